This is an optimization exercise on Yosys and OpenROAD, whose aim is small area and a short achievable clock period, not a production implementation.
At most, simulation tests tie the RTL to the original design; equivalence was not proved.
Runs are listed by start time; runs that overlapped did not see each other's results, and the first one shown may already differ from the original design.
The series may have gaps, and a smaller design here may also do less where the tests do not look.
Function not checked in runs 2 to 5 and 7: the RTL went through the layout flow alone.

## constraint.sdc

```tcl
create_clock -name core_clock -period 90.0 [get_ports {clk}]
set_input_delay 18.0000 -clock core_clock [delete_from_list [all_inputs] [get_ports {clk}]]
set_output_delay 18.0000 -clock core_clock [all_outputs]
set_load 0.01 [all_outputs]
```

## run.sh

```bash
#!/bin/bash
# synth_recipe.tcl (not shown) runs the flow's synth.tcl, then flattens the netlist and writes it again
# the make line also repeats each setting of config.mk as NAME=value (left out here)
make -C /OpenROAD-flow-scripts/flow DESIGN_CONFIG=/design/flow/config.mk WORK_HOME=/design/flow/orfs CLKGATE_MAP_FILE= SYNTH_SCRIPT=/design/flow/synth_recipe.tcl finish
```

## design.v

```verilog
module pxp_layer_engine (
    input  wire         clk,
    input  wire         rst,
    input  wire         cfg_we,
    input  wire [2:0]   cfg_sel,
    input  wire [39:0]  cfg_data,
    input  wire         in_valid,
    input  wire [159:0] in_pix,
    input  wire [3:0]   in_transp,
    input  wire [3:0]   in_err,
    output reg          out_valid,
    output reg  [29:0]  out_pix,
    output reg          out_err
);
    localparam NL = 4;
    reg        l_en      [0:NL-1];
    reg        l_premult [0:NL-1];
    reg [1:0]  l_key     [0:NL-1];
    reg        l_invert  [0:NL-1];
    reg [1:0]  l_keylay  [0:NL-1];
    reg [9:0]  l_global  [0:NL-1];
    reg [9:0]  l_clip_lo [0:NL-1];
    reg [9:0]  l_clip_hi [0:NL-1];
    reg [29:0] bg;
    reg [2:0]  nlayers;
    integer i;
    always @(posedge clk) begin
        if (rst) begin
            for (i = 0; i < NL; i = i + 1) begin
                l_en[i]      <= 1'b0;
                l_premult[i] <= 1'b0;
                l_key[i]     <= 2'd0;
                l_invert[i]  <= 1'b0;
                l_keylay[i]  <= 2'd0;
                l_global[i]  <= 10'd0;
                l_clip_lo[i] <= 10'd0;
                l_clip_hi[i] <= 10'd0;
            end
            bg      <= {10'd64, 10'd512, 10'd512};
            nlayers <= 3'd0;
        end else if (cfg_we) begin
            if (cfg_sel < NL) begin
                l_en[cfg_sel[1:0]]      <= cfg_data[39];
                l_premult[cfg_sel[1:0]] <= cfg_data[38];
                l_key[cfg_sel[1:0]]     <= cfg_data[37:36];
                l_invert[cfg_sel[1:0]]  <= cfg_data[35];
                l_keylay[cfg_sel[1:0]]  <= cfg_data[33:32];
                l_global[cfg_sel[1:0]]  <= cfg_data[29:20];
                l_clip_lo[cfg_sel[1:0]] <= cfg_data[19:10];
                l_clip_hi[cfg_sel[1:0]] <= cfg_data[9:0];
            end else if (cfg_sel == 3'd4) begin
                bg      <= cfg_data[29:0];
                nlayers <= (cfg_data[32:30] > NL) ? NL[2:0] : cfg_data[32:30];
            end
        end
    end
    function [9:0] clamp10;
        input [10:0] v;
        begin
            if (v < 11'd4)         clamp10 = 10'd4;
            else if (v > 11'd1019) clamp10 = 10'd1019;
            else                   clamp10 = v[9:0];
        end
    endfunction
    function [9:0] luma_key;
        input [9:0] y;
        input [9:0] lo;
        input [9:0] hi;
        reg   [19:0] num;
        reg   [9:0]  den;
        begin
            if (y <= lo)
                luma_key = 10'd0;
            else if (y >= hi)
                luma_key = 10'd1023;
            else begin
                den      = hi - lo;
                num      = (y - lo) * 10'd1023 + {1'b0, den[9:1]};
                luma_key = num / den;
            end
        end
    endfunction
    function [9:0] blend;
        input       premult;
        input [9:0] a;
        input [9:0] f;
        input [9:0] b;
        reg   [20:0] num;
        reg   [10:0] sum;
        begin
            if (premult) begin
                num = (10'd1023 - a) * b + 21'd511;
                sum = f + num / 21'd1023;
            end else begin
                num = a * f + (10'd1023 - a) * b + 21'd511;
                sum = num / 21'd1023;
            end
            blend = clamp10(sum);
        end
    endfunction
    reg         s1_valid;
    reg [159:0] s1_pix;
    reg [3:0]   s1_transp;
    reg [3:0]   s1_err;
    always @(posedge clk) begin
        if (rst) s1_valid <= 1'b0;
        else     s1_valid <= in_valid;
        s1_pix    <= in_pix;
        s1_transp <= in_transp;
        s1_err    <= in_err;
    end
    reg  [9:0] k_c    [0:NL-1];
    reg  [9:0] a_c    [0:NL-1];
    reg        act_c  [0:NL-1];    
    reg  [9:0] ky;
    reg        kact;
    reg  [19:0] ag;
    always @* begin
        ky   = 10'd0;
        kact = 1'b0;
        ag   = 20'd0;
        for (i = 0; i < NL; i = i + 1)
            act_c[i] = l_en[i] && (i < nlayers) && !s1_transp[i];
        for (i = 0; i < NL; i = i + 1) begin
            if (l_key[i] == 2'd3) begin
                ky   = s1_pix[40*l_keylay[i]+20 +: 10];
                kact = act_c[l_keylay[i]];
            end else begin
                ky   = s1_pix[40*i+20 +: 10];
                kact = 1'b1;
            end
            case (l_key[i])
                2'd0:    k_c[i] = 10'd1023;
                2'd1:    k_c[i] = s1_pix[40*i+30 +: 10];
                default: k_c[i] = kact ? luma_key(ky, l_clip_lo[i], l_clip_hi[i]) : 10'd0;
            endcase
            if (l_invert[i])
                k_c[i] = 10'd1023 - k_c[i];
            ag     = k_c[i] * l_global[i] + 20'd511;
            a_c[i] = ag / 20'd1023;
        end
    end
    reg         s2_valid;
    reg [119:0] s2_f;         
    reg [39:0]  s2_a;
    reg [3:0]   s2_act;
    reg [3:0]   s2_err;
    always @(posedge clk) begin
        if (rst) s2_valid <= 1'b0;
        else     s2_valid <= s1_valid;
        for (i = 0; i < NL; i = i + 1) begin
            s2_f[30*i +: 30] <= s1_pix[40*i +: 30];
            s2_a[10*i +: 10] <= a_c[i];
            s2_act[i]        <= act_c[i];
        end
        s2_err <= s1_err;
    end
    reg         c_valid [0:NL];
    reg [29:0]  c_pix   [0:NL];
    reg         c_err   [0:NL];
    reg [119:0] c_f     [0:NL];
    reg [39:0]  c_a     [0:NL];
    reg [3:0]   c_act   [0:NL];
    reg [3:0]   c_lerr  [0:NL];
    always @* begin
        c_valid[0] = s2_valid;
        c_pix[0]   = {clamp10({1'b0, bg[29:20]}), clamp10({1'b0, bg[19:10]}),
                      clamp10({1'b0, bg[9:0]})};
        c_err[0]   = 1'b0;
        c_f[0]     = s2_f;
        c_a[0]     = s2_a;
        c_act[0]   = s2_act;
        c_lerr[0]  = s2_err;
    end
    genvar g;
    generate
        for (g = 0; g < NL; g = g + 1) begin : layer
            wire [9:0]  a  = c_a[g][10*g +: 10];
            wire [29:0] f  = c_f[g][30*g +: 30];
            wire [29:0] b  = c_pix[g];
            wire        on = c_act[g][g];
            wire [29:0] mixed = {blend(l_premult[g], a, f[29:20], b[29:20]),
                                 blend(l_premult[g], a, f[19:10], b[19:10]),
                                 blend(l_premult[g], a, f[9:0],   b[9:0])};
            always @(posedge clk) begin
                if (rst) c_valid[g+1] <= 1'b0;
                else     c_valid[g+1] <= c_valid[g];
                c_pix[g+1]  <= on ? mixed : b;
                c_err[g+1]  <= c_err[g] | (on && a != 10'd0 && c_lerr[g][g]);
                c_f[g+1]    <= c_f[g];
                c_a[g+1]    <= c_a[g];
                c_act[g+1]  <= c_act[g];
                c_lerr[g+1] <= c_lerr[g];
            end
        end
    endgenerate
    always @* begin
        out_valid = c_valid[NL];
        out_pix   = c_pix[NL];
        out_err   = c_err[NL];
    end
endmodule
```

## config.mk

```make
export PLATFORM = sky130hd
export DESIGN_NAME = pxp_layer_engine
export DESIGN_NICKNAME = pxp_layer_engine
export VERILOG_FILES = /design/flow/design.v
export SDC_FILE = /design/flow/constraint.sdc
export NUM_CORES = 4
export LEC_CHECK = 0
export CAP_MARGIN = 20
export CORE_MARGIN = 2
export CORE_UTILIZATION = 25
export SLEW_MARGIN = 20
```

==> impl_metrics.xml, run 1 <==
<?xml version="1.0" encoding="UTF-8"?>
<metrics>
  <group name="route">
    <metric name="detail_route.wirelength.met1" unit="microns">411000</metric>
    <metric name="detailroute.wirelength.met2" unit="microns">391000</metric>
    <metric name="vias_per_std_cell" unit="">5.22</metric>
    <metric name="drtPass1Iterations" unit="">9</metric>
    <metric name="drc_errors" unit="">0</metric>
    <metric name="total_via_count_after_detailed_routing" unit="">272000</metric>
    <metric name="topRoutingLayerUsed" unit="">met5</metric>
    <metric name="met3_wirelength" unit="microns">57800</metric>
    <metric name="drt_iter0_drcs" unit="">21300</metric>
    <metric name="drt-total-wl" unit="microns">886000</metric>
    <metric name="antenna_violating_nets_post_route" unit="">0</metric>
    <metric name="routedWlPerCell" unit="microns">17.0</metric>
  </group>
  <group name="synth">
    <metric name="seq_area_frac_synth" unit="">0.0688</metric>
    <metric name="post_synth_main_area_contributors" unit="">fa_1, ha_1, dfxtp_1</metric>
    <metric name="ys_flop_type" unit="">dfxtp_1</metric>
    <metric name="synthDominantAreaCellType" unit="">fa_1</metric>
    <metric name="netlist-cell-type-count" unit="">157</metric>
    <metric name="yosysMostFrequentCell" unit="">inv_1</metric>
    <metric name="ys_ff_latch" unit="">899</metric>
    <metric name="synth_edf_count" unit="">148</metric>
    <metric name="yosysTopAreaCellShare" unit="">0.167</metric>
    <metric name="syn-instance-count" unit="">37300</metric>
    <metric name="yosys-top-cells-count" unit="">inv_1, nand2_1, ha_1</metric>
    <metric name="yosys_warnings" unit="">11</metric>
    <metric name="asyncSetResetFlopFracSynth" unit="">0</metric>
    <metric name="netlist_area" unit="sq um">283000</metric>
    <metric name="synthesis.area_per_instance" unit="sq um">7.60</metric>
  </group>
  <group name="cts">
    <metric name="cts_tree" unit="">done</metric>
    <metric name="clock_latency_on_the_worst_skew_pair" unit="ps">1050</metric>
    <metric name="clkSlewWorstSetupHoldPaths" unit="ps">80</metric>
    <metric name="ctsHtreeMaxLevel" unit="">3</metric>
    <metric name="cts_hold_buf" unit="">0</metric>
    <metric name="clockBufferDepth" unit="">4</metric>
    <metric name="cts_num_sinks" unit="">899</metric>
    <metric name="cts_made_buffers" unit="">116</metric>
    <metric name="cts_setup_buffers" unit="">0</metric>
    <metric name="cts.root.buffer_cell" unit="">clkbuf_16</metric>
    <metric name="post_cts_resized" unit="">0</metric>
  </group>
  <group name="outcome">
    <metric name="outcome" unit="">no timing/DRC/antenna violations</metric>
  </group>
  <group name="sta">
    <metric name="timing.setup.tns" unit="ps">0</metric>
    <metric name="finalHoldViolCount" unit="">0</metric>
    <metric name="worstMarginPinSlew" unit="ps">1280</metric>
    <metric name="clock.fmax" unit="MHz">12.5</metric>
    <metric name="fin_max_slew_vios" unit="">0</metric>
    <metric name="fin_crit_sh" unit="">0.886</metric>
    <metric name="clock-skew-final" unit="ps">180</metric>
    <metric name="fin_worst_hold_slack" unit="ps">307</metric>
    <metric name="slew_headroom" unit="">0.147</metric>
    <metric name="rsz_0062_raised_after_global_routing" unit="">false</metric>
    <metric name="finalWorstPathRequiredPeriod" unit="ps">79720</metric>
    <metric name="report.final.setup_viol" unit="">0</metric>
  </group>
  <group name="critical_path">
    <metric name="endpoint_kind" unit="">flip-flop</metric>
    <metric name="path_depth_of_the_worst_reg2reg_path" unit="">327</metric>
    <metric name="worst-endpoint-required" unit="ps">90900</metric>
    <metric name="critical_path.max_stage_delay" unit="ps">890</metric>
    <metric name="worst-setup-path-type" unit="">flip-flop to flip-flop</metric>
    <metric name="crit_path_dat" unit="ps">80620</metric>
    <metric name="critPathLaunchType" unit="">flip-flop</metric>
    <metric name="slowest_cell_on_crit_path" unit="">o32ai_1</metric>
    <metric name="crit_top_cell" unit="">o21a_1</metric>
    <metric name="path_max_fanout" unit="">19</metric>
  </group>
  <group name="die">
    <metric name="core.rowCount" unit="">391</metric>
    <metric name="initial_core_util" unit="">0.250</metric>
    <metric name="coreArea" unit="sq um">1130000</metric>
    <metric name="fp.dieW" unit="microns">1070</metric>
    <metric name="chipHeight" unit="microns">1070</metric>
    <metric name="fp.dieArea" unit="sq um">1140000</metric>
    <metric name="ioPinCount" unit="">247</metric>
  </group>
  <group name="global_routing">
    <metric name="grt_pass1_vias" unit="">255000</metric>
    <metric name="grt_util_all_layers" unit="">0.148</metric>
    <metric name="first_pass_grt_wire_length" unit="microns">1410000</metric>
    <metric name="antenna_found_initial" unit="">79</metric>
    <metric name="overflow" unit="">0</metric>
    <metric name="grt_max_degree" unit="">62</metric>
  </group>
  <group name="placement">
    <metric name="gp_congestion" unit="">0.927</metric>
    <metric name="port_buffers" unit="">245</metric>
    <metric name="dp_hpwl" unit="microns">722000</metric>
  </group>
  <group name="worst_hold_path">
    <metric name="whs_path_depth" unit="">0</metric>
    <metric name="hp-class" unit="">flip-flop to flip-flop</metric>
  </group>
  <group name="run">
    <metric name="max_cap_violations" unit="">0</metric>
  </group>
  <group name="finish">
    <metric name="drive_gt1_frac" unit="">0.0481</metric>
    <metric name="nNetsFinal" unit="">42000</metric>
    <metric name="area_growth_from_synthesis_to_layout" unit="%">8.29</metric>
  </group>
</metrics>
cells in the final DEF (no fill, tap or decap), types with 156 or more instances in the layout:
| master | count |
|---|---|
| or4_1 | 189 |
| o21a_1 | 748 |
| a211oi_1 | 423 |
| o211a_1 | 156 |
| a31oi_1 | 510 |
| a211o_1 | 212 |
| nor2_1 | 2591 |
| nand3_1 | 929 |
| and3_1 | 455 |
| o22ai_1 | 194 |
| buf_4 | 272 |
| a21o_1 | 584 |
| and2_1 | 1077 |
| xor2_1 | 556 |
| nand2_1 | 3227 |
| o21ai_0 | 1479 |
| nor4_1 | 399 |
| mux2i_1 | 326 |
| clkdlybuf4s50_1 | 244 |
| mux2_2 | 319 |
| fa_1 | 2360 |
| or2_2 | 383 |
| o211ai_1 | 402 |
| nor3_1 | 1296 |
| o21bai_1 | 215 |
| nor2b_1 | 715 |
| nand4_1 | 454 |
| ha_1 | 2660 |
| o31ai_1 | 420 |
| dfxtp_1 | 709 |
| nand2b_1 | 1077 |
| a21oi_1 | 1851 |
| or3_1 | 406 |
| inv_1 | 3992 |
| xnor2_1 | 1311 |
worst max-delay path, delay by kind of cell (launching register included):
kind,cells,cell delay [ps]
AOI/OAI and AO/OA,177,40110
xor gates and xnor gates,5,1730
muxes,6,2270
DFF,1,600
adders and majority gates,34,11660
buffers and inverters,17,1950
and+or+nand+nor,88,21160
kinds of logic after synthesis:
| group | after synthesis | share of synthesized area |
|---|---|---|
| other | 1 | 0.0000132 |
| flip-flops | 899 | 0.0688 |
| adder cells (fa/ha/maj) | 5069 | 0.286 |
| AND/OR/NAND/NOR | 14000 | 0.256 |
| XOR/XNOR | 1884 | 0.0587 |
| AO/OA/AOI/OAI | 9557 | 0.236 |
| buffers and inverters | 5215 | 0.0699 |
| multiplexers | 653 | 0.0247 |
final timing paths:
kind | startpoint | to | slack [ps]
worst max-delay path | l_key[2][1] | s2_a[20] | 10280
worst min-delay path | s2_a[21] | c_a[1][21] | 310
worst max register to register | l_key[2][1] | s2_a[20] | 10280
worst min register to register | s2_a[21] | c_a[1][21] | 310
per-layer routing:
metal  vias up  track usage
met5         -            0
li1     132000            -
met1    131000        0.206
met2      7876        0.240
met3      1119       0.0212
met4        30       0.0373
registers in the layout, summed over array words and instances, names as in the netlist, 40 cells and up:
name / count
l_clip_hi: 40
l_global: 40
c_a: 60
s2_a: 40
s1_pix: 160
l_clip_lo: 40
s2_f: 120
c_f: 180
c_pix: 120
layout make-up:
class,count,area (sq um)
Fill cell,124000,825000
Inverter,4022,15100
Tap cell,15100,18900
Multi-Input combinational cell,31200,244000
Timing Repair Buffer,524,4600
Sequential cell,899,19500
Clock buffer,136,3160
Antenna cell,84,210
Clock inverter,79,980
per-stage QoR:
stage	std cells	worst slack, ps	util	area [sq um]
5_1_grt	52000	3190	0.271	306000
6_report	52000	10280	0.271	307000
3_3_place_gp	51700	11660	0.267	302000
3_5_place_dp	51700	11000	0.267	302000
2_1_floorplan	37300	20830	-	283000
4_1_cts	52000	10760	0.271	306000
Power of run 1 is not shown: default switching activity piles up to over one toggle a cycle in this logic, so the estimate is an artifact.
==> run 2, diff against run 1 <==
==> design.v (replaced) <==
module pxp_layer_engine (
    input  wire         clk,
    input  wire         rst,
    input  wire         cfg_we,
    input  wire [2:0]   cfg_sel,
    input  wire [39:0]  cfg_data,
    input  wire         in_valid,
    input  wire [159:0] in_pix,
    input  wire [3:0]   in_transp,
    input  wire [3:0]   in_err,
    output wire         out_valid,
    output wire [29:0]  out_pix,
    output wire         out_err
);
    localparam NL = 4;
    reg        l_en      [0:NL-1];
    reg        l_premult [0:NL-1];
    reg [1:0]  l_key     [0:NL-1];
    reg        l_invert  [0:NL-1];
    reg [1:0]  l_keylay  [0:NL-1];
    reg [9:0]  l_global  [0:NL-1];
    reg [9:0]  l_clip_lo [0:NL-1];
    reg [9:0]  l_clip_hi [0:NL-1];
    reg [29:0] bg;
    reg [2:0]  nlayers;
    integer i;
    always @(posedge clk) begin
        if (rst) begin
            for (i = 0; i < NL; i = i + 1) begin
                l_en[i]      <= 1'b0;
                l_premult[i] <= 1'b0;
                l_key[i]     <= 2'd0;
                l_invert[i]  <= 1'b0;
                l_keylay[i]  <= 2'd0;
                l_global[i]  <= 10'd0;
                l_clip_lo[i] <= 10'd0;
                l_clip_hi[i] <= 10'd0;
            end
            bg      <= {10'd64, 10'd512, 10'd512};
            nlayers <= 3'd0;
        end else if (cfg_we) begin
            if (cfg_sel < NL) begin
                l_en[cfg_sel[1:0]]      <= cfg_data[39];
                l_premult[cfg_sel[1:0]] <= cfg_data[38];
                l_key[cfg_sel[1:0]]     <= cfg_data[37:36];
                l_invert[cfg_sel[1:0]]  <= cfg_data[35];
                l_keylay[cfg_sel[1:0]]  <= cfg_data[33:32];
                l_global[cfg_sel[1:0]]  <= cfg_data[29:20];
                l_clip_lo[cfg_sel[1:0]] <= cfg_data[19:10];
                l_clip_hi[cfg_sel[1:0]] <= cfg_data[9:0];
            end else if (cfg_sel == 3'd4) begin
                bg      <= cfg_data[29:0];
                nlayers <= (cfg_data[32:30] > NL) ? NL[2:0] : cfg_data[32:30];
            end
        end
    end
    function [9:0] clamp10;
        input [10:0] v;
        begin
            if (v < 11'd4)         clamp10 = 10'd4;
            else if (v > 11'd1019) clamp10 = 10'd1019;
            else                   clamp10 = v[9:0];
        end
    endfunction
    function [10:0] div1023;
        input [19:0] x;
        reg   [10:0] t;
        begin
            t       = {1'b0, x[9:0]} + {1'b0, x[19:10]} + 11'd1;
            div1023 = {1'b0, x[19:10]} + {10'd0, t[10]};
        end
    endfunction
    function [10:0] divstep;       
        input [9:0] r;
        input       nb;
        input [9:0] d;
        reg   [11:0] t;
        begin
            t = {1'b0, r, nb} - {2'b0, d};
            if (t[11]) divstep = {1'b0, r[8:0], nb};
            else       divstep = {1'b1, t[9:0]};
        end
    endfunction
    function [9:0] blend;
        input       pm;
        input [9:0] a;
        input [9:0] f;
        input [9:0] b;
        reg   [9:0]  fm;
        reg   [10:0] d;
        reg   [19:0] num;
        reg   [10:0] q;
        begin
            fm  = pm ? 10'd0 : f;
            d   = {1'b0, fm} - {1'b0, b};
            num = a * d[9:0] + {b - (d[10] ? a : 10'd0), 10'd0} - {10'd0, b} + 20'd511;
            q   = div1023(num);
            blend = clamp10(q + (pm ? {1'b0, f} : 11'd0));
        end
    endfunction
    reg         r0_v;
    reg [159:0] r0_pix;
    reg [3:0]   r0_tr;
    reg [3:0]   r0_er;
    always @(posedge clk) begin
        if (rst) r0_v <= 1'b0;
        else     r0_v <= in_valid;
        r0_pix <= in_pix;
        r0_tr  <= in_transp;
        r0_er  <= in_err;
    end
    reg         r1_v;
    reg [119:0] r1_f;
    reg [3:0]   r1_act, r1_er, r1_div;
    reg [9:0]   r1_r  [0:NL-1];    
    reg [4:0]   r1_q  [0:NL-1];
    reg [4:0]   r1_nl [0:NL-1];    
    reg [3:0]   act_c;
    reg [9:0]   ys, dd, rr, n;
    reg         ka, le, ge;
    reg [19:0]  num_c;
    reg [10:0]  st;
    reg [4:0]   qc;
    integer     j;
    always @* begin
        for (i = 0; i < NL; i = i + 1)
            act_c[i] = l_en[i] && (i < nlayers) && !r0_tr[i];
    end
    always @(posedge clk) begin
        if (rst) r1_v <= 1'b0;
        else     r1_v <= r0_v;
        for (i = 0; i < NL; i = i + 1) begin
            r1_f[30*i +: 30] <= act_c[i] ? r0_pix[40*i +: 30] : 30'd0;
            r1_act[i] <= act_c[i];
            r1_er[i]  <= r0_er[i];
            if (l_key[i] == 2'd3) begin
                ys = r0_pix[40*l_keylay[i]+20 +: 10];
                ka = act_c[l_keylay[i]];
            end else begin
                ys = r0_pix[40*i+20 +: 10];
                ka = 1'b1;
            end
            le = ys <= l_clip_lo[i];
            ge = ys >= l_clip_hi[i];
            dd = l_clip_hi[i] - l_clip_lo[i];
            n  = ys - l_clip_lo[i];
            num_c = {n, 10'd0} - {10'd0, n} + {11'd0, dd[9:1]};
            rr = num_c[19:10];
            for (j = 9; j >= 5; j = j - 1) begin
                st = divstep(rr, num_c[j], dd);
                qc[j-5] = st[10];
                rr = st[9:0];
            end
            r1_q[i]  <= qc;
            r1_nl[i] <= num_c[4:0];
            if (l_key[i] == 2'd0) begin
                r1_div[i] <= 1'b0;
                r1_r[i]   <= 10'd1023;
            end else if (l_key[i] == 2'd1) begin
                r1_div[i] <= 1'b0;
                r1_r[i]   <= r0_pix[40*i+30 +: 10];
            end else if (!ka || le) begin
                r1_div[i] <= 1'b0;
                r1_r[i]   <= 10'd0;
            end else if (ge) begin
                r1_div[i] <= 1'b0;
                r1_r[i]   <= 10'd1023;
            end else begin
                r1_div[i] <= 1'b1;
                r1_r[i]   <= rr;
            end
        end
    end
    reg         r2_v;
    reg [119:0] r2_f;
    reg [3:0]   r2_act, r2_er;
    reg [9:0]   r2_k [0:NL-1];
    reg [9:0]   kk;
    always @(posedge clk) begin
        if (rst) r2_v <= 1'b0;
        else     r2_v <= r1_v;
        r2_f   <= r1_f;
        r2_act <= r1_act;
        r2_er  <= r1_er;
        for (i = 0; i < NL; i = i + 1) begin
            dd = l_clip_hi[i] - l_clip_lo[i];
            rr = r1_r[i];
            for (j = 4; j >= 0; j = j - 1) begin
                st = divstep(rr, r1_nl[i][j], dd);
                qc[j] = st[10];
                rr = st[9:0];
            end
            kk = r1_div[i] ? {r1_q[i], qc} : r1_r[i];
            r2_k[i] <= l_invert[i] ? ~kk : kk;
        end
    end
    reg         r3_v;
    reg [119:0] r3_f;
    reg [39:0]  r3_a;
    reg         r3_er;
    reg [10:0]  ac;
    reg         ec;
    always @(posedge clk) begin
        if (rst) r3_v <= 1'b0;
        else     r3_v <= r2_v;
        r3_f <= r2_f;
        ec = 1'b0;
        for (i = 0; i < NL; i = i + 1) begin
            ac = div1023(r2_k[i] * l_global[i] + 20'd511);
            if (!r2_act[i]) ac = 11'd0;
            r3_a[10*i +: 10] <= ac[9:0];
            if (ac[9:0] != 10'd0 && r2_er[i]) ec = 1'b1;
        end
        r3_er <= ec;
    end
    wire [29:0] bgc = {clamp10({1'b0, bg[29:20]}), clamp10({1'b0, bg[19:10]}),
                       clamp10({1'b0, bg[9:0]})};
    reg         r4_v, r5_v, r6_v, r7_v;
    reg         r4_er, r5_er, r6_er, r7_er;
    reg [29:0]  r4_b, r5_b, r6_b, r7_b;
    reg [89:0]  r4_f;
    reg [29:0]  r4_a;
    reg [59:0]  r5_f;
    reg [19:0]  r5_a;
    reg [29:0]  r6_f;
    reg [9:0]   r6_a;
    always @(posedge clk) begin
        if (rst) begin
            r4_v <= 1'b0; r5_v <= 1'b0; r6_v <= 1'b0; r7_v <= 1'b0;
        end else begin
            r4_v <= r3_v; r5_v <= r4_v; r6_v <= r5_v; r7_v <= r6_v;
        end
        r4_er <= r3_er; r5_er <= r4_er; r6_er <= r5_er; r7_er <= r6_er;
        r4_f <= r3_f[119:30];  r4_a <= r3_a[39:10];
        r5_f <= r4_f[89:30];   r5_a <= r4_a[29:10];
        r6_f <= r5_f[59:30];   r6_a <= r5_a[19:10];
        r4_b <= {blend(l_premult[0], r3_a[9:0], r3_f[29:20], bgc[29:20]),
                 blend(l_premult[0], r3_a[9:0], r3_f[19:10], bgc[19:10]),
                 blend(l_premult[0], r3_a[9:0], r3_f[9:0],   bgc[9:0])};
        r5_b <= {blend(l_premult[1], r4_a[9:0], r4_f[29:20], r4_b[29:20]),
                 blend(l_premult[1], r4_a[9:0], r4_f[19:10], r4_b[19:10]),
                 blend(l_premult[1], r4_a[9:0], r4_f[9:0],   r4_b[9:0])};
        r6_b <= {blend(l_premult[2], r5_a[9:0], r5_f[29:20], r5_b[29:20]),
                 blend(l_premult[2], r5_a[9:0], r5_f[19:10], r5_b[19:10]),
                 blend(l_premult[2], r5_a[9:0], r5_f[9:0],   r5_b[9:0])};
        r7_b <= {blend(l_premult[3], r6_a[9:0], r6_f[29:20], r6_b[29:20]),
                 blend(l_premult[3], r6_a[9:0], r6_f[19:10], r6_b[19:10]),
                 blend(l_premult[3], r6_a[9:0], r6_f[9:0],   r6_b[9:0])};
    end
    assign out_valid = r7_v;
    assign out_pix   = r7_b;
    assign out_err   = r7_er;
endmodule
==> run 2 against run 1 <==
Still clean. Synthesized area fell by 51%. Setup slack better by 60000 ps. Worst hold slack got worse by 13 ps. Synthesized cell count decreased by 58%. Non-clock buffer count down 136. Die area is 51% lower. Critical path type is now input pin to flip-flop.
==> impl_metrics.xml, run 2 <==
<?xml version="1.0" encoding="UTF-8"?>
<metrics>
  <group name="synth">
    <metric name="yosys-top-cells-count" unit="">inv_1, ha_1, nand2_1</metric>
    <metric name="netlist-cell-type-count" unit="">120</metric>
    <metric name="seq_area_frac_synth" unit="">0.193</metric>
    <metric name="synthDominantAreaCellType" unit="">fa_1</metric>
    <metric name="post_synth_main_area_contributors" unit="">fa_1, ha_1, dfxtp_1</metric>
    <metric name="yosysMostFrequentCell" unit="">inv_1</metric>
    <metric name="netlist_area" unit="sq um">139000</metric>
    <metric name="synth_edf_count" unit="">148</metric>
    <metric name="synth_comb_area_leader" unit="">adder cells</metric>
    <metric name="syn-instance-count" unit="">15500</metric>
    <metric name="asyncSetResetFlopFracSynth" unit="">0</metric>
    <metric name="synth_mux_area_frac" unit="">0.0239</metric>
    <metric name="synthesis.area_per_instance" unit="sq um">8.95</metric>
    <metric name="yosys_warnings" unit="">5</metric>
    <metric name="ys_flop_type" unit="">dfxtp_1</metric>
    <metric name="yosysTopAreaCellShare" unit="">0.194</metric>
    <metric name="synthXorXnorAreaFrac" unit="">0.0567</metric>
    <metric name="synth_adder_area_share" unit="">0.379</metric>
    <metric name="synth_compound_gate_area_share" unit="">0.114</metric>
    <metric name="synth-simple-area-share" unit="">0.154</metric>
    <metric name="ys_ff_latch" unit="">1262</metric>
  </group>
  <group name="global_routing">
    <metric name="grt_max_degree" unit="">69</metric>
    <metric name="first_pass_grt_wire_length" unit="microns">597000</metric>
    <metric name="grt_util_all_layers" unit="">0.134</metric>
    <metric name="antenna_found_initial" unit="">59</metric>
    <metric name="grt_pass1_vias" unit="">106000</metric>
    <metric name="overflow" unit="">0</metric>
  </group>
  <group name="cts">
    <metric name="cts.root.buffer_cell" unit="">clkbuf_16</metric>
    <metric name="post_cts_resized" unit="">0</metric>
    <metric name="cts_hold_buf" unit="">0</metric>
    <metric name="cts_setup_buffers" unit="">0</metric>
    <metric name="cts_num_sinks" unit="">1262</metric>
    <metric name="ctsHtreeMaxLevel" unit="">4</metric>
    <metric name="clkSlewWorstSetupHoldPaths" unit="ps">70</metric>
    <metric name="cts_made_buffers" unit="">159</metric>
    <metric name="clock_latency_on_the_worst_skew_pair" unit="ps">920</metric>
    <metric name="cts_tree" unit="">done</metric>
    <metric name="clockBufferDepth" unit="">4</metric>
  </group>
  <group name="sta">
    <metric name="clock.fmax" unit="MHz">49.9</metric>
    <metric name="rsz_0062_raised_after_global_routing" unit="">false</metric>
    <metric name="finalWorstPathRequiredPeriod" unit="ps">20030</metric>
    <metric name="fin_crit_sh" unit="">0.223</metric>
    <metric name="timing.setup.tns" unit="ps">0</metric>
    <metric name="report.final.setup_viol" unit="">0</metric>
    <metric name="slew_headroom" unit="">0.180</metric>
    <metric name="worstMarginPinSlew" unit="ps">1210</metric>
    <metric name="clock-skew-final" unit="ps">83.6</metric>
    <metric name="fin_max_slew_vios" unit="">0</metric>
    <metric name="finalHoldViolCount" unit="">0</metric>
  </group>
  <group name="placement">
    <metric name="port_buffers" unit="">245</metric>
    <metric name="gp_congestion" unit="">0.892</metric>
    <metric name="dp_hpwl" unit="microns">306000</metric>
  </group>
  <group name="finish">
    <metric name="drive_gt1_frac" unit="">0.0473</metric>
    <metric name="layout.cells.most_common" unit="">inv_1</metric>
    <metric name="nFillCells" unit="">58300</metric>
    <metric name="final_cell_mix" unit="">inv_1, ha_1, nand2_1, fa_1, dfxtp_1</metric>
    <metric name="largest-register" unit="">r0_pix</metric>
    <metric name="area_growth_from_synthesis_to_layout" unit="%">12.2</metric>
    <metric name="flip_flop_count_of_the_largest_register_all_copies_and_words_added" unit="">160</metric>
    <metric name="nNetsFinal" unit="">19300</metric>
  </group>
  <group name="critical_path">
    <metric name="worst-endpoint-required" unit="ps">90480</metric>
    <metric name="critPathLaunchType" unit="">input pin</metric>
    <metric name="path_max_fanout" unit="">37</metric>
    <metric name="worst-setup-path-type" unit="">input pin to flip-flop</metric>
    <metric name="crit_path_dat" unit="ps">20500</metric>
    <metric name="endpoint_kind" unit="">flip-flop</metric>
  </group>
  <group name="run">
    <metric name="max_cap_violations" unit="">0</metric>
  </group>
  <group name="die">
    <metric name="initial_core_util" unit="">0.251</metric>
    <metric name="coreArea" unit="sq um">553000</metric>
    <metric name="core.rowCount" unit="">273</metric>
    <metric name="fp.dieW" unit="microns">749</metric>
    <metric name="fp.dieArea" unit="sq um">560000</metric>
    <metric name="chipHeight" unit="microns">749</metric>
    <metric name="ioPinCount" unit="">247</metric>
  </group>
  <group name="route">
    <metric name="drc_errors" unit="">0</metric>
    <metric name="antenna_violating_nets_post_route" unit="">0</metric>
    <metric name="drt_iter0_drcs" unit="">6015</metric>
    <metric name="drt-total-wl" unit="microns">381000</metric>
    <metric name="routedWlPerCell" unit="microns">16.5</metric>
    <metric name="total_via_count_after_detailed_routing" unit="">104000</metric>
    <metric name="vias_per_std_cell" unit="">4.51</metric>
    <metric name="drtPass1Iterations" unit="">6</metric>
  </group>
  <group name="outcome">
    <metric name="outcome" unit="">no timing/DRC/antenna violations</metric>
  </group>
  <group name="worst_hold_path">
    <metric name="hp-class" unit="">flip-flop to flip-flop</metric>
  </group>
</metrics>
[run 2: changes by cell type after synthesis, sizes merged, moves of 1065 or more]
cell,delta
a21oi,-1074
inv,-1492
nand2,-1720
nor2,-2010
nor3,-1176
o21ai,-1065
[run 2: critical path: stages]
cell	delay, ps
clkdlybuf4s50_1	490
buf_4	260
nand2b_1	290
nor2_2	160
buf_4	370
or2_2	900
[run 2: logic make-up after synthesis]
logic type / Yosys count
muxes: 299
buffers and inverters: 2879
adders and majority gates: 3400
AOI/OAI and AO/OA: 2493
xor gates and xnor gates: 891
DFF: 1262
and+or+nand+nor: 4264
[run 2: metrics by stage]
stage / instances / instance area (sq um) / utilization / hold WS [ps] / setup WS, ps
final: 23100 / 155000 / 0.281 / 294 / 69970
after global routing: 23100 / 155000 / 0.281 / 268 / 68520
after CTS: 23100 / 155000 / 0.281 / 273 / 70110
after detailed placement: 22800 / 150000 / 0.271 / 312 / 69150
after global placement: 22800 / 150000 / 0.271 / 310 / 69250
after floorplan: 15500 / 139000 / - / 310 / 70130
[run 2: layer usage]
metal  global-route usage  routed length, microns
met5                    0                      66
met2                0.225                  174000
met3               0.0252                   24700
met1                0.177                  172000
met4               0.0349                   10700
[run 2: path summary, 6_finish.rpt]
check | start | endpoint | slack (ps) | cells past startpoint
worst min-delay path | r1_er[0] | r2_er[0] | 290 | 0
worst max register to register | l_keylay[2][1] | r1_r[2][9] | 70210 | 80
worst min register to register | r1_er[0] | r2_er[0] | 290 | 0
worst max-delay path | cfg_sel[0] | l_global[1][8] | 69970 | 6
[run 2: cell type report]
cell class / count / area, sq um / area share
inverter: 2515 / 9450 / 0.0608
antenna: 15 / 37.5 / 0.000241
timing repair buffer: 388 / 3530 / 0.0227
clock buffer: 197 / 4310 / 0.0277
sequential: 1262 / 26700 / 0.172
tap: 7287 / 9120 / 0.0586
clock inverter: 90 / 1160 / 0.00748
multi-input combinational: 11300 / 101000 / 0.650
Power of run 2 is left out for the same reason.
==> run 3, diff against run 2 <==
==> design.v (replaced) <==
module pxp_layer_engine (
    input  wire         clk,
    input  wire         rst,
    input  wire         cfg_we,
    input  wire [2:0]   cfg_sel,
    input  wire [39:0]  cfg_data,
    input  wire         in_valid,
    input  wire [159:0] in_pix,
    input  wire [3:0]   in_transp,
    input  wire [3:0]   in_err,
    output wire         out_valid,
    output wire [29:0]  out_pix,
    output wire         out_err
);
    localparam NL = 4;
    reg        l_en      [0:NL-1];
    reg        l_premult [0:NL-1];
    reg [1:0]  l_key     [0:NL-1];
    reg        l_invert  [0:NL-1];
    reg [1:0]  l_keylay  [0:NL-1];
    reg [9:0]  l_global  [0:NL-1];
    reg [9:0]  l_clip_lo [0:NL-1];
    reg [9:0]  l_clip_hi [0:NL-1];
    reg [29:0] bg;
    reg [2:0]  nlayers;
    integer i;
    always @(posedge clk) begin
        if (rst) begin
            for (i = 0; i < NL; i = i + 1)
                l_en[i] <= 1'b0;
            bg      <= {10'd64, 10'd512, 10'd512};
            nlayers <= 3'd0;
        end else if (cfg_we) begin
            if (cfg_sel < NL) begin
                l_en[cfg_sel[1:0]] <= cfg_data[39];
            end else if (cfg_sel == 3'd4) begin
                bg      <= cfg_data[29:0];
                nlayers <= (cfg_data[32:30] > NL) ? NL[2:0] : cfg_data[32:30];
            end
        end
    end
    always @(posedge clk) begin
        if (cfg_we && cfg_sel < NL) begin
            l_premult[cfg_sel[1:0]] <= cfg_data[38];
            l_key[cfg_sel[1:0]]     <= cfg_data[37:36];
            l_invert[cfg_sel[1:0]]  <= cfg_data[35];
            l_keylay[cfg_sel[1:0]]  <= cfg_data[33:32];
            l_global[cfg_sel[1:0]]  <= cfg_data[29:20];
            l_clip_lo[cfg_sel[1:0]] <= cfg_data[19:10];
            l_clip_hi[cfg_sel[1:0]] <= cfg_data[9:0];
        end
    end
    function [9:0] clamp10;
        input [10:0] v;
        begin
            if (v < 11'd4)         clamp10 = 10'd4;
            else if (v > 11'd1019) clamp10 = 10'd1019;
            else                   clamp10 = v[9:0];
        end
    endfunction
    function [10:0] divstep;       
        input [9:0] r;
        input       nb;
        input [9:0] d;
        reg   [11:0] t;
        begin
            t = {1'b0, r, nb} - {2'b0, d};
            if (t[11]) divstep = {1'b0, r[8:0], nb};
            else       divstep = {1'b1, t[9:0]};
        end
    endfunction
    reg         r0_v;
    reg [159:0] r0_pix;
    reg [3:0]   r0_tr;
    reg [3:0]   r0_er;
    always @(posedge clk) begin
        if (rst) r0_v <= 1'b0;
        else     r0_v <= in_valid;
        r0_pix <= in_pix;
        r0_tr  <= in_transp;
        r0_er  <= in_err;
    end
    reg         r1_v;
    reg [119:0] r1_f;
    reg [3:0]   r1_act, r1_er, r1_div;
    reg [9:0]   r1_r  [0:NL-1];    
    reg [5:0]   r1_q  [0:NL-1];
    reg [3:0]   r1_nl [0:NL-1];    
    reg [3:0]   act_c;
    reg [9:0]   ys, dd, rr, n;
    reg         ka, le, ge;
    reg [19:0]  num_c;
    reg [10:0]  st;
    reg [5:0]   qc;
    integer     j;
    always @* begin
        for (i = 0; i < NL; i = i + 1)
            act_c[i] = l_en[i] && (i < nlayers) && !r0_tr[i];
    end
    always @(posedge clk) begin
        if (rst) r1_v <= 1'b0;
        else     r1_v <= r0_v;
        r1_act <= act_c;
        r1_er  <= r0_er;
        for (i = 0; i < NL; i = i + 1) begin
            r1_f[30*i +: 30] <= r0_pix[40*i +: 30];
            if (l_key[i] == 2'd3) begin
                ys = r0_pix[40*l_keylay[i]+20 +: 10];
                ka = act_c[l_keylay[i]];
            end else begin
                ys = r0_pix[40*i+20 +: 10];
                ka = 1'b1;
            end
            le = ys <= l_clip_lo[i];
            ge = ys >= l_clip_hi[i];
            dd = l_clip_hi[i] - l_clip_lo[i];
            n  = ys - l_clip_lo[i];
            num_c = {n, 10'd0} - {10'd0, n} + {11'd0, dd[9:1]};
            rr = num_c[19:10];
            for (j = 9; j >= 4; j = j - 1) begin
                st = divstep(rr, num_c[j], dd);
                qc[j-4] = st[10];
                rr = st[9:0];
            end
            r1_q[i]  <= qc;
            r1_nl[i] <= num_c[3:0];
            if (!act_c[i]) begin
                r1_div[i] <= 1'b0;
                r1_r[i]   <= 10'd0;
            end else if (l_key[i] == 2'd0) begin
                r1_div[i] <= 1'b0;
                r1_r[i]   <= 10'd1023;
            end else if (l_key[i] == 2'd1) begin
                r1_div[i] <= 1'b0;
                r1_r[i]   <= r0_pix[40*i+30 +: 10];
            end else if (!ka || le) begin
                r1_div[i] <= 1'b0;
                r1_r[i]   <= 10'd0;
            end else if (ge) begin
                r1_div[i] <= 1'b0;
                r1_r[i]   <= 10'd1023;
            end else begin
                r1_div[i] <= 1'b1;
                r1_r[i]   <= rr;
            end
        end
    end
    reg         r2_v;
    reg [119:0] r2_f;
    reg [3:0]   r2_act;
    reg [39:0]  r2_a;
    reg         r2_er;
    reg [9:0]   kk;
    reg [3:0]   qd;
    reg [9:0]   k_c [0:NL-1];
    wire [9:0]  a_c [0:NL-1];
    always @* begin
        for (i = 0; i < NL; i = i + 1) begin
            dd = l_clip_hi[i] - l_clip_lo[i];
            rr = r1_r[i];
            for (j = 3; j >= 0; j = j - 1) begin
                st = divstep(rr, r1_nl[i][j], dd);
                qd[j] = st[10];
                rr = st[9:0];
            end
            kk = r1_div[i] ? {r1_q[i], qd} : r1_r[i];
            k_c[i] = (l_invert[i] && r1_act[i]) ? ~kk : kk;
        end
    end
    genvar g;
    generate
        for (g = 0; g < NL; g = g + 1) begin : alpha
            pxp_alpha_unit u (.k(k_c[g]), .g(l_global[g]), .y(a_c[g]));
        end
    endgenerate
    always @(posedge clk) begin
        if (rst) r2_v <= 1'b0;
        else     r2_v <= r1_v;
        r2_f   <= r1_f;
        r2_act <= r1_act;
        r2_er  <= |{a_c[3] != 10'd0 && r1_er[3], a_c[2] != 10'd0 && r1_er[2],
                    a_c[1] != 10'd0 && r1_er[1], a_c[0] != 10'd0 && r1_er[0]};
        r2_a   <= {a_c[3], a_c[2], a_c[1], a_c[0]};
    end
    wire [29:0] bgc = {clamp10({1'b0, bg[29:20]}), clamp10({1'b0, bg[19:10]}),
                       clamp10({1'b0, bg[9:0]})};
    reg         r3_v, r4_v, r5_v, r6_v;
    reg         r3_er, r4_er, r5_er, r6_er;
    reg [29:0]  r3_b, r4_b, r5_b, r6_b;
    reg [89:0]  r3_f;
    reg [29:0]  r3_a;
    reg [2:0]   r3_act;
    reg [59:0]  r4_f;
    reg [19:0]  r4_a;
    reg [1:0]   r4_act;
    reg [29:0]  r5_f;
    reg [9:0]   r5_a;
    reg         r5_act;
    wire [29:0] b1, b2, b3, b4;
    pxp_blend3 u_l0 (.pm(l_premult[0] & r2_act[0]), .a(r2_a[9:0]), .f(r2_f[29:0]), .b(bgc),  .y(b1));
    pxp_blend3 u_l1 (.pm(l_premult[1] & r3_act[0]), .a(r3_a[9:0]), .f(r3_f[29:0]), .b(r3_b), .y(b2));
    pxp_blend3 u_l2 (.pm(l_premult[2] & r4_act[0]), .a(r4_a[9:0]), .f(r4_f[29:0]), .b(r4_b), .y(b3));
    pxp_blend3 u_l3 (.pm(l_premult[3] & r5_act),    .a(r5_a),      .f(r5_f),       .b(r5_b), .y(b4));
    always @(posedge clk) begin
        if (rst) begin
            r3_v <= 1'b0; r4_v <= 1'b0; r5_v <= 1'b0; r6_v <= 1'b0;
        end else begin
            r3_v <= r2_v; r4_v <= r3_v; r5_v <= r4_v; r6_v <= r5_v;
        end
        r3_er <= r2_er; r4_er <= r3_er; r5_er <= r4_er; r6_er <= r5_er;
        r3_f <= r2_f[119:30];  r3_a <= r2_a[39:10];  r3_act <= r2_act[3:1];
        r4_f <= r3_f[89:30];   r4_a <= r3_a[29:10];  r4_act <= r3_act[2:1];
        r5_f <= r4_f[59:30];   r5_a <= r4_a[19:10];  r5_act <= r4_act[1];
        r3_b <= b1; r4_b <= b2; r5_b <= b3; r6_b <= b4;
    end
    assign out_valid = r6_v;
    assign out_pix   = r6_b;
    assign out_err   = r6_er;
endmodule
module pxp_blend3 (
    input  wire        pm,
    input  wire [9:0]  a,
    input  wire [29:0] f,
    input  wire [29:0] b,
    output wire [29:0] y
);
    pxp_blend_unit u2 (.pm(pm), .a(a), .f(f[29:20]), .b(b[29:20]), .y(y[29:20]));
    pxp_blend_unit u1 (.pm(pm), .a(a), .f(f[19:10]), .b(b[19:10]), .y(y[19:10]));
    pxp_blend_unit u0 (.pm(pm), .a(a), .f(f[9:0]),   .b(b[9:0]),   .y(y[9:0]));
endmodule
module pxp_blend_unit (input wire pm, input wire [9:0] a, input wire [9:0] f,
                       input wire [9:0] b, output wire [9:0] y);
    wire [9:0] fm = pm ? 10'd0 : f;
    wire [9:0] fp = pm ? f : 10'd0;
    wire [9:0] m0 = a[0] ? fm : b;
    wire [9:0] m1 = a[1] ? fm : b;
    wire [9:0] m2 = a[2] ? fm : b;
    wire [9:0] m3 = a[3] ? fm : b;
    wire [9:0] m4 = a[4] ? fm : b;
    wire [9:0] m5 = a[5] ? fm : b;
    wire [9:0] m6 = a[6] ? fm : b;
    wire [9:0] m7 = a[7] ? fm : b;
    wire [9:0] m8 = a[8] ? fm : b;
    wire [9:0] m9 = a[9] ? fm : b;
    wire w1 = m0[8] ^ m1[7];
    wire w2 = m0[8] & m1[7];
    wire w3 = m0[9] ^ m1[8] ^ m2[7];
    wire w4 = (m0[9] & m1[8]) | (m0[9] & m2[7]) | (m1[8] & m2[7]);
    wire w5 = m1[9] ^ m2[8];
    wire w6 = m1[9] & m2[8];
    wire w7 = m0[5] ^ m1[4];
    wire w8 = m0[5] & m1[4];
    wire w9 = m0[6] ^ m1[5] ^ m2[4];
    wire w10 = (m0[6] & m1[5]) | (m0[6] & m2[4]) | (m1[5] & m2[4]);
    wire w11 = m3[3] ^ m4[2];
    wire w12 = m3[3] & m4[2];
    wire w13 = m0[7] ^ m1[6] ^ m2[5];
    wire w14 = (m0[7] & m1[6]) | (m0[7] & m2[5]) | (m1[6] & m2[5]);
    wire w15 = m3[4] ^ m4[3] ^ m5[2];
    wire w16 = (m3[4] & m4[3]) | (m3[4] & m5[2]) | (m4[3] & m5[2]);
    wire w17 = m6[1] ^ m7[0];
    wire w18 = m6[1] & m7[0];
    wire w19 = m2[6] ^ m3[5] ^ m4[4];
    wire w20 = (m2[6] & m3[5]) | (m2[6] & m4[4]) | (m3[5] & m4[4]);
    wire w21 = m5[3] ^ m6[2] ^ m7[1];
    wire w22 = (m5[3] & m6[2]) | (m5[3] & m7[1]) | (m6[2] & m7[1]);
    wire w23 = ~(m8[0] ^ w1);
    wire w24 = m8[0] | w1;
    wire w25 = m3[6] ^ m4[5] ^ m5[4];
    wire w26 = (m3[6] & m4[5]) | (m3[6] & m5[4]) | (m4[5] & m5[4]);
    wire w27 = m6[3] ^ m7[2] ^ m8[1];
    wire w28 = (m6[3] & m7[2]) | (m6[3] & m8[1]) | (m7[2] & m8[1]);
    wire w29 = m9[0] ^ w2 ^ w3;
    wire w30 = (m9[0] & w2) | (m9[0] & w3) | (w2 & w3);
    wire w31 = m3[7] ^ m4[6] ^ m5[5];
    wire w32 = (m3[7] & m4[6]) | (m3[7] & m5[5]) | (m4[6] & m5[5]);
    wire w33 = m6[4] ^ m7[3] ^ m8[2];
    wire w34 = (m6[4] & m7[3]) | (m6[4] & m8[2]) | (m7[3] & m8[2]);
    wire w35 = m9[1] ^ w4 ^ w5;
    wire w36 = (m9[1] & w4) | (m9[1] & w5) | (w4 & w5);
    wire w37 = m2[9] ^ m3[8] ^ m4[7];
    wire w38 = (m2[9] & m3[8]) | (m2[9] & m4[7]) | (m3[8] & m4[7]);
    wire w39 = m5[6] ^ m6[5] ^ m7[4];
    wire w40 = (m5[6] & m6[5]) | (m5[6] & m7[4]) | (m6[5] & m7[4]);
    wire w41 = m8[3] ^ m9[2] ^ w6;
    wire w42 = (m8[3] & m9[2]) | (m8[3] & w6) | (m9[2] & w6);
    wire w43 = m3[9] ^ m4[8] ^ m5[7];
    wire w44 = (m3[9] & m4[8]) | (m3[9] & m5[7]) | (m4[8] & m5[7]);
    wire w45 = m6[6] ^ m7[5] ^ m8[4];
    wire w46 = (m6[6] & m7[5]) | (m6[6] & m8[4]) | (m7[5] & m8[4]);
    wire w47 = m4[9] ^ m5[8] ^ m6[7];
    wire w48 = (m4[9] & m5[8]) | (m4[9] & m6[7]) | (m5[8] & m6[7]);
    wire w49 = m0[3] ^ m1[2];
    wire w50 = m0[3] & m1[2];
    wire w51 = m0[4] ^ m1[3] ^ m2[2];
    wire w52 = (m0[4] & m1[3]) | (m0[4] & m2[2]) | (m1[3] & m2[2]);
    wire w53 = m3[1] ^ m4[0];
    wire w54 = m3[1] & m4[0];
    wire w55 = m2[3] ^ m3[2] ^ m4[1];
    wire w56 = (m2[3] & m3[2]) | (m2[3] & m4[1]) | (m3[2] & m4[1]);
    wire w57 = ~(m5[0] ^ w7);
    wire w58 = m5[0] | w7;
    wire w59 = ~(m5[1] ^ m6[0]);
    wire w60 = m5[1] | m6[0];
    wire w61 = w8 ^ w9 ^ w11;
    wire w62 = (w8 & w9) | (w8 & w11) | (w9 & w11);
    wire w63 = ~(w10 ^ w12);
    wire w64 = w10 | w12;
    wire w65 = w13 ^ w15 ^ w17;
    wire w66 = (w13 & w15) | (w13 & w17) | (w15 & w17);
    wire w67 = w14 ^ w16 ^ w18;
    wire w68 = (w14 & w16) | (w14 & w18) | (w16 & w18);
    wire w69 = w19 ^ w21 ^ w23;
    wire w70 = (w19 & w21) | (w19 & w23) | (w21 & w23);
    wire w71 = w20 ^ w22 ^ w24;
    wire w72 = (w20 & w22) | (w20 & w24) | (w22 & w24);
    wire w73 = w25 ^ w27 ^ w29;
    wire w74 = (w25 & w27) | (w25 & w29) | (w27 & w29);
    wire w75 = w26 ^ w28 ^ w30;
    wire w76 = (w26 & w28) | (w26 & w30) | (w28 & w30);
    wire w77 = w31 ^ w33 ^ w35;
    wire w78 = (w31 & w33) | (w31 & w35) | (w33 & w35);
    wire w79 = w32 ^ w34 ^ w36;
    wire w80 = (w32 & w34) | (w32 & w36) | (w34 & w36);
    wire w81 = w37 ^ w39 ^ w41;
    wire w82 = (w37 & w39) | (w37 & w41) | (w39 & w41);
    wire w83 = m9[3] ^ w38 ^ w40;
    wire w84 = (m9[3] & w38) | (m9[3] & w40) | (w38 & w40);
    wire w85 = w42 ^ w43 ^ w45;
    wire w86 = (w42 & w43) | (w42 & w45) | (w43 & w45);
    wire w87 = m7[6] ^ m8[5] ^ m9[4];
    wire w88 = (m7[6] & m8[5]) | (m7[6] & m9[4]) | (m8[5] & m9[4]);
    wire w89 = w44 ^ w46 ^ w47;
    wire w90 = (w44 & w46) | (w44 & w47) | (w46 & w47);
    wire w91 = m5[9] ^ m6[8] ^ m7[7];
    wire w92 = (m5[9] & m6[8]) | (m5[9] & m7[7]) | (m6[8] & m7[7]);
    wire w93 = m8[6] ^ m9[5] ^ w48;
    wire w94 = (m8[6] & m9[5]) | (m8[6] & w48) | (m9[5] & w48);
    wire w95 = m6[9] ^ m7[8] ^ m8[7];
    wire w96 = (m6[9] & m7[8]) | (m6[9] & m8[7]) | (m7[8] & m8[7]);
    wire w97 = m0[2] ^ m1[1];
    wire w98 = m0[2] & m1[1];
    wire w99 = ~(m2[1] ^ m3[0]);
    wire w100 = m2[1] | m3[0];
    wire w101 = ~(w50 ^ w51);
    wire w102 = w50 | w51;
    wire w103 = w52 ^ w54 ^ w55;
    wire w104 = (w52 & w54) | (w52 & w55) | (w54 & w55);
    wire w105 = w56 ^ w58 ^ w59;
    wire w106 = (w56 & w58) | (w56 & w59) | (w58 & w59);
    wire w107 = w60 ^ w62 ^ w63;
    wire w108 = (w60 & w62) | (w60 & w63) | (w62 & w63);
    wire w109 = w64 ^ w66 ^ w67;
    wire w110 = (w64 & w66) | (w64 & w67) | (w66 & w67);
    wire w111 = w68 ^ w70 ^ w71;
    wire w112 = (w68 & w70) | (w68 & w71) | (w70 & w71);
    wire w113 = w72 ^ w74 ^ w75;
    wire w114 = (w72 & w74) | (w72 & w75) | (w74 & w75);
    wire w115 = w76 ^ w78 ^ w79;
    wire w116 = (w76 & w78) | (w76 & w79) | (w78 & w79);
    wire w117 = w80 ^ w82 ^ w83;
    wire w118 = (w80 & w82) | (w80 & w83) | (w82 & w83);
    wire w119 = w84 ^ w86 ^ w87;
    wire w120 = (w84 & w86) | (w84 & w87) | (w86 & w87);
    wire w121 = w88 ^ w90 ^ w91;
    wire w122 = (w88 & w90) | (w88 & w91) | (w90 & w91);
    wire w123 = m9[6] ^ w92 ^ w94;
    wire w124 = (m9[6] & w92) | (m9[6] & w94) | (w92 & w94);
    wire w125 = m7[9] ^ m8[8] ^ m9[7];
    wire w126 = (m7[9] & m8[8]) | (m7[9] & m9[7]) | (m8[8] & m9[7]);
    wire w127 = m0[1] ^ m1[0];
    wire w128 = m0[1] & m1[0];
    wire w129 = ~(m2[0] ^ w97);
    wire w130 = m2[0] | w97;
    wire w131 = w49 ^ w98 ^ w99;
    wire w132 = (w49 & w98) | (w49 & w99) | (w98 & w99);
    wire w133 = w53 ^ w100 ^ w101;
    wire w134 = (w53 & w100) | (w53 & w101) | (w100 & w101);
    wire w135 = w57 ^ w102 ^ w103;
    wire w136 = (w57 & w102) | (w57 & w103) | (w102 & w103);
    wire w137 = w61 ^ w104 ^ w105;
    wire w138 = (w61 & w104) | (w61 & w105) | (w104 & w105);
    wire w139 = w65 ^ w106 ^ w107;
    wire w140 = (w65 & w106) | (w65 & w107) | (w106 & w107);
    wire w141 = w69 ^ w108 ^ w109;
    wire w142 = (w69 & w108) | (w69 & w109) | (w108 & w109);
    wire w143 = w73 ^ w110 ^ w111;
    wire w144 = (w73 & w110) | (w73 & w111) | (w110 & w111);
    wire w145 = w77 ^ w112 ^ w113;
    wire w146 = (w77 & w112) | (w77 & w113) | (w112 & w113);
    wire w147 = w81 ^ w114 ^ w115;
    wire w148 = (w81 & w114) | (w81 & w115) | (w114 & w115);
    wire w149 = w85 ^ w116 ^ w117;
    wire w150 = (w85 & w116) | (w85 & w117) | (w116 & w117);
    wire w151 = w89 ^ w118 ^ w119;
    wire w152 = (w89 & w118) | (w89 & w119) | (w118 & w119);
    wire w153 = w93 ^ w120 ^ w121;
    wire w154 = (w93 & w120) | (w93 & w121) | (w120 & w121);
    wire w155 = w95 ^ w122 ^ w123;
    wire w156 = (w95 & w122) | (w95 & w123) | (w122 & w123);
    wire w157 = w96 ^ w124 ^ w125;
    wire w158 = (w96 & w124) | (w96 & w125) | (w124 & w125);
    wire w159 = m8[9] ^ m9[8] ^ w126;
    wire w160 = (m8[9] & m9[8]) | (m8[9] & w126) | (m9[8] & w126);
    wire w161 = ~m0[0];
    wire w162 = ~(w127 ^ m0[0]);
    wire w163 = w127 | m0[0];
    wire w164 = w128 ^ w129 ^ w163;
    wire w165 = (w128 & w129) | (w128 & w163) | (w129 & w163);
    wire w166 = w130 ^ w131 ^ w165;
    wire w167 = (w130 & w131) | (w130 & w165) | (w131 & w165);
    wire w168 = w132 ^ w133 ^ w167;
    wire w169 = (w132 & w133) | (w132 & w167) | (w133 & w167);
    wire w170 = w134 ^ w135 ^ w169;
    wire w171 = (w134 & w135) | (w134 & w169) | (w135 & w169);
    wire w172 = w136 ^ w137 ^ w171;
    wire w173 = (w136 & w137) | (w136 & w171) | (w137 & w171);
    wire w174 = w138 ^ w139 ^ w173;
    wire w175 = (w138 & w139) | (w138 & w173) | (w139 & w173);
    wire w176 = w140 ^ w141 ^ w175;
    wire w177 = (w140 & w141) | (w140 & w175) | (w141 & w175);
    wire w178 = w142 ^ w143 ^ w177;
    wire w179 = (w142 & w143) | (w142 & w177) | (w143 & w177);
    wire w180 = w144 ^ w145 ^ w179;
    wire w181 = (w144 & w145) | (w144 & w179) | (w145 & w179);
    wire w182 = w146 ^ w147 ^ w181;
    wire w183 = (w146 & w147) | (w146 & w181) | (w147 & w181);
    wire w184 = w148 ^ w149 ^ w183;
    wire w185 = (w148 & w149) | (w148 & w183) | (w149 & w183);
    wire w186 = w150 ^ w151 ^ w185;
    wire w187 = (w150 & w151) | (w150 & w185) | (w151 & w185);
    wire w188 = w152 ^ w153 ^ w187;
    wire w189 = (w152 & w153) | (w152 & w187) | (w153 & w187);
    wire w190 = w154 ^ w155 ^ w189;
    wire w191 = (w154 & w155) | (w154 & w189) | (w155 & w189);
    wire w192 = w156 ^ w157 ^ w191;
    wire w193 = (w156 & w157) | (w156 & w191) | (w157 & w191);
    wire w194 = w158 ^ w159 ^ w193;
    wire w195 = (w158 & w159) | (w158 & w193) | (w159 & w193);
    wire w196 = m9[9] ^ w160 ^ w195;
    wire w197 = (m9[9] & w160) | (m9[9] & w195) | (w160 & w195);
    wire w198 = ~(w161 ^ w180);
    wire w199 = w161 | w180;
    wire w200 = w162 ^ w182 ^ w199;
    wire w201 = (w162 & w182) | (w162 & w199) | (w182 & w199);
    wire w202 = w164 ^ w184 ^ w201;
    wire w203 = (w164 & w184) | (w164 & w201) | (w184 & w201);
    wire w204 = w166 ^ w186 ^ w203;
    wire w205 = (w166 & w186) | (w166 & w203) | (w186 & w203);
    wire w206 = w168 ^ w188 ^ w205;
    wire w207 = (w168 & w188) | (w168 & w205) | (w188 & w205);
    wire w208 = w170 ^ w190 ^ w207;
    wire w209 = (w170 & w190) | (w170 & w207) | (w190 & w207);
    wire w210 = w172 ^ w192 ^ w209;
    wire w211 = (w172 & w192) | (w172 & w209) | (w192 & w209);
    wire w212 = w174 ^ w194 ^ w211;
    wire w213 = (w174 & w194) | (w174 & w211) | (w194 & w211);
    wire w214 = w176 ^ w196 ^ w213;
    wire w215 = (w176 & w196) | (w176 & w213) | (w196 & w213);
    wire w216 = w178 ^ w197 ^ w215;
    wire w217 = (w178 & w197) | (w178 & w215) | (w197 & w215);
    wire w218 = w180 ^ fp[0] ^ w217;
    wire w219 = (w180 & fp[0]) | (w180 & w217) | (fp[0] & w217);
    wire w220 = w182 ^ fp[1] ^ w219;
    wire w221 = (w182 & fp[1]) | (w182 & w219) | (fp[1] & w219);
    wire w222 = w184 ^ fp[2] ^ w221;
    wire w223 = (w184 & fp[2]) | (w184 & w221) | (fp[2] & w221);
    wire w224 = w186 ^ fp[3] ^ w223;
    wire w225 = (w186 & fp[3]) | (w186 & w223) | (fp[3] & w223);
    wire w226 = w188 ^ fp[4] ^ w225;
    wire w227 = (w188 & fp[4]) | (w188 & w225) | (fp[4] & w225);
    wire w228 = w190 ^ fp[5] ^ w227;
    wire w229 = (w190 & fp[5]) | (w190 & w227) | (fp[5] & w227);
    wire w230 = w192 ^ fp[6] ^ w229;
    wire w231 = (w192 & fp[6]) | (w192 & w229) | (fp[6] & w229);
    wire w232 = w194 ^ fp[7] ^ w231;
    wire w233 = (w194 & fp[7]) | (w194 & w231) | (fp[7] & w231);
    wire w234 = w196 ^ fp[8] ^ w233;
    wire w235 = (w196 & fp[8]) | (w196 & w233) | (fp[8] & w233);
    wire w236 = w197 ^ fp[9] ^ w235;
    wire w237 = (w197 & fp[9]) | (w197 & w235) | (fp[9] & w235);
    wire [10:0] s = {w237, w236, w234, w232, w230, w228, w226, w224, w222, w220, w218};
    assign y = (s < 11'd4) ? 10'd4 : (s > 11'd1019) ? 10'd1019 : s[9:0];
endmodule
module pxp_alpha_unit (input wire [9:0] k, input wire [9:0] g, output wire [9:0] y);
    wire [9:0] m0 = k[0] ? g : 10'd0;
    wire [9:0] m1 = k[1] ? g : 10'd0;
    wire [9:0] m2 = k[2] ? g : 10'd0;
    wire [9:0] m3 = k[3] ? g : 10'd0;
    wire [9:0] m4 = k[4] ? g : 10'd0;
    wire [9:0] m5 = k[5] ? g : 10'd0;
    wire [9:0] m6 = k[6] ? g : 10'd0;
    wire [9:0] m7 = k[7] ? g : 10'd0;
    wire [9:0] m8 = k[8] ? g : 10'd0;
    wire [9:0] m9 = k[9] ? g : 10'd0;
    wire w1 = m0[8] ^ m1[7];
    wire w2 = m0[8] & m1[7];
    wire w3 = m0[9] ^ m1[8] ^ m2[7];
    wire w4 = (m0[9] & m1[8]) | (m0[9] & m2[7]) | (m1[8] & m2[7]);
    wire w5 = m1[9] ^ m2[8];
    wire w6 = m1[9] & m2[8];
    wire w7 = m0[5] ^ m1[4];
    wire w8 = m0[5] & m1[4];
    wire w9 = m0[6] ^ m1[5] ^ m2[4];
    wire w10 = (m0[6] & m1[5]) | (m0[6] & m2[4]) | (m1[5] & m2[4]);
    wire w11 = m3[3] ^ m4[2];
    wire w12 = m3[3] & m4[2];
    wire w13 = m0[7] ^ m1[6] ^ m2[5];
    wire w14 = (m0[7] & m1[6]) | (m0[7] & m2[5]) | (m1[6] & m2[5]);
    wire w15 = m3[4] ^ m4[3] ^ m5[2];
    wire w16 = (m3[4] & m4[3]) | (m3[4] & m5[2]) | (m4[3] & m5[2]);
    wire w17 = m6[1] ^ m7[0];
    wire w18 = m6[1] & m7[0];
    wire w19 = m2[6] ^ m3[5] ^ m4[4];
    wire w20 = (m2[6] & m3[5]) | (m2[6] & m4[4]) | (m3[5] & m4[4]);
    wire w21 = m5[3] ^ m6[2] ^ m7[1];
    wire w22 = (m5[3] & m6[2]) | (m5[3] & m7[1]) | (m6[2] & m7[1]);
    wire w23 = ~(m8[0] ^ w1);
    wire w24 = m8[0] | w1;
    wire w25 = m3[6] ^ m4[5] ^ m5[4];
    wire w26 = (m3[6] & m4[5]) | (m3[6] & m5[4]) | (m4[5] & m5[4]);
    wire w27 = m6[3] ^ m7[2] ^ m8[1];
    wire w28 = (m6[3] & m7[2]) | (m6[3] & m8[1]) | (m7[2] & m8[1]);
    wire w29 = m9[0] ^ w2 ^ w3;
    wire w30 = (m9[0] & w2) | (m9[0] & w3) | (w2 & w3);
    wire w31 = m3[7] ^ m4[6] ^ m5[5];
    wire w32 = (m3[7] & m4[6]) | (m3[7] & m5[5]) | (m4[6] & m5[5]);
    wire w33 = m6[4] ^ m7[3] ^ m8[2];
    wire w34 = (m6[4] & m7[3]) | (m6[4] & m8[2]) | (m7[3] & m8[2]);
    wire w35 = m9[1] ^ w4 ^ w5;
    wire w36 = (m9[1] & w4) | (m9[1] & w5) | (w4 & w5);
    wire w37 = m2[9] ^ m3[8] ^ m4[7];
    wire w38 = (m2[9] & m3[8]) | (m2[9] & m4[7]) | (m3[8] & m4[7]);
    wire w39 = m5[6] ^ m6[5] ^ m7[4];
    wire w40 = (m5[6] & m6[5]) | (m5[6] & m7[4]) | (m6[5] & m7[4]);
    wire w41 = m8[3] ^ m9[2] ^ w6;
    wire w42 = (m8[3] & m9[2]) | (m8[3] & w6) | (m9[2] & w6);
    wire w43 = m3[9] ^ m4[8] ^ m5[7];
    wire w44 = (m3[9] & m4[8]) | (m3[9] & m5[7]) | (m4[8] & m5[7]);
    wire w45 = m6[6] ^ m7[5] ^ m8[4];
    wire w46 = (m6[6] & m7[5]) | (m6[6] & m8[4]) | (m7[5] & m8[4]);
    wire w47 = m4[9] ^ m5[8] ^ m6[7];
    wire w48 = (m4[9] & m5[8]) | (m4[9] & m6[7]) | (m5[8] & m6[7]);
    wire w49 = m0[3] ^ m1[2];
    wire w50 = m0[3] & m1[2];
    wire w51 = m0[4] ^ m1[3] ^ m2[2];
    wire w52 = (m0[4] & m1[3]) | (m0[4] & m2[2]) | (m1[3] & m2[2]);
    wire w53 = m3[1] ^ m4[0];
    wire w54 = m3[1] & m4[0];
    wire w55 = m2[3] ^ m3[2] ^ m4[1];
    wire w56 = (m2[3] & m3[2]) | (m2[3] & m4[1]) | (m3[2] & m4[1]);
    wire w57 = ~(m5[0] ^ w7);
    wire w58 = m5[0] | w7;
    wire w59 = ~(m5[1] ^ m6[0]);
    wire w60 = m5[1] | m6[0];
    wire w61 = w8 ^ w9 ^ w11;
    wire w62 = (w8 & w9) | (w8 & w11) | (w9 & w11);
    wire w63 = ~(w10 ^ w12);
    wire w64 = w10 | w12;
    wire w65 = w13 ^ w15 ^ w17;
    wire w66 = (w13 & w15) | (w13 & w17) | (w15 & w17);
    wire w67 = w14 ^ w16 ^ w18;
    wire w68 = (w14 & w16) | (w14 & w18) | (w16 & w18);
    wire w69 = w19 ^ w21 ^ w23;
    wire w70 = (w19 & w21) | (w19 & w23) | (w21 & w23);
    wire w71 = w20 ^ w22 ^ w24;
    wire w72 = (w20 & w22) | (w20 & w24) | (w22 & w24);
    wire w73 = w25 ^ w27 ^ w29;
    wire w74 = (w25 & w27) | (w25 & w29) | (w27 & w29);
    wire w75 = w26 ^ w28 ^ w30;
    wire w76 = (w26 & w28) | (w26 & w30) | (w28 & w30);
    wire w77 = w31 ^ w33 ^ w35;
    wire w78 = (w31 & w33) | (w31 & w35) | (w33 & w35);
    wire w79 = w32 ^ w34 ^ w36;
    wire w80 = (w32 & w34) | (w32 & w36) | (w34 & w36);
    wire w81 = w37 ^ w39 ^ w41;
    wire w82 = (w37 & w39) | (w37 & w41) | (w39 & w41);
    wire w83 = m9[3] ^ w38 ^ w40;
    wire w84 = (m9[3] & w38) | (m9[3] & w40) | (w38 & w40);
    wire w85 = w42 ^ w43 ^ w45;
    wire w86 = (w42 & w43) | (w42 & w45) | (w43 & w45);
    wire w87 = m7[6] ^ m8[5] ^ m9[4];
    wire w88 = (m7[6] & m8[5]) | (m7[6] & m9[4]) | (m8[5] & m9[4]);
    wire w89 = w44 ^ w46 ^ w47;
    wire w90 = (w44 & w46) | (w44 & w47) | (w46 & w47);
    wire w91 = m5[9] ^ m6[8] ^ m7[7];
    wire w92 = (m5[9] & m6[8]) | (m5[9] & m7[7]) | (m6[8] & m7[7]);
    wire w93 = m8[6] ^ m9[5] ^ w48;
    wire w94 = (m8[6] & m9[5]) | (m8[6] & w48) | (m9[5] & w48);
    wire w95 = m6[9] ^ m7[8] ^ m8[7];
    wire w96 = (m6[9] & m7[8]) | (m6[9] & m8[7]) | (m7[8] & m8[7]);
    wire w97 = m0[2] ^ m1[1];
    wire w98 = m0[2] & m1[1];
    wire w99 = ~(m2[1] ^ m3[0]);
    wire w100 = m2[1] | m3[0];
    wire w101 = ~(w50 ^ w51);
    wire w102 = w50 | w51;
    wire w103 = w52 ^ w54 ^ w55;
    wire w104 = (w52 & w54) | (w52 & w55) | (w54 & w55);
    wire w105 = w56 ^ w58 ^ w59;
    wire w106 = (w56 & w58) | (w56 & w59) | (w58 & w59);
    wire w107 = w60 ^ w62 ^ w63;
    wire w108 = (w60 & w62) | (w60 & w63) | (w62 & w63);
    wire w109 = w64 ^ w66 ^ w67;
    wire w110 = (w64 & w66) | (w64 & w67) | (w66 & w67);
    wire w111 = w68 ^ w70 ^ w71;
    wire w112 = (w68 & w70) | (w68 & w71) | (w70 & w71);
    wire w113 = w72 ^ w74 ^ w75;
    wire w114 = (w72 & w74) | (w72 & w75) | (w74 & w75);
    wire w115 = w76 ^ w78 ^ w79;
    wire w116 = (w76 & w78) | (w76 & w79) | (w78 & w79);
    wire w117 = w80 ^ w82 ^ w83;
    wire w118 = (w80 & w82) | (w80 & w83) | (w82 & w83);
    wire w119 = w84 ^ w86 ^ w87;
    wire w120 = (w84 & w86) | (w84 & w87) | (w86 & w87);
    wire w121 = w88 ^ w90 ^ w91;
    wire w122 = (w88 & w90) | (w88 & w91) | (w90 & w91);
    wire w123 = m9[6] ^ w92 ^ w94;
    wire w124 = (m9[6] & w92) | (m9[6] & w94) | (w92 & w94);
    wire w125 = m7[9] ^ m8[8] ^ m9[7];
    wire w126 = (m7[9] & m8[8]) | (m7[9] & m9[7]) | (m8[8] & m9[7]);
    wire w127 = m0[1] ^ m1[0];
    wire w128 = m0[1] & m1[0];
    wire w129 = ~(m2[0] ^ w97);
    wire w130 = m2[0] | w97;
    wire w131 = w49 ^ w98 ^ w99;
    wire w132 = (w49 & w98) | (w49 & w99) | (w98 & w99);
    wire w133 = w53 ^ w100 ^ w101;
    wire w134 = (w53 & w100) | (w53 & w101) | (w100 & w101);
    wire w135 = w57 ^ w102 ^ w103;
    wire w136 = (w57 & w102) | (w57 & w103) | (w102 & w103);
    wire w137 = w61 ^ w104 ^ w105;
    wire w138 = (w61 & w104) | (w61 & w105) | (w104 & w105);
    wire w139 = w65 ^ w106 ^ w107;
    wire w140 = (w65 & w106) | (w65 & w107) | (w106 & w107);
    wire w141 = w69 ^ w108 ^ w109;
    wire w142 = (w69 & w108) | (w69 & w109) | (w108 & w109);
    wire w143 = w73 ^ w110 ^ w111;
    wire w144 = (w73 & w110) | (w73 & w111) | (w110 & w111);
    wire w145 = w77 ^ w112 ^ w113;
    wire w146 = (w77 & w112) | (w77 & w113) | (w112 & w113);
    wire w147 = w81 ^ w114 ^ w115;
    wire w148 = (w81 & w114) | (w81 & w115) | (w114 & w115);
    wire w149 = w85 ^ w116 ^ w117;
    wire w150 = (w85 & w116) | (w85 & w117) | (w116 & w117);
    wire w151 = w89 ^ w118 ^ w119;
    wire w152 = (w89 & w118) | (w89 & w119) | (w118 & w119);
    wire w153 = w93 ^ w120 ^ w121;
    wire w154 = (w93 & w120) | (w93 & w121) | (w120 & w121);
    wire w155 = w95 ^ w122 ^ w123;
    wire w156 = (w95 & w122) | (w95 & w123) | (w122 & w123);
    wire w157 = w96 ^ w124 ^ w125;
    wire w158 = (w96 & w124) | (w96 & w125) | (w124 & w125);
    wire w159 = m8[9] ^ m9[8] ^ w126;
    wire w160 = (m8[9] & m9[8]) | (m8[9] & w126) | (m9[8] & w126);
    wire w161 = ~m0[0];
    wire w162 = ~(w127 ^ m0[0]);
    wire w163 = w127 | m0[0];
    wire w164 = w128 ^ w129 ^ w163;
    wire w165 = (w128 & w129) | (w128 & w163) | (w129 & w163);
    wire w166 = w130 ^ w131 ^ w165;
    wire w167 = (w130 & w131) | (w130 & w165) | (w131 & w165);
    wire w168 = w132 ^ w133 ^ w167;
    wire w169 = (w132 & w133) | (w132 & w167) | (w133 & w167);
    wire w170 = w134 ^ w135 ^ w169;
    wire w171 = (w134 & w135) | (w134 & w169) | (w135 & w169);
    wire w172 = w136 ^ w137 ^ w171;
    wire w173 = (w136 & w137) | (w136 & w171) | (w137 & w171);
    wire w174 = w138 ^ w139 ^ w173;
    wire w175 = (w138 & w139) | (w138 & w173) | (w139 & w173);
    wire w176 = w140 ^ w141 ^ w175;
    wire w177 = (w140 & w141) | (w140 & w175) | (w141 & w175);
    wire w178 = w142 ^ w143 ^ w177;
    wire w179 = (w142 & w143) | (w142 & w177) | (w143 & w177);
    wire w180 = w144 ^ w145 ^ w179;
    wire w181 = (w144 & w145) | (w144 & w179) | (w145 & w179);
    wire w182 = w146 ^ w147 ^ w181;
    wire w183 = (w146 & w147) | (w146 & w181) | (w147 & w181);
    wire w184 = w148 ^ w149 ^ w183;
    wire w185 = (w148 & w149) | (w148 & w183) | (w149 & w183);
    wire w186 = w150 ^ w151 ^ w185;
    wire w187 = (w150 & w151) | (w150 & w185) | (w151 & w185);
    wire w188 = w152 ^ w153 ^ w187;
    wire w189 = (w152 & w153) | (w152 & w187) | (w153 & w187);
    wire w190 = w154 ^ w155 ^ w189;
    wire w191 = (w154 & w155) | (w154 & w189) | (w155 & w189);
    wire w192 = w156 ^ w157 ^ w191;
    wire w193 = (w156 & w157) | (w156 & w191) | (w157 & w191);
    wire w194 = w158 ^ w159 ^ w193;
    wire w195 = (w158 & w159) | (w158 & w193) | (w159 & w193);
    wire w196 = m9[9] ^ w160 ^ w195;
    wire w197 = (m9[9] & w160) | (m9[9] & w195) | (w160 & w195);
    wire w198 = ~(w161 ^ w180);
    wire w199 = w161 | w180;
    wire w200 = w162 ^ w182 ^ w199;
    wire w201 = (w162 & w182) | (w162 & w199) | (w182 & w199);
    wire w202 = w164 ^ w184 ^ w201;
    wire w203 = (w164 & w184) | (w164 & w201) | (w184 & w201);
    wire w204 = w166 ^ w186 ^ w203;
    wire w205 = (w166 & w186) | (w166 & w203) | (w186 & w203);
    wire w206 = w168 ^ w188 ^ w205;
    wire w207 = (w168 & w188) | (w168 & w205) | (w188 & w205);
    wire w208 = w170 ^ w190 ^ w207;
    wire w209 = (w170 & w190) | (w170 & w207) | (w190 & w207);
    wire w210 = w172 ^ w192 ^ w209;
    wire w211 = (w172 & w192) | (w172 & w209) | (w192 & w209);
    wire w212 = w174 ^ w194 ^ w211;
    wire w213 = (w174 & w194) | (w174 & w211) | (w194 & w211);
    wire w214 = w176 ^ w196 ^ w213;
    wire w215 = (w176 & w196) | (w176 & w213) | (w196 & w213);
    wire w216 = w178 ^ w197 ^ w215;
    wire w217 = (w178 & w197) | (w178 & w215) | (w197 & w215);
    wire w218 = w180 ^ w217;
    wire w219 = w180 & w217;
    wire w220 = w182 ^ w219;
    wire w221 = w182 & w219;
    wire w222 = w184 ^ w221;
    wire w223 = w184 & w221;
    wire w224 = w186 ^ w223;
    wire w225 = w186 & w223;
    wire w226 = w188 ^ w225;
    wire w227 = w188 & w225;
    wire w228 = w190 ^ w227;
    wire w229 = w190 & w227;
    wire w230 = w192 ^ w229;
    wire w231 = w192 & w229;
    wire w232 = w194 ^ w231;
    wire w233 = w194 & w231;
    wire w234 = w196 ^ w233;
    wire w235 = w196 & w233;
    wire w236 = w197 ^ w235;
    wire w237 = w197 & w235;
    assign y = {w236, w234, w232, w230, w228, w226, w224, w222, w220, w218};
endmodule
==> run 3 against run 2 <==
Highest routed layer unchanged. Setup slack worse by 3300 ps. Critical path type is now flip-flop to flip-flop. Design area is 23% lower. Sequential share of layout area is 2.2 points higher. Via count is 28% lower.
==> impl_metrics.xml, run 3 <==
<?xml version="1.0" encoding="UTF-8"?>
<metrics>
  <group name="die">
    <metric name="fp.dieW" unit="microns">658</metric>
    <metric name="ioPinCount" unit="">247</metric>
    <metric name="chipHeight" unit="microns">658</metric>
    <metric name="coreArea" unit="sq um">427000</metric>
    <metric name="core.rowCount" unit="">240</metric>
    <metric name="fp.dieArea" unit="sq um">433000</metric>
    <metric name="initial_core_util" unit="">0.251</metric>
  </group>
  <group name="critical_path">
    <metric name="endpoint_kind" unit="">flip-flop</metric>
    <metric name="crit_path_dat" unit="ps">24180</metric>
    <metric name="startpoint_of_the_lowest_slack_register_to_register_path" unit="">l_key[0][0]</metric>
    <metric name="beginning_of_the_critical_path" unit="">l_key[0][0]</metric>
    <metric name="worst-setup-path-type" unit="">flip-flop to flip-flop</metric>
    <metric name="critPathLaunchType" unit="">flip-flop</metric>
    <metric name="worst-endpoint-required" unit="ps">90820</metric>
    <metric name="crit_top_cell" unit="">a21o_1</metric>
    <metric name="critical_path.max_stage_delay" unit="ps">810</metric>
    <metric name="slowest_cell_on_crit_path" unit="">edfxtp_1</metric>
    <metric name="path_max_fanout" unit="">16</metric>
  </group>
  <group name="finish">
    <metric name="nNetsFinal" unit="">13200</metric>
    <metric name="layout.cells.most_common" unit="">inv_1</metric>
    <metric name="postLayoutCellArea" unit="sq um">120000</metric>
    <metric name="area_growth_from_synthesis_to_layout" unit="%">12.5</metric>
    <metric name="final_cell_mix" unit="">inv_1, fa_1, dfxtp_1, mux2i_1, ha_1</metric>
    <metric name="largest-register" unit="">r0_pix</metric>
    <metric name="registers_with_the_most_flip_flops" unit="">r0_pix x160, r1_f x120, r2_f x120</metric>
    <metric name="drive_gt1_frac" unit="">0.0807</metric>
    <metric name="flip_flop_count_of_the_largest_register_all_copies_and_words_added" unit="">160</metric>
  </group>
  <group name="route">
    <metric name="vias_per_std_cell" unit="">4.47</metric>
    <metric name="drc_errors" unit="">0</metric>
    <metric name="drt_iter0_drcs" unit="">4488</metric>
    <metric name="antenna_violating_nets_post_route" unit="">0</metric>
    <metric name="drtPass1Iterations" unit="">6</metric>
    <metric name="routedWlPerCell" unit="microns">18.3</metric>
    <metric name="total_via_count_after_detailed_routing" unit="">74500</metric>
    <metric name="drt-total-wl" unit="microns">305000</metric>
  </group>
  <group name="synth">
    <metric name="synthDominantAreaCellType" unit="">fa_1</metric>
    <metric name="syn-instance-count" unit="">10900</metric>
    <metric name="ys_ff_latch" unit="">1093</metric>
    <metric name="yosys_warnings" unit="">40</metric>
    <metric name="post_synth_main_area_contributors" unit="">fa_1, dfxtp_1, mux2i_1</metric>
    <metric name="synth_edf_count" unit="">148</metric>
    <metric name="seq_area_frac_synth" unit="">0.218</metric>
    <metric name="yosysTopAreaCellShare" unit="">0.272</metric>
    <metric name="synthesis.area_per_instance" unit="sq um">9.83</metric>
    <metric name="ys_flop_type" unit="">dfxtp_1</metric>
    <metric name="netlist-cell-type-count" unit="">117</metric>
    <metric name="netlist_area" unit="sq um">107000</metric>
    <metric name="yosys-top-cells-count" unit="">inv_1, fa_1, dfxtp_1</metric>
    <metric name="asyncSetResetFlopFracSynth" unit="">0</metric>
    <metric name="yosysMostFrequentCell" unit="">inv_1</metric>
  </group>
  <group name="cts">
    <metric name="cts_tree" unit="">done</metric>
    <metric name="cts_made_buffers" unit="">139</metric>
    <metric name="clock_latency_on_the_worst_skew_pair" unit="ps">890</metric>
    <metric name="cts_hold_buf" unit="">0</metric>
    <metric name="post_cts_resized" unit="">0</metric>
    <metric name="cts_setup_buffers" unit="">0</metric>
    <metric name="cts.root.buffer_cell" unit="">clkbuf_16</metric>
    <metric name="clkSlewWorstSetupHoldPaths" unit="ps">60</metric>
    <metric name="ctsHtreeMaxLevel" unit="">4</metric>
    <metric name="clockBufferDepth" unit="">4</metric>
    <metric name="cts_num_sinks" unit="">1093</metric>
  </group>
  <group name="placement">
    <metric name="dp_hpwl" unit="microns">235000</metric>
    <metric name="area_after_detailed_placement" unit="sq um">116000</metric>
    <metric name="port_buffers" unit="">245</metric>
    <metric name="gp_congestion" unit="">0.866</metric>
  </group>
  <group name="global_routing">
    <metric name="first_pass_grt_wire_length" unit="microns">468000</metric>
    <metric name="grt_max_degree" unit="">47</metric>
    <metric name="overflow" unit="">0</metric>
    <metric name="antenna_found_initial" unit="">38</metric>
    <metric name="grt_util_all_layers" unit="">0.139</metric>
    <metric name="grt_pass1_vias" unit="">77800</metric>
  </group>
  <group name="sta">
    <metric name="slew_headroom" unit="">0.228</metric>
    <metric name="timing.setup.tns" unit="ps">0</metric>
    <metric name="clock-skew-final" unit="ps">103</metric>
    <metric name="worstMarginPinSlew" unit="ps">1150</metric>
    <metric name="rsz_0062_raised_after_global_routing" unit="">false</metric>
    <metric name="finalHoldViolCount" unit="">0</metric>
    <metric name="finalWorstPathRequiredPeriod" unit="ps">23360</metric>
    <metric name="fin_max_slew_vios" unit="">0</metric>
    <metric name="clock.fmax" unit="MHz">42.8</metric>
    <metric name="report.final.setup_viol" unit="">0</metric>
    <metric name="fin_crit_sh" unit="">0.260</metric>
  </group>
  <group name="outcome">
    <metric name="outcome" unit="">no timing/DRC/antenna violations</metric>
  </group>
  <group name="worst_hold_path">
    <metric name="hp-class" unit="">flip-flop to flip-flop</metric>
    <metric name="worst_hold_startpoint" unit="">r3_f[68]</metric>
  </group>
  <group name="run">
    <metric name="max_cap_violations" unit="">0</metric>
  </group>
</metrics>
run 3: changes by cell type in the layout (fill, tap and decap cells not counted), sizes merged, moves of 133 or more:
| cell | before | now |
|---|---|---|
| ha | 2059 | 699 |
| nand2 | 1509 | 595 |
| mux2i | 118 | 891 |
| and2 | 986 | 317 |
| xnor2 | 659 | 186 |
| inv | 2549 | 2123 |
| a21oi | 791 | 372 |
| mux2 | 177 | 413 |
| nor2 | 588 | 364 |
| nor2b | 371 | 172 |
| o21ai | 542 | 347 |
| dfxtp | 1114 | 945 |
| o21bai | 179 | 17 |
| a21o | 248 | 115 |
run 3: layout make-up:
| class | instances | area [sq um] |
|---|---|---|
| Tap cell | 5687 | 7120 |
| Antenna cell | 21 | 52.6 |
| Inverter | 2107 | 7910 |
| Timing Repair Buffer | 368 | 3370 |
| Fill cell | 44700 | 306000 |
| Clock inverter | 77 | 1050 |
| Sequential cell | 1093 | 23400 |
| Clock buffer | 166 | 3750 |
| Multi-Input combinational cell | 7149 | 73700 |
run 3: cell families after synthesis:
logic type                 share of synthesized area
adders and majority gates                      0.364
and+or+nand+nor                               0.0955
buffers and inverters                         0.0930
AOI/OAI and AO/OA                             0.0768
xor gates and xnor gates                      0.0245
DFF                                            0.218
muxes                                          0.128
run 3: path summary, 6_finish.rpt:
path                            slack [ps]  depth (start not counted)    endpoint
worst max-delay path                 66640                        101  r1_r[0][1]
worst min-delay path                   240                          0    r4_f[38]
worst max register to register       66640                        101  r1_r[0][1]
worst min register to register         240                          0    r4_f[38]
run 3: per-stage QoR:
| step | hold WS, ps | util | instances | setup slack (ps) |
|---|---|---|---|---|
| global route | 269 | 0.282 | 16700 | 64930 |
| global placement | 310 | 0.271 | 16400 | 67300 |
| CTS | 253 | 0.282 | 16600 | 67040 |
| floorplan | 310 | - | 10900 | 68360 |
| finish | 238 | 0.282 | 16700 | 66640 |
| detailed placement | 312 | 0.271 | 16400 | 67120 |
run 3: critical path, delay by kind of cell (launching register included):
| kind | cells | cell delay (ps) |
|---|---|---|
| buf+inv | 7 | 490 |
| xor+xnor | 1 | 240 |
| mux | 6 | 2340 |
| flops | 1 | 810 |
| simple gates | 27 | 5710 |
| fa+ha+maj | 10 | 2890 |
| compound gates | 50 | 10700 |
run 3: routing by layer:
layer	track usage	vias to the layer above	part of all wire
met5	0	-	0.00075
met4	0.0576	36	0.044
met3	0.0253	516	0.059
met2	0.232	1904	0.47
met1	0.176	37200	0.43
li1	-	34800	-
Power of run 3 is left out for the same reason.
==> run 4, diff against run 3 <==
==> design.v (replaced) <==
module pxp_layer_engine (
    input  wire         clk,
    input  wire         rst,
    input  wire         cfg_we,
    input  wire [2:0]   cfg_sel,
    input  wire [39:0]  cfg_data,
    input  wire         in_valid,
    input  wire [159:0] in_pix,
    input  wire [3:0]   in_transp,
    input  wire [3:0]   in_err,
    output wire         out_valid,
    output wire [29:0]  out_pix,
    output wire         out_err
);
    localparam NL = 4;
    reg        l_en      [0:NL-1];
    reg        l_premult [0:NL-1];
    reg [1:0]  l_key     [0:NL-1];
    reg        l_invert  [0:NL-1];
    reg [1:0]  l_keylay  [0:NL-1];
    reg [9:0]  l_global  [0:NL-1];
    reg [9:0]  l_clip_lo [0:NL-1];
    reg [9:0]  l_clip_hi [0:NL-1];
    reg [29:0] bg;
    reg [2:0]  nlayers;
    integer i;
    always @(posedge clk) begin
        if (rst) begin
            for (i = 0; i < NL; i = i + 1)
                l_en[i] <= 1'b0;
            bg      <= {10'd64, 10'd512, 10'd512};
            nlayers <= 3'd0;
        end else if (cfg_we) begin
            if (cfg_sel < NL) begin
                l_en[cfg_sel[1:0]] <= cfg_data[39];
            end else if (cfg_sel == 3'd4) begin
                bg      <= cfg_data[29:0];
                nlayers <= (cfg_data[32:30] > NL) ? NL[2:0] : cfg_data[32:30];
            end
        end
    end
    always @(posedge clk) begin
        if (cfg_we && cfg_sel < NL) begin
            l_premult[cfg_sel[1:0]] <= cfg_data[38];
            l_key[cfg_sel[1:0]]     <= cfg_data[37:36];
            l_invert[cfg_sel[1:0]]  <= cfg_data[35];
            l_keylay[cfg_sel[1:0]]  <= cfg_data[33:32];
            l_global[cfg_sel[1:0]]  <= cfg_data[29:20];
            l_clip_lo[cfg_sel[1:0]] <= cfg_data[19:10];
            l_clip_hi[cfg_sel[1:0]] <= cfg_data[9:0];
        end
    end
    function [9:0] clamp10;
        input [10:0] v;
        begin
            if (v < 11'd4)         clamp10 = 10'd4;
            else if (v > 11'd1019) clamp10 = 10'd1019;
            else                   clamp10 = v[9:0];
        end
    endfunction
    function [10:0] divstep;       
        input [9:0] r;
        input       nb;
        input [9:0] d;
        reg   [11:0] t;
        begin
            t = {1'b0, r, nb} - {2'b0, d};
            if (t[11]) divstep = {1'b0, r[8:0], nb};
            else       divstep = {1'b1, t[9:0]};
        end
    endfunction
    function [10:0] radd10;
        input [9:0] x;
        input [9:0] y;
        input       cin;
        reg   [9:0] s;
        reg         c;
        integer     b;
        begin
            c = cin;
            for (b = 0; b < 10; b = b + 1) begin
                s[b] = x[b] ^ y[b] ^ c;
                c    = (x[b] & y[b]) | (x[b] & c) | (y[b] & c);
            end
            radd10 = {c, s};
        end
    endfunction
    reg         r0_v;
    reg [159:0] r0_pix;
    reg [3:0]   r0_tr;
    reg [3:0]   r0_er;
    always @(posedge clk) begin
        if (rst) r0_v <= 1'b0;
        else     r0_v <= in_valid;
        r0_pix <= in_pix;
        r0_tr  <= in_transp;
        r0_er  <= in_err;
    end
    reg [3:0]   act_c;
    reg [9:0]   ys_c  [0:NL-1];
    reg         ka_c  [0:NL-1];
    wire [9:0]  dd    [0:NL-1];    
    wire [9:0]  ddn   [0:NL-1];    
    integer ia;
    always @* begin
        for (ia = 0; ia < NL; ia = ia + 1)
            act_c[ia] = l_en[ia] && (ia < nlayers) && !r0_tr[ia];
    end
    task automatic fixkey;
        input        act;
        input [1:0]  key;
        input [9:0]  alpha;
        input        ka;
        input        le;
        input        ge;
        output       fix;
        output [9:0] kf;
        begin
            fix = 1'b1;
            if (!act)              kf = 10'd0;
            else if (key == 2'd0)  kf = 10'd1023;
            else if (key == 2'd1)  kf = alpha;
            else if (!ka || le)    kf = 10'd0;
            else if (ge)           kf = 10'd1023;
            else begin
                kf  = 10'd0;
                fix = 1'b0;
            end
        end
    endtask
    reg         r1_v, r2_v, r3_v;
    reg [119:0] r1_f, r2_f, r3_f;
    reg [3:0]   r1_act, r2_act, r3_act;
    reg [3:0]   r1_er, r2_er, r3_er;
    always @(posedge clk) begin
        if (rst) begin
            r1_v <= 1'b0; r2_v <= 1'b0; r3_v <= 1'b0;
        end else begin
            r1_v <= r0_v; r2_v <= r1_v; r3_v <= r2_v;
        end
        r1_f   <= {r0_pix[120 +: 30], r0_pix[80 +: 30], r0_pix[40 +: 30], r0_pix[0 +: 30]};
        r2_f   <= r1_f;
        r3_f   <= r2_f;
        r1_act <= act_c;  r2_act <= r1_act;  r3_act <= r2_act;
        r1_er  <= r0_er;  r2_er  <= r1_er;   r3_er  <= r2_er;
    end
    genvar g;
    generate
        for (g = 0; g < NL; g = g + 1) begin : key
            reg [9:0] dd_r;
            always @(posedge clk) dd_r <= l_clip_hi[g] - l_clip_lo[g];
            assign dd[g]  = dd_r;
            assign ddn[g] = ~dd_r;
            always @* begin
                if (l_key[g] == 2'd3) begin
                    ys_c[g] = r0_pix[40*l_keylay[g]+20 +: 10];
                    ka_c[g] = act_c[l_keylay[g]];
                end else begin
                    ys_c[g] = r0_pix[40*g+20 +: 10];
                    ka_c[g] = 1'b1;
                end
            end
            if (g < 2) begin : fast
                reg [9:0]  n, rr, kf, rr2, kk;
                reg [19:0] num;
                reg [10:0] st, st2, st3;
                reg        le, ge, fx;
                reg [3:0]  q1;
                reg [4:0]  q2;
                integer    j, j2;
                reg        s1_fix, s2_fix;
                reg [9:0]  s1_r, s2_r;
                reg [3:0]  s1_q;
                reg [8:0]  s2_q;
                reg [5:0]  s1_n;
                reg        s2_n;
                always @(posedge clk) begin
                    le  = ys_c[g] <= l_clip_lo[g];
                    ge  = ys_c[g] >= l_clip_hi[g];
                    n   = ys_c[g] - l_clip_lo[g];
                    num = {n, 10'd0} - {10'd0, n} + {11'd0, dd[g][9:1]};
                    rr  = num[19:10];
                    for (j = 9; j >= 6; j = j - 1) begin
                        st = divstep(rr, num[j], dd[g]);
                        q1[j-6] = st[10];
                        rr = st[9:0];
                    end
                    fixkey(act_c[g], l_key[g], r0_pix[40*g+30 +: 10], ka_c[g], le, ge, fx, kf);
                    s1_fix <= fx;
                    s1_r   <= fx ? kf : rr;
                    s1_q   <= q1;
                    s1_n   <= num[5:0];
                end
                always @(posedge clk) begin
                    rr2 = s1_r;
                    for (j2 = 5; j2 >= 1; j2 = j2 - 1) begin
                        st2 = divstep(rr2, s1_n[j2], dd[g]);
                        q2[j2-1] = st2[10];
                        rr2 = st2[9:0];
                    end
                    s2_fix <= s1_fix;
                    s2_r   <= s1_fix ? s1_r : rr2;
                    s2_q   <= {s1_q, q2};
                    s2_n   <= s1_n[0];
                end
                always @* begin
                    st3 = divstep(s2_r, s2_n, dd[g]);
                    kk  = s2_fix ? s2_r : {s2_q, st3[10]};
                    k3_c[g] = (l_invert[g] && r2_act[g]) ? ~kk : kk;
                end
            end else begin : slow
                reg [10:0] t, st, t2;
                reg [9:0]  n, kf;
                reg        le, ge, fx;
                wire [9:0] r_a, r_b, r_c, r_d, r_e, r_f, r_g, r_h, r_i, r_j;
                wire       q_a, q_b, q_c, q_d, q_e, q_f, q_g, q_h, q_i, q_j;
                reg [9:0]  nhi_c, nlo_c;
                always @* begin
                    t     = radd10(ys_c[g], ~l_clip_lo[g], 1'b1);
                    n     = t[9:0];
                    t     = radd10(~n, {1'b0, dd[g][9:1]}, 1'b1);
                    nlo_c = t[9:0];
                    st    = radd10(n, 10'h3FF, t[10]);
                    nhi_c = st[9:0];
                end
                pxp_rstep u9 (.r(nhi_c), .nb(nlo_c[9]), .dn(ddn[g]), .q(q_a), .rn(r_a));
                reg        s1_fix, s2_fix, s3_fix;
                reg [9:0]  s1_r, s2_r, s3_r;
                reg        s1_q;
                reg [3:0]  s2_q;
                reg [6:0]  s3_q;
                reg [8:0]  s1_n;
                reg [5:0]  s2_n;
                reg [2:0]  s3_n;
                always @(posedge clk) begin
                    t2 = radd10(ys_c[g], ~l_clip_lo[g], 1'b1);
                    le = ~t2[10] | (t2[9:0] == 10'd0);
                    t2 = radd10(ys_c[g], ~l_clip_hi[g], 1'b1);
                    ge = t2[10];
                    fixkey(act_c[g], l_key[g], r0_pix[40*g+30 +: 10], ka_c[g], le, ge, fx, kf);
                    s1_fix <= fx;
                    s1_r   <= fx ? kf : r_a;
                    s1_q   <= q_a;
                    s1_n   <= nlo_c[8:0];
                end
                pxp_rstep u8 (.r(s1_r), .nb(s1_n[8]), .dn(ddn[g]), .q(q_b), .rn(r_b));
                pxp_rstep u7 (.r(r_b),  .nb(s1_n[7]), .dn(ddn[g]), .q(q_c), .rn(r_c));
                pxp_rstep u6 (.r(r_c),  .nb(s1_n[6]), .dn(ddn[g]), .q(q_d), .rn(r_d));
                always @(posedge clk) begin
                    s2_fix <= s1_fix;
                    s2_r   <= s1_fix ? s1_r : r_d;
                    s2_q   <= {s1_q, q_b, q_c, q_d};
                    s2_n   <= s1_n[5:0];
                end
                pxp_rstep u5 (.r(s2_r), .nb(s2_n[5]), .dn(ddn[g]), .q(q_e), .rn(r_e));
                pxp_rstep u4 (.r(r_e),  .nb(s2_n[4]), .dn(ddn[g]), .q(q_f), .rn(r_f));
                pxp_rstep u3 (.r(r_f),  .nb(s2_n[3]), .dn(ddn[g]), .q(q_g), .rn(r_g));
                always @(posedge clk) begin
                    s3_fix <= s2_fix;
                    s3_r   <= s2_fix ? s2_r : r_g;
                    s3_q   <= {s2_q, q_e, q_f, q_g};
                    s3_n   <= s2_n[2:0];
                end
                pxp_rstep u2 (.r(s3_r), .nb(s3_n[2]), .dn(ddn[g]), .q(q_h), .rn(r_h));
                pxp_rstep u1 (.r(r_h),  .nb(s3_n[1]), .dn(ddn[g]), .q(q_i), .rn(r_i));
                pxp_rstep u0 (.r(r_i),  .nb(s3_n[0]), .dn(ddn[g]), .q(q_j), .rn(r_j));
                wire [9:0] kk = s3_fix ? s3_r : {s3_q, q_h, q_i, q_j};
                always @* k4_c[g] = (l_invert[g] && r3_act[g]) ? ~kk : kk;
            end
        end
    endgenerate
    reg  [9:0] k3_c [0:1];
    reg  [9:0] k4_c [2:3];
    wire [9:0] a0_c;
    pxp_alpha_unit u_a0 (.k(k3_c[0]), .g(l_global[0]), .y(a0_c));
    reg  [9:0] r3_a0, r3_k1;
    reg        r3_e;
    always @(posedge clk) begin
        r3_a0 <= a0_c;
        r3_k1 <= k3_c[1];
        r3_e  <= a0_c != 10'd0 && r2_er[0];
    end
    wire [29:0] bgc = {clamp10({1'b0, bg[29:20]}), clamp10({1'b0, bg[19:10]}),
                       clamp10({1'b0, bg[9:0]})};
    wire [29:0] b1, b2, b3, b4;
    wire [9:0]  a1_c, a2_c, a3_c;
    pxp_blend3 u_l0 (.pm(l_premult[0] & r3_act[0]), .a(r3_a0), .f(r3_f[29:0]), .b(bgc), .y(b1));
    pxp_alpha_unit u_a1 (.k(r3_k1), .g(l_global[1]), .y(a1_c));
    reg         r4_v, r4_e;
    reg [29:0]  r4_b;
    reg [89:0]  r4_f;
    reg [3:1]   r4_act;
    reg [3:2]   r4_er;
    reg [9:0]   r4_a1, r4_k2, r4_k3;
    always @(posedge clk) begin
        if (rst) r4_v <= 1'b0;
        else     r4_v <= r3_v;
        r4_b   <= b1;
        r4_f   <= r3_f[119:30];
        r4_act <= r3_act[3:1];
        r4_er  <= r3_er[3:2];
        r4_a1  <= a1_c;
        r4_e   <= r3_e | (a1_c != 10'd0 && r3_er[1]);
        r4_k2  <= k4_c[2];
        r4_k3  <= k4_c[3];
    end
    pxp_blend3 u_l1 (.pm(l_premult[1] & r4_act[1]), .a(r4_a1), .f(r4_f[29:0]), .b(r4_b), .y(b2));
    pxp_alpha_unit u_a2 (.k(r4_k2), .g(l_global[2]), .y(a2_c));
    reg         r5_v, r5_e;
    reg [29:0]  r5_b;
    reg [59:0]  r5_f;
    reg [3:2]   r5_act;
    reg         r5_er3;
    reg [9:0]   r5_a2, r5_k3;
    always @(posedge clk) begin
        if (rst) r5_v <= 1'b0;
        else     r5_v <= r4_v;
        r5_b   <= b2;
        r5_f   <= r4_f[89:30];
        r5_act <= r4_act[3:2];
        r5_er3 <= r4_er[3];
        r5_a2  <= a2_c;
        r5_e   <= r4_e | (a2_c != 10'd0 && r4_er[2]);
        r5_k3  <= r4_k3;
    end
    pxp_blend3 u_l2 (.pm(l_premult[2] & r5_act[2]), .a(r5_a2), .f(r5_f[29:0]), .b(r5_b), .y(b3));
    pxp_alpha_unit u_a3 (.k(r5_k3), .g(l_global[3]), .y(a3_c));
    reg         r6_v, r6_e, r6_act;
    reg [29:0]  r6_b, r6_f;
    reg [9:0]   r6_a3;
    always @(posedge clk) begin
        if (rst) r6_v <= 1'b0;
        else     r6_v <= r5_v;
        r6_b   <= b3;
        r6_f   <= r5_f[59:30];
        r6_act <= r5_act[3];
        r6_a3  <= a3_c;
        r6_e   <= r5_e | (a3_c != 10'd0 && r5_er3);
    end
    pxp_blend3 u_l3 (.pm(l_premult[3] & r6_act), .a(r6_a3), .f(r6_f), .b(r6_b), .y(b4));
    reg         r7_v, r7_e;
    reg [29:0]  r7_b;
    always @(posedge clk) begin
        if (rst) r7_v <= 1'b0;
        else     r7_v <= r6_v;
        r7_b <= b4;
        r7_e <= r6_e;
    end
    assign out_valid = r7_v;
    assign out_pix   = r7_b;
    assign out_err   = r7_e;
endmodule
module pxp_blend3 (
    input  wire        pm,
    input  wire [9:0]  a,
    input  wire [29:0] f,
    input  wire [29:0] b,
    output wire [29:0] y
);
    pxp_blend_unit u2 (.pm(pm), .a(a), .f(f[29:20]), .b(b[29:20]), .y(y[29:20]));
    pxp_blend_unit u1 (.pm(pm), .a(a), .f(f[19:10]), .b(b[19:10]), .y(y[19:10]));
    pxp_blend_unit u0 (.pm(pm), .a(a), .f(f[9:0]),   .b(b[9:0]),   .y(y[9:0]));
endmodule
module pxp_blend_unit (input wire pm, input wire [9:0] a, input wire [9:0] f,
                       input wire [9:0] b, output wire [9:0] y);
    wire [9:0] fm = pm ? 10'd0 : f;
    wire [9:0] fp = pm ? f : 10'd0;
    wire [9:0] m0 = a[0] ? fm : b;
    wire [9:0] m1 = a[1] ? fm : b;
    wire [9:0] m2 = a[2] ? fm : b;
    wire [9:0] m3 = a[3] ? fm : b;
    wire [9:0] m4 = a[4] ? fm : b;
    wire [9:0] m5 = a[5] ? fm : b;
    wire [9:0] m6 = a[6] ? fm : b;
    wire [9:0] m7 = a[7] ? fm : b;
    wire [9:0] m8 = a[8] ? fm : b;
    wire [9:0] m9 = a[9] ? fm : b;
    wire s1, c1;
    pxp_ha ha1 (.a(m0[8]), .b(m1[7]), .s(s1), .co(c1));
    wire s2, c2;
    pxp_fa fa2 (.a(m0[9]), .b(m1[8]), .ci(m2[7]), .s(s2), .co(c2));
    wire s3, c3;
    pxp_ha ha3 (.a(m1[9]), .b(m2[8]), .s(s3), .co(c3));
    wire s4, c4;
    pxp_ha ha4 (.a(m0[5]), .b(m1[4]), .s(s4), .co(c4));
    wire s5, c5;
    pxp_fa fa5 (.a(m0[6]), .b(m1[5]), .ci(m2[4]), .s(s5), .co(c5));
    wire s6, c6;
    pxp_ha ha6 (.a(m3[3]), .b(m4[2]), .s(s6), .co(c6));
    wire s7, c7;
    pxp_fa fa7 (.a(m0[7]), .b(m1[6]), .ci(m2[5]), .s(s7), .co(c7));
    wire s8, c8;
    pxp_fa fa8 (.a(m3[4]), .b(m4[3]), .ci(m5[2]), .s(s8), .co(c8));
    wire s9, c9;
    pxp_ha ha9 (.a(m6[1]), .b(m7[0]), .s(s9), .co(c9));
    wire s10, c10;
    pxp_fa fa10 (.a(m2[6]), .b(m3[5]), .ci(m4[4]), .s(s10), .co(c10));
    wire s11, c11;
    pxp_fa fa11 (.a(m5[3]), .b(m6[2]), .ci(m7[1]), .s(s11), .co(c11));
    wire w12 = ~(m8[0] ^ s1);
    wire w13 = m8[0] | s1;
    wire s14, c14;
    pxp_fa fa14 (.a(m3[6]), .b(m4[5]), .ci(m5[4]), .s(s14), .co(c14));
    wire s15, c15;
    pxp_fa fa15 (.a(m6[3]), .b(m7[2]), .ci(m8[1]), .s(s15), .co(c15));
    wire s16, c16;
    pxp_fa fa16 (.a(m9[0]), .b(c1), .ci(s2), .s(s16), .co(c16));
    wire s17, c17;
    pxp_fa fa17 (.a(m3[7]), .b(m4[6]), .ci(m5[5]), .s(s17), .co(c17));
    wire s18, c18;
    pxp_fa fa18 (.a(m6[4]), .b(m7[3]), .ci(m8[2]), .s(s18), .co(c18));
    wire s19, c19;
    pxp_fa fa19 (.a(m9[1]), .b(c2), .ci(s3), .s(s19), .co(c19));
    wire s20, c20;
    pxp_fa fa20 (.a(m2[9]), .b(m3[8]), .ci(m4[7]), .s(s20), .co(c20));
    wire s21, c21;
    pxp_fa fa21 (.a(m5[6]), .b(m6[5]), .ci(m7[4]), .s(s21), .co(c21));
    wire s22, c22;
    pxp_fa fa22 (.a(m8[3]), .b(m9[2]), .ci(c3), .s(s22), .co(c22));
    wire s23, c23;
    pxp_fa fa23 (.a(m3[9]), .b(m4[8]), .ci(m5[7]), .s(s23), .co(c23));
    wire s24, c24;
    pxp_fa fa24 (.a(m6[6]), .b(m7[5]), .ci(m8[4]), .s(s24), .co(c24));
    wire s25, c25;
    pxp_fa fa25 (.a(m4[9]), .b(m5[8]), .ci(m6[7]), .s(s25), .co(c25));
    wire s26, c26;
    pxp_ha ha26 (.a(m0[3]), .b(m1[2]), .s(s26), .co(c26));
    wire s27, c27;
    pxp_fa fa27 (.a(m0[4]), .b(m1[3]), .ci(m2[2]), .s(s27), .co(c27));
    wire s28, c28;
    pxp_ha ha28 (.a(m3[1]), .b(m4[0]), .s(s28), .co(c28));
    wire s29, c29;
    pxp_fa fa29 (.a(m2[3]), .b(m3[2]), .ci(m4[1]), .s(s29), .co(c29));
    wire w30 = ~(m5[0] ^ s4);
    wire w31 = m5[0] | s4;
    wire w32 = ~(m5[1] ^ m6[0]);
    wire w33 = m5[1] | m6[0];
    wire s34, c34;
    pxp_fa fa34 (.a(c4), .b(s5), .ci(s6), .s(s34), .co(c34));
    wire w35 = ~(c5 ^ c6);
    wire w36 = c5 | c6;
    wire s37, c37;
    pxp_fa fa37 (.a(s7), .b(s8), .ci(s9), .s(s37), .co(c37));
    wire s38, c38;
    pxp_fa fa38 (.a(c7), .b(c8), .ci(c9), .s(s38), .co(c38));
    wire s39, c39;
    pxp_fa fa39 (.a(s10), .b(s11), .ci(w12), .s(s39), .co(c39));
    wire s40, c40;
    pxp_fa fa40 (.a(c10), .b(c11), .ci(w13), .s(s40), .co(c40));
    wire s41, c41;
    pxp_fa fa41 (.a(s14), .b(s15), .ci(s16), .s(s41), .co(c41));
    wire s42, c42;
    pxp_fa fa42 (.a(c14), .b(c15), .ci(c16), .s(s42), .co(c42));
    wire s43, c43;
    pxp_fa fa43 (.a(s17), .b(s18), .ci(s19), .s(s43), .co(c43));
    wire s44, c44;
    pxp_fa fa44 (.a(c17), .b(c18), .ci(c19), .s(s44), .co(c44));
    wire s45, c45;
    pxp_fa fa45 (.a(s20), .b(s21), .ci(s22), .s(s45), .co(c45));
    wire s46, c46;
    pxp_fa fa46 (.a(m9[3]), .b(c20), .ci(c21), .s(s46), .co(c46));
    wire s47, c47;
    pxp_fa fa47 (.a(c22), .b(s23), .ci(s24), .s(s47), .co(c47));
    wire s48, c48;
    pxp_fa fa48 (.a(m7[6]), .b(m8[5]), .ci(m9[4]), .s(s48), .co(c48));
    wire s49, c49;
    pxp_fa fa49 (.a(c23), .b(c24), .ci(s25), .s(s49), .co(c49));
    wire s50, c50;
    pxp_fa fa50 (.a(m5[9]), .b(m6[8]), .ci(m7[7]), .s(s50), .co(c50));
    wire s51, c51;
    pxp_fa fa51 (.a(m8[6]), .b(m9[5]), .ci(c25), .s(s51), .co(c51));
    wire s52, c52;
    pxp_fa fa52 (.a(m6[9]), .b(m7[8]), .ci(m8[7]), .s(s52), .co(c52));
    wire s53, c53;
    pxp_ha ha53 (.a(m0[2]), .b(m1[1]), .s(s53), .co(c53));
    wire w54 = ~(m2[1] ^ m3[0]);
    wire w55 = m2[1] | m3[0];
    wire w56 = ~(c26 ^ s27);
    wire w57 = c26 | s27;
    wire s58, c58;
    pxp_fa fa58 (.a(c27), .b(c28), .ci(s29), .s(s58), .co(c58));
    wire s59, c59;
    pxp_fa fa59 (.a(c29), .b(w31), .ci(w32), .s(s59), .co(c59));
    wire s60, c60;
    pxp_fa fa60 (.a(w33), .b(c34), .ci(w35), .s(s60), .co(c60));
    wire s61, c61;
    pxp_fa fa61 (.a(w36), .b(c37), .ci(s38), .s(s61), .co(c61));
    wire s62, c62;
    pxp_fa fa62 (.a(c38), .b(c39), .ci(s40), .s(s62), .co(c62));
    wire s63, c63;
    pxp_fa fa63 (.a(c40), .b(c41), .ci(s42), .s(s63), .co(c63));
    wire s64, c64;
    pxp_fa fa64 (.a(c42), .b(c43), .ci(s44), .s(s64), .co(c64));
    wire s65, c65;
    pxp_fa fa65 (.a(c44), .b(c45), .ci(s46), .s(s65), .co(c65));
    wire s66, c66;
    pxp_fa fa66 (.a(c46), .b(c47), .ci(s48), .s(s66), .co(c66));
    wire s67, c67;
    pxp_fa fa67 (.a(c48), .b(c49), .ci(s50), .s(s67), .co(c67));
    wire s68, c68;
    pxp_fa fa68 (.a(m9[6]), .b(c50), .ci(c51), .s(s68), .co(c68));
    wire s69, c69;
    pxp_fa fa69 (.a(m7[9]), .b(m8[8]), .ci(m9[7]), .s(s69), .co(c69));
    wire s70, c70;
    pxp_ha ha70 (.a(m0[1]), .b(m1[0]), .s(s70), .co(c70));
    wire w71 = ~(m2[0] ^ s53);
    wire w72 = m2[0] | s53;
    wire s73, c73;
    pxp_fa fa73 (.a(s26), .b(c53), .ci(w54), .s(s73), .co(c73));
    wire s74, c74;
    pxp_fa fa74 (.a(s28), .b(w55), .ci(w56), .s(s74), .co(c74));
    wire s75, c75;
    pxp_fa fa75 (.a(w30), .b(w57), .ci(s58), .s(s75), .co(c75));
    wire s76, c76;
    pxp_fa fa76 (.a(s34), .b(c58), .ci(s59), .s(s76), .co(c76));
    wire s77, c77;
    pxp_fa fa77 (.a(s37), .b(c59), .ci(s60), .s(s77), .co(c77));
    wire s78, c78;
    pxp_fa fa78 (.a(s39), .b(c60), .ci(s61), .s(s78), .co(c78));
    wire s79, c79;
    pxp_fa fa79 (.a(s41), .b(c61), .ci(s62), .s(s79), .co(c79));
    wire s80, c80;
    pxp_fa fa80 (.a(s43), .b(c62), .ci(s63), .s(s80), .co(c80));
    wire s81, c81;
    pxp_fa fa81 (.a(s45), .b(c63), .ci(s64), .s(s81), .co(c81));
    wire s82, c82;
    pxp_fa fa82 (.a(s47), .b(c64), .ci(s65), .s(s82), .co(c82));
    wire s83, c83;
    pxp_fa fa83 (.a(s49), .b(c65), .ci(s66), .s(s83), .co(c83));
    wire s84, c84;
    pxp_fa fa84 (.a(s51), .b(c66), .ci(s67), .s(s84), .co(c84));
    wire s85, c85;
    pxp_fa fa85 (.a(s52), .b(c67), .ci(s68), .s(s85), .co(c85));
    wire s86, c86;
    pxp_fa fa86 (.a(c52), .b(c68), .ci(s69), .s(s86), .co(c86));
    wire s87, c87;
    pxp_fa fa87 (.a(m8[9]), .b(m9[8]), .ci(c69), .s(s87), .co(c87));
    wire w88 = ~m0[0];
    wire w89 = ~(s70 ^ m0[0]);
    wire w90 = s70 | m0[0];
    wire s91, c91;
    pxp_fa fa91 (.a(c70), .b(w71), .ci(w90), .s(s91), .co(c91));
    wire s92, c92;
    pxp_fa fa92 (.a(w72), .b(s73), .ci(c91), .s(s92), .co(c92));
    wire s93, c93;
    pxp_fa fa93 (.a(c73), .b(s74), .ci(c92), .s(s93), .co(c93));
    wire s94, c94;
    pxp_fa fa94 (.a(c74), .b(s75), .ci(c93), .s(s94), .co(c94));
    wire s95, c95;
    pxp_fa fa95 (.a(c75), .b(s76), .ci(c94), .s(s95), .co(c95));
    wire s96, c96;
    pxp_fa fa96 (.a(c76), .b(s77), .ci(c95), .s(s96), .co(c96));
    wire s97, c97;
    pxp_fa fa97 (.a(c77), .b(s78), .ci(c96), .s(s97), .co(c97));
    wire s98, c98;
    pxp_fa fa98 (.a(c78), .b(s79), .ci(c97), .s(s98), .co(c98));
    wire s99, c99;
    pxp_fa fa99 (.a(c79), .b(s80), .ci(c98), .s(s99), .co(c99));
    wire s100, c100;
    pxp_fa fa100 (.a(c80), .b(s81), .ci(c99), .s(s100), .co(c100));
    wire s101, c101;
    pxp_fa fa101 (.a(c81), .b(s82), .ci(c100), .s(s101), .co(c101));
    wire s102, c102;
    pxp_fa fa102 (.a(c82), .b(s83), .ci(c101), .s(s102), .co(c102));
    wire s103, c103;
    pxp_fa fa103 (.a(c83), .b(s84), .ci(c102), .s(s103), .co(c103));
    wire s104, c104;
    pxp_fa fa104 (.a(c84), .b(s85), .ci(c103), .s(s104), .co(c104));
    wire s105, c105;
    pxp_fa fa105 (.a(c85), .b(s86), .ci(c104), .s(s105), .co(c105));
    wire s106, c106;
    pxp_fa fa106 (.a(c86), .b(s87), .ci(c105), .s(s106), .co(c106));
    wire s107, c107;
    pxp_fa fa107 (.a(m9[9]), .b(c87), .ci(c106), .s(s107), .co(c107));
    wire w108 = ~(w88 ^ s99);
    wire w109 = w88 | s99;
    wire s110, c110;
    pxp_fa fa110 (.a(w89), .b(s100), .ci(w109), .s(s110), .co(c110));
    wire s111, c111;
    pxp_fa fa111 (.a(s91), .b(s101), .ci(c110), .s(s111), .co(c111));
    wire s112, c112;
    pxp_fa fa112 (.a(s92), .b(s102), .ci(c111), .s(s112), .co(c112));
    wire s113, c113;
    pxp_fa fa113 (.a(s93), .b(s103), .ci(c112), .s(s113), .co(c113));
    wire s114, c114;
    pxp_fa fa114 (.a(s94), .b(s104), .ci(c113), .s(s114), .co(c114));
    wire s115, c115;
    pxp_fa fa115 (.a(s95), .b(s105), .ci(c114), .s(s115), .co(c115));
    wire s116, c116;
    pxp_fa fa116 (.a(s96), .b(s106), .ci(c115), .s(s116), .co(c116));
    wire s117, c117;
    pxp_fa fa117 (.a(s97), .b(s107), .ci(c116), .s(s117), .co(c117));
    wire s118, c118;
    pxp_fa fa118 (.a(s98), .b(c107), .ci(c117), .s(s118), .co(c118));
    wire s119, c119;
    pxp_fa fa119 (.a(s99), .b(fp[0]), .ci(c118), .s(s119), .co(c119));
    wire s120, c120;
    pxp_fa fa120 (.a(s100), .b(fp[1]), .ci(c119), .s(s120), .co(c120));
    wire s121, c121;
    pxp_fa fa121 (.a(s101), .b(fp[2]), .ci(c120), .s(s121), .co(c121));
    wire s122, c122;
    pxp_fa fa122 (.a(s102), .b(fp[3]), .ci(c121), .s(s122), .co(c122));
    wire s123, c123;
    pxp_fa fa123 (.a(s103), .b(fp[4]), .ci(c122), .s(s123), .co(c123));
    wire s124, c124;
    pxp_fa fa124 (.a(s104), .b(fp[5]), .ci(c123), .s(s124), .co(c124));
    wire s125, c125;
    pxp_fa fa125 (.a(s105), .b(fp[6]), .ci(c124), .s(s125), .co(c125));
    wire s126, c126;
    pxp_fa fa126 (.a(s106), .b(fp[7]), .ci(c125), .s(s126), .co(c126));
    wire s127, c127;
    pxp_fa fa127 (.a(s107), .b(fp[8]), .ci(c126), .s(s127), .co(c127));
    wire s128, c128;
    pxp_fa fa128 (.a(c107), .b(fp[9]), .ci(c127), .s(s128), .co(c128));
    wire [10:0] s = {c128, s128, s127, s126, s125, s124, s123, s122, s121, s120, s119};
    assign y = (s < 11'd4) ? 10'd4 : (s > 11'd1019) ? 10'd1019 : s[9:0];
endmodule
module pxp_alpha_unit (input wire [9:0] k, input wire [9:0] g, output wire [9:0] y);
    wire [9:0] m0 = k[0] ? g : 10'd0;
    wire [9:0] m1 = k[1] ? g : 10'd0;
    wire [9:0] m2 = k[2] ? g : 10'd0;
    wire [9:0] m3 = k[3] ? g : 10'd0;
    wire [9:0] m4 = k[4] ? g : 10'd0;
    wire [9:0] m5 = k[5] ? g : 10'd0;
    wire [9:0] m6 = k[6] ? g : 10'd0;
    wire [9:0] m7 = k[7] ? g : 10'd0;
    wire [9:0] m8 = k[8] ? g : 10'd0;
    wire [9:0] m9 = k[9] ? g : 10'd0;
    wire s1, c1;
    pxp_ha ha1 (.a(m0[8]), .b(m1[7]), .s(s1), .co(c1));
    wire s2, c2;
    pxp_fa fa2 (.a(m0[9]), .b(m1[8]), .ci(m2[7]), .s(s2), .co(c2));
    wire s3, c3;
    pxp_ha ha3 (.a(m1[9]), .b(m2[8]), .s(s3), .co(c3));
    wire s4, c4;
    pxp_ha ha4 (.a(m0[5]), .b(m1[4]), .s(s4), .co(c4));
    wire s5, c5;
    pxp_fa fa5 (.a(m0[6]), .b(m1[5]), .ci(m2[4]), .s(s5), .co(c5));
    wire s6, c6;
    pxp_ha ha6 (.a(m3[3]), .b(m4[2]), .s(s6), .co(c6));
    wire s7, c7;
    pxp_fa fa7 (.a(m0[7]), .b(m1[6]), .ci(m2[5]), .s(s7), .co(c7));
    wire s8, c8;
    pxp_fa fa8 (.a(m3[4]), .b(m4[3]), .ci(m5[2]), .s(s8), .co(c8));
    wire s9, c9;
    pxp_ha ha9 (.a(m6[1]), .b(m7[0]), .s(s9), .co(c9));
    wire s10, c10;
    pxp_fa fa10 (.a(m2[6]), .b(m3[5]), .ci(m4[4]), .s(s10), .co(c10));
    wire s11, c11;
    pxp_fa fa11 (.a(m5[3]), .b(m6[2]), .ci(m7[1]), .s(s11), .co(c11));
    wire w12 = ~(m8[0] ^ s1);
    wire w13 = m8[0] | s1;
    wire s14, c14;
    pxp_fa fa14 (.a(m3[6]), .b(m4[5]), .ci(m5[4]), .s(s14), .co(c14));
    wire s15, c15;
    pxp_fa fa15 (.a(m6[3]), .b(m7[2]), .ci(m8[1]), .s(s15), .co(c15));
    wire s16, c16;
    pxp_fa fa16 (.a(m9[0]), .b(c1), .ci(s2), .s(s16), .co(c16));
    wire s17, c17;
    pxp_fa fa17 (.a(m3[7]), .b(m4[6]), .ci(m5[5]), .s(s17), .co(c17));
    wire s18, c18;
    pxp_fa fa18 (.a(m6[4]), .b(m7[3]), .ci(m8[2]), .s(s18), .co(c18));
    wire s19, c19;
    pxp_fa fa19 (.a(m9[1]), .b(c2), .ci(s3), .s(s19), .co(c19));
    wire s20, c20;
    pxp_fa fa20 (.a(m2[9]), .b(m3[8]), .ci(m4[7]), .s(s20), .co(c20));
    wire s21, c21;
    pxp_fa fa21 (.a(m5[6]), .b(m6[5]), .ci(m7[4]), .s(s21), .co(c21));
    wire s22, c22;
    pxp_fa fa22 (.a(m8[3]), .b(m9[2]), .ci(c3), .s(s22), .co(c22));
    wire s23, c23;
    pxp_fa fa23 (.a(m3[9]), .b(m4[8]), .ci(m5[7]), .s(s23), .co(c23));
    wire s24, c24;
    pxp_fa fa24 (.a(m6[6]), .b(m7[5]), .ci(m8[4]), .s(s24), .co(c24));
    wire s25, c25;
    pxp_fa fa25 (.a(m4[9]), .b(m5[8]), .ci(m6[7]), .s(s25), .co(c25));
    wire s26, c26;
    pxp_ha ha26 (.a(m0[3]), .b(m1[2]), .s(s26), .co(c26));
    wire s27, c27;
    pxp_fa fa27 (.a(m0[4]), .b(m1[3]), .ci(m2[2]), .s(s27), .co(c27));
    wire s28, c28;
    pxp_ha ha28 (.a(m3[1]), .b(m4[0]), .s(s28), .co(c28));
    wire s29, c29;
    pxp_fa fa29 (.a(m2[3]), .b(m3[2]), .ci(m4[1]), .s(s29), .co(c29));
    wire w30 = ~(m5[0] ^ s4);
    wire w31 = m5[0] | s4;
    wire w32 = ~(m5[1] ^ m6[0]);
    wire w33 = m5[1] | m6[0];
    wire s34, c34;
    pxp_fa fa34 (.a(c4), .b(s5), .ci(s6), .s(s34), .co(c34));
    wire w35 = ~(c5 ^ c6);
    wire w36 = c5 | c6;
    wire s37, c37;
    pxp_fa fa37 (.a(s7), .b(s8), .ci(s9), .s(s37), .co(c37));
    wire s38, c38;
    pxp_fa fa38 (.a(c7), .b(c8), .ci(c9), .s(s38), .co(c38));
    wire s39, c39;
    pxp_fa fa39 (.a(s10), .b(s11), .ci(w12), .s(s39), .co(c39));
    wire s40, c40;
    pxp_fa fa40 (.a(c10), .b(c11), .ci(w13), .s(s40), .co(c40));
    wire s41, c41;
    pxp_fa fa41 (.a(s14), .b(s15), .ci(s16), .s(s41), .co(c41));
    wire s42, c42;
    pxp_fa fa42 (.a(c14), .b(c15), .ci(c16), .s(s42), .co(c42));
    wire s43, c43;
    pxp_fa fa43 (.a(s17), .b(s18), .ci(s19), .s(s43), .co(c43));
    wire s44, c44;
    pxp_fa fa44 (.a(c17), .b(c18), .ci(c19), .s(s44), .co(c44));
    wire s45, c45;
    pxp_fa fa45 (.a(s20), .b(s21), .ci(s22), .s(s45), .co(c45));
    wire s46, c46;
    pxp_fa fa46 (.a(m9[3]), .b(c20), .ci(c21), .s(s46), .co(c46));
    wire s47, c47;
    pxp_fa fa47 (.a(c22), .b(s23), .ci(s24), .s(s47), .co(c47));
    wire s48, c48;
    pxp_fa fa48 (.a(m7[6]), .b(m8[5]), .ci(m9[4]), .s(s48), .co(c48));
    wire s49, c49;
    pxp_fa fa49 (.a(c23), .b(c24), .ci(s25), .s(s49), .co(c49));
    wire s50, c50;
    pxp_fa fa50 (.a(m5[9]), .b(m6[8]), .ci(m7[7]), .s(s50), .co(c50));
    wire s51, c51;
    pxp_fa fa51 (.a(m8[6]), .b(m9[5]), .ci(c25), .s(s51), .co(c51));
    wire s52, c52;
    pxp_fa fa52 (.a(m6[9]), .b(m7[8]), .ci(m8[7]), .s(s52), .co(c52));
    wire s53, c53;
    pxp_ha ha53 (.a(m0[2]), .b(m1[1]), .s(s53), .co(c53));
    wire w54 = ~(m2[1] ^ m3[0]);
    wire w55 = m2[1] | m3[0];
    wire w56 = ~(c26 ^ s27);
    wire w57 = c26 | s27;
    wire s58, c58;
    pxp_fa fa58 (.a(c27), .b(c28), .ci(s29), .s(s58), .co(c58));
    wire s59, c59;
    pxp_fa fa59 (.a(c29), .b(w31), .ci(w32), .s(s59), .co(c59));
    wire s60, c60;
    pxp_fa fa60 (.a(w33), .b(c34), .ci(w35), .s(s60), .co(c60));
    wire s61, c61;
    pxp_fa fa61 (.a(w36), .b(c37), .ci(s38), .s(s61), .co(c61));
    wire s62, c62;
    pxp_fa fa62 (.a(c38), .b(c39), .ci(s40), .s(s62), .co(c62));
    wire s63, c63;
    pxp_fa fa63 (.a(c40), .b(c41), .ci(s42), .s(s63), .co(c63));
    wire s64, c64;
    pxp_fa fa64 (.a(c42), .b(c43), .ci(s44), .s(s64), .co(c64));
    wire s65, c65;
    pxp_fa fa65 (.a(c44), .b(c45), .ci(s46), .s(s65), .co(c65));
    wire s66, c66;
    pxp_fa fa66 (.a(c46), .b(c47), .ci(s48), .s(s66), .co(c66));
    wire s67, c67;
    pxp_fa fa67 (.a(c48), .b(c49), .ci(s50), .s(s67), .co(c67));
    wire s68, c68;
    pxp_fa fa68 (.a(m9[6]), .b(c50), .ci(c51), .s(s68), .co(c68));
    wire s69, c69;
    pxp_fa fa69 (.a(m7[9]), .b(m8[8]), .ci(m9[7]), .s(s69), .co(c69));
    wire s70, c70;
    pxp_ha ha70 (.a(m0[1]), .b(m1[0]), .s(s70), .co(c70));
    wire w71 = ~(m2[0] ^ s53);
    wire w72 = m2[0] | s53;
    wire s73, c73;
    pxp_fa fa73 (.a(s26), .b(c53), .ci(w54), .s(s73), .co(c73));
    wire s74, c74;
    pxp_fa fa74 (.a(s28), .b(w55), .ci(w56), .s(s74), .co(c74));
    wire s75, c75;
    pxp_fa fa75 (.a(w30), .b(w57), .ci(s58), .s(s75), .co(c75));
    wire s76, c76;
    pxp_fa fa76 (.a(s34), .b(c58), .ci(s59), .s(s76), .co(c76));
    wire s77, c77;
    pxp_fa fa77 (.a(s37), .b(c59), .ci(s60), .s(s77), .co(c77));
    wire s78, c78;
    pxp_fa fa78 (.a(s39), .b(c60), .ci(s61), .s(s78), .co(c78));
    wire s79, c79;
    pxp_fa fa79 (.a(s41), .b(c61), .ci(s62), .s(s79), .co(c79));
    wire s80, c80;
    pxp_fa fa80 (.a(s43), .b(c62), .ci(s63), .s(s80), .co(c80));
    wire s81, c81;
    pxp_fa fa81 (.a(s45), .b(c63), .ci(s64), .s(s81), .co(c81));
    wire s82, c82;
    pxp_fa fa82 (.a(s47), .b(c64), .ci(s65), .s(s82), .co(c82));
    wire s83, c83;
    pxp_fa fa83 (.a(s49), .b(c65), .ci(s66), .s(s83), .co(c83));
    wire s84, c84;
    pxp_fa fa84 (.a(s51), .b(c66), .ci(s67), .s(s84), .co(c84));
    wire s85, c85;
    pxp_fa fa85 (.a(s52), .b(c67), .ci(s68), .s(s85), .co(c85));
    wire s86, c86;
    pxp_fa fa86 (.a(c52), .b(c68), .ci(s69), .s(s86), .co(c86));
    wire s87, c87;
    pxp_fa fa87 (.a(m8[9]), .b(m9[8]), .ci(c69), .s(s87), .co(c87));
    wire w88 = ~m0[0];
    wire w89 = ~(s70 ^ m0[0]);
    wire w90 = s70 | m0[0];
    wire s91, c91;
    pxp_fa fa91 (.a(c70), .b(w71), .ci(w90), .s(s91), .co(c91));
    wire s92, c92;
    pxp_fa fa92 (.a(w72), .b(s73), .ci(c91), .s(s92), .co(c92));
    wire s93, c93;
    pxp_fa fa93 (.a(c73), .b(s74), .ci(c92), .s(s93), .co(c93));
    wire s94, c94;
    pxp_fa fa94 (.a(c74), .b(s75), .ci(c93), .s(s94), .co(c94));
    wire s95, c95;
    pxp_fa fa95 (.a(c75), .b(s76), .ci(c94), .s(s95), .co(c95));
    wire s96, c96;
    pxp_fa fa96 (.a(c76), .b(s77), .ci(c95), .s(s96), .co(c96));
    wire s97, c97;
    pxp_fa fa97 (.a(c77), .b(s78), .ci(c96), .s(s97), .co(c97));
    wire s98, c98;
    pxp_fa fa98 (.a(c78), .b(s79), .ci(c97), .s(s98), .co(c98));
    wire s99, c99;
    pxp_fa fa99 (.a(c79), .b(s80), .ci(c98), .s(s99), .co(c99));
    wire s100, c100;
    pxp_fa fa100 (.a(c80), .b(s81), .ci(c99), .s(s100), .co(c100));
    wire s101, c101;
    pxp_fa fa101 (.a(c81), .b(s82), .ci(c100), .s(s101), .co(c101));
    wire s102, c102;
    pxp_fa fa102 (.a(c82), .b(s83), .ci(c101), .s(s102), .co(c102));
    wire s103, c103;
    pxp_fa fa103 (.a(c83), .b(s84), .ci(c102), .s(s103), .co(c103));
    wire s104, c104;
    pxp_fa fa104 (.a(c84), .b(s85), .ci(c103), .s(s104), .co(c104));
    wire s105, c105;
    pxp_fa fa105 (.a(c85), .b(s86), .ci(c104), .s(s105), .co(c105));
    wire s106, c106;
    pxp_fa fa106 (.a(c86), .b(s87), .ci(c105), .s(s106), .co(c106));
    wire s107, c107;
    pxp_fa fa107 (.a(m9[9]), .b(c87), .ci(c106), .s(s107), .co(c107));
    wire w108 = ~(w88 ^ s99);
    wire w109 = w88 | s99;
    wire s110, c110;
    pxp_fa fa110 (.a(w89), .b(s100), .ci(w109), .s(s110), .co(c110));
    wire s111, c111;
    pxp_fa fa111 (.a(s91), .b(s101), .ci(c110), .s(s111), .co(c111));
    wire s112, c112;
    pxp_fa fa112 (.a(s92), .b(s102), .ci(c111), .s(s112), .co(c112));
    wire s113, c113;
    pxp_fa fa113 (.a(s93), .b(s103), .ci(c112), .s(s113), .co(c113));
    wire s114, c114;
    pxp_fa fa114 (.a(s94), .b(s104), .ci(c113), .s(s114), .co(c114));
    wire s115, c115;
    pxp_fa fa115 (.a(s95), .b(s105), .ci(c114), .s(s115), .co(c115));
    wire s116, c116;
    pxp_fa fa116 (.a(s96), .b(s106), .ci(c115), .s(s116), .co(c116));
    wire s117, c117;
    pxp_fa fa117 (.a(s97), .b(s107), .ci(c116), .s(s117), .co(c117));
    wire s118, c118;
    pxp_fa fa118 (.a(s98), .b(c107), .ci(c117), .s(s118), .co(c118));
    wire s119, c119;
    pxp_ha ha119 (.a(s99), .b(c118), .s(s119), .co(c119));
    wire s120, c120;
    pxp_ha ha120 (.a(s100), .b(c119), .s(s120), .co(c120));
    wire s121, c121;
    pxp_ha ha121 (.a(s101), .b(c120), .s(s121), .co(c121));
    wire s122, c122;
    pxp_ha ha122 (.a(s102), .b(c121), .s(s122), .co(c122));
    wire s123, c123;
    pxp_ha ha123 (.a(s103), .b(c122), .s(s123), .co(c123));
    wire s124, c124;
    pxp_ha ha124 (.a(s104), .b(c123), .s(s124), .co(c124));
    wire s125, c125;
    pxp_ha ha125 (.a(s105), .b(c124), .s(s125), .co(c125));
    wire s126, c126;
    pxp_ha ha126 (.a(s106), .b(c125), .s(s126), .co(c126));
    wire s127, c127;
    pxp_ha ha127 (.a(s107), .b(c126), .s(s127), .co(c127));
    wire s128, c128;
    pxp_ha ha128 (.a(c107), .b(c127), .s(s128), .co(c128));
    assign y = {s128, s127, s126, s125, s124, s123, s122, s121, s120, s119};
endmodule
module pxp_rstep (input wire [9:0] r, input wire nb, input wire [9:0] dn,
                  output wire q, output wire [9:0] rn);
    wire w1 = ~(nb ^ dn[0]);
    wire w2 = nb | dn[0];
    wire s3, c3;
    pxp_fa fa3 (.a(r[0]), .b(dn[1]), .ci(w2), .s(s3), .co(c3));
    wire s4, c4;
    pxp_fa fa4 (.a(r[1]), .b(dn[2]), .ci(c3), .s(s4), .co(c4));
    wire s5, c5;
    pxp_fa fa5 (.a(r[2]), .b(dn[3]), .ci(c4), .s(s5), .co(c5));
    wire s6, c6;
    pxp_fa fa6 (.a(r[3]), .b(dn[4]), .ci(c5), .s(s6), .co(c6));
    wire s7, c7;
    pxp_fa fa7 (.a(r[4]), .b(dn[5]), .ci(c6), .s(s7), .co(c7));
    wire s8, c8;
    pxp_fa fa8 (.a(r[5]), .b(dn[6]), .ci(c7), .s(s8), .co(c8));
    wire s9, c9;
    pxp_fa fa9 (.a(r[6]), .b(dn[7]), .ci(c8), .s(s9), .co(c9));
    wire s10, c10;
    pxp_fa fa10 (.a(r[7]), .b(dn[8]), .ci(c9), .s(s10), .co(c10));
    wire s11, c11;
    pxp_fa fa11 (.a(r[8]), .b(dn[9]), .ci(c10), .s(s11), .co(c11));
    wire w12 = ~(r[9] ^ c11);
    wire w13 = r[9] | c11;
    assign q  = w13;
    assign rn = q ? {s11, s10, s9, s8, s7, s6, s5, s4, s3, w1} : {r[8:0], nb};
endmodule
module pxp_fa (input wire a, input wire b, input wire ci, output wire s, output wire co);
    assign s  = a ^ b ^ ci;
    assign co = (a & b) | (a & ci) | (b & ci);
endmodule
module pxp_ha (input wire a, input wire b, output wire s, output wire co);
    assign s  = a ^ b;
    assign co = a & b;
endmodule
--- a/config.mk
+++ b/config.mk
@@ -6,6 +6,8 @@
 export NUM_CORES = 4
 export LEC_CHECK = 0
+export ABC_AREA = 1
 export CAP_MARGIN = 20
 export CORE_MARGIN = 2
-export CORE_UTILIZATION = 25
+export CORE_UTILIZATION = 40
 export SLEW_MARGIN = 20
+export SYNTH_HIERARCHICAL = 1
==> run 4 against run 3 <==
Synthesized cell count increased by 16%. Design area increased by 2.6%. Critical path depth decreased by 100. Sequential cell count increased by 291. Via count increased by 8.4%. Setup slack improved by 3600 ps. Sequential share of layout area increased by 4.2 points. Critical path type is now flip-flop to output port. Critical endpoint is now out_err.
==> impl_metrics.xml, run 4 <==
<?xml version="1.0" encoding="UTF-8"?>
<metrics>
  <group name="outcome">
    <metric name="outcome" unit="">no timing/DRC/antenna violations</metric>
  </group>
  <group name="finish">
    <metric name="nFillCells" unit="">27500</metric>
    <metric name="flip_flop_count_of_the_largest_register_all_copies_and_words_added" unit="">160</metric>
    <metric name="area_growth_from_synthesis_to_layout" unit="%">8.95</metric>
    <metric name="finalCoreUtilization" unit="">0.438</metric>
    <metric name="drive_gt1_frac" unit="">0.0449</metric>
    <metric name="final_cell_mix" unit="">nand2_1, inv_1, fa_1, o21ai_0, dfxtp_1</metric>
    <metric name="layout.cells.most_common" unit="">nand2_1</metric>
    <metric name="nNetsFinal" unit="">15200</metric>
    <metric name="largest-register" unit="">r0_pix</metric>
  </group>
  <group name="cts">
    <metric name="cts.root.buffer_cell" unit="">clkbuf_16</metric>
    <metric name="clockBufferDepth" unit="">4</metric>
    <metric name="clkSlewWorstSetupHoldPaths" unit="ps">70</metric>
    <metric name="cts_hold_buf" unit="">0</metric>
    <metric name="ctsHtreeMaxLevel" unit="">4</metric>
    <metric name="cts_made_buffers" unit="">163</metric>
    <metric name="clock_latency_on_the_worst_skew_pair" unit="ps">880</metric>
    <metric name="cts_num_sinks" unit="">1384</metric>
    <metric name="cts_setup_buffers" unit="">0</metric>
    <metric name="cts_tree" unit="">done</metric>
    <metric name="post_cts_resized" unit="">0</metric>
  </group>
  <group name="critical_path">
    <metric name="path_max_fanout" unit="">1</metric>
    <metric name="critical_path.top_delay_family" unit="">buffers and inverters</metric>
    <metric name="path_cells" unit="">clkdlybuf4s50_1</metric>
    <metric name="worst-setup-path-type" unit="">flip-flop to output port</metric>
    <metric name="timing.critical_path.buf_inv" unit="">1</metric>
    <metric name="critPathLaunchType" unit="">flip-flop</metric>
    <metric name="r2r_end" unit="">r4_b[23]</metric>
    <metric name="startpoint_of_the_lowest_slack_register_to_register_path" unit="">bg[24]</metric>
    <metric name="critical_path_depth" unit="">1</metric>
    <metric name="critical_path.max_stage_delay" unit="ps">540</metric>
    <metric name="crit_path_dat" unit="ps">1720</metric>
    <metric name="slowest_cell_on_crit_path" unit="">clkdlybuf4s50_1</metric>
    <metric name="endpoint_kind" unit="">output port</metric>
    <metric name="path_depth_of_the_worst_reg2reg_path" unit="">43</metric>
    <metric name="reg2reg_setup_slack" unit="ps">74600</metric>
    <metric name="worst-endpoint-required" unit="ps">72000</metric>
    <metric name="beginning_of_the_critical_path" unit="">r7_e</metric>
    <metric name="worst_setup_path_endpoint" unit="">out_err</metric>
  </group>
  <group name="sta">
    <metric name="timing.setup.tns" unit="ps">0</metric>
    <metric name="slew_headroom" unit="">0.314</metric>
    <metric name="timing.final.ws_setup" unit="ps">70280</metric>
    <metric name="rsz_0062_raised_after_global_routing" unit="">false</metric>
    <metric name="fin_max_slew_vios" unit="">0</metric>
    <metric name="worstMarginPinSlew" unit="ps">1030</metric>
    <metric name="clock.fmax" unit="MHz">50.7</metric>
    <metric name="finalWorstPathRequiredPeriod" unit="ps">19720</metric>
    <metric name="fin_crit_sh" unit="">0.219</metric>
    <metric name="clock-skew-final" unit="ps">104</metric>
    <metric name="report.final.setup_viol" unit="">0</metric>
    <metric name="finalHoldViolCount" unit="">0</metric>
  </group>
  <group name="route">
    <metric name="drtPass1Iterations" unit="">6</metric>
    <metric name="drt_iter0_drcs" unit="">6852</metric>
    <metric name="routedWlPerCell" unit="microns">18.1</metric>
    <metric name="drc_errors" unit="">0</metric>
    <metric name="antenna_violating_nets_post_route" unit="">0</metric>
    <metric name="vias_per_std_cell" unit="">4.91</metric>
    <metric name="total_via_count_after_detailed_routing" unit="">80700</metric>
    <metric name="drt-total-wl" unit="microns">298000</metric>
  </group>
  <group name="placement">
    <metric name="gp_congestion" unit="">0.906</metric>
    <metric name="port_buffers" unit="">245</metric>
    <metric name="dp_hpwl" unit="microns">231000</metric>
    <metric name="preCtsSetupSlack" unit="ps">69640</metric>
  </group>
  <group name="die">
    <metric name="fp.dieArea" unit="sq um">288000</metric>
    <metric name="fp.dieW" unit="microns">536</metric>
    <metric name="ioPinCount" unit="">247</metric>
    <metric name="chipHeight" unit="microns">536</metric>
    <metric name="coreArea" unit="sq um">282000</metric>
    <metric name="core.rowCount" unit="">195</metric>
    <metric name="initial_core_util" unit="">0.402</metric>
  </group>
  <group name="worst_hold_path">
    <metric name="hp-class" unit="">flip-flop to flip-flop</metric>
    <metric name="worst_hold_startpoint" unit="">r4_f[52]</metric>
  </group>
  <group name="global_routing">
    <metric name="overflow" unit="">0</metric>
    <metric name="first_pass_grt_wire_length" unit="microns">468000</metric>
    <metric name="grt_util_all_layers" unit="">0.208</metric>
    <metric name="grt_max_degree" unit="">48</metric>
    <metric name="grt_pass1_vias" unit="">81500</metric>
    <metric name="antenna_found_initial" unit="">17</metric>
  </group>
  <group name="synth">
    <metric name="yosys_warnings" unit="">15</metric>
    <metric name="syn-instance-count" unit="">12600</metric>
    <metric name="netlist_area" unit="sq um">113000</metric>
    <metric name="synthesis.area_per_instance" unit="sq um">8.97</metric>
  </group>
  <group name="run">
    <metric name="max_cap_violations" unit="">0</metric>
  </group>
</metrics>
run 4: per-layer routing:
metal,GRT usage,up-vias,wire length [microns]
li1,-,38800,-
met1,0.285,38900,131000
met2,0.339,2603,138000
met3,0.0332,381,20900
met4,0.0603,8,8450
met5,0,-,49
run 4: layout make-up:
class	instances	area, sq um	area share
inverter	1869	7050	0.0570
timing repair buffer	319	3030	0.0245
clock buffer	205	4560	0.0369
sequential	1384	29200	0.236
tap	3743	4680	0.0379
antenna	10	25.0	0.000203
multi-input combinational	8812	73800	0.598
clock inverter	92	1170	0.00947
run 4: worst min path at each step:
stage,end,slack [ps],cells past startpoint
floorplan,key[0].fast.s2_n,310,0
global placement,r5_k3[1],310,0
detailed placement,r2_f[94],310,0
CTS,r5_f[22],280,0
global route,r5_f[22],290,0
finish,r5_f[22],290,0
run 4: per-stage QoR:
step	hold WS, ps	cells	area [sq um]
after global placement	310	16100	118000
after global routing	294	16400	123000
final	288	16400	124000
after floorplan	310	12600	113000
after CTS	285	16400	123000
after detailed placement	312	16100	118000
Power of run 4 is left out for the same reason.
==> run 5, diff against run 4 <==
==> flow/run.sh (new file) <==
#!/bin/bash
# The standard layout (standard.sh, unchanged synthesis and steps),
# with one change: the port buffers that global placement inserts are
# sky130_fd_sc_hd__buf_2 instead of the default pick (a slow delay buffer),
# so paths from the inputs and to the outputs are shorter.
set -euo pipefail
bash standard.sh "BUFFER_PORTS_ARGS=-buffer_cell sky130_fd_sc_hd__buf_2" finish 2>&1 | tee standard.log
==> standard.sh (new file) <==
#!/bin/bash
# synth_recipe.tcl (not shown) runs the flow's synth.tcl, then flattens the netlist and writes it again
# the make line also repeats each setting of config.mk as NAME=value (left out here)
make -C /OpenROAD-flow-scripts/flow DESIGN_CONFIG=/design/flow/config.mk WORK_HOME=/design/flow/orfs CLKGATE_MAP_FILE= SYNTH_SCRIPT=/design/flow/synth_recipe.tcl "${@:-finish}"
removed: run.sh
==> run 5 against run 4 <==
Largest cell class unchanged. Critical endpoint is now out_pix[24]. Worst hold slack worse by 40 ps. Critical path type unchanged. Clock-buffer cell count fell by 1. Highest routed layer unchanged. First-iteration DRC count fell by 8.4%.
==> impl_metrics.xml, run 5 <==
<?xml version="1.0" encoding="UTF-8"?>
<metrics>
  <group name="outcome">
    <metric name="outcome" unit="">no timing/DRC/antenna violations</metric>
  </group>
  <group name="sta">
    <metric name="report.final.setup_viol" unit="">0</metric>
    <metric name="timing.setup.tns" unit="ps">0</metric>
    <metric name="fin_worst_hold_slack" unit="ps">248</metric>
    <metric name="clock-skew-final" unit="ps">96.2</metric>
    <metric name="finalHoldViolCount" unit="">0</metric>
    <metric name="clock.fmax" unit="MHz">51.7</metric>
    <metric name="fin_crit_sh" unit="">0.215</metric>
    <metric name="timing.final.ws_setup" unit="ps">70670</metric>
    <metric name="slew_headroom" unit="">0.242</metric>
    <metric name="finalWorstPathRequiredPeriod" unit="ps">19330</metric>
    <metric name="rsz_0062_raised_after_global_routing" unit="">false</metric>
    <metric name="fin_max_slew_vios" unit="">0</metric>
    <metric name="worstMarginPinSlew" unit="ps">1130</metric>
  </group>
  <group name="route">
    <metric name="antenna_violating_nets_post_route" unit="">0</metric>
    <metric name="detailroute.wirelength.met2" unit="microns">137000</metric>
    <metric name="topRoutingLayerUsed" unit="">met5</metric>
    <metric name="detail_route.wirelength.met1" unit="microns">130000</metric>
    <metric name="vias_per_std_cell" unit="">4.91</metric>
    <metric name="met3_wirelength" unit="microns">19900</metric>
    <metric name="total_via_count_after_detailed_routing" unit="">80600</metric>
    <metric name="routedWlPerCell" unit="microns">18.1</metric>
    <metric name="drt_iter0_drcs" unit="">6278</metric>
    <metric name="drt-total-wl" unit="microns">298000</metric>
    <metric name="drc_errors" unit="">0</metric>
    <metric name="drtPass1Iterations" unit="">6</metric>
  </group>
  <group name="critical_path">
    <metric name="reg2reg_setup_slack" unit="ps">74620</metric>
    <metric name="crit_path_dat" unit="ps">1330</metric>
    <metric name="critical_path.top_delay_family" unit="">flip-flops</metric>
    <metric name="startpoint_of_the_lowest_slack_register_to_register_path" unit="">bg[8]</metric>
    <metric name="worst-setup-path-type" unit="">flip-flop to output port</metric>
    <metric name="critPathLaunchType" unit="">flip-flop</metric>
    <metric name="timing.critical_path.buf_inv" unit="">1</metric>
    <metric name="endpoint_kind" unit="">output port</metric>
    <metric name="path_cells" unit="">buf_2</metric>
    <metric name="path_depth_of_the_worst_reg2reg_path" unit="">40</metric>
    <metric name="slowest_cell_on_crit_path" unit="">dfxtp_1</metric>
    <metric name="path_max_fanout" unit="">1</metric>
    <metric name="critical_path.max_stage_delay" unit="ps">320</metric>
    <metric name="r2r_end" unit="">r4_b[4]</metric>
    <metric name="worst-endpoint-required" unit="ps">72000</metric>
  </group>
  <group name="cts">
    <metric name="cts_tree" unit="">done</metric>
    <metric name="cts_setup_buffers" unit="">0</metric>
    <metric name="cts_made_buffers" unit="">161</metric>
    <metric name="cts_num_sinks" unit="">1384</metric>
    <metric name="ctsHtreeMaxLevel" unit="">4</metric>
    <metric name="clock_latency_on_the_worst_skew_pair" unit="ps">880</metric>
    <metric name="clockBufferDepth" unit="">4</metric>
    <metric name="clkSlewWorstSetupHoldPaths" unit="ps">80</metric>
    <metric name="cts_hold_buf" unit="">0</metric>
    <metric name="cts.root.buffer_cell" unit="">clkbuf_16</metric>
    <metric name="post_cts_resized" unit="">0</metric>
  </group>
  <group name="finish">
    <metric name="nNetsFinal" unit="">15200</metric>
    <metric name="flip_flop_count_of_the_largest_register_all_copies_and_words_added" unit="">160</metric>
    <metric name="layout.cells.most_common" unit="">nand2_1</metric>
    <metric name="final_cell_mix" unit="">nand2_1, inv_1, fa_1, o21ai_0, dfxtp_1</metric>
    <metric name="drive_gt1_frac" unit="">0.0636</metric>
    <metric name="finalNonFillerCells" unit="">16400</metric>
    <metric name="largest-register" unit="">r0_pix</metric>
    <metric name="area_growth_from_synthesis_to_layout" unit="%">7.61</metric>
    <metric name="nFillCells" unit="">27600</metric>
  </group>
  <group name="placement">
    <metric name="port_buffers" unit="">245</metric>
    <metric name="post-place-cells" unit="">16100</metric>
    <metric name="dp_hpwl" unit="microns">232000</metric>
    <metric name="preCtsSetupSlack" unit="ps">69970</metric>
    <metric name="gp_congestion" unit="">0.910</metric>
  </group>
  <group name="die">
    <metric name="initial_core_util" unit="">0.402</metric>
    <metric name="coreArea" unit="sq um">282000</metric>
    <metric name="chipHeight" unit="microns">536</metric>
    <metric name="ioPinCount" unit="">247</metric>
    <metric name="core.rowCount" unit="">195</metric>
    <metric name="fp.dieArea" unit="sq um">288000</metric>
    <metric name="fp.dieW" unit="microns">536</metric>
  </group>
  <group name="global_routing">
    <metric name="first_pass_grt_wire_length" unit="microns">470000</metric>
    <metric name="overflow" unit="">0</metric>
    <metric name="grt_pass1_vias" unit="">81300</metric>
    <metric name="grt_max_degree" unit="">46</metric>
    <metric name="antenna_found_initial" unit="">17</metric>
    <metric name="grt_util_all_layers" unit="">0.208</metric>
  </group>
  <group name="worst_hold_path">
    <metric name="hp-class" unit="">flip-flop to flip-flop</metric>
    <metric name="whs_path_depth" unit="">0</metric>
    <metric name="worst_hold_startpoint" unit="">r0_pix[134]</metric>
    <metric name="hold_critical_path_endpoint" unit="">r1_f[104]</metric>
  </group>
  <group name="synth">
    <metric name="yosys_warnings" unit="">15</metric>
    <metric name="synthesis.area_per_instance" unit="sq um">8.97</metric>
    <metric name="netlist_area" unit="sq um">113000</metric>
    <metric name="syn-instance-count" unit="">12600</metric>
  </group>
  <group name="run">
    <metric name="max_cap_violations" unit="">0</metric>
  </group>
</metrics>
[run 5: metrics by stage]
| stage | utilization | area (sq um) |
|---|---|---|
| 4_1_cts | 0.432 | 122000 |
| 6_report | 0.433 | 122000 |
| 3_3_place_gp | 0.413 | 117000 |
| 2_1_floorplan | - | 113000 |
| 5_1_grt | 0.432 | 122000 |
| 3_5_place_dp | 0.413 | 117000 |
[run 5: worst max path at each step]
stage                          start          end  slack (ps)  cells past startpoint
after floorplan           cfg_sel[2]      l_en[2]       68670                      4
after global placement    cfg_sel[0]       bg[24]       69980                      8
after global routing        r7_b[20]  out_pix[20]       70590                      1
after detailed placement  cfg_sel[0]       bg[24]       69970                      8
final                       r7_b[24]  out_pix[24]       70670                      1
after CTS                   r7_b[24]  out_pix[24]       70590                      1
[run 5: layer usage]
layer / track usage / vias to the layer above
li1: - / 38900
met1: 0.283 / 38800
met2: 0.339 / 2532
met3: 0.0324 / 457
met4: 0.0693 / 10
met5: 0 / -
[run 5: cell type report]
type                    count  area [sq um]  area share
inverters                1869          7050      0.0578
well taps                3743          4680      0.0384
repair buffers            318          1770      0.0145
flip-flops and latches   1384         29200       0.239
clock inverters            91           965     0.00791
clock buffers             204          4510      0.0369
diodes                      7          17.5    0.000144
multi-input cells        8812         73800       0.605
Power of run 5 is left out for the same reason.
==> run 6, diff against run 5 <==
==> design.v (replaced) <==
module pxp_layer_engine (
    input  wire         clk,
    input  wire         rst,
    input  wire         cfg_we,
    input  wire [2:0]   cfg_sel,
    input  wire [39:0]  cfg_data,
    input  wire         in_valid,
    input  wire [159:0] in_pix,
    input  wire [3:0]   in_transp,
    input  wire [3:0]   in_err,
    output wire         out_valid,
    output wire [29:0]  out_pix,
    output wire         out_err
);
    localparam NL = 4;
    reg        l_en      [0:NL-1];
    reg        l_premult [0:NL-1];
    reg [1:0]  l_key     [0:NL-1];
    reg        l_invert  [0:NL-1];
    reg [1:0]  l_keylay  [0:NL-1];
    reg [9:0]  l_global  [0:NL-1];
    reg [9:0]  l_clip_lo [0:NL-1];
    reg [9:0]  l_clip_hi [0:NL-1];
    reg [29:0] bg;
    reg [2:0]  nlayers;
    integer i;
    always @(posedge clk) begin
        if (rst) begin
            for (i = 0; i < NL; i = i + 1)
                l_en[i] <= 1'b0;
            bg      <= {10'd64, 10'd512, 10'd512};
            nlayers <= 3'd0;
        end else if (cfg_we) begin
            if (cfg_sel < NL) begin
                l_en[cfg_sel[1:0]] <= cfg_data[39];
            end else if (cfg_sel == 3'd4) begin
                bg      <= cfg_data[29:0];
                nlayers <= (cfg_data[32:30] > NL) ? NL[2:0] : cfg_data[32:30];
            end
        end
    end
    always @(posedge clk) begin
        if (cfg_we && cfg_sel < NL) begin
            l_premult[cfg_sel[1:0]] <= cfg_data[38];
            l_key[cfg_sel[1:0]]     <= cfg_data[37:36];
            l_invert[cfg_sel[1:0]]  <= cfg_data[35];
            l_keylay[cfg_sel[1:0]]  <= cfg_data[33:32];
            l_global[cfg_sel[1:0]]  <= cfg_data[29:20];
            l_clip_lo[cfg_sel[1:0]] <= cfg_data[19:10];
            l_clip_hi[cfg_sel[1:0]] <= cfg_data[9:0];
        end
    end
    function [9:0] clamp10;
        input [10:0] v;
        begin
            if (v < 11'd4)         clamp10 = 10'd4;
            else if (v > 11'd1019) clamp10 = 10'd1019;
            else                   clamp10 = v[9:0];
        end
    endfunction
    function [10:0] divstep;       
        input [9:0] r;
        input       nb;
        input [9:0] d;
        reg   [11:0] t;
        begin
            t = {1'b0, r, nb} - {2'b0, d};
            if (t[11]) divstep = {1'b0, r[8:0], nb};
            else       divstep = {1'b1, t[9:0]};
        end
    endfunction
    function [10:0] radd10;
        input [9:0] x;
        input [9:0] y;
        input       cin;
        reg   [9:0] s;
        reg         c;
        integer     b;
        begin
            c = cin;
            for (b = 0; b < 10; b = b + 1) begin
                s[b] = x[b] ^ y[b] ^ c;
                c    = (x[b] & y[b]) | (x[b] & c) | (y[b] & c);
            end
            radd10 = {c, s};
        end
    endfunction
    reg         r0_v;
    reg [159:0] r0_pix;
    reg [3:0]   r0_tr;
    reg [3:0]   r0_er;
    always @(posedge clk) begin
        if (rst) r0_v <= 1'b0;
        else     r0_v <= in_valid;
        r0_pix <= in_pix;
        r0_tr  <= in_transp;
        r0_er  <= in_err;
    end
    reg [3:0]   act_c;
    reg [9:0]   ys_c  [0:NL-1];
    reg         ka_c  [0:NL-1];
    wire [9:0]  dd    [0:NL-1];    
    wire [9:0]  ddn   [0:NL-1];    
    integer ia;
    always @* begin
        for (ia = 0; ia < NL; ia = ia + 1)
            act_c[ia] = l_en[ia] && (ia < nlayers) && !r0_tr[ia];
    end
    task automatic fixkey;
        input        act;
        input [1:0]  key;
        input [9:0]  alpha;
        input        ka;
        input        le;
        input        ge;
        output       fix;
        output [9:0] kf;
        begin
            fix = 1'b1;
            if (!act)              kf = 10'd0;
            else if (key == 2'd0)  kf = 10'd1023;
            else if (key == 2'd1)  kf = alpha;
            else if (!ka || le)    kf = 10'd0;
            else if (ge)           kf = 10'd1023;
            else begin
                kf  = 10'd0;
                fix = 1'b0;
            end
        end
    endtask
    reg         r1_v, r2_v, r3_v;
    reg [119:0] r1_f, r2_f, r3_f;
    reg [3:0]   r1_act, r2_act, r3_act;
    reg [3:0]   r1_er, r2_er, r3_er;
    always @(posedge clk) begin
        if (rst) begin
            r1_v <= 1'b0; r2_v <= 1'b0; r3_v <= 1'b0;
        end else begin
            r1_v <= r0_v; r2_v <= r1_v; r3_v <= r2_v;
        end
        r1_f   <= {r0_pix[120 +: 30], r0_pix[80 +: 30], r0_pix[40 +: 30], r0_pix[0 +: 30]};
        r2_f   <= r1_f;
        r3_f   <= r2_f;
        r1_act <= act_c;  r2_act <= r1_act;  r3_act <= r2_act;
        r1_er  <= r0_er;  r2_er  <= r1_er;   r3_er  <= r2_er;
    end
    genvar g;
    generate
        for (g = 0; g < NL; g = g + 1) begin : key
            reg [9:0] dd_r;
            always @(posedge clk) dd_r <= l_clip_hi[g] - l_clip_lo[g];
            assign dd[g]  = dd_r;
            assign ddn[g] = ~dd_r;
            always @* begin
                if (l_key[g] == 2'd3) begin
                    ys_c[g] = r0_pix[40*l_keylay[g]+20 +: 10];
                    ka_c[g] = act_c[l_keylay[g]];
                end else begin
                    ys_c[g] = r0_pix[40*g+20 +: 10];
                    ka_c[g] = 1'b1;
                end
            end
            if (g < 2) begin : fast
                reg [9:0]  n, rr, kf, rr2, kk;
                reg [19:0] num;
                reg [10:0] st, st2, st3;
                reg        le, ge, fx;
                reg [3:0]  q1;
                reg [4:0]  q2;
                integer    j, j2;
                reg        s1_fix, s2_fix;
                reg [9:0]  s1_r, s2_r;
                reg [3:0]  s1_q;
                reg [8:0]  s2_q;
                reg [5:0]  s1_n;
                reg        s2_n;
                always @(posedge clk) begin
                    le  = ys_c[g] <= l_clip_lo[g];
                    ge  = ys_c[g] >= l_clip_hi[g];
                    n   = ys_c[g] - l_clip_lo[g];
                    num = {n, 10'd0} - {10'd0, n} + {11'd0, dd[g][9:1]};
                    rr  = num[19:10];
                    for (j = 9; j >= 6; j = j - 1) begin
                        st = divstep(rr, num[j], dd[g]);
                        q1[j-6] = st[10];
                        rr = st[9:0];
                    end
                    fixkey(act_c[g], l_key[g], r0_pix[40*g+30 +: 10], ka_c[g], le, ge, fx, kf);
                    s1_fix <= fx;
                    s1_r   <= fx ? kf : rr;
                    s1_q   <= q1;
                    s1_n   <= num[5:0];
                end
                always @(posedge clk) begin
                    rr2 = s1_r;
                    for (j2 = 5; j2 >= 1; j2 = j2 - 1) begin
                        st2 = divstep(rr2, s1_n[j2], dd[g]);
                        q2[j2-1] = st2[10];
                        rr2 = st2[9:0];
                    end
                    s2_fix <= s1_fix;
                    s2_r   <= s1_fix ? s1_r : rr2;
                    s2_q   <= {s1_q, q2};
                    s2_n   <= s1_n[0];
                end
                always @* begin
                    st3 = divstep(s2_r, s2_n, dd[g]);
                    kk  = s2_fix ? s2_r : {s2_q, st3[10]};
                    k3_c[g] = (l_invert[g] && r2_act[g]) ? ~kk : kk;
                end
            end else begin : slow
                reg [10:0] t, st, t2;
                reg [9:0]  n, kf;
                reg        le, ge, fx;
                wire [9:0] rn_a, r_b, rn_c, r_d, rn_e, rn_f, r_g, rn_h, rn_i, r_j;
                wire       q_a, q_b, q_c, q_d, q_e, q_f, q_g, q_h, q_i, q_j;
                reg [9:0]  nhi_c, nlo_c;
                always @* begin
                    t     = radd10(ys_c[g], ~l_clip_lo[g], 1'b1);
                    n     = t[9:0];
                    t     = radd10(~n, {1'b0, dd[g][9:1]}, 1'b1);
                    nlo_c = t[9:0];
                    st    = radd10(n, 10'h3FF, t[10]);
                    nhi_c = st[9:0];
                end
                pxp_rstep_p u9 (.r(nhi_c), .nb(nlo_c[9]),  .dn(ddn[g]), .q(q_a), .rnn(rn_a));
                pxp_rstep_n u8 (.rn_(rn_a), .nbn(~nlo_c[8]), .d(dd[g]),  .q(q_b), .rn(r_b));
                reg        s1_fix, s2_fix;
                reg [9:0]  s1_r, s2_r;
                reg [1:0]  s1_q;
                reg [4:0]  s2_q;
                reg [7:0]  s1_n;
                reg [4:0]  s2_n;
                always @(posedge clk) begin
                    t2 = radd10(ys_c[g], ~l_clip_lo[g], 1'b1);
                    le = ~t2[10] | (t2[9:0] == 10'd0);
                    t2 = radd10(ys_c[g], ~l_clip_hi[g], 1'b1);
                    ge = t2[10];
                    fixkey(act_c[g], l_key[g], r0_pix[40*g+30 +: 10], ka_c[g], le, ge, fx, kf);
                    s1_fix <= fx;
                    s1_r   <= fx ? kf : r_b;
                    s1_q   <= {q_a, q_b};
                    s1_n   <= nlo_c[7:0];
                end
                pxp_rstep_p u7 (.r(s1_r), .nb(s1_n[7]),   .dn(ddn[g]), .q(q_c), .rnn(rn_c));
                pxp_rstep_n u6 (.rn_(rn_c), .nbn(~s1_n[6]), .d(dd[g]),  .q(q_d), .rn(r_d));
                pxp_rstep_p u5 (.r(r_d),  .nb(s1_n[5]),   .dn(ddn[g]), .q(q_e), .rnn(rn_e));
                reg        s3_fix;
                reg [9:0]  s3_r;
                reg [7:0]  s3_q;
                reg [1:0]  s3_n;
                always @(posedge clk) begin
                    s2_fix <= s1_fix;
                    s2_r   <= s1_fix ? s1_r : ~rn_e;
                    s2_q   <= {s1_q, q_c, q_d, q_e};
                    s2_n   <= s1_n[4:0];
                end
                pxp_rstep_p u4 (.r(s2_r), .nb(s2_n[4]),   .dn(ddn[g]), .q(q_f), .rnn(rn_f));
                pxp_rstep_n u3 (.rn_(rn_f), .nbn(~s2_n[3]), .d(dd[g]),  .q(q_g), .rn(r_g));
                pxp_rstep_p u2 (.r(r_g),  .nb(s2_n[2]),   .dn(ddn[g]), .q(q_h), .rnn(rn_h));
                always @(posedge clk) begin
                    s3_fix <= s2_fix;
                    s3_r   <= s2_fix ? s2_r : ~rn_h;
                    s3_q   <= {s2_q, q_f, q_g, q_h};
                    s3_n   <= s2_n[1:0];
                end
                pxp_rstep_p u1 (.r(s3_r), .nb(s3_n[1]),   .dn(ddn[g]), .q(q_i), .rnn(rn_i));
                pxp_rstep_n u0 (.rn_(rn_i), .nbn(~s3_n[0]), .d(dd[g]),  .q(q_j), .rn(r_j));
                wire [9:0] kk = s3_fix ? s3_r : {s3_q, q_i, q_j};
                always @* k4_c[g] = (l_invert[g] && r3_act[g]) ? ~kk : kk;
            end
        end
    endgenerate
    reg  [9:0] k3_c [0:1];
    reg  [9:0] k4_c [2:3];
    wire [9:0] a0_c;
    pxp_alpha_unit u_a0 (.k(k3_c[0]), .g(l_global[0]), .y(a0_c));
    reg  [9:0] r3_a0, r3_k1;
    reg        r3_e;
    always @(posedge clk) begin
        r3_a0 <= a0_c;
        r3_k1 <= k3_c[1];
        r3_e  <= a0_c != 10'd0 && r2_er[0];
    end
    wire [29:0] bgc = {clamp10({1'b0, bg[29:20]}), clamp10({1'b0, bg[19:10]}),
                       clamp10({1'b0, bg[9:0]})};
    wire [29:0] b1, b2, b3, b4;
    wire [9:0]  a1_c, a2_c, a3_c;
    pxp_blend3 u_l0 (.pm(l_premult[0] & r3_act[0]), .a(r3_a0), .f(r3_f[29:0]), .b(bgc), .y(b1));
    pxp_alpha_unit u_a1 (.k(r3_k1), .g(l_global[1]), .y(a1_c));
    reg         r4_v, r4_e;
    reg [29:0]  r4_b;
    reg [89:0]  r4_f;
    reg [3:1]   r4_act;
    reg [3:2]   r4_er;
    reg [9:0]   r4_a1, r4_k2, r4_k3;
    always @(posedge clk) begin
        if (rst) r4_v <= 1'b0;
        else     r4_v <= r3_v;
        r4_b   <= b1;
        r4_f   <= r3_f[119:30];
        r4_act <= r3_act[3:1];
        r4_er  <= r3_er[3:2];
        r4_a1  <= a1_c;
        r4_e   <= r3_e | (a1_c != 10'd0 && r3_er[1]);
        r4_k2  <= k4_c[2];
        r4_k3  <= k4_c[3];
    end
    pxp_blend3 u_l1 (.pm(l_premult[1] & r4_act[1]), .a(r4_a1), .f(r4_f[29:0]), .b(r4_b), .y(b2));
    pxp_alpha_unit u_a2 (.k(r4_k2), .g(l_global[2]), .y(a2_c));
    reg         r5_v, r5_e;
    reg [29:0]  r5_b;
    reg [59:0]  r5_f;
    reg [3:2]   r5_act;
    reg         r5_er3;
    reg [9:0]   r5_a2, r5_k3;
    always @(posedge clk) begin
        if (rst) r5_v <= 1'b0;
        else     r5_v <= r4_v;
        r5_b   <= b2;
        r5_f   <= r4_f[89:30];
        r5_act <= r4_act[3:2];
        r5_er3 <= r4_er[3];
        r5_a2  <= a2_c;
        r5_e   <= r4_e | (a2_c != 10'd0 && r4_er[2]);
        r5_k3  <= r4_k3;
    end
    pxp_blend3 u_l2 (.pm(l_premult[2] & r5_act[2]), .a(r5_a2), .f(r5_f[29:0]), .b(r5_b), .y(b3));
    pxp_alpha_unit u_a3 (.k(r5_k3), .g(l_global[3]), .y(a3_c));
    reg         r6_v, r6_e, r6_act;
    reg [29:0]  r6_b, r6_f;
    reg [9:0]   r6_a3;
    always @(posedge clk) begin
        if (rst) r6_v <= 1'b0;
        else     r6_v <= r5_v;
        r6_b   <= b3;
        r6_f   <= r5_f[59:30];
        r6_act <= r5_act[3];
        r6_a3  <= a3_c;
        r6_e   <= r5_e | (a3_c != 10'd0 && r5_er3);
    end
    pxp_blend3 u_l3 (.pm(l_premult[3] & r6_act), .a(r6_a3), .f(r6_f), .b(r6_b), .y(b4));
    reg         r7_v, r7_e;
    reg [29:0]  r7_b;
    always @(posedge clk) begin
        if (rst) r7_v <= 1'b0;
        else     r7_v <= r6_v;
        r7_b <= b4;
        r7_e <= r6_e;
    end
    assign out_valid = r7_v;
    assign out_pix   = r7_b;
    assign out_err   = r7_e;
endmodule
module pxp_blend3 (
    input  wire        pm,
    input  wire [9:0]  a,
    input  wire [29:0] f,
    input  wire [29:0] b,
    output wire [29:0] y
);
    pxp_blend_unit u2 (.pm(pm), .a(a), .f(f[29:20]), .b(b[29:20]), .y(y[29:20]));
    pxp_blend_unit u1 (.pm(pm), .a(a), .f(f[19:10]), .b(b[19:10]), .y(y[19:10]));
    pxp_blend_unit u0 (.pm(pm), .a(a), .f(f[9:0]),   .b(b[9:0]),   .y(y[9:0]));
endmodule
module pxp_blend_unit (input wire pm, input wire [9:0] a, input wire [9:0] f,
                       input wire [9:0] b, output wire [9:0] y);
    wire [9:0] fm  = pm ? 10'd0 : f;        
    wire [9:0] fpn = ~(pm ? f : 10'd0);     
    wire [9:0] mn0;
    pxp_mux2i_10 m0 (.s(a[0]), .a1(fm), .a0(b), .y(mn0));
    wire [9:0] mn1;
    pxp_mux2i_10 m1 (.s(a[1]), .a1(fm), .a0(b), .y(mn1));
    wire [9:0] mn2;
    pxp_mux2i_10 m2 (.s(a[2]), .a1(fm), .a0(b), .y(mn2));
    wire [9:0] mn3;
    pxp_mux2i_10 m3 (.s(a[3]), .a1(fm), .a0(b), .y(mn3));
    wire [9:0] mn4;
    pxp_mux2i_10 m4 (.s(a[4]), .a1(fm), .a0(b), .y(mn4));
    wire [9:0] mn5;
    pxp_mux2i_10 m5 (.s(a[5]), .a1(fm), .a0(b), .y(mn5));
    wire [9:0] mn6;
    pxp_mux2i_10 m6 (.s(a[6]), .a1(fm), .a0(b), .y(mn6));
    wire [9:0] mn7;
    pxp_mux2i_10 m7 (.s(a[7]), .a1(fm), .a0(b), .y(mn7));
    wire [9:0] mn8;
    pxp_mux2i_10 m8 (.s(a[8]), .a1(fm), .a0(b), .y(mn8));
    wire [9:0] mn9;
    pxp_mux2i_10 m9 (.s(a[9]), .a1(fm), .a0(b), .y(mn9));
    wire w1 = ~(mn0[8] ^ mn1[7]);
    wire w2 = mn0[8] | mn1[7];
    wire s3, c3;
    pxp_fa fa3 (.a(mn0[9]), .b(mn1[8]), .ci(mn2[7]), .s(s3), .co(c3));
    wire w4 = ~(mn1[9] ^ mn2[8]);
    wire w5 = mn1[9] | mn2[8];
    wire w6 = ~(mn0[5] ^ mn1[4]);
    wire w7 = mn0[5] | mn1[4];
    wire s8, c8;
    pxp_fa fa8 (.a(mn0[6]), .b(mn1[5]), .ci(mn2[4]), .s(s8), .co(c8));
    wire w9 = ~(mn3[3] ^ mn4[2]);
    wire w10 = mn3[3] | mn4[2];
    wire s11, c11;
    pxp_fa fa11 (.a(mn0[7]), .b(mn1[6]), .ci(mn2[5]), .s(s11), .co(c11));
    wire s12, c12;
    pxp_fa fa12 (.a(mn3[4]), .b(mn4[3]), .ci(mn5[2]), .s(s12), .co(c12));
    wire w13 = ~(mn6[1] ^ mn7[0]);
    wire w14 = mn6[1] | mn7[0];
    wire s15, c15;
    pxp_fa fa15 (.a(mn2[6]), .b(mn3[5]), .ci(mn4[4]), .s(s15), .co(c15));
    wire s16, c16;
    pxp_fa fa16 (.a(mn5[3]), .b(mn6[2]), .ci(mn7[1]), .s(s16), .co(c16));
    wire s17, c17;
    pxp_ha ha17 (.a(mn8[0]), .b(w1), .s(s17), .co(c17));
    wire s18, c18;
    pxp_fa fa18 (.a(mn3[6]), .b(mn4[5]), .ci(mn5[4]), .s(s18), .co(c18));
    wire s19, c19;
    pxp_fa fa19 (.a(mn6[3]), .b(mn7[2]), .ci(mn8[1]), .s(s19), .co(c19));
    wire s20, c20;
    pxp_fa fa20 (.a(mn9[0]), .b(w2), .ci(s3), .s(s20), .co(c20));
    wire s21, c21;
    pxp_fa fa21 (.a(mn3[7]), .b(mn4[6]), .ci(mn5[5]), .s(s21), .co(c21));
    wire s22, c22;
    pxp_fa fa22 (.a(mn6[4]), .b(mn7[3]), .ci(mn8[2]), .s(s22), .co(c22));
    wire s23, c23;
    pxp_fa fa23 (.a(mn9[1]), .b(c3), .ci(w4), .s(s23), .co(c23));
    wire s24, c24;
    pxp_fa fa24 (.a(mn2[9]), .b(mn3[8]), .ci(mn4[7]), .s(s24), .co(c24));
    wire s25, c25;
    pxp_fa fa25 (.a(mn5[6]), .b(mn6[5]), .ci(mn7[4]), .s(s25), .co(c25));
    wire s26, c26;
    pxp_fa fa26 (.a(mn8[3]), .b(mn9[2]), .ci(w5), .s(s26), .co(c26));
    wire s27, c27;
    pxp_fa fa27 (.a(mn3[9]), .b(mn4[8]), .ci(mn5[7]), .s(s27), .co(c27));
    wire s28, c28;
    pxp_fa fa28 (.a(mn6[6]), .b(mn7[5]), .ci(mn8[4]), .s(s28), .co(c28));
    wire s29, c29;
    pxp_fa fa29 (.a(mn4[9]), .b(mn5[8]), .ci(mn6[7]), .s(s29), .co(c29));
    wire w30 = ~(mn0[3] ^ mn1[2]);
    wire w31 = mn0[3] | mn1[2];
    wire s32, c32;
    pxp_fa fa32 (.a(mn0[4]), .b(mn1[3]), .ci(mn2[2]), .s(s32), .co(c32));
    wire w33 = ~(mn3[1] ^ mn4[0]);
    wire w34 = mn3[1] | mn4[0];
    wire s35, c35;
    pxp_fa fa35 (.a(mn2[3]), .b(mn3[2]), .ci(mn4[1]), .s(s35), .co(c35));
    wire s36, c36;
    pxp_ha ha36 (.a(mn5[0]), .b(w6), .s(s36), .co(c36));
    wire s37, c37;
    pxp_ha ha37 (.a(mn5[1]), .b(mn6[0]), .s(s37), .co(c37));
    wire s38, c38;
    pxp_fa fa38 (.a(w7), .b(s8), .ci(w9), .s(s38), .co(c38));
    wire s39, c39;
    pxp_ha ha39 (.a(c8), .b(w10), .s(s39), .co(c39));
    wire s40, c40;
    pxp_fa fa40 (.a(s11), .b(s12), .ci(w13), .s(s40), .co(c40));
    wire s41, c41;
    pxp_fa fa41 (.a(c11), .b(c12), .ci(w14), .s(s41), .co(c41));
    wire s42, c42;
    pxp_fa fa42 (.a(s15), .b(s16), .ci(s17), .s(s42), .co(c42));
    wire s43, c43;
    pxp_fa fa43 (.a(c15), .b(c16), .ci(c17), .s(s43), .co(c43));
    wire s44, c44;
    pxp_fa fa44 (.a(s18), .b(s19), .ci(s20), .s(s44), .co(c44));
    wire s45, c45;
    pxp_fa fa45 (.a(c18), .b(c19), .ci(c20), .s(s45), .co(c45));
    wire s46, c46;
    pxp_fa fa46 (.a(s21), .b(s22), .ci(s23), .s(s46), .co(c46));
    wire s47, c47;
    pxp_fa fa47 (.a(c21), .b(c22), .ci(c23), .s(s47), .co(c47));
    wire s48, c48;
    pxp_fa fa48 (.a(s24), .b(s25), .ci(s26), .s(s48), .co(c48));
    wire s49, c49;
    pxp_fa fa49 (.a(mn9[3]), .b(c24), .ci(c25), .s(s49), .co(c49));
    wire s50, c50;
    pxp_fa fa50 (.a(c26), .b(s27), .ci(s28), .s(s50), .co(c50));
    wire s51, c51;
    pxp_fa fa51 (.a(mn7[6]), .b(mn8[5]), .ci(mn9[4]), .s(s51), .co(c51));
    wire s52, c52;
    pxp_fa fa52 (.a(c27), .b(c28), .ci(s29), .s(s52), .co(c52));
    wire s53, c53;
    pxp_fa fa53 (.a(mn5[9]), .b(mn6[8]), .ci(mn7[7]), .s(s53), .co(c53));
    wire s54, c54;
    pxp_fa fa54 (.a(mn8[6]), .b(mn9[5]), .ci(c29), .s(s54), .co(c54));
    wire s55, c55;
    pxp_fa fa55 (.a(mn6[9]), .b(mn7[8]), .ci(mn8[7]), .s(s55), .co(c55));
    wire w56 = ~(mn0[2] ^ mn1[1]);
    wire w57 = mn0[2] | mn1[1];
    wire s58, c58;
    pxp_ha ha58 (.a(mn2[1]), .b(mn3[0]), .s(s58), .co(c58));
    wire s59, c59;
    pxp_ha ha59 (.a(w31), .b(s32), .s(s59), .co(c59));
    wire s60, c60;
    pxp_fa fa60 (.a(c32), .b(w34), .ci(s35), .s(s60), .co(c60));
    wire s61, c61;
    pxp_fa fa61 (.a(c35), .b(c36), .ci(s37), .s(s61), .co(c61));
    wire s62, c62;
    pxp_fa fa62 (.a(c37), .b(c38), .ci(s39), .s(s62), .co(c62));
    wire s63, c63;
    pxp_fa fa63 (.a(c39), .b(c40), .ci(s41), .s(s63), .co(c63));
    wire s64, c64;
    pxp_fa fa64 (.a(c41), .b(c42), .ci(s43), .s(s64), .co(c64));
    wire s65, c65;
    pxp_fa fa65 (.a(c43), .b(c44), .ci(s45), .s(s65), .co(c65));
    wire s66, c66;
    pxp_fa fa66 (.a(c45), .b(c46), .ci(s47), .s(s66), .co(c66));
    wire s67, c67;
    pxp_fa fa67 (.a(c47), .b(c48), .ci(s49), .s(s67), .co(c67));
    wire s68, c68;
    pxp_fa fa68 (.a(c49), .b(c50), .ci(s51), .s(s68), .co(c68));
    wire s69, c69;
    pxp_fa fa69 (.a(c51), .b(c52), .ci(s53), .s(s69), .co(c69));
    wire s70, c70;
    pxp_fa fa70 (.a(mn9[6]), .b(c53), .ci(c54), .s(s70), .co(c70));
    wire s71, c71;
    pxp_fa fa71 (.a(mn7[9]), .b(mn8[8]), .ci(mn9[7]), .s(s71), .co(c71));
    wire w72 = ~(mn0[1] ^ mn1[0]);
    wire w73 = mn0[1] | mn1[0];
    wire s74, c74;
    pxp_ha ha74 (.a(mn2[0]), .b(w56), .s(s74), .co(c74));
    wire s75, c75;
    pxp_fa fa75 (.a(w30), .b(w57), .ci(s58), .s(s75), .co(c75));
    wire s76, c76;
    pxp_fa fa76 (.a(w33), .b(c58), .ci(s59), .s(s76), .co(c76));
    wire s77, c77;
    pxp_fa fa77 (.a(s36), .b(c59), .ci(s60), .s(s77), .co(c77));
    wire s78, c78;
    pxp_fa fa78 (.a(s38), .b(c60), .ci(s61), .s(s78), .co(c78));
    wire s79, c79;
    pxp_fa fa79 (.a(s40), .b(c61), .ci(s62), .s(s79), .co(c79));
    wire s80, c80;
    pxp_fa fa80 (.a(s42), .b(c62), .ci(s63), .s(s80), .co(c80));
    wire s81, c81;
    pxp_fa fa81 (.a(s44), .b(c63), .ci(s64), .s(s81), .co(c81));
    wire s82, c82;
    pxp_fa fa82 (.a(s46), .b(c64), .ci(s65), .s(s82), .co(c82));
    wire s83, c83;
    pxp_fa fa83 (.a(s48), .b(c65), .ci(s66), .s(s83), .co(c83));
    wire s84, c84;
    pxp_fa fa84 (.a(s50), .b(c66), .ci(s67), .s(s84), .co(c84));
    wire s85, c85;
    pxp_fa fa85 (.a(s52), .b(c67), .ci(s68), .s(s85), .co(c85));
    wire s86, c86;
    pxp_fa fa86 (.a(s54), .b(c68), .ci(s69), .s(s86), .co(c86));
    wire s87, c87;
    pxp_fa fa87 (.a(s55), .b(c69), .ci(s70), .s(s87), .co(c87));
    wire s88, c88;
    pxp_fa fa88 (.a(c55), .b(c70), .ci(s71), .s(s88), .co(c88));
    wire s89, c89;
    pxp_fa fa89 (.a(mn8[9]), .b(mn9[8]), .ci(c71), .s(s89), .co(c89));
    wire w90 = ~mn0[0];
    wire s91, c91;
    pxp_ha ha91 (.a(w72), .b(mn0[0]), .s(s91), .co(c91));
    wire s92, c92;
    pxp_fa fa92 (.a(w73), .b(s74), .ci(c91), .s(s92), .co(c92));
    wire s93, c93;
    pxp_fa fa93 (.a(c74), .b(s75), .ci(c92), .s(s93), .co(c93));
    wire s94, c94;
    pxp_fa fa94 (.a(c75), .b(s76), .ci(c93), .s(s94), .co(c94));
    wire s95, c95;
    pxp_fa fa95 (.a(c76), .b(s77), .ci(c94), .s(s95), .co(c95));
    wire s96, c96;
    pxp_fa fa96 (.a(c77), .b(s78), .ci(c95), .s(s96), .co(c96));
    wire s97, c97;
    pxp_fa fa97 (.a(c78), .b(s79), .ci(c96), .s(s97), .co(c97));
    wire s98, c98;
    pxp_fa fa98 (.a(c79), .b(s80), .ci(c97), .s(s98), .co(c98));
    wire s99, c99;
    pxp_fa fa99 (.a(c80), .b(s81), .ci(c98), .s(s99), .co(c99));
    wire s100, c100;
    pxp_fa fa100 (.a(c81), .b(s82), .ci(c99), .s(s100), .co(c100));
    wire s101, c101;
    pxp_fa fa101 (.a(c82), .b(s83), .ci(c100), .s(s101), .co(c101));
    wire s102, c102;
    pxp_fa fa102 (.a(c83), .b(s84), .ci(c101), .s(s102), .co(c102));
    wire s103, c103;
    pxp_fa fa103 (.a(c84), .b(s85), .ci(c102), .s(s103), .co(c103));
    wire s104, c104;
    pxp_fa fa104 (.a(c85), .b(s86), .ci(c103), .s(s104), .co(c104));
    wire s105, c105;
    pxp_fa fa105 (.a(c86), .b(s87), .ci(c104), .s(s105), .co(c105));
    wire s106, c106;
    pxp_fa fa106 (.a(c87), .b(s88), .ci(c105), .s(s106), .co(c106));
    wire s107, c107;
    pxp_fa fa107 (.a(c88), .b(s89), .ci(c106), .s(s107), .co(c107));
    wire s108, c108;
    pxp_fa fa108 (.a(mn9[9]), .b(c89), .ci(c107), .s(s108), .co(c108));
    wire s109, c109;
    pxp_ha ha109 (.a(w90), .b(s100), .s(s109), .co(c109));
    wire s110, c110;
    pxp_fa fa110 (.a(s91), .b(s101), .ci(c109), .s(s110), .co(c110));
    wire s111, c111;
    pxp_fa fa111 (.a(s92), .b(s102), .ci(c110), .s(s111), .co(c111));
    wire s112, c112;
    pxp_fa fa112 (.a(s93), .b(s103), .ci(c111), .s(s112), .co(c112));
    wire s113, c113;
    pxp_fa fa113 (.a(s94), .b(s104), .ci(c112), .s(s113), .co(c113));
    wire s114, c114;
    pxp_fa fa114 (.a(s95), .b(s105), .ci(c113), .s(s114), .co(c114));
    wire s115, c115;
    pxp_fa fa115 (.a(s96), .b(s106), .ci(c114), .s(s115), .co(c115));
    wire s116, c116;
    pxp_fa fa116 (.a(s97), .b(s107), .ci(c115), .s(s116), .co(c116));
    wire s117, c117;
    pxp_fa fa117 (.a(s98), .b(s108), .ci(c116), .s(s117), .co(c117));
    wire s118, c118;
    pxp_fa fa118 (.a(s99), .b(c108), .ci(c117), .s(s118), .co(c118));
    wire s119, c119;
    pxp_fa fa119 (.a(s100), .b(fpn[0]), .ci(c118), .s(s119), .co(c119));
    wire s120, c120;
    pxp_fa fa120 (.a(s101), .b(fpn[1]), .ci(c119), .s(s120), .co(c120));
    wire s121, c121;
    pxp_fa fa121 (.a(s102), .b(fpn[2]), .ci(c120), .s(s121), .co(c121));
    wire s122, c122;
    pxp_fa fa122 (.a(s103), .b(fpn[3]), .ci(c121), .s(s122), .co(c122));
    wire s123, c123;
    pxp_fa fa123 (.a(s104), .b(fpn[4]), .ci(c122), .s(s123), .co(c123));
    wire s124, c124;
    pxp_fa fa124 (.a(s105), .b(fpn[5]), .ci(c123), .s(s124), .co(c124));
    wire s125, c125;
    pxp_fa fa125 (.a(s106), .b(fpn[6]), .ci(c124), .s(s125), .co(c125));
    wire s126, c126;
    pxp_fa fa126 (.a(s107), .b(fpn[7]), .ci(c125), .s(s126), .co(c126));
    wire s127, c127;
    pxp_fa fa127 (.a(s108), .b(fpn[8]), .ci(c126), .s(s127), .co(c127));
    wire s128, c128;
    pxp_fa fa128 (.a(c108), .b(fpn[9]), .ci(c127), .s(s128), .co(c128));
    wire [10:0] s = ~{c128, s128, s127, s126, s125, s124, s123, s122, s121, s120, s119};
    assign y = (s < 11'd4) ? 10'd4 : (s > 11'd1019) ? 10'd1019 : s[9:0];
endmodule
module pxp_alpha_unit (input wire [9:0] k, input wire [9:0] g, output wire [9:0] y);
    wire [9:0] mn0;
    pxp_nand2_10 m0 (.a({10{k[0]}}), .b(g), .y(mn0));
    wire [9:0] mn1;
    pxp_nand2_10 m1 (.a({10{k[1]}}), .b(g), .y(mn1));
    wire [9:0] mn2;
    pxp_nand2_10 m2 (.a({10{k[2]}}), .b(g), .y(mn2));
    wire [9:0] mn3;
    pxp_nand2_10 m3 (.a({10{k[3]}}), .b(g), .y(mn3));
    wire [9:0] mn4;
    pxp_nand2_10 m4 (.a({10{k[4]}}), .b(g), .y(mn4));
    wire [9:0] mn5;
    pxp_nand2_10 m5 (.a({10{k[5]}}), .b(g), .y(mn5));
    wire [9:0] mn6;
    pxp_nand2_10 m6 (.a({10{k[6]}}), .b(g), .y(mn6));
    wire [9:0] mn7;
    pxp_nand2_10 m7 (.a({10{k[7]}}), .b(g), .y(mn7));
    wire [9:0] mn8;
    pxp_nand2_10 m8 (.a({10{k[8]}}), .b(g), .y(mn8));
    wire [9:0] mn9;
    pxp_nand2_10 m9 (.a({10{k[9]}}), .b(g), .y(mn9));
    wire w1 = ~(mn0[8] ^ mn1[7]);
    wire w2 = mn0[8] | mn1[7];
    wire s3, c3;
    pxp_fa fa3 (.a(mn0[9]), .b(mn1[8]), .ci(mn2[7]), .s(s3), .co(c3));
    wire w4 = ~(mn1[9] ^ mn2[8]);
    wire w5 = mn1[9] | mn2[8];
    wire w6 = ~(mn0[5] ^ mn1[4]);
    wire w7 = mn0[5] | mn1[4];
    wire s8, c8;
    pxp_fa fa8 (.a(mn0[6]), .b(mn1[5]), .ci(mn2[4]), .s(s8), .co(c8));
    wire w9 = ~(mn3[3] ^ mn4[2]);
    wire w10 = mn3[3] | mn4[2];
    wire s11, c11;
    pxp_fa fa11 (.a(mn0[7]), .b(mn1[6]), .ci(mn2[5]), .s(s11), .co(c11));
    wire s12, c12;
    pxp_fa fa12 (.a(mn3[4]), .b(mn4[3]), .ci(mn5[2]), .s(s12), .co(c12));
    wire w13 = ~(mn6[1] ^ mn7[0]);
    wire w14 = mn6[1] | mn7[0];
    wire s15, c15;
    pxp_fa fa15 (.a(mn2[6]), .b(mn3[5]), .ci(mn4[4]), .s(s15), .co(c15));
    wire s16, c16;
    pxp_fa fa16 (.a(mn5[3]), .b(mn6[2]), .ci(mn7[1]), .s(s16), .co(c16));
    wire s17, c17;
    pxp_ha ha17 (.a(mn8[0]), .b(w1), .s(s17), .co(c17));
    wire s18, c18;
    pxp_fa fa18 (.a(mn3[6]), .b(mn4[5]), .ci(mn5[4]), .s(s18), .co(c18));
    wire s19, c19;
    pxp_fa fa19 (.a(mn6[3]), .b(mn7[2]), .ci(mn8[1]), .s(s19), .co(c19));
    wire s20, c20;
    pxp_fa fa20 (.a(mn9[0]), .b(w2), .ci(s3), .s(s20), .co(c20));
    wire s21, c21;
    pxp_fa fa21 (.a(mn3[7]), .b(mn4[6]), .ci(mn5[5]), .s(s21), .co(c21));
    wire s22, c22;
    pxp_fa fa22 (.a(mn6[4]), .b(mn7[3]), .ci(mn8[2]), .s(s22), .co(c22));
    wire s23, c23;
    pxp_fa fa23 (.a(mn9[1]), .b(c3), .ci(w4), .s(s23), .co(c23));
    wire s24, c24;
    pxp_fa fa24 (.a(mn2[9]), .b(mn3[8]), .ci(mn4[7]), .s(s24), .co(c24));
    wire s25, c25;
    pxp_fa fa25 (.a(mn5[6]), .b(mn6[5]), .ci(mn7[4]), .s(s25), .co(c25));
    wire s26, c26;
    pxp_fa fa26 (.a(mn8[3]), .b(mn9[2]), .ci(w5), .s(s26), .co(c26));
    wire s27, c27;
    pxp_fa fa27 (.a(mn3[9]), .b(mn4[8]), .ci(mn5[7]), .s(s27), .co(c27));
    wire s28, c28;
    pxp_fa fa28 (.a(mn6[6]), .b(mn7[5]), .ci(mn8[4]), .s(s28), .co(c28));
    wire s29, c29;
    pxp_fa fa29 (.a(mn4[9]), .b(mn5[8]), .ci(mn6[7]), .s(s29), .co(c29));
    wire w30 = ~(mn0[3] ^ mn1[2]);
    wire w31 = mn0[3] | mn1[2];
    wire s32, c32;
    pxp_fa fa32 (.a(mn0[4]), .b(mn1[3]), .ci(mn2[2]), .s(s32), .co(c32));
    wire w33 = ~(mn3[1] ^ mn4[0]);
    wire w34 = mn3[1] | mn4[0];
    wire s35, c35;
    pxp_fa fa35 (.a(mn2[3]), .b(mn3[2]), .ci(mn4[1]), .s(s35), .co(c35));
    wire s36, c36;
    pxp_ha ha36 (.a(mn5[0]), .b(w6), .s(s36), .co(c36));
    wire s37, c37;
    pxp_ha ha37 (.a(mn5[1]), .b(mn6[0]), .s(s37), .co(c37));
    wire s38, c38;
    pxp_fa fa38 (.a(w7), .b(s8), .ci(w9), .s(s38), .co(c38));
    wire s39, c39;
    pxp_ha ha39 (.a(c8), .b(w10), .s(s39), .co(c39));
    wire s40, c40;
    pxp_fa fa40 (.a(s11), .b(s12), .ci(w13), .s(s40), .co(c40));
    wire s41, c41;
    pxp_fa fa41 (.a(c11), .b(c12), .ci(w14), .s(s41), .co(c41));
    wire s42, c42;
    pxp_fa fa42 (.a(s15), .b(s16), .ci(s17), .s(s42), .co(c42));
    wire s43, c43;
    pxp_fa fa43 (.a(c15), .b(c16), .ci(c17), .s(s43), .co(c43));
    wire s44, c44;
    pxp_fa fa44 (.a(s18), .b(s19), .ci(s20), .s(s44), .co(c44));
    wire s45, c45;
    pxp_fa fa45 (.a(c18), .b(c19), .ci(c20), .s(s45), .co(c45));
    wire s46, c46;
    pxp_fa fa46 (.a(s21), .b(s22), .ci(s23), .s(s46), .co(c46));
    wire s47, c47;
    pxp_fa fa47 (.a(c21), .b(c22), .ci(c23), .s(s47), .co(c47));
    wire s48, c48;
    pxp_fa fa48 (.a(s24), .b(s25), .ci(s26), .s(s48), .co(c48));
    wire s49, c49;
    pxp_fa fa49 (.a(mn9[3]), .b(c24), .ci(c25), .s(s49), .co(c49));
    wire s50, c50;
    pxp_fa fa50 (.a(c26), .b(s27), .ci(s28), .s(s50), .co(c50));
    wire s51, c51;
    pxp_fa fa51 (.a(mn7[6]), .b(mn8[5]), .ci(mn9[4]), .s(s51), .co(c51));
    wire s52, c52;
    pxp_fa fa52 (.a(c27), .b(c28), .ci(s29), .s(s52), .co(c52));
    wire s53, c53;
    pxp_fa fa53 (.a(mn5[9]), .b(mn6[8]), .ci(mn7[7]), .s(s53), .co(c53));
    wire s54, c54;
    pxp_fa fa54 (.a(mn8[6]), .b(mn9[5]), .ci(c29), .s(s54), .co(c54));
    wire s55, c55;
    pxp_fa fa55 (.a(mn6[9]), .b(mn7[8]), .ci(mn8[7]), .s(s55), .co(c55));
    wire w56 = ~(mn0[2] ^ mn1[1]);
    wire w57 = mn0[2] | mn1[1];
    wire s58, c58;
    pxp_ha ha58 (.a(mn2[1]), .b(mn3[0]), .s(s58), .co(c58));
    wire s59, c59;
    pxp_ha ha59 (.a(w31), .b(s32), .s(s59), .co(c59));
    wire s60, c60;
    pxp_fa fa60 (.a(c32), .b(w34), .ci(s35), .s(s60), .co(c60));
    wire s61, c61;
    pxp_fa fa61 (.a(c35), .b(c36), .ci(s37), .s(s61), .co(c61));
    wire s62, c62;
    pxp_fa fa62 (.a(c37), .b(c38), .ci(s39), .s(s62), .co(c62));
    wire s63, c63;
    pxp_fa fa63 (.a(c39), .b(c40), .ci(s41), .s(s63), .co(c63));
    wire s64, c64;
    pxp_fa fa64 (.a(c41), .b(c42), .ci(s43), .s(s64), .co(c64));
    wire s65, c65;
    pxp_fa fa65 (.a(c43), .b(c44), .ci(s45), .s(s65), .co(c65));
    wire s66, c66;
    pxp_fa fa66 (.a(c45), .b(c46), .ci(s47), .s(s66), .co(c66));
    wire s67, c67;
    pxp_fa fa67 (.a(c47), .b(c48), .ci(s49), .s(s67), .co(c67));
    wire s68, c68;
    pxp_fa fa68 (.a(c49), .b(c50), .ci(s51), .s(s68), .co(c68));
    wire s69, c69;
    pxp_fa fa69 (.a(c51), .b(c52), .ci(s53), .s(s69), .co(c69));
    wire s70, c70;
    pxp_fa fa70 (.a(mn9[6]), .b(c53), .ci(c54), .s(s70), .co(c70));
    wire s71, c71;
    pxp_fa fa71 (.a(mn7[9]), .b(mn8[8]), .ci(mn9[7]), .s(s71), .co(c71));
    wire w72 = ~(mn0[1] ^ mn1[0]);
    wire w73 = mn0[1] | mn1[0];
    wire s74, c74;
    pxp_ha ha74 (.a(mn2[0]), .b(w56), .s(s74), .co(c74));
    wire s75, c75;
    pxp_fa fa75 (.a(w30), .b(w57), .ci(s58), .s(s75), .co(c75));
    wire s76, c76;
    pxp_fa fa76 (.a(w33), .b(c58), .ci(s59), .s(s76), .co(c76));
    wire s77, c77;
    pxp_fa fa77 (.a(s36), .b(c59), .ci(s60), .s(s77), .co(c77));
    wire s78, c78;
    pxp_fa fa78 (.a(s38), .b(c60), .ci(s61), .s(s78), .co(c78));
    wire s79, c79;
    pxp_fa fa79 (.a(s40), .b(c61), .ci(s62), .s(s79), .co(c79));
    wire s80, c80;
    pxp_fa fa80 (.a(s42), .b(c62), .ci(s63), .s(s80), .co(c80));
    wire s81, c81;
    pxp_fa fa81 (.a(s44), .b(c63), .ci(s64), .s(s81), .co(c81));
    wire s82, c82;
    pxp_fa fa82 (.a(s46), .b(c64), .ci(s65), .s(s82), .co(c82));
    wire s83, c83;
    pxp_fa fa83 (.a(s48), .b(c65), .ci(s66), .s(s83), .co(c83));
    wire s84, c84;
    pxp_fa fa84 (.a(s50), .b(c66), .ci(s67), .s(s84), .co(c84));
    wire s85, c85;
    pxp_fa fa85 (.a(s52), .b(c67), .ci(s68), .s(s85), .co(c85));
    wire s86, c86;
    pxp_fa fa86 (.a(s54), .b(c68), .ci(s69), .s(s86), .co(c86));
    wire s87, c87;
    pxp_fa fa87 (.a(s55), .b(c69), .ci(s70), .s(s87), .co(c87));
    wire s88, c88;
    pxp_fa fa88 (.a(c55), .b(c70), .ci(s71), .s(s88), .co(c88));
    wire s89, c89;
    pxp_fa fa89 (.a(mn8[9]), .b(mn9[8]), .ci(c71), .s(s89), .co(c89));
    wire w90 = ~mn0[0];
    wire s91, c91;
    pxp_ha ha91 (.a(w72), .b(mn0[0]), .s(s91), .co(c91));
    wire s92, c92;
    pxp_fa fa92 (.a(w73), .b(s74), .ci(c91), .s(s92), .co(c92));
    wire s93, c93;
    pxp_fa fa93 (.a(c74), .b(s75), .ci(c92), .s(s93), .co(c93));
    wire s94, c94;
    pxp_fa fa94 (.a(c75), .b(s76), .ci(c93), .s(s94), .co(c94));
    wire s95, c95;
    pxp_fa fa95 (.a(c76), .b(s77), .ci(c94), .s(s95), .co(c95));
    wire s96, c96;
    pxp_fa fa96 (.a(c77), .b(s78), .ci(c95), .s(s96), .co(c96));
    wire s97, c97;
    pxp_fa fa97 (.a(c78), .b(s79), .ci(c96), .s(s97), .co(c97));
    wire s98, c98;
    pxp_fa fa98 (.a(c79), .b(s80), .ci(c97), .s(s98), .co(c98));
    wire s99, c99;
    pxp_fa fa99 (.a(c80), .b(s81), .ci(c98), .s(s99), .co(c99));
    wire s100, c100;
    pxp_fa fa100 (.a(c81), .b(s82), .ci(c99), .s(s100), .co(c100));
    wire s101, c101;
    pxp_fa fa101 (.a(c82), .b(s83), .ci(c100), .s(s101), .co(c101));
    wire s102, c102;
    pxp_fa fa102 (.a(c83), .b(s84), .ci(c101), .s(s102), .co(c102));
    wire s103, c103;
    pxp_fa fa103 (.a(c84), .b(s85), .ci(c102), .s(s103), .co(c103));
    wire s104, c104;
    pxp_fa fa104 (.a(c85), .b(s86), .ci(c103), .s(s104), .co(c104));
    wire s105, c105;
    pxp_fa fa105 (.a(c86), .b(s87), .ci(c104), .s(s105), .co(c105));
    wire s106, c106;
    pxp_fa fa106 (.a(c87), .b(s88), .ci(c105), .s(s106), .co(c106));
    wire s107, c107;
    pxp_fa fa107 (.a(c88), .b(s89), .ci(c106), .s(s107), .co(c107));
    wire s108, c108;
    pxp_fa fa108 (.a(mn9[9]), .b(c89), .ci(c107), .s(s108), .co(c108));
    wire s109, c109;
    pxp_ha ha109 (.a(w90), .b(s100), .s(s109), .co(c109));
    wire s110, c110;
    pxp_fa fa110 (.a(s91), .b(s101), .ci(c109), .s(s110), .co(c110));
    wire s111, c111;
    pxp_fa fa111 (.a(s92), .b(s102), .ci(c110), .s(s111), .co(c111));
    wire s112, c112;
    pxp_fa fa112 (.a(s93), .b(s103), .ci(c111), .s(s112), .co(c112));
    wire s113, c113;
    pxp_fa fa113 (.a(s94), .b(s104), .ci(c112), .s(s113), .co(c113));
    wire s114, c114;
    pxp_fa fa114 (.a(s95), .b(s105), .ci(c113), .s(s114), .co(c114));
    wire s115, c115;
    pxp_fa fa115 (.a(s96), .b(s106), .ci(c114), .s(s115), .co(c115));
    wire s116, c116;
    pxp_fa fa116 (.a(s97), .b(s107), .ci(c115), .s(s116), .co(c116));
    wire s117, c117;
    pxp_fa fa117 (.a(s98), .b(s108), .ci(c116), .s(s117), .co(c117));
    wire s118, c118;
    pxp_fa fa118 (.a(s99), .b(c108), .ci(c117), .s(s118), .co(c118));
    wire w119 = ~(s100 ^ c118);
    wire w120 = s100 | c118;
    wire w121 = ~(s101 ^ w120);
    wire w122 = s101 | w120;
    wire w123 = ~(s102 ^ w122);
    wire w124 = s102 | w122;
    wire w125 = ~(s103 ^ w124);
    wire w126 = s103 | w124;
    wire w127 = ~(s104 ^ w126);
    wire w128 = s104 | w126;
    wire w129 = ~(s105 ^ w128);
    wire w130 = s105 | w128;
    wire w131 = ~(s106 ^ w130);
    wire w132 = s106 | w130;
    wire w133 = ~(s107 ^ w132);
    wire w134 = s107 | w132;
    wire w135 = ~(s108 ^ w134);
    wire w136 = s108 | w134;
    wire w137 = ~(c108 ^ w136);
    wire w138 = c108 | w136;
    assign y = ~{w137, w135, w133, w131, w129, w127, w125, w123, w121, w119};
endmodule
module pxp_rstep_p (input wire [9:0] r, input wire nb, input wire [9:0] dn,
                    output wire q, output wire [9:0] rnn);
    wire w1 = ~(nb ^ dn[0]);
    wire w2 = nb | dn[0];
    wire s3, c3;
    pxp_fa fa3 (.a(r[0]), .b(dn[1]), .ci(w2), .s(s3), .co(c3));
    wire s4, c4;
    pxp_fa fa4 (.a(r[1]), .b(dn[2]), .ci(c3), .s(s4), .co(c4));
    wire s5, c5;
    pxp_fa fa5 (.a(r[2]), .b(dn[3]), .ci(c4), .s(s5), .co(c5));
    wire s6, c6;
    pxp_fa fa6 (.a(r[3]), .b(dn[4]), .ci(c5), .s(s6), .co(c6));
    wire s7, c7;
    pxp_fa fa7 (.a(r[4]), .b(dn[5]), .ci(c6), .s(s7), .co(c7));
    wire s8, c8;
    pxp_fa fa8 (.a(r[5]), .b(dn[6]), .ci(c7), .s(s8), .co(c8));
    wire s9, c9;
    pxp_fa fa9 (.a(r[6]), .b(dn[7]), .ci(c8), .s(s9), .co(c9));
    wire s10, c10;
    pxp_fa fa10 (.a(r[7]), .b(dn[8]), .ci(c9), .s(s10), .co(c10));
    wire s11, c11;
    pxp_fa fa11 (.a(r[8]), .b(dn[9]), .ci(c10), .s(s11), .co(c11));
    wire w12 = ~(r[9] ^ c11);
    wire w13 = r[9] | c11;
    assign q = w13;
    pxp_mux2i_10 m (.s(q), .a1({s11, s10, s9, s8, s7, s6, s5, s4, s3, w1}), .a0({r[8:0], nb}), .y(rnn));
endmodule
module pxp_rstep_n (input wire [9:0] rn_, input wire nbn, input wire [9:0] d,
                    output wire q, output wire [9:0] rn);
    wire s1, c1;
    pxp_ha ha1 (.a(nbn), .b(d[0]), .s(s1), .co(c1));
    wire s2, c2;
    pxp_fa fa2 (.a(rn_[0]), .b(d[1]), .ci(c1), .s(s2), .co(c2));
    wire s3, c3;
    pxp_fa fa3 (.a(rn_[1]), .b(d[2]), .ci(c2), .s(s3), .co(c3));
    wire s4, c4;
    pxp_fa fa4 (.a(rn_[2]), .b(d[3]), .ci(c3), .s(s4), .co(c4));
    wire s5, c5;
    pxp_fa fa5 (.a(rn_[3]), .b(d[4]), .ci(c4), .s(s5), .co(c5));
    wire s6, c6;
    pxp_fa fa6 (.a(rn_[4]), .b(d[5]), .ci(c5), .s(s6), .co(c6));
    wire s7, c7;
    pxp_fa fa7 (.a(rn_[5]), .b(d[6]), .ci(c6), .s(s7), .co(c7));
    wire s8, c8;
    pxp_fa fa8 (.a(rn_[6]), .b(d[7]), .ci(c7), .s(s8), .co(c8));
    wire s9, c9;
    pxp_fa fa9 (.a(rn_[7]), .b(d[8]), .ci(c8), .s(s9), .co(c9));
    wire s10, c10;
    pxp_fa fa10 (.a(rn_[8]), .b(d[9]), .ci(c9), .s(s10), .co(c10));
    wire s11, c11;
    pxp_ha ha11 (.a(rn_[9]), .b(c10), .s(s11), .co(c11));
    assign q = ~c11;
    pxp_mux2i_10 m (.s(q), .a1({s10, s9, s8, s7, s6, s5, s4, s3, s2, s1}), .a0({rn_[8:0], nbn}), .y(rn));
endmodule
module pxp_fa (input wire a, input wire b, input wire ci, output wire s, output wire co);
    assign s  = a ^ b ^ ci;
    assign co = (a & b) | (a & ci) | (b & ci);
endmodule
module pxp_ha (input wire a, input wire b, output wire s, output wire co);
    assign s  = a ^ b;
    assign co = a & b;
endmodule
module pxp_mux2i_10 (input wire s, input wire [9:0] a1, input wire [9:0] a0, output wire [9:0] y);
    genvar i;
    generate for (i = 0; i < 10; i = i + 1) begin : lane
        pxp_mux2i u (.s(s), .a1(a1[i]), .a0(a0[i]), .y(y[i]));
    end endgenerate
endmodule
module pxp_nand2_10 (input wire [9:0] a, input wire [9:0] b, output wire [9:0] y);
    genvar i;
    generate for (i = 0; i < 10; i = i + 1) begin : lane
        pxp_nand2 u (.a(a[i]), .b(b[i]), .y(y[i]));
    end endgenerate
endmodule
module pxp_mux2i (input wire s, input wire a1, input wire a0, output wire y);
    assign y = ~(s ? a1 : a0);
endmodule
module pxp_nand2 (input wire a, input wire b, output wire y);
    assign y = ~(a & b);
endmodule
--- a/config.mk
+++ b/config.mk
@@ -6,5 +6,4 @@
 export NUM_CORES = 4
 export LEC_CHECK = 0
-export ABC_AREA = 1
 export CAP_MARGIN = 20
 export CORE_MARGIN = 2
==> run 6 against run 5 <==
Clock-buffer cell count up 1. Synthesized cell count down 26%. Design area down 0.37%. Via count down 12%. Synthesized area down 3.1%. Fmax up 0.28%. Die area down 3.1%. Critical path depth unchanged. Critical path type unchanged.
==> impl_metrics.xml, run 6 <==
<?xml version="1.0" encoding="UTF-8"?>
<metrics>
  <group name="cts">
    <metric name="cts_made_buffers" unit="">160</metric>
    <metric name="cts_num_sinks" unit="">1384</metric>
    <metric name="post_cts_resized" unit="">0</metric>
    <metric name="clockBufferDepth" unit="">4</metric>
    <metric name="cts_hold_buf" unit="">0</metric>
    <metric name="clock_latency_on_the_worst_skew_pair" unit="ps">880</metric>
    <metric name="cts.root.buffer_cell" unit="">clkbuf_16</metric>
    <metric name="clkSlewWorstSetupHoldPaths" unit="ps">60</metric>
    <metric name="cts_setup_buffers" unit="">0</metric>
    <metric name="ctsHtreeMaxLevel" unit="">4</metric>
    <metric name="cts_tree" unit="">done</metric>
  </group>
  <group name="global_routing">
    <metric name="grt_util_all_layers" unit="">0.207</metric>
    <metric name="overflow" unit="">0</metric>
    <metric name="first_pass_grt_wire_length" unit="microns">452000</metric>
    <metric name="grt_pass1_vias" unit="">78400</metric>
    <metric name="antenna_found_initial" unit="">27</metric>
    <metric name="grt_max_degree" unit="">61</metric>
  </group>
  <group name="sta">
    <metric name="finalWorstPathRequiredPeriod" unit="ps">19270</metric>
    <metric name="fin_crit_sh" unit="">0.214</metric>
    <metric name="worstMarginPinSlew" unit="ps">1130</metric>
    <metric name="report.final.setup_viol" unit="">0</metric>
    <metric name="rsz_0062_raised_after_global_routing" unit="">false</metric>
    <metric name="fin_max_slew_vios" unit="">0</metric>
    <metric name="clock.fmax" unit="MHz">51.9</metric>
    <metric name="timing.setup.tns" unit="ps">0</metric>
    <metric name="clock-skew-final" unit="ps">93.0</metric>
    <metric name="finalHoldViolCount" unit="">0</metric>
    <metric name="slew_headroom" unit="">0.243</metric>
  </group>
  <group name="critical_path">
    <metric name="timing.critical_path.buf_inv" unit="">1</metric>
    <metric name="path_max_fanout" unit="">1</metric>
    <metric name="critical_path.max_stage_delay" unit="ps">310</metric>
    <metric name="path_cells" unit="">buf_2</metric>
    <metric name="worst-endpoint-required" unit="ps">72000</metric>
    <metric name="slowest_cell_on_crit_path" unit="">dfxtp_1</metric>
    <metric name="endpoint_kind" unit="">output port</metric>
    <metric name="worst-setup-path-type" unit="">flip-flop to output port</metric>
    <metric name="crit_path_dat" unit="ps">1270</metric>
    <metric name="critical_path.top_delay_family" unit="">flip-flops</metric>
    <metric name="critPathLaunchType" unit="">flip-flop</metric>
  </group>
  <group name="synth">
    <metric name="netlist_area" unit="sq um">110000</metric>
    <metric name="yosys_warnings" unit="">15</metric>
    <metric name="synthesis.area_per_instance" unit="sq um">11.7</metric>
    <metric name="syn-instance-count" unit="">9403</metric>
  </group>
  <group name="route">
    <metric name="antenna_violating_nets_post_route" unit="">0</metric>
    <metric name="vias_per_std_cell" unit="">5.26</metric>
    <metric name="total_via_count_after_detailed_routing" unit="">71200</metric>
    <metric name="routedWlPerCell" unit="microns">21.4</metric>
    <metric name="drt_iter0_drcs" unit="">4857</metric>
    <metric name="drt-total-wl" unit="microns">289000</metric>
    <metric name="drtPass1Iterations" unit="">7</metric>
    <metric name="drc_errors" unit="">0</metric>
  </group>
  <group name="finish">
    <metric name="largest-register" unit="">r0_pix</metric>
    <metric name="multi_input_area" unit="sq um">76100</metric>
    <metric name="area_growth_from_synthesis_to_layout" unit="%">10.7</metric>
    <metric name="nNetsFinal" unit="">12500</metric>
    <metric name="layout.cells.most_common" unit="">fa_1</metric>
    <metric name="nFillCells" unit="">25200</metric>
    <metric name="drive_gt1_frac" unit="">0.0890</metric>
    <metric name="flip_flop_count_of_the_largest_register_all_copies_and_words_added" unit="">160</metric>
    <metric name="regArea" unit="sq um">29200</metric>
    <metric name="final_cell_mix" unit="">fa_1, mux2i_1, dfxtp_1, inv_1, nand2_1</metric>
  </group>
  <group name="worst_hold_path">
    <metric name="hp-class" unit="">flip-flop to flip-flop</metric>
  </group>
  <group name="die">
    <metric name="coreArea" unit="sq um">273000</metric>
    <metric name="core.rowCount" unit="">192</metric>
    <metric name="fp.dieW" unit="microns">528</metric>
    <metric name="chipHeight" unit="microns">528</metric>
    <metric name="fp.dieArea" unit="sq um">279000</metric>
    <metric name="initial_core_util" unit="">0.402</metric>
    <metric name="ioPinCount" unit="">247</metric>
  </group>
  <group name="run">
    <metric name="max_cap_violations" unit="">0</metric>
  </group>
  <group name="outcome">
    <metric name="outcome" unit="">no timing/DRC/antenna violations</metric>
  </group>
  <group name="placement">
    <metric name="port_buffers" unit="">245</metric>
    <metric name="dp_hpwl" unit="microns">220000</metric>
    <metric name="gp_congestion" unit="">0.891</metric>
  </group>
</metrics>
[run 6: cell count changes in the layout (fill, tap and decap cells not counted), moves of 41 or more]
| cell | change |
|---|---|
| nand2_1 | -2317 |
| mux2i_1 | +1455 |
| o21ai_0 | -1347 |
| inv_1 | -798 |
| nand3_1 | -232 |
| nor2b_1 | +212 |
| a21o_1 | +107 |
| a21oi_1 | -102 |
| nor2_1 | -78 |
| xor2_1 | -72 |
| buf_4 | +61 |
| nand2b_1 | +58 |
| xnor2_1 | +53 |
| mux2_2 | +41 |
[run 6: worst paths after layout]
| check | start | end | slack, ps | cells after the start |
|---|---|---|---|---|
| setup / recovery | r7_v | out_valid | 70730 | 1 |
| hold / removal | key[3].slow.s2_n[1] | key[3].slow.s3_n[1] | 280 | 0 |
| setup reg to reg | l_key[1][1] | key[1].fast.s1_r[1] | 72720 | 67 |
| hold reg to reg | key[3].slow.s2_n[1] | key[3].slow.s3_n[1] | 280 | 0 |
[run 6: per-layer routing]
| layer | vias up | share of wire | track usage |
|---|---|---|---|
| li1 | 32000 | - | - |
| met1 | 36500 | 0.43 | 0.274 |
| met2 | 2128 | 0.48 | 0.347 |
| met3 | 545 | 0.054 | 0.0288 |
| met4 | 6 | 0.036 | 0.0732 |
| met5 | - | 0.00013 | 0 |
[run 6: final cells by class]
| class | instances | share of cell area |
|---|---|---|
| Multi-Input combinational cell | 6835 | 0.626 |
| Tap cell | 3589 | 0.0369 |
| Sequential cell | 1384 | 0.241 |
| Timing Repair Buffer | 381 | 0.0187 |
| Antenna cell | 9 | 0.000185 |
| Clock inverter | 85 | 0.00830 |
| Clock buffer | 205 | 0.0367 |
| Inverter | 1040 | 0.0321 |
[run 6: stage by stage]
stage          setup WS (ps)  instances  utilization  hold WS, ps  cell area [sq um]
6_report               70730      13500        0.445          280             122000
2_1_floorplan          68360       9403            -          310             110000
3_5_place_dp           70160      13200        0.424          312             116000
3_3_place_gp           70190      13200        0.424          311             116000
5_1_grt                70680      13500        0.445          298             122000
4_1_cts                70650      13500        0.444          282             121000
Power of run 6 is left out for the same reason.
==> run 7, diff against run 6 <==
--- a/design.v
+++ b/design.v
@@ -14,5 +14,5 @@
 );
     localparam NL = 4;
-    reg        l_en      [0:NL-1];
+    reg [NL-1:0] l_en;
     reg        l_premult [0:NL-1];
     reg [1:0]  l_key     [0:NL-1];
@@ -24,20 +24,17 @@
     reg [29:0] bg;
     reg [2:0]  nlayers;
-    integer i;
+    wire we_eng = cfg_we && cfg_sel == 3'd4;
     always @(posedge clk) begin
-        if (rst) begin
-            for (i = 0; i < NL; i = i + 1)
-                l_en[i] <= 1'b0;
-            bg      <= {10'd64, 10'd512, 10'd512};
-            nlayers <= 3'd0;
-        end else if (cfg_we) begin
-            if (cfg_sel < NL) begin
-                l_en[cfg_sel[1:0]] <= cfg_data[39];
-            end else if (cfg_sel == 3'd4) begin
-                bg      <= cfg_data[29:0];
-                nlayers <= (cfg_data[32:30] > NL) ? NL[2:0] : cfg_data[32:30];
-            end
+        if (rst || we_eng) begin
+            bg      <= rst ? {10'd64, 10'd512, 10'd512} : cfg_data[29:0];
+            nlayers <= rst ? 3'd0 : (cfg_data[32:30] > NL) ? NL[2:0] : cfg_data[32:30];
         end
     end
+    integer ie;
+    always @(posedge clk) begin
+        for (ie = 0; ie < NL; ie = ie + 1)
+            if (rst || (cfg_we && cfg_sel == ie))
+                l_en[ie] <= !rst && cfg_data[39];
+    end
     always @(posedge clk) begin
         if (cfg_we && cfg_sel < NL) begin
--- a/config.mk
+++ b/config.mk
@@ -9,4 +9,7 @@
 export CORE_MARGIN = 2
 export CORE_UTILIZATION = 40
+export CTS_BUF_LIST = sky130_fd_sc_hd__clkbuf_16
+export CTS_CLUSTER_DIAMETER = 100
+export CTS_CLUSTER_SIZE = 25
 export SLEW_MARGIN = 20
 export SYNTH_HIERARCHICAL = 1
==> run 7 against run 6 <==
Critical path depth stayed put. Sequential cell count stayed put. Design area is 2.0% lower. Still clean on timing, DRC and antenna. Non-clock buffer count is 21 lower. First-iteration DRC count is 3.8% higher. Routed wire length is 0.46% higher. Core utilization is 0.93 points lower. Cell count is 2.0% lower. Synthesized cell count is 1.3% lower.
==> impl_metrics.xml, run 7 <==
<?xml version="1.0" encoding="UTF-8"?>
<metrics>
  <group name="outcome">
    <metric name="outcome" unit="">no timing/DRC/antenna violations</metric>
  </group>
  <group name="die">
    <metric name="initial_core_util" unit="">0.402</metric>
    <metric name="core.rowCount" unit="">192</metric>
    <metric name="chipHeight" unit="microns">528</metric>
    <metric name="coreArea" unit="sq um">274000</metric>
    <metric name="ioPinCount" unit="">247</metric>
    <metric name="fp.dieArea" unit="sq um">279000</metric>
    <metric name="fp.dieW" unit="microns">528</metric>
  </group>
  <group name="finish">
    <metric name="largest-register" unit="">r0_pix</metric>
    <metric name="layout.cells.most_common" unit="">fa_1</metric>
    <metric name="drive_gt1_frac" unit="">0.0796</metric>
    <metric name="area_growth_from_synthesis_to_layout" unit="%">8.34</metric>
    <metric name="nNetsFinal" unit="">12300</metric>
    <metric name="final_cell_mix" unit="">fa_1, mux2i_1, dfxtp_1, inv_1, nand2_1</metric>
    <metric name="flip_flop_count_of_the_largest_register_all_copies_and_words_added" unit="">160</metric>
    <metric name="nFillCells" unit="">25300</metric>
  </group>
  <group name="sta">
    <metric name="fin_max_slew_vios" unit="">0</metric>
    <metric name="slew_headroom" unit="">0.240</metric>
    <metric name="clock.fmax" unit="MHz">51.8</metric>
    <metric name="timing.setup.tns" unit="ps">0</metric>
    <metric name="finalWorstPathRequiredPeriod" unit="ps">19310</metric>
    <metric name="worstMarginPinSlew" unit="ps">1140</metric>
    <metric name="rsz_0062_raised_after_global_routing" unit="">false</metric>
    <metric name="report.final.setup_viol" unit="">0</metric>
    <metric name="fin_crit_sh" unit="">0.215</metric>
    <metric name="finalHoldViolCount" unit="">0</metric>
    <metric name="clock-skew-final" unit="ps">74.0</metric>
  </group>
  <group name="placement">
    <metric name="port_buffers" unit="">245</metric>
    <metric name="gp_congestion" unit="">0.887</metric>
    <metric name="dp_hpwl" unit="microns">224000</metric>
  </group>
  <group name="critical_path">
    <metric name="critPathLaunchType" unit="">flip-flop</metric>
    <metric name="worst-endpoint-required" unit="ps">72000</metric>
    <metric name="critical_path_depth" unit="">1</metric>
    <metric name="path_depth_of_the_worst_reg2reg_path" unit="">57</metric>
    <metric name="path_max_fanout" unit="">1</metric>
    <metric name="worst-setup-path-type" unit="">flip-flop to output port</metric>
    <metric name="endpoint_kind" unit="">output port</metric>
    <metric name="slowest_cell_on_crit_path" unit="">dfxtp_1</metric>
    <metric name="critical_path.max_stage_delay" unit="ps">330</metric>
    <metric name="critical_path.top_delay_family" unit="">flip-flops</metric>
    <metric name="path_cells" unit="">buf_2</metric>
    <metric name="timing.critical_path.buf_inv" unit="">1</metric>
    <metric name="crit_path_dat" unit="ps">1310</metric>
  </group>
  <group name="route">
    <metric name="vias_per_std_cell" unit="">5.29</metric>
    <metric name="antenna_violating_nets_post_route" unit="">0</metric>
    <metric name="drc_errors" unit="">0</metric>
    <metric name="drt_iter0_drcs" unit="">5042</metric>
    <metric name="detailroute.wirelength.met2" unit="microns">138000</metric>
    <metric name="routedWlPerCell" unit="microns">21.9</metric>
    <metric name="drtPass1Iterations" unit="">6</metric>
    <metric name="drt-total-wl" unit="microns">291000</metric>
    <metric name="total_via_count_after_detailed_routing" unit="">70200</metric>
    <metric name="detail_route.wirelength.met1" unit="microns">125000</metric>
    <metric name="topRoutingLayerUsed" unit="">met5</metric>
    <metric name="met3_wirelength" unit="microns">16800</metric>
  </group>
  <group name="synth">
    <metric name="synthesis.area_per_instance" unit="sq um">11.8</metric>
    <metric name="syn-instance-count" unit="">9281</metric>
    <metric name="netlist_area" unit="sq um">110000</metric>
    <metric name="yosys_warnings" unit="">15</metric>
  </group>
  <group name="cts">
    <metric name="cts_setup_buffers" unit="">0</metric>
    <metric name="cts.root.buffer_cell" unit="">clkbuf_16</metric>
    <metric name="cts_tree" unit="">done</metric>
    <metric name="cts_made_buffers" unit="">91</metric>
    <metric name="cts_hold_buf" unit="">0</metric>
    <metric name="post_cts_resized" unit="">0</metric>
    <metric name="clkSlewWorstSetupHoldPaths" unit="ps">90</metric>
    <metric name="clockBufferDepth" unit="">4</metric>
    <metric name="cts_num_sinks" unit="">1384</metric>
    <metric name="clock_latency_on_the_worst_skew_pair" unit="ps">860</metric>
    <metric name="ctsHtreeMaxLevel" unit="">3</metric>
  </group>
  <group name="global_routing">
    <metric name="first_pass_grt_wire_length" unit="microns">453000</metric>
    <metric name="grt_pass1_vias" unit="">77100</metric>
    <metric name="overflow" unit="">0</metric>
    <metric name="grt_max_degree" unit="">61</metric>
    <metric name="grt_util_all_layers" unit="">0.209</metric>
    <metric name="antenna_found_initial" unit="">26</metric>
  </group>
  <group name="worst_hold_path">
    <metric name="hp-class" unit="">flip-flop to flip-flop</metric>
    <metric name="whs_path_depth" unit="">0</metric>
  </group>
  <group name="run">
    <metric name="max_cap_violations" unit="">0</metric>
  </group>
</metrics>
## run 7: layout make-up
| type | instances | area [sq um] | share of cell area |
|---|---|---|---|
| multi-input cells | 6735 | 76000 | 0.638 |
| flip-flops and latches | 1384 | 29600 | 0.248 |
| well taps | 3589 | 4490 | 0.0377 |
| inverters | 1023 | 3840 | 0.0323 |
| clock buffers | 94 | 2350 | 0.0197 |
| repair buffers | 360 | 2090 | 0.0175 |
| clock inverters | 55 | 769 | 0.00646 |
| diodes | 16 | 40.0 | 0.000336 |
## run 7: layer usage
metal | vias up | global-route usage
met1 | 36000 | 0.275
li1 | 31500 | -
met5 | - | 0
met2 | 2201 | 0.347
met4 | 16 | 0.0769
met3 | 517 | 0.0318
## run 7: through the flow
step / setup WS [ps] / hold WS [ps] / utilization / cells / instance area, sq um
3_3_place_gp: 69960 / 311 / 0.424 / 13100 / 116000
5_1_grt: 70650 / 310 / 0.435 / 13200 / 119000
6_report: 70690 / 297 / 0.435 / 13300 / 119000
3_5_place_dp: 69900 / 312 / 0.424 / 13100 / 116000
2_1_floorplan: 69610 / 310 / - / 9281 / 110000
4_1_cts: 70620 / 292 / 0.435 / 13200 / 119000
## run 7: worst paths after layout
kind	start	end	slack, ps
setup / recovery	r7_v	out_valid	70690
hold / removal	r2_f[114]	r3_f[114]	300
setup reg to reg	l_key[1][1]	key[1].fast.s1_r[8]	73690
hold reg to reg	r2_f[114]	r3_f[114]	300
## run 7: worst register-to-register path, delay by kind of cell (launching register included)
kind / cells / cell delay, ps
fa+ha+maj: 8 / 2780
flops: 1 / 650
mux: 2 / 780
xor+xnor: 2 / 730
buf+inv: 1 / 210
simple gates: 8 / 1740
compound gates: 36 / 9300
Power of run 7 is left out for the same reason.
==> run 8, diff against run 7 <==
==> design.v (replaced) <==
module pxp_layer_engine (
    input  wire         clk,
    input  wire         rst,
    input  wire         cfg_we,
    input  wire [2:0]   cfg_sel,
    input  wire [39:0]  cfg_data,
    input  wire         in_valid,
    input  wire [159:0] in_pix,
    input  wire [3:0]   in_transp,
    input  wire [3:0]   in_err,
    output wire         out_valid,
    output wire [29:0]  out_pix,
    output wire         out_err
);
    localparam NL = 4;
    reg        l_en      [0:NL-1];
    reg        l_premult [0:NL-1];
    reg [1:0]  l_key     [0:NL-1];
    reg        l_invert  [0:NL-1];
    reg [1:0]  l_keylay  [0:NL-1];
    reg [9:0]  l_global  [0:NL-1];
    reg [9:0]  l_clip_lo [0:NL-1];
    reg [9:0]  l_clip_hi [0:NL-1];
    reg [29:0] bg;
    reg [2:0]  nlayers;
    integer i;
    always @(posedge clk) begin
        if (rst) begin
            for (i = 0; i < NL; i = i + 1)
                l_en[i] <= 1'b0;
            bg      <= {10'd64, 10'd512, 10'd512};
            nlayers <= 3'd0;
        end else if (cfg_we) begin
            if (cfg_sel < NL) begin
                l_en[cfg_sel[1:0]] <= cfg_data[39];
            end else if (cfg_sel == 3'd4) begin
                bg      <= cfg_data[29:0];
                nlayers <= (cfg_data[32:30] > NL) ? NL[2:0] : cfg_data[32:30];
            end
        end
    end
    always @(posedge clk) begin
        if (cfg_we && cfg_sel < NL) begin
            l_premult[cfg_sel[1:0]] <= cfg_data[38];
            l_key[cfg_sel[1:0]]     <= cfg_data[37:36];
            l_invert[cfg_sel[1:0]]  <= cfg_data[35];
            l_keylay[cfg_sel[1:0]]  <= cfg_data[33:32];
            l_global[cfg_sel[1:0]]  <= cfg_data[29:20];
            l_clip_lo[cfg_sel[1:0]] <= cfg_data[19:10];
            l_clip_hi[cfg_sel[1:0]] <= cfg_data[9:0];
        end
    end
    function [9:0] clamp10;
        input [10:0] v;
        begin
            if (v < 11'd4)         clamp10 = 10'd4;
            else if (v > 11'd1019) clamp10 = 10'd1019;
            else                   clamp10 = v[9:0];
        end
    endfunction
    function [10:0] divstep;       
        input [9:0] r;
        input       nb;
        input [9:0] d;
        reg   [11:0] t;
        begin
            t = {1'b0, r, nb} - {2'b0, d};
            if (t[11]) divstep = {1'b0, r[8:0], nb};
            else       divstep = {1'b1, t[9:0]};
        end
    endfunction
    function [10:0] radd10;
        input [9:0] x;
        input [9:0] y;
        input       cin;
        reg   [9:0] s;
        reg         c;
        integer     b;
        begin
            c = cin;
            for (b = 0; b < 10; b = b + 1) begin
                s[b] = x[b] ^ y[b] ^ c;
                c    = (x[b] & y[b]) | (x[b] & c) | (y[b] & c);
            end
            radd10 = {c, s};
        end
    endfunction
    reg         r0_v;
    reg [159:0] r0_pix;
    reg [3:0]   r0_tr;
    reg [3:0]   r0_er;
    always @(posedge clk) begin
        if (rst) r0_v <= 1'b0;
        else     r0_v <= in_valid;
        r0_pix <= in_pix;
        r0_tr  <= in_transp;
        r0_er  <= in_err;
    end
    reg [3:0]   act_c;
    reg [9:0]   ys_c  [0:NL-1];
    reg         ka_c  [0:NL-1];
    wire [9:0]  dd    [0:NL-1];    
    wire [9:0]  ddn   [0:NL-1];    
    integer ia;
    always @* begin
        for (ia = 0; ia < NL; ia = ia + 1)
            act_c[ia] = l_en[ia] && (ia < nlayers) && !r0_tr[ia];
    end
    task automatic fixkey;
        input        act;
        input [1:0]  key;
        input [9:0]  alpha;
        input        ka;
        input        le;
        input        ge;
        output       fix;
        output [9:0] kf;
        begin
            fix = 1'b1;
            if (!act)              kf = 10'd0;
            else if (key == 2'd0)  kf = 10'd1023;
            else if (key == 2'd1)  kf = alpha;
            else if (!ka || le)    kf = 10'd0;
            else if (ge)           kf = 10'd1023;
            else begin
                kf  = 10'd0;
                fix = 1'b0;
            end
        end
    endtask
    reg         r1_v, r2_v, r3_v;
    reg [119:0] r1_f, r2_f, r3_f;
    reg [3:0]   r1_act, r2_act, r3_act;
    reg [3:0]   r1_er, r2_er, r3_er;
    always @(posedge clk) begin
        if (rst) begin
            r1_v <= 1'b0; r2_v <= 1'b0; r3_v <= 1'b0;
        end else begin
            r1_v <= r0_v; r2_v <= r1_v; r3_v <= r2_v;
        end
        r1_f   <= {r0_pix[120 +: 30], r0_pix[80 +: 30], r0_pix[40 +: 30], r0_pix[0 +: 30]};
        r2_f   <= r1_f;
        r3_f   <= r2_f;
        r1_act <= act_c;  r2_act <= r1_act;  r3_act <= r2_act;
        r1_er  <= r0_er;  r2_er  <= r1_er;   r3_er  <= r2_er;
    end
    genvar g;
    generate
        for (g = 0; g < NL; g = g + 1) begin : key
            reg [9:0] dd_r;
            always @(posedge clk) dd_r <= l_clip_hi[g] - l_clip_lo[g];
            assign dd[g]  = dd_r;
            assign ddn[g] = ~dd_r;
            always @* begin
                if (l_key[g] == 2'd3) begin
                    ys_c[g] = r0_pix[40*l_keylay[g]+20 +: 10];
                    ka_c[g] = act_c[l_keylay[g]];
                end else begin
                    ys_c[g] = r0_pix[40*g+20 +: 10];
                    ka_c[g] = 1'b1;
                end
            end
            if (g < 2) begin : fast
                reg [9:0]  n, rr, kf, rr2, kk;
                reg [19:0] num;
                reg [10:0] st, st2, st3;
                reg        le, ge, fx;
                reg [3:0]  q1;
                reg [4:0]  q2;
                integer    j, j2;
                reg        s1_fix, s2_fix;
                reg [9:0]  s1_r, s2_r;
                reg [3:0]  s1_q;
                reg [8:0]  s2_q;
                reg [5:0]  s1_n;
                reg        s2_n;
                always @(posedge clk) begin
                    le  = ys_c[g] <= l_clip_lo[g];
                    ge  = ys_c[g] >= l_clip_hi[g];
                    n   = ys_c[g] - l_clip_lo[g];
                    num = {n, 10'd0} - {10'd0, n} + {11'd0, dd[g][9:1]};
                    rr  = num[19:10];
                    for (j = 9; j >= 6; j = j - 1) begin
                        st = divstep(rr, num[j], dd[g]);
                        q1[j-6] = st[10];
                        rr = st[9:0];
                    end
                    fixkey(act_c[g], l_key[g], r0_pix[40*g+30 +: 10], ka_c[g], le, ge, fx, kf);
                    s1_fix <= fx;
                    s1_r   <= fx ? kf : rr;
                    s1_q   <= q1;
                    s1_n   <= num[5:0];
                end
                always @(posedge clk) begin
                    rr2 = s1_r;
                    for (j2 = 5; j2 >= 1; j2 = j2 - 1) begin
                        st2 = divstep(rr2, s1_n[j2], dd[g]);
                        q2[j2-1] = st2[10];
                        rr2 = st2[9:0];
                    end
                    s2_fix <= s1_fix;
                    s2_r   <= s1_fix ? s1_r : rr2;
                    s2_q   <= {s1_q, q2};
                    s2_n   <= s1_n[0];
                end
                always @* begin
                    st3 = divstep(s2_r, s2_n, dd[g]);
                    kk  = s2_fix ? s2_r : {s2_q, st3[10]};
                    k3_c[g] = (l_invert[g] && r2_act[g]) ? ~kk : kk;
                end
            end else begin : slow
                reg [10:0] t, st, t2;
                reg [9:0]  n, kf;
                reg        le, ge, fx;
                wire [9:0] rn_a, r_b, rn_c, r_d, rn_e, rn_f, r_g, rn_h, rn_i, r_j;
                wire       q_a, q_b, q_c, q_d, q_e, q_f, q_g, q_h, q_i, q_j;
                reg [9:0]  nhi_c, nlo_c;
                always @* begin
                    t     = radd10(ys_c[g], ~l_clip_lo[g], 1'b1);
                    n     = t[9:0];
                    t     = radd10(~n, {1'b0, dd[g][9:1]}, 1'b1);
                    nlo_c = t[9:0];
                    st    = radd10(n, 10'h3FF, t[10]);
                    nhi_c = st[9:0];
                end
                pxp_rstep_p u9 (.r(nhi_c), .nb(nlo_c[9]),  .dn(ddn[g]), .q(q_a), .rnn(rn_a));
                pxp_rstep_n u8 (.rn_(rn_a), .nbn(~nlo_c[8]), .d(dd[g]),  .q(q_b), .rn(r_b));
                reg        s1_fix, s2_fix;
                reg [9:0]  s1_r, s2_r;
                reg [1:0]  s1_q;
                reg [4:0]  s2_q;
                reg [7:0]  s1_n;
                reg [4:0]  s2_n;
                always @(posedge clk) begin
                    t2 = radd10(ys_c[g], ~l_clip_lo[g], 1'b1);
                    le = ~t2[10] | (t2[9:0] == 10'd0);
                    t2 = radd10(ys_c[g], ~l_clip_hi[g], 1'b1);
                    ge = t2[10];
                    fixkey(act_c[g], l_key[g], r0_pix[40*g+30 +: 10], ka_c[g], le, ge, fx, kf);
                    s1_fix <= fx;
                    s1_r   <= fx ? kf : r_b;
                    s1_q   <= {q_a, q_b};
                    s1_n   <= nlo_c[7:0];
                end
                pxp_rstep_p u7 (.r(s1_r), .nb(s1_n[7]),   .dn(ddn[g]), .q(q_c), .rnn(rn_c));
                pxp_rstep_n u6 (.rn_(rn_c), .nbn(~s1_n[6]), .d(dd[g]),  .q(q_d), .rn(r_d));
                pxp_rstep_p u5 (.r(r_d),  .nb(s1_n[5]),   .dn(ddn[g]), .q(q_e), .rnn(rn_e));
                reg        s3_fix;
                reg [9:0]  s3_r;
                reg [7:0]  s3_q;
                reg [1:0]  s3_n;
                always @(posedge clk) begin
                    s2_fix <= s1_fix;
                    s2_r   <= s1_fix ? s1_r : ~rn_e;
                    s2_q   <= {s1_q, q_c, q_d, q_e};
                    s2_n   <= s1_n[4:0];
                end
                pxp_rstep_p u4 (.r(s2_r), .nb(s2_n[4]),   .dn(ddn[g]), .q(q_f), .rnn(rn_f));
                pxp_rstep_n u3 (.rn_(rn_f), .nbn(~s2_n[3]), .d(dd[g]),  .q(q_g), .rn(r_g));
                pxp_rstep_p u2 (.r(r_g),  .nb(s2_n[2]),   .dn(ddn[g]), .q(q_h), .rnn(rn_h));
                always @(posedge clk) begin
                    s3_fix <= s2_fix;
                    s3_r   <= s2_fix ? s2_r : ~rn_h;
                    s3_q   <= {s2_q, q_f, q_g, q_h};
                    s3_n   <= s2_n[1:0];
                end
                pxp_rstep_p u1 (.r(s3_r), .nb(s3_n[1]),   .dn(ddn[g]), .q(q_i), .rnn(rn_i));
                pxp_rstep_n u0 (.rn_(rn_i), .nbn(~s3_n[0]), .d(dd[g]),  .q(q_j), .rn(r_j));
                wire [9:0] kk = s3_fix ? s3_r : {s3_q, q_i, q_j};
                always @* k4_c[g] = (l_invert[g] && r3_act[g]) ? ~kk : kk;
            end
        end
    endgenerate
    reg  [9:0] k3_c [0:1];
    reg  [9:0] k4_c [2:3];
    wire [9:0] a0_c;
    pxp_alpha_unit u_a0 (.k(k3_c[0]), .g(l_global[0]), .y(a0_c));
    reg  [9:0] r3_a0, r3_k1;
    reg        r3_e;
    always @(posedge clk) begin
        r3_a0 <= a0_c;
        r3_k1 <= k3_c[1];
        r3_e  <= a0_c != 10'd0 && r2_er[0];
    end
    wire [29:0] bgc = {clamp10({1'b0, bg[29:20]}), clamp10({1'b0, bg[19:10]}),
                       clamp10({1'b0, bg[9:0]})};
    wire [29:0] b1, b2, b3, b4;
    wire [9:0]  a1_c, a2_c, a3_c;
    pxp_blend3 u_l0 (.pm(l_premult[0] & r3_act[0]), .a(r3_a0), .f(r3_f[29:0]), .b(bgc), .y(b1));
    pxp_alpha_unit u_a1 (.k(r3_k1), .g(l_global[1]), .y(a1_c));
    reg         r4_v, r4_e;
    reg [29:0]  r4_b;
    reg [89:0]  r4_f;
    reg [3:1]   r4_act;
    reg [3:2]   r4_er;
    reg [9:0]   r4_a1, r4_k2, r4_k3;
    always @(posedge clk) begin
        if (rst) r4_v <= 1'b0;
        else     r4_v <= r3_v;
        r4_b   <= b1;
        r4_f   <= r3_f[119:30];
        r4_act <= r3_act[3:1];
        r4_er  <= r3_er[3:2];
        r4_a1  <= a1_c;
        r4_e   <= r3_e | (a1_c != 10'd0 && r3_er[1]);
        r4_k2  <= k4_c[2];
        r4_k3  <= k4_c[3];
    end
    pxp_blend3 u_l1 (.pm(l_premult[1] & r4_act[1]), .a(r4_a1), .f(r4_f[29:0]), .b(r4_b), .y(b2));
    pxp_alpha_unit u_a2 (.k(r4_k2), .g(l_global[2]), .y(a2_c));
    reg         r5_v, r5_e;
    reg [29:0]  r5_b;
    reg [59:0]  r5_f;
    reg [3:2]   r5_act;
    reg         r5_er3;
    reg [9:0]   r5_a2, r5_k3;
    always @(posedge clk) begin
        if (rst) r5_v <= 1'b0;
        else     r5_v <= r4_v;
        r5_b   <= b2;
        r5_f   <= r4_f[89:30];
        r5_act <= r4_act[3:2];
        r5_er3 <= r4_er[3];
        r5_a2  <= a2_c;
        r5_e   <= r4_e | (a2_c != 10'd0 && r4_er[2]);
        r5_k3  <= r4_k3;
    end
    pxp_blend3 u_l2 (.pm(l_premult[2] & r5_act[2]), .a(r5_a2), .f(r5_f[29:0]), .b(r5_b), .y(b3));
    pxp_alpha_unit u_a3 (.k(r5_k3), .g(l_global[3]), .y(a3_c));
    reg         r6_v, r6_e, r6_act;
    reg [29:0]  r6_b, r6_f;
    reg [9:0]   r6_a3;
    always @(posedge clk) begin
        if (rst) r6_v <= 1'b0;
        else     r6_v <= r5_v;
        r6_b   <= b3;
        r6_f   <= r5_f[59:30];
        r6_act <= r5_act[3];
        r6_a3  <= a3_c;
        r6_e   <= r5_e | (a3_c != 10'd0 && r5_er3);
    end
    pxp_blend3 u_l3 (.pm(l_premult[3] & r6_act), .a(r6_a3), .f(r6_f), .b(r6_b), .y(b4));
    reg         r7_v, r7_e;
    reg [29:0]  r7_b;
    always @(posedge clk) begin
        if (rst) r7_v <= 1'b0;
        else     r7_v <= r6_v;
        r7_b <= b4;
        r7_e <= r6_e;
    end
    assign out_valid = r7_v;
    assign out_pix   = r7_b;
    assign out_err   = r7_e;
endmodule
module pxp_blend3 (
    input  wire        pm,
    input  wire [9:0]  a,
    input  wire [29:0] f,
    input  wire [29:0] b,
    output wire [29:0] y
);
    pxp_blend_unit u2 (.pm(pm), .a(a), .f(f[29:20]), .b(b[29:20]), .y(y[29:20]));
    pxp_blend_unit u1 (.pm(pm), .a(a), .f(f[19:10]), .b(b[19:10]), .y(y[19:10]));
    pxp_blend_unit u0 (.pm(pm), .a(a), .f(f[9:0]),   .b(b[9:0]),   .y(y[9:0]));
endmodule
module pxp_blend_unit (input wire pm, input wire [9:0] a, input wire [9:0] f,
                       input wire [9:0] b, output wire [9:0] y);
    wire [9:0] fm  = pm ? 10'd0 : f;        
    wire [9:0] fpn = ~(pm ? f : 10'd0);     
    wire [9:0] mn0;
    pxp_mux2i_10 m0 (.s(a[0]), .a1(fm), .a0(b), .y(mn0));
    wire [9:0] mn1;
    pxp_mux2i_10 m1 (.s(a[1]), .a1(fm), .a0(b), .y(mn1));
    wire [9:0] mn2;
    pxp_mux2i_10 m2 (.s(a[2]), .a1(fm), .a0(b), .y(mn2));
    wire [9:0] mn3;
    pxp_mux2i_10 m3 (.s(a[3]), .a1(fm), .a0(b), .y(mn3));
    wire [9:0] mn4;
    pxp_mux2i_10 m4 (.s(a[4]), .a1(fm), .a0(b), .y(mn4));
    wire [9:0] mn5;
    pxp_mux2i_10 m5 (.s(a[5]), .a1(fm), .a0(b), .y(mn5));
    wire [9:0] mn6;
    pxp_mux2i_10 m6 (.s(a[6]), .a1(fm), .a0(b), .y(mn6));
    wire [9:0] mn7;
    pxp_mux2i_10 m7 (.s(a[7]), .a1(fm), .a0(b), .y(mn7));
    wire [9:0] mn8;
    pxp_mux2i_10 m8 (.s(a[8]), .a1(fm), .a0(b), .y(mn8));
    wire [9:0] mn9;
    pxp_mux2i_10 m9 (.s(a[9]), .a1(fm), .a0(b), .y(mn9));
    wire s1, c1;
    pxp_hac ha1 (.a(mn0[8]), .b(mn1[7]), .s(s1), .co(c1));
    wire s2, c2;
    pxp_fa fa2 (.a(mn0[9]), .b(mn1[8]), .ci(mn2[7]), .s(s2), .co(c2));
    wire s3, c3;
    pxp_hac ha3 (.a(mn1[9]), .b(mn2[8]), .s(s3), .co(c3));
    wire s4, c4;
    pxp_hac ha4 (.a(mn0[5]), .b(mn1[4]), .s(s4), .co(c4));
    wire s5, c5;
    pxp_fa fa5 (.a(mn0[6]), .b(mn1[5]), .ci(mn2[4]), .s(s5), .co(c5));
    wire s6, c6;
    pxp_hac ha6 (.a(mn3[3]), .b(mn4[2]), .s(s6), .co(c6));
    wire s7, c7;
    pxp_fa fa7 (.a(mn0[7]), .b(mn1[6]), .ci(mn2[5]), .s(s7), .co(c7));
    wire s8, c8;
    pxp_fa fa8 (.a(mn3[4]), .b(mn4[3]), .ci(mn5[2]), .s(s8), .co(c8));
    wire s9, c9;
    pxp_hac ha9 (.a(mn6[1]), .b(mn7[0]), .s(s9), .co(c9));
    wire s10, c10;
    pxp_fa fa10 (.a(mn2[6]), .b(mn3[5]), .ci(mn4[4]), .s(s10), .co(c10));
    wire s11, c11;
    pxp_fa fa11 (.a(mn5[3]), .b(mn6[2]), .ci(mn7[1]), .s(s11), .co(c11));
    wire s12, c12;
    pxp_ha ha12 (.a(mn8[0]), .b(s1), .s(s12), .co(c12));
    wire s13, c13;
    pxp_fa fa13 (.a(mn3[6]), .b(mn4[5]), .ci(mn5[4]), .s(s13), .co(c13));
    wire s14, c14;
    pxp_fa fa14 (.a(mn6[3]), .b(mn7[2]), .ci(mn8[1]), .s(s14), .co(c14));
    wire s15, c15;
    pxp_fa fa15 (.a(mn9[0]), .b(c1), .ci(s2), .s(s15), .co(c15));
    wire s16, c16;
    pxp_fa fa16 (.a(mn3[7]), .b(mn4[6]), .ci(mn5[5]), .s(s16), .co(c16));
    wire s17, c17;
    pxp_fa fa17 (.a(mn6[4]), .b(mn7[3]), .ci(mn8[2]), .s(s17), .co(c17));
    wire s18, c18;
    pxp_fa fa18 (.a(mn9[1]), .b(c2), .ci(s3), .s(s18), .co(c18));
    wire s19, c19;
    pxp_fa fa19 (.a(mn2[9]), .b(mn3[8]), .ci(mn4[7]), .s(s19), .co(c19));
    wire s20, c20;
    pxp_fa fa20 (.a(mn5[6]), .b(mn6[5]), .ci(mn7[4]), .s(s20), .co(c20));
    wire s21, c21;
    pxp_fa fa21 (.a(mn8[3]), .b(mn9[2]), .ci(c3), .s(s21), .co(c21));
    wire s22, c22;
    pxp_fa fa22 (.a(mn3[9]), .b(mn4[8]), .ci(mn5[7]), .s(s22), .co(c22));
    wire s23, c23;
    pxp_fa fa23 (.a(mn6[6]), .b(mn7[5]), .ci(mn8[4]), .s(s23), .co(c23));
    wire s24, c24;
    pxp_fa fa24 (.a(mn4[9]), .b(mn5[8]), .ci(mn6[7]), .s(s24), .co(c24));
    wire s25, c25;
    pxp_hac ha25 (.a(mn0[3]), .b(mn1[2]), .s(s25), .co(c25));
    wire s26, c26;
    pxp_fa fa26 (.a(mn0[4]), .b(mn1[3]), .ci(mn2[2]), .s(s26), .co(c26));
    wire s27, c27;
    pxp_hac ha27 (.a(mn3[1]), .b(mn4[0]), .s(s27), .co(c27));
    wire s28, c28;
    pxp_fa fa28 (.a(mn2[3]), .b(mn3[2]), .ci(mn4[1]), .s(s28), .co(c28));
    wire s29, c29;
    pxp_ha ha29 (.a(mn5[0]), .b(s4), .s(s29), .co(c29));
    wire s30, c30;
    pxp_ha ha30 (.a(mn5[1]), .b(mn6[0]), .s(s30), .co(c30));
    wire s31, c31;
    pxp_fa fa31 (.a(c4), .b(s5), .ci(s6), .s(s31), .co(c31));
    wire s32, c32;
    pxp_ha ha32 (.a(c5), .b(c6), .s(s32), .co(c32));
    wire s33, c33;
    pxp_fa fa33 (.a(s7), .b(s8), .ci(s9), .s(s33), .co(c33));
    wire s34, c34;
    pxp_fa fa34 (.a(c7), .b(c8), .ci(c9), .s(s34), .co(c34));
    wire s35, c35;
    pxp_fa fa35 (.a(s10), .b(s11), .ci(s12), .s(s35), .co(c35));
    wire s36, c36;
    pxp_fa fa36 (.a(c10), .b(c11), .ci(c12), .s(s36), .co(c36));
    wire s37, c37;
    pxp_fa fa37 (.a(s13), .b(s14), .ci(s15), .s(s37), .co(c37));
    wire s38, c38;
    pxp_fa fa38 (.a(c13), .b(c14), .ci(c15), .s(s38), .co(c38));
    wire s39, c39;
    pxp_fa fa39 (.a(s16), .b(s17), .ci(s18), .s(s39), .co(c39));
    wire s40, c40;
    pxp_fa fa40 (.a(c16), .b(c17), .ci(c18), .s(s40), .co(c40));
    wire s41, c41;
    pxp_fa fa41 (.a(s19), .b(s20), .ci(s21), .s(s41), .co(c41));
    wire s42, c42;
    pxp_fa fa42 (.a(mn9[3]), .b(c19), .ci(c20), .s(s42), .co(c42));
    wire s43, c43;
    pxp_fa fa43 (.a(c21), .b(s22), .ci(s23), .s(s43), .co(c43));
    wire s44, c44;
    pxp_fa fa44 (.a(mn7[6]), .b(mn8[5]), .ci(mn9[4]), .s(s44), .co(c44));
    wire s45, c45;
    pxp_fa fa45 (.a(c22), .b(c23), .ci(s24), .s(s45), .co(c45));
    wire s46, c46;
    pxp_fa fa46 (.a(mn5[9]), .b(mn6[8]), .ci(mn7[7]), .s(s46), .co(c46));
    wire s47, c47;
    pxp_fa fa47 (.a(mn8[6]), .b(mn9[5]), .ci(c24), .s(s47), .co(c47));
    wire s48, c48;
    pxp_fa fa48 (.a(mn6[9]), .b(mn7[8]), .ci(mn8[7]), .s(s48), .co(c48));
    wire s49, c49;
    pxp_hac ha49 (.a(mn0[2]), .b(mn1[1]), .s(s49), .co(c49));
    wire s50, c50;
    pxp_ha ha50 (.a(mn2[1]), .b(mn3[0]), .s(s50), .co(c50));
    wire s51, c51;
    pxp_ha ha51 (.a(c25), .b(s26), .s(s51), .co(c51));
    wire s52, c52;
    pxp_fa fa52 (.a(c26), .b(c27), .ci(s28), .s(s52), .co(c52));
    wire s53, c53;
    pxp_fa fa53 (.a(c28), .b(c29), .ci(s30), .s(s53), .co(c53));
    wire s54, c54;
    pxp_fa fa54 (.a(c30), .b(c31), .ci(s32), .s(s54), .co(c54));
    wire s55, c55;
    pxp_fa fa55 (.a(c32), .b(c33), .ci(s34), .s(s55), .co(c55));
    wire s56, c56;
    pxp_fa fa56 (.a(c34), .b(c35), .ci(s36), .s(s56), .co(c56));
    wire s57, c57;
    pxp_fa fa57 (.a(c36), .b(c37), .ci(s38), .s(s57), .co(c57));
    wire s58, c58;
    pxp_fa fa58 (.a(c38), .b(c39), .ci(s40), .s(s58), .co(c58));
    wire s59, c59;
    pxp_fa fa59 (.a(c40), .b(c41), .ci(s42), .s(s59), .co(c59));
    wire s60, c60;
    pxp_fa fa60 (.a(c42), .b(c43), .ci(s44), .s(s60), .co(c60));
    wire s61, c61;
    pxp_fa fa61 (.a(c44), .b(c45), .ci(s46), .s(s61), .co(c61));
    wire s62, c62;
    pxp_fa fa62 (.a(mn9[6]), .b(c46), .ci(c47), .s(s62), .co(c62));
    wire s63, c63;
    pxp_fa fa63 (.a(mn7[9]), .b(mn8[8]), .ci(mn9[7]), .s(s63), .co(c63));
    wire s64, c64;
    pxp_hac ha64 (.a(mn0[1]), .b(mn1[0]), .s(s64), .co(c64));
    wire s65, c65;
    pxp_ha ha65 (.a(mn2[0]), .b(s49), .s(s65), .co(c65));
    wire s66, c66;
    pxp_fa fa66 (.a(s25), .b(c49), .ci(s50), .s(s66), .co(c66));
    wire s67, c67;
    pxp_fa fa67 (.a(s27), .b(c50), .ci(s51), .s(s67), .co(c67));
    wire s68, c68;
    pxp_fa fa68 (.a(s29), .b(c51), .ci(s52), .s(s68), .co(c68));
    wire s69, c69;
    pxp_fa fa69 (.a(s31), .b(c52), .ci(s53), .s(s69), .co(c69));
    wire s70, c70;
    pxp_fa fa70 (.a(s33), .b(c53), .ci(s54), .s(s70), .co(c70));
    wire s71, c71;
    pxp_fa fa71 (.a(s35), .b(c54), .ci(s55), .s(s71), .co(c71));
    wire s72, c72;
    pxp_fa fa72 (.a(s37), .b(c55), .ci(s56), .s(s72), .co(c72));
    wire s73, c73;
    pxp_fa fa73 (.a(s39), .b(c56), .ci(s57), .s(s73), .co(c73));
    wire s74, c74;
    pxp_fa fa74 (.a(s41), .b(c57), .ci(s58), .s(s74), .co(c74));
    wire s75, c75;
    pxp_fa fa75 (.a(s43), .b(c58), .ci(s59), .s(s75), .co(c75));
    wire s76, c76;
    pxp_fa fa76 (.a(s45), .b(c59), .ci(s60), .s(s76), .co(c76));
    wire s77, c77;
    pxp_fa fa77 (.a(s47), .b(c60), .ci(s61), .s(s77), .co(c77));
    wire s78, c78;
    pxp_fa fa78 (.a(s48), .b(c61), .ci(s62), .s(s78), .co(c78));
    wire s79, c79;
    pxp_fa fa79 (.a(c48), .b(c62), .ci(s63), .s(s79), .co(c79));
    wire s80, c80;
    pxp_fa fa80 (.a(mn8[9]), .b(mn9[8]), .ci(c63), .s(s80), .co(c80));
    wire w81 = ~mn0[0];
    wire s82, c82;
    pxp_ha ha82 (.a(s64), .b(mn0[0]), .s(s82), .co(c82));
    wire s83, c83;
    pxp_fa fa83 (.a(c64), .b(s65), .ci(c82), .s(s83), .co(c83));
    wire s84, c84;
    pxp_fa fa84 (.a(c65), .b(s66), .ci(c83), .s(s84), .co(c84));
    wire s85, c85;
    pxp_fa fa85 (.a(c66), .b(s67), .ci(c84), .s(s85), .co(c85));
    wire s86, c86;
    pxp_fa fa86 (.a(c67), .b(s68), .ci(c85), .s(s86), .co(c86));
    wire s87, c87;
    pxp_fa fa87 (.a(c68), .b(s69), .ci(c86), .s(s87), .co(c87));
    wire s88, c88;
    pxp_fa fa88 (.a(c69), .b(s70), .ci(c87), .s(s88), .co(c88));
    wire s89, c89;
    pxp_fa fa89 (.a(c70), .b(s71), .ci(c88), .s(s89), .co(c89));
    wire s90, c90;
    pxp_fa fa90 (.a(c71), .b(s72), .ci(c89), .s(s90), .co(c90));
    wire s91, c91;
    pxp_fa fa91 (.a(c72), .b(s73), .ci(c90), .s(s91), .co(c91));
    wire s92, c92;
    pxp_fa fa92 (.a(c73), .b(s74), .ci(c91), .s(s92), .co(c92));
    wire s93, c93;
    pxp_fa fa93 (.a(c74), .b(s75), .ci(c92), .s(s93), .co(c93));
    wire s94, c94;
    pxp_fa fa94 (.a(c75), .b(s76), .ci(c93), .s(s94), .co(c94));
    wire s95, c95;
    pxp_fa fa95 (.a(c76), .b(s77), .ci(c94), .s(s95), .co(c95));
    wire s96, c96;
    pxp_fa fa96 (.a(c77), .b(s78), .ci(c95), .s(s96), .co(c96));
    wire s97, c97;
    pxp_fa fa97 (.a(c78), .b(s79), .ci(c96), .s(s97), .co(c97));
    wire s98, c98;
    pxp_fa fa98 (.a(c79), .b(s80), .ci(c97), .s(s98), .co(c98));
    wire s99, c99;
    pxp_fa fa99 (.a(mn9[9]), .b(c80), .ci(c98), .s(s99), .co(c99));
    wire s100, c100;
    pxp_ha ha100 (.a(w81), .b(s91), .s(s100), .co(c100));
    wire s101, c101;
    pxp_fa fa101 (.a(s82), .b(s92), .ci(c100), .s(s101), .co(c101));
    wire s102, c102;
    pxp_fa fa102 (.a(s83), .b(s93), .ci(c101), .s(s102), .co(c102));
    wire s103, c103;
    pxp_fa fa103 (.a(s84), .b(s94), .ci(c102), .s(s103), .co(c103));
    wire s104, c104;
    pxp_fa fa104 (.a(s85), .b(s95), .ci(c103), .s(s104), .co(c104));
    wire s105, c105;
    pxp_fa fa105 (.a(s86), .b(s96), .ci(c104), .s(s105), .co(c105));
    wire s106, c106;
    pxp_fa fa106 (.a(s87), .b(s97), .ci(c105), .s(s106), .co(c106));
    wire s107, c107;
    pxp_fa fa107 (.a(s88), .b(s98), .ci(c106), .s(s107), .co(c107));
    wire s108, c108;
    pxp_fa fa108 (.a(s89), .b(s99), .ci(c107), .s(s108), .co(c108));
    wire s109, c109;
    pxp_fa fa109 (.a(s90), .b(c99), .ci(c108), .s(s109), .co(c109));
    wire s110, c110;
    pxp_fa fa110 (.a(s91), .b(fpn[0]), .ci(c109), .s(s110), .co(c110));
    wire s111, c111;
    pxp_fa fa111 (.a(s92), .b(fpn[1]), .ci(c110), .s(s111), .co(c111));
    wire s112, c112;
    pxp_fa fa112 (.a(s93), .b(fpn[2]), .ci(c111), .s(s112), .co(c112));
    wire s113, c113;
    pxp_fa fa113 (.a(s94), .b(fpn[3]), .ci(c112), .s(s113), .co(c113));
    wire s114, c114;
    pxp_fa fa114 (.a(s95), .b(fpn[4]), .ci(c113), .s(s114), .co(c114));
    wire s115, c115;
    pxp_fa fa115 (.a(s96), .b(fpn[5]), .ci(c114), .s(s115), .co(c115));
    wire s116, c116;
    pxp_fa fa116 (.a(s97), .b(fpn[6]), .ci(c115), .s(s116), .co(c116));
    wire s117, c117;
    pxp_fa fa117 (.a(s98), .b(fpn[7]), .ci(c116), .s(s117), .co(c117));
    wire s118, c118;
    pxp_fa fa118 (.a(s99), .b(fpn[8]), .ci(c117), .s(s118), .co(c118));
    wire s119, c119;
    pxp_fa fa119 (.a(c99), .b(fpn[9]), .ci(c118), .s(s119), .co(c119));
    wire [10:0] s = ~{c119, s119, s118, s117, s116, s115, s114, s113, s112, s111, s110};
    assign y = (s < 11'd4) ? 10'd4 : (s > 11'd1019) ? 10'd1019 : s[9:0];
endmodule
module pxp_alpha_unit (input wire [9:0] k, input wire [9:0] g, output wire [9:0] y);
    wire [9:0] mn0;
    pxp_nand2_10 m0 (.a({10{k[0]}}), .b(g), .y(mn0));
    wire [9:0] mn1;
    pxp_nand2_10 m1 (.a({10{k[1]}}), .b(g), .y(mn1));
    wire [9:0] mn2;
    pxp_nand2_10 m2 (.a({10{k[2]}}), .b(g), .y(mn2));
    wire [9:0] mn3;
    pxp_nand2_10 m3 (.a({10{k[3]}}), .b(g), .y(mn3));
    wire [9:0] mn4;
    pxp_nand2_10 m4 (.a({10{k[4]}}), .b(g), .y(mn4));
    wire [9:0] mn5;
    pxp_nand2_10 m5 (.a({10{k[5]}}), .b(g), .y(mn5));
    wire [9:0] mn6;
    pxp_nand2_10 m6 (.a({10{k[6]}}), .b(g), .y(mn6));
    wire [9:0] mn7;
    pxp_nand2_10 m7 (.a({10{k[7]}}), .b(g), .y(mn7));
    wire [9:0] mn8;
    pxp_nand2_10 m8 (.a({10{k[8]}}), .b(g), .y(mn8));
    wire [9:0] mn9;
    pxp_nand2_10 m9 (.a({10{k[9]}}), .b(g), .y(mn9));
    wire s1, c1;
    pxp_hac ha1 (.a(mn0[8]), .b(mn1[7]), .s(s1), .co(c1));
    wire s2, c2;
    pxp_fa fa2 (.a(mn0[9]), .b(mn1[8]), .ci(mn2[7]), .s(s2), .co(c2));
    wire s3, c3;
    pxp_hac ha3 (.a(mn1[9]), .b(mn2[8]), .s(s3), .co(c3));
    wire s4, c4;
    pxp_hac ha4 (.a(mn0[5]), .b(mn1[4]), .s(s4), .co(c4));
    wire s5, c5;
    pxp_fa fa5 (.a(mn0[6]), .b(mn1[5]), .ci(mn2[4]), .s(s5), .co(c5));
    wire s6, c6;
    pxp_hac ha6 (.a(mn3[3]), .b(mn4[2]), .s(s6), .co(c6));
    wire s7, c7;
    pxp_fa fa7 (.a(mn0[7]), .b(mn1[6]), .ci(mn2[5]), .s(s7), .co(c7));
    wire s8, c8;
    pxp_fa fa8 (.a(mn3[4]), .b(mn4[3]), .ci(mn5[2]), .s(s8), .co(c8));
    wire s9, c9;
    pxp_hac ha9 (.a(mn6[1]), .b(mn7[0]), .s(s9), .co(c9));
    wire s10, c10;
    pxp_fa fa10 (.a(mn2[6]), .b(mn3[5]), .ci(mn4[4]), .s(s10), .co(c10));
    wire s11, c11;
    pxp_fa fa11 (.a(mn5[3]), .b(mn6[2]), .ci(mn7[1]), .s(s11), .co(c11));
    wire s12, c12;
    pxp_ha ha12 (.a(mn8[0]), .b(s1), .s(s12), .co(c12));
    wire s13, c13;
    pxp_fa fa13 (.a(mn3[6]), .b(mn4[5]), .ci(mn5[4]), .s(s13), .co(c13));
    wire s14, c14;
    pxp_fa fa14 (.a(mn6[3]), .b(mn7[2]), .ci(mn8[1]), .s(s14), .co(c14));
    wire s15, c15;
    pxp_fa fa15 (.a(mn9[0]), .b(c1), .ci(s2), .s(s15), .co(c15));
    wire s16, c16;
    pxp_fa fa16 (.a(mn3[7]), .b(mn4[6]), .ci(mn5[5]), .s(s16), .co(c16));
    wire s17, c17;
    pxp_fa fa17 (.a(mn6[4]), .b(mn7[3]), .ci(mn8[2]), .s(s17), .co(c17));
    wire s18, c18;
    pxp_fa fa18 (.a(mn9[1]), .b(c2), .ci(s3), .s(s18), .co(c18));
    wire s19, c19;
    pxp_fa fa19 (.a(mn2[9]), .b(mn3[8]), .ci(mn4[7]), .s(s19), .co(c19));
    wire s20, c20;
    pxp_fa fa20 (.a(mn5[6]), .b(mn6[5]), .ci(mn7[4]), .s(s20), .co(c20));
    wire s21, c21;
    pxp_fa fa21 (.a(mn8[3]), .b(mn9[2]), .ci(c3), .s(s21), .co(c21));
    wire s22, c22;
    pxp_fa fa22 (.a(mn3[9]), .b(mn4[8]), .ci(mn5[7]), .s(s22), .co(c22));
    wire s23, c23;
    pxp_fa fa23 (.a(mn6[6]), .b(mn7[5]), .ci(mn8[4]), .s(s23), .co(c23));
    wire s24, c24;
    pxp_fa fa24 (.a(mn4[9]), .b(mn5[8]), .ci(mn6[7]), .s(s24), .co(c24));
    wire s25, c25;
    pxp_hac ha25 (.a(mn0[3]), .b(mn1[2]), .s(s25), .co(c25));
    wire s26, c26;
    pxp_fa fa26 (.a(mn0[4]), .b(mn1[3]), .ci(mn2[2]), .s(s26), .co(c26));
    wire s27, c27;
    pxp_hac ha27 (.a(mn3[1]), .b(mn4[0]), .s(s27), .co(c27));
    wire s28, c28;
    pxp_fa fa28 (.a(mn2[3]), .b(mn3[2]), .ci(mn4[1]), .s(s28), .co(c28));
    wire s29, c29;
    pxp_ha ha29 (.a(mn5[0]), .b(s4), .s(s29), .co(c29));
    wire s30, c30;
    pxp_ha ha30 (.a(mn5[1]), .b(mn6[0]), .s(s30), .co(c30));
    wire s31, c31;
    pxp_fa fa31 (.a(c4), .b(s5), .ci(s6), .s(s31), .co(c31));
    wire s32, c32;
    pxp_ha ha32 (.a(c5), .b(c6), .s(s32), .co(c32));
    wire s33, c33;
    pxp_fa fa33 (.a(s7), .b(s8), .ci(s9), .s(s33), .co(c33));
    wire s34, c34;
    pxp_fa fa34 (.a(c7), .b(c8), .ci(c9), .s(s34), .co(c34));
    wire s35, c35;
    pxp_fa fa35 (.a(s10), .b(s11), .ci(s12), .s(s35), .co(c35));
    wire s36, c36;
    pxp_fa fa36 (.a(c10), .b(c11), .ci(c12), .s(s36), .co(c36));
    wire s37, c37;
    pxp_fa fa37 (.a(s13), .b(s14), .ci(s15), .s(s37), .co(c37));
    wire s38, c38;
    pxp_fa fa38 (.a(c13), .b(c14), .ci(c15), .s(s38), .co(c38));
    wire s39, c39;
    pxp_fa fa39 (.a(s16), .b(s17), .ci(s18), .s(s39), .co(c39));
    wire s40, c40;
    pxp_fa fa40 (.a(c16), .b(c17), .ci(c18), .s(s40), .co(c40));
    wire s41, c41;
    pxp_fa fa41 (.a(s19), .b(s20), .ci(s21), .s(s41), .co(c41));
    wire s42, c42;
    pxp_fa fa42 (.a(mn9[3]), .b(c19), .ci(c20), .s(s42), .co(c42));
    wire s43, c43;
    pxp_fa fa43 (.a(c21), .b(s22), .ci(s23), .s(s43), .co(c43));
    wire s44, c44;
    pxp_fa fa44 (.a(mn7[6]), .b(mn8[5]), .ci(mn9[4]), .s(s44), .co(c44));
    wire s45, c45;
    pxp_fa fa45 (.a(c22), .b(c23), .ci(s24), .s(s45), .co(c45));
    wire s46, c46;
    pxp_fa fa46 (.a(mn5[9]), .b(mn6[8]), .ci(mn7[7]), .s(s46), .co(c46));
    wire s47, c47;
    pxp_fa fa47 (.a(mn8[6]), .b(mn9[5]), .ci(c24), .s(s47), .co(c47));
    wire s48, c48;
    pxp_fa fa48 (.a(mn6[9]), .b(mn7[8]), .ci(mn8[7]), .s(s48), .co(c48));
    wire s49, c49;
    pxp_hac ha49 (.a(mn0[2]), .b(mn1[1]), .s(s49), .co(c49));
    wire s50, c50;
    pxp_ha ha50 (.a(mn2[1]), .b(mn3[0]), .s(s50), .co(c50));
    wire s51, c51;
    pxp_ha ha51 (.a(c25), .b(s26), .s(s51), .co(c51));
    wire s52, c52;
    pxp_fa fa52 (.a(c26), .b(c27), .ci(s28), .s(s52), .co(c52));
    wire s53, c53;
    pxp_fa fa53 (.a(c28), .b(c29), .ci(s30), .s(s53), .co(c53));
    wire s54, c54;
    pxp_fa fa54 (.a(c30), .b(c31), .ci(s32), .s(s54), .co(c54));
    wire s55, c55;
    pxp_fa fa55 (.a(c32), .b(c33), .ci(s34), .s(s55), .co(c55));
    wire s56, c56;
    pxp_fa fa56 (.a(c34), .b(c35), .ci(s36), .s(s56), .co(c56));
    wire s57, c57;
    pxp_fa fa57 (.a(c36), .b(c37), .ci(s38), .s(s57), .co(c57));
    wire s58, c58;
    pxp_fa fa58 (.a(c38), .b(c39), .ci(s40), .s(s58), .co(c58));
    wire s59, c59;
    pxp_fa fa59 (.a(c40), .b(c41), .ci(s42), .s(s59), .co(c59));
    wire s60, c60;
    pxp_fa fa60 (.a(c42), .b(c43), .ci(s44), .s(s60), .co(c60));
    wire s61, c61;
    pxp_fa fa61 (.a(c44), .b(c45), .ci(s46), .s(s61), .co(c61));
    wire s62, c62;
    pxp_fa fa62 (.a(mn9[6]), .b(c46), .ci(c47), .s(s62), .co(c62));
    wire s63, c63;
    pxp_fa fa63 (.a(mn7[9]), .b(mn8[8]), .ci(mn9[7]), .s(s63), .co(c63));
    wire s64, c64;
    pxp_hac ha64 (.a(mn0[1]), .b(mn1[0]), .s(s64), .co(c64));
    wire s65, c65;
    pxp_ha ha65 (.a(mn2[0]), .b(s49), .s(s65), .co(c65));
    wire s66, c66;
    pxp_fa fa66 (.a(s25), .b(c49), .ci(s50), .s(s66), .co(c66));
    wire s67, c67;
    pxp_fa fa67 (.a(s27), .b(c50), .ci(s51), .s(s67), .co(c67));
    wire s68, c68;
    pxp_fa fa68 (.a(s29), .b(c51), .ci(s52), .s(s68), .co(c68));
    wire s69, c69;
    pxp_fa fa69 (.a(s31), .b(c52), .ci(s53), .s(s69), .co(c69));
    wire s70, c70;
    pxp_fa fa70 (.a(s33), .b(c53), .ci(s54), .s(s70), .co(c70));
    wire s71, c71;
    pxp_fa fa71 (.a(s35), .b(c54), .ci(s55), .s(s71), .co(c71));
    wire s72, c72;
    pxp_fa fa72 (.a(s37), .b(c55), .ci(s56), .s(s72), .co(c72));
    wire s73, c73;
    pxp_fa fa73 (.a(s39), .b(c56), .ci(s57), .s(s73), .co(c73));
    wire s74, c74;
    pxp_fa fa74 (.a(s41), .b(c57), .ci(s58), .s(s74), .co(c74));
    wire s75, c75;
    pxp_fa fa75 (.a(s43), .b(c58), .ci(s59), .s(s75), .co(c75));
    wire s76, c76;
    pxp_fa fa76 (.a(s45), .b(c59), .ci(s60), .s(s76), .co(c76));
    wire s77, c77;
    pxp_fa fa77 (.a(s47), .b(c60), .ci(s61), .s(s77), .co(c77));
    wire s78, c78;
    pxp_fa fa78 (.a(s48), .b(c61), .ci(s62), .s(s78), .co(c78));
    wire s79, c79;
    pxp_fa fa79 (.a(c48), .b(c62), .ci(s63), .s(s79), .co(c79));
    wire s80, c80;
    pxp_fa fa80 (.a(mn8[9]), .b(mn9[8]), .ci(c63), .s(s80), .co(c80));
    wire w81 = ~mn0[0];
    wire s82, c82;
    pxp_ha ha82 (.a(s64), .b(mn0[0]), .s(s82), .co(c82));
    wire s83, c83;
    pxp_fa fa83 (.a(c64), .b(s65), .ci(c82), .s(s83), .co(c83));
    wire s84, c84;
    pxp_fa fa84 (.a(c65), .b(s66), .ci(c83), .s(s84), .co(c84));
    wire s85, c85;
    pxp_fa fa85 (.a(c66), .b(s67), .ci(c84), .s(s85), .co(c85));
    wire s86, c86;
    pxp_fa fa86 (.a(c67), .b(s68), .ci(c85), .s(s86), .co(c86));
    wire s87, c87;
    pxp_fa fa87 (.a(c68), .b(s69), .ci(c86), .s(s87), .co(c87));
    wire s88, c88;
    pxp_fa fa88 (.a(c69), .b(s70), .ci(c87), .s(s88), .co(c88));
    wire s89, c89;
    pxp_fa fa89 (.a(c70), .b(s71), .ci(c88), .s(s89), .co(c89));
    wire s90, c90;
    pxp_fa fa90 (.a(c71), .b(s72), .ci(c89), .s(s90), .co(c90));
    wire s91, c91;
    pxp_fa fa91 (.a(c72), .b(s73), .ci(c90), .s(s91), .co(c91));
    wire s92, c92;
    pxp_fa fa92 (.a(c73), .b(s74), .ci(c91), .s(s92), .co(c92));
    wire s93, c93;
    pxp_fa fa93 (.a(c74), .b(s75), .ci(c92), .s(s93), .co(c93));
    wire s94, c94;
    pxp_fa fa94 (.a(c75), .b(s76), .ci(c93), .s(s94), .co(c94));
    wire s95, c95;
    pxp_fa fa95 (.a(c76), .b(s77), .ci(c94), .s(s95), .co(c95));
    wire s96, c96;
    pxp_fa fa96 (.a(c77), .b(s78), .ci(c95), .s(s96), .co(c96));
    wire s97, c97;
    pxp_fa fa97 (.a(c78), .b(s79), .ci(c96), .s(s97), .co(c97));
    wire s98, c98;
    pxp_fa fa98 (.a(c79), .b(s80), .ci(c97), .s(s98), .co(c98));
    wire s99, c99;
    pxp_fa fa99 (.a(mn9[9]), .b(c80), .ci(c98), .s(s99), .co(c99));
    wire s100, c100;
    pxp_ha ha100 (.a(w81), .b(s91), .s(s100), .co(c100));
    wire s101, c101;
    pxp_fa fa101 (.a(s82), .b(s92), .ci(c100), .s(s101), .co(c101));
    wire s102, c102;
    pxp_fa fa102 (.a(s83), .b(s93), .ci(c101), .s(s102), .co(c102));
    wire s103, c103;
    pxp_fa fa103 (.a(s84), .b(s94), .ci(c102), .s(s103), .co(c103));
    wire s104, c104;
    pxp_fa fa104 (.a(s85), .b(s95), .ci(c103), .s(s104), .co(c104));
    wire s105, c105;
    pxp_fa fa105 (.a(s86), .b(s96), .ci(c104), .s(s105), .co(c105));
    wire s106, c106;
    pxp_fa fa106 (.a(s87), .b(s97), .ci(c105), .s(s106), .co(c106));
    wire s107, c107;
    pxp_fa fa107 (.a(s88), .b(s98), .ci(c106), .s(s107), .co(c107));
    wire s108, c108;
    pxp_fa fa108 (.a(s89), .b(s99), .ci(c107), .s(s108), .co(c108));
    wire s109, c109;
    pxp_fa fa109 (.a(s90), .b(c99), .ci(c108), .s(s109), .co(c109));
    wire s110, c110;
    pxp_hac ha110 (.a(s91), .b(c109), .s(s110), .co(c110));
    wire s111, c111;
    pxp_hac ha111 (.a(s92), .b(c110), .s(s111), .co(c111));
    wire s112, c112;
    pxp_hac ha112 (.a(s93), .b(c111), .s(s112), .co(c112));
    wire s113, c113;
    pxp_hac ha113 (.a(s94), .b(c112), .s(s113), .co(c113));
    wire s114, c114;
    pxp_hac ha114 (.a(s95), .b(c113), .s(s114), .co(c114));
    wire s115, c115;
    pxp_hac ha115 (.a(s96), .b(c114), .s(s115), .co(c115));
    wire s116, c116;
    pxp_hac ha116 (.a(s97), .b(c115), .s(s116), .co(c116));
    wire s117, c117;
    pxp_hac ha117 (.a(s98), .b(c116), .s(s117), .co(c117));
    wire s118, c118;
    pxp_hac ha118 (.a(s99), .b(c117), .s(s118), .co(c118));
    wire s119, c119;
    pxp_hac ha119 (.a(c99), .b(c118), .s(s119), .co(c119));
    assign y = ~{s119, s118, s117, s116, s115, s114, s113, s112, s111, s110};
endmodule
module pxp_rstep_p (input wire [9:0] r, input wire nb, input wire [9:0] dn,
                    output wire q, output wire [9:0] rnn);
    wire s1, c1;
    pxp_hac ha1 (.a(nb), .b(dn[0]), .s(s1), .co(c1));
    wire s2, c2;
    pxp_fa fa2 (.a(r[0]), .b(dn[1]), .ci(c1), .s(s2), .co(c2));
    wire s3, c3;
    pxp_fa fa3 (.a(r[1]), .b(dn[2]), .ci(c2), .s(s3), .co(c3));
    wire s4, c4;
    pxp_fa fa4 (.a(r[2]), .b(dn[3]), .ci(c3), .s(s4), .co(c4));
    wire s5, c5;
    pxp_fa fa5 (.a(r[3]), .b(dn[4]), .ci(c4), .s(s5), .co(c5));
    wire s6, c6;
    pxp_fa fa6 (.a(r[4]), .b(dn[5]), .ci(c5), .s(s6), .co(c6));
    wire s7, c7;
    pxp_fa fa7 (.a(r[5]), .b(dn[6]), .ci(c6), .s(s7), .co(c7));
    wire s8, c8;
    pxp_fa fa8 (.a(r[6]), .b(dn[7]), .ci(c7), .s(s8), .co(c8));
    wire s9, c9;
    pxp_fa fa9 (.a(r[7]), .b(dn[8]), .ci(c8), .s(s9), .co(c9));
    wire s10, c10;
    pxp_fa fa10 (.a(r[8]), .b(dn[9]), .ci(c9), .s(s10), .co(c10));
    wire s11, c11;
    pxp_hac ha11 (.a(r[9]), .b(c10), .s(s11), .co(c11));
    assign q = c11;
    pxp_mux2i_10 m (.s(q), .a1({s10, s9, s8, s7, s6, s5, s4, s3, s2, s1}), .a0({r[8:0], nb}), .y(rnn));
endmodule
module pxp_rstep_n (input wire [9:0] rn_, input wire nbn, input wire [9:0] d,
                    output wire q, output wire [9:0] rn);
    wire s1, c1;
    pxp_ha ha1 (.a(nbn), .b(d[0]), .s(s1), .co(c1));
    wire s2, c2;
    pxp_fa fa2 (.a(rn_[0]), .b(d[1]), .ci(c1), .s(s2), .co(c2));
    wire s3, c3;
    pxp_fa fa3 (.a(rn_[1]), .b(d[2]), .ci(c2), .s(s3), .co(c3));
    wire s4, c4;
    pxp_fa fa4 (.a(rn_[2]), .b(d[3]), .ci(c3), .s(s4), .co(c4));
    wire s5, c5;
    pxp_fa fa5 (.a(rn_[3]), .b(d[4]), .ci(c4), .s(s5), .co(c5));
    wire s6, c6;
    pxp_fa fa6 (.a(rn_[4]), .b(d[5]), .ci(c5), .s(s6), .co(c6));
    wire s7, c7;
    pxp_fa fa7 (.a(rn_[5]), .b(d[6]), .ci(c6), .s(s7), .co(c7));
    wire s8, c8;
    pxp_fa fa8 (.a(rn_[6]), .b(d[7]), .ci(c7), .s(s8), .co(c8));
    wire s9, c9;
    pxp_fa fa9 (.a(rn_[7]), .b(d[8]), .ci(c8), .s(s9), .co(c9));
    wire s10, c10;
    pxp_fa fa10 (.a(rn_[8]), .b(d[9]), .ci(c9), .s(s10), .co(c10));
    wire s11, c11;
    pxp_ha ha11 (.a(rn_[9]), .b(c10), .s(s11), .co(c11));
    assign q = ~c11;
    pxp_mux2i_10 m (.s(q), .a1({s10, s9, s8, s7, s6, s5, s4, s3, s2, s1}), .a0({rn_[8:0], nbn}), .y(rn));
endmodule
module pxp_fa (input wire a, input wire b, input wire ci, output wire s, output wire co);
    assign s  = a ^ b ^ ci;
    assign co = (a & b) | (a & ci) | (b & ci);
endmodule
module pxp_ha (input wire a, input wire b, output wire s, output wire co);
    assign s  = a ^ b;
    assign co = a & b;
endmodule
module pxp_hac (input wire a, input wire b, output wire s, output wire co);
    pxp_xnor2 x (.a(a), .b(b), .y(s));
    pxp_or2   o (.a(a), .b(b), .y(co));
endmodule
module pxp_xnor2 (input wire a, input wire b, output wire y);
    assign y = ~(a ^ b);
endmodule
module pxp_or2 (input wire a, input wire b, output wire y);
    assign y = a | b;
endmodule
module pxp_mux2i_10 (input wire s, input wire [9:0] a1, input wire [9:0] a0, output wire [9:0] y);
    genvar i;
    generate for (i = 0; i < 10; i = i + 1) begin : lane
        pxp_mux2i u (.s(s), .a1(a1[i]), .a0(a0[i]), .y(y[i]));
    end endgenerate
endmodule
module pxp_nand2_10 (input wire [9:0] a, input wire [9:0] b, output wire [9:0] y);
    genvar i;
    generate for (i = 0; i < 10; i = i + 1) begin : lane
        pxp_nand2 u (.a(a[i]), .b(b[i]), .y(y[i]));
    end endgenerate
endmodule
module pxp_mux2i (input wire s, input wire a1, input wire a0, output wire y);
    assign y = ~(s ? a1 : a0);
endmodule
module pxp_nand2 (input wire a, input wire b, output wire y);
    assign y = ~(a & b);
endmodule
==> run 8 against run 7 <==
Fmax grew 0.65%. Setup slack gained 120 ps. Critical path type unchanged. Design area shrank 2.3%. Register-to-register slack lost 1200 ps. Critical endpoint is now out_pix[13]. Core utilization is essentially flat. Sequential cell count is the same. Non-clock buffer count grew 25. Die area shrank 2.2%. Critical path depth is the same. Clock-buffer cell count shrank 10.
==> impl_metrics.xml, run 8 <==
<?xml version="1.0" encoding="UTF-8"?>
<metrics>
  <group name="route">
    <metric name="total_via_count_after_detailed_routing" unit="">68700</metric>
    <metric name="drc_errors" unit="">0</metric>
    <metric name="drt_iter0_drcs" unit="">4692</metric>
    <metric name="vias_per_std_cell" unit="">5.34</metric>
    <metric name="drtPass1Iterations" unit="">5</metric>
    <metric name="drt-total-wl" unit="microns">284000</metric>
    <metric name="routedWlPerCell" unit="microns">22.1</metric>
    <metric name="antenna_violating_nets_post_route" unit="">0</metric>
  </group>
  <group name="global_routing">
    <metric name="grt_pass1_vias" unit="">75700</metric>
    <metric name="grt_max_degree" unit="">61</metric>
    <metric name="grt_util_all_layers" unit="">0.208</metric>
    <metric name="overflow" unit="">0</metric>
    <metric name="first_pass_grt_wire_length" unit="microns">443000</metric>
    <metric name="antenna_found_initial" unit="">28</metric>
  </group>
  <group name="cts">
    <metric name="clock_latency_on_the_worst_skew_pair" unit="ps">740</metric>
    <metric name="cts.root.buffer_cell" unit="">clkbuf_16</metric>
    <metric name="ctsHtreeMaxLevel" unit="">3</metric>
    <metric name="cts_hold_buf" unit="">0</metric>
    <metric name="cts_made_buffers" unit="">83</metric>
    <metric name="cts_setup_buffers" unit="">0</metric>
    <metric name="cts_num_sinks" unit="">1384</metric>
    <metric name="clkSlewWorstSetupHoldPaths" unit="ps">90</metric>
    <metric name="post_cts_resized" unit="">0</metric>
    <metric name="clockBufferDepth" unit="">3</metric>
    <metric name="cts_tree" unit="">done</metric>
  </group>
  <group name="worst_hold_path">
    <metric name="hp-class" unit="">flip-flop to flip-flop</metric>
  </group>
  <group name="outcome">
    <metric name="outcome" unit="">no timing/DRC/antenna violations</metric>
  </group>
  <group name="sta">
    <metric name="finalWorstPathRequiredPeriod" unit="ps">19180</metric>
    <metric name="rsz_0062_raised_after_global_routing" unit="">false</metric>
    <metric name="finalHoldViolCount" unit="">0</metric>
    <metric name="timing.setup.tns" unit="ps">0</metric>
    <metric name="slew_headroom" unit="">0.251</metric>
    <metric name="worstMarginPinSlew" unit="ps">1120</metric>
    <metric name="fin_max_slew_vios" unit="">0</metric>
    <metric name="clock.fmax" unit="MHz">52.1</metric>
    <metric name="report.final.setup_viol" unit="">0</metric>
    <metric name="fin_crit_sh" unit="">0.213</metric>
    <metric name="clock-skew-final" unit="ps">47.5</metric>
  </group>
  <group name="critical_path">
    <metric name="worst-setup-path-type" unit="">flip-flop to output port</metric>
    <metric name="endpoint_kind" unit="">output port</metric>
    <metric name="slowest_cell_on_crit_path" unit="">dfxtp_1</metric>
    <metric name="path_max_fanout" unit="">1</metric>
    <metric name="crit_path_dat" unit="ps">1180</metric>
    <metric name="critPathLaunchType" unit="">flip-flop</metric>
    <metric name="timing.critical_path.buf_inv" unit="">1</metric>
    <metric name="path_cells" unit="">buf_2</metric>
    <metric name="critical_path.top_delay_family" unit="">flip-flops</metric>
    <metric name="critical_path.max_stage_delay" unit="ps">320</metric>
    <metric name="worst-endpoint-required" unit="ps">72000</metric>
  </group>
  <group name="die">
    <metric name="core.rowCount" unit="">190</metric>
    <metric name="ioPinCount" unit="">247</metric>
    <metric name="fp.dieW" unit="microns">522</metric>
    <metric name="initial_core_util" unit="">0.402</metric>
    <metric name="chipHeight" unit="microns">522</metric>
    <metric name="coreArea" unit="sq um">268000</metric>
    <metric name="fp.dieArea" unit="sq um">273000</metric>
  </group>
  <group name="finish">
    <metric name="flip_flop_count_of_the_largest_register_all_copies_and_words_added" unit="">160</metric>
    <metric name="drive_gt1_frac" unit="">0.0773</metric>
    <metric name="nNetsFinal" unit="">11700</metric>
    <metric name="largest-register" unit="">r0_pix</metric>
    <metric name="area_growth_from_synthesis_to_layout" unit="%">8.32</metric>
    <metric name="layout.cells.most_common" unit="">fa_1</metric>
    <metric name="final_cell_mix" unit="">fa_1, mux2i_1, dfxtp_1, nand2_1, ha_1</metric>
  </group>
  <group name="placement">
    <metric name="dp_hpwl" unit="microns">217000</metric>
    <metric name="port_buffers" unit="">245</metric>
    <metric name="gp_congestion" unit="">0.890</metric>
  </group>
  <group name="synth">
    <metric name="syn-instance-count" unit="">8926</metric>
    <metric name="yosys_warnings" unit="">15</metric>
    <metric name="synthesis.area_per_instance" unit="sq um">12.0</metric>
    <metric name="netlist_area" unit="sq um">107000</metric>
  </group>
  <group name="run">
    <metric name="max_cap_violations" unit="">0</metric>
  </group>
</metrics>
-- run 8: final cells by class --
cell class	instances	area, sq um
inverters	415	1560
fillers	24900	151000
flip-flops and latches	1384	29200
repair buffers	385	2290
diodes	7	17.5
clock buffers	84	2100
clock inverters	54	671
well taps	3552	4440
multi-input cells	6975	76100
-- run 8: layer usage --
metal	vias to the layer above	routed length (microns)	track usage
li1	30700	-	-
met4	2	9250	0.0687
met2	1992	137000	0.352
met3	392	14900	0.0257
met1	35600	122000	0.277
met5	-	13	0
-- run 8: through the flow --
stage                util  worst slack (ps)  std cells  cell area (sq um)  hold WS, ps
floorplan               -             68360       8926             107000          310
global placement    0.424             70240      12700             114000          310
detailed placement  0.424             70190      12700             114000          312
CTS                 0.435             70740      12800             116000          314
global route        0.435             70730      12900             116000          317
finish              0.435             70820      12900             116000          317
-- run 8: worst paths after layout --
check | start | endpoint | slack [ps] | cells past startpoint
worst max-delay path | r7_b[13] | out_pix[13] | 70820 | 1
worst min-delay path | r5_f[46] | r6_f[16] | 320 | 0
worst max register to register | l_keylay[1][1] | key[1].fast.s1_r[9] | 72470 | 69
worst min register to register | r5_f[46] | r6_f[16] | 320 | 0
Power of run 8 is left out for the same reason.
==> run 9, diff against run 8 <==
--- a/config.mk
+++ b/config.mk
@@ -8,5 +8,5 @@
 export CAP_MARGIN = 20
 export CORE_MARGIN = 2
-export CORE_UTILIZATION = 40
+export CORE_UTILIZATION = 55
 export CTS_BUF_LIST = sky130_fd_sc_hd__clkbuf_16
 export CTS_CLUSTER_DIAMETER = 100
==> run 9 against run 8 <==
Sequential share of layout area increased by 0.36 points. Design area decreased by 1.4%. Register-to-register slack improved by 270 ps. Highest routed layer unchanged. Global-route usage increased by 7.5 points. Critical endpoint is now out_pix[23]. Still clean. Largest cell class unchanged. Worst hold slack got worse by 12 ps. Critical path type unchanged.
==> impl_metrics.xml, run 9 <==
<?xml version="1.0" encoding="UTF-8"?>
<metrics>
  <group name="cts">
    <metric name="cts.root.buffer_cell" unit="">clkbuf_16</metric>
    <metric name="cts_hold_buf" unit="">0</metric>
    <metric name="cts_num_sinks" unit="">1384</metric>
    <metric name="clockBufferDepth" unit="">3</metric>
    <metric name="clock_latency_on_the_worst_skew_pair" unit="ps">780</metric>
    <metric name="cts_setup_buffers" unit="">0</metric>
    <metric name="clkSlewWorstSetupHoldPaths" unit="ps">90</metric>
    <metric name="cts_made_buffers" unit="">77</metric>
    <metric name="ctsHtreeMaxLevel" unit="">3</metric>
    <metric name="cts_tree" unit="">done</metric>
    <metric name="post_cts_resized" unit="">0</metric>
  </group>
  <group name="critical_path">
    <metric name="endpoint_kind" unit="">output port</metric>
    <metric name="path_max_fanout" unit="">1</metric>
    <metric name="path_depth_of_the_worst_reg2reg_path" unit="">70</metric>
    <metric name="critical_path.max_stage_delay" unit="ps">330</metric>
    <metric name="critPathLaunchType" unit="">flip-flop</metric>
    <metric name="critical_path.top_delay_family" unit="">flip-flops</metric>
    <metric name="slowest_cell_on_crit_path" unit="">dfxtp_1</metric>
    <metric name="reg2reg_setup_slack" unit="ps">72740</metric>
    <metric name="timing.critical_path.buf_inv" unit="">1</metric>
    <metric name="path_cells" unit="">buf_2</metric>
    <metric name="worst-setup-path-type" unit="">flip-flop to output port</metric>
    <metric name="critical_path_depth" unit="">1</metric>
    <metric name="worst-endpoint-required" unit="ps">72000</metric>
    <metric name="crit_path_dat" unit="ps">1220</metric>
  </group>
  <group name="sta">
    <metric name="timing.final.ws_setup" unit="ps">70780</metric>
    <metric name="worstMarginPinSlew" unit="ps">1110</metric>
    <metric name="rsz_0062_raised_after_global_routing" unit="">false</metric>
    <metric name="timing.setup.tns" unit="ps">0</metric>
    <metric name="fin_crit_sh" unit="">0.214</metric>
    <metric name="clock-skew-final" unit="ps">35.9</metric>
    <metric name="finalWorstPathRequiredPeriod" unit="ps">19220</metric>
    <metric name="report.final.setup_viol" unit="">0</metric>
    <metric name="slew_headroom" unit="">0.259</metric>
    <metric name="finalHoldViolCount" unit="">0</metric>
    <metric name="fin_max_slew_vios" unit="">0</metric>
    <metric name="clock.fmax" unit="MHz">52.0</metric>
  </group>
  <group name="run">
    <metric name="max_cap_violations" unit="">0</metric>
  </group>
  <group name="worst_hold_path">
    <metric name="hp-class" unit="">flip-flop to flip-flop</metric>
    <metric name="whs_path_depth" unit="">0</metric>
  </group>
  <group name="die">
    <metric name="coreArea" unit="sq um">195000</metric>
    <metric name="initial_core_util" unit="">0.552</metric>
    <metric name="fp.dieArea" unit="sq um">199000</metric>
    <metric name="ioPinCount" unit="">247</metric>
    <metric name="chipHeight" unit="microns">446</metric>
    <metric name="fp.dieW" unit="microns">446</metric>
    <metric name="core.rowCount" unit="">162</metric>
  </group>
  <group name="synth">
    <metric name="syn-instance-count" unit="">8926</metric>
    <metric name="netlist_area" unit="sq um">107000</metric>
    <metric name="synthesis.area_per_instance" unit="sq um">12.0</metric>
    <metric name="yosys_warnings" unit="">15</metric>
  </group>
  <group name="placement">
    <metric name="preCtsSetupSlack" unit="ps">70180</metric>
    <metric name="dp_hpwl" unit="microns">215000</metric>
    <metric name="area_after_detailed_placement" unit="sq um">112000</metric>
    <metric name="gp_congestion" unit="">0.896</metric>
    <metric name="port_buffers" unit="">245</metric>
  </group>
  <group name="route">
    <metric name="drt_iter0_drcs" unit="">4650</metric>
    <metric name="drtPass1Iterations" unit="">6</metric>
    <metric name="antenna_violating_nets_post_route" unit="">0</metric>
    <metric name="total_via_count_after_detailed_routing" unit="">67900</metric>
    <metric name="routedWlPerCell" unit="microns">23.5</metric>
    <metric name="vias_per_std_cell" unit="">5.75</metric>
    <metric name="drc_errors" unit="">0</metric>
    <metric name="drt-total-wl" unit="microns">278000</metric>
  </group>
  <group name="global_routing">
    <metric name="first_pass_grt_wire_length" unit="microns">434000</metric>
    <metric name="grt_util_all_layers" unit="">0.284</metric>
    <metric name="grt_max_degree" unit="">61</metric>
    <metric name="overflow" unit="">0</metric>
    <metric name="antenna_found_initial" unit="">18</metric>
    <metric name="grt_pass1_vias" unit="">74000</metric>
  </group>
  <group name="finish">
    <metric name="largest-register" unit="">r0_pix</metric>
    <metric name="flip_flop_count_of_the_largest_register_all_copies_and_words_added" unit="">160</metric>
    <metric name="nNetsFinal" unit="">11700</metric>
    <metric name="drive_gt1_frac" unit="">0.0739</metric>
    <metric name="area_growth_from_synthesis_to_layout" unit="%">6.79</metric>
    <metric name="final_cell_mix" unit="">fa_1, mux2i_1, dfxtp_1, nand2_1, ha_1</metric>
    <metric name="postLayoutCellArea" unit="sq um">115000</metric>
    <metric name="layout.cells.most_common" unit="">fa_1</metric>
  </group>
  <group name="outcome">
    <metric name="outcome" unit="">no timing/DRC/antenna violations</metric>
  </group>
</metrics>
-- run 9: changes by cell type in the layout (fill, tap and decap cells not counted), sizes merged --
| cell | change |
|---|---|
| clkinv | -5 |
| buf | -21 |
| clkinvlp | -1 |
| clkbuf | -6 |
| bufinv | +2 |
| diode | +6 |
| inv | -6 |
-- run 9: cell type report --
cell class,instances,area [sq um]
fillers,16100,79800
multi-input cells,6975,76100
flip-flops and latches,1384,29200
well taps,2542,3180
repair buffers,364,2130
clock buffers,78,1950
inverters,415,1560
clock inverters,44,567
diodes,13,32.5
-- run 9: path summary, 6_finish.rpt --
path,to,start
setup / recovery,out_pix[23],r7_b[23]
hold / removal,r5_f[17],r4_f[47]
setup reg to reg,key[1].fast.s1_r[0],l_keylay[1][1]
hold reg to reg,r5_f[17],r4_f[47]
-- run 9: per-stage QoR --
| stage | cells | hold slack [ps] | util |
|---|---|---|---|
| after global placement | 11700 | 310 | 0.577 |
| after global routing | 11800 | 301 | 0.590 |
| after floorplan | 8926 | 310 | - |
| after detailed placement | 11700 | 312 | 0.577 |
| after CTS | 11800 | 301 | 0.590 |
| final | 11800 | 305 | 0.590 |
-- run 9: layer usage --
metal	routed length, microns	vias to the layer above	GRT usage	part of all wire
met3	13100	464	0.0368	0.047
met4	10900	18	0.109	0.039
li1	-	30700	-	-
met2	135000	1733	0.477	0.49
met1	118000	35100	0.375	0.43
met5	118	-	0	0.00042
-- run 9: worst reg2reg max path: cells and delay by family (launching register included) --
family | cells | cell delay (ps)
AO/OA/AOI/OAI | 36 | 8430
AND/OR/NAND/NOR | 17 | 3120
flip-flops | 1 | 810
multiplexers | 5 | 2010
adder cells (fa/ha/maj) | 6 | 1640
buffers and inverters | 5 | 800
XOR/XNOR | 1 | 390
Power of run 9 is left out for the same reason.
==> run 10, diff against run 9 <==
--- a/config.mk
+++ b/config.mk
@@ -8,8 +8,8 @@
 export CAP_MARGIN = 20
 export CORE_MARGIN = 2
-export CORE_UTILIZATION = 55
+export CORE_UTILIZATION = 60
 export CTS_BUF_LIST = sky130_fd_sc_hd__clkbuf_16
-export CTS_CLUSTER_DIAMETER = 100
-export CTS_CLUSTER_SIZE = 25
+export CTS_CLUSTER_DIAMETER = 120
+export CTS_CLUSTER_SIZE = 30
 export SLEW_MARGIN = 20
 export SYNTH_HIERARCHICAL = 1
==> run 10 against run 9 <==
Design area down 0.82%. Register-to-register slack worse by 100 ps. Global-route usage up 2.1 points.
==> impl_metrics.xml, run 10 <==
<?xml version="1.0" encoding="UTF-8"?>
<metrics>
  <group name="outcome">
    <metric name="outcome" unit="">no timing/DRC/antenna violations</metric>
  </group>
  <group name="cts">
    <metric name="clkSlewWorstSetupHoldPaths" unit="ps">110</metric>
    <metric name="cts_tree" unit="">done</metric>
    <metric name="clockBufferDepth" unit="">3</metric>
    <metric name="clock_latency_on_the_worst_skew_pair" unit="ps">790</metric>
    <metric name="cts_num_sinks" unit="">1384</metric>
    <metric name="post_cts_resized" unit="">0</metric>
    <metric name="cts_hold_buf" unit="">0</metric>
    <metric name="cts_setup_buffers" unit="">0</metric>
    <metric name="ctsHtreeMaxLevel" unit="">2</metric>
    <metric name="cts_made_buffers" unit="">58</metric>
    <metric name="cts.root.buffer_cell" unit="">clkbuf_16</metric>
  </group>
  <group name="global_routing">
    <metric name="grt_max_degree" unit="">61</metric>
    <metric name="overflow" unit="">0</metric>
    <metric name="grt_util_all_layers" unit="">0.305</metric>
    <metric name="grt_pass1_vias" unit="">73600</metric>
    <metric name="first_pass_grt_wire_length" unit="microns">426000</metric>
    <metric name="antenna_found_initial" unit="">20</metric>
  </group>
  <group name="route">
    <metric name="detailroute.wirelength.met2" unit="microns">132000</metric>
    <metric name="topRoutingLayerUsed" unit="">met5</metric>
    <metric name="drt_iter0_drcs" unit="">4787</metric>
    <metric name="routedWlPerCell" unit="microns">23.6</metric>
    <metric name="drtPass1Iterations" unit="">6</metric>
    <metric name="antenna_violating_nets_post_route" unit="">0</metric>
    <metric name="total_via_count_after_detailed_routing" unit="">68200</metric>
    <metric name="drt-total-wl" unit="microns">274000</metric>
    <metric name="met3_wirelength" unit="microns">16500</metric>
    <metric name="detail_route.wirelength.met1" unit="microns">116000</metric>
    <metric name="drc_errors" unit="">0</metric>
    <metric name="vias_per_std_cell" unit="">5.88</metric>
  </group>
  <group name="synth">
    <metric name="yosys_warnings" unit="">15</metric>
    <metric name="syn-instance-count" unit="">8926</metric>
    <metric name="synthesis.area_per_instance" unit="sq um">12.0</metric>
    <metric name="netlist_area" unit="sq um">107000</metric>
  </group>
  <group name="die">
    <metric name="fp.dieArea" unit="sq um">183000</metric>
    <metric name="core.rowCount" unit="">155</metric>
    <metric name="coreArea" unit="sq um">178000</metric>
    <metric name="initial_core_util" unit="">0.603</metric>
    <metric name="chipHeight" unit="microns">427</metric>
    <metric name="fp.dieW" unit="microns">427</metric>
    <metric name="ioPinCount" unit="">247</metric>
  </group>
  <group name="sta">
    <metric name="timing.setup.tns" unit="ps">0</metric>
    <metric name="slew_headroom" unit="">0.236</metric>
    <metric name="fin_crit_sh" unit="">0.214</metric>
    <metric name="worstMarginPinSlew" unit="ps">1140</metric>
    <metric name="clock-skew-final" unit="ps">54.0</metric>
    <metric name="finalHoldViolCount" unit="">0</metric>
    <metric name="rsz_0062_raised_after_global_routing" unit="">false</metric>
    <metric name="clock.fmax" unit="MHz">52.0</metric>
    <metric name="finalWorstPathRequiredPeriod" unit="ps">19220</metric>
    <metric name="report.final.setup_viol" unit="">0</metric>
    <metric name="fin_max_slew_vios" unit="">0</metric>
  </group>
  <group name="finish">
    <metric name="regArea" unit="sq um">29200</metric>
    <metric name="largest-register" unit="">r0_pix</metric>
    <metric name="multi_input_area" unit="sq um">76100</metric>
    <metric name="nNetsFinal" unit="">11700</metric>
    <metric name="final_cell_mix" unit="">fa_1, mux2i_1, dfxtp_1, nand2_1, ha_1</metric>
    <metric name="nFillCells" unit="">14300</metric>
    <metric name="flip_flop_count_of_the_largest_register_all_copies_and_words_added" unit="">160</metric>
    <metric name="area_growth_from_synthesis_to_layout" unit="%">5.92</metric>
    <metric name="layout.cells.most_common" unit="">fa_1</metric>
    <metric name="drive_gt1_frac" unit="">0.0709</metric>
  </group>
  <group name="critical_path">
    <metric name="path_cells" unit="">buf_2</metric>
    <metric name="worst-setup-path-type" unit="">flip-flop to output port</metric>
    <metric name="crit_path_dat" unit="ps">1220</metric>
    <metric name="slowest_cell_on_crit_path" unit="">dfxtp_1</metric>
    <metric name="endpoint_kind" unit="">output port</metric>
    <metric name="path_max_fanout" unit="">1</metric>
    <metric name="worst-endpoint-required" unit="ps">72000</metric>
    <metric name="critical_path.max_stage_delay" unit="ps">350</metric>
    <metric name="critical_path.top_delay_family" unit="">flip-flops</metric>
    <metric name="timing.critical_path.buf_inv" unit="">1</metric>
    <metric name="critPathLaunchType" unit="">flip-flop</metric>
  </group>
  <group name="placement">
    <metric name="gp_congestion" unit="">0.917</metric>
    <metric name="port_buffers" unit="">245</metric>
    <metric name="dp_hpwl" unit="microns">211000</metric>
  </group>
  <group name="worst_hold_path">
    <metric name="hp-class" unit="">flip-flop to flip-flop</metric>
  </group>
  <group name="run">
    <metric name="max_cap_violations" unit="">0</metric>
  </group>
</metrics>
run 10: worst reg2reg max path: cells and delay by family, from the launching register on:
kind | cells | cell delay, ps
compound gates | 37 | 8400
xor+xnor | 1 | 450
fa+ha+maj | 6 | 1790
buf+inv | 4 | 730
flops | 1 | 810
mux | 5 | 2000
simple gates | 16 | 3120
run 10: final cells by class:
class                           count  area share
Multi-Input combinational cell   6975       0.669
Tap cell                         2355      0.0259
Clock buffer                       59      0.0130
Inverter                          415      0.0137
Sequential cell                  1384       0.257
Timing Repair Buffer              365      0.0189
Antenna cell                       17    0.000374
Clock inverter                     31     0.00281
run 10: metal layers:
layer  track usage  vias to the layer above
li1              -                    30600
met1         0.413                    35000
met2         0.502                     2140
met3        0.0460                      454
met4         0.105                       16
met5             0                        -
run 10: metrics by stage:
stage	worst slack, ps	std cells	instance area, sq um	hold WS (ps)	util
after floorplan	68360	8926	107000	310	-
after detailed placement	70200	11500	112000	312	0.628
after CTS	70700	11600	114000	314	0.638
after global routing	70710	11600	114000	309	0.639
after global placement	70250	11500	112000	310	0.628
final	70780	11600	114000	321	0.639
run 10: path summary, 6_finish.rpt:
kind	start	to	slack (ps)	cells after the start
worst max-delay path	r7_b[23]	out_pix[23]	70780	1
worst min-delay path	r2_f[70]	r3_f[70]	320	0
worst max register to register	l_keylay[1][1]	key[1].fast.s1_r[0]	72640	69
worst min register to register	r2_f[70]	r3_f[70]	320	0
Power of run 10 is left out for the same reason.

separate check: timing with driven ports:
The flow's constraints put no driver on any port. The routed layouts listed below were extracted and timed again, unchanged, in two steps. Step 1, drivers: a clkbuf_16 drives clk and a buf_2 each remaining input, both assumed. Step 2, shift: input delay + t, output delay - t, t = (earliest + latest rising clock arrival at the registers) / 2. This alone moves slack from input paths to output paths. Three values: ideal ports, drivers, drivers and shift; two values: the first two.
| run | t, ns | setup slack, ns | hold WS [ns] |
|---|---|---|---|
| run 1 | 1.097 | 10.281 / 10.281 / 10.281 | 0.307 / 0.307 / 0.307 |
| run 2 | 0.988 | 69.972 / 70.004 / 69.017 | 0.294 / 0.294 / 0.294 |
| run 3 | 0.932 | 66.640 / 66.640 / 66.640 | 0.238 / 0.238 / 0.238 |
| run 4 | 0.936 | 70.279 / 70.173 / 69.633 | 0.288 / 0.288 / 0.288 |
| run 5 | 0.937 | 70.674 / 70.568 / 69.940 | 0.248 / 0.248 / 0.248 |
| run 6 | 0.928 | 70.728 / 70.633 / 70.477 | 0.280 / 0.280 / 0.280 |
| run 7 | 0.923 | 70.692 / 70.591 / 69.930 | 0.297 / 0.297 / 0.297 |
| run 8 | 0.828 | 70.817 / 70.721 / 70.207 | 0.317 / 0.317 / 0.317 |
| run 9 | 0.854 | 70.783 / 70.686 / 70.225 | 0.305 / 0.305 / 0.305 |
| run 10 | 0.851 | 70.784 / 70.692 / 70.261 | 0.321 / 0.321 / 0.321 |
After both steps every run listed still meets setup and hold. The setup slack of run 2, which loses most, moves by +0.032 ns with the drivers and by -0.955 ns with both steps.
